This design comes from an exercise in tuning for small area, a short achievable clock period and few clock cycles per item on the open sky130 flow, not from production work.
Where RTL was checked, it was by simulation tests only, not by an equivalence proof against the original.
Runs are listed by start time; runs that overlapped did not see each other's results, and the first one shown may already differ from the original design.
The series may have gaps, and a smaller design here may also do less where the tests do not look.
The RTL of runs 4 to 7, 11, 12, 14, 15, 17 to 23, 25, 26 and 32 was laid out without a check of its function.

--- flow/design.v ---
module stripe_engine (
  input  wire        clk,
  input  wire        rst,
  input  wire        cmd_valid,
  output wire        cmd_ready,
  input  wire [1:0]  cmd_op,        
  input  wire [4:0]  cmd_dcount,    
  input  wire [21:0] cmd_miss,      
  input  wire        cmd_miss_p,    
  input  wire        cmd_miss_q,    
  input  wire        in_valid,
  output wire        in_ready,
  input  wire [63:0] in_data,
  output wire        res_valid,
  input  wire        res_ready,
  output reg  [2:0]  res_status,
  output reg  [4:0]  res_pos,
  output reg  [63:0] res_p,
  output reg  [63:0] res_q,
  output reg  [63:0] res_dx,
  output reg  [63:0] res_dy
);
  localparam OP_REC = 2'd1, OP_CHK = 2'd2;
  localparam ST_OK = 3'd0, ST_QBAD = 3'd1, ST_PBAD = 3'd2, ST_LOST = 3'd3, ST_DBAD = 3'd4;
  localparam S_IDLE = 3'd0, S_BEAT = 3'd1, S_CALC1 = 3'd2, S_CALC2 = 3'd3,
             S_CALC3 = 3'd4, S_RES = 3'd5;
  function automatic [7:0] gf_mul(input [7:0] a, input [7:0] b);
    reg [7:0] r, t;
    integer i;
    begin
      r = 8'h00;
      t = a;
      for (i = 0; i < 8; i = i + 1) begin
        if (b[i]) r = r ^ t;
        t = {t[6:0], 1'b0} ^ (t[7] ? 8'h1D : 8'h00);
      end
      gf_mul = r;
    end
  endfunction
  function automatic [7:0] gf_xtime(input [7:0] a);
    gf_xtime = {a[6:0], 1'b0} ^ (a[7] ? 8'h1D : 8'h00);
  endfunction
  function automatic [7:0] gf_exp(input [7:0] e);
    case (e)
      8'd0: gf_exp = 8'h01;
      8'd1: gf_exp = 8'h02;
      8'd2: gf_exp = 8'h04;
      8'd3: gf_exp = 8'h08;
      8'd4: gf_exp = 8'h10;
      8'd5: gf_exp = 8'h20;
      8'd6: gf_exp = 8'h40;
      8'd7: gf_exp = 8'h80;
      8'd8: gf_exp = 8'h1D;
      8'd9: gf_exp = 8'h3A;
      8'd10: gf_exp = 8'h74;
      8'd11: gf_exp = 8'hE8;
      8'd12: gf_exp = 8'hCD;
      8'd13: gf_exp = 8'h87;
      8'd14: gf_exp = 8'h13;
      8'd15: gf_exp = 8'h26;
      8'd16: gf_exp = 8'h4C;
      8'd17: gf_exp = 8'h98;
      8'd18: gf_exp = 8'h2D;
      8'd19: gf_exp = 8'h5A;
      8'd20: gf_exp = 8'hB4;
      8'd21: gf_exp = 8'h75;
      8'd22: gf_exp = 8'hEA;
      8'd23: gf_exp = 8'hC9;
      8'd24: gf_exp = 8'h8F;
      8'd25: gf_exp = 8'h03;
      8'd26: gf_exp = 8'h06;
      8'd27: gf_exp = 8'h0C;
      8'd28: gf_exp = 8'h18;
      8'd29: gf_exp = 8'h30;
      8'd30: gf_exp = 8'h60;
      8'd31: gf_exp = 8'hC0;
      8'd32: gf_exp = 8'h9D;
      8'd33: gf_exp = 8'h27;
      8'd34: gf_exp = 8'h4E;
      8'd35: gf_exp = 8'h9C;
      8'd36: gf_exp = 8'h25;
      8'd37: gf_exp = 8'h4A;
      8'd38: gf_exp = 8'h94;
      8'd39: gf_exp = 8'h35;
      8'd40: gf_exp = 8'h6A;
      8'd41: gf_exp = 8'hD4;
      8'd42: gf_exp = 8'hB5;
      8'd43: gf_exp = 8'h77;
      8'd44: gf_exp = 8'hEE;
      8'd45: gf_exp = 8'hC1;
      8'd46: gf_exp = 8'h9F;
      8'd47: gf_exp = 8'h23;
      8'd48: gf_exp = 8'h46;
      8'd49: gf_exp = 8'h8C;
      8'd50: gf_exp = 8'h05;
      8'd51: gf_exp = 8'h0A;
      8'd52: gf_exp = 8'h14;
      8'd53: gf_exp = 8'h28;
      8'd54: gf_exp = 8'h50;
      8'd55: gf_exp = 8'hA0;
      8'd56: gf_exp = 8'h5D;
      8'd57: gf_exp = 8'hBA;
      8'd58: gf_exp = 8'h69;
      8'd59: gf_exp = 8'hD2;
      8'd60: gf_exp = 8'hB9;
      8'd61: gf_exp = 8'h6F;
      8'd62: gf_exp = 8'hDE;
      8'd63: gf_exp = 8'hA1;
      8'd64: gf_exp = 8'h5F;
      8'd65: gf_exp = 8'hBE;
      8'd66: gf_exp = 8'h61;
      8'd67: gf_exp = 8'hC2;
      8'd68: gf_exp = 8'h99;
      8'd69: gf_exp = 8'h2F;
      8'd70: gf_exp = 8'h5E;
      8'd71: gf_exp = 8'hBC;
      8'd72: gf_exp = 8'h65;
      8'd73: gf_exp = 8'hCA;
      8'd74: gf_exp = 8'h89;
      8'd75: gf_exp = 8'h0F;
      8'd76: gf_exp = 8'h1E;
      8'd77: gf_exp = 8'h3C;
      8'd78: gf_exp = 8'h78;
      8'd79: gf_exp = 8'hF0;
      8'd80: gf_exp = 8'hFD;
      8'd81: gf_exp = 8'hE7;
      8'd82: gf_exp = 8'hD3;
      8'd83: gf_exp = 8'hBB;
      8'd84: gf_exp = 8'h6B;
      8'd85: gf_exp = 8'hD6;
      8'd86: gf_exp = 8'hB1;
      8'd87: gf_exp = 8'h7F;
      8'd88: gf_exp = 8'hFE;
      8'd89: gf_exp = 8'hE1;
      8'd90: gf_exp = 8'hDF;
      8'd91: gf_exp = 8'hA3;
      8'd92: gf_exp = 8'h5B;
      8'd93: gf_exp = 8'hB6;
      8'd94: gf_exp = 8'h71;
      8'd95: gf_exp = 8'hE2;
      8'd96: gf_exp = 8'hD9;
      8'd97: gf_exp = 8'hAF;
      8'd98: gf_exp = 8'h43;
      8'd99: gf_exp = 8'h86;
      8'd100: gf_exp = 8'h11;
      8'd101: gf_exp = 8'h22;
      8'd102: gf_exp = 8'h44;
      8'd103: gf_exp = 8'h88;
      8'd104: gf_exp = 8'h0D;
      8'd105: gf_exp = 8'h1A;
      8'd106: gf_exp = 8'h34;
      8'd107: gf_exp = 8'h68;
      8'd108: gf_exp = 8'hD0;
      8'd109: gf_exp = 8'hBD;
      8'd110: gf_exp = 8'h67;
      8'd111: gf_exp = 8'hCE;
      8'd112: gf_exp = 8'h81;
      8'd113: gf_exp = 8'h1F;
      8'd114: gf_exp = 8'h3E;
      8'd115: gf_exp = 8'h7C;
      8'd116: gf_exp = 8'hF8;
      8'd117: gf_exp = 8'hED;
      8'd118: gf_exp = 8'hC7;
      8'd119: gf_exp = 8'h93;
      8'd120: gf_exp = 8'h3B;
      8'd121: gf_exp = 8'h76;
      8'd122: gf_exp = 8'hEC;
      8'd123: gf_exp = 8'hC5;
      8'd124: gf_exp = 8'h97;
      8'd125: gf_exp = 8'h33;
      8'd126: gf_exp = 8'h66;
      8'd127: gf_exp = 8'hCC;
      8'd128: gf_exp = 8'h85;
      8'd129: gf_exp = 8'h17;
      8'd130: gf_exp = 8'h2E;
      8'd131: gf_exp = 8'h5C;
      8'd132: gf_exp = 8'hB8;
      8'd133: gf_exp = 8'h6D;
      8'd134: gf_exp = 8'hDA;
      8'd135: gf_exp = 8'hA9;
      8'd136: gf_exp = 8'h4F;
      8'd137: gf_exp = 8'h9E;
      8'd138: gf_exp = 8'h21;
      8'd139: gf_exp = 8'h42;
      8'd140: gf_exp = 8'h84;
      8'd141: gf_exp = 8'h15;
      8'd142: gf_exp = 8'h2A;
      8'd143: gf_exp = 8'h54;
      8'd144: gf_exp = 8'hA8;
      8'd145: gf_exp = 8'h4D;
      8'd146: gf_exp = 8'h9A;
      8'd147: gf_exp = 8'h29;
      8'd148: gf_exp = 8'h52;
      8'd149: gf_exp = 8'hA4;
      8'd150: gf_exp = 8'h55;
      8'd151: gf_exp = 8'hAA;
      8'd152: gf_exp = 8'h49;
      8'd153: gf_exp = 8'h92;
      8'd154: gf_exp = 8'h39;
      8'd155: gf_exp = 8'h72;
      8'd156: gf_exp = 8'hE4;
      8'd157: gf_exp = 8'hD5;
      8'd158: gf_exp = 8'hB7;
      8'd159: gf_exp = 8'h73;
      8'd160: gf_exp = 8'hE6;
      8'd161: gf_exp = 8'hD1;
      8'd162: gf_exp = 8'hBF;
      8'd163: gf_exp = 8'h63;
      8'd164: gf_exp = 8'hC6;
      8'd165: gf_exp = 8'h91;
      8'd166: gf_exp = 8'h3F;
      8'd167: gf_exp = 8'h7E;
      8'd168: gf_exp = 8'hFC;
      8'd169: gf_exp = 8'hE5;
      8'd170: gf_exp = 8'hD7;
      8'd171: gf_exp = 8'hB3;
      8'd172: gf_exp = 8'h7B;
      8'd173: gf_exp = 8'hF6;
      8'd174: gf_exp = 8'hF1;
      8'd175: gf_exp = 8'hFF;
      8'd176: gf_exp = 8'hE3;
      8'd177: gf_exp = 8'hDB;
      8'd178: gf_exp = 8'hAB;
      8'd179: gf_exp = 8'h4B;
      8'd180: gf_exp = 8'h96;
      8'd181: gf_exp = 8'h31;
      8'd182: gf_exp = 8'h62;
      8'd183: gf_exp = 8'hC4;
      8'd184: gf_exp = 8'h95;
      8'd185: gf_exp = 8'h37;
      8'd186: gf_exp = 8'h6E;
      8'd187: gf_exp = 8'hDC;
      8'd188: gf_exp = 8'hA5;
      8'd189: gf_exp = 8'h57;
      8'd190: gf_exp = 8'hAE;
      8'd191: gf_exp = 8'h41;
      8'd192: gf_exp = 8'h82;
      8'd193: gf_exp = 8'h19;
      8'd194: gf_exp = 8'h32;
      8'd195: gf_exp = 8'h64;
      8'd196: gf_exp = 8'hC8;
      8'd197: gf_exp = 8'h8D;
      8'd198: gf_exp = 8'h07;
      8'd199: gf_exp = 8'h0E;
      8'd200: gf_exp = 8'h1C;
      8'd201: gf_exp = 8'h38;
      8'd202: gf_exp = 8'h70;
      8'd203: gf_exp = 8'hE0;
      8'd204: gf_exp = 8'hDD;
      8'd205: gf_exp = 8'hA7;
      8'd206: gf_exp = 8'h53;
      8'd207: gf_exp = 8'hA6;
      8'd208: gf_exp = 8'h51;
      8'd209: gf_exp = 8'hA2;
      8'd210: gf_exp = 8'h59;
      8'd211: gf_exp = 8'hB2;
      8'd212: gf_exp = 8'h79;
      8'd213: gf_exp = 8'hF2;
      8'd214: gf_exp = 8'hF9;
      8'd215: gf_exp = 8'hEF;
      8'd216: gf_exp = 8'hC3;
      8'd217: gf_exp = 8'h9B;
      8'd218: gf_exp = 8'h2B;
      8'd219: gf_exp = 8'h56;
      8'd220: gf_exp = 8'hAC;
      8'd221: gf_exp = 8'h45;
      8'd222: gf_exp = 8'h8A;
      8'd223: gf_exp = 8'h09;
      8'd224: gf_exp = 8'h12;
      8'd225: gf_exp = 8'h24;
      8'd226: gf_exp = 8'h48;
      8'd227: gf_exp = 8'h90;
      8'd228: gf_exp = 8'h3D;
      8'd229: gf_exp = 8'h7A;
      8'd230: gf_exp = 8'hF4;
      8'd231: gf_exp = 8'hF5;
      8'd232: gf_exp = 8'hF7;
      8'd233: gf_exp = 8'hF3;
      8'd234: gf_exp = 8'hFB;
      8'd235: gf_exp = 8'hEB;
      8'd236: gf_exp = 8'hCB;
      8'd237: gf_exp = 8'h8B;
      8'd238: gf_exp = 8'h0B;
      8'd239: gf_exp = 8'h16;
      8'd240: gf_exp = 8'h2C;
      8'd241: gf_exp = 8'h58;
      8'd242: gf_exp = 8'hB0;
      8'd243: gf_exp = 8'h7D;
      8'd244: gf_exp = 8'hFA;
      8'd245: gf_exp = 8'hE9;
      8'd246: gf_exp = 8'hCF;
      8'd247: gf_exp = 8'h83;
      8'd248: gf_exp = 8'h1B;
      8'd249: gf_exp = 8'h36;
      8'd250: gf_exp = 8'h6C;
      8'd251: gf_exp = 8'hD8;
      8'd252: gf_exp = 8'hAD;
      8'd253: gf_exp = 8'h47;
      8'd254: gf_exp = 8'h8E;
      default: gf_exp = 8'h01;
    endcase
  endfunction
  function automatic [7:0] gf_log(input [7:0] a);
    case (a)
      8'h01: gf_log = 8'd0;
      8'h02: gf_log = 8'd1;
      8'h03: gf_log = 8'd25;
      8'h04: gf_log = 8'd2;
      8'h05: gf_log = 8'd50;
      8'h06: gf_log = 8'd26;
      8'h07: gf_log = 8'd198;
      8'h08: gf_log = 8'd3;
      8'h09: gf_log = 8'd223;
      8'h0A: gf_log = 8'd51;
      8'h0B: gf_log = 8'd238;
      8'h0C: gf_log = 8'd27;
      8'h0D: gf_log = 8'd104;
      8'h0E: gf_log = 8'd199;
      8'h0F: gf_log = 8'd75;
      8'h10: gf_log = 8'd4;
      8'h11: gf_log = 8'd100;
      8'h12: gf_log = 8'd224;
      8'h13: gf_log = 8'd14;
      8'h14: gf_log = 8'd52;
      8'h15: gf_log = 8'd141;
      8'h16: gf_log = 8'd239;
      8'h17: gf_log = 8'd129;
      8'h18: gf_log = 8'd28;
      8'h19: gf_log = 8'd193;
      8'h1A: gf_log = 8'd105;
      8'h1B: gf_log = 8'd248;
      8'h1C: gf_log = 8'd200;
      8'h1D: gf_log = 8'd8;
      8'h1E: gf_log = 8'd76;
      8'h1F: gf_log = 8'd113;
      8'h20: gf_log = 8'd5;
      8'h21: gf_log = 8'd138;
      8'h22: gf_log = 8'd101;
      8'h23: gf_log = 8'd47;
      8'h24: gf_log = 8'd225;
      8'h25: gf_log = 8'd36;
      8'h26: gf_log = 8'd15;
      8'h27: gf_log = 8'd33;
      8'h28: gf_log = 8'd53;
      8'h29: gf_log = 8'd147;
      8'h2A: gf_log = 8'd142;
      8'h2B: gf_log = 8'd218;
      8'h2C: gf_log = 8'd240;
      8'h2D: gf_log = 8'd18;
      8'h2E: gf_log = 8'd130;
      8'h2F: gf_log = 8'd69;
      8'h30: gf_log = 8'd29;
      8'h31: gf_log = 8'd181;
      8'h32: gf_log = 8'd194;
      8'h33: gf_log = 8'd125;
      8'h34: gf_log = 8'd106;
      8'h35: gf_log = 8'd39;
      8'h36: gf_log = 8'd249;
      8'h37: gf_log = 8'd185;
      8'h38: gf_log = 8'd201;
      8'h39: gf_log = 8'd154;
      8'h3A: gf_log = 8'd9;
      8'h3B: gf_log = 8'd120;
      8'h3C: gf_log = 8'd77;
      8'h3D: gf_log = 8'd228;
      8'h3E: gf_log = 8'd114;
      8'h3F: gf_log = 8'd166;
      8'h40: gf_log = 8'd6;
      8'h41: gf_log = 8'd191;
      8'h42: gf_log = 8'd139;
      8'h43: gf_log = 8'd98;
      8'h44: gf_log = 8'd102;
      8'h45: gf_log = 8'd221;
      8'h46: gf_log = 8'd48;
      8'h47: gf_log = 8'd253;
      8'h48: gf_log = 8'd226;
      8'h49: gf_log = 8'd152;
      8'h4A: gf_log = 8'd37;
      8'h4B: gf_log = 8'd179;
      8'h4C: gf_log = 8'd16;
      8'h4D: gf_log = 8'd145;
      8'h4E: gf_log = 8'd34;
      8'h4F: gf_log = 8'd136;
      8'h50: gf_log = 8'd54;
      8'h51: gf_log = 8'd208;
      8'h52: gf_log = 8'd148;
      8'h53: gf_log = 8'd206;
      8'h54: gf_log = 8'd143;
      8'h55: gf_log = 8'd150;
      8'h56: gf_log = 8'd219;
      8'h57: gf_log = 8'd189;
      8'h58: gf_log = 8'd241;
      8'h59: gf_log = 8'd210;
      8'h5A: gf_log = 8'd19;
      8'h5B: gf_log = 8'd92;
      8'h5C: gf_log = 8'd131;
      8'h5D: gf_log = 8'd56;
      8'h5E: gf_log = 8'd70;
      8'h5F: gf_log = 8'd64;
      8'h60: gf_log = 8'd30;
      8'h61: gf_log = 8'd66;
      8'h62: gf_log = 8'd182;
      8'h63: gf_log = 8'd163;
      8'h64: gf_log = 8'd195;
      8'h65: gf_log = 8'd72;
      8'h66: gf_log = 8'd126;
      8'h67: gf_log = 8'd110;
      8'h68: gf_log = 8'd107;
      8'h69: gf_log = 8'd58;
      8'h6A: gf_log = 8'd40;
      8'h6B: gf_log = 8'd84;
      8'h6C: gf_log = 8'd250;
      8'h6D: gf_log = 8'd133;
      8'h6E: gf_log = 8'd186;
      8'h6F: gf_log = 8'd61;
      8'h70: gf_log = 8'd202;
      8'h71: gf_log = 8'd94;
      8'h72: gf_log = 8'd155;
      8'h73: gf_log = 8'd159;
      8'h74: gf_log = 8'd10;
      8'h75: gf_log = 8'd21;
      8'h76: gf_log = 8'd121;
      8'h77: gf_log = 8'd43;
      8'h78: gf_log = 8'd78;
      8'h79: gf_log = 8'd212;
      8'h7A: gf_log = 8'd229;
      8'h7B: gf_log = 8'd172;
      8'h7C: gf_log = 8'd115;
      8'h7D: gf_log = 8'd243;
      8'h7E: gf_log = 8'd167;
      8'h7F: gf_log = 8'd87;
      8'h80: gf_log = 8'd7;
      8'h81: gf_log = 8'd112;
      8'h82: gf_log = 8'd192;
      8'h83: gf_log = 8'd247;
      8'h84: gf_log = 8'd140;
      8'h85: gf_log = 8'd128;
      8'h86: gf_log = 8'd99;
      8'h87: gf_log = 8'd13;
      8'h88: gf_log = 8'd103;
      8'h89: gf_log = 8'd74;
      8'h8A: gf_log = 8'd222;
      8'h8B: gf_log = 8'd237;
      8'h8C: gf_log = 8'd49;
      8'h8D: gf_log = 8'd197;
      8'h8E: gf_log = 8'd254;
      8'h8F: gf_log = 8'd24;
      8'h90: gf_log = 8'd227;
      8'h91: gf_log = 8'd165;
      8'h92: gf_log = 8'd153;
      8'h93: gf_log = 8'd119;
      8'h94: gf_log = 8'd38;
      8'h95: gf_log = 8'd184;
      8'h96: gf_log = 8'd180;
      8'h97: gf_log = 8'd124;
      8'h98: gf_log = 8'd17;
      8'h99: gf_log = 8'd68;
      8'h9A: gf_log = 8'd146;
      8'h9B: gf_log = 8'd217;
      8'h9C: gf_log = 8'd35;
      8'h9D: gf_log = 8'd32;
      8'h9E: gf_log = 8'd137;
      8'h9F: gf_log = 8'd46;
      8'hA0: gf_log = 8'd55;
      8'hA1: gf_log = 8'd63;
      8'hA2: gf_log = 8'd209;
      8'hA3: gf_log = 8'd91;
      8'hA4: gf_log = 8'd149;
      8'hA5: gf_log = 8'd188;
      8'hA6: gf_log = 8'd207;
      8'hA7: gf_log = 8'd205;
      8'hA8: gf_log = 8'd144;
      8'hA9: gf_log = 8'd135;
      8'hAA: gf_log = 8'd151;
      8'hAB: gf_log = 8'd178;
      8'hAC: gf_log = 8'd220;
      8'hAD: gf_log = 8'd252;
      8'hAE: gf_log = 8'd190;
      8'hAF: gf_log = 8'd97;
      8'hB0: gf_log = 8'd242;
      8'hB1: gf_log = 8'd86;
      8'hB2: gf_log = 8'd211;
      8'hB3: gf_log = 8'd171;
      8'hB4: gf_log = 8'd20;
      8'hB5: gf_log = 8'd42;
      8'hB6: gf_log = 8'd93;
      8'hB7: gf_log = 8'd158;
      8'hB8: gf_log = 8'd132;
      8'hB9: gf_log = 8'd60;
      8'hBA: gf_log = 8'd57;
      8'hBB: gf_log = 8'd83;
      8'hBC: gf_log = 8'd71;
      8'hBD: gf_log = 8'd109;
      8'hBE: gf_log = 8'd65;
      8'hBF: gf_log = 8'd162;
      8'hC0: gf_log = 8'd31;
      8'hC1: gf_log = 8'd45;
      8'hC2: gf_log = 8'd67;
      8'hC3: gf_log = 8'd216;
      8'hC4: gf_log = 8'd183;
      8'hC5: gf_log = 8'd123;
      8'hC6: gf_log = 8'd164;
      8'hC7: gf_log = 8'd118;
      8'hC8: gf_log = 8'd196;
      8'hC9: gf_log = 8'd23;
      8'hCA: gf_log = 8'd73;
      8'hCB: gf_log = 8'd236;
      8'hCC: gf_log = 8'd127;
      8'hCD: gf_log = 8'd12;
      8'hCE: gf_log = 8'd111;
      8'hCF: gf_log = 8'd246;
      8'hD0: gf_log = 8'd108;
      8'hD1: gf_log = 8'd161;
      8'hD2: gf_log = 8'd59;
      8'hD3: gf_log = 8'd82;
      8'hD4: gf_log = 8'd41;
      8'hD5: gf_log = 8'd157;
      8'hD6: gf_log = 8'd85;
      8'hD7: gf_log = 8'd170;
      8'hD8: gf_log = 8'd251;
      8'hD9: gf_log = 8'd96;
      8'hDA: gf_log = 8'd134;
      8'hDB: gf_log = 8'd177;
      8'hDC: gf_log = 8'd187;
      8'hDD: gf_log = 8'd204;
      8'hDE: gf_log = 8'd62;
      8'hDF: gf_log = 8'd90;
      8'hE0: gf_log = 8'd203;
      8'hE1: gf_log = 8'd89;
      8'hE2: gf_log = 8'd95;
      8'hE3: gf_log = 8'd176;
      8'hE4: gf_log = 8'd156;
      8'hE5: gf_log = 8'd169;
      8'hE6: gf_log = 8'd160;
      8'hE7: gf_log = 8'd81;
      8'hE8: gf_log = 8'd11;
      8'hE9: gf_log = 8'd245;
      8'hEA: gf_log = 8'd22;
      8'hEB: gf_log = 8'd235;
      8'hEC: gf_log = 8'd122;
      8'hED: gf_log = 8'd117;
      8'hEE: gf_log = 8'd44;
      8'hEF: gf_log = 8'd215;
      8'hF0: gf_log = 8'd79;
      8'hF1: gf_log = 8'd174;
      8'hF2: gf_log = 8'd213;
      8'hF3: gf_log = 8'd233;
      8'hF4: gf_log = 8'd230;
      8'hF5: gf_log = 8'd231;
      8'hF6: gf_log = 8'd173;
      8'hF7: gf_log = 8'd232;
      8'hF8: gf_log = 8'd116;
      8'hF9: gf_log = 8'd214;
      8'hFA: gf_log = 8'd244;
      8'hFB: gf_log = 8'd234;
      8'hFC: gf_log = 8'd168;
      8'hFD: gf_log = 8'd80;
      8'hFE: gf_log = 8'd88;
      8'hFF: gf_log = 8'd175;
      default: gf_log = 8'd0;
    endcase
  endfunction
  reg [2:0]  state;
  reg [1:0]  op_r;
  reg [4:0]  dcnt_r;
  reg [21:0] miss_r;
  reg        mp_r, mq_r;
  reg [4:0]  beat_r;
  reg [7:0]  coef_r;      
  reg [63:0] pacc, qacc;  
  reg [63:0] pin, qin;    
  reg [1:0]  nd_r;        
  reg        lost_r;
  reg [7:0]  c1_r, c2_r, gx_r;
  reg [63:0] dx_r;
  reg [2:0]  chk_status_r;
  reg [4:0]  chk_pos_r;
  assign cmd_ready = (state == S_IDLE);
  assign in_ready  = (state == S_BEAT);
  assign res_valid = (state == S_RES);
  wire [63:0] sp = pin ^ pacc;
  wire [63:0] sq = qin ^ qacc;
  reg [63:0] scaled;
  integer l;
  always @(*) begin
    for (l = 0; l < 8; l = l + 1)
      scaled[8*l +: 8] = gf_mul(coef_r, in_data[8*l +: 8]);
  end
  wire beat_is_data = (beat_r < dcnt_r);
  wire beat_present = !miss_r[beat_r];
  reg [4:0] fx, fy;
  reg [1:0] fnd;
  integer k;
  always @(*) begin
    fx  = 5'd0;
    fy  = 5'd0;
    fnd = 2'd0;
    for (k = 0; k < 22; k = k + 1) begin
      if (miss_r[k]) begin
        if (fnd == 2'd0) fx = k[4:0];
        else if (fnd == 2'd1) fy = k[4:0];
        if (fnd != 2'd3) fnd = fnd + 2'd1;
      end
    end
  end
  wire [2:0] nlost = {1'b0, fnd} + {2'b00, mp_r} + {2'b00, mq_r};
  wire [7:0] g_negx = gf_exp(8'd255 - {3'b000, fx});
  wire [7:0] g_x    = gf_exp({3'b000, fx});
  wire [7:0] g_yx   = gf_exp({3'b000, fy} - {3'b000, fx});
  wire [7:0] den    = g_yx ^ 8'h01;
  wire [7:0] den_lg = gf_log(den);
  wire [7:0] den_inv = gf_exp(8'd255 - den_lg);
  wire [7:0] const_a = gf_mul(g_yx, den_inv);
  wire [7:0] const_b = gf_mul(g_negx, den_inv);
  reg [63:0] dx_new;
  always @(*) begin
    for (l = 0; l < 8; l = l + 1)
      dx_new[8*l +: 8] = gf_mul(c1_r, sp[8*l +: 8]) ^ gf_mul(c2_r, sq[8*l +: 8]);
  end
  reg [7:0] lx [0:7];
  reg       chk_bad;
  reg       chk_found;
  reg [7:0] chk_x;
  reg [7:0] lp, lq;
  reg [2:0] chk_status;
  always @(*) begin
    chk_bad   = 1'b0;
    chk_found = 1'b0;
    chk_x     = 8'd0;
    for (l = 0; l < 8; l = l + 1) begin
      lp = gf_log(sp[8*l +: 8]);
      lq = gf_log(sq[8*l +: 8]);
      lx[l] = (lq >= lp) ? (lq - lp) : (lq - lp + 8'd255);
      if ((sp[8*l +: 8] == 8'h00) != (sq[8*l +: 8] == 8'h00))
        chk_bad = 1'b1;
      if (sp[8*l +: 8] != 8'h00) begin
        if (!chk_found) begin
          chk_found = 1'b1;
          chk_x     = lx[l];
        end else if (lx[l] != chk_x) begin
          chk_bad = 1'b1;
        end
      end
    end
    if (sp == 64'd0 && sq == 64'd0)
      chk_status = ST_OK;
    else if (sp == 64'd0)
      chk_status = ST_QBAD;
    else if (sq == 64'd0)
      chk_status = ST_PBAD;
    else if (!chk_bad && chk_x < {3'b000, dcnt_r})
      chk_status = ST_DBAD;
    else
      chk_status = ST_LOST;
  end
  reg [63:0] qfix;
  always @(*) begin
    for (l = 0; l < 8; l = l + 1)
      qfix[8*l +: 8] = gf_mul(gx_r, dx_r[8*l +: 8]);
  end
  always @(posedge clk) begin
    if (rst) begin
      state <= S_IDLE;
    end else begin
      case (state)
        S_IDLE: begin
          if (cmd_valid) begin
            op_r   <= cmd_op;
            dcnt_r <= cmd_dcount;
            for (k = 0; k < 22; k = k + 1)
              miss_r[k] <= (cmd_op == OP_REC) && cmd_miss[k] && (k < cmd_dcount);
            mp_r   <= (cmd_op == OP_REC) && cmd_miss_p;
            mq_r   <= (cmd_op == OP_REC) && cmd_miss_q;
            beat_r <= 5'd0;
            coef_r <= 8'h01;
            pacc   <= 64'd0;
            qacc   <= 64'd0;
            state  <= S_BEAT;
          end
        end
        S_BEAT: begin
          if (in_valid) begin
            beat_r <= beat_r + 5'd1;
            if (beat_is_data) begin
              coef_r <= gf_xtime(coef_r);
              if (beat_present) begin
                pacc <= pacc ^ in_data;
                qacc <= qacc ^ scaled;
              end
            end else if (beat_r == dcnt_r) begin
              pin <= in_data;
            end else begin
              qin   <= in_data;
              state <= S_CALC1;
            end
          end
        end
        S_CALC1: begin
          nd_r   <= fnd;
          lost_r <= (nlost > 3'd2);
          gx_r   <= g_x;
          if (fnd == 2'd2) begin
            c1_r <= const_a;
            c2_r <= const_b;
          end else if (mp_r) begin
            c1_r <= 8'h00;
            c2_r <= g_negx;
          end else begin
            c1_r <= 8'h01;
            c2_r <= 8'h00;
          end
          state <= S_CALC2;
        end
        S_CALC2: begin
          dx_r         <= dx_new;
          chk_status_r <= chk_status;
          chk_pos_r    <= (chk_status == ST_DBAD) ? chk_x[4:0] : 5'd0;
          state        <= S_CALC3;
        end
        S_CALC3: begin
          res_status <= ST_OK;
          res_pos    <= 5'd0;
          res_dx     <= 64'd0;
          res_dy     <= 64'd0;
          case (op_r)
            OP_REC: begin
              if (lost_r) begin
                res_status <= ST_LOST;
                res_p      <= 64'd0;
                res_q      <= 64'd0;
              end else if (nd_r == 2'd0) begin
                res_p <= mp_r ? pacc : pin;
                res_q <= mq_r ? qacc : qin;
              end else if (nd_r == 2'd1) begin
                res_dx <= dx_r;
                res_p  <= mp_r ? (pacc ^ dx_r) : pin;
                res_q  <= mq_r ? (qacc ^ qfix) : qin;
              end else begin
                res_dx <= dx_r;
                res_dy <= sp ^ dx_r;
                res_p  <= pin;
                res_q  <= qin;
              end
            end
            OP_CHK: begin
              res_status <= chk_status_r;
              res_pos    <= chk_pos_r;
              res_p      <= sp;
              res_q      <= sq;
            end
            default: begin
              res_p <= pacc;
              res_q <= qacc;
            end
          endcase
          state <= S_RES;
        end
        S_RES: begin
          if (res_ready)
            state <= S_IDLE;
        end
        default: state <= S_IDLE;
      endcase
    end
  end
endmodule
--- flow/run.sh ---
#!/bin/bash
# synth_recipe.tcl (not shown) runs the flow's synth.tcl, then flattens the netlist and writes it again
# the make line also repeats each setting of config.mk as NAME=value (left out here)
make -C /OpenROAD-flow-scripts/flow DESIGN_CONFIG=/design/flow/config.mk WORK_HOME=/design/flow/orfs CLKGATE_MAP_FILE= SYNTH_SCRIPT=/design/flow/synth_recipe.tcl finish
--- flow/config.mk ---
export PLATFORM = sky130hd
export DESIGN_NAME = stripe_engine
export DESIGN_NICKNAME = stripe_engine
export VERILOG_FILES = /design/flow/design.v
export SDC_FILE = /design/flow/constraint.sdc
export NUM_CORES = 4
export LEC_CHECK = 0
export CAP_MARGIN = 20
export CORE_MARGIN = 2
export CORE_UTILIZATION = 25
export PLACE_DENSITY = 0.35
export SETUP_SLACK_MARGIN = 0.5
export SLEW_MARGIN = 20
--- flow/constraint.sdc ---
create_clock -name core_clock -period 15.0 [get_ports {clk}]
set_input_delay 3.0000 -clock core_clock [delete_from_list [all_inputs] [get_ports {clk}]]
set_output_delay 3.0000 -clock core_clock [all_outputs]
set_load 0.01 [all_outputs]
==> results of run 1 <==
layer usage:
metal,GRT usage,vias to the layer above
met2,0.495,8354
met5,0,-
met1,0.410,75300
met3,0.0479,1662
met4,0.162,14
li1,-,66900
per-stage QoR:
stage               cells  instance area (µm²)  setup TNS, ns  hold slack (ns)
floorplan           18900               128000              0            0.503
global placement    25100               143000        -0.0460            0.528
detailed placement  25100               144000              0            0.523
CTS                 25300               147000              0            0.533
global route        25300               147000              0            0.557
finish              25300               147000              0            0.524
Yosys cell counts (all sizes together), types with 25 or more instances:
| master | n |
|---|---|
| nor3b | 25 |
| inv | 417 |
| xnor2 | 2143 |
| o211ai | 371 |
| a31oi | 282 |
| o21ai | 1513 |
| nor2 | 2024 |
| a211oi | 366 |
| nor3 | 621 |
| nor4 | 46 |
| clkbuf | 1374 |
| a22oi | 94 |
| a21o | 38 |
| buf | 442 |
| xor2 | 502 |
| o311a | 30 |
| and2 | 124 |
| o21a | 38 |
| and3 | 52 |
| nand4 | 66 |
| mux4 | 33 |
| ha | 507 |
| a221oi | 131 |
| a2111oi | 56 |
| a32oi | 165 |
| nand2 | 2991 |
| a21oi | 1343 |
| o32ai | 28 |
| edfxtp | 663 |
| nor2b | 44 |
| o2111ai | 57 |
| a311oi | 254 |
| o22ai | 237 |
| nand3 | 535 |
| o311ai | 342 |
| o221ai | 112 |
| nand3b | 33 |
| o31ai | 91 |
| or3 | 78 |
| a21boi | 26 |
| mux2i | 117 |
| nand2b | 107 |
| mux2 | 49 |
cell families after synthesis:
family,count (synthesis)
mux,199
xor+xnor,2658
fa+ha+maj,519
compound gates,5782
flops,666
buf+inv,2253
simple gates,6823
worst max-delay path: cells and delay by family, from the launching register on:
kind	cells	cell delay [ns]
buf+inv	10	1.95
fa+ha+maj	4	1.69
simple gates	14	3.73
compound gates	19	4.20
flops	1	0.41
xor+xnor	6	1.53
timing repair:
item,CTS,global route
pin swaps,0,4
gates cloned,0,1
resized for setup,1,35
endpoints found under the setup margin,2,16
setup buffers,0,6
layout make-up:
class / instances / share of cell area
repair buffers: 1285 / 0.0742
diodes: 10 / 0.000170
clock buffers: 110 / 0.0158
flip-flops and latches: 666 / 0.136
clock inverters: 54 / 0.00456
multi-input cells: 16000 / 0.701
inverters: 437 / 0.0112
well taps: 6732 / 0.0574
state kept, by name, indices dropped and copies added, names as in the netlist, 22 cells and up:
| signal | flops |
|---|---|
| dx_r | 64 |
| pacc | 64 |
| pin | 64 |
| qacc | 64 |
| qin | 64 |
| res_dx | 64 |
| res_dy | 64 |
| res_p | 64 |
| res_q | 64 |
| miss_r | 22 |
placed cells by master, fill, tap and decap left out, drive strengths merged, types with 110 or more instances in the layout:
cell	count
o211ai	371
mux2i	117
edfxtp	663
buf	920
xnor2	2143
inv	424
clkdlybuf4s50	365
xor2	502
a311oi	254
o311ai	342
o221ai	112
clkbuf	110
nor3	621
o21ai	1513
a21oi	1343
nor2	2024
and2	124
a211oi	366
o22ai	237
nand2	2991
ha	507
a221oi	131
a31oi	282
nand3	535
a32oi	166
final timing paths:
check               start    endpoint  slack, ns  cells after the start
max             miss_r[0]     c2_r[5]       1.19                     53
min          chk_pos_r[1]  res_pos[1]       0.52                      1
min reg2reg  chk_pos_r[1]  res_pos[1]       0.52                      1
max reg2reg     miss_r[0]     c2_r[5]       1.19                     53
==> flow_results.org, run 1 <==
** Run status
- Status :: complete, no violations

** Final layout
- Sequential cell area :: 20000 µm²
- In the final design database the tool counted 19100 nets.
- Of the cells placed in the final design, the portion with a size suffix greater than 1 is 0.0852.
- Summing all multi-input logic gate instances after layout gives 103000 µm².
- Fill cell total of the finished layout :: 56100
- Share of the core filled with cells :: 0.288
- Synthesis-to-finish area growth :: 14.6%

** CTS
- TritonCTS built the clock tree.
- For the worst-skew pair, the clock arrives at the later sink with an insertion delay of 0.82 ns.
- Clk pin slew, worst setup/hold paths :: 0.09 ns
- The root buffer cell chosen for the clock tree is sky130_fd_sc_hd__clkbuf_16.
- Total clock buffers created by CTS :: 89
- CTS built an H-tree with a depth of 3.
- Clk sink count :: 666
- Hold-fix buffers, CTS :: 0
- Worst-case clock buffer depth :: 3

** Worst setup path
- CP max stage cell :: sky130_fd_sc_hd__ha_1
- Required time at the endpoint of the critical path :: 15.54 ns
- STA classifies the critical path endpoint as a flop.
- In this design, the stage delay of the slowest critical-path cell is 0.76 ns.
- Along the worst path, the maximum fanout reaches 18.
- Startpoint types :: flop
- CP most frequent cell :: sky130_fd_sc_hd__buf_4
- Data arrives at the worst endpoint at 14.35 ns.
- Worst Setup Path Type :: flop to flop

** Drt
- Wires add up to 854000 µm.
- The routed design uses 379000 µm of met2 wire.
- For this block, the initial DRC count from the detailed router was 19900.
- The highest layer touched by signal routing is met5.
- Detailed routing inserted a total of 152000 vias.
- First-pass DRT Iterations :: 8
- The detail route stage leaves a number of antenna-violating nets equal to 0.
- The detailed router put a total of 355000 µm of wire on met1.
- Using the TritonRoute via totals, the vias-per-cell ratio works out to 6.02.
- Dividing the detail-routed wire length by the instance count gives 33.8 µm.
- For this run, design rule violations remaining after detail routing come to 0.
- Detailed routing placed a total of 66200 µm of wire on met3.

** Yosys
- Synthesis inferred 666 register bits.
- The synthesized design spends more area on one cell type than any other, namely sky130_fd_sc_hd__edfxtp_1.
- Portion of netlist area occupied by mux cells :: 0.0194
- Synthesis produced a netlist whose cell count is 18900.
- Share of synthesized area occupied by flip-flops and latches :: 0.156
- Of the total synthesized cell area, the portion taken by XOR and XNOR cells is 0.184.
- Of the total synthesized cell area, the portion taken by AND, OR, NAND and NOR gates is 0.227.
- Of the post-synthesis cell area, the dominant cell type holds 0.155.
- By area, the combinational part of the netlist is dominated by compound AO/OA/AOI/OAI gates.
- Of the total synthesized cell area, the portion taken by full adders, half adders and majority gates is 0.0512.
- Nets in the synthesized netlist :: 19500
- Counting flops with a built-in enable in the synthesized netlist gives 663.
- A synthesized cell averages 6.78 µm².
- For this run, the leading register cell type out of synthesis is sky130_fd_sc_hd__edfxtp_1.
- Counting distinct cell types in the post-synthesis netlist gives 132.
- Number of warnings reported in the yosys synthesis log :: 2
- Cell area after technology mapping :: 128000 µm²
- Post-synthesis compound-gate area fraction :: 0.295
- Top cells by area, synth :: sky130_fd_sc_hd__edfxtp_1, sky130_fd_sc_hd__xnor2_1, sky130_fd_sc_hd__nand2_1
- Share of synthesized registers carrying an async set or reset :: 0

** STA
- Setup slack closes at 1.19 ns.
- In the finished design, the share of the clock period the worst path needs comes to 0.921.
- Counting I/O delays and the setup requirement, the final critical path takes 13.81 ns.
- The final count of pins violating max slew is 0.
- Hold violation total from the final report :: 0
- Headroom to the max-slew limit :: 0.0976
- Setup repair after global routing left no endpoint under its margin.
- Peak clock frequency supported by timing :: 72.4 MHz
- Setup violations remaining at the end of the flow were counted as 0.
- For the final database, setup skew stands at 0.0801 ns.
- At the pin with the least slew margin, the transition time is 1.35 ns.

** Floorplanning
- Die Height :: 720 µm
- The die covers 518000 µm².
- CORE AREA :: 510000 µm²
- Initial Util :: 0.251
- Site row count :: 262
- DIE WIDTH :: 720 µm
- Ports placed on the boundary :: 367

** Global route
- Across every metal layer, demand over resource in global routing totals 0.312.
- The first global-routing pass estimated 1180000 µm of wire.
- Entering global routing, the biggest net connects 109 pins.
- The via count of the first global-routing pass is 144000.
- Leftover overflow at the end of global routing :: 0
- Antenna violations before repair :: 42

** Job
- Across the run, the number of max-cap violations was 0.

** Place
- Dpl hpwl :: 607000 µm
- Port Buffer Count :: 366
- At the end of routability-driven placement, the weighted congestion stood at 0.999.
- Setup WS pre-CTS :: 0.455 ns

** Hold path
- The worst hold path belongs to the class flop to flop.
Testbench counts, summed over its fixed seeds: cycles 44,533, items 1,920.
Power of run 1 is not shown: default switching activity piles up to over one toggle a cycle in this logic, so the estimate is an artifact.
==> inputs of run 2 (changes only) <==
==> flow/design.v (replaced) <==
module stripe_engine (
  input  wire        clk,
  input  wire        rst,
  input  wire        cmd_valid,
  output wire        cmd_ready,
  input  wire [1:0]  cmd_op,        
  input  wire [4:0]  cmd_dcount,    
  input  wire [21:0] cmd_miss,      
  input  wire        cmd_miss_p,    
  input  wire        cmd_miss_q,    
  input  wire        in_valid,
  output wire        in_ready,
  input  wire [63:0] in_data,
  output wire        res_valid,
  input  wire        res_ready,
  output reg  [2:0]  res_status,
  output reg  [4:0]  res_pos,
  output reg  [63:0] res_p,
  output reg  [63:0] res_q,
  output reg  [63:0] res_dx,
  output reg  [63:0] res_dy
);
  localparam ST_OK = 3'd0, ST_QBAD = 3'd1, ST_PBAD = 3'd2, ST_LOST = 3'd3, ST_DBAD = 3'd4;
  function automatic [7:0] gf_mul(input [7:0] a, input [7:0] b);
    reg [7:0] r, t;
    integer i;
    begin
      r = 8'h00;
      t = a;
      for (i = 0; i < 8; i = i + 1) begin
        if (b[i]) r = r ^ t;
        t = {t[6:0], 1'b0} ^ (t[7] ? 8'h1D : 8'h00);
      end
      gf_mul = r;
    end
  endfunction
  function automatic [7:0] gf_xtime(input [7:0] a);
    gf_xtime = {a[6:0], 1'b0} ^ (a[7] ? 8'h1D : 8'h00);
  endfunction
  function automatic [7:0] gf_xinv(input [7:0] a);
    gf_xinv = {1'b0, a[7:1]} ^ (a[0] ? 8'h8E : 8'h00);
  endfunction
  function automatic [7:0] g_pos(input [4:0] e);
    case (e)
      5'd0: g_pos = 8'h01;
      5'd1: g_pos = 8'h02;
      5'd2: g_pos = 8'h04;
      5'd3: g_pos = 8'h08;
      5'd4: g_pos = 8'h10;
      5'd5: g_pos = 8'h20;
      5'd6: g_pos = 8'h40;
      5'd7: g_pos = 8'h80;
      5'd8: g_pos = 8'h1D;
      5'd9: g_pos = 8'h3A;
      5'd10: g_pos = 8'h74;
      5'd11: g_pos = 8'hE8;
      5'd12: g_pos = 8'hCD;
      5'd13: g_pos = 8'h87;
      5'd14: g_pos = 8'h13;
      5'd15: g_pos = 8'h26;
      5'd16: g_pos = 8'h4C;
      5'd17: g_pos = 8'h98;
      5'd18: g_pos = 8'h2D;
      5'd19: g_pos = 8'h5A;
      5'd20: g_pos = 8'hB4;
      5'd21: g_pos = 8'h75;
      default: g_pos = 8'h00;
    endcase
  endfunction
  function automatic [7:0] g_neg(input [4:0] e);
    case (e)
      5'd0: g_neg = 8'h01;
      5'd1: g_neg = 8'h8E;
      5'd2: g_neg = 8'h47;
      5'd3: g_neg = 8'hAD;
      5'd4: g_neg = 8'hD8;
      5'd5: g_neg = 8'h6C;
      5'd6: g_neg = 8'h36;
      5'd7: g_neg = 8'h1B;
      5'd8: g_neg = 8'h83;
      5'd9: g_neg = 8'hCF;
      5'd10: g_neg = 8'hE9;
      5'd11: g_neg = 8'hFA;
      5'd12: g_neg = 8'h7D;
      5'd13: g_neg = 8'hB0;
      5'd14: g_neg = 8'h58;
      5'd15: g_neg = 8'h2C;
      5'd16: g_neg = 8'h16;
      5'd17: g_neg = 8'h0B;
      5'd18: g_neg = 8'h8B;
      5'd19: g_neg = 8'hCB;
      5'd20: g_neg = 8'hEB;
      5'd21: g_neg = 8'hFB;
      default: g_neg = 8'h00;
    endcase
  endfunction
  function automatic [7:0] g_tinv(input [4:0] e);
    case (e)
      5'd1: g_tinv = 8'hF4;
      5'd2: g_tinv = 8'hA7;
      5'd3: g_tinv = 8'h9D;
      5'd4: g_tinv = 8'h72;
      5'd5: g_tinv = 8'hED;
      5'd6: g_tinv = 8'h5F;
      5'd7: g_tinv = 8'h54;
      5'd8: g_tinv = 8'hA0;
      5'd9: g_tinv = 8'hA9;
      5'd10: g_tinv = 8'hFB;
      5'd11: g_tinv = 8'h74;
      5'd12: g_tinv = 8'h85;
      5'd13: g_tinv = 8'hE4;
      5'd14: g_tinv = 8'hC0;
      5'd15: g_tinv = 8'h8A;
      5'd16: g_tinv = 8'h67;
      5'd17: g_tinv = 8'hDC;
      5'd18: g_tinv = 8'h26;
      5'd19: g_tinv = 8'h63;
      5'd20: g_tinv = 8'hF2;
      5'd21: g_tinv = 8'hE9;
      default: g_tinv = 8'h00;
    endcase
  endfunction
  reg        busy_in;           
  reg        cmd_ready_r;
  reg        in_ready_r;
  reg        rec_r, chk_r;      
  reg [4:0]  n_r;               
  reg [21:0] miss_r;
  reg        mp_r, mq_r;
  reg [4:0]  bcnt;              
  reg        ph_p, ph_q;        
  reg [4:0]  xr, yr;            
  reg [1:0]  nd;                
  reg [63:0] pacc, racc;        
  assign cmd_ready = cmd_ready_r;
  assign in_ready  = in_ready_r;
  wire cmd_take  = cmd_valid & cmd_ready_r;
  wire beat      = in_valid & in_ready_r;
  wire beat_d    = beat & ~ph_p & ~ph_q;
  wire beat_p    = beat & ph_p;
  wire beat_q    = beat & ph_q;
  wire missing   = rec_r & miss_r[bcnt];
  wire first     = (bcnt == 5'd0);
  wire last_d    = (bcnt == n_r - 5'd1);
  wire [63:0] din = missing ? 64'd0 : in_data;
  reg [63:0] racc_x;
  integer l;
  always @(*) begin
    for (l = 0; l < 8; l = l + 1)
      racc_x[8*l +: 8] = gf_xinv(racc[8*l +: 8]);
  end
  reg        pass;              
  reg        ldone;             
  reg [2:0]  lane;
  reg        rv;                
  reg [7:0]  kr, kq, kt;        
  reg        m_gen, m_chk, m_lost, m_c4, m_c5, m_c6, m_c7, m_mp, m_mq;
  reg [4:0]  n_pass;
  reg        found;             
  reg        bad;
  reg        spnz, sqnz;
  reg        sact;              
  reg [7:0]  st;                
  reg [4:0]  sj;
  reg        xfound;
  reg [4:0]  xpos;
  assign res_valid = rv;
  wire idle = ~pass & ~rv;
  wire [7:0] lp = res_p[7:0];
  wire [7:0] lq = res_q[7:0];
  wire [7:0] la = res_dx[7:0];
  wire [7:0] lr = res_dy[7:0];
  wire [7:0] sp  = lp ^ la;
  wire [7:0] mr  = gf_mul(kr, lr);
  wire [7:0] sq  = lq ^ mr;
  wire [7:0] opq = (m_c5 | m_chk) ? sp : lq;
  wire [7:0] mq  = gf_mul(kq, opq);
  wire [7:0] u   = sp ^ mq ^ mr;
  wire [7:0] opt = m_chk ? sq : u;
  wire [7:0] mt  = gf_mul(kt, opt);
  reg [7:0] np, nq, nx, ny;
  always @(*) begin
    np = 8'd0; nq = 8'd0; nx = 8'd0; ny = 8'd0;
    if (m_gen) begin
      np = la; nq = mr;
    end else if (m_chk) begin
      np = sp; nq = sq;
    end else if (m_c4) begin
      np = m_mp ? la : lp;
      nq = m_mq ? mr : lq;
    end else if (m_c5) begin
      np = lp;
      nq = m_mq ? (mr ^ mq) : lq;
      nx = sp;
    end else if (m_c6) begin
      nx = mq ^ mr;
      np = la ^ mq ^ mr;
      nq = lq;
    end else if (m_c7) begin
      np = lp; nq = lq;
      nx = sp ^ mt;
      ny = mt;
    end
  end
  wire [7:0] st1 = gf_xtime(st);
  wire [7:0] st2 = gf_xtime(st1);
  wire [7:0] st3 = gf_xtime(st2);
  wire [7:0] st4 = gf_xtime(st3);
  wire h0 = (st  == kq) && (sj        < n_pass);
  wire h1 = (st1 == kq) && (sj + 5'd1 < n_pass);
  wire h2 = (st2 == kq) && (sj + 5'd2 < n_pass);
  wire h3 = (st3 == kq) && (sj + 5'd3 < n_pass);
  wire [2:0] nlost = {1'b0, nd} + {2'b00, mp_r} + {2'b00, mq_r};
  wire s_lost = rec_r & (nlost > 3'd2);
  wire s_c4 = rec_r & ~s_lost & (nd == 2'd0);
  wire s_c5 = rec_r & ~s_lost & (nd == 2'd1) & ~mp_r;
  wire s_c6 = rec_r & ~s_lost & (nd == 2'd1) & mp_r;
  wire s_c7 = rec_r & ~s_lost & (nd == 2'd2);
  wire [4:0] e_r = (s_c6 | s_c7) ? (n_r - 5'd1 - xr) : (n_r - 5'd1);
  always @(posedge clk) begin
    if (rst) begin
      busy_in     <= 1'b0;
      cmd_ready_r <= 1'b1;
      in_ready_r  <= 1'b0;
      pass        <= 1'b0;
      ldone       <= 1'b0;
      rv          <= 1'b0;
      sact        <= 1'b0;
    end else begin
      if (cmd_take) begin
        busy_in     <= 1'b1;
        cmd_ready_r <= 1'b0;
        in_ready_r  <= 1'b1;
        rec_r  <= (cmd_op == 2'd1);
        chk_r  <= (cmd_op == 2'd2);
        n_r    <= cmd_dcount;
        miss_r <= cmd_miss;
        mp_r   <= cmd_miss_p;
        mq_r   <= cmd_miss_q;
        bcnt   <= 5'd0;
        ph_p   <= 1'b0;
        ph_q   <= 1'b0;
        nd     <= 2'd0;
      end
      if (beat_d) begin
        pacc <= (first ? 64'd0 : pacc)   ^ din;
        racc <= (first ? 64'd0 : racc_x) ^ din;
        bcnt <= bcnt + 5'd1;
        if (missing) begin
          if (nd == 2'd0) xr <= bcnt;
          if (nd == 2'd1) yr <= bcnt;
          if (nd != 2'd3) nd <= nd + 2'd1;
        end
        if (last_d) begin
          ph_p <= 1'b1;
          in_ready_r <= ~pass & ~(rv & ~res_ready);
        end
      end
      if (ph_p & ~beat_p & ~in_ready_r)
        in_ready_r <= ~pass & ~(rv & ~res_ready);
      if (beat_p) begin
        ph_p <= 1'b0;
        ph_q <= 1'b1;
      end
      if (beat_q) begin
        ph_q        <= 1'b0;
        busy_in     <= 1'b0;
        cmd_ready_r <= 1'b1;
        in_ready_r  <= 1'b0;
      end
      if (beat_q) begin
        pass   <= 1'b1;
        ldone  <= 1'b0;
        lane   <= 3'd0;
        m_gen  <= ~rec_r & ~chk_r;
        m_chk  <= chk_r;
        m_lost <= s_lost;
        m_c4   <= s_c4;
        m_c5   <= s_c5;
        m_c6   <= s_c6;
        m_c7   <= s_c7;
        m_mp   <= mp_r;
        m_mq   <= mq_r;
        n_pass <= n_r;
        kr     <= g_pos(e_r);
        kq     <= s_c5 ? g_pos(xr) : g_neg(xr);
        kt     <= g_tinv(yr - xr);
        found  <= 1'b0;
        bad    <= 1'b0;
        spnz   <= 1'b0;
        sqnz   <= 1'b0;
        sact   <= 1'b0;
        xfound <= 1'b0;
      end else if (pass) begin
        if (!ldone) begin
          lane <= lane + 3'd1;
          if (lane == 3'd7) ldone <= 1'b1;
          if (sp != 8'd0) spnz <= 1'b1;
          if (sq != 8'd0) sqnz <= 1'b1;
          if (m_chk) begin
            if (!found) begin
              if (sp != 8'd0) begin
                found <= 1'b1;
                kt    <= sp;
                kq    <= sq;
                st    <= sp;
                sj    <= 5'd0;
                sact  <= 1'b1;
              end else if (sq != 8'd0) begin
                bad <= 1'b1;
              end
            end else if (mt != mq) begin
              bad <= 1'b1;
            end
          end
        end
        if (sact) begin
          if (h0 | h1 | h2 | h3) begin
            xfound <= 1'b1;
            xpos   <= h0 ? sj : h1 ? sj + 5'd1 : h2 ? sj + 5'd2 : sj + 5'd3;
            sact   <= 1'b0;
          end else if (sj + 5'd4 >= n_pass) begin
            sact   <= 1'b0;
          end
          st <= st4;
          sj <= sj + 5'd4;
        end
        if (ldone && !sact) begin
          pass <= 1'b0;
          rv   <= 1'b1;
          res_pos <= 5'd0;
          if (m_chk) begin
            if (!spnz && !sqnz)      res_status <= ST_OK;
            else if (!spnz)          res_status <= ST_QBAD;
            else if (!sqnz)          res_status <= ST_PBAD;
            else if (!bad && xfound) begin
              res_status <= ST_DBAD;
              res_pos    <= xpos;
            end else                 res_status <= ST_LOST;
          end else begin
            res_status <= m_lost ? ST_LOST : ST_OK;
          end
        end
      end
      if (rv && res_ready)
        rv <= 1'b0;
    end
  end
  always @(posedge clk) begin
    if (beat_p)
      res_p <= in_data;
    if (beat_q) begin
      res_q  <= in_data;
      res_dx <= pacc;
      res_dy <= racc;
    end
    if (pass && !ldone) begin
      res_p  <= {np, res_p[63:8]};
      res_q  <= {nq, res_q[63:8]};
      res_dx <= {nx, res_dx[63:8]};
      res_dy <= {ny, res_dy[63:8]};
    end
  end
endmodule
==> run 2 against run 1 <==
Still clean on timing, DRC and antenna. Routed wire length decreased by 85%. Synthesized cell count decreased by 84%. Area after synthesis decreased by 76%. Non-clock buffer count decreased by 878. Utilization increased by 2.5 points. First-iteration DRC count decreased by 91%. Hold slack got worse by 0.021 ns. Highest routed layer unchanged.
==> flow_results.org, run 2 <==
** Floorplanning
- Initial Util :: 0.252 (+0.000969)
- The overall die area was 126000 µm² (-76%).
- DIE WIDTH :: 355 µm (-51%)
- The core box area was 122000 µm² (-76%).
- The number of top-level design ports is 367 (unchanged).
- Site row count :: 128 (-51%)
- The die height was 355 µm (-51%).

** Yosys
- The compound-gate portion of the synthesized area is 0.0871 (-0.207).
- The share of synthesized cell area in full adder, half adder and majority cells is 0.0211 (-0.0301).
- Synthesized netlist cell count :: 3079 (-84%)
- Nets in the synthesized netlist :: 3229 (-83%)
- Portion of netlist area occupied by mux cells :: 0.0200 (+0.000614)
- Count of flip-flops with a built-in enable after synthesis :: 504 (-24%)
- The share of the synthesized area in the top cell type came to 0.492 (+0.337).
- The post-synthesis share of cell area spent on xor and xnor gates was 0.157 (-0.0264).
- The post-synthesis async set-or-reset flop share came to 0 (unchanged).
- The sequential fraction of the synthesis area is 0.506 (+0.351).
- Area fraction in and, or, nand and nor cells after synthesis :: 0.177 (-0.0494)
- The count of yosys warnings during synthesis is 1 (-1).
- Library cell occupying the most area in the post-synthesis netlist :: sky130_fd_sc_hd__edfxtp_1
- Main combinational cell family by area after synthesis :: simple AND/OR/NAND/NOR gates
- After synthesis, the most frequently instantiated cells are sky130_fd_sc_hd__nand2_1, sky130_fd_sc_hd__edfxtp_1, sky130_fd_sc_hd__xor2_1.
- Top cells by area, synth :: sky130_fd_sc_hd__edfxtp_1, sky130_fd_sc_hd__nand2_1, sky130_fd_sc_hd__xor2_1
- Cell area after technology mapping :: 30800 µm² (-76%)
- The number of synthesized register bits is 526 (-21%).
- Post-Synthesis Mean Instance Area :: 9.99 µm² (+47%)
- Distinct cell type count of the synthesized netlist :: 92 (-30%)
- Dominant cell by count in the synthesized netlist :: sky130_fd_sc_hd__nand2_1
- In the synthesized netlist the dominant register cell turns out to be sky130_fd_sc_hd__edfxtp_1.

** Drt
- Highest routing layer actually used :: met5
- # DRC :: 0 (unchanged)
- Met2 routed wirelength :: 56200 µm (-85%)
- Starting DRC count in detailed routing :: 1726 (-91%)
- The detailed-route wire length was 126000 µm (-85%).
- First-pass DRT Iterations :: 5 (-3)
- Average wire per standard cell :: 24.9 µm (-26%)
- The wire length on met3 is 6230 µm (-91%).
- Number of antenna-violating nets in the routed design :: 0 (unchanged)
- The via density per instance came to 4.71 (-22%).
- Met1 wire length :: 60500 µm (-83%)
- Routed vias :: 23800 (-84%)

** Final layout
- Synthesis-to-finish area growth :: 24.1%
- Non-filler instance count after layout :: 5054 (-80%)
- Commonest cells after routing, fill and taps aside :: sky130_fd_sc_hd__nand2_1, sky130_fd_sc_hd__edfxtp_1, sky130_fd_sc_hd__clkdlybuf4s50_1
- The library cell used most frequently in the layout, excluding fill and tap cells, is sky130_fd_sc_hd__nand2_1.
- Nets@finish :: 3525 (-82%)
- Layout cell share with drive strength beyond 1 :: 0.0552 (-0.0300)

** STA
- Headroom to the max-slew limit :: 0.255 (+0.157)
- Total setup violations reported at the end of the flow :: 0 (unchanged)
- Setup repair after global routing left no endpoint under its margin.
- Final worst-path cycle share :: 0.398 (-0.522)
- The highest attainable clock frequency was 167 MHz (+130%).
- Max-slew violations :: 0 (unchanged)
- Setup total negative slack :: 0 ns (unchanged)
- The actual slew at the worst max-slew pin is 1.11 ns (-0.244 ns).
- Hold violation total from the final report :: 0 (unchanged)
- The worst-case setup margin in the final layout is 9.03 ns (+7.84 ns).
- The clock period minus worst slack was 5.97 ns (-7.84 ns).
- Fin Clk Skew :: 0.0300 ns (-0.0502 ns)

** CTS
- Clock root buffer :: sky130_fd_sc_hd__clkbuf_16
- The number of clock buffers inserted by TritonCTS was 69 (-22%).
- Clk sink count :: 526 (-21%)
- Worst-case clock buffer depth :: 3 (unchanged)
- The post-CTS resize count came to 0 (-1).
- Post-CTS repair timing setup buffer count :: 0 (unchanged)
- Hold-fix buffers, CTS :: 0 (unchanged)
- The clock latency reported for the late side of the worst-skew pair was 0.65 ns (-0.17 ns).
- CTS tree :: done
- The clock-pin transition on the worst setup and hold timing paths was 0.05 ns (-0.04 ns).
- The deepest level of the CTS H-tree is 3 (unchanged).

** Worst setup path
- Cell family with the largest share of critical-path delay :: buffers and inverters
- CP max stage cell :: sky130_fd_sc_hd__buf_4
- Depth of the most critical reg-to-reg path :: 15 (-72%)
- The top fanout value on the critical path was 54 (+36).
- Arrival @ worst endpoint :: 6.24 ns (-8.11 ns)
- The worst endpoint required time was 15.27 ns (-0.27 ns).
- Reg2Reg Capture Point :: res_dx[57]
- Worst R2R Setup Slack :: 9.08 ns (+7.89 ns)
- By startpoint and endpoint, the worst setup path is classified as input pin to flop.
- Maximum cell stage delay along the critical path :: 0.78 ns (+0.02 ns)
- By instance count, the cell type seen most on the critical path is sky130_fd_sc_hd__buf_4.
- Series of cell instances along the critical path :: clkdlybuf4s50_1 > nand3_1 > nor2_4 > buf_4 > buf_4
- Type of destination of the critical path :: flop
- Startpoint types :: input pin
- The count of buffering cells on the critical path with inverters included is 3 (-7).
- The startpoint identified for the worst register-to-register timing path is m_chk.

** Hold path
- The tightest min-delay check is of the flop to flop type.
- The depth of the worst hold-timing path was 2 (+1).
- The worst hold path terminates at rv.
- Hold_sp :: rv

** Place
- Routability cong. :: 0.808 (-19%)
- Number of placed instances with taps included :: 4929 (-80%)
- Port Buffer Count :: 366 (unchanged)
- The detailed placement HPWL was 92300 µm (-85%).
- The worst slack after detailed placement is 8.27 ns (+7.81 ns).

** Global route
- Leftover overflow at the end of global routing :: 0 (unchanged)
- Antenna violations before repair :: 4 (-90%)
- The via count of the first global-routing pass came to 24100 (-83%).
- Total track usage :: 0.195 (-0.117)
- Global-route wire length before repair :: 179000 µm (-85%)
- The pin count of the biggest net entering global routing was 166 (+52%).

** Job
- The max-capacitance violation count is 0 (unchanged).

** Run status
- Status :: complete, no violations
run 2: worst max path at each step:
stage,endpoint,start,depth (start not counted),slack [ns]
after CTS,res_dx[57],m_chk,15,8.96
after global placement,pacc[12],in_valid,5,8.32
after floorplan,pacc[0],in_valid,2,5.78
after global routing,bad,m_chk,15,8.69
final,pacc[1],in_valid,5,9.03
after detailed placement,pacc[12],in_valid,5,8.27
run 2: layout make-up:
| type | instances | area [µm²] |
|---|---|---|
| diodes | 2 | 5.00 |
| clock buffers | 84 | 1780 |
| clock inverters | 39 | 328 |
| fillers | 12600 | 83700 |
| inverters | 48 | 180 |
| multi-input cells | 2323 | 14300 |
| flip-flops and latches | 526 | 15600 |
| well taps | 1625 | 2030 |
| repair buffers | 407 | 3980 |
run 2: cells by family (layout without fill, tap and decap cells):
| kind of cell | Yosys count | count (layout) |
|---|---|---|
| fa+ha+maj | 50 | 50 |
| xor+xnor | 477 | 477 |
| compound gates | 406 | 406 |
| flops | 526 | 526 |
| buf+inv | 230 | 578 |
| other cells | 0 | 2 |
| simple gates | 1339 | 1339 |
| mux | 51 | 51 |
run 2: through the flow:
step | instance area (µm²) | hold WS, ns | util
after global placement | 36100 | 0.498 | 0.296
after CTS | 38200 | 0.500 | 0.313
final | 38200 | 0.503 | 0.313
after floorplan | 30800 | 0.426 | -
after global routing | 38200 | 0.511 | 0.313
after detailed placement | 36100 | 0.486 | 0.296
run 2: worst min-delay path: stages, from the launching register on:
cell and delay (ns):
sky130_fd_sc_hd__dfxtp_1 0.33, sky130_fd_sc_hd__nand2_1 0.06, sky130_fd_sc_hd__o31ai_1 0.05
run 2: metal layers:
metal  global-route usage  up-vias
met4               0.0469        2
met5                    0        -
met2                0.302      667
li1                     -    11100
met1                0.281    11900
met3               0.0348      133
Testbench counts for the RTL of run 2, summed over its fixed seeds: cycles 37,038, items 1,920.
Power of run 2 is not shown: the default activity estimate is doubtful for this run.
==> inputs of run 3 (changes only) <==
==> flow/flow/run.sh (new file) <==
#!/bin/bash
# Standard ORFS layout with a tighter repair target and small port buffers.
set -euo pipefail
bash standard.sh SETUP_SLACK_MARGIN=${MARGIN:-11} \
  "BUFFER_PORTS_ARGS=-buffer_cell sky130_fd_sc_hd__buf_1" finish > orfs_make.log 2>&1
==> flow/standard.sh (new file) <==
#!/bin/bash
# synth_recipe.tcl (not shown) runs the flow's synth.tcl, then flattens the netlist and writes it again
# the make line also repeats each setting of config.mk as NAME=value (left out here)
make -C /OpenROAD-flow-scripts/flow DESIGN_CONFIG=/design/flow/config.mk WORK_HOME=/design/flow/orfs CLKGATE_MAP_FILE= SYNTH_SCRIPT=/design/flow/synth_recipe.tcl "${@:-finish}"
--- a/flow/config.mk
+++ b/flow/config.mk
@@ -9,5 +9,4 @@
 export CORE_MARGIN = 2
 export CORE_UTILIZATION = 25
 export PLACE_DENSITY = 0.35
-export SETUP_SLACK_MARGIN = 0.5
 export SLEW_MARGIN = 20
removed: flow/run.sh
==> run 3 against run 2 <==
Still clean. Final area is 15% higher. Area after synthesis stayed put. Clock skew is 0.0085 ns higher. Flip-flop and latch count stayed put. Hold slack worse by 0.033 ns. Global-route usage is 0.93 points higher. Routed wire length is 6.5% higher. Clock-buffer cell count is 4 higher. Via count is 8.8% higher. Sequential share of layout area is 5.4 points lower. Critical endpoint is now res_dx[59].
==> flow_results.org, run 3 <==
** Drt
- The number of design rule violations left after detail routing is 0 (unchanged).
- The number of detailed-routing iterations run before antenna repair was 5 (unchanged).
- The number of routed nets with antenna violations is 0 (unchanged).
- Detail Route met3 WL :: 7320 µm (+17%)
- The initial DRC count was 1905 (+10%).
- Met2 routed wirelength :: 62300 µm (+11%)
- The via density per instance was 4.64 (-1.6%).
- The detailed router used layers up to and including met5.
- The detailed-route wire length was 134000 µm (+6.5%).
- Met1 wire length :: 60800 µm (+0.49%)
- Average wire per standard cell :: 23.9 µm (-3.7%)
- Routed vias :: 25900 (+8.8%)

** Floorplanning
- The overall die area was 126000 µm² (unchanged).
- The cell row count was 128 (unchanged).
- The initial standard-cell utilization of the core is 0.252 (unchanged).
- The die height came to 355 µm (unchanged).
- The core box area came to 122000 µm² (unchanged).
- The number of top-level design ports was 367 (unchanged).
- DIE WIDTH :: 355 µm (unchanged)

** Final layout
- The share of cells above drive strength 1 was 0.309 (+0.254).
- In the layout the commonest cells are sky130_fd_sc_hd__nand2_1, sky130_fd_sc_hd__edfxtp_1, sky130_fd_sc_hd__buf_4.
- The library cell used most frequently in the layout, excluding fill and tap cells, is sky130_fd_sc_hd__nand2_1.
- The filler cell count came to 12300 (-2.2%).
- Footprint of the multi-input gates :: 16400 µm² (+15%)
- Synthesis-to-finish area growth :: 43.0%
- The area of all sequential standard cells is 15600 µm² (about the same).
- Nets@finish :: 4063 (+15%)

** Worst setup path
- STA classifies the critical path startpoint as a flop.
- The arrival time at the worst endpoint was 5.17 ns (-1.07 ns).
- The stage delay of the slowest cell on the critical path came to 0.52 ns (-0.26 ns).
- Broken down by cell family, the worst path's largest delay share belongs to compound AO/OA/AOI/OAI gates.
- Series of cell instances along the critical path :: buf_12 > or2_4 > a21o_4 > a2111o_1 > o211ai_1 > xnor3_2 > xnor2_2 > a211o_1 > and2_4 > buf_6 > or4_1 > nand3_1 > xnor3_2 > mux2i_2 > o21ai_2 > a22o_1
- CP most frequent cell :: sky130_fd_sc_hd__xnor3_2
- Required time at the endpoint of the critical path :: 15.40 ns (+0.13 ns)
- On the critical path, the stage with the largest delay is an instance of sky130_fd_sc_hd__or4_1.
- The worst setup path is captured at a flop.
- The top fanout value on the critical path is 12 (-78%).
- CP bufs+invs :: 2 (-1)
- Worst Setup Path Type :: flop to flop

** STA
- The clock period minus worst slack was 4.77 ns (-1.20 ns).
- Transition time of the tightest slew-check pin :: 1.06 ns (-0.0515 ns)
- The total count of hold-check failures in the final report came to 0 (unchanged).
- Headroom to the max-slew limit :: 0.294 (+0.0396)
- RSZ-0062 raised after global routing :: true
- The final sum of negative setup slack is 0 ns (unchanged).
- The highest attainable clock frequency came to 209 MHz (+25%).
- Fin Clk Skew :: 0.0385 ns (+0.00848 ns)
- The final cycle utilization of the critical path is 0.318 (-0.0799).
- The worst slack on hold paths is 0.470 ns (-0.0330 ns).
- The final count of negative-setup-slack endpoints came to 0 (unchanged).
- Max-slew violations :: 0 (unchanged)

** CTS
- CTS tree :: done
- Worst-case clock buffer depth :: 3 (unchanged)
- Clock root buffer :: sky130_fd_sc_hd__clkbuf_16
- Clk pin slew, worst setup/hold paths :: 0.06 ns (about the same)
- Hold-fix buffers, CTS :: 0 (unchanged)
- The deepest level of the CTS H-tree came to 3 (unchanged).
- The total number of clock tree sinks came to 526 (unchanged).
- The number of clock buffers inserted by TritonCTS was 69 (unchanged).
- Insertion delay to the later sink of the worst-skew pair :: 0.67 ns (+0.02 ns)

** Yosys
- Count of flip-flops with a built-in enable after synthesis :: 504 (unchanged)
- The post-synthesis async set-or-reset flop share was 0 (unchanged).
- The sequential fraction of the synthesis area was 0.506 (unchanged).
- In the synthesized netlist, the cells that appear most often are sky130_fd_sc_hd__nand2_1, sky130_fd_sc_hd__edfxtp_1, sky130_fd_sc_hd__xor2_1.
- Post-Synthesis Mean Instance Area :: 9.99 µm² (unchanged)
- The post-synth net total was 3229 (unchanged).
- Number of warnings reported in the yosys synthesis log :: 1 (unchanged)
- Cell area after technology mapping :: 30800 µm² (unchanged)
- Seq cells post-synth :: 526 (unchanged)
- Distinct cell type count of the synthesized netlist :: 92 (unchanged)
- The most used flip-flop cell after synthesis is sky130_fd_sc_hd__edfxtp_1.
- Synthesized netlist cell count :: 3079 (unchanged)
- Top cells by area, synth :: sky130_fd_sc_hd__edfxtp_1, sky130_fd_sc_hd__nand2_1, sky130_fd_sc_hd__xor2_1
- The share of the synthesized area in the top cell type came to 0.492 (unchanged).
- The most common cell in the synthesized netlist is sky130_fd_sc_hd__nand2_1.
- The biggest area contributor in the post-synthesis netlist is sky130_fd_sc_hd__edfxtp_1.

** Run status
- The flow ran to the end and the layout has no timing, DRC or antenna violations.

** Global route
- Leftover overflow at the end of global routing :: 0 (unchanged)
- The pin count of the biggest net entering global routing is 84 (-49%).
- The combined global-route utilization of all metal layers is 0.204 (+0.00926).
- The number of antenna violations at the first check in global routing was 12 (+8).
- Vias in the first global route :: 25100 (+4.0%)
- Global-route wire length before repair :: 186000 µm (+4.2%)

** Place
- Port Buffer Count :: 366 (unchanged)
- The detailed placement HPWL is 89600 µm (-3.0%).
- The global placement routability congestion was 0.824 (+2.0%).

** Hold path
- The min-delay analysis places its worst path in the category flop to flop.

** Job
- Max-cap violation count :: 0 (unchanged)
-- run 3: changes by cell type in the layout (fill, tap and decap cells not counted), sizes merged, moves of 3 or more --
cell,change
or2,+3
bufbuf,+7
clkinv,-7
clkinvlp,+3
clkbuf,+119
bufinv,+4
nand2,+3
inv,-4
buf,+771
clkdlybuf4s50,-366
-- run 3: metal layers --
metal  global-route usage  up-vias
met5                    0        -
met4               0.0525        4
met3               0.0348      154
met2                0.329      694
met1                0.284    12800
li1                     -    12200
-- run 3: path summary, 6_finish.rpt --
path	start	end	slack (ns)	cells after the start
max reg2reg	m_c5	res_dx[59]	10.23	16
min	rv	rv	0.47	1
max	m_c5	res_dx[59]	10.23	16
min reg2reg	rv	rv	0.47	1
-- run 3: cells by family after synthesis --
family          Yosys count  synth area share
compound gates          406            0.0871
mux                      51            0.0200
flops                   526             0.506
xor+xnor                477             0.157
buf+inv                 230            0.0312
simple gates           1339             0.177
fa+ha+maj                50            0.0211
-- run 3: repair_timing --
item                       in CTS  in global routing
cloned                         21                  4
resized for setup             526                292
pin swaps                      76                 91
setup buffers                 387                131
setup endpoints to repair     680                414
-- run 3: through the flow --
stage	util	area (µm²)	setup WS, ns	std cells
2_1_floorplan	-	31500	9.53	3079
3_3_place_gp	0.281	34300	8.32	4924
3_5_place_dp	0.281	34300	8.27	4924
4_1_cts	0.343	41900	10.32	5453
5_1_grt	0.361	44000	10.09	5590
6_report	0.361	44000	10.23	5590
-- run 3: worst reg2reg max path: stages, from the launching register on --
cell and delay [ns]:
sky130_fd_sc_hd__edfxtp_1 0.44, sky130_fd_sc_hd__buf_12 0.18, sky130_fd_sc_hd__or2_4 0.29, sky130_fd_sc_hd__a21o_4 0.27, sky130_fd_sc_hd__a2111o_1 0.39, sky130_fd_sc_hd__o211ai_1 0.13
sky130_fd_sc_hd__xnor3_2 0.48, sky130_fd_sc_hd__xnor2_2 0.18, sky130_fd_sc_hd__a211o_1 0.31, sky130_fd_sc_hd__and2_4 0.21, sky130_fd_sc_hd__buf_6 0.12, sky130_fd_sc_hd__or4_1 0.52
sky130_fd_sc_hd__nand3_1 0.11, sky130_fd_sc_hd__xnor3_2 0.35, sky130_fd_sc_hd__mux2i_2 0.23, sky130_fd_sc_hd__o21ai_2 0.11, sky130_fd_sc_hd__a22o_1 0.19
-- run 3: cell type report --
| cell class | count | share of cell area |
|---|---|---|
| multi-input combinational | 2332 | 0.373 |
| sequential | 526 | 0.354 |
| timing repair buffer | 934 | 0.170 |
| tap | 1625 | 0.0462 |
| clock buffer | 88 | 0.0413 |
| clock inverter | 33 | 0.00910 |
| inverter | 48 | 0.00509 |
| timing repair inverter | 2 | 0.000512 |
| antenna | 2 | 0.000114 |
Power of run 3 is not shown: the default activity estimate is doubtful for this run.
==> inputs of run 4 (changes only) <==
--- a/flow/design.v
+++ b/flow/design.v
@@ -123,26 +123,25 @@
   reg        busy_in;           
   reg        cmd_ready_r;
   reg        in_ready_r;
+  reg        rdy_d, rdy_p, rdy_q;   
   reg        rec_r, chk_r;      
   reg [4:0]  n_r;               
   reg [21:0] miss_r;
   reg        mp_r, mq_r;
   reg [4:0]  bcnt;              
-  reg        ph_p, ph_q;        
   reg [4:0]  xr, yr;            
   reg [1:0]  nd;                
   reg [63:0] pacc, racc;        
   assign cmd_ready = cmd_ready_r;
   assign in_ready  = in_ready_r;
   wire cmd_take  = cmd_valid & cmd_ready_r;
-  wire beat      = in_valid & in_ready_r;
-  wire beat_d    = beat & ~ph_p & ~ph_q;
-  wire beat_p    = beat & ph_p;
-  wire beat_q    = beat & ph_q;
+  wire beat_d    = in_valid & rdy_d;
+  wire beat_p    = in_valid & rdy_p;
+  wire beat_q    = in_valid & rdy_q;
   wire missing   = rec_r & miss_r[bcnt];
   wire first     = (bcnt == 5'd0);
   wire last_d    = (bcnt == n_r - 5'd1);
-  wire [63:0] din = missing ? 64'd0 : in_data;
+  wire [4:0] bnext = bcnt + 5'd1;
   reg [63:0] racc_x;
   integer l;
   always @(*) begin
@@ -151,11 +150,12 @@
   end
   reg        pass;              
   reg        ldone;             
-  reg [2:0]  lane;
+  reg [3:0]  cnt;               
   reg        rv;                
   reg [7:0]  kr, kq, kt;        
   reg        m_gen, m_chk, m_lost, m_c4, m_c5, m_c6, m_c7, m_mp, m_mq;
   reg [4:0]  n_pass;
+  reg [7:0]  s_u, s_x;          
   reg        found;             
   reg        bad;
   reg        spnz, sqnz;
@@ -165,22 +165,22 @@
   reg        xfound;
   reg [4:0]  xpos;
   assign res_valid = rv;
-  wire idle = ~pass & ~rv;
   wire [7:0] lp = res_p[7:0];
   wire [7:0] lq = res_q[7:0];
   wire [7:0] la = res_dx[7:0];
   wire [7:0] lr = res_dy[7:0];
+  wire [7:0] tp = res_p[63:56];
+  wire [7:0] tq = res_q[63:56];
   wire [7:0] sp  = lp ^ la;
   wire [7:0] mr  = gf_mul(kr, lr);
   wire [7:0] sq  = lq ^ mr;
-  wire [7:0] opq = (m_c5 | m_chk) ? sp : lq;
+  wire [7:0] opq = m_c5 ? sp : m_chk ? tp : lq;
   wire [7:0] mq  = gf_mul(kq, opq);
-  wire [7:0] u   = sp ^ mq ^ mr;
-  wire [7:0] opt = m_chk ? sq : u;
+  wire [7:0] opt = m_chk ? tq : s_u;
   wire [7:0] mt  = gf_mul(kt, opt);
-  reg [7:0] np, nq, nx, ny;
+  reg [7:0] np, nq, x1;
   always @(*) begin
-    np = 8'd0; nq = 8'd0; nx = 8'd0; ny = 8'd0;
+    np = 8'd0; nq = 8'd0; x1 = 8'd0;
     if (m_gen) begin
       np = la; nq = mr;
     end else if (m_chk) begin
@@ -191,17 +191,18 @@
     end else if (m_c5) begin
       np = lp;
       nq = m_mq ? (mr ^ mq) : lq;
-      nx = sp;
+      x1 = sp;
     end else if (m_c6) begin
-      nx = mq ^ mr;
+      x1 = mq ^ mr;
       np = la ^ mq ^ mr;
       nq = lq;
     end else if (m_c7) begin
       np = lp; nq = lq;
-      nx = sp ^ mt;
-      ny = mt;
+      x1 = sp;
     end
   end
+  wire [7:0] nx = m_c7 ? (s_x ^ mt) : s_x;
+  wire [7:0] ny = m_c7 ? mt : 8'd0;
   wire [7:0] st1 = gf_xtime(st);
   wire [7:0] st2 = gf_xtime(st1);
   wire [7:0] st3 = gf_xtime(st2);
@@ -217,13 +218,16 @@
   wire s_c6 = rec_r & ~s_lost & (nd == 2'd1) & mp_r;
   wire s_c7 = rec_r & ~s_lost & (nd == 2'd2);
   wire [4:0] e_r = (s_c6 | s_c7) ? (n_r - 5'd1 - xr) : (n_r - 5'd1);
+  wire idle_next = ~pass & ~(rv & ~res_ready);
   always @(posedge clk) begin
     if (rst) begin
       busy_in     <= 1'b0;
       cmd_ready_r <= 1'b1;
       in_ready_r  <= 1'b0;
+      rdy_d       <= 1'b0;
+      rdy_p       <= 1'b0;
+      rdy_q       <= 1'b0;
       pass        <= 1'b0;
-      ldone       <= 1'b0;
       rv          <= 1'b0;
       sact        <= 1'b0;
     end else begin
@@ -231,6 +235,7 @@
         busy_in     <= 1'b1;
         cmd_ready_r <= 1'b0;
         in_ready_r  <= 1'b1;
+        rdy_d       <= 1'b1;
         rec_r  <= (cmd_op == 2'd1);
         chk_r  <= (cmd_op == 2'd2);
         n_r    <= cmd_dcount;
@@ -238,32 +243,31 @@
         mp_r   <= cmd_miss_p;
         mq_r   <= cmd_miss_q;
         bcnt   <= 5'd0;
-        ph_p   <= 1'b0;
-        ph_q   <= 1'b0;
         nd     <= 2'd0;
       end
       if (beat_d) begin
-        pacc <= (first ? 64'd0 : pacc)   ^ din;
-        racc <= (first ? 64'd0 : racc_x) ^ din;
-        bcnt <= bcnt + 5'd1;
+        bcnt <= bnext;
         if (missing) begin
           if (nd == 2'd0) xr <= bcnt;
           if (nd == 2'd1) yr <= bcnt;
           if (nd != 2'd3) nd <= nd + 2'd1;
         end
         if (last_d) begin
-          ph_p <= 1'b1;
-          in_ready_r <= ~pass & ~(rv & ~res_ready);
+          rdy_d      <= 1'b0;
+          in_ready_r <= idle_next;
+          rdy_p      <= idle_next;
         end
       end
-      if (ph_p & ~beat_p & ~in_ready_r)
-        in_ready_r <= ~pass & ~(rv & ~res_ready);
+      if (busy_in & ~rdy_d & ~rdy_q & ~in_ready_r) begin
+        in_ready_r <= idle_next;
+        rdy_p      <= idle_next;
+      end
       if (beat_p) begin
-        ph_p <= 1'b0;
-        ph_q <= 1'b1;
+        rdy_p <= 1'b0;
+        rdy_q <= 1'b1;
       end
       if (beat_q) begin
-        ph_q        <= 1'b0;
+        rdy_q       <= 1'b0;
         busy_in     <= 1'b0;
         cmd_ready_r <= 1'b1;
         in_ready_r  <= 1'b0;
@@ -271,7 +275,7 @@
       if (beat_q) begin
         pass   <= 1'b1;
         ldone  <= 1'b0;
-        lane   <= 3'd0;
+        cnt    <= 4'd0;
         m_gen  <= ~rec_r & ~chk_r;
         m_chk  <= chk_r;
         m_lost <= s_lost;
@@ -293,20 +297,28 @@
         xfound <= 1'b0;
       end else if (pass) begin
         if (!ldone) begin
-          lane <= lane + 3'd1;
-          if (lane == 3'd7) ldone <= 1'b1;
-          if (sp != 8'd0) spnz <= 1'b1;
-          if (sq != 8'd0) sqnz <= 1'b1;
-          if (m_chk) begin
+          cnt <= cnt + 4'd1;
+          if (cnt == 4'd8) begin
+            ldone <= 1'b1;
+            if (!m_chk) begin
+              pass       <= 1'b0;
+              rv         <= 1'b1;
+              res_pos    <= 5'd0;
+              res_status <= m_lost ? ST_LOST : ST_OK;
+            end
+          end
+          if (m_chk && cnt != 4'd0) begin
+            if (tp != 8'd0) spnz <= 1'b1;
+            if (tq != 8'd0) sqnz <= 1'b1;
             if (!found) begin
-              if (sp != 8'd0) begin
+              if (tp != 8'd0) begin
                 found <= 1'b1;
-                kt    <= sp;
-                kq    <= sq;
-                st    <= sp;
+                kt    <= tp;
+                kq    <= tq;
+                st    <= tp;
                 sj    <= 5'd0;
                 sact  <= 1'b1;
-              end else if (sq != 8'd0) begin
+              end else if (tq != 8'd0) begin
                 bad <= 1'b1;
               end
             end else if (mt != mq) begin
@@ -329,17 +341,13 @@
           pass <= 1'b0;
           rv   <= 1'b1;
           res_pos <= 5'd0;
-          if (m_chk) begin
-            if (!spnz && !sqnz)      res_status <= ST_OK;
-            else if (!spnz)          res_status <= ST_QBAD;
-            else if (!sqnz)          res_status <= ST_PBAD;
-            else if (!bad && xfound) begin
-              res_status <= ST_DBAD;
-              res_pos    <= xpos;
-            end else                 res_status <= ST_LOST;
-          end else begin
-            res_status <= m_lost ? ST_LOST : ST_OK;
-          end
+          if (!spnz && !sqnz)      res_status <= ST_OK;
+          else if (!spnz)          res_status <= ST_QBAD;
+          else if (!sqnz)          res_status <= ST_PBAD;
+          else if (!bad && xfound) begin
+            res_status <= ST_DBAD;
+            res_pos    <= xpos;
+          end else                 res_status <= ST_LOST;
         end
       end
       if (rv && res_ready)
@@ -347,6 +355,15 @@
     end
   end
   always @(posedge clk) begin
+    pacc <= ((beat_d & first) ? 64'd0 : pacc) ^ ((beat_d & ~missing) ? in_data : 64'd0);
+    if (beat_d)
+      racc <= (first ? 64'd0 : racc_x) ^ (missing ? 64'd0 : in_data);
+  end
+  always @(posedge clk) begin
+    s_u <= sp ^ mq ^ mr;
+    s_x <= x1;
+  end
+  always @(posedge clk) begin
     if (beat_p)
       res_p <= in_data;
     if (beat_q) begin
@@ -354,9 +371,11 @@
       res_dx <= pacc;
       res_dy <= racc;
     end
+    if (pass && !ldone && cnt != 4'd8) begin
+      res_p <= {np, res_p[63:8]};
+      res_q <= {nq, res_q[63:8]};
+    end
     if (pass && !ldone) begin
-      res_p  <= {np, res_p[63:8]};
-      res_q  <= {nq, res_q[63:8]};
       res_dx <= {nx, res_dx[63:8]};
       res_dy <= {ny, res_dy[63:8]};
     end
==> flow/flow/run.sh (replaced) <==
#!/bin/bash
# Standard ORFS layout with a tighter repair target and small port buffers.
set -euo pipefail
bash standard.sh SETUP_SLACK_MARGIN=10.6 \
  "BUFFER_PORTS_ARGS=-buffer_cell sky130_fd_sc_hd__buf_1" finish > orfs_make.log 2>&1
==> run 4 against run 3 <==
Final area decreased by 15%. Non-clock buffer count decreased by 425. Sequential share of layout area rose by 5.3 points. Clock skew grew 0.024 ns. Via count decreased by 6.3%. Die area decreased by 0.44%. Highest routed layer unchanged. Clock-buffer cell count rose by 11.
==> flow_results.org, run 4 <==
** Final layout
- Synthesis-to-finish area growth :: 22.8%
- Layout cell share with drive strength beyond 1 :: 0.111 (-0.198)
- Commonest non-fill, non-tap cell in the layout :: sky130_fd_sc_hd__nand2_1
- Commonest cells after routing, fill and taps aside :: sky130_fd_sc_hd__nand2_1, sky130_fd_sc_hd__edfxtp_1, sky130_fd_sc_hd__buf_1
- Share of the core filled with cells :: 0.309 (-0.0520)
- The count of nets after finishing is 3768 (-7.3%).

** CTS
- The clock-pin transition on the worst setup and hold timing paths is 0.05 ns (about the same).
- Worst-case clock buffer depth :: 3 (unchanged)
- H-tree depth :: 3 (unchanged)
- The total number of clock tree sinks came to 545 (+3.6%).
- The clock latency reported for the late side of the worst-skew pair was 0.68 ns (about the same).
- The tree is rooted in a sky130_fd_sc_hd__clkbuf_16.
- Hold-fix buffers, CTS :: 0 (unchanged)
- The number of clock buffers inserted by TritonCTS was 73 (+5.8%).
- TritonCTS built the clock tree.

** Global route
- Vias in the first global route :: 23900 (-4.9%)
- The combined global-route utilization of all metal layers is 0.201 (-0.00309).
- The pin count of the biggest net entering global routing came to 75 (-11%).
- The number of antenna violations at the first check in global routing is 13 (+1).
- The total global routing overflow was 0 (unchanged).
- The wire length of the first global-routing pass came to 182000 µm (-2.3%).

** Yosys
- Count of flip-flops with a built-in enable after synthesis :: 440 (-13%)
- Among all flip-flop cells after synthesis, the most frequent one is sky130_fd_sc_hd__edfxtp_1.
- Yosys attributes the largest share of cell area to sky130_fd_sc_hd__edfxtp_1, sky130_fd_sc_hd__nand2_1, sky130_fd_sc_hd__xor2_1.
- Area fraction in and, or, nand and nor cells after synthesis :: 0.186 (+0.00857)
- Post-synthesis compound-gate area fraction :: 0.0794 (-0.00774)
- The post-synthesis async set-or-reset flop share came to 0 (unchanged).
- Of all cell types, the one taking the most synthesized area is sky130_fd_sc_hd__edfxtp_1.
- The combined area of all synthesized cells came to 30600 µm² (-0.45%).
- Synthesized netlist cell count :: 3205 (+4.1%)
- The share of the synthesized area in the top cell type was 0.431 (-0.0605).
- Main combinational cell family by area after synthesis :: simple AND/OR/NAND/NOR gates
- Ranking of synthesized cells by instance count :: sky130_fd_sc_hd__nand2_1, sky130_fd_sc_hd__edfxtp_1, sky130_fd_sc_hd__xor2_1
- The sequential fraction of the synthesis area was 0.500 (-0.00620).
- Dominant cell by count in the synthesized netlist :: sky130_fd_sc_hd__nand2_1
- Post-Synthesis Mean Instance Area :: 9.55 µm² (-4.4%)
- Seq cells post-synth :: 545 (+3.6%)
- The count of yosys warnings during synthesis was 1 (unchanged).
- Xor/xnor cell area share of the yosys netlist :: 0.149 (-0.00811)
- The count of unique library cells instantiated by Yosys is 85 (-7.6%).
- Nets in the synthesized netlist :: 3355 (+3.9%)
- The mux contribution to synthesized area came to 0.0326 (+0.0126).
- The share of synthesized cell area in full adder, half adder and majority cells was 0.0212 (+0.0000956).

** Drt
- The number of routed nets with antenna violations came to 0 (unchanged).
- Routed Wire Length :: 129000 µm (-3.5%)
- The via density per instance came to 4.58 (-1.2%).
- Average wire per standard cell :: 24.3 µm (+1.7%)
- The initial DRC count came to 1903 (-0.10%).
- The number of design rule violations left after detail routing came to 0 (unchanged).
- The number of detailed-routing iterations run before antenna repair is 6 (+1).
- Routed vias :: 24300 (-6.3%)

** Place
- Routability cong. :: 0.829 (+0.58%)
- The number of buffers inserted by port buffering is 366 (unchanged).
- Dpl hpwl :: 90600 µm (+1.1%)
- Setup WS pre-CTS :: 9.13 ns (+0.866 ns)

** STA
- Fin Clk Skew :: 0.0629 ns (+0.0244 ns)
- The final sum of negative setup slack is 0 ns (unchanged).
- The highest attainable clock frequency is 227 MHz (+8.6%).
- Worst Hold Margin :: 0.475 ns (+0.00515 ns)
- Final worst setup slack :: 10.60 ns (+0.377 ns)
- Transition time of the tightest slew-check pin :: 1.17 ns (+0.109 ns)
- RSZ-0062 raised after global routing :: true
- The clock period minus worst slack came to 4.40 ns (-0.377 ns).
- The final count of pins violating max slew is 0 (unchanged).
- The normalized max-slew margin was 0.219 (-0.0753).
- Final worst-path cycle share :: 0.293 (-0.0251)
- Hold violation total from the final report :: 0 (unchanged)
- The final count of negative-setup-slack endpoints is 0 (unchanged).

** Floorplanning
- DIE WIDTH :: 354 µm (-0.22%)
- Overall die area :: 125000 µm² (-0.44%)
- Site row count :: 128 (unchanged)
- The initial standard-cell utilization of the core was 0.252 (-0.000809).
- Die Height :: 354 µm (-0.22%)
- Ports placed on the boundary :: 367 (unchanged)
- CORE AREA :: 122000 µm² (-0.13%)

** Worst setup path
- The slowest stage of the critical path belongs to the cell sky130_fd_sc_hd__nor4b_4.
- CP most frequent cell :: sky130_fd_sc_hd__buf_12
- The stage delay of the slowest cell on the critical path is 0.32 ns (-0.20 ns).
- The worst endpoint required time is 15.51 ns (+0.11 ns).
- Walking the worst path, the cells encountered are buf_6 > buf_12 > nor4b_4 > buf_12 > buf_8 > buf_12 > buf_4 > o21ai_4 > buf_6 > ha_4 > mux2i_2 > a221o_1.
- The top fanout value on the critical path was 6 (-6).
- The arrival time at the worst endpoint came to 4.91 ns (-0.26 ns).
- Worst Setup Path Type :: input pin to flop
- The worst setup path is captured at a flop.
- STA classifies the critical path startpoint as an input pin.

** Run status
- Status :: complete, no violations

** Hold path
- The worst hold path belongs to the class flop to flop.

** Job
- The max-capacitance violation count came to 0 (unchanged).
## run 4: cell types whose count changed in the layout (fill, tap and decap cells not counted), sizes merged, moves of 18 or more
| cell | change |
|---|---|
| edfxtp | -64 |
| clkbuf | -99 |
| inv | +18 |
| xnor3 | -26 |
| mux2 | +30 |
| dfxtp | +83 |
| nand2 | +140 |
| xnor2 | +33 |
| a21oi | -21 |
| buf | -308 |
## run 4: logic make-up after synthesis
group / after synthesis
AND/OR/NAND/NOR: 1428
flip-flops: 545
XOR/XNOR: 486
AO/OA/AOI/OAI: 373
buffers and inverters: 236
multiplexers: 87
adder cells (fa/ha/maj): 50
## run 4: per-stage QoR
stage	instances	instance area, µm²
finish	5306	37600
global route	5306	37600
CTS	5279	37300
detailed placement	5063	33900
global placement	5063	33900
floorplan	3205	31000
## run 4: per-layer routing
| metal | share of wire | wire (µm) | global-route usage |
|---|---|---|---|
| met2 | 0.45 | 58600 | 0.319 |
| met3 | 0.051 | 6560 | 0.0361 |
| met5 | 0.00045 | 58 | 0 |
| met1 | 0.47 | 61200 | 0.284 |
| met4 | 0.020 | 2650 | 0.0464 |
## run 4: path summary, 6_finish.rpt
| path | to | cells past startpoint | slack (ns) | start |
|---|---|---|---|---|
| max | flop | 12 | 10.60 | rst |
| min | pacc[35] | 2 | 0.48 | pacc[35] |
| max reg2reg | res_p[58] | 11 | 10.90 | m_chk |
| min reg2reg | pacc[35] | 2 | 0.48 | pacc[35] |
## run 4: critical path, delay by kind of cell
| family | cells | cell delay [ns] |
|---|---|---|
| simple gates | 1 | 0.32 |
| buf+inv | 7 | 0.84 |
| fa+ha+maj | 1 | 0.28 |
| mux | 1 | 0.07 |
| compound gates | 2 | 0.37 |
## run 4: cell type report
class                   instances  area (µm²)
repair inverters                1        5.00
fillers                     12900       84100
clock buffers                  99        1970
inverters                      62         254
well taps                    1625        2030
flip-flops and latches        545       15300
repair buffers                509        2840
diodes                          2        5.00
multi-input cells            2426       14700
clock inverters                37         468
## run 4: what timing repair did
action                                  CTS  global route
gates resized for setup                  88            42
setup buffers                            76            25
gates cloned                              4             0
endpoints found under the setup margin  311            55
pin swaps                                 5            10
endpoints found under the hold margin     0             0
Power of run 4 is not shown: the default activity estimate is doubtful for this run.
==> inputs of run 5 (changes only) <==
==> flow/flow/run.sh (replaced) <==
#!/bin/bash
# Standard ORFS layout with a tighter repair target and small port buffers.
set -euo pipefail
bash standard.sh SETUP_SLACK_MARGIN=10.2 \
  "BUFFER_PORTS_ARGS=-buffer_cell sky130_fd_sc_hd__buf_1" finish > orfs_make.log 2>&1
==> run 5 against run 4 <==
Area after synthesis unchanged. Fmax down 6.1%. Clock-buffer cell count up 4. Synthesized cell count unchanged. Utilization down 0.90 points. Routed wire length down 1.3%. Worst setup slack worse by 0.28 ns. Final area down 2.9%. Flip-flop and latch count unchanged. Critical path depth down 3. First-iteration DRC count up 11%. Sequential share of layout area up 1.2 points.
==> flow_results.org, run 5 <==
** Place
- The detailed placement HPWL came to 91200 µm (+0.68%).
- Placed Area :: 34000 µm² (+0.27%)
- Port Buffer Count :: 366 (unchanged)
- Routability cong. :: 0.811 (-2.1%)

** Run status
- The flow ran to the end and the layout has no timing, DRC or antenna violations.

** Job
- Max-cap violation count :: 0 (unchanged)

** Worst setup path
- Worst R2R Setup Slack :: 10.54 ns (-0.36 ns)
- Worst Setup Path Type :: input pin to flop
- The startpoint identified for the worst register-to-register timing path is m_chk.
- Arrival @ worst endpoint :: 5.25 ns (+0.34 ns)
- Required time at the endpoint of the critical path :: 15.57 ns (+0.06 ns)
- Top fanout value on the critical path :: 17 (+11)
- The cell depth of the worst flop-to-flop path came to 11 (unchanged).
- The worst register-to-register path ends at res_q[58].
- Startpoint types :: input pin
- The worst setup path is captured at a flop.

** Global route
- Vias in the first global route :: 23800 (-0.42%)
- The wire length of the first global-routing pass came to 181000 µm (-0.70%).
- Antenna violations before repair :: 11 (-2)
- Maximum number of pins on one net before global-route repair :: 75 (unchanged)
- Leftover overflow at the end of global routing :: 0 (unchanged)
- Total track usage :: 0.199 (-0.00245)

** Final layout
- The post-layout instance area is 36500 µm² (-2.9%).
- Commonest non-fill, non-tap cell in the layout :: sky130_fd_sc_hd__nand2_1
- Commonest cells after routing, fill and taps aside :: sky130_fd_sc_hd__nand2_1, sky130_fd_sc_hd__edfxtp_1, sky130_fd_sc_hd__buf_1
- Synthesis-to-finish area growth :: 19.3%
- The share of the core filled with cells in the final layout came to 0.300 (-0.00896).
- The share of cells above drive strength 1 came to 0.0894 (-0.0215).
- Nets@finish :: 3681 (-2.3%)

** Hold path
- In this run the most critical hold path is launched from bcnt[0].
- Worst hold-check path type :: flop to flop
- Endpoint of the worst hold path :: yr[0]
- Depth of the worst hold-timing path :: 0 (-2)

** Yosys
- The count of unique library cells instantiated by Yosys is 85 (unchanged).
- Cell area after technology mapping :: 30600 µm² (unchanged)
- Ranking of synthesized cells by instance count :: sky130_fd_sc_hd__nand2_1, sky130_fd_sc_hd__edfxtp_1, sky130_fd_sc_hd__xor2_1
- Sorting the synthesized cells by area gives the leading types as sky130_fd_sc_hd__edfxtp_1, sky130_fd_sc_hd__nand2_1, sky130_fd_sc_hd__xor2_1.
- Seq cells post-synth :: 545 (unchanged)
- Nets in the synthesized netlist :: 3355 (unchanged)
- sky130_fd_sc_hd__nand2_1 is the most common cell in the netlist.
- The post-synthesis average cell area came to 9.55 µm² (unchanged).
- Area fraction in and, or, nand and nor cells after synthesis :: 0.186 (unchanged)
- The compound-gate portion of the synthesized area came to 0.0794 (unchanged).
- Dominant synthesized flop cell :: sky130_fd_sc_hd__edfxtp_1
- Library cell occupying the most area in the post-synthesis netlist :: sky130_fd_sc_hd__edfxtp_1
- Count of flip-flops with a built-in enable after synthesis :: 440 (unchanged)
- Number of warnings reported in the yosys synthesis log :: 1 (unchanged)
- Portion of netlist area occupied by mux cells :: 0.0326 (unchanged)
- Synthesized netlist cell count :: 3205 (unchanged)
- By area, the combinational part of the netlist is dominated by simple AND/OR/NAND/NOR gates.
- Share of synthesized area occupied by flip-flops and latches :: 0.500 (unchanged)
- Post-synthesis share of cell area spent on full adders, half adders and majority gates :: 0.0212 (unchanged)
- Post-synth top area share :: 0.431 (unchanged)
- The post-synthesis async set-or-reset flop share came to 0 (unchanged).
- Xor/xnor cell area share of the yosys netlist :: 0.149 (unchanged)

** STA
- The final cycle utilization of the critical path was 0.312 (+0.0190).
- Hold violation total from the final report :: 0 (unchanged)
- Fin crit period :: 4.68 ns (+0.285 ns)
- Total setup violations reported at the end of the flow :: 0 (unchanged)
- Setup repair after global routing could not meet its margin everywhere.
- The final sum of negative setup slack came to 0 ns (unchanged).
- The highest attainable clock frequency came to 214 MHz (-6.1%).
- Max-slew violations :: 0 (unchanged)
- The worst slack on hold paths came to 0.469 ns (-0.00602 ns).
- The normalized max-slew margin was 0.214 (-0.00503).
- The actual slew at the worst max-slew pin is 1.17 ns (+0.00751 ns).
- The worst clock skew is 0.0263 ns (-0.0366 ns).

** Drt
- The mean routed wirelength per cell is 24.4 µm (+0.40%).
- The via density per instance is 4.60 (+0.52%).
- # DRC :: 0 (unchanged)
- Number of antenna-violating nets in the routed design :: 0 (unchanged)
- The via count of the routed design came to 24000 (-1.1%).
- The number of detailed-routing iterations run before antenna repair is 5 (-1).
- Starting DRC count in detailed routing :: 2115 (+11%)
- The detailed-route wire length is 127000 µm (-1.3%).

** CTS
- The clock-pin transition on the worst setup and hold timing paths came to 0.05 ns (about the same).
- Clock tree synthesis selected as its root buffer the cell sky130_fd_sc_hd__clkbuf_16.
- Clk sink count :: 545 (unchanged)
- Insertion delay to the later sink of the worst-skew pair :: 0.65 ns (-0.03 ns)
- H-tree depth :: 3 (unchanged)
- CTS tree :: done
- The count of hold-fix buffers inserted at cts is 0 (unchanged).
- The number of clock buffers inserted by TritonCTS came to 71 (-2.7%).
- Worst-case clock buffer depth :: 3 (unchanged)

** Floorplanning
- Overall die area :: 125000 µm² (unchanged)
- Initial Util :: 0.252 (unchanged)
- Site row count :: 128 (unchanged)
- The core box area was 122000 µm² (unchanged).
- DIE WIDTH :: 354 µm (unchanged)
- Ports placed on the boundary :: 367 (unchanged)
- Die Height :: 354 µm (unchanged)
[run 5: cell types whose count changed in the layout (fill, tap and decap cells not counted), moves of 7 or more]
cell	previous run	this run
sky130_fd_sc_hd__buf_1	337	365
sky130_fd_sc_hd__buf_6	28	1
sky130_fd_sc_hd__nand2_1	1125	1069
sky130_fd_sc_hd__o21ai_0	77	84
sky130_fd_sc_hd__buf_4	115	52
sky130_fd_sc_hd__buf_12	16	4
sky130_fd_sc_hd__nand2_2	4	63
[run 5: cell type report]
class / instances / area, µm²
multi-input combinational: 2425 / 14700
antenna: 4 / 10.0
tap: 1625 / 2030
fill: 13000 / 85200
inverter: 62 / 241
clock buffer: 103 / 2000
clock inverter: 28 / 318
sequential: 545 / 15300
timing repair buffer: 426 / 1900
[run 5: worst max-delay path by stage]
stage               startpoint         to  slack, ns  depth (start not counted)
detailed placement    in_valid      kt[1]       8.91                          9
global placement      in_valid      kt[1]       8.92                          9
global route          in_valid       flop      10.20                          8
CTS                  res_p[63]  res_p[63]      10.20                          1
floorplan             in_valid   pacc[10]       9.90                          6
finish                in_valid       flop      10.32                          9
[run 5: cell families (layout without fill, tap and decap cells)]
logic type / Yosys count / in the layout
DFF: 545 / 545
AOI/OAI and AO/OA: 373 / 373
other: 0 / 4
adders and majority gates: 50 / 50
buffers and inverters: 236 / 619
and+or+nand+nor: 1428 / 1429
xor gates and xnor gates: 486 / 486
muxes: 87 / 87
[run 5: what timing repair did]
| action | CTS | global route |
|---|---|---|
| pin swaps | 0 | 1 |
| gates cloned | 1 | 0 |
| setup buffers | 8 | 7 |
| setup endpoints to repair | 181 | 77 |
| gates resized for setup | 10 | 2 |
[run 5: critical path: stages]
cell and delay, ns:
sky130_fd_sc_hd__buf_2 0.17, sky130_fd_sc_hd__nand2_8 0.10, sky130_fd_sc_hd__nor4b_4 0.28, sky130_fd_sc_hd__buf_4 0.33, sky130_fd_sc_hd__mux2i_4 0.58, sky130_fd_sc_hd__nand2_1 0.28, sky130_fd_sc_hd__o32ai_1 0.32, sky130_fd_sc_hd__a21oi_1 0.08
sky130_fd_sc_hd__o21ai_1 0.09
[run 5: metal layers]
metal  up-vias  GRT usage  routed length (µm)
met5         -          0                   8
met4         2     0.0426                2220
met3       124     0.0282                6530
met2       655      0.311               57700
met1     11800      0.290               61000
li1      11500          -                   -
[run 5: per-stage QoR]
stage | cells | worst slack [ns]
floorplan | 3205 | 9.90
global placement | 5067 | 8.92
detailed placement | 5067 | 8.91
CTS | 5207 | 10.20
global route | 5216 | 10.20
finish | 5218 | 10.32
Power of run 5 is not shown: the default activity estimate is doubtful for this run.
==> inputs of run 6 (changes only) <==
--- a/flow/design.v
+++ b/flow/design.v
@@ -41,84 +41,81 @@
     gf_xinv = {1'b0, a[7:1]} ^ (a[0] ? 8'h8E : 8'h00);
   endfunction
   function automatic [7:0] g_pos(input [4:0] e);
-    case (e)
-      5'd0: g_pos = 8'h01;
-      5'd1: g_pos = 8'h02;
-      5'd2: g_pos = 8'h04;
-      5'd3: g_pos = 8'h08;
-      5'd4: g_pos = 8'h10;
-      5'd5: g_pos = 8'h20;
-      5'd6: g_pos = 8'h40;
-      5'd7: g_pos = 8'h80;
-      5'd8: g_pos = 8'h1D;
-      5'd9: g_pos = 8'h3A;
-      5'd10: g_pos = 8'h74;
-      5'd11: g_pos = 8'hE8;
-      5'd12: g_pos = 8'hCD;
-      5'd13: g_pos = 8'h87;
-      5'd14: g_pos = 8'h13;
-      5'd15: g_pos = 8'h26;
-      5'd16: g_pos = 8'h4C;
-      5'd17: g_pos = 8'h98;
-      5'd18: g_pos = 8'h2D;
-      5'd19: g_pos = 8'h5A;
-      5'd20: g_pos = 8'hB4;
-      5'd21: g_pos = 8'h75;
-      default: g_pos = 8'h00;
-    endcase
+    g_pos =
+      (e == 5'd0) ? 8'h01 :
+      (e == 5'd1) ? 8'h02 :
+      (e == 5'd2) ? 8'h04 :
+      (e == 5'd3) ? 8'h08 :
+      (e == 5'd4) ? 8'h10 :
+      (e == 5'd5) ? 8'h20 :
+      (e == 5'd6) ? 8'h40 :
+      (e == 5'd7) ? 8'h80 :
+      (e == 5'd8) ? 8'h1D :
+      (e == 5'd9) ? 8'h3A :
+      (e == 5'd10) ? 8'h74 :
+      (e == 5'd11) ? 8'hE8 :
+      (e == 5'd12) ? 8'hCD :
+      (e == 5'd13) ? 8'h87 :
+      (e == 5'd14) ? 8'h13 :
+      (e == 5'd15) ? 8'h26 :
+      (e == 5'd16) ? 8'h4C :
+      (e == 5'd17) ? 8'h98 :
+      (e == 5'd18) ? 8'h2D :
+      (e == 5'd19) ? 8'h5A :
+      (e == 5'd20) ? 8'hB4 :
+      (e == 5'd21) ? 8'h75 :
+      8'h00;
   endfunction
   function automatic [7:0] g_neg(input [4:0] e);
-    case (e)
-      5'd0: g_neg = 8'h01;
-      5'd1: g_neg = 8'h8E;
-      5'd2: g_neg = 8'h47;
-      5'd3: g_neg = 8'hAD;
-      5'd4: g_neg = 8'hD8;
-      5'd5: g_neg = 8'h6C;
-      5'd6: g_neg = 8'h36;
-      5'd7: g_neg = 8'h1B;
-      5'd8: g_neg = 8'h83;
-      5'd9: g_neg = 8'hCF;
-      5'd10: g_neg = 8'hE9;
-      5'd11: g_neg = 8'hFA;
-      5'd12: g_neg = 8'h7D;
-      5'd13: g_neg = 8'hB0;
-      5'd14: g_neg = 8'h58;
-      5'd15: g_neg = 8'h2C;
-      5'd16: g_neg = 8'h16;
-      5'd17: g_neg = 8'h0B;
-      5'd18: g_neg = 8'h8B;
-      5'd19: g_neg = 8'hCB;
-      5'd20: g_neg = 8'hEB;
-      5'd21: g_neg = 8'hFB;
-      default: g_neg = 8'h00;
-    endcase
+    g_neg =
+      (e == 5'd0) ? 8'h01 :
+      (e == 5'd1) ? 8'h8E :
+      (e == 5'd2) ? 8'h47 :
+      (e == 5'd3) ? 8'hAD :
+      (e == 5'd4) ? 8'hD8 :
+      (e == 5'd5) ? 8'h6C :
+      (e == 5'd6) ? 8'h36 :
+      (e == 5'd7) ? 8'h1B :
+      (e == 5'd8) ? 8'h83 :
+      (e == 5'd9) ? 8'hCF :
+      (e == 5'd10) ? 8'hE9 :
+      (e == 5'd11) ? 8'hFA :
+      (e == 5'd12) ? 8'h7D :
+      (e == 5'd13) ? 8'hB0 :
+      (e == 5'd14) ? 8'h58 :
+      (e == 5'd15) ? 8'h2C :
+      (e == 5'd16) ? 8'h16 :
+      (e == 5'd17) ? 8'h0B :
+      (e == 5'd18) ? 8'h8B :
+      (e == 5'd19) ? 8'hCB :
+      (e == 5'd20) ? 8'hEB :
+      (e == 5'd21) ? 8'hFB :
+      8'h00;
   endfunction
   function automatic [7:0] g_tinv(input [4:0] e);
-    case (e)
-      5'd1: g_tinv = 8'hF4;
-      5'd2: g_tinv = 8'hA7;
-      5'd3: g_tinv = 8'h9D;
-      5'd4: g_tinv = 8'h72;
-      5'd5: g_tinv = 8'hED;
-      5'd6: g_tinv = 8'h5F;
-      5'd7: g_tinv = 8'h54;
-      5'd8: g_tinv = 8'hA0;
-      5'd9: g_tinv = 8'hA9;
-      5'd10: g_tinv = 8'hFB;
-      5'd11: g_tinv = 8'h74;
-      5'd12: g_tinv = 8'h85;
-      5'd13: g_tinv = 8'hE4;
-      5'd14: g_tinv = 8'hC0;
-      5'd15: g_tinv = 8'h8A;
-      5'd16: g_tinv = 8'h67;
-      5'd17: g_tinv = 8'hDC;
-      5'd18: g_tinv = 8'h26;
-      5'd19: g_tinv = 8'h63;
-      5'd20: g_tinv = 8'hF2;
-      5'd21: g_tinv = 8'hE9;
-      default: g_tinv = 8'h00;
-    endcase
+    g_tinv =
+      (e == 5'd1) ? 8'hF4 :
+      (e == 5'd2) ? 8'hA7 :
+      (e == 5'd3) ? 8'h9D :
+      (e == 5'd4) ? 8'h72 :
+      (e == 5'd5) ? 8'hED :
+      (e == 5'd6) ? 8'h5F :
+      (e == 5'd7) ? 8'h54 :
+      (e == 5'd8) ? 8'hA0 :
+      (e == 5'd9) ? 8'hA9 :
+      (e == 5'd10) ? 8'hFB :
+      (e == 5'd11) ? 8'h74 :
+      (e == 5'd12) ? 8'h85 :
+      (e == 5'd13) ? 8'hE4 :
+      (e == 5'd14) ? 8'hC0 :
+      (e == 5'd15) ? 8'h8A :
+      (e == 5'd16) ? 8'h67 :
+      (e == 5'd17) ? 8'hDC :
+      (e == 5'd18) ? 8'h26 :
+      (e == 5'd19) ? 8'h63 :
+      (e == 5'd20) ? 8'hF2 :
+      (e == 5'd21) ? 8'hE9 :
+      8'h00;
   endfunction
   reg        busy_in;           
   reg        cmd_ready_r;
@@ -229,34 +226,17 @@
       rdy_q       <= 1'b0;
       pass        <= 1'b0;
       rv          <= 1'b0;
-      sact        <= 1'b0;
     end else begin
       if (cmd_take) begin
         busy_in     <= 1'b1;
         cmd_ready_r <= 1'b0;
         in_ready_r  <= 1'b1;
         rdy_d       <= 1'b1;
-        rec_r  <= (cmd_op == 2'd1);
-        chk_r  <= (cmd_op == 2'd2);
-        n_r    <= cmd_dcount;
-        miss_r <= cmd_miss;
-        mp_r   <= cmd_miss_p;
-        mq_r   <= cmd_miss_q;
-        bcnt   <= 5'd0;
-        nd     <= 2'd0;
-      end
-      if (beat_d) begin
-        bcnt <= bnext;
-        if (missing) begin
-          if (nd == 2'd0) xr <= bcnt;
-          if (nd == 2'd1) yr <= bcnt;
-          if (nd != 2'd3) nd <= nd + 2'd1;
-        end
-        if (last_d) begin
-          rdy_d      <= 1'b0;
-          in_ready_r <= idle_next;
-          rdy_p      <= idle_next;
-        end
+      end
+      if (beat_d & last_d) begin
+        rdy_d      <= 1'b0;
+        in_ready_r <= idle_next;
+        rdy_p      <= idle_next;
       end
       if (busy_in & ~rdy_d & ~rdy_q & ~in_ready_r) begin
         in_ready_r <= idle_next;
@@ -271,87 +251,113 @@
         busy_in     <= 1'b0;
         cmd_ready_r <= 1'b1;
         in_ready_r  <= 1'b0;
+        pass        <= 1'b1;
       end
-      if (beat_q) begin
-        pass   <= 1'b1;
-        ldone  <= 1'b0;
-        cnt    <= 4'd0;
-        m_gen  <= ~rec_r & ~chk_r;
-        m_chk  <= chk_r;
-        m_lost <= s_lost;
-        m_c4   <= s_c4;
-        m_c5   <= s_c5;
-        m_c6   <= s_c6;
-        m_c7   <= s_c7;
-        m_mp   <= mp_r;
-        m_mq   <= mq_r;
-        n_pass <= n_r;
-        kr     <= g_pos(e_r);
-        kq     <= s_c5 ? g_pos(xr) : g_neg(xr);
-        kt     <= g_tinv(yr - xr);
-        found  <= 1'b0;
-        bad    <= 1'b0;
-        spnz   <= 1'b0;
-        sqnz   <= 1'b0;
-        sact   <= 1'b0;
-        xfound <= 1'b0;
-      end else if (pass) begin
-        if (!ldone) begin
-          cnt <= cnt + 4'd1;
-          if (cnt == 4'd8) begin
-            ldone <= 1'b1;
-            if (!m_chk) begin
-              pass       <= 1'b0;
-              rv         <= 1'b1;
-              res_pos    <= 5'd0;
-              res_status <= m_lost ? ST_LOST : ST_OK;
-            end
+      if (pass && !ldone && cnt == 4'd8 && !m_chk) begin
+        pass <= 1'b0;
+        rv   <= 1'b1;
+      end
+      if (pass && ldone && !sact) begin
+        pass <= 1'b0;
+        rv   <= 1'b1;
+      end
+      if (rv && res_ready)
+        rv <= 1'b0;
+    end
+  end
+  always @(posedge clk) begin
+    if (cmd_take) begin
+      rec_r  <= (cmd_op == 2'd1);
+      chk_r  <= (cmd_op == 2'd2);
+      n_r    <= cmd_dcount;
+      miss_r <= cmd_miss;
+      mp_r   <= cmd_miss_p;
+      mq_r   <= cmd_miss_q;
+      bcnt   <= 5'd0;
+      nd     <= 2'd0;
+    end
+    if (beat_d) begin
+      bcnt <= bnext;
+      if (missing) begin
+        if (nd == 2'd0) xr <= bcnt;
+        if (nd == 2'd1) yr <= bcnt;
+        if (nd != 2'd3) nd <= nd + 2'd1;
+      end
+    end
+  end
+  always @(posedge clk) begin
+    if (beat_q) begin
+      ldone  <= 1'b0;
+      cnt    <= 4'd0;
+      m_gen  <= ~rec_r & ~chk_r;
+      m_chk  <= chk_r;
+      m_lost <= s_lost;
+      m_c4   <= s_c4;
+      m_c5   <= s_c5;
+      m_c6   <= s_c6;
+      m_c7   <= s_c7;
+      m_mp   <= mp_r;
+      m_mq   <= mq_r;
+      n_pass <= n_r;
+      kr     <= g_pos(e_r);
+      kq     <= s_c5 ? g_pos(xr) : g_neg(xr);
+      kt     <= g_tinv(yr - xr);
+      found  <= 1'b0;
+      bad    <= 1'b0;
+      spnz   <= 1'b0;
+      sqnz   <= 1'b0;
+      sact   <= 1'b0;
+      xfound <= 1'b0;
+    end else if (pass) begin
+      if (!ldone) begin
+        cnt <= cnt + 4'd1;
+        if (cnt == 4'd8) begin
+          ldone <= 1'b1;
+          if (!m_chk) begin
+            res_pos    <= 5'd0;
+            res_status <= m_lost ? ST_LOST : ST_OK;
           end
-          if (m_chk && cnt != 4'd0) begin
-            if (tp != 8'd0) spnz <= 1'b1;
-            if (tq != 8'd0) sqnz <= 1'b1;
-            if (!found) begin
-              if (tp != 8'd0) begin
-                found <= 1'b1;
-                kt    <= tp;
-                kq    <= tq;
-                st    <= tp;
-                sj    <= 5'd0;
-                sact  <= 1'b1;
-              end else if (tq != 8'd0) begin
-                bad <= 1'b1;
-              end
-            end else if (mt != mq) begin
+        end
+        if (m_chk && cnt != 4'd0) begin
+          if (tp != 8'd0) spnz <= 1'b1;
+          if (tq != 8'd0) sqnz <= 1'b1;
+          if (!found) begin
+            if (tp != 8'd0) begin
+              found <= 1'b1;
+              kt    <= tp;
+              kq    <= tq;
+              st    <= tp;
+              sj    <= 5'd0;
+              sact  <= 1'b1;
+            end else if (tq != 8'd0) begin
               bad <= 1'b1;
             end
+          end else if (mt != mq) begin
+            bad <= 1'b1;
           end
         end
-        if (sact) begin
-          if (h0 | h1 | h2 | h3) begin
-            xfound <= 1'b1;
-            xpos   <= h0 ? sj : h1 ? sj + 5'd1 : h2 ? sj + 5'd2 : sj + 5'd3;
-            sact   <= 1'b0;
-          end else if (sj + 5'd4 >= n_pass) begin
-            sact   <= 1'b0;
-          end
-          st <= st4;
-          sj <= sj + 5'd4;
-        end
-        if (ldone && !sact) begin
-          pass <= 1'b0;
-          rv   <= 1'b1;
-          res_pos <= 5'd0;
-          if (!spnz && !sqnz)      res_status <= ST_OK;
-          else if (!spnz)          res_status <= ST_QBAD;
-          else if (!sqnz)          res_status <= ST_PBAD;
-          else if (!bad && xfound) begin
-            res_status <= ST_DBAD;
-            res_pos    <= xpos;
-          end else                 res_status <= ST_LOST;
+      end
+      if (sact) begin
+        if (h0 | h1 | h2 | h3) begin
+          xfound <= 1'b1;
+          xpos   <= h0 ? sj : h1 ? sj + 5'd1 : h2 ? sj + 5'd2 : sj + 5'd3;
+          sact   <= 1'b0;
+        end else if (sj + 5'd4 >= n_pass) begin
+          sact   <= 1'b0;
         end
+        st <= st4;
+        sj <= sj + 5'd4;
+      end
+      if (ldone && !sact) begin
+        res_pos <= 5'd0;
+        if (!spnz && !sqnz)      res_status <= ST_OK;
+        else if (!spnz)          res_status <= ST_QBAD;
+        else if (!sqnz)          res_status <= ST_PBAD;
+        else if (!bad && xfound) begin
+          res_status <= ST_DBAD;
+          res_pos    <= xpos;
+        end else                 res_status <= ST_LOST;
       end
-      if (rv && res_ready)
-        rv <= 1'b0;
     end
   end
   always @(posedge clk) begin
==> flow/flow/run.sh (replaced) <==
#!/bin/bash
# Standard ORFS layout with a tighter repair target and small port buffers.
set -euo pipefail
bash standard.sh SETUP_SLACK_MARGIN=10.6 \
  "BUFFER_PORTS_ARGS=-buffer_cell sky130_fd_sc_hd__buf_1" finish > orfs_make.log 2>&1
==> run 6 against run 5 <==
Fmax rose by 4.8%. Non-clock buffer count grew 48. Die area down 3.1%. Clock skew is 0.0095 ns higher.
==> flow_results.org, run 6 <==
** Run status
- The flow ran to the end and the layout has no timing, DRC or antenna violations.

** Drt
- Average wire per standard cell :: 25.1 µm (+2.6%)
- Number of antenna-violating nets in the routed design :: 0 (unchanged)
- The via density per instance was 4.63 (+0.66%).
- The number of design rule violations left after detail routing is 0 (unchanged).
- Routed Wire Length :: 128000 µm (about the same)
- The number of detailed-routing iterations run before antenna repair came to 7 (+2).
- The initial DRC count came to 1886 (-11%).
- The via count of the routed design came to 23600 (-1.8%).

** STA
- Setup repair after global routing could not meet its margin everywhere.
- Final worst-path cycle share :: 0.298 (-0.0142)
- Setup total negative slack :: 0 ns (unchanged)
- Max-slew violations :: 0 (unchanged)
- The normalized max-slew margin came to 0.269 (+0.0548).
- The highest attainable clock frequency was 224 MHz (+4.8%).
- The worst slack on hold paths was 0.477 ns (+0.00753 ns).
- The final count of negative-setup-slack endpoints is 0 (unchanged).
- The worst-case setup margin in the final layout is 10.53 ns (+0.213 ns).
- Fin crit period :: 4.47 ns (-0.213 ns)
- Fin Clk Skew :: 0.0358 ns (+0.00949 ns)
- Transition time of the tightest slew-check pin :: 1.10 ns (-0.0782 ns)
- Hold violation total from the final report :: 0 (unchanged)

** Floorplanning
- The number of top-level design ports is 367 (unchanged).
- The cell row count was 126 (-1.6%).
- The overall die area was 121000 µm² (-3.1%).
- The width of the chip was 348 µm (-1.6%).
- The die height came to 348 µm (-1.6%).
- The initial standard-cell utilization of the core was 0.251 (about the same).
- The core box area was 118000 µm² (-3.1%).

** Worst setup path
- The worst endpoint required time was 12.00 ns (-3.57 ns).
- The setup slack of the worst register-to-register path is 10.84 ns (+0.30 ns).
- CP bufs+invs :: 1 (-1)
- Top fanout value on the critical path :: 3 (-14)
- The slowest stage of the critical path is the sky130_fd_sc_hd__edfxtp_1 cell.
- The stage delay of the slowest cell on the critical path is 0.60 ns (+0.02 ns).
- STA classifies the critical path endpoint as a primary output.
- Arrival @ worst endpoint :: 1.47 ns (-3.78 ns)
- Cell family with the largest share of critical-path delay :: flip-flops
- Startpoint types :: flop
- The signal on the critical path passes through buf_1.
- Worst Setup Path Type :: flop to primary output

** CTS
- The root buffer cell chosen for the clock tree is sky130_fd_sc_hd__clkbuf_16.
- Hold-fix buffers, CTS :: 0 (unchanged)
- Worst-case clock buffer depth :: 3 (unchanged)
- Insertion delay to the later sink of the worst-skew pair :: 0.67 ns (+0.02 ns)
- The clock-pin transition on the worst setup and hold timing paths was 0.06 ns (about the same).
- Total clock buffers created by CTS :: 61 (-14%)
- The deepest level of the CTS H-tree is 2 (-1).
- Clk sink count :: 529 (-2.9%)
- CTS tree :: done

** Global route
- Antenna violations before repair :: 12 (+1)
- The pin count of the biggest net entering global routing is 81 (+8.0%).
- Global-route wire length before repair :: 178000 µm (-1.5%)
- The via count of the first global-routing pass was 23100 (-2.9%).
- The total global routing overflow came to 0 (unchanged).
- The combined global-route utilization of all metal layers came to 0.205 (+0.00632).

** Yosys
- Library cell occupying the most area in the post-synthesis netlist :: sky130_fd_sc_hd__edfxtp_1
- The count of unique library cells instantiated by Yosys is 84 (-1.2%).
- The cell count after synthesis is 3156 (-1.5%).
- Ranking of synthesized cells by instance count :: sky130_fd_sc_hd__nand2_1, sky130_fd_sc_hd__edfxtp_1, sky130_fd_sc_hd__xor2_1
- The share of the synthesized area in the top cell type came to 0.433 (+0.00192).
- Dominant synthesized flop cell :: sky130_fd_sc_hd__edfxtp_1
- Top cells by area, synth :: sky130_fd_sc_hd__edfxtp_1, sky130_fd_sc_hd__nand2_1, sky130_fd_sc_hd__xor2_1
- Share of synthesized registers carrying an async set or reset :: 0 (unchanged)
- Number of warnings reported in the yosys synthesis log :: 1 (unchanged)
- Seq cells post-synth :: 529 (-2.9%)
- Share of synthesized area occupied by flip-flops and latches :: 0.502 (+0.00146)
- The post-synthesis average cell area came to 9.40 µm² (-1.7%).
- The number of flops mapped to enable cells by yosys was 428 (-2.7%).
- The post-synth net total was 3285 (-2.1%).
- Dominant cell by count in the synthesized netlist :: sky130_fd_sc_hd__nand2_1
- The combined area of all synthesized cells was 29700 µm² (-3.2%).

** Final layout
- Synthesis-to-finish area growth :: 19.7%
- Non-filler instance count after layout :: 5091 (-2.4%)
- Commonest cells after routing, fill and taps aside :: sky130_fd_sc_hd__nand2_1, sky130_fd_sc_hd__edfxtp_1, sky130_fd_sc_hd__buf_1
- The multi-input logic area was 13900 µm² (-5.5%).
- The filler cell count is 12700 (-2.4%).
- Sequential cell area :: 14900 µm² (-2.9%)
- Layout cell share with drive strength beyond 1 :: 0.0940 (+0.00459)
- Leaving out fill and tap cells, the most frequent cell in the layout is sky130_fd_sc_hd__nand2_1.
- Nets@finish :: 3628 (-1.4%)

** Hold path
- The worst hold path belongs to the class flop to flop.

** Place
- Port Buffer Count :: 366 (unchanged)
- Dpl hpwl :: 92400 µm (+1.4%)
- Routability cong. :: 0.839 (+3.4%)
- The worst slack after detailed placement came to 9.51 ns (+0.595 ns).
- Number of placed instances with taps included :: 4900 (-3.3%)

** Job
- The max-capacitance violation count is 0 (unchanged).
==> run 6: changes by cell type after synthesis, sizes merged, moves of 6 or more <==
cell,change
a31oi,-9
clkbuf,+22
edfxtp,-12
ha,-21
inv,-8
mux2,-7
mux2i,-8
nand2,-27
nor2,+12
nor3,+6
o21ai,+7
o22ai,+8
xnor2,+9
xor2,-13
==> run 6: area by class of cell <==
class / count / share of cell area
clock buffers: 86 / 0.0502
multi-input cells: 2376 / 0.392
diodes: 3 / 0.000212
repair buffers: 474 / 0.0694
clock inverters: 30 / 0.00881
well taps: 1536 / 0.0542
flip-flops and latches: 529 / 0.419
inverters: 57 / 0.00631
==> run 6: cells by family after synthesis <==
kind of cell             share of synthesized area
AO/OA/AOI/OAI                               0.0765
multiplexers                                0.0299
XOR/XNOR                                     0.152
AND/OR/NAND/NOR                              0.192
buffers and inverters                       0.0346
flip-flops                                   0.502
adder cells (fa/ha/maj)                     0.0133
==> run 6: stage by stage <==
step	utilization	instance area [µm²]
3_5_place_dp	0.276	32500
5_1_grt	0.301	35500
3_3_place_gp	0.276	32500
2_1_floorplan	-	29700
4_1_cts	0.300	35400
6_report	0.301	35500
==> run 6: what timing repair did <==
action | CTS | global route
endpoints found under the setup margin | 128 | 44
setup buffers | 69 | 2
gates resized for setup | 83 | 19
gates cloned | 1 | 0
pin swaps | 1 | 0
==> run 6: per-layer routing <==
layer  track usage  wire, µm  vias up  part of all wire
li1              -         -    11300                 -
met1         0.290     60400    11600              0.47
met2         0.325     57600      614              0.45
met3        0.0408      7190      117             0.056
met4        0.0388      2250       10             0.018
met5             0        70        -           0.00055
==> run 6: worst paths after layout <==
| kind | start | endpoint | depth (start not counted) |
|---|---|---|---|
| max | res_p[8] | res_p[8] | 1 |
| min | pacc[44] | pacc[44] | 2 |
| max reg2reg | mp_r | kr[6] | 12 |
| min reg2reg | pacc[44] | pacc[44] | 2 |
Power of run 6 is not shown: the default activity estimate is doubtful for this run.
==> inputs of run 7 (changes only) <==
--- a/flow/config.mk
+++ b/flow/config.mk
@@ -8,5 +8,6 @@
 export CAP_MARGIN = 20
 export CORE_MARGIN = 2
 export CORE_UTILIZATION = 25
+export CTS_BUF_LIST = sky130_fd_sc_hd__clkbuf_8
 export PLACE_DENSITY = 0.35
 export SLEW_MARGIN = 20
==> run 7 against run 6 <==
Utilization grew 0.39 points. Fmax shrank 0.86%. Cell count grew 2.7%. Final area grew 1.3%. Sequential share of layout area shrank 0.54 points. Critical path depth is the same. Largest cell class unchanged. Highest routed layer unchanged.
==> flow_results.org, run 7 <==
** Yosys
- Dominant synthesized flop cell :: sky130_fd_sc_hd__edfxtp_1
- The post-synthesis async set-or-reset flop share is 0 (unchanged).
- The cell count after synthesis is 3156 (unchanged).
- The sequential fraction of the synthesis area is 0.502 (unchanged).
- Distinct cell type count of the synthesized netlist :: 84 (unchanged)
- The synthesized design spends more area on one cell type than any other, namely sky130_fd_sc_hd__edfxtp_1.
- Count of flip-flops with a built-in enable after synthesis :: 428 (unchanged)
- Ranking of synthesized cells by instance count :: sky130_fd_sc_hd__nand2_1, sky130_fd_sc_hd__edfxtp_1, sky130_fd_sc_hd__xor2_1
- The number of synthesized register bits is 529 (unchanged).
- The count of yosys warnings during synthesis is 1 (unchanged).
- Top cells by area, synth :: sky130_fd_sc_hd__edfxtp_1, sky130_fd_sc_hd__nand2_1, sky130_fd_sc_hd__xor2_1
- sky130_fd_sc_hd__nand2_1 is the most common cell in the netlist.
- Cell area after technology mapping :: 29700 µm² (unchanged)
- Post-synth top area share :: 0.433 (unchanged)
- Nets in the synthesized netlist :: 3285 (unchanged)
- Post-Synthesis Mean Instance Area :: 9.40 µm² (unchanged)

** Worst setup path
- On the critical path the largest part of the delay comes from flip-flops.
- The count of buffering cells on the critical path with inverters included was 1 (unchanged).
- Type of destination of the critical path :: primary output
- The top fanout value on the critical path is 2 (-1).
- The worst endpoint required time is 12.00 ns (about the same).
- The stage delay of the slowest cell on the critical path was 0.58 ns (-0.02 ns).
- CP max stage cell :: sky130_fd_sc_hd__edfxtp_1
- Startpoint types :: flop
- Arrival @ worst endpoint :: 1.51 ns (+0.04 ns)
- Series of cell instances along the critical path :: buf_1
- Worst Setup Path Type :: flop to primary output

** Final layout
- Commonest non-fill, non-tap cell in the layout :: sky130_fd_sc_hd__nand2_1
- Layout cell share with drive strength beyond 1 :: 0.132 (+0.0375)
- From synthesis to final layout, the design area changed by 21.2%.
- The top cell types in the final layout, fill and taps aside, are sky130_fd_sc_hd__nand2_1, sky130_fd_sc_hd__edfxtp_1, sky130_fd_sc_hd__buf_1.
- The count of nets after finishing is 3732 (+2.9%).

** Run status
- Status :: complete, no violations

** Drt
- Starting DRC count in detailed routing :: 1698 (-10%)
- Routed vias :: 24200 (+2.6%)
- Average wire per standard cell :: 24.7 µm (-1.5%)
- # DRC :: 0 (unchanged)
- The via density per instance came to 4.63 (about the same).
- The number of detailed-routing iterations run before antenna repair is 5 (-2).
- Routed Wire Length :: 129000 µm (+1.2%)
- Number of antenna-violating nets in the routed design :: 0 (unchanged)

** STA
- Fin Clk Skew :: 0.0643 ns (+0.0285 ns)
- Fin crit period :: 4.51 ns (+0.0387 ns)
- Final worst-path cycle share :: 0.301 (+0.00258)
- Transition time of the tightest slew-check pin :: 1.11 ns (+0.0119 ns)
- The highest attainable clock frequency came to 222 MHz (-0.86%).
- Headroom to the max-slew limit :: 0.261 (-0.00791)
- The total count of hold-check failures in the final report came to 0 (unchanged).
- Setup total negative slack :: 0 ns (unchanged)
- The final count of pins violating max slew came to 0 (unchanged).
- Setup repair after global routing could not meet its margin everywhere.
- The final count of negative-setup-slack endpoints was 0 (unchanged).

** CTS
- Hold-fix buffers, CTS :: 0 (unchanged)
- Total clock buffers created by CTS :: 99 (+62%)
- Clk sink count :: 529 (unchanged)
- CTS tree :: done
- Clk pin slew, worst setup/hold paths :: 0.06 ns (about the same)
- Worst-case clock buffer depth :: 3 (unchanged)
- H-tree depth :: 3 (+1)
- Insertion delay to the later sink of the worst-skew pair :: 0.74 ns (+0.07 ns)
- The root buffer cell chosen for the clock tree is sky130_fd_sc_hd__clkbuf_8.

** Job
- Max-cap violation count :: 0 (unchanged)

** Global route
- Antenna violations before repair :: 13 (+1)
- The via count of the first global-routing pass was 23700 (+2.8%).
- Total track usage :: 0.208 (+0.00272)
- The pin count of the biggest net entering global routing came to 81 (unchanged).
- Global-route wire length before repair :: 180000 µm (+1.3%)
- Leftover overflow at the end of global routing :: 0 (unchanged)

** Floorplanning
- CORE AREA :: 118000 µm² (unchanged)
- Overall die area :: 121000 µm² (unchanged)
- The width of the chip was 348 µm (unchanged).
- Initial Util :: 0.251 (unchanged)
- Die Height :: 348 µm (unchanged)
- The number of top-level design ports was 367 (unchanged).
- The cell row count is 126 (unchanged).

** Place
- The global placement routability congestion was 0.839 (unchanged).
- Dpl hpwl :: 92400 µm (unchanged)
- The number of buffers inserted by port buffering was 366 (unchanged).

** Hold path
- Worst hold-check path type :: flop to flop
[run 7: cell counts after synthesis]
No cell type changed its count.
[run 7: final cells by class]
cell class | count | area (µm²)
Antenna cell | 5 | 12.5
Clock buffer | 110 | 1510
Clock inverter | 76 | 344
Fill cell | 12800 | 82000
Inverter | 57 | 221
Multi-Input combinational cell | 2376 | 13900
Sequential cell | 529 | 14900
Tap cell | 1536 | 1920
Timing Repair Buffer | 540 | 3150
[run 7: worst paths after layout]
path | cells after the start | slack (ns) | from | end
worst max-delay path | 1 | 10.49 | res_p[8] | res_p[8]
worst min-delay path | 1 | 0.47 | busy_in | busy_in
worst min register to register | 1 | 0.47 | busy_in | busy_in
worst max register to register | 12 | 10.84 | res_p[0] | res_p[62]
[run 7: logic make-up after synthesis]
group / after synthesis / synth area share
buf+inv: 252 / 0.0346
compound gates: 361 / 0.0765
flops: 529 / 0.502
simple gates: 1426 / 0.192
mux: 75 / 0.0299
fa+ha+maj: 30 / 0.0133
xor+xnor: 483 / 0.152
[run 7: what timing repair did]
action / CTS / global route
gates cloned: 1 / 0
pin swaps: 1 / 0
endpoints found under the setup margin: 221 / 110
resized for setup: 153 / 44
setup buffers: 122 / 15
[run 7: metal layers]
metal,up-vias,wire length [µm],track usage
li1,11500,-,-
met1,11900,60600,0.293
met2,713,58000,0.325
met3,126,7690,0.0433
met4,8,2760,0.0500
met5,-,56,0
[run 7: metrics by stage]
stage           util  cell area (µm²)  std cells  hold slack, ns  setup WS, ns
5_1_grt        0.305            35900       5226           0.495         10.43
6_report       0.305            36000       5229           0.475         10.49
3_3_place_gp   0.276            32500       4900           0.457          9.52
4_1_cts        0.303            35700       5209           0.476         10.41
3_5_place_dp   0.276            32500       4900           0.464          9.51
2_1_floorplan      -            29700       3156           0.427         10.22
[run 7: worst register-to-register path: stages (launching register included)]
cell and delay, ns:
sky130_fd_sc_hd__edfxtp_1 0.44, sky130_fd_sc_hd__buf_4 0.16, sky130_fd_sc_hd__buf_4 0.14, sky130_fd_sc_hd__xor2_1 0.56, sky130_fd_sc_hd__mux2_4 0.38, sky130_fd_sc_hd__nand2_1 0.11, sky130_fd_sc_hd__xnor2_1 0.17, sky130_fd_sc_hd__xnor3_1 0.42
sky130_fd_sc_hd__xor2_1 0.42, sky130_fd_sc_hd__xor2_1 0.41, sky130_fd_sc_hd__mux2_1 0.21, sky130_fd_sc_hd__nor3_1 0.04, sky130_fd_sc_hd__nor3_1 0.45
Power of run 7 is not shown: the default activity estimate is doubtful for this run.
==> inputs of run 8 (changes only) <==
--- a/flow/design.v
+++ b/flow/design.v
@@ -286,7 +286,7 @@
     end
   end
   always @(posedge clk) begin
-    if (beat_q) begin
+    if (rdy_q) begin
       ldone  <= 1'b0;
       cnt    <= 4'd0;
       m_gen  <= ~rec_r & ~chk_r;
@@ -370,13 +370,13 @@
     s_x <= x1;
   end
   always @(posedge clk) begin
-    if (beat_p)
-      res_p <= in_data;
-    if (beat_q) begin
-      res_q  <= in_data;
+    if (rdy_p) begin
+      res_p  <= in_data;
       res_dx <= pacc;
       res_dy <= racc;
     end
+    if (rdy_q)
+      res_q  <= in_data;
     if (pass && !ldone && cnt != 4'd8) begin
       res_p <= {np, res_p[63:8]};
       res_q <= {nq, res_q[63:8]};
==> flow/flow/run.sh (replaced) <==
#!/bin/bash
# Standard ORFS layout with a tighter repair target and small port buffers.
set -euo pipefail
bash standard.sh SETUP_SLACK_MARGIN=10.8 \
  "BUFFER_PORTS_ARGS=-buffer_cell sky130_fd_sc_hd__buf_1" finish > orfs_make.log 2>&1
--- a/flow/config.mk
+++ b/flow/config.mk
@@ -8,6 +8,5 @@
 export CAP_MARGIN = 20
 export CORE_MARGIN = 2
 export CORE_UTILIZATION = 25
-export CTS_BUF_LIST = sky130_fd_sc_hd__clkbuf_8
 export PLACE_DENSITY = 0.35
 export SLEW_MARGIN = 20
==> run 8 against run 7 <==
Hold slack worse by 0.0036 ns. Largest cell class unchanged. Register-to-register slack better by 0.17 ns. Routed wire length is 1.4% lower.
==> flow_results.org, run 8 <==
** Place
- The number of buffers inserted by port buffering was 366 (unchanged).
- The detailed placement HPWL came to 91500 µm (-0.95%).
- The global placement routability congestion came to 0.830 (-1.1%).

** CTS
- TritonCTS built the clock tree.
- The cell sitting at the root of the clock tree is a sky130_fd_sc_hd__clkbuf_16.
- Hold-fix buffers, CTS :: 0 (unchanged)
- Worst-case clock buffer depth :: 3 (unchanged)
- The total number of clock tree sinks came to 529 (unchanged).
- Total clock buffers created by CTS :: 66 (-33%)
- Clk pin slew, worst setup/hold paths :: 0.05 ns (about the same)
- Insertion delay to the later sink of the worst-skew pair :: 0.63 ns (-0.11 ns)
- H-tree depth :: 3 (unchanged)

** Run status
- Status :: complete, no violations

** Worst setup path
- CP bufs+invs :: 1 (unchanged)
- Arrival @ worst endpoint :: 1.37 ns (-0.14 ns)
- Required time at the endpoint of the critical path :: 12.00 ns (about the same)
- CP max stage cell :: sky130_fd_sc_hd__edfxtp_1
- Top fanout value on the critical path :: 2 (unchanged)
- Maximum cell stage delay along the critical path :: 0.54 ns (-0.04 ns)
- Cell family with the largest share of critical-path delay :: flip-flops
- Type of destination of the critical path :: primary output
- STA classifies the critical path startpoint as a flop.
- Series of cell instances along the critical path :: clkbuf_2
- The setup slack of the worst register-to-register path is 11.01 ns (+0.17 ns).
- The setup path with the least slack is of type flop to primary output.

** Yosys
- Dominant synthesized flop cell :: sky130_fd_sc_hd__edfxtp_1
- The combined area of all synthesized cells was 29800 µm² (+0.49%).
- Count of flip-flops with a built-in enable after synthesis :: 428 (unchanged)
- Synthesized netlist cell count :: 3110 (-1.5%)
- In the post-synthesis netlist, the biggest area contributors are sky130_fd_sc_hd__edfxtp_1, sky130_fd_sc_hd__nand2_1, sky130_fd_sc_hd__xor2_1.
- Seq cells post-synth :: 529 (unchanged)
- Nets in the synthesized netlist :: 3239 (-1.4%)
- Share of synthesized registers carrying an async set or reset :: 0 (unchanged)
- Post-synth top area share :: 0.431 (-0.00209)
- Dominant cell by count in the synthesized netlist :: sky130_fd_sc_hd__nand2_1
- The commonest cells after synthesis are sky130_fd_sc_hd__nand2_1, sky130_fd_sc_hd__edfxtp_1, sky130_fd_sc_hd__xor2_1.
- The post-synthesis average cell area came to 9.58 µm² (+2.0%).
- Distinct cell type count of the synthesized netlist :: 91 (+8.3%)
- Number of warnings reported in the yosys synthesis log :: 1 (unchanged)
- The sequential fraction of the synthesis area is 0.499 (-0.00242).
- Library cell occupying the most area in the post-synthesis netlist :: sky130_fd_sc_hd__edfxtp_1

** Final layout
- Footprint of the multi-input gates :: 14000 µm² (+0.35%)
- Fill cell total of the finished layout :: 12400 (-2.8%)
- Leaving out fill and tap cells, the most frequent cells in the layout are sky130_fd_sc_hd__nand2_1, sky130_fd_sc_hd__edfxtp_1, sky130_fd_sc_hd__xor2_1.
- Compared with the post-synthesis result, the final layout area differs by 25.1%.
- Layout cell share with drive strength beyond 1 :: 0.174 (+0.0421)
- Nets@finish :: 3724 (-0.21%)
- The area of all sequential standard cells was 14900 µm² (about the same).
- Commonest non-fill, non-tap cell in the layout :: sky130_fd_sc_hd__nand2_1

** STA
- The actual slew at the worst max-slew pin was 1.02 ns (-0.0838 ns).
- Peak clock frequency supported by timing :: 229 MHz (+3.2%)
- Final worst-path cycle share :: 0.291 (-0.00937)
- Fin crit period :: 4.37 ns (-0.140 ns)
- Total setup violations reported at the end of the flow :: 0 (unchanged)
- Setup total negative slack :: 0 ns (unchanged)
- The normalized max-slew margin is 0.317 (+0.0558).
- RSZ-0062 raised after global routing :: true
- Fin Clk Skew :: 0.0281 ns (-0.0362 ns)
- Max-slew violations :: 0 (unchanged)
- Hold violation total from the final report :: 0 (unchanged)

** Drt
- The via count of the routed design was 24000 (-0.77%).
- The initial DRC count is 1913 (+13%).
- The number of design rule violations left after detail routing is 0 (unchanged).
- The detailed-route wire length was 127000 µm (-1.4%).
- The via density per instance is 4.64 (about the same).
- The number of routed nets with antenna violations came to 0 (unchanged).
- First-pass DRT Iterations :: 8 (+3)
- The mean routed wirelength per cell came to 24.5 µm (-0.55%).

** Global route
- Leftover overflow at the end of global routing :: 0 (unchanged)
- Antenna violations before repair :: 4 (-9)
- The combined global-route utilization of all metal layers was 0.204 (-0.00357).
- The pin count of the biggest net entering global routing came to 79 (-2.5%).
- The wire length of the first global-routing pass came to 178000 µm (-1.1%).
- Vias in the first global route :: 23400 (-1.4%)

** Floorplanning
- Site row count :: 126 (unchanged)
- The number of top-level design ports came to 367 (unchanged).
- The core box area came to 118000 µm² (+0.13%).
- Initial Util :: 0.252 (+0.000883)
- The die height is 349 µm (+0.24%).
- DIE WIDTH :: 349 µm (+0.24%)
- Overall die area :: 122000 µm² (+0.48%)

** Job
- The max-capacitance violation count was 0 (unchanged).

** Hold path
- Worst hold-check path type :: flop to flop
-- run 8: changes by cell type after synthesis, moves of 10 or more --
cell                       change
sky130_fd_sc_hd__nand2_1      -46
sky130_fd_sc_hd__xnor2_1      -19
sky130_fd_sc_hd__nand3_1      -10
sky130_fd_sc_hd__xnor3_1      +11
sky130_fd_sc_hd__a21oi_1      +11
sky130_fd_sc_hd__nor2_1       -22
sky130_fd_sc_hd__o22ai_1      -13
sky130_fd_sc_hd__nand2b_1     +11
-- run 8: cell type report --
cell class,instances,area share
Multi-Input combinational cell,2321,0.374
Clock buffer,94,0.0499
Inverter,64,0.00665
Antenna cell,1,0.0000671
Sequential cell,529,0.399
Tap cell,1536,0.0516
Clock inverter,26,0.00668
Timing Repair Buffer,613,0.112
-- run 8: final timing paths --
check,start,endpoint,cells past startpoint
worst max-delay path,res_p[48],res_p[48],1
worst min-delay path,busy_in,busy_in,1
worst min register to register,busy_in,busy_in,1
worst max register to register,m_chk,res_dx[58],10
-- run 8: repair_timing --
| item | in CTS | in global routing |
|---|---|---|
| setup buffers | 169 | 41 |
| gates resized for setup | 211 | 156 |
| hold endpoints to repair | 0 | 0 |
| endpoints found under the setup margin | 372 | 306 |
-- run 8: cell families after synthesis --
family	share of synthesized area
AND/OR/NAND/NOR	0.185
AO/OA/AOI/OAI	0.0796
multiplexers	0.0304
adder cells (fa/ha/maj)	0.0129
buffers and inverters	0.0366
XOR/XNOR	0.156
flip-flops	0.499
-- run 8: metal layers --
metal / track usage / part of all wire / up-vias
li1: - / - / 11500
met1: 0.290 / 0.46 / 11800
met2: 0.325 / 0.46 / 705
met3: 0.0326 / 0.058 / 100
met4: 0.0450 / 0.017 / 4
met5: 0 / 0.00020 / -
-- run 8: worst reg2reg max path: stages (launching register included) --
cell and delay [ns]:
sky130_fd_sc_hd__edfxtp_1 0.44, sky130_fd_sc_hd__buf_6 0.47, sky130_fd_sc_hd__mux2i_1 0.84, sky130_fd_sc_hd__nor3_1 0.11, sky130_fd_sc_hd__a221oi_1 0.22, sky130_fd_sc_hd__o21ai_0 0.17
sky130_fd_sc_hd__xor2_1 0.20, sky130_fd_sc_hd__xnor2_1 0.54, sky130_fd_sc_hd__nand2_1 0.31, sky130_fd_sc_hd__xor2_1 0.31, sky130_fd_sc_hd__o21ai_0 0.11
-- run 8: metrics by stage --
stage                     hold WS [ns]  worst slack, ns  cell area, µm²  std cells   util
after detailed placement         0.456            10.08           32600       4852  0.276
final                            0.471            10.63           37300       5184  0.316
after global placement           0.452            10.15           32600       4852  0.276
after floorplan                  0.427            10.04           29900       3110      -
after CTS                        0.474            10.60           36600       5141  0.310
after global routing             0.492            10.60           37300       5183  0.316
Testbench counts for the RTL of run 8, summed over its fixed seeds: cycles 37,082, items 1,920.
Power of run 8 is not shown: the default activity estimate is doubtful for this run.
==> inputs of run 9 (changes only) <==
==> flow/flow/run.sh (replaced) <==
#!/bin/bash
# Standard ORFS layout with a tighter repair target and small port buffers.
set -euo pipefail
bash standard.sh SETUP_SLACK_MARGIN=10.6 \
  "BUFFER_PORTS_ARGS=-buffer_cell sky130_fd_sc_hd__buf_1" finish > orfs_make.log 2>&1
==> run 9 against run 8 <==
Clock skew decreased by 0.0013 ns. Clock-buffer cell count stayed put. Still clean on timing, DRC and antenna. Via count decreased by 2.4%. Die area is the same. Sequential share of layout area up 2.2 points. Flip-flop and latch count is the same. Critical endpoint is now res_q[56]. Hold slack got worse by 0.0057 ns. Utilization fell by 1.7 points. Global-route usage fell by 0.17 points.
==> flow_results.org, run 9 <==
** Run status
- The run finished with no timing, DRC or antenna violations.

** Yosys
- Summed over all instances, the cell type with the most area after synthesis is sky130_fd_sc_hd__edfxtp_1.
- Dominant cell by count in the synthesized netlist :: sky130_fd_sc_hd__nand2_1
- Number of warnings reported in the yosys synthesis log :: 1 (unchanged)
- By area the synthesized netlist is led by sky130_fd_sc_hd__edfxtp_1, sky130_fd_sc_hd__nand2_1, sky130_fd_sc_hd__xor2_1.
- Post-synth top area share :: 0.431 (unchanged)
- Distinct cell type count of the synthesized netlist :: 91 (unchanged)
- The post-synthesis average cell area was 9.58 µm² (unchanged).
- The number of flops mapped to enable cells by yosys is 428 (unchanged).
- Dominant synthesized flop cell :: sky130_fd_sc_hd__edfxtp_1
- After synthesis, the most frequently instantiated cells are sky130_fd_sc_hd__nand2_1, sky130_fd_sc_hd__edfxtp_1, sky130_fd_sc_hd__xor2_1.
- Synthesized netlist cell count :: 3110 (unchanged)
- Share of synthesized registers carrying an async set or reset :: 0 (unchanged)
- The number of synthesized register bits came to 529 (unchanged).
- The combined area of all synthesized cells is 29800 µm² (unchanged).
- Share of synthesized area occupied by flip-flops and latches :: 0.499 (unchanged)
- The post-synth net total was 3239 (unchanged).

** CTS
- Worst-case clock buffer depth :: 3 (unchanged)
- The number of clock buffers inserted by TritonCTS is 66 (unchanged).
- The total number of clock tree sinks was 529 (unchanged).
- Clock root buffer :: sky130_fd_sc_hd__clkbuf_16
- TritonCTS built the clock tree.
- H-tree depth :: 3 (unchanged)
- The clock latency reported for the late side of the worst-skew pair is 0.63 ns (about the same).
- Clk pin slew, worst setup/hold paths :: 0.06 ns (about the same)

** Worst setup path
- Capturing element of the worst setup path :: res_q[56]
- CP bufs+invs :: 1 (unchanged)
- The top fanout value on the critical path was 3 (+1).
- CP max stage cell :: sky130_fd_sc_hd__edfxtp_1
- The stage delay of the slowest cell on the critical path was 0.58 ns (+0.04 ns).
- The critical path in this run is classified as flop to primary output.
- In this design, the largest share of critical-path delay is due to flip-flops.
- In this run the worst setup path begins at res_q[56].
- CP Depth :: 1 (unchanged)
- Arrival @ worst endpoint :: 1.40 ns (+0.03 ns)
- Type of destination of the critical path :: primary output
- The worst register-to-register path begins at m_chk.
- Depth of the most critical reg-to-reg path :: 9 (-1)
- The endpoint identified for the worst register-to-register timing path is bad.
- The worst endpoint required time was 12.00 ns (about the same).
- The setup slack of the worst register-to-register path came to 10.80 ns (-0.21 ns).
- The worst setup path is launched from a flop.
- The critical path goes through buf_1.

** Global route
- The combined global-route utilization of all metal layers came to 0.203 (-0.00172).
- Antenna violations before repair :: 10 (+6)
- Global-route wire length before repair :: 176000 µm (-1.3%)
- Maximum number of pins on one net before global-route repair :: 79 (unchanged)
- Leftover overflow at the end of global routing :: 0 (unchanged)
- Vias in the first global route :: 22900 (-2.2%)

** Drt
- Number of antenna-violating nets in the routed design :: 0 (unchanged)
- The via density per instance was 4.66 (+0.55%).
- The mean routed wirelength per cell was 25.0 µm (+1.9%).
- # DRC :: 0 (unchanged)
- The number of detailed-routing iterations run before antenna repair was 5 (-3).
- The initial DRC count was 1995 (+4.3%).
- Routed Wire Length :: 126000 µm (-1.1%)
- The via count of the routed design came to 23500 (-2.4%).

** STA
- The total count of hold-check failures in the final report is 0 (unchanged).
- Setup total negative slack :: 0 ns (unchanged)
- Headroom to the max-slew limit :: 0.311 (-0.00599)
- Total setup violations reported at the end of the flow :: 0 (unchanged)
- The clock period minus worst slack is 4.40 ns (+0.0295 ns).
- The highest attainable clock frequency came to 227 MHz (-0.67%).
- The worst clock skew came to 0.0268 ns (-0.00129 ns).
- Setup repair after global routing could not meet its margin everywhere.
- The final count of pins violating max slew came to 0 (unchanged).
- The actual slew at the worst max-slew pin was 1.03 ns (+0.00898 ns).
- The final cycle utilization of the critical path came to 0.293 (+0.00197).

** Hold path
- The worst hold path begins at busy_in.
- Worst hold-check path type :: flop to flop

** Job
- Max-cap violation count :: 0 (unchanged)

** Floorplanning
- Die Height :: 349 µm (unchanged)
- The initial standard-cell utilization of the core is 0.252 (unchanged).
- CORE AREA :: 118000 µm² (unchanged)
- The overall die area was 122000 µm² (unchanged).
- DIE WIDTH :: 349 µm (unchanged)
- The number of top-level design ports is 367 (unchanged).
- Site row count :: 126 (unchanged)

** Final layout
- The area growth from synthesis to layout is 18.4%.
- The library cells used most frequently in the layout, excluding fill and tap cells, are sky130_fd_sc_hd__nand2_1, sky130_fd_sc_hd__edfxtp_1, sky130_fd_sc_hd__buf_1.
- The share of the core filled with cells in the final layout came to 0.299 (-0.0168).
- The final cell count without fillers is 5034 (-2.9%).
- The share of cells above drive strength 1 was 0.0821 (-0.0915).
- The count of nets after finishing is 3573 (-4.1%).
- The post-layout instance area is 35300 µm² (-5.3%).
- The library cell used most frequently in the layout, excluding fill and tap cells, is sky130_fd_sc_hd__nand2_1.

** Place
- Dpl hpwl :: 91500 µm (unchanged)
- Port Buffer Count :: 366 (unchanged)
- Routability cong. :: 0.830 (unchanged)
- The placed instance area came to 32600 µm² (unchanged).
- The number of placed instances with taps included is 4852 (unchanged).
[run 9: cells by family after synthesis]
kind of cell / Yosys count / synth area share
buf+inv: 260 / 0.0366
simple gates: 1370 / 0.185
mux: 77 / 0.0304
fa+ha+maj: 29 / 0.0129
flops: 529 / 0.499
xor+xnor: 472 / 0.156
compound gates: 373 / 0.0796
[run 9: worst min path at each step]
stage	end	cells past startpoint	slack, ns
3_5_place_dp	busy_in	1	0.46
4_1_cts	busy_in	1	0.47
6_report	busy_in	1	0.47
3_3_place_gp	busy_in	1	0.45
5_1_grt	pacc[61]	2	0.49
2_1_floorplan	m_chk	0	0.43
[run 9: through the flow]
| stage | hold WS, ns | worst slack (ns) |
|---|---|---|
| floorplan | 0.427 | 10.04 |
| detailed placement | 0.456 | 10.08 |
| CTS | 0.474 | 10.56 |
| finish | 0.465 | 10.60 |
| global placement | 0.452 | 10.15 |
| global route | 0.492 | 10.56 |
[run 9: timing repair]
action / 4_1_cts / 5_1_grt
endpoints found under the setup margin: 48 / 11
hold buffers: 0 / 0
resized for setup: 14 / 4
setup buffers: 55 / 4
[run 9: cell type report]
class	instances	area, µm²
repair buffers	462	2190
well taps	1536	1920
fillers	12500	82800
clock buffers	94	1860
clock inverters	26	249
diodes	2	5.00
multi-input cells	2321	13900
inverters	64	248
flip-flops and latches	529	14900
[run 9: per-layer routing]
metal,part of all wire,GRT usage
met1,0.47,0.288
met2,0.45,0.313
met3,0.058,0.0346
met4,0.027,0.0617
met5,0.00027,0
Power of run 9 is not shown: the default activity estimate is doubtful for this run.
==> inputs of run 10 (changes only) <==
--- a/flow/config.mk
+++ b/flow/config.mk
@@ -7,6 +7,6 @@
 export LEC_CHECK = 0
 export CAP_MARGIN = 20
 export CORE_MARGIN = 2
-export CORE_UTILIZATION = 25
-export PLACE_DENSITY = 0.35
+export CORE_UTILIZATION = 50
+export PLACE_DENSITY = 0.6
 export SLEW_MARGIN = 20
==> run 10 against run 9 <==
Still clean on timing, DRC and antenna. Routed wire length is 16% lower. Sequential share of layout area is 1.7 points higher. Die area is 50% lower. Critical endpoint is now res_q[57]. Largest cell class unchanged. Highest routed layer unchanged.
==> flow_results.org, run 10 <==
** Run status
- Status :: complete, no violations

** Drt
- The number of detailed-routing iterations run before antenna repair is 6 (+1).
- Starting DRC count in detailed routing :: 2915 (+46%)
- The number of design rule violations left after detail routing came to 0 (unchanged).
- Routed vias :: 24500 (+4.5%)
- Number of antenna-violating nets in the routed design :: 0 (unchanged)
- Number of vias per cell :: 5.79 (+24%)
- Routed Wire Length :: 106000 µm (-16%)
- The mean routed wirelength per cell came to 25.0 µm (about the same).

** Place
- The number of buffers inserted by port buffering came to 366 (unchanged).
- Routability cong. :: 0.932 (+12%)
- Dpl hpwl :: 76500 µm (-16%)
- Placed Area :: 31600 µm² (-3.0%)

** STA
- The highest attainable clock frequency is 227 MHz (-0.22%).
- Headroom to the max-slew limit :: 0.244 (-0.0666)
- Fin Clk Skew :: 0.0270 ns (+0.000231 ns)
- The final sum of negative setup slack came to 0 ns (unchanged).
- The final count of pins violating max slew is 0 (unchanged).
- Hold violation total from the final report :: 0 (unchanged)
- The actual slew at the worst max-slew pin is 1.13 ns (+0.0999 ns).
- Worst Hold Margin :: 0.478 ns (+0.0131 ns)
- The final cycle utilization of the critical path came to 0.294 (+0.000640).
- Total setup violations reported at the end of the flow :: 0 (unchanged)
- Fin crit period :: 4.41 ns (+0.00960 ns)
- Setup repair after global routing left no endpoint under its margin.

** CTS
- Clk pin slew, worst setup/hold paths :: 0.06 ns (about the same)
- TritonCTS built the clock tree.
- Clk sink count :: 529 (unchanged)
- Worst-case clock buffer depth :: 3 (unchanged)
- The deepest level of the CTS H-tree was 2 (-1).
- The number of clock buffers inserted by TritonCTS came to 57 (-14%).
- Insertion delay to the later sink of the worst-skew pair :: 0.63 ns (about the same)
- Hold-fix buffers, CTS :: 0 (unchanged)
- Clock root buffer :: sky130_fd_sc_hd__clkbuf_16

** Worst setup path
- Among all stages on the critical path, the largest delay is contributed by sky130_fd_sc_hd__edfxtp_1.
- Worst Setup Path Type :: flop to primary output
- STA classifies the critical path endpoint as a primary output.
- Broken down by cell family, the worst path's largest delay share belongs to flip-flops.
- Arrival @ worst endpoint :: 1.41 ns (about the same)
- Top fanout value on the critical path :: 5 (+2)
- The worst setup path is launched from a flop.
- The count of buffering cells on the critical path with inverters included was 1 (unchanged).
- Series of cell instances along the critical path :: buf_1
- Maximum cell stage delay along the critical path :: 0.60 ns (+0.02 ns)
- The worst endpoint required time is 12.00 ns (about the same).

** Yosys
- The count of yosys warnings during synthesis is 1 (unchanged).
- The number of synthesized register bits is 529 (unchanged).
- The biggest area contributor in the post-synthesis netlist is sky130_fd_sc_hd__edfxtp_1.
- Share of synthesized area occupied by flip-flops and latches :: 0.499 (unchanged)
- Sorting the synthesized cells by how often they occur yields sky130_fd_sc_hd__nand2_1, sky130_fd_sc_hd__edfxtp_1, sky130_fd_sc_hd__xor2_1.
- Cell area after technology mapping :: 29800 µm² (unchanged)
- Yosys instantiated no cell more often than sky130_fd_sc_hd__nand2_1.
- Synthesized netlist cell count :: 3110 (unchanged)
- The number of flops mapped to enable cells by yosys came to 428 (unchanged).
- Top cells by area, synth :: sky130_fd_sc_hd__edfxtp_1, sky130_fd_sc_hd__nand2_1, sky130_fd_sc_hd__xor2_1
- Dominant synthesized flop cell :: sky130_fd_sc_hd__edfxtp_1
- Distinct cell type count of the synthesized netlist :: 91 (unchanged)
- Post-synth top area share :: 0.431 (unchanged)
- Post-Synthesis Mean Instance Area :: 9.58 µm² (unchanged)
- Share of synthesized registers carrying an async set or reset :: 0 (unchanged)
- Nets in the synthesized netlist :: 3239 (unchanged)

** Final layout
- The share of the core filled with cells in the final layout came to 0.575 (+0.276).
- The library cell used most frequently in the layout, excluding fill and tap cells, is sky130_fd_sc_hd__nand2_1.
- Design area :: 33900 µm² (-3.8%)
- Commonest cells after routing, fill and taps aside :: sky130_fd_sc_hd__nand2_1, sky130_fd_sc_hd__edfxtp_1, sky130_fd_sc_hd__buf_1
- Synthesis-to-finish area growth :: 13.9%
- Layout cell share with drive strength beyond 1 :: 0.0724 (-0.00971)
- The count of nets after finishing is 3534 (-1.1%).

** Floorplanning
- Die Height :: 248 µm (-29%)
- The cell row count was 89 (-29%).
- DIE WIDTH :: 248 µm (-29%)
- CORE AREA :: 59000 µm² (-50%)
- Initial Util :: 0.505 (+0.253)
- Ports placed on the boundary :: 367 (unchanged)
- The overall die area is 61600 µm² (-50%).

** Job
- The max-capacitance violation count is 0 (unchanged).

** Global route
- Antenna violations before repair :: 7 (-3)
- The combined global-route utilization of all metal layers came to 0.335 (+0.133).
- Vias in the first global route :: 22600 (-0.88%)
- Leftover overflow at the end of global routing :: 0 (unchanged)
- Maximum number of pins on one net before global-route repair :: 102 (+29%)
- Global-route wire length before repair :: 151000 µm (-14%)

** Hold path
- In this run the worst hold path is classified as flop to flop.
run 10: cell count changes in the layout (fill, tap and decap cells not counted), moves of 3 or more:
cell	delta
sky130_fd_sc_hd__buf_2	-7
sky130_fd_sc_hd__clkinv_1	-3
sky130_fd_sc_hd__clkbuf_1	-7
sky130_fd_sc_hd__buf_12	-4
sky130_fd_sc_hd__clkinvlp_4	+3
sky130_fd_sc_hd__buf_1	+6
sky130_fd_sc_hd__clkbuf_8	+5
sky130_fd_sc_hd__clkbuf_16	-11
sky130_fd_sc_hd__clkinv_4	-3
sky130_fd_sc_hd__buf_4	-26
sky130_fd_sc_hd__bufinv_16	+5
run 10: per-stage QoR:
step                      worst slack (ns)  std cells
final                                10.59       4231
after global routing                 10.60       4229
after CTS                            10.60       4223
after detailed placement              9.86       4087
after global placement                9.93       4087
after floorplan                      10.04       3110
run 10: per-layer routing:
| layer | track usage | share of wire |
|---|---|---|
| met5 | 0 | 0.00045 |
| met4 | 0.103 | 0.030 |
| met3 | 0.0671 | 0.11 |
| met2 | 0.489 | 0.43 |
| met1 | 0.502 | 0.43 |
run 10: final timing paths:
check,start,endpoint,slack (ns),cells past startpoint
hold reg to reg,pacc[19],pacc[19],0.48,2
setup reg to reg,mp_r,kr[0],10.88,11
hold / removal,pacc[19],pacc[19],0.48,2
setup / recovery,res_q[57],res_q[57],10.59,1
run 10: area by class of cell:
cell class	instances	area [µm²]
inverter	64	248
sequential	529	14900
antenna	4	10.0
timing repair buffer	432	1910
fill	5268	25100
multi-input combinational	2321	13900
clock buffer	80	1610
clock inverter	28	372
tap	773	967
run 10: logic make-up after synthesis:
kind of cell	synth area share
AND/OR/NAND/NOR	0.185
flip-flops	0.499
XOR/XNOR	0.156
AO/OA/AOI/OAI	0.0796
buffers and inverters	0.0366
multiplexers	0.0304
adder cells (fa/ha/maj)	0.0129
run 10: repair_timing:
action                                  CTS  global route
setup buffers                            28             4
endpoints found under the setup margin   34            10
resized for setup                         8             5
Power of run 10 is not shown: the default activity estimate is doubtful for this run.
==> inputs of run 11 (changes only) <==
--- a/flow/design.v
+++ b/flow/design.v
@@ -266,7 +266,7 @@
     end
   end
   always @(posedge clk) begin
-    if (cmd_take) begin
+    if (cmd_ready_r) begin
       rec_r  <= (cmd_op == 2'd1);
       chk_r  <= (cmd_op == 2'd2);
       n_r    <= cmd_dcount;
@@ -362,8 +362,7 @@
   end
   always @(posedge clk) begin
     pacc <= ((beat_d & first) ? 64'd0 : pacc) ^ ((beat_d & ~missing) ? in_data : 64'd0);
-    if (beat_d)
-      racc <= (first ? 64'd0 : racc_x) ^ (missing ? 64'd0 : in_data);
+    racc <= racc ^ ({64{beat_d}} & (((first ? 64'd0 : racc_x) ^ racc) ^ (missing ? 64'd0 : in_data)));
   end
   always @(posedge clk) begin
     s_u <= sp ^ mq ^ mr;
--- a/flow/config.mk
+++ b/flow/config.mk
@@ -7,6 +7,6 @@
 export LEC_CHECK = 0
 export CAP_MARGIN = 20
 export CORE_MARGIN = 2
-export CORE_UTILIZATION = 50
-export PLACE_DENSITY = 0.6
+export CORE_UTILIZATION = 65
+export PLACE_DENSITY = 0.75
 export SLEW_MARGIN = 20
==> run 11 against run 10 <==
Critical path depth unchanged. Via count grew 7.5%. Clock skew increased by 0.018 ns. Hold slack got worse by 0.0072 ns. Die area fell by 23%. Clock-buffer cell count is 12 lower. Largest cell class is now multi-input gates.
==> flow_results.org, run 11 <==
** Floorplanning
- The die height was 218 µm (-12%).
- The initial standard-cell utilization of the core is 0.658 (+0.153).
- DIE WIDTH :: 218 µm (-12%)
- Ports placed on the boundary :: 367 (unchanged)
- Site row count :: 78 (-12%)
- Overall die area :: 47600 µm² (-23%)
- CORE AREA :: 45300 µm² (-23%)

** Yosys
- Library cell occupying the most area in the post-synthesis netlist :: sky130_fd_sc_hd__edfxtp_1
- The sequential fraction of the synthesis area was 0.478 (-0.0214).
- Post-synth top area share :: 0.367 (-0.0645)
- Ranking of synthesized cells by instance count :: sky130_fd_sc_hd__nand2_1, sky130_fd_sc_hd__edfxtp_1, sky130_fd_sc_hd__xnor2_1
- The number of synthesized register bits is 529 (unchanged).
- The post-synth net total was 3411 (+5.3%).
- Dominant synthesized flop cell :: sky130_fd_sc_hd__edfxtp_1
- Dominant cell by count in the synthesized netlist :: sky130_fd_sc_hd__nand2_1
- Distinct cell type count of the synthesized netlist :: 80 (-12%)
- The number of flops mapped to enable cells by yosys came to 364 (-15%).
- Post-Synthesis Mean Instance Area :: 9.08 µm² (-5.3%)
- Share of synthesized registers carrying an async set or reset :: 0 (unchanged)
- Cell area after technology mapping :: 29800 µm² (about the same)
- Top cells by area, synth :: sky130_fd_sc_hd__edfxtp_1, sky130_fd_sc_hd__nand2_1, sky130_fd_sc_hd__dfxtp_1
- Number of warnings reported in the yosys synthesis log :: 1 (unchanged)
- The cell count after synthesis is 3282 (+5.5%).

** Worst setup path
- The cell family contributing the most delay on the critical path is flip-flops.
- Type of destination of the critical path :: primary output
- Startpoint types :: flop
- The worst endpoint required time was 12.00 ns (about the same).
- The count of buffering cells on the critical path with inverters included came to 1 (unchanged).
- CP max stage cell :: sky130_fd_sc_hd__edfxtp_1
- Maximum cell stage delay along the critical path :: 0.52 ns (-0.08 ns)
- The critical path goes through buf_1.
- Arrival @ worst endpoint :: 1.40 ns (about the same)
- Worst Setup Path Type :: flop to primary output
- Top fanout value on the critical path :: 5 (unchanged)

** Drt
- The detailed-route wire length is 102000 µm (-3.7%).
- First-pass DRT Iterations :: 7 (+1)
- The via density per instance is 6.27 (+8.3%).
- # DRC :: 0 (unchanged)
- Number of antenna-violating nets in the routed design :: 0 (unchanged)
- Routed vias :: 26300 (+7.5%)
- The initial DRC count came to 3705 (+27%).
- The mean routed wirelength per cell is 24.3 µm (-3.0%).

** STA
- The worst clock skew came to 0.0452 ns (+0.0182 ns).
- The final count of negative-setup-slack endpoints is 0 (unchanged).
- Peak clock frequency supported by timing :: 227 MHz (+0.21%)
- Worst Hold Margin :: 0.471 ns (-0.00719 ns)
- The actual slew at the worst max-slew pin came to 1.13 ns (-0.000805 ns).
- Headroom to the max-slew limit :: 0.245 (+0.000537)
- The clock period minus worst slack is 4.40 ns (-0.00920 ns).
- The total count of hold-check failures in the final report came to 0 (unchanged).
- The final cycle utilization of the critical path came to 0.293 (-0.000613).
- Setup total negative slack :: 0 ns (unchanged)
- RSZ-0062 raised after global routing :: true
- The final count of pins violating max slew is 0 (unchanged).

** Global route
- Met2 GRT Util :: 0.636 (+0.147)
- The total global routing overflow is 0 (unchanged).
- Met3 track demand over resource in global routing :: 0.0924 (+0.0253)
- Vias in the first global route :: 24000 (+6.1%)
- The layer flagged by global routing as most heavily used is met2.
- The pin count of the biggest net entering global routing was 88 (-14%).
- Total track usage :: 0.418 (+0.0822)
- The wire length of the first global-routing pass is 148000 µm (-1.7%).
- The met1 track utilization from global routing was 0.576 (+0.0735).
- The number of antenna violations at the first check in global routing is 4 (-3).

** CTS
- The clock latency reported for the late side of the worst-skew pair was 0.64 ns (about the same).
- The total number of clock tree sinks was 529 (unchanged).
- Clk pin slew, worst setup/hold paths :: 0.06 ns (about the same)
- Clock root buffer :: sky130_fd_sc_hd__clkbuf_16
- Worst-case clock buffer depth :: 3 (unchanged)
- Hold-fix buffers, CTS :: 0 (unchanged)
- H-tree depth :: 2 (unchanged)
- The number of clock buffers inserted by TritonCTS came to 52 (-8.8%).
- CTS tree :: done

** Place
- The number of buffers inserted by port buffering came to 366 (unchanged).
- The detailed placement HPWL came to 71000 µm (-7.2%).
- The global placement routability congestion is 0.963 (+3.3%).

** Run status
- Status :: complete, no violations

** Final layout
- The top cell types in the final layout, fill and taps aside, are sky130_fd_sc_hd__nand2_1, sky130_fd_sc_hd__buf_1, sky130_fd_sc_hd__edfxtp_1.
- The library cell used most frequently in the layout, excluding fill and tap cells, is sky130_fd_sc_hd__nand2_1.
- Nets@finish :: 3685 (+4.3%)
- The share of cells above drive strength 1 is 0.0639 (-0.00847).
- Synthesis-to-finish area growth :: 12.8%

** Job
- The max-capacitance violation count was 0 (unchanged).

** Hold path
- The worst hold path belongs to the class flop to flop.
run 11: cell count changes after synthesis, moves of 54 or more:
| cell | change |
|---|---|
| sky130_fd_sc_hd__o21ai_0 | +54 |
| sky130_fd_sc_hd__edfxtp_1 | -64 |
| sky130_fd_sc_hd__xor2_1 | -57 |
| sky130_fd_sc_hd__nand2_1 | +62 |
| sky130_fd_sc_hd__dfxtp_1 | +64 |
| sky130_fd_sc_hd__xnor2_1 | +76 |
run 11: final timing paths:
| kind | from | end | slack, ns | cells past startpoint |
|---|---|---|---|---|
| setup / recovery | res_dx[5] | res_dx[5] | 10.60 | 1 |
| hold / removal | n_r[4] | n_pass[4] | 0.47 | 0 |
| setup reg to reg | m_chk | bad | 10.71 | 10 |
| hold reg to reg | n_r[4] | n_pass[4] | 0.47 | 0 |
run 11: cell type report:
| class | instances | area, µm² |
|---|---|---|
| diodes | 2 | 5.00 |
| clock buffers | 68 | 1490 |
| well taps | 600 | 751 |
| flip-flops and latches | 529 | 14200 |
| multi-input cells | 2490 | 14700 |
| repair buffers | 429 | 1870 |
| inverters | 54 | 203 |
| fillers | 3273 | 11700 |
| clock inverters | 29 | 394 |
run 11: through the flow:
| step | instance area, µm² | utilization | setup WS, ns | cells |
|---|---|---|---|---|
| after detailed placement | 31300 | 0.692 | 9.02 | 4060 |
| after global routing | 33600 | 0.742 | 10.58 | 4200 |
| after CTS | 33500 | 0.739 | 10.61 | 4183 |
| final | 33600 | 0.742 | 10.60 | 4201 |
| after global placement | 31300 | 0.692 | 9.16 | 4060 |
| after floorplan | 29800 | - | 10.69 | 3282 |
run 11: worst register-to-register path, delay by kind of cell (launching register included):
| kind | cells | cell delay, ns |
|---|---|---|
| buffers and inverters | 1 | 0.56 |
| and+or+nand+nor | 2 | 0.76 |
| xor gates and xnor gates | 4 | 1.38 |
| DFF | 1 | 0.32 |
| muxes | 2 | 0.95 |
| AOI/OAI and AO/OA | 1 | 0.19 |
run 11: cells by family after synthesis:
kind of cell | count (synthesis) | share of synthesized area
fa+ha+maj | 30 | 0.0133
flops | 529 | 0.478
buf+inv | 265 | 0.0347
compound gates | 438 | 0.0914
xor+xnor | 476 | 0.152
mux | 84 | 0.0322
simple gates | 1460 | 0.198
run 11: what timing repair did:
action,4_1_cts,5_1_grt
gates resized for setup,7,7
pin swaps,2,1
setup buffers,24,16
gates cloned,2,0
setup endpoints to repair,88,59
run 11: metal layers:
metal | vias to the layer above | part of all wire
met5 | - | 0.00011
met4 | 2 | 0.052
met3 | 301 | 0.13
met2 | 1986 | 0.44
met1 | 12500 | 0.37
li1 | 11500 | -
Power of run 11 is not shown: the default activity estimate is doubtful for this run.
==> inputs of run 12 (changes only) <==
==> flow/flow/run.sh (replaced) <==
#!/bin/bash
# Standard ORFS layout with a tighter repair target and small port buffers.
set -euo pipefail
bash standard.sh SETUP_SLACK_MARGIN=10.8 \
  "BUFFER_PORTS_ARGS=-buffer_cell sky130_fd_sc_hd__buf_1" finish > orfs_make.log 2>&1
==> run 12 against run 11 <==
Flip-flop and latch count is the same. Global-route usage increased by 1.6 points. Non-clock buffer count up 150. Clock skew is 0.014 ns lower. First-iteration DRC count increased by 11%. Fmax rose by 0.74%. Critical path depth is the same. Hold slack improved by 0.0015 ns. Die area stayed put. Still clean. Register-to-register slack gained 0.25 ns. Critical endpoint is now res_q[52]. Utilization grew 3.4 points.
==> flow_results.org, run 12 <==
** Job
- The max-capacitance violation count is 0 (unchanged).

** Yosys
- Number of warnings reported in the yosys synthesis log :: 1 (unchanged)
- By instance count, the leading cell after synthesis is sky130_fd_sc_hd__nand2_1.
- The sequential fraction of the synthesis area came to 0.478 (unchanged).
- Seq cells post-synth :: 529 (unchanged)
- The commonest cells after synthesis are sky130_fd_sc_hd__nand2_1, sky130_fd_sc_hd__edfxtp_1, sky130_fd_sc_hd__xnor2_1.
- The post-synthesis async set-or-reset flop share came to 0 (unchanged).
- Cell area after technology mapping :: 29800 µm² (unchanged)
- The count of unique library cells instantiated by Yosys was 80 (unchanged).
- Nets in the synthesized netlist :: 3411 (unchanged)
- Library cell occupying the most area in the post-synthesis netlist :: sky130_fd_sc_hd__edfxtp_1
- Post-synth top area share :: 0.367 (unchanged)
- Top cells by area, synth :: sky130_fd_sc_hd__edfxtp_1, sky130_fd_sc_hd__nand2_1, sky130_fd_sc_hd__dfxtp_1
- Synthesized netlist cell count :: 3282 (unchanged)
- The most used flip-flop cell after synthesis is sky130_fd_sc_hd__edfxtp_1.
- The number of flops mapped to enable cells by yosys is 364 (unchanged).
- The post-synthesis average cell area was 9.08 µm² (unchanged).

** Worst setup path
- Walking the worst path, the cells encountered are clkbuf_2.
- The worst endpoint required time came to 12.00 ns (about the same).
- The endpoint identified for the worst register-to-register timing path is res_q[56].
- The path length in cells of the critical path came to 1 (unchanged).
- The critical path is of the flop to primary output type.
- Maximum cell stage delay along the critical path :: 0.53 ns (about the same)
- The startpoint identified for the worst register-to-register timing path is kr[5].
- Startpoint types :: flop
- Following the worst setup path forward leads to its endpoint at res_q[52].
- The cell depth of the worst flop-to-flop path was 9 (-1).
- Grouping stages by cell kind, the critical path spends the most delay in flip-flops.
- Among all stages on the critical path, the largest delay is contributed by sky130_fd_sc_hd__edfxtp_1.
- The arrival time at the worst endpoint was 1.36 ns (-0.04 ns).
- The top fanout value on the critical path was 2 (-3).
- Worst setup path start :: res_q[52]
- CP bufs+invs :: 1 (unchanged)
- The setup slack of the worst register-to-register path came to 10.96 ns (+0.25 ns).
- STA classifies the critical path endpoint as a primary output.

** Run status
- The run finished with no timing, DRC or antenna violations.

** Floorplanning
- Ports placed on the boundary :: 367 (unchanged)
- Overall die area :: 47600 µm² (unchanged)
- Die Height :: 218 µm (unchanged)
- DIE WIDTH :: 218 µm (unchanged)
- The cell row count came to 78 (unchanged).
- Initial Util :: 0.658 (unchanged)
- CORE AREA :: 45300 µm² (unchanged)

** Final layout
- The count of nets after finishing came to 3840 (+4.2%).
- Commonest non-fill, non-tap cell in the layout :: sky130_fd_sc_hd__nand2_1
- Leaving out fill and tap cells, the most frequent cells in the layout are sky130_fd_sc_hd__nand2_1, sky130_fd_sc_hd__edfxtp_1, sky130_fd_sc_hd__xnor2_1.
- Antenna diodes :: 0 (-2)
- The share of cells above drive strength 1 came to 0.140 (+0.0759).
- Fill cell total of the finished layout :: 2990 (-8.6%)
- The area growth from synthesis to layout is 18.0%.

** Global route
- Antenna violations before repair :: 5 (+1)
- Leftover overflow at the end of global routing :: 0 (unchanged)
- Total track usage :: 0.433 (+0.0156)
- Global-route wire length before repair :: 153000 µm (+3.4%)
- Vias in the first global route :: 24900 (+3.8%)
- The pin count of the biggest net entering global routing was 90 (+2.3%).

** STA
- Fin crit period :: 4.37 ns (-0.0322 ns)
- The final count of negative-setup-slack endpoints is 0 (unchanged).
- Final worst-path cycle share :: 0.291 (-0.00215)
- Max-slew violations :: 0 (unchanged)
- Setup repair after global routing could not meet its margin everywhere.
- The normalized max-slew margin is 0.221 (-0.0237).
- The total count of hold-check failures in the final report is 0 (unchanged).
- The final sum of negative setup slack was 0 ns (unchanged).
- Fin Clk Skew :: 0.0309 ns (-0.0142 ns)
- Peak clock frequency supported by timing :: 229 MHz (+0.74%)
- Transition time of the tightest slew-check pin :: 1.16 ns (+0.0303 ns)

** Place
- Port Buffer Count :: 366 (unchanged)
- Dpl hpwl :: 70600 µm (-0.56%)
- Routability cong. :: 0.977 (+1.4%)

** Hold path
- Worst hold-check path type :: flop to flop

** Drt
- The number of design rule violations left after detail routing is 0 (unchanged).
- The detailed-route wire length came to 108000 µm (+6.3%).
- Number of antenna-violating nets in the routed design :: 0 (unchanged)
- The via count of the routed design is 27600 (+4.7%).
- Number of vias per cell :: 6.34 (+1.0%)
- First-pass DRT Iterations :: 6 (-1)
- The mean routed wirelength per cell came to 24.9 µm (+2.6%).
- Starting DRC count in detailed routing :: 4107 (+11%)

** CTS
- Hold-fix buffers, CTS :: 0 (unchanged)
- Clock root buffer :: sky130_fd_sc_hd__clkbuf_16
- Worst-case clock buffer depth :: 3 (unchanged)
- Clk sink count :: 529 (unchanged)
- The number of clock buffers inserted by TritonCTS is 53 (+1.9%).
- The clock latency reported for the late side of the worst-skew pair was 0.64 ns (about the same).
- Clk pin slew, worst setup/hold paths :: 0.07 ns (about the same)
- The deepest level of the CTS H-tree is 2 (unchanged).
- TritonCTS built the clock tree.
## run 12: cell count changes in the layout (fill, tap and decap cells not counted), moves of 5 or more
cell,delta
sky130_fd_sc_hd__buf_1,-142
sky130_fd_sc_hd__clkbuf_8,+5
sky130_fd_sc_hd__buf_4,+147
sky130_fd_sc_hd__clkbuf_1,+7
sky130_fd_sc_hd__clkinv_2,-5
sky130_fd_sc_hd__buf_2,+5
sky130_fd_sc_hd__buf_6,+30
sky130_fd_sc_hd__clkbuf_2,+107
## run 12: worst min-delay path by stage
stage	end	slack, ns	startpoint	depth (start not counted)
2_1_floorplan	m_chk	0.43	chk_r	0
3_3_place_gp	racc[57]	0.46	racc[57]	2
3_5_place_dp	n_pass[4]	0.46	n_r[4]	0
4_1_cts	m_chk	0.46	chk_r	0
5_1_grt	m_chk	0.47	chk_r	0
6_report	m_chk	0.47	chk_r	0
## run 12: kinds of logic after synthesis
kind of cell,count (synthesis),share of synthesized area
buffers and inverters,265,0.0347
adders and majority gates,30,0.0133
muxes,84,0.0322
AOI/OAI and AO/OA,438,0.0914
DFF,529,0.478
and+or+nand+nor,1460,0.198
xor gates and xnor gates,476,0.152
## run 12: what timing repair did
item | 4_1_cts | 5_1_grt
setup buffers | 124 | 69
pin swaps | 1 | 0
endpoints found under the setup margin | 401 | 418
resized for setup | 77 | 142
gates cloned | 3 | 3
## run 12: area by class of cell
class	count	area, µm²	share of cell area
Inverter	54	203	0.00577
Clock buffer	78	1530	0.0436
Timing Repair Buffer	579	3400	0.0967
Tap cell	600	751	0.0214
Multi-Input combinational cell	2494	14700	0.419
Sequential cell	529	14200	0.405
Clock inverter	20	297	0.00844
## run 12: metrics by stage
stage               setup slack, ns  instance area (µm²)  hold slack (ns)  instances  utilization
floorplan                     10.71                29800            0.427       3282            -
global placement               9.28                31300            0.460       4057        0.691
detailed placement             9.10                31300            0.464       4057        0.691
CTS                           10.64                34300            0.462       4282        0.758
global route                  10.63                35100            0.470       4354        0.776
finish                        10.64                35100            0.473       4354        0.776
## run 12: layer usage
layer	GRT usage	wire length (µm)	vias up
met2	0.645	47400	2232
met5	0	56	-
met3	0.120	15400	450
met1	0.576	38200	13000
li1	-	-	11900
met4	0.235	7370	8
Power of run 12 is not shown: the default activity estimate is doubtful for this run.
==> inputs of run 13 (changes only) <==
--- a/flow/design.v
+++ b/flow/design.v
@@ -266,7 +266,7 @@
     end
   end
   always @(posedge clk) begin
-    if (cmd_ready_r) begin
+    if (cmd_take) begin
       rec_r  <= (cmd_op == 2'd1);
       chk_r  <= (cmd_op == 2'd2);
       n_r    <= cmd_dcount;
@@ -362,7 +362,8 @@
   end
   always @(posedge clk) begin
     pacc <= ((beat_d & first) ? 64'd0 : pacc) ^ ((beat_d & ~missing) ? in_data : 64'd0);
-    racc <= racc ^ ({64{beat_d}} & (((first ? 64'd0 : racc_x) ^ racc) ^ (missing ? 64'd0 : in_data)));
+    if (beat_d)
+      racc <= (first ? 64'd0 : racc_x) ^ (missing ? 64'd0 : in_data);
   end
   always @(posedge clk) begin
     s_u <= sp ^ mq ^ mr;
==> flow/flow/run.sh (replaced) <==
#!/bin/bash
# Standard ORFS layout with a tighter repair target and small port buffers.
set -euo pipefail
bash standard.sh SETUP_SLACK_MARGIN=10.6 \
  "BUFFER_PORTS_ARGS=-buffer_cell sky130_fd_sc_hd__buf_1" finish > orfs_make.log 2>&1
==> run 13 against run 12 <==
Non-clock buffer count fell by 161. Utilization is 3.7 points lower. First-iteration DRC count decreased by 1.3%. Flip-flop and latch count did not move.
==> flow_results.org, run 13 <==
** CTS
- The tree is rooted in a sky130_fd_sc_hd__clkbuf_16.
- Insertion delay to the later sink of the worst-skew pair :: 0.64 ns (about the same)
- CTS tree :: done
- H-tree depth :: 2 (unchanged)
- The total number of clock tree sinks was 529 (unchanged).
- Hold-fix buffers, CTS :: 0 (unchanged)
- The maximum buffer depth of the clock tree was 3 (unchanged).
- The clock-pin transition on the worst setup and hold timing paths was 0.07 ns (about the same).
- The number of clock buffers inserted by TritonCTS is 52 (-1.9%).

** Worst setup path
- The top fanout value on the critical path is 5 (+3).
- Startpoint of the worst register-to-register path :: xr[1]
- The critical path is of the flop to primary output type.
- CP bufs+invs :: 1 (unchanged)
- The setup slack of the worst register-to-register path came to 10.93 ns (-0.03 ns).
- Depth of the most critical reg-to-reg path :: 10 (+1)
- Arrival @ worst endpoint :: 1.40 ns (+0.04 ns)
- Maximum cell stage delay along the critical path :: 0.58 ns (+0.05 ns)
- Startpoint types :: flop
- The worst endpoint required time is 12.00 ns (about the same).
- STA classifies the critical path endpoint as a primary output.
- Walking the worst path, the cells encountered are buf_1.
- Reg2Reg Capture Point :: kt[0]
- Among all stages on the critical path, the largest delay is contributed by sky130_fd_sc_hd__edfxtp_1.
- Among cell families on the critical path, the largest total delay comes from flip-flops.

** STA
- Hold violation total from the final report :: 0 (unchanged)
- The worst clock skew came to 0.0706 ns (+0.0397 ns).
- Setup total negative slack :: 0 ns (unchanged)
- Final worst-path cycle share :: 0.293 (+0.00201)
- Peak clock frequency supported by timing :: 228 MHz (-0.69%)
- The final count of negative-setup-slack endpoints is 0 (unchanged).
- Transition time of the tightest slew-check pin :: 1.11 ns (-0.0546 ns)
- Max-slew violations :: 0 (unchanged)
- The worst slack on hold paths came to 0.478 ns (+0.00494 ns).
- RSZ-0062 raised after global routing :: false
- Fin crit period :: 4.40 ns (+0.0302 ns)
- Headroom to the max-slew limit :: 0.261 (+0.0399)

** Global route
- The total global routing overflow came to 0 (unchanged).
- Total track usage :: 0.415 (-0.0180)
- The number of antenna violations at the first check in global routing is 5 (unchanged).
- Maximum number of pins on one net before global-route repair :: 107 (+19%)
- Global-route wire length before repair :: 147000 µm (-4.5%)
- The via count of the first global-routing pass came to 23500 (-5.6%).

** Yosys
- By count the netlist is led by sky130_fd_sc_hd__nand2_1, sky130_fd_sc_hd__edfxtp_1, sky130_fd_sc_hd__xor2_1.
- Dominant cell by count in the synthesized netlist :: sky130_fd_sc_hd__nand2_1
- Among all flip-flop cells after synthesis, the most frequent one is sky130_fd_sc_hd__edfxtp_1.
- Share of synthesized area occupied by flip-flops and latches :: 0.499 (+0.0214)
- Post-synth top area share :: 0.431 (+0.0645)
- The largest total area in the synthesized netlist belongs to sky130_fd_sc_hd__edfxtp_1.
- The post-synthesis async set-or-reset flop share came to 0 (unchanged).
- The count of yosys warnings during synthesis is 1 (unchanged).
- The post-synth net total was 3239 (-5.0%).
- The combined area of all synthesized cells was 29800 µm² (about the same).
- Post-Synthesis Mean Instance Area :: 9.58 µm² (+5.5%)
- Distinct cell type count of the synthesized netlist :: 91 (+14%)
- The number of synthesized register bits was 529 (unchanged).
- The cell count after synthesis was 3110 (-5.2%).
- Count of flip-flops with a built-in enable after synthesis :: 428 (+18%)
- Top cells by area, synth :: sky130_fd_sc_hd__edfxtp_1, sky130_fd_sc_hd__nand2_1, sky130_fd_sc_hd__xor2_1

** Final layout
- The multi-input logic area is 13900 µm² (-5.3%).
- The area of all sequential standard cells was 14900 µm² (+4.5%).
- The share of the core filled with cells in the final layout is 0.739 (-0.0375).
- The count of nets after finishing was 3515 (-8.5%).
- Leaving out fill and tap cells, the most frequent cell in the layout is sky130_fd_sc_hd__nand2_1.
- The final cell count without fillers was 4032 (-7.4%).
- Fill cell total of the finished layout :: 3297 (+10%)
- Commonest cells after routing, fill and taps aside :: sky130_fd_sc_hd__nand2_1, sky130_fd_sc_hd__edfxtp_1, sky130_fd_sc_hd__buf_1
- Synthesis-to-finish area growth :: 12.2%
- The share of cells above drive strength 1 came to 0.0679 (-0.0719).

** Job
- The max-capacitance violation count is 0 (unchanged).

** Drt
- The number of design rule violations left after detail routing is 0 (unchanged).
- Starting DRC count in detailed routing :: 4052 (-1.3%)
- Average wire per standard cell :: 25.0 µm (+0.37%)
- The number of detailed-routing iterations run before antenna repair came to 8 (+2).
- The via density per instance was 6.28 (-0.91%).
- The detailed-route wire length was 101000 µm (-7.1%).
- Number of antenna-violating nets in the routed design :: 0 (unchanged)
- Routed vias :: 25300 (-8.2%)

** Place
- The number of placed instances with taps included was 3901 (-3.8%).
- The number of buffers inserted by port buffering was 366 (unchanged).
- The detailed placement HPWL is 70300 µm (-0.36%).
- The global placement routability congestion was 0.994 (+1.8%).

** Floorplanning
- Site row count :: 78 (unchanged)
- The width of the chip came to 218 µm (about the same).
- The core box area came to 45300 µm² (unchanged).
- Ports placed on the boundary :: 367 (unchanged)
- Die Height :: 218 µm (about the same)
- Overall die area :: 47600 µm² (about the same)
- Initial Util :: 0.658 (about the same)

** Hold path
- The worst hold path begins at n_r[4].
- The depth of the worst hold-timing path came to 0 (unchanged).
- Worst hold-check path type :: flop to flop
- Endpoint of the worst hold path :: n_pass[4]

** Run status
- The flow ran to the end and the layout has no timing, DRC or antenna violations.
[run 13: worst max path at each step]
stage              start  slack (ns)  cells past startpoint    endpoint
5_1_grt        res_dx[2]       10.61                      1   res_dx[2]
4_1_cts        res_q[57]       10.60                      1   res_q[57]
2_1_floorplan   in_valid       10.04                      8  in_ready_r
3_3_place_gp    in_valid        9.90                      9  in_ready_r
3_5_place_dp    in_valid        9.82                      9  in_ready_r
6_report       res_q[59]       10.60                      1   res_q[59]
[run 13: final cells by class]
type,count,share of cell area
Antenna cell,2,0.000150
Clock buffer,69,0.0441
Clock inverter,29,0.0103
Inverter,64,0.00741
Multi-Input combinational cell,2321,0.417
Sequential cell,529,0.445
Tap cell,600,0.0224
Timing Repair Buffer,418,0.0536
[run 13: cells by family (layout without fill, tap and decap cells)]
logic type | after synthesis | after routing | share of synthesized area
simple gates | 1370 | 1370 | 0.185
flops | 529 | 529 | 0.499
xor+xnor | 472 | 472 | 0.156
compound gates | 373 | 373 | 0.0796
buf+inv | 260 | 580 | 0.0366
mux | 77 | 77 | 0.0304
fa+ha+maj | 29 | 29 | 0.0129
other cells | 0 | 2 | 0
[run 13: stage by stage]
stage,area [µm²],setup WS (ns)
global route,33400,10.61
global placement,31300,9.90
finish,33400,10.60
CTS,33300,10.60
floorplan,29900,10.04
detailed placement,31300,9.82
[run 13: layer usage]
| layer | track usage | share of wire | vias up |
|---|---|---|---|
| li1 | - | - | 11000 |
| met1 | 0.582 | 0.38 | 12100 |
| met2 | 0.607 | 0.43 | 1878 |
| met3 | 0.116 | 0.14 | 318 |
| met4 | 0.178 | 0.051 | 6 |
| met5 | 0 | 0.00040 | - |
[run 13: timing repair]
action	CTS	global route
endpoints found under the hold margin	0	0
endpoints found under the setup margin	27	14
setup buffers	24	6
gates resized for setup	2	7
Testbench counts for the RTL of run 13, summed over its fixed seeds: cycles 37,082, items 1,920.
Power of run 13 is not shown: the default activity estimate is doubtful for this run.
==> inputs of run 14 (changes only) <==
--- a/flow/design.v
+++ b/flow/design.v
@@ -136,7 +136,6 @@
   wire beat_p    = in_valid & rdy_p;
   wire beat_q    = in_valid & rdy_q;
   wire missing   = rec_r & miss_r[bcnt];
-  wire first     = (bcnt == 5'd0);
   wire last_d    = (bcnt == n_r - 5'd1);
   wire [4:0] bnext = bcnt + 5'd1;
   reg [63:0] racc_x;
@@ -266,7 +265,7 @@
     end
   end
   always @(posedge clk) begin
-    if (cmd_take) begin
+    if (cmd_ready_r) begin
       rec_r  <= (cmd_op == 2'd1);
       chk_r  <= (cmd_op == 2'd2);
       n_r    <= cmd_dcount;
@@ -360,10 +359,15 @@
       end
     end
   end
+  wire [63:0] gd = in_data & {64{beat_d & ~missing}};
   always @(posedge clk) begin
-    pacc <= ((beat_d & first) ? 64'd0 : pacc) ^ ((beat_d & ~missing) ? in_data : 64'd0);
-    if (beat_d)
-      racc <= (first ? 64'd0 : racc_x) ^ (missing ? 64'd0 : in_data);
+    if (cmd_ready_r) begin
+      pacc <= 64'd0;
+      racc <= 64'd0;
+    end else begin
+      pacc <= pacc ^ gd;
+      racc <= racc ^ ({64{beat_d}} & (racc_x ^ racc)) ^ gd;
+    end
   end
   always @(posedge clk) begin
     s_u <= sp ^ mq ^ mr;
==> run 14 against run 13 <==
Still clean. Fmax shrank 0.19%. Non-clock buffer count grew 1. Sequential share of layout area down 1.6 points. Area after synthesis shrank 0.71%. Via count is 0.26% higher. Clock-buffer cell count grew 4. Worst setup slack got worse by 0.0085 ns. Clock skew decreased by 0.036 ns. Final area fell by 0.68%. Largest cell class is now multi-input gates. Highest routed layer is now met4.
==> flow_results.org, run 14 <==
** Drt
- The number of design rule violations left after detail routing came to 0 (unchanged).
- Routed Wire Length :: 98900 µm (-1.8%)
- The via density per instance came to 6.17 (-1.8%).
- Starting DRC count in detailed routing :: 3063 (-24%)
- The number of routed nets with antenna violations is 0 (unchanged).
- Routed vias :: 25400 (+0.26%)
- First-pass DRT Iterations :: 6 (-2)
- Average wire per standard cell :: 24.0 µm (-3.8%)

** STA
- The final count of pins violating max slew was 0 (unchanged).
- Setup total negative slack :: 0 ns (unchanged)
- Peak clock frequency supported by timing :: 227 MHz (-0.19%)
- The actual slew at the worst max-slew pin was 1.13 ns (+0.0216 ns).
- RSZ-0062 raised after global routing :: true
- The final cycle utilization of the critical path is 0.294 (+0.000567).
- The final count of negative-setup-slack endpoints is 0 (unchanged).
- Fin Clk Skew :: 0.0343 ns (-0.0363 ns)
- Headroom to the max-slew limit :: 0.247 (-0.0144)
- Hold violation total from the final report :: 0 (unchanged)
- Fin crit period :: 4.40 ns (+0.00850 ns)

** Floorplanning
- The cell row count was 78 (unchanged).
- The die height is 217 µm (-0.35%).
- Overall die area :: 47200 µm² (-0.70%)
- CORE AREA :: 45200 µm² (-0.22%)
- DIE WIDTH :: 217 µm (-0.35%)
- Initial Util :: 0.655 (-0.00326)
- The number of top-level design ports was 367 (unchanged).

** Final layout
- Commonest cells after routing, fill and taps aside :: sky130_fd_sc_hd__nand2_1, sky130_fd_sc_hd__buf_1, sky130_fd_sc_hd__edfxtp_1
- The count of nets after finishing is 3596 (+2.3%).
- Layout cell share with drive strength beyond 1 :: 0.0677 (-0.000182)
- Commonest non-fill, non-tap cell in the layout :: sky130_fd_sc_hd__nand2_1
- The synthesis-to-finish area growth was 12.3% (about the same).
- The post-layout instance area is 33200 µm² (-0.68%).

** Global route
- The layer flagged by global routing as most heavily used is met2.
- Maximum number of pins on one net before global-route repair :: 101 (-5.6%)
- The met1 track utilization from global routing came to 0.558 (-0.0241).
- The met3 track demand over resource came to 0.0829 (-0.0333).
- The number of antenna violations at the first check in global routing is 2 (-3).
- The total global routing overflow came to 0 (unchanged).
- The global routing met2 resource utilization came to 0.631 (+0.0238).
- Total track usage :: 0.412 (-0.00297)
- Global-route wire length before repair :: 146000 µm (-0.41%)
- Vias in the first global route :: 23700 (+0.53%)

** Worst setup path
- The arrival time at the worst endpoint was 1.40 ns (about the same).
- The critical path is of the flop to primary output type.
- The count of buffering cells on the critical path with inverters included was 1 (unchanged).
- The slowest stage of the critical path belongs to the cell sky130_fd_sc_hd__edfxtp_1.
- Series of cell instances along the critical path :: buf_1
- In this design, the largest share of critical-path delay is due to flip-flops.
- Startpoint types :: flop
- Type of destination of the critical path :: primary output
- Top fanout value on the critical path :: 5 (unchanged)
- Required time at the endpoint of the critical path :: 12.00 ns (about the same)
- The stage delay of the slowest cell on the critical path came to 0.57 ns (about the same).

** Job
- Max-cap violation count :: 0 (unchanged)

** CTS
- Insertion delay to the later sink of the worst-skew pair :: 0.63 ns (about the same)
- The maximum buffer depth of the clock tree is 3 (unchanged).
- H-tree depth :: 2 (unchanged)
- Clk sink count :: 529 (unchanged)
- Hold-fix buffers, CTS :: 0 (unchanged)
- Clk pin slew, worst setup/hold paths :: 0.07 ns (about the same)
- The number of clock buffers inserted by TritonCTS is 54 (+3.8%).
- Clock root buffer :: sky130_fd_sc_hd__clkbuf_16
- TritonCTS built the clock tree.

** Yosys
- Library cell occupying the most area in the post-synthesis netlist :: sky130_fd_sc_hd__edfxtp_1
- The combined area of all synthesized cells came to 29600 µm² (-0.71%).
- Number of warnings reported in the yosys synthesis log :: 1 (unchanged)
- The number of flops mapped to enable cells by yosys was 364 (-15%).
- Post-synth top area share :: 0.369 (-0.0619)
- Ranking of synthesized cells by instance count :: sky130_fd_sc_hd__nand2_1, sky130_fd_sc_hd__edfxtp_1, sky130_fd_sc_hd__nor2_1
- Post-Synthesis Mean Instance Area :: 9.25 µm² (-3.5%)
- Share of synthesized registers carrying an async set or reset :: 0 (unchanged)
- The number of synthesized register bits is 529 (unchanged).
- For this run, the leading register cell type out of synthesis is sky130_fd_sc_hd__edfxtp_1.
- Dominant cell by count in the synthesized netlist :: sky130_fd_sc_hd__nand2_1
- Distinct cell type count of the synthesized netlist :: 88 (-3.3%)
- The cell count after synthesis is 3200 (+2.9%).
- Share of synthesized area occupied by flip-flops and latches :: 0.481 (-0.0181)
- Top cells by area, synth :: sky130_fd_sc_hd__edfxtp_1, sky130_fd_sc_hd__nand2_1, sky130_fd_sc_hd__dfxtp_1
- Nets in the synthesized netlist :: 3328 (+2.7%)

** Place
- Routability cong. :: 0.974 (-2.0%)
- The placed instance area is 31100 µm² (-0.66%).
- The detailed placement HPWL is 70200 µm (-0.20%).
- The number of buffers inserted by port buffering was 366 (unchanged).

** Run status
- The run finished with no timing, DRC or antenna violations.

** Hold path
- The min-delay analysis places its worst path in the category flop to flop.
==> run 14: changes by cell type after synthesis, moves of 14 or more <==
cell / change
sky130_fd_sc_hd__clkbuf_1: +14
sky130_fd_sc_hd__xnor2_1: +75
sky130_fd_sc_hd__xor2_1: -42
sky130_fd_sc_hd__edfxtp_1: -64
sky130_fd_sc_hd__nor2_1: +158
sky130_fd_sc_hd__dfxtp_1: +64
sky130_fd_sc_hd__o21ai_0: -17
sky130_fd_sc_hd__a21oi_1: +20
sky130_fd_sc_hd__nand2_1: -134
sky130_fd_sc_hd__a211oi_1: +43
==> run 14: per-stage QoR <==
stage | util | std cells | setup WS (ns) | hold WS [ns]
after detailed placement | 0.689 | 3986 | 9.75 | 0.466
after floorplan | - | 3200 | 10.63 | 0.427
after CTS | 0.733 | 4108 | 10.61 | 0.481
after global placement | 0.689 | 3986 | 9.86 | 0.455
final | 0.735 | 4116 | 10.60 | 0.484
after global routing | 0.735 | 4113 | 10.57 | 0.507
==> run 14: cell type report <==
cell class | count | area, µm²
multi-input combinational | 2413 | 14400
sequential | 529 | 14200
fill | 3345 | 12000
timing repair buffer | 419 | 1790
clock buffer | 73 | 1540
tap | 600 | 751
clock inverter | 28 | 305
inverter | 51 | 191
antenna | 3 | 7.51
==> run 14: per-layer routing <==
metal | vias to the layer above | share of wire
met5 | - | 0
met1 | 12200 | 0.38
met4 | 0 | 0.061
met2 | 1623 | 0.45
met3 | 299 | 0.11
li1 | 11300 | -
==> run 14: cell families after synthesis <==
family                     Yosys count  synth area share
and+or+nand+nor                   1368             0.184
adders and majority gates           28            0.0126
muxes                               83            0.0329
xor gates and xnor gates           493             0.157
buffers and inverters              258            0.0359
AOI/OAI and AO/OA                  441            0.0965
DFF                                529             0.481
==> run 14: path summary, 6_finish.rpt <==
kind	start	endpoint	slack [ns]	depth (start not counted)
setup / recovery	res_q[7]	res_q[7]	10.60	1
hold / removal	n_r[4]	n_pass[4]	0.48	0
setup reg to reg	mq_r	kr[6]	10.97	13
hold reg to reg	n_r[4]	n_pass[4]	0.48	0
==> run 14: repair_timing <==
item	in CTS	in global routing
gates cloned	0	0
setup buffers	21	5
gates resized for setup	2	4
endpoints found under the setup margin	74	56
Power of run 14 is not shown: the default activity estimate is doubtful for this run.
==> inputs of run 15 (changes only) <==
--- a/flow/config.mk
+++ b/flow/config.mk
@@ -5,6 +5,7 @@
 export SDC_FILE = /design/flow/constraint.sdc
 export NUM_CORES = 4
 export LEC_CHECK = 0
+export ABC_CLOCK_PERIOD_IN_PS = 4000
 export CAP_MARGIN = 20
 export CORE_MARGIN = 2
 export CORE_UTILIZATION = 65
==> run 15 against run 14 <==
Still clean on timing, DRC and antenna. Non-clock buffer count is the same. Clock-buffer cell count is the same. Register-to-register slack is essentially flat. Area after synthesis is the same. Via count is the same.
==> flow_results.org, run 15 <==
** Place
- Routability cong. :: 0.974 (unchanged)
- The detailed placement HPWL is 70200 µm (unchanged).
- Port Buffer Count :: 366 (unchanged)

** STA
- The actual slew at the worst max-slew pin is 1.13 ns (unchanged).
- Fin crit period :: 4.40 ns (unchanged)
- The final count of negative-setup-slack endpoints came to 0 (unchanged).
- The worst clock skew is 0.0343 ns (unchanged).
- The final cycle utilization of the critical path came to 0.294 (unchanged).
- The final count of pins violating max slew came to 0 (unchanged).
- Hold violation total from the final report :: 0 (unchanged)
- Setup repair after global routing could not meet its margin everywhere.
- The normalized max-slew margin came to 0.247 (unchanged).
- Setup total negative slack :: 0 ns (unchanged)
- The highest attainable clock frequency came to 227 MHz (unchanged).

** Worst setup path
- Arrival @ worst endpoint :: 1.40 ns (about the same)
- Worst R2R Setup Slack :: 10.97 ns (about the same)
- CP max stage cell :: sky130_fd_sc_hd__edfxtp_1
- The stage delay of the slowest cell on the critical path was 0.57 ns (about the same).
- Top fanout value on the critical path :: 5 (unchanged)
- The path length in cells of the critical path came to 1 (unchanged).
- CP bufs+invs :: 1 (unchanged)
- Worst Setup Path Type :: flop to primary output
- The cell depth of the worst flop-to-flop path was 13 (unchanged).
- The critical path goes through buf_1.
- Cell family with the largest share of critical-path delay :: flip-flops
- Startpoint types :: flop
- Required time at the endpoint of the critical path :: 12.00 ns (about the same)
- Type of destination of the critical path :: primary output

** Global route
- Met2 GRT Util :: 0.631 (unchanged)
- Global-route wire length before repair :: 146000 µm (unchanged)
- met2 is the most crowded layer.
- The combined global-route utilization of all metal layers was 0.412 (unchanged).
- Met3 track demand over resource in global routing :: 0.0829 (unchanged)
- Vias in the first global route :: 23700 (unchanged)
- Met1 track utilization from global routing :: 0.558 (unchanged)
- Leftover overflow at the end of global routing :: 0 (unchanged)
- The pin count of the biggest net entering global routing was 101 (unchanged).
- The number of antenna violations at the first check in global routing is 2 (unchanged).

** Yosys
- The count of unique library cells instantiated by Yosys is 88 (unchanged).
- Share of synthesized area occupied by flip-flops and latches :: 0.481 (unchanged)
- The cell count after synthesis is 3200 (unchanged).
- Dominant synthesized flop cell :: sky130_fd_sc_hd__edfxtp_1
- The post-synth net total was 3328 (unchanged).
- In the post-synthesis netlist, the cell with the most instances is sky130_fd_sc_hd__nand2_1.
- The post-synthesis async set-or-reset flop share came to 0 (unchanged).
- The combined area of all synthesized cells is 29600 µm² (unchanged).
- The number of flops mapped to enable cells by yosys came to 364 (unchanged).
- Post-synth top area share :: 0.369 (unchanged)
- After synthesis, the cell types taking the most area are sky130_fd_sc_hd__edfxtp_1, sky130_fd_sc_hd__nand2_1, sky130_fd_sc_hd__dfxtp_1.
- Ranking of synthesized cells by instance count :: sky130_fd_sc_hd__nand2_1, sky130_fd_sc_hd__edfxtp_1, sky130_fd_sc_hd__nor2_1
- Library cell occupying the most area in the post-synthesis netlist :: sky130_fd_sc_hd__edfxtp_1
- Post-Synthesis Mean Instance Area :: 9.25 µm² (unchanged)
- Number of warnings reported in the yosys synthesis log :: 1 (unchanged)
- The number of synthesized register bits was 529 (unchanged).

** Final layout
- The share of the core filled with cells in the final layout was 0.735 (unchanged).
- In the layout the commonest cells are sky130_fd_sc_hd__nand2_1, sky130_fd_sc_hd__buf_1, sky130_fd_sc_hd__edfxtp_1.
- The count of nets after finishing is 3596 (unchanged).
- The library cell used most frequently in the layout, excluding fill and tap cells, is sky130_fd_sc_hd__nand2_1.
- Synthesis-to-finish area growth :: 12.3% (unchanged)
- The share of cells above drive strength 1 was 0.0677 (unchanged).

** Floorplanning
- The cell row count is 78 (unchanged).
- Initial Util :: 0.655 (unchanged)
- Overall die area :: 47200 µm² (unchanged)
- DIE WIDTH :: 217 µm (unchanged)
- The number of top-level design ports is 367 (unchanged).
- The core box area came to 45200 µm² (unchanged).
- The die height is 217 µm (unchanged).

** Drt
- The number of routed nets with antenna violations was 0 (unchanged).
- # DRC :: 0 (unchanged)
- Average wire per standard cell :: 24.0 µm (unchanged)
- Routed Wire Length :: 98900 µm (unchanged)
- Starting DRC count in detailed routing :: 3063 (unchanged)
- First-pass DRT Iterations :: 6 (unchanged)
- The via density per instance is 6.17 (unchanged).
- Routed vias :: 25400 (unchanged)

** CTS
- The clock latency reported for the late side of the worst-skew pair is 0.63 ns (about the same).
- H-tree depth :: 2 (unchanged)
- CTS placed an instance of sky130_fd_sc_hd__clkbuf_16 at the clock tree root.
- Total clock buffers created by CTS :: 54 (unchanged)
- CTS tree :: done
- Clk pin slew, worst setup/hold paths :: 0.07 ns (about the same)
- Hold-fix buffers, CTS :: 0 (unchanged)
- The total number of clock tree sinks came to 529 (unchanged).
- Worst-case clock buffer depth :: 3 (unchanged)

** Hold path
- Depth of the worst hold-timing path :: 0 (unchanged)
- The worst hold path belongs to the class flop to flop.

** Run status
- The flow ran to the end and the layout has no timing, DRC or antenna violations.

** Job
- The max-capacitance violation count is 0 (unchanged).
## run 15: cell counts in the layout (fill, tap and decap cells not counted)
Identical to the previous run, type by type.
## run 15: cells by family (layout without fill, tap and decap cells)
group	after synthesis	count (layout)	synth area share
AO/OA/AOI/OAI	441	441	0.0965
XOR/XNOR	493	493	0.157
adder cells (fa/ha/maj)	28	28	0.0126
buffers and inverters	258	571	0.0359
flip-flops	529	529	0.481
multiplexers	83	83	0.0329
other	0	3	0
AND/OR/NAND/NOR	1368	1368	0.184
## run 15: metrics by stage
step | worst slack (ns) | instances | area, µm² | hold WS, ns
after floorplan | 10.63 | 3200 | 29600 | 0.427
final | 10.60 | 4116 | 33200 | 0.484
after detailed placement | 9.75 | 3986 | 31100 | 0.466
after CTS | 10.61 | 4108 | 33100 | 0.481
after global routing | 10.57 | 4113 | 33200 | 0.507
after global placement | 9.86 | 3986 | 31100 | 0.455
## run 15: path summary, 6_finish.rpt
path | to | start
hold / removal | n_pass[4] | n_r[4]
hold reg to reg | n_pass[4] | n_r[4]
setup reg to reg | kr[6] | mq_r
setup / recovery | res_q[7] | res_q[7]
## run 15: final cells by class
type                       count  area (µm²)
multi-input combinational   2413       14400
sequential                   529       14200
fill                        3345       12000
timing repair buffer         419        1790
clock buffer                  73        1540
tap                          600         751
clock inverter                28         305
inverter                      51         191
antenna                        3        7.51
## run 15: timing repair
action                                  CTS  global route
gates resized for setup                   2             4
gates cloned                              0             0
endpoints found under the setup margin   74            56
setup buffers                            21             5
## run 15: metal layers
metal  share of wire  vias to the layer above
met5               0                        -
met3            0.11                      299
met4           0.061                        0
li1                -                    11300
met1            0.38                    12200
met2            0.45                     1623
Power of run 15 is not shown: the default activity estimate is doubtful for this run.
==> inputs of run 16 (changes only) <==
--- a/flow/design.v
+++ b/flow/design.v
@@ -135,8 +135,8 @@
   wire beat_d    = in_valid & rdy_d;
   wire beat_p    = in_valid & rdy_p;
   wire beat_q    = in_valid & rdy_q;
-  wire missing   = rec_r & miss_r[bcnt];
-  wire last_d    = (bcnt == n_r - 5'd1);
+  wire missing   = rec_r & miss_r[0];      
+  reg  last_d;                   
   wire [4:0] bnext = bcnt + 5'd1;
   reg [63:0] racc_x;
   integer l;
@@ -274,9 +274,12 @@
       mq_r   <= cmd_miss_q;
       bcnt   <= 5'd0;
       nd     <= 2'd0;
+      last_d <= (cmd_dcount == 5'd1);
     end
     if (beat_d) begin
-      bcnt <= bnext;
+      bcnt   <= bnext;
+      miss_r <= {1'b0, miss_r[21:1]};
+      last_d <= (bnext == n_r - 5'd1);
       if (missing) begin
         if (nd == 2'd0) xr <= bcnt;
         if (nd == 2'd1) yr <= bcnt;
--- a/flow/config.mk
+++ b/flow/config.mk
@@ -5,7 +5,6 @@
 export SDC_FILE = /design/flow/constraint.sdc
 export NUM_CORES = 4
 export LEC_CHECK = 0
-export ABC_CLOCK_PERIOD_IN_PS = 4000
 export CAP_MARGIN = 20
 export CORE_MARGIN = 2
 export CORE_UTILIZATION = 65
==> run 16 against run 15 <==
Global-route usage about the same. Highest routed layer is now met5. Clock-buffer cell count increased by 7. Area after synthesis decreased by 1.1%. Via count decreased by 0.17%.
==> flow_results.org, run 16 <==
** STA
- The actual slew at the worst max-slew pin is 1.08 ns (-0.0473 ns).
- Setup repair after global routing left no endpoint under its margin.
- Peak clock frequency supported by timing :: 228 MHz (+0.25%)
- Setup total negative slack :: 0 ns (unchanged)
- Max-slew violations :: 0 (unchanged)
- The clock period minus worst slack came to 4.39 ns (-0.0108 ns).
- Headroom to the max-slew limit :: 0.278 (+0.0316)
- Total setup violations reported at the end of the flow :: 0 (unchanged)
- Final worst-path cycle share :: 0.293 (-0.000720)
- Fin Clk Skew :: 0.0272 ns (-0.00714 ns)
- The worst slack on hold paths came to 0.468 ns (-0.0161 ns).
- Hold violation total from the final report :: 0 (unchanged)

** CTS
- Insertion delay to the later sink of the worst-skew pair :: 0.62 ns (about the same)
- The count of hold-fix buffers inserted at cts came to 0 (unchanged).
- The deepest level of the CTS H-tree came to 2 (unchanged).
- CTS tree :: done
- Clk sink count :: 530 (+0.19%)
- The root buffer cell chosen for the clock tree is sky130_fd_sc_hd__clkbuf_16.
- Worst-case clock buffer depth :: 3 (unchanged)
- Clk pin slew, worst setup/hold paths :: 0.07 ns (about the same)
- The number of clock buffers inserted by TritonCTS was 54 (unchanged).

** Drt
- The initial DRC count is 3219 (+5.1%).
- Routed Wire Length :: 99000 µm (about the same)
- The number of detailed-routing iterations run before antenna repair was 6 (unchanged).
- Number of vias per cell :: 6.19 (+0.39%)
- Routed vias :: 25300 (-0.17%)
- # DRC :: 0 (unchanged)
- The mean routed wirelength per cell is 24.2 µm (+0.65%).
- The number of routed nets with antenna violations came to 0 (unchanged).

** Yosys
- The post-synthesis async set-or-reset flop share came to 0 (unchanged).
- The sequential fraction of the synthesis area was 0.487 (+0.00587).
- Ranking of synthesized cells by instance count :: sky130_fd_sc_hd__nand2_1, sky130_fd_sc_hd__edfxtp_1, sky130_fd_sc_hd__nor2_1
- Dominant cell by count in the synthesized netlist :: sky130_fd_sc_hd__nand2_1
- The share of the synthesized area in the top cell type was 0.373 (+0.00398).
- Sorting the synthesized cells by area gives the leading types as sky130_fd_sc_hd__edfxtp_1, sky130_fd_sc_hd__nand2_1, sky130_fd_sc_hd__dfxtp_1.
- Distinct cell type count of the synthesized netlist :: 80 (-9.1%)
- Library cell occupying the most area in the post-synthesis netlist :: sky130_fd_sc_hd__edfxtp_1
- The cell count after synthesis is 3190 (-0.31%).
- The number of flops mapped to enable cells by yosys is 364 (unchanged).
- The post-synthesis average cell area came to 9.18 µm² (-0.76%).
- The number of synthesized register bits is 530 (+0.19%).
- Dominant synthesized flop cell :: sky130_fd_sc_hd__edfxtp_1
- Nets in the synthesized netlist :: 3318 (-0.30%)
- The combined area of all synthesized cells came to 29300 µm² (-1.1%).
- Number of warnings reported in the yosys synthesis log :: 1 (unchanged)

** Final layout
- In the layout the commonest cells are sky130_fd_sc_hd__nand2_1, sky130_fd_sc_hd__buf_1, sky130_fd_sc_hd__edfxtp_1.
- The post-layout instance area was 32900 µm² (-1.0%).
- Leaving out fill and tap cells, the most frequent cell in the layout is sky130_fd_sc_hd__nand2_1.
- Non-filler instance count after layout :: 4093 (-0.56%)
- Synthesis-to-finish area growth :: 12.3% (about the same)
- The count of nets after finishing came to 3583 (-0.36%).
- The share of cells above drive strength 1 was 0.0566 (-0.0111).

** Worst setup path
- Cell family with the largest share of critical-path delay :: flip-flops
- The stage delay of the slowest cell on the critical path was 0.58 ns (about the same).
- Series of cell instances along the critical path :: buf_1
- Depth of the most critical reg-to-reg path :: 8 (-5)
- Worst Setup Path Type :: flop to primary output
- Reg2Reg Capture Point :: bad
- The worst endpoint required time came to 12.00 ns (about the same).
- The arrival time at the worst endpoint came to 1.39 ns (about the same).
- The worst setup path is captured at a primary output.
- Startpoint types :: flop
- The path length in cells of the critical path was 1 (unchanged).
- CP bufs+invs :: 1 (unchanged)
- Startpoint of the worst register-to-register path :: m_c5
- The slowest stage of the critical path is the sky130_fd_sc_hd__edfxtp_1 cell.
- The top fanout value on the critical path is 5 (unchanged).
- The critical path starts at res_q[57].
- Worst R2R Setup Slack :: 10.89 ns (-0.08 ns)
- The critical path ends at res_q[57].

** Global route
- Global-route wire length before repair :: 145000 µm (-0.90%)
- The combined global-route utilization of all metal layers is 0.412 (about the same).
- The pin count of the biggest net entering global routing is 93 (-7.9%).
- Leftover overflow at the end of global routing :: 0 (unchanged)
- The via count of the first global-routing pass came to 23700 (+0.14%).
- The number of antenna violations at the first check in global routing is 4 (+2).

** Floorplanning
- Overall die area :: 46700 µm² (-1.0%)
- Site row count :: 77 (-1.3%)
- CORE AREA :: 44300 µm² (-1.9%)
- The width of the chip is 216 µm (-0.52%).
- Initial Util :: 0.660 (+0.00571)
- Die Height :: 216 µm (-0.52%)
- Ports placed on the boundary :: 367 (unchanged)

** Hold path
- Worst hold-check path type :: flop to flop

** Job
- The max-capacitance violation count was 0 (unchanged).

** Place
- Routability cong. :: 0.952 (-2.3%)
- Number of placed instances with taps included :: 3966 (-0.50%)
- The placed instance area came to 30800 µm² (-0.96%).
- The number of buffers inserted by port buffering came to 366 (unchanged).
- The detailed placement HPWL is 70700 µm (+0.71%).

** Run status
- The flow ran to the end and the layout has no timing, DRC or antenna violations.
run 16: layout make-up:
class,count,area (µm²)
Sequential cell,530,14300
Multi-Input combinational cell,2412,14200
Fill cell,3249,11400
Timing Repair Buffer,407,1730
Clock buffer,80,1580
Tap cell,592,741
Clock inverter,19,214
Inverter,50,191
Antenna cell,3,7.51
run 16: worst min-delay path by stage:
stage / start / end / slack (ns) / cells after the start
3_3_place_gp: busy_in / busy_in / 0.44 / 1
5_1_grt: busy_in / busy_in / 0.47 / 1
2_1_floorplan: chk_r / m_chk / 0.43 / 0
4_1_cts: busy_in / busy_in / 0.46 / 1
3_5_place_dp: busy_in / busy_in / 0.44 / 1
6_report: busy_in / busy_in / 0.47 / 1
run 16: what timing repair did:
item	in CTS	in global routing
setup endpoints to repair	158	68
setup buffers	20	4
resized for setup	3	6
cloned	0	0
pin swaps	0	0
run 16: through the flow:
step / utilization / worst slack [ns]
after floorplan: - / 10.59
after global placement: 0.695 / 9.88
after detailed placement: 0.695 / 9.78
after CTS: 0.740 / 10.52
after global routing: 0.742 / 10.61
final: 0.742 / 10.61
run 16: kinds of logic (layout without fill, tap and decap cells):
family	count (synthesis)	in the layout	share of synthesized area
flops	530	530	0.487
fa+ha+maj	29	29	0.0131
simple gates	1409	1409	0.193
other cells	0	3	0
buf+inv	248	556	0.0335
mux	112	112	0.0402
xor+xnor	495	495	0.156
compound gates	367	367	0.0774
run 16: metal layers:
metal  vias to the layer above  global-route usage  share of wire  wire [µm]
li1                      11200                   -              -          -
met1                     12100               0.562           0.37      36800
met2                      1741               0.628           0.45      44200
met3                       305              0.0801           0.12      12100
met4                         4               0.215          0.059       5800
met5                         -                   0        0.00067         66
Testbench counts for the RTL of run 16, summed over its fixed seeds: cycles 37,082, items 1,920.
Power of run 16 is not shown: the default activity estimate is doubtful for this run.
==> inputs of run 17 (changes only) <==
--- a/flow/design.v
+++ b/flow/design.v
@@ -135,9 +135,11 @@
   wire beat_d    = in_valid & rdy_d;
   wire beat_p    = in_valid & rdy_p;
   wire beat_q    = in_valid & rdy_q;
-  wire missing   = rec_r & miss_r[0];      
+  reg  missing;                  
   reg  last_d;                   
   wire [4:0] bnext = bcnt + 5'd1;
+  wire [31:0] miss_x = {10'd0, miss_r};
+  wire [1:0] nd_next = (missing && nd != 2'd3) ? nd + 2'd1 : nd;
   reg [63:0] racc_x;
   integer l;
   always @(*) begin
@@ -266,26 +268,25 @@
   end
   always @(posedge clk) begin
     if (cmd_ready_r) begin
-      rec_r  <= (cmd_op == 2'd1);
-      chk_r  <= (cmd_op == 2'd2);
-      n_r    <= cmd_dcount;
-      miss_r <= cmd_miss;
-      mp_r   <= cmd_miss_p;
-      mq_r   <= cmd_miss_q;
-      bcnt   <= 5'd0;
-      nd     <= 2'd0;
-      last_d <= (cmd_dcount == 5'd1);
+      rec_r   <= (cmd_op == 2'd1);
+      chk_r   <= (cmd_op == 2'd2);
+      n_r     <= cmd_dcount;
+      miss_r  <= cmd_miss;
+      mp_r    <= cmd_miss_p;
+      mq_r    <= cmd_miss_q;
+      bcnt    <= 5'd0;
+      nd      <= 2'd0;
+      missing <= (cmd_op == 2'd1) & cmd_miss[0];
+      last_d  <= (cmd_dcount == 5'd1);
     end
     if (beat_d) begin
-      bcnt   <= bnext;
-      miss_r <= {1'b0, miss_r[21:1]};
-      last_d <= (bnext == n_r - 5'd1);
-      if (missing) begin
-        if (nd == 2'd0) xr <= bcnt;
-        if (nd == 2'd1) yr <= bcnt;
-        if (nd != 2'd3) nd <= nd + 2'd1;
-      end
+      bcnt    <= bnext;
+      nd      <= nd_next;
+      missing <= rec_r & miss_x[bnext];
+      last_d  <= (bnext == n_r - 5'd1);
     end
+    if (rdy_d && missing && nd == 2'd0) xr <= bcnt;
+    if (rdy_d && missing && nd == 2'd1) yr <= bcnt;
   end
   always @(posedge clk) begin
     if (rdy_q) begin
--- a/flow/config.mk
+++ b/flow/config.mk
@@ -8,5 +8,7 @@
 export CAP_MARGIN = 20
 export CORE_MARGIN = 2
 export CORE_UTILIZATION = 65
+export CTS_CLUSTER_DIAMETER = 60
+export CTS_CLUSTER_SIZE = 28
 export PLACE_DENSITY = 0.75
 export SLEW_MARGIN = 20
==> run 17 against run 16 <==
Largest cell class is now multi-input gates. Synthesized cell count up 1.1%. Worst setup slack better by 0.0011 ns. Highest routed layer unchanged. Register-to-register slack worse by 0.18 ns. Sequential share of layout area up 0.32 points. Area after synthesis up 0.96%. Utilization down 1.5 points. Via count up 1.7%. Critical endpoint is now res_q[62].
==> flow_results.org, run 17 <==
** Run status
- The run finished with no timing, DRC or antenna violations.

** Yosys
- The post-synth net total was 3354 (+1.1%).
- Post-synth top area share :: 0.374 (+0.000507)
- The biggest area contributor in the post-synthesis netlist is sky130_fd_sc_hd__edfxtp_1.
- The commonest cells after synthesis are sky130_fd_sc_hd__nand2_1, sky130_fd_sc_hd__edfxtp_1, sky130_fd_sc_hd__xnor2_1.
- The number of synthesized register bits is 531 (+0.19%).
- The combined area of all synthesized cells is 29600 µm² (+0.96%).
- Share of synthesized area occupied by flip-flops and latches :: 0.484 (-0.00261)
- Share of synthesized registers carrying an async set or reset :: 0 (unchanged)
- Sorting the synthesized cells by area gives the leading types as sky130_fd_sc_hd__edfxtp_1, sky130_fd_sc_hd__nand2_1, sky130_fd_sc_hd__dfxtp_1.
- The cell count after synthesis is 3226 (+1.1%).
- Distinct cell type count of the synthesized netlist :: 75 (-6.3%)
- In the synthesized netlist the dominant register cell turns out to be sky130_fd_sc_hd__edfxtp_1.
- The count of yosys warnings during synthesis is 1 (unchanged).
- Post-Synthesis Mean Instance Area :: 9.16 µm² (-0.16%)
- Dominant cell by count in the synthesized netlist :: sky130_fd_sc_hd__nand2_1
- The number of flops mapped to enable cells by yosys was 368 (+1.1%).

** STA
- The worst-case setup margin in the final layout came to 10.61 ns (+0.00110 ns).
- Worst Hold Margin :: 0.486 ns (+0.0175 ns)
- Hold violation total from the final report :: 0 (unchanged)
- RSZ-0062 raised after global routing :: true
- Max-slew violations :: 0 (unchanged)
- The actual slew at the worst max-slew pin was 1.11 ns (+0.0287 ns).
- The highest attainable clock frequency was 228 MHz (about the same).
- Fin Clk Skew :: 0.0401 ns (+0.0129 ns)
- The normalized max-slew margin was 0.259 (-0.0191).
- Fin crit period :: 4.39 ns (-0.00110 ns)
- Total setup violations reported at the end of the flow :: 0 (unchanged)
- Setup total negative slack :: 0 ns (unchanged)
- The final cycle utilization of the critical path is 0.293 (about the same).

** CTS
- The clock-pin transition on the worst setup and hold timing paths is 0.10 ns (+0.03 ns).
- Hold-fix buffers, CTS :: 0 (unchanged)
- The clock latency reported for the late side of the worst-skew pair is 0.60 ns (-0.02 ns).
- The deepest level of the CTS H-tree came to 2 (unchanged).
- TritonCTS built the clock tree.
- Total clock buffers created by CTS :: 36 (-33%)
- Worst-case clock buffer depth :: 3 (unchanged)
- The total number of clock tree sinks is 531 (+0.19%).
- In this run the clock root is driven by a sky130_fd_sc_hd__clkbuf_16.

** Hold path
- Endpoint of the worst hold path :: busy_in
- Depth of the worst hold-timing path :: 1 (unchanged)
- Worst hold-check path type :: flop to flop
- Hold_sp :: busy_in

** Place
- Routability cong. :: 0.998 (+4.8%)
- The number of buffers inserted by port buffering came to 366 (unchanged).
- Dpl hpwl :: 71300 µm (+0.83%)
- The worst slack after detailed placement was 9.96 ns (+0.181 ns).

** Drt
- Starting DRC count in detailed routing :: 3712 (+15%)
- Routed vias :: 25800 (+1.7%)
- # DRC :: 0 (unchanged)
- The mean routed wirelength per cell is 24.5 µm (+1.4%).
- Routed Wire Length :: 101000 µm (+1.9%)
- The number of detailed-routing iterations run before antenna repair came to 6 (unchanged).
- Met1 wire length :: 37800 µm (+2.7%)
- Number of antenna-violating nets in the routed design :: 0 (unchanged)
- Detail Route met3 WL :: 12400 µm (+3.0%)
- Highest routing layer actually used :: met5
- Met2 routed wirelength :: 45200 µm (+2.3%)
- Number of vias per cell :: 6.27 (+1.3%)

** Worst setup path
- CP max stage cell :: sky130_fd_sc_hd__edfxtp_1
- Type of destination of the critical path :: primary output
- The count of buffering cells on the critical path with inverters included was 1 (unchanged).
- The critical path in this run is classified as flop to primary output.
- The setup slack of the worst register-to-register path came to 10.71 ns (-0.18 ns).
- Depth of the most critical reg-to-reg path :: 10 (+2)
- The arrival time at the worst endpoint is 1.39 ns (about the same).
- Reg2Reg Capture Point :: res_p[56]
- Startpoint types :: flop
- The signal on the critical path passes through buf_1.
- Maximum cell stage delay along the critical path :: 0.62 ns (+0.04 ns)
- Cell family with the largest share of critical-path delay :: flip-flops
- The worst endpoint required time came to 12.00 ns (about the same).
- Startpoint of the worst register-to-register path :: m_c5
- The top fanout value on the critical path is 6 (+1).

** Final layout
- Layout cell share with drive strength beyond 1 :: 0.0544 (-0.00217)
- Nets@finish :: 3609 (+0.73%)
- In the layout the commonest cells are sky130_fd_sc_hd__nand2_1, sky130_fd_sc_hd__edfxtp_1, sky130_fd_sc_hd__buf_1.
- Sequential cell area :: 14300 µm² (+0.42%)
- The library cell used most frequently in the layout, excluding fill and tap cells, is sky130_fd_sc_hd__nand2_1.
- Relative to the synthesized area, the layout overhead comes to 10.9%.
- Footprint of the multi-input gates :: 14300 µm² (+1.2%)
- The filler cell count is 3371 (+3.8%).

** Global route
- The number of antenna violations at the first check in global routing was 5 (+1).
- Total track usage :: 0.416 (+0.00456)
- Leftover overflow at the end of global routing :: 0 (unchanged)
- Maximum number of pins on one net before global-route repair :: 109 (+17%)
- Vias in the first global route :: 23400 (-1.2%)
- Global-route wire length before repair :: 146000 µm (+1.3%)

** Floorplanning
- The overall die area came to 47200 µm² (+0.95%).
- The cell row count came to 78 (+1.3%).
- The initial standard-cell utilization of the core was 0.655 (-0.00505).
- CORE AREA :: 45100 µm² (+1.7%)
- Ports placed on the boundary :: 367 (unchanged)
- DIE WIDTH :: 217 µm (+0.47%)
- Die Height :: 217 µm (+0.47%)

** Job
- The max-capacitance violation count came to 0 (unchanged).
run 17: changes by cell type in the layout (fill, tap and decap cells not counted), moves of 10 or more:
cell and change:
sky130_fd_sc_hd__clkbuf_16 -17, sky130_fd_sc_hd__nor2b_1 +59, sky130_fd_sc_hd__nand3_1 +19, sky130_fd_sc_hd__o21ai_0 +37, sky130_fd_sc_hd__nor2_1 -75, sky130_fd_sc_hd__buf_4 +11, sky130_fd_sc_hd__a211oi_1 +44, sky130_fd_sc_hd__clkbuf_8 -10
sky130_fd_sc_hd__mux2i_1 -45, sky130_fd_sc_hd__clkbuf_1 -14
run 17: routing by layer:
metal / vias to the layer above / global-route usage
li1: 11400 / -
met4: 6 / 0.184
met2: 1861 / 0.641
met1: 12300 / 0.571
met5: - / 0
met3: 310 / 0.0886
run 17: layout make-up:
type                            instances  share of cell area
Multi-Input combinational cell       2439               0.437
Sequential cell                       531               0.437
Timing Repair Buffer                  418              0.0553
Clock buffer                           39              0.0294
Tap cell                              600              0.0229
Clock inverter                         27              0.0118
Inverter                               55             0.00630
Antenna cell                            4            0.000305
run 17: kinds of logic after synthesis:
group,synth area share
buf+inv,0.0343
compound gates,0.0911
fa+ha+maj,0.0130
flops,0.484
simple gates,0.198
xor+xnor,0.150
mux,0.0289
run 17: how the worst max path moves through the flow:
stage                     end  cells past startpoint  startpoint  slack [ns]
finish              res_q[62]                      1   res_q[62]       10.61
floorplan            pacc[10]                      7    in_valid       10.67
CTS                 res_p[56]                     11       m_chk       10.61
detailed placement   pacc[18]                      8    in_valid        9.96
global route        res_dy[7]                      1   res_dy[7]       10.58
global placement     pacc[12]                      8    in_valid       10.08
run 17: metrics by stage:
step / utilization / instances / instance area, µm²
5_1_grt: 0.727 / 4110 / 32800
6_report: 0.727 / 4113 / 32800
3_3_place_gp: 0.689 / 4010 / 31100
2_1_floorplan: - / 3226 / 29600
3_5_place_dp: 0.689 / 4010 / 31100
4_1_cts: 0.722 / 4092 / 32600
run 17: timing repair:
item	CTS	global route
endpoints found under the setup margin	38	28
gates resized for setup	3	7
setup buffers	16	15
pin swaps	0	0
Power of run 17 is not shown: the default activity estimate is doubtful for this run.
==> inputs of run 18 (changes only) <==
--- a/flow/config.mk
+++ b/flow/config.mk
@@ -8,7 +8,7 @@
 export CAP_MARGIN = 20
 export CORE_MARGIN = 2
 export CORE_UTILIZATION = 65
-export CTS_CLUSTER_DIAMETER = 60
-export CTS_CLUSTER_SIZE = 28
+export CTS_CLUSTER_DIAMETER = 70
+export CTS_CLUSTER_SIZE = 34
 export PLACE_DENSITY = 0.75
 export SLEW_MARGIN = 20
==> run 18 against run 17 <==
Critical path depth unchanged. Non-clock buffer count is 5 lower. Flip-flop and latch count unchanged. Critical endpoint unchanged.
==> flow_results.org, run 18 <==
** Floorplanning
- The number of top-level design ports is 367 (unchanged).
- The overall die area was 47200 µm² (unchanged).
- Initial Util :: 0.655 (unchanged)
- CORE AREA :: 45100 µm² (unchanged)
- The die height was 217 µm (unchanged).
- Site row count :: 78 (unchanged)
- DIE WIDTH :: 217 µm (unchanged)

** Yosys
- Dominant cell by count in the synthesized netlist :: sky130_fd_sc_hd__nand2_1
- The post-synthesis average cell area is 9.16 µm² (unchanged).
- Library cell occupying the most area in the post-synthesis netlist :: sky130_fd_sc_hd__edfxtp_1
- Number of warnings reported in the yosys synthesis log :: 1 (unchanged)
- Synthesized netlist cell count :: 3226 (unchanged)
- Count of flip-flops with a built-in enable after synthesis :: 368 (unchanged)
- The number of synthesized register bits is 531 (unchanged).
- The count of unique library cells instantiated by Yosys is 75 (unchanged).
- Nets in the synthesized netlist :: 3354 (unchanged)
- In the synthesized netlist the dominant register cell turns out to be sky130_fd_sc_hd__edfxtp_1.
- Post-synth top area share :: 0.374 (unchanged)
- The sequential fraction of the synthesis area was 0.484 (unchanged).
- Cell area after technology mapping :: 29600 µm² (unchanged)
- Top cells by area, synth :: sky130_fd_sc_hd__edfxtp_1, sky130_fd_sc_hd__nand2_1, sky130_fd_sc_hd__dfxtp_1
- The post-synthesis async set-or-reset flop share is 0 (unchanged).
- Ranking of synthesized cells by instance count :: sky130_fd_sc_hd__nand2_1, sky130_fd_sc_hd__edfxtp_1, sky130_fd_sc_hd__xnor2_1

** Global route
- The pin count of the biggest net entering global routing is 109 (unchanged).
- The via count of the first global-routing pass was 23400 (-0.034%).
- Leftover overflow at the end of global routing :: 0 (unchanged)
- The combined global-route utilization of all metal layers came to 0.416 (-0.000478).
- The number of antenna violations at the first check in global routing was 4 (-1).
- The wire length of the first global-routing pass was 146000 µm (-0.17%).

** STA
- Final worst-path cycle share :: 0.294 (+0.00120)
- Peak clock frequency supported by timing :: 227 MHz (-0.41%)
- The worst clock skew was 0.0412 ns (+0.00113 ns).
- Hold violation total from the final report :: 0 (unchanged)
- Setup total negative slack :: 0 ns (unchanged)
- RSZ-0062 raised after global routing :: false
- Max-slew violations :: 0 (unchanged)
- Transition time of the tightest slew-check pin :: 1.13 ns (+0.0162 ns)
- Headroom to the max-slew limit :: 0.248 (-0.0108)
- The clock period minus worst slack is 4.41 ns (+0.0180 ns).
- Total setup violations reported at the end of the flow :: 0 (unchanged)

** Place
- The detailed placement HPWL is 71300 µm (unchanged).
- The placed instance area was 31100 µm² (unchanged).
- The global placement routability congestion was 0.998 (unchanged).
- The number of buffers inserted by port buffering is 366 (unchanged).

** CTS
- The number of clock buffers inserted by TritonCTS was 34 (-5.6%).
- H-tree depth :: 2 (unchanged)
- The clock latency reported for the late side of the worst-skew pair was 0.60 ns (about the same).
- Hold-fix buffers, CTS :: 0 (unchanged)
- The maximum buffer depth of the clock tree came to 3 (unchanged).
- The clock-pin transition on the worst setup and hold timing paths is 0.10 ns (about the same).
- Clk sink count :: 531 (unchanged)
- Clock root buffer :: sky130_fd_sc_hd__clkbuf_16
- TritonCTS built the clock tree.

** Final layout
- Relative to the synthesized area, the layout overhead comes to 10.3%.
- Leaving out fill and tap cells, the most frequent cells in the layout are sky130_fd_sc_hd__nand2_1, sky130_fd_sc_hd__edfxtp_1, sky130_fd_sc_hd__buf_1.
- The count of nets after finishing is 3602 (-0.19%).
- Layout cell share with drive strength beyond 1 :: 0.0512 (-0.00327)
- The post-layout instance area is 32600 µm² (-0.53%).
- Commonest non-fill, non-tap cell in the layout :: sky130_fd_sc_hd__nand2_1
- Fill cell total of the finished layout :: 3390 (+0.56%)
- Share of the core filled with cells :: 0.723 (-0.00388)

** Worst setup path
- Traced cell by cell, the critical path runs through buf_1.
- Worst setup path start :: res_q[62]
- Startpoint of the worst register-to-register path :: m_c5
- The top fanout value on the critical path was 6 (unchanged).
- The setup slack of the worst register-to-register path was 10.67 ns (-0.04 ns).
- The worst setup path is launched from a flop.
- The arrival time at the worst endpoint came to 1.41 ns (+0.02 ns).
- The count of buffering cells on the critical path with inverters included came to 1 (unchanged).
- CP Depth :: 1 (unchanged)
- In this run the critical register-to-register path is captured at res_p[56].
- Depth of the most critical reg-to-reg path :: 10 (unchanged)
- The stage delay of the slowest cell on the critical path is 0.64 ns (+0.02 ns).
- Type of destination of the critical path :: primary output
- For this design, the slowest cell found on the critical path is sky130_fd_sc_hd__edfxtp_1.
- Cell family with the largest share of critical-path delay :: flip-flops
- The critical path is of the flop to primary output type.
- Required time at the endpoint of the critical path :: 12.00 ns (about the same)
- The most critical setup path has its endpoint at res_q[62].

** Drt
- The number of detailed-routing iterations run before antenna repair was 7 (+1).
- Routed vias :: 25800 (+0.17%)
- Routed Wire Length :: 100000 µm (-0.34%)
- The number of design rule violations left after detail routing is 0 (unchanged).
- Average wire per standard cell :: 24.5 µm (about the same)
- The via density per instance was 6.30 (+0.46%).
- Starting DRC count in detailed routing :: 3597 (-3.1%)
- The number of routed nets with antenna violations is 0 (unchanged).

** Job
- Max-cap violation count :: 0 (unchanged)

** Hold path
- Worst hold-check path type :: flop to flop

** Run status
- The run finished with no timing, DRC or antenna violations.
==> run 18: changes by cell type in the layout (fill, tap and decap cells not counted), sizes merged <==
cell,delta
buf,-5
bufinv,-1
clkbuf,-1
clkinv,-1
clkinvlp,-2
diode,-2
==> run 18: metal layers <==
metal | wire length (µm) | GRT usage
met5 | 21 | 0
met4 | 5630 | 0.205
met3 | 12200 | 0.0762
met2 | 44800 | 0.632
met1 | 37800 | 0.577
==> run 18: worst min path at each step <==
| stage | from | end | slack, ns | depth (start not counted) |
|---|---|---|---|---|
| floorplan | chk_r | m_chk | 0.43 | 0 |
| global placement | busy_in | busy_in | 0.44 | 1 |
| detailed placement | busy_in | busy_in | 0.46 | 1 |
| CTS | busy_in | busy_in | 0.48 | 1 |
| global route | busy_in | busy_in | 0.51 | 1 |
| finish | busy_in | busy_in | 0.49 | 1 |
==> run 18: metrics by stage <==
| step | setup slack (ns) | hold slack (ns) | cells |
|---|---|---|---|
| floorplan | 10.67 | 0.427 | 3226 |
| global placement | 10.08 | 0.440 | 4010 |
| detailed placement | 9.96 | 0.460 | 4010 |
| CTS | 10.61 | 0.483 | 4086 |
| global route | 10.60 | 0.507 | 4100 |
| finish | 10.59 | 0.487 | 4101 |
==> run 18: what timing repair did <==
action / CTS / global route
setup buffers: 15 / 11
endpoints found under the setup margin: 35 / 25
gates resized for setup: 3 / 7
==> run 18: cell families (layout without fill, tap and decap cells) <==
kind of cell | Yosys count | count (layout) | share of synthesized area
AND/OR/NAND/NOR | 1415 | 1415 | 0.198
flip-flops | 531 | 531 | 0.484
XOR/XNOR | 491 | 491 | 0.150
AO/OA/AOI/OAI | 433 | 433 | 0.0911
buffers and inverters | 256 | 529 | 0.0343
multiplexers | 71 | 71 | 0.0289
adder cells (fa/ha/maj) | 29 | 29 | 0.0130
other | 0 | 2 | 0
==> run 18: layout make-up <==
type                    count  area, µm²  share of cell area
multi-input cells        2439      14300               0.440
flip-flops and latches    531      14300               0.439
repair buffers            413       1770              0.0544
clock buffers              38        908              0.0279
well taps                 600        751              0.0230
clock inverters            23        309             0.00948
inverters                  55        206             0.00633
diodes                      2       5.00            0.000154
Power of run 18 is not shown: the default activity estimate is doubtful for this run.
==> inputs of run 19 (changes only) <==
--- a/flow/design.v
+++ b/flow/design.v
@@ -121,6 +121,7 @@
   reg        cmd_ready_r;
   reg        in_ready_r;
   reg        rdy_d, rdy_p, rdy_q;   
+  reg        gq;                
   reg        rec_r, chk_r;      
   reg [4:0]  n_r;               
   reg [21:0] miss_r;
@@ -223,6 +224,7 @@
       cmd_ready_r <= 1'b1;
       in_ready_r  <= 1'b0;
       rdy_d       <= 1'b0;
+      gq          <= 1'b0;
       rdy_p       <= 1'b0;
       rdy_q       <= 1'b0;
       pass        <= 1'b0;
@@ -233,7 +235,10 @@
         cmd_ready_r <= 1'b0;
         in_ready_r  <= 1'b1;
         rdy_d       <= 1'b1;
+        gq          <= ~((cmd_op == 2'd1) & cmd_miss[0]);
       end
+      if (beat_d)
+        gq <= ~last_d & ~(rec_r & miss_x[bnext]);
       if (beat_d & last_d) begin
         rdy_d      <= 1'b0;
         in_ready_r <= idle_next;
@@ -363,7 +368,7 @@
       end
     end
   end
-  wire [63:0] gd = in_data & {64{beat_d & ~missing}};
+  wire [63:0] gd = in_data & {64{in_valid & gq}};
   always @(posedge clk) begin
     if (cmd_ready_r) begin
       pacc <= 64'd0;
==> flow/flow/run.sh (replaced) <==
#!/bin/bash
# Standard ORFS layout with a tighter repair target; every port gets a
# buffer: buf_1 on the outputs, buf_2 on the inputs.
set -euo pipefail
here=$(pwd)
bash standard.sh SETUP_SLACK_MARGIN=10.6 \
  "PRE_GLOBAL_PLACE_TCL=$here/flow/pre_gpl.tcl" \
  "BUFFER_PORTS_ARGS=-inputs -buffer_cell sky130_fd_sc_hd__buf_2" finish > orfs_make.log 2>&1
==> flow/flow/pre_gpl.tcl (new file) <==
# output ports get the smallest buffer; the inputs are buffered right after
buffer_ports -outputs -buffer_cell sky130_fd_sc_hd__buf_1
==> run 19 against run 18 <==
Die area grew 0.53%. Routed wire length decreased by 1.1%. Largest cell class unchanged. Sequential share of layout area rose by 1.3 points. Hold slack better by 0.0059 ns. Non-clock buffer count is 284 lower. Critical path type unchanged. Flip-flop and latch count up 1. Critical path depth is 1 lower.
==> flow_results.org, run 19 <==
** Worst setup path
- STA classifies the critical path startpoint as a flop.
- The worst setup path is of the flop to primary output kind.
- The worst endpoint required time is 12.00 ns (about the same).
- The worst setup path is captured at a primary output.
- Top fanout value on the critical path :: 6 (unchanged)
- The arrival time at the worst endpoint came to 1.49 ns (+0.08 ns).

** Yosys
- The most used flip-flop cell after synthesis is sky130_fd_sc_hd__edfxtp_1.
- Distinct cell type count of the synthesized netlist :: 76 (+1.3%)
- Dominant cell by count in the synthesized netlist :: sky130_fd_sc_hd__nand2_1
- Post-synth top area share :: 0.372 (-0.00203)
- Post-Synthesis Mean Instance Area :: 9.22 µm² (+0.61%)
- Library cell occupying the most area in the post-synthesis netlist :: sky130_fd_sc_hd__edfxtp_1
- The post-synth net total came to 3352 (-0.060%).
- The count of yosys warnings during synthesis came to 1 (unchanged).
- Seq cells post-synth :: 532 (+0.19%)
- Cell area after technology mapping :: 29700 µm² (+0.55%)
- The sequential fraction of the synthesis area was 0.482 (-0.00196).
- By area the synthesized netlist is led by sky130_fd_sc_hd__edfxtp_1, sky130_fd_sc_hd__nand2_1, sky130_fd_sc_hd__dfxtp_1.
- The cell count after synthesis is 3224 (-0.062%).
- Share of synthesized registers carrying an async set or reset :: 0 (unchanged)
- Sorting the synthesized cells by how often they occur yields sky130_fd_sc_hd__nand2_1, sky130_fd_sc_hd__edfxtp_1, sky130_fd_sc_hd__nor2_1.
- The number of flops mapped to enable cells by yosys came to 368 (unchanged).

** Global route
- Global-route wire length before repair :: 147000 µm (+0.37%)
- Vias in the first global route :: 22900 (-2.2%)
- Total track usage :: 0.417 (+0.000532)
- Maximum number of pins on one net before global-route repair :: 87 (-20%)
- Leftover overflow at the end of global routing :: 0 (unchanged)
- The number of antenna violations at the first check in global routing was 9 (+5).

** STA
- The clock period minus worst slack came to 4.49 ns (+0.0758 ns).
- The final count of negative-setup-slack endpoints was 0 (unchanged).
- The final sum of negative setup slack came to 0 ns (unchanged).
- The highest attainable clock frequency is 223 MHz (-1.7%).
- The final cycle utilization of the critical path came to 0.299 (+0.00505).
- The actual slew at the worst max-slew pin came to 1.10 ns (-0.0282 ns).
- Max-slew violations :: 0 (unchanged)
- Setup repair after global routing could not meet its margin everywhere.
- Hold violation total from the final report :: 0 (unchanged)
- The normalized max-slew margin came to 0.265 (+0.0170).
- Fin Clk Skew :: 0.0621 ns (+0.0208 ns)

** CTS
- Insertion delay to the later sink of the worst-skew pair :: 0.61 ns (about the same)
- H-tree depth :: 2 (unchanged)
- Total clock buffers created by CTS :: 34 (unchanged)
- The total number of clock tree sinks is 532 (+0.19%).
- The cell sitting at the root of the clock tree is a sky130_fd_sc_hd__clkbuf_16.
- Clk pin slew, worst setup/hold paths :: 0.08 ns (-0.02 ns)
- The maximum buffer depth of the clock tree came to 3 (unchanged).
- TritonCTS built the clock tree.

** Drt
- # DRC :: 0 (unchanged)
- Number of vias per cell :: 6.34 (+0.74%)
- Routed vias :: 24200 (-6.5%)
- Starting DRC count in detailed routing :: 2823 (-22%)
- Routed Wire Length :: 99400 µm (-1.1%)
- Number of antenna-violating nets in the routed design :: 0 (unchanged)
- The mean routed wirelength per cell was 26.1 µm (+6.5%).
- First-pass DRT Iterations :: 5 (-2)

** Final layout
- Leaving out fill and tap cells, the most frequent cell in the layout is sky130_fd_sc_hd__nand2_1.
- Commonest cells after routing, fill and taps aside :: sky130_fd_sc_hd__nand2_1, sky130_fd_sc_hd__edfxtp_1, sky130_fd_sc_hd__nor2_1
- The count of nets after finishing is 3307 (-8.2%).
- Layout cell share with drive strength beyond 1 :: 0.0808 (+0.0297)
- The filler cell count was 3523 (+3.9%).
- Synthesis-to-finish area growth :: 6.81%

** Run status
- The run finished with no timing, DRC or antenna violations.

** Floorplanning
- DIE WIDTH :: 218 µm (+0.27%)
- Initial Util :: 0.656 (+0.000739)
- Die Height :: 218 µm (+0.27%)
- Ports placed on the boundary :: 367 (unchanged)
- The cell row count came to 78 (unchanged).
- Overall die area :: 47400 µm² (+0.53%)
- The core box area was 45300 µm² (+0.43%).

** Job
- The max-capacitance violation count is 0 (unchanged).

** Hold path
- In this run the worst hold path is classified as flop to flop.

** Place
- The number of buffers inserted by port buffering came to 366 (unchanged).
- The global placement routability congestion is 1.06 (+5.8%).
- The detailed placement HPWL is 72200 µm (+1.3%).
-- run 19: changes by cell type in the layout (fill, tap and decap cells not counted), moves of 45 or more --
cell | previous run | this run
sky130_fd_sc_hd__nor2b_1 | 80 | 14
sky130_fd_sc_hd__nor2_1 | 238 | 313
sky130_fd_sc_hd__mux2i_1 | 29 | 74
sky130_fd_sc_hd__nand2_1 | 932 | 883
sky130_fd_sc_hd__buf_1 | 366 | 0
sky130_fd_sc_hd__buf_2 | 0 | 99
-- run 19: layout make-up --
class                   instances  area, µm²  share of cell area
repair buffers                129        724              0.0228
flip-flops and latches        532      14300               0.452
clock buffers                  36        880              0.0277
well taps                     600        751              0.0237
diodes                          4       10.0            0.000315
inverters                      45        169             0.00532
multi-input cells            2437      14500               0.456
clock inverters                25        407              0.0128
-- run 19: worst paths after layout --
check / from / end / slack, ns / depth (start not counted)
setup / recovery: res_p[57] / res_p[57] / 10.51 / 0
hold / removal: n_r[4] / n_pass[4] / 0.49 / 0
setup reg to reg: pass / res_q[57] / 10.77 / 5
hold reg to reg: n_r[4] / n_pass[4] / 0.49 / 0
-- run 19: kinds of logic after synthesis --
logic type	after synthesis	synth area share
xor+xnor	478	0.150
flops	532	0.482
simple gates	1376	0.186
buf+inv	255	0.0341
fa+ha+maj	28	0.0125
compound gates	443	0.0929
mux	112	0.0418
-- run 19: timing repair --
item / in CTS / in global routing
setup buffers: 0 / 2
gates cloned: 0 / 0
endpoints found under the hold margin: 0 / 0
hold buffers: 0 / 0
gates resized for setup: 1 / 1
endpoints found under the setup margin: 4 / 6
-- run 19: metal layers --
layer	up-vias	routed length (µm)	track usage
met2	1485	44500	0.637
met3	281	11400	0.106
li1	10800	-	-
met5	-	80	0
met1	11600	36900	0.541
met4	10	6440	0.239
-- run 19: metrics by stage --
step                 util  cells  worst slack [ns]  instance area (µm²)  hold slack, ns
finish              0.701   3808             10.51                31700           0.493
global route        0.701   3804             10.56                31700           0.503
CTS                 0.700   3802             10.55                31700           0.481
detailed placement  0.671   3741             10.20                30400           0.466
global placement    0.671   3741             10.30                30400           0.448
floorplan               -   3224             10.65                29700           0.427
Power of run 19 is not shown: the default activity estimate is doubtful for this run.
==> inputs of run 20 (changes only) <==
--- a/flow/design.v
+++ b/flow/design.v
@@ -293,7 +293,12 @@
     if (rdy_d && missing && nd == 2'd0) xr <= bcnt;
     if (rdy_d && missing && nd == 2'd1) yr <= bcnt;
   end
+  wire [7:0] g_pos_k = g_pos(rdy_p ? xr : e_r);
   always @(posedge clk) begin
+    if (rdy_p) begin
+      kq <= s_c5 ? g_pos_k : g_neg(xr);
+      kt <= g_tinv(yr - xr);
+    end
     if (rdy_q) begin
       ldone  <= 1'b0;
       cnt    <= 4'd0;
@@ -307,9 +312,7 @@
       m_mp   <= mp_r;
       m_mq   <= mq_r;
       n_pass <= n_r;
-      kr     <= g_pos(e_r);
-      kq     <= s_c5 ? g_pos(xr) : g_neg(xr);
-      kt     <= g_tinv(yr - xr);
+      kr     <= g_pos_k;
       found  <= 1'b0;
       bad    <= 1'b0;
       spnz   <= 1'b0;
==> flow/flow/run.sh (replaced) <==
#!/bin/bash
# Standard ORFS layout with a tighter repair target and small port buffers.
set -euo pipefail
bash standard.sh SETUP_SLACK_MARGIN=10.6 \
  "BUFFER_PORTS_ARGS=-buffer_cell sky130_fd_sc_hd__buf_1" finish > orfs_make.log 2>&1
--- a/flow/config.mk
+++ b/flow/config.mk
@@ -8,7 +8,7 @@
 export CAP_MARGIN = 20
 export CORE_MARGIN = 2
 export CORE_UTILIZATION = 65
-export CTS_CLUSTER_DIAMETER = 70
-export CTS_CLUSTER_SIZE = 34
+export CTS_CLUSTER_DIAMETER = 60
+export CTS_CLUSTER_SIZE = 28
 export PLACE_DENSITY = 0.75
 export SLEW_MARGIN = 20
removed: flow/flow/pre_gpl.tcl
==> run 20 against run 19 <==
Largest cell class unchanged. Synthesized cell count decreased by 0.96%. Clock skew shrank 0.012 ns. Clock-buffer cell count up 7. Register-to-register slack about the same. Final area increased by 2.8%. Worst setup slack better by 0.085 ns. Die area down 0.92%. Utilization rose by 3.4 points. First-iteration DRC count increased by 16%. Routed wire length is 1.2% lower. Critical endpoint is now res_p[56]. Highest routed layer is now met4.
==> flow_results.org, run 20 <==
** Place
- Dpl hpwl :: 70300 µm (-2.6%)
- Setup WS pre-CTS :: 10.07 ns (-0.133 ns)
- The number of buffers inserted by port buffering was 366 (unchanged).
- The global placement routability congestion was 1.03 (-2.5%).
- Placed Area :: 31000 µm² (+2.1%)

** Global route
- Leftover overflow at the end of global routing :: 0 (unchanged)
- Global-route wire length before repair :: 145000 µm (-1.5%)
- Met1 track utilization from global routing :: 0.573 (+0.0322)
- The number of antenna violations at the first check in global routing came to 4 (-5).
- The combined global-route utilization of all metal layers was 0.409 (-0.00792).
- The global routing met2 resource utilization was 0.624 (-0.0127).
- The via count of the first global-routing pass was 23600 (+2.9%).
- The met3 track demand over resource came to 0.0876 (-0.0179).
- Maximum number of pins on one net before global-route repair :: 129 (+48%)
- Highest-utilization routing layer at the global route stage :: met2

** Yosys
- Seq cells post-synth :: 532 (unchanged)
- Top cells by area, synth :: sky130_fd_sc_hd__edfxtp_1, sky130_fd_sc_hd__dfxtp_1, sky130_fd_sc_hd__nand2_1
- Nets in the synthesized netlist :: 3321 (-0.92%)
- Number of warnings reported in the yosys synthesis log :: 1 (unchanged)
- Count of flip-flops with a built-in enable after synthesis :: 352 (-4.3%)
- The post-synthesis average cell area is 9.22 µm² (about the same).
- The sequential fraction of the synthesis area was 0.482 (-0.000868).
- Dominant synthesized flop cell :: sky130_fd_sc_hd__edfxtp_1
- Library cell occupying the most area in the post-synthesis netlist :: sky130_fd_sc_hd__edfxtp_1
- The post-synthesis async set-or-reset flop share is 0 (unchanged).
- The count of unique library cells instantiated by Yosys is 84 (+11%).
- The cell count after synthesis is 3193 (-0.96%).
- The share of the synthesized area in the top cell type was 0.359 (-0.0128).
- Ranking of synthesized cells by instance count :: sky130_fd_sc_hd__nand2_1, sky130_fd_sc_hd__edfxtp_1, sky130_fd_sc_hd__nor2_1
- The combined area of all synthesized cells came to 29400 µm² (-0.94%).
- Dominant cell by count in the synthesized netlist :: sky130_fd_sc_hd__nand2_1

** Floorplanning
- CORE AREA :: 44400 µm² (-1.9%)
- The cell row count was 77 (-1.3%).
- The number of top-level design ports is 367 (unchanged).
- Die Height :: 217 µm (-0.46%)
- The width of the chip was 217 µm (-0.46%).
- Overall die area :: 47000 µm² (-0.92%)
- Initial Util :: 0.663 (+0.00656)

** STA
- Final worst-path cycle share :: 0.293 (-0.00566)
- The worst slack on hold paths is 0.484 ns (-0.00901 ns).
- The clock period minus worst slack came to 4.40 ns (-0.0849 ns).
- The actual slew at the worst max-slew pin came to 1.07 ns (-0.0284 ns).
- The final sum of negative setup slack came to 0 ns (unchanged).
- The total count of hold-check failures in the final report is 0 (unchanged).
- The final count of pins violating max slew came to 0 (unchanged).
- Final worst setup slack :: 10.60 ns (+0.0849 ns)
- The worst clock skew is 0.0503 ns (-0.0118 ns).
- The highest attainable clock frequency was 227 MHz (+1.9%).
- RSZ-0062 raised after global routing :: false
- The normalized max-slew margin came to 0.278 (+0.0131).
- Total setup violations reported at the end of the flow :: 0 (unchanged)

** Worst setup path
- Arrival @ worst endpoint :: 1.40 ns (-0.09 ns)
- Startpoint types :: flop
- Traced cell by cell, the critical path runs through buf_1.
- By startpoint and endpoint, the worst setup path is classified as flop to primary output.
- Type of destination of the critical path :: primary output
- On the critical path the largest part of the delay comes from flip-flops.
- In this design, the stage delay of the slowest critical-path cell is 0.61 ns.
- CP max stage cell :: sky130_fd_sc_hd__edfxtp_1
- Required time at the endpoint of the critical path :: 12.00 ns (about the same)
- Together, buffers and inverters on the worst path number 1.
- The setup slack of the worst register-to-register path is 10.76 ns (about the same).
- Top fanout value on the critical path :: 3 (-3)

** Final layout
- Fill cell total of the finished layout :: 3273 (-7.1%)
- Compared with the post-synthesis result, the final layout area differs by 10.9%.
- Commonest cells after routing, fill and taps aside :: sky130_fd_sc_hd__nand2_1, sky130_fd_sc_hd__buf_1, sky130_fd_sc_hd__edfxtp_1
- Layout cell share with drive strength beyond 1 :: 0.0542 (-0.0266)
- The count of nets after finishing is 3585 (+8.4%).
- Design area :: 32600 µm² (+2.8%)
- Leaving out fill and tap cells, the most frequent cell in the layout is sky130_fd_sc_hd__nand2_1.

** CTS
- Insertion delay to the later sink of the worst-skew pair :: 0.60 ns (about the same)
- Worst-case clock buffer depth :: 3 (unchanged)
- The deepest level of the CTS H-tree was 2 (unchanged).
- TritonCTS built the clock tree.
- Clk pin slew, worst setup/hold paths :: 0.10 ns (+0.02 ns)
- The number of clock buffers inserted by TritonCTS was 37 (+8.8%).
- Clock root buffer :: sky130_fd_sc_hd__clkbuf_16
- The total number of clock tree sinks is 532 (unchanged).

** Drt
- # DRC :: 0 (unchanged)
- The via count of the routed design came to 25500 (+5.6%).
- Number of antenna-violating nets in the routed design :: 0 (unchanged)
- The mean routed wirelength per cell was 24.1 µm (-7.8%).
- Number of vias per cell :: 6.25 (-1.5%)
- The number of detailed-routing iterations run before antenna repair came to 6 (+1).
- The detailed-route wire length is 98200 µm (-1.2%).
- The initial DRC count was 3283 (+16%).

** Job
- Max-cap violation count :: 0 (unchanged)

** Run status
- Status :: complete, no violations

** Hold path
- Worst hold-check path type :: flop to flop
## run 20: area by class of cell
| type | count | area (µm²) | area share |
|---|---|---|---|
| antenna | 3 | 7.51 | 0.000230 |
| clock buffer | 43 | 991 | 0.0304 |
| clock inverter | 25 | 315 | 0.00966 |
| inverter | 52 | 195 | 0.00598 |
| multi-input combinational | 2417 | 14400 | 0.441 |
| sequential | 532 | 14200 | 0.434 |
| tap | 592 | 741 | 0.0227 |
| timing repair buffer | 417 | 1800 | 0.0552 |
## run 20: logic make-up (layout without fill, tap and decap cells)
group / Yosys count / after routing / share of synthesized area
AO/OA/AOI/OAI: 408 / 408 / 0.0877
multiplexers: 111 / 111 / 0.0420
AND/OR/NAND/NOR: 1389 / 1389 / 0.192
adder cells (fa/ha/maj): 29 / 29 / 0.0130
flip-flops: 532 / 532 / 0.482
other: 0 / 3 / 0
XOR/XNOR: 480 / 480 / 0.151
buffers and inverters: 244 / 537 / 0.0325
## run 20: worst paths after layout
kind | startpoint | end | cells after the start
min | chk_r | m_chk | 0
max reg2reg | m_chk | res_p[60] | 10
max | res_p[56] | res_p[56] | 1
min reg2reg | chk_r | m_chk | 0
## run 20: timing repair
| action | 4_1_cts | 5_1_grt |
|---|---|---|
| setup endpoints to repair | 21 | 40 |
| hold buffers | 0 | 0 |
| setup buffers | 20 | 8 |
| resized for setup | 1 | 7 |
| gates cloned | 0 | 0 |
| hold endpoints to repair | 0 | 0 |
## run 20: stage by stage
| step | utilization | cells |
|---|---|---|
| 2_1_floorplan | - | 3193 |
| 3_3_place_gp | 0.699 | 3981 |
| 3_5_place_dp | 0.699 | 3981 |
| 4_1_cts | 0.732 | 4069 |
| 5_1_grt | 0.735 | 4078 |
| 6_report | 0.735 | 4081 |
## run 20: metal layers
| metal | routed length, µm | up-vias |
|---|---|---|
| met5 | 0 | - |
| met4 | 4520 | 0 |
| met3 | 12400 | 264 |
| met2 | 43300 | 1752 |
| met1 | 37900 | 12200 |
| li1 | - | 11300 |
Power of run 20 is not shown: the default activity estimate is doubtful for this run.
==> inputs of run 21 (changes only) <==
==> flow/flow/run.sh (replaced) <==
#!/bin/bash
# Standard ORFS layout with a tighter repair target and buf_1 port buffers;
# after global placement the buffers of the control inputs are upsized.
set -euo pipefail
here=$(pwd)
bash standard.sh SETUP_SLACK_MARGIN=10.6 \
  "POST_GLOBAL_PLACE_TCL=$here/flow/post_gpl.tcl" \
  "BUFFER_PORTS_ARGS=-buffer_cell sky130_fd_sc_hd__buf_1" finish > orfs_make.log 2>&1
==> flow/flow/post_gpl.tcl (new file) <==
# the control inputs fan out widely: give their port buffers more drive
foreach port {in_valid cmd_valid res_ready rst} {
  foreach inst [get_cells -of_objects [get_nets $port]] {
    puts "upsizing [get_full_name $inst] on $port"
    replace_cell $inst sky130_fd_sc_hd__buf_4
  }
}
==> run 21 against run 20 <==
Critical path depth did not move. First-iteration DRC count increased by 6.3%. Utilization about the same. Global-route usage is essentially flat. Highest routed layer is now met5.
==> flow_results.org, run 21 <==
** Global route
- The pin count of the biggest net entering global routing came to 129 (unchanged).
- Leftover overflow at the end of global routing :: 0 (unchanged)
- The via count of the first global-routing pass came to 23600 (+0.23%).
- Antenna violations before repair :: 2 (-2)
- The wire length of the first global-routing pass came to 144000 µm (-0.18%).
- Total track usage :: 0.408 (about the same)

** Place
- The worst slack after detailed placement was 10.16 ns (+0.0935 ns).
- The number of buffers inserted by port buffering came to 366 (unchanged).
- Dpl hpwl :: 70300 µm (about the same)
- Placed Area :: 31000 µm² (about the same)

** Floorplanning
- The initial standard-cell utilization of the core was 0.663 (unchanged).
- The width of the chip came to 217 µm (unchanged).
- Die Height :: 217 µm (unchanged)
- Site row count :: 77 (unchanged)
- The core box area was 44400 µm² (unchanged).
- The overall die area is 47000 µm² (unchanged).
- Ports placed on the boundary :: 367 (unchanged)

** Yosys
- The post-synthesis average cell area came to 9.22 µm² (unchanged).
- The number of flops mapped to enable cells by yosys came to 352 (unchanged).
- The share of the synthesized area in the top cell type is 0.359 (unchanged).
- Top cells by area, synth :: sky130_fd_sc_hd__edfxtp_1, sky130_fd_sc_hd__dfxtp_1, sky130_fd_sc_hd__nand2_1
- Synthesized netlist cell count :: 3193 (unchanged)
- Among all flip-flop cells after synthesis, the most frequent one is sky130_fd_sc_hd__edfxtp_1.
- The count of yosys warnings during synthesis was 1 (unchanged).
- Yosys instantiated no cell more often than sky130_fd_sc_hd__nand2_1.
- Post-synthesis compound-gate area fraction :: 0.0877 (unchanged)
- The mux contribution to synthesized area was 0.0420 (unchanged).
- Post-synthesis share of cell area spent on full adders, half adders and majority gates :: 0.0130 (unchanged)
- Area fraction in and, or, nand and nor cells after synthesis :: 0.192 (unchanged)
- Main combinational cell family by area after synthesis :: simple AND/OR/NAND/NOR gates
- Of all cell types, the one taking the most synthesized area is sky130_fd_sc_hd__edfxtp_1.
- Share of synthesized area occupied by flip-flops and latches :: 0.482 (unchanged)
- Ranking of synthesized cells by instance count :: sky130_fd_sc_hd__nand2_1, sky130_fd_sc_hd__edfxtp_1, sky130_fd_sc_hd__nor2_1
- The combined area of all synthesized cells came to 29400 µm² (unchanged).
- The post-synthesis share of cell area spent on xor and xnor gates came to 0.151 (unchanged).
- The post-synthesis async set-or-reset flop share was 0 (unchanged).
- Distinct cell type count of the synthesized netlist :: 84 (unchanged)
- The post-synth net total is 3321 (unchanged).
- Seq cells post-synth :: 532 (unchanged)

** Final layout
- The library cell used most frequently in the layout, excluding fill and tap cells, is sky130_fd_sc_hd__nand2_1.
- The synthesis-to-finish area growth is 10.9% (about the same).
- Sequential cell area :: 14200 µm² (unchanged)
- The filler cell count was 3293 (+0.61%).
- Commonest cells after routing, fill and taps aside :: sky130_fd_sc_hd__nand2_1, sky130_fd_sc_hd__buf_1, sky130_fd_sc_hd__edfxtp_1
- The count of nets after finishing is 3584 (-0.028%).
- The share of cells above drive strength 1 came to 0.0557 (+0.00145).
- The share of the core filled with cells in the final layout is 0.735 (about the same).
- The multi-input logic area came to 14400 µm² (unchanged).
- The post-layout instance area came to 32700 µm² (about the same).

** STA
- Setup repair after global routing could not meet its margin everywhere.
- Fin Clk Skew :: 0.0565 ns (+0.00622 ns)
- The total count of hold-check failures in the final report came to 0 (unchanged).
- Peak clock frequency supported by timing :: 227 MHz (-0.22%)
- Transition time of the tightest slew-check pin :: 1.14 ns (+0.0680 ns)
- The final count of negative-setup-slack endpoints came to 0 (unchanged).
- The final cycle utilization of the critical path came to 0.294 (+0.000653).
- The worst-case setup margin in the final layout was 10.59 ns (-0.00980 ns).
- Max-slew violations :: 0 (unchanged)
- Fin crit period :: 4.41 ns (+0.00980 ns)
- The final sum of negative setup slack came to 0 ns (unchanged).
- Headroom to the max-slew limit :: 0.232 (-0.0458)

** CTS
- The tree is rooted in a sky130_fd_sc_hd__clkbuf_16.
- Insertion delay to the later sink of the worst-skew pair :: 0.61 ns (about the same)
- Clk pin slew, worst setup/hold paths :: 0.10 ns (about the same)
- The deepest level of the CTS H-tree was 2 (unchanged).
- Clk sink count :: 532 (unchanged)
- The number of clock buffers inserted by TritonCTS is 38 (+2.7%).
- Hold-fix buffers, CTS :: 0 (unchanged)
- Worst-case clock buffer depth :: 3 (unchanged)
- CTS tree :: done

** Worst setup path
- The setup slack of the worst register-to-register path was 10.70 ns (-0.06 ns).
- Top fanout value on the critical path :: 6 (+3)
- STA classifies the critical path endpoint as a primary output.
- Arrival @ worst endpoint :: 1.41 ns (about the same)
- CP bufs+invs :: 1 (unchanged)
- Worst Setup Path Type :: flop to primary output
- The cell family contributing the most delay on the critical path is flip-flops.
- Walking the worst path, the cells encountered are buf_1.
- Required time at the endpoint of the critical path :: 12.00 ns (about the same)
- Startpoint types :: flop
- CP max stage cell :: sky130_fd_sc_hd__edfxtp_1
- The stage delay of the slowest cell on the critical path was 0.61 ns (about the same).

** Drt
- The via count of the routed design came to 25700 (+0.66%).
- The number of design rule violations left after detail routing is 0 (unchanged).
- Average wire per standard cell :: 24.0 µm (-0.10%)
- Routed Wire Length :: 98000 µm (-0.15%)
- Starting DRC count in detailed routing :: 3491 (+6.3%)
- The via density per instance was 6.30 (+0.71%).
- Number of antenna-violating nets in the routed design :: 0 (unchanged)
- First-pass DRT Iterations :: 7 (+1)

** Job
- Max-cap violation count :: 0 (unchanged)

** Run status
- The run finished with no timing, DRC or antenna violations.

** Hold path
- Worst hold-check path type :: flop to flop
==> run 21: cell counts after synthesis <==
Identical to the previous run, type by type.
==> run 21: final cells by class <==
class | count | area share
diodes | 2 | 0.000153
inverters | 52 | 0.00598
well taps | 592 | 0.0227
clock buffers | 41 | 0.0301
flip-flops and latches | 532 | 0.434
clock inverters | 28 | 0.0108
repair buffers | 415 | 0.0548
multi-input cells | 2417 | 0.441
==> run 21: stage by stage <==
stage | hold WS [ns] | instances
5_1_grt | 0.494 | 4077
3_5_place_dp | 0.465 | 3981
6_report | 0.486 | 4079
3_3_place_gp | 0.450 | 3981
4_1_cts | 0.485 | 4070
2_1_floorplan | 0.427 | 3193
==> run 21: what timing repair did <==
| item | CTS | global route |
|---|---|---|
| resized for setup | 1 | 5 |
| hold endpoints to repair | 0 | 0 |
| setup buffers | 20 | 7 |
| setup endpoints to repair | 21 | 14 |
==> run 21: cell families (layout without fill, tap and decap cells) <==
kind of cell,count (synthesis),after routing
adders and majority gates,29,29
and+or+nand+nor,1389,1389
other,0,2
muxes,111,111
xor gates and xnor gates,480,480
buffers and inverters,244,536
DFF,532,532
AOI/OAI and AO/OA,408,408
==> run 21: final timing paths <==
path             from   endpoint  cells past startpoint
max          res_q[1]   res_q[1]                      1
min             chk_r      m_chk                      0
max reg2reg     m_chk  res_p[60]                     10
min reg2reg     chk_r      m_chk                      0
==> run 21: routing by layer <==
metal,up-vias,part of all wire,GRT usage
met2,1810,0.45,0.628
met5,-,0.000071,0
met1,12300,0.38,0.573
met4,2,0.043,0.151
met3,260,0.13,0.0860
li1,11300,-,-
Power of run 21 is not shown: the default activity estimate is doubtful for this run.
==> inputs of run 22 (changes only) <==
==> flow/flow/run.sh (replaced) <==
#!/bin/bash
# Standard ORFS layout with a tighter repair target and small port buffers.
set -euo pipefail
bash standard.sh SETUP_SLACK_MARGIN=10.75 \
  "BUFFER_PORTS_ARGS=-buffer_cell sky130_fd_sc_hd__buf_1" finish > orfs_make.log 2>&1
removed: flow/flow/post_gpl.tcl
==> run 22 against run 21 <==
Clock-buffer cell count up 2. Routed wire length up 2.5%. Critical path depth unchanged. Fmax up 2.4%.
==> flow_results.org, run 22 <==
** Yosys
- By count the netlist is led by sky130_fd_sc_hd__nand2_1, sky130_fd_sc_hd__edfxtp_1, sky130_fd_sc_hd__nor2_1.
- The post-synth net total was 3321 (unchanged).
- The sequential fraction of the synthesis area is 0.482 (unchanged).
- Yosys instantiated no cell more often than sky130_fd_sc_hd__nand2_1.
- The share of the synthesized area in the top cell type is 0.359 (unchanged).
- Top cells by area, synth :: sky130_fd_sc_hd__edfxtp_1, sky130_fd_sc_hd__dfxtp_1, sky130_fd_sc_hd__nand2_1
- The number of flops mapped to enable cells by yosys was 352 (unchanged).
- The count of unique library cells instantiated by Yosys is 84 (unchanged).
- Cell area after technology mapping :: 29400 µm² (unchanged)
- The post-synthesis average cell area was 9.22 µm² (unchanged).
- The biggest area contributor in the post-synthesis netlist is sky130_fd_sc_hd__edfxtp_1.
- Synthesized netlist cell count :: 3193 (unchanged)
- The number of synthesized register bits was 532 (unchanged).
- Dominant synthesized flop cell :: sky130_fd_sc_hd__edfxtp_1
- Share of synthesized registers carrying an async set or reset :: 0 (unchanged)
- Number of warnings reported in the yosys synthesis log :: 1 (unchanged)

** Drt
- Number of vias per cell :: 6.25 (-0.68%)
- The number of design rule violations left after detail routing was 0 (unchanged).
- The number of detailed-routing iterations run before antenna repair came to 6 (-1).
- Starting DRC count in detailed routing :: 3500 (+0.26%)
- Routed vias :: 26000 (+1.3%)
- Number of antenna-violating nets in the routed design :: 0 (unchanged)
- Routed Wire Length :: 100000 µm (+2.5%)
- Average wire per standard cell :: 24.1 µm (+0.50%)

** Final layout
- Nets@finish :: 3665 (+2.3%)
- Commonest cells after routing, fill and taps aside :: sky130_fd_sc_hd__nand2_1, sky130_fd_sc_hd__edfxtp_1, sky130_fd_sc_hd__buf_1
- The post-layout instance area was 33500 µm² (+2.5%).
- The share of cells above drive strength 1 is 0.0903 (+0.0346).
- The library cell used most frequently in the layout, excluding fill and tap cells, is sky130_fd_sc_hd__nand2_1.
- Compared with the post-synthesis result, the final layout area differs by 13.7%.
- The filler cell count was 3129 (-5.0%).

** Worst setup path
- Worst R2R Setup Slack :: 10.91 ns (+0.21 ns)
- In this run the critical register-to-register path is captured at res_q[60].
- Series of cell instances along the critical path :: buf_1
- The worst endpoint required time came to 12.00 ns (about the same).
- Startpoint types :: flop
- Depth of the most critical reg-to-reg path :: 10 (unchanged)
- Arrival @ worst endpoint :: 1.31 ns (-0.10 ns)
- Startpoint of the worst register-to-register path :: m_chk
- The stage delay of the slowest cell on the critical path was 0.55 ns (-0.06 ns).
- CP max stage cell :: sky130_fd_sc_hd__edfxtp_1
- Worst Setup Path Type :: flop to primary output
- Type of destination of the critical path :: primary output
- The count of buffering cells on the critical path with inverters included was 1 (unchanged).
- Cell family with the largest share of critical-path delay :: flip-flops
- Top fanout value on the critical path :: 2 (-4)

** Hold path
- The min-delay analysis places its worst path in the category flop to flop.
- The depth of the worst hold-timing path is 0 (unchanged).
- Hold_sp :: chk_r
- The path with the worst hold slack has its endpoint at m_chk.

** CTS
- Clk sink count :: 532 (unchanged)
- The deepest level of the CTS H-tree is 2 (unchanged).
- The number of clock buffers inserted by TritonCTS is 37 (-2.6%).
- Worst-case clock buffer depth :: 3 (unchanged)
- Clock root buffer :: sky130_fd_sc_hd__clkbuf_16
- The clock latency reported for the late side of the worst-skew pair was 0.61 ns (about the same).
- CTS tree :: done
- Clk pin slew, worst setup/hold paths :: 0.10 ns (about the same)

** Global route
- The number of antenna violations at the first check in global routing is 5 (+3).
- Maximum number of pins on one net before global-route repair :: 110 (-15%)
- The wire length of the first global-routing pass came to 147000 µm (+1.9%).
- The combined global-route utilization of all metal layers came to 0.416 (+0.00783).
- The via count of the first global-routing pass is 24000 (+1.6%).
- Leftover overflow at the end of global routing :: 0 (unchanged)

** Place
- At the end of routability-driven placement, the weighted congestion stood at 1.03.
- The placed instance area was 31000 µm² (about the same).
- The detailed placement HPWL came to 70200 µm (-0.12%).
- Port Buffer Count :: 366 (unchanged)

** STA
- Peak clock frequency supported by timing :: 232 MHz (+2.4%)
- The total count of hold-check failures in the final report came to 0 (unchanged).
- RSZ-0062 raised after global routing :: true
- The actual slew at the worst max-slew pin came to 1.19 ns (+0.0531 ns).
- Fin crit period :: 4.31 ns (-0.103 ns)
- The final sum of negative setup slack was 0 ns (unchanged).
- Headroom to the max-slew limit :: 0.197 (-0.0358)
- The final cycle utilization of the critical path is 0.287 (-0.00685).
- The worst slack on hold paths came to 0.473 ns (-0.0134 ns).
- Max-slew violations :: 0 (unchanged)
- Total setup violations reported at the end of the flow :: 0 (unchanged)
- Fin Clk Skew :: 0.0481 ns (-0.00841 ns)

** Floorplanning
- The die height was 217 µm (unchanged).
- The initial standard-cell utilization of the core was 0.663 (unchanged).
- The number of top-level design ports came to 367 (unchanged).
- The cell row count was 77 (unchanged).
- The width of the chip is 217 µm (unchanged).
- CORE AREA :: 44400 µm² (unchanged)
- The overall die area is 47000 µm² (unchanged).

** Run status
- Status :: complete, no violations

** Job
- The max-capacitance violation count is 0 (unchanged).
==> run 22: cell families after synthesis <==
family | count (synthesis) | share of synthesized area
compound gates | 408 | 0.0877
xor+xnor | 480 | 0.151
fa+ha+maj | 29 | 0.0130
buf+inv | 244 | 0.0325
flops | 532 | 0.482
mux | 111 | 0.0420
simple gates | 1389 | 0.192
==> run 22: layout make-up <==
cell class / count / area, µm² / share of cell area
Antenna cell: 3 / 7.51 / 0.000224
Clock buffer: 43 / 1020 / 0.0306
Clock inverter: 25 / 300 / 0.00898
Inverter: 52 / 195 / 0.00583
Multi-Input combinational cell: 2417 / 14400 / 0.432
Sequential cell: 532 / 14200 / 0.424
Tap cell: 592 / 741 / 0.0221
Timing Repair Buffer: 497 / 2570 / 0.0767
==> run 22: how the worst max path moves through the flow <==
| stage | start | end | cells past startpoint |
|---|---|---|---|
| after floorplan | in_valid | bcnt[0] | 5 |
| after CTS | cmd_ready_r | cmd_ready | 1 |
| final | res_q[56] | res_q[56] | 1 |
| after global routing | res_p[61] | res_p[61] | 2 |
| after global placement | in_valid | gq | 5 |
| after detailed placement | in_valid | gq | 5 |
==> run 22: what timing repair did <==
| action | CTS | global route |
|---|---|---|
| endpoints found under the setup margin | 101 | 113 |
| hold buffers | 0 | 0 |
| gates resized for setup | 26 | 57 |
| pin swaps | 0 | 2 |
| setup buffers | 75 | 34 |
==> run 22: per-stage QoR <==
stage | instances | setup slack [ns] | utilization
floorplan | 3193 | 10.76 | -
global placement | 3980 | 10.14 | 0.698
detailed placement | 3980 | 10.07 | 0.698
CTS | 4123 | 10.54 | 0.743
global route | 4158 | 10.67 | 0.753
finish | 4161 | 10.69 | 0.753
==> run 22: routing by layer <==
layer	GRT usage	wire length [µm]	vias to the layer above
li1	-	-	11400
met1	0.583	38100	12400
met2	0.629	44100	1918
met3	0.0890	13000	291
met4	0.179	5200	4
met5	0	27	-
Power of run 22 is not shown: the default activity estimate is doubtful for this run.
==> inputs of run 23 (changes only) <==
==> flow/flow/run.sh (replaced) <==
#!/bin/bash
# Standard ORFS layout with a tighter repair target and small port buffers.
set -euo pipefail
bash standard.sh SETUP_SLACK_MARGIN=10.9 \
  "BUFFER_PORTS_ARGS=-buffer_cell sky130_fd_sc_hd__buf_1" finish > orfs_make.log 2>&1
==> run 23 against run 22 <==
Cell count grew 3.0%. Routed wire length grew 4.4%. Register-to-register slack gained 0.09 ns. Die area is the same. Area after synthesis is the same. Hold slack lost 0.014 ns. Global-route usage grew 0.85 points. Final area grew 3.9%. Clock-buffer cell count grew 2. Fmax shrank 0.33%. Utilization grew 2.9 points. Critical endpoint is now res_p[20].
==> flow_results.org, run 23 <==
** Job
- Max-cap violation count :: 0 (unchanged)

** Drt
- # DRC :: 0 (unchanged)
- The initial DRC count came to 3744 (+7.0%).
- Routed vias :: 26800 (+3.2%)
- Average wire per standard cell :: 24.5 µm (+1.3%)
- Number of antenna-violating nets in the routed design :: 0 (unchanged)
- The detailed-route wire length was 105000 µm (+4.4%).
- The number of detailed-routing iterations run before antenna repair came to 9 (+3).
- Number of vias per cell :: 6.26 (+0.13%)

** Worst setup path
- Required time at the endpoint of the critical path :: 12.00 ns (about the same)
- Depth of the most critical reg-to-reg path :: 11 (+1)
- Cell family with the largest share of critical-path delay :: flip-flops
- The critical path is of the flop to primary output type.
- The worst setup path is launched from a flop.
- The setup slack of the worst register-to-register path was 11.00 ns (+0.09 ns).
- Maximum cell stage delay along the critical path :: 0.53 ns (-0.02 ns)
- The top fanout value on the critical path was 2 (unchanged).
- CP bufs+invs :: 1 (unchanged)
- Series of cell instances along the critical path :: clkbuf_2
- The arrival time at the worst endpoint was 1.32 ns (about the same).
- CP Depth :: 1 (unchanged)
- Type of destination of the critical path :: primary output
- CP max stage cell :: sky130_fd_sc_hd__edfxtp_1

** CTS
- The total number of clock tree sinks came to 532 (unchanged).
- Insertion delay to the later sink of the worst-skew pair :: 0.60 ns (about the same)
- The number of clock buffers inserted by TritonCTS came to 36 (-2.7%).
- TritonCTS built the clock tree.
- The tree is rooted in a sky130_fd_sc_hd__clkbuf_16.
- Worst-case clock buffer depth :: 3 (unchanged)
- The count of hold-fix buffers inserted at cts came to 0 (unchanged).
- The clock-pin transition on the worst setup and hold timing paths was 0.10 ns (about the same).
- H-tree depth :: 2 (unchanged)

** Yosys
- The number of synthesized register bits is 532 (unchanged).
- Post-synth top area share :: 0.359 (unchanged)
- The most used flip-flop cell after synthesis is sky130_fd_sc_hd__edfxtp_1.
- Top cells by area, synth :: sky130_fd_sc_hd__edfxtp_1, sky130_fd_sc_hd__dfxtp_1, sky130_fd_sc_hd__nand2_1
- Synthesized netlist cell count :: 3193 (unchanged)
- The sequential fraction of the synthesis area was 0.482 (unchanged).
- The post-synthesis async set-or-reset flop share came to 0 (unchanged).
- The post-synth net total came to 3321 (unchanged).
- Distinct cell type count of the synthesized netlist :: 84 (unchanged)
- Library cell occupying the most area in the post-synthesis netlist :: sky130_fd_sc_hd__edfxtp_1
- Cell area after technology mapping :: 29400 µm² (unchanged)
- Number of warnings reported in the yosys synthesis log :: 1 (unchanged)
- By instance count, the leading cell after synthesis is sky130_fd_sc_hd__nand2_1.
- Count of flip-flops with a built-in enable after synthesis :: 352 (unchanged)
- Ranking of synthesized cells by instance count :: sky130_fd_sc_hd__nand2_1, sky130_fd_sc_hd__edfxtp_1, sky130_fd_sc_hd__nor2_1
- The post-synthesis average cell area came to 9.22 µm² (unchanged).

** Place
- The detailed placement HPWL was 70400 µm (+0.21%).
- The number of buffers inserted by port buffering is 366 (unchanged).
- The global placement routability congestion was 1.01 (-1.8%).

** Hold path
- Depth of the worst hold-timing path :: 0 (unchanged)
- Worst hold-check path type :: flop to flop

** Floorplanning
- The core box area was 44400 µm² (unchanged).
- The overall die area is 47000 µm² (unchanged).
- The width of the chip is 217 µm (unchanged).
- Initial Util :: 0.663 (unchanged)
- Ports placed on the boundary :: 367 (unchanged)
- Die Height :: 217 µm (unchanged)
- Site row count :: 77 (unchanged)

** STA
- The final count of negative-setup-slack endpoints is 0 (unchanged).
- The final cycle utilization of the critical path came to 0.288 (+0.000960).
- Setup repair after global routing could not meet its margin everywhere.
- The total count of hold-check failures in the final report is 0 (unchanged).
- The worst clock skew is 0.0500 ns (+0.00187 ns).
- Peak clock frequency supported by timing :: 231 MHz (-0.33%)
- Max-slew violations :: 0 (unchanged)
- The normalized max-slew margin was 0.205 (+0.00840).
- The clock period minus worst slack is 4.32 ns (+0.0144 ns).
- The actual slew at the worst max-slew pin was 1.18 ns (-0.0125 ns).
- Setup total negative slack :: 0 ns (unchanged)

** Final layout
- Synthesis-to-finish area growth :: 18.1%
- The count of nets after finishing came to 3792 (+3.5%).
- Commonest cells after routing, fill and taps aside :: sky130_fd_sc_hd__nand2_1, sky130_fd_sc_hd__edfxtp_1, sky130_fd_sc_hd__nor2_1
- Commonest non-fill, non-tap cell in the layout :: sky130_fd_sc_hd__nand2_1
- Layout cell share with drive strength beyond 1 :: 0.171 (+0.0803)

** Global route
- The via count of the first global-routing pass came to 24700 (+3.0%).
- The number of antenna violations at the first check in global routing was 5 (unchanged).
- Leftover overflow at the end of global routing :: 0 (unchanged)
- Total track usage :: 0.425 (+0.00852)
- Global-route wire length before repair :: 151000 µm (+2.3%)
- The pin count of the biggest net entering global routing is 129 (+17%).

** Run status
- The run finished with no timing, DRC or antenna violations.
run 23: cell types whose count changed in the layout (fill, tap and decap cells not counted), sizes merged:
cell,delta
buf,+2
bufinv,-1
clkbuf,+128
clkinv,-3
run 23: worst register-to-register path: stages (launching register included):
cell,delay [ns]
sky130_fd_sc_hd__edfxtp_1,0.46
sky130_fd_sc_hd__buf_4,0.17
sky130_fd_sc_hd__buf_4,0.14
sky130_fd_sc_hd__xor2_1,0.51
sky130_fd_sc_hd__mux2_2,0.51
sky130_fd_sc_hd__o221ai_1,0.21
sky130_fd_sc_hd__a221oi_1,0.35
sky130_fd_sc_hd__xnor2_1,0.17
sky130_fd_sc_hd__xnor3_1,0.43
sky130_fd_sc_hd__a31o_2,0.33
sky130_fd_sc_hd__a221o_1,0.30
sky130_fd_sc_hd__o2bb2ai_1,0.17
run 23: final timing paths:
| kind | from | endpoint |
|---|---|---|
| setup / recovery | res_p[20] | res_p[20] |
| hold / removal | chk_r | m_chk |
| setup reg to reg | res_p[1] | res_q[59] |
| hold reg to reg | chk_r | m_chk |
run 23: repair_timing:
item / 4_1_cts / 5_1_grt
gates cloned: 0 / 0
setup buffers: 161 / 72
pin swaps: 0 / 2
resized for setup: 110 / 220
setup endpoints to repair: 394 / 379
run 23: cells by family (layout without fill, tap and decap cells):
kind of cell	after synthesis	in the layout	synth area share
xor gates and xnor gates	480	480	0.151
other	0	3	0
AOI/OAI and AO/OA	408	408	0.0877
adders and majority gates	29	29	0.0130
muxes	111	111	0.0420
buffers and inverters	244	743	0.0325
and+or+nand+nor	1389	1389	0.192
DFF	532	532	0.482
run 23: area by class of cell:
type | instances | area [µm²]
sequential | 532 | 14200
multi-input combinational | 2417 | 14500
clock buffer | 45 | 986
fill | 2910 | 9660
antenna | 3 | 7.51
clock inverter | 21 | 218
timing repair buffer | 625 | 3950
tap | 592 | 741
inverter | 52 | 199
run 23: layer usage:
| layer | up-vias | routed length [µm] | global-route usage |
|---|---|---|---|
| met2 | 2012 | 46500 | 0.652 |
| li1 | 11700 | - | - |
| met4 | 4 | 6100 | 0.185 |
| met5 | - | 25 | 0 |
| met3 | 351 | 13500 | 0.0953 |
| met1 | 12800 | 38700 | 0.582 |
run 23: through the flow:
stage	hold WS (ns)	instance area, µm²	worst slack (ns)	util	std cells
2_1_floorplan	0.427	29500	10.89	-	3193
3_3_place_gp	0.443	31100	10.14	0.699	3985
3_5_place_dp	0.450	31100	10.03	0.699	3985
4_1_cts	0.457	33800	10.69	0.761	4212
5_1_grt	0.480	34700	10.65	0.782	4285
6_report	0.459	34800	10.68	0.782	4287
Power of run 23 is not shown: the default activity estimate is doubtful for this run.
==> inputs of run 24 (changes only) <==
==> flow/design.v: back to that of run 16 <==
==> flow/flow/run.sh (replaced) <==
#!/bin/bash
# Standard ORFS layout with a tighter repair target and small port buffers.
set -euo pipefail
bash standard.sh SETUP_SLACK_MARGIN=10.6 \
  "BUFFER_PORTS_ARGS=-buffer_cell sky130_fd_sc_hd__buf_1" finish > orfs_make.log 2>&1
==> run 24 against run 23 <==
Still clean on timing, DRC and antenna. Area after synthesis shrank 0.56%. Worst setup slack worse by 0.075 ns. Die area shrank 0.55%. Utilization shrank 4.9 points. Final area down 6.5%. Sequential share of layout area is 3.1 points higher. Global-route usage down 1.6 points. Critical path depth did not move. Flip-flop and latch count shrank 2.
==> flow_results.org, run 24 <==
** Worst setup path
- Required time at the endpoint of the critical path :: 12.00 ns (about the same)
- Arrival @ worst endpoint :: 1.40 ns (+0.08 ns)
- The count of buffering cells on the critical path with inverters included is 1 (unchanged).
- Cell family with the largest share of critical-path delay :: flip-flops
- Startpoint types :: flop
- Worst Setup Path Type :: flop to primary output
- Among all stages on the critical path, the largest delay is contributed by sky130_fd_sc_hd__edfxtp_1.
- The stage delay of the slowest cell on the critical path was 0.59 ns (+0.06 ns).
- Type of destination of the critical path :: primary output
- The worst register-to-register path begins at m_c5.
- In this run the worst setup path begins at res_q[6].
- The signal on the critical path passes through buf_1.
- The top fanout value on the critical path was 5 (+3).
- The setup slack of the worst register-to-register path came to 10.78 ns (-0.22 ns).

** Place
- The global placement routability congestion came to 0.952 (-5.7%).
- The worst slack after detailed placement was 9.78 ns (-0.254 ns).
- The detailed placement HPWL was 70700 µm (+0.46%).
- Port Buffer Count :: 366 (unchanged)
- Number of placed instances with taps included :: 3966 (-0.48%)
- The placed instance area is 30800 µm² (-0.78%).

** Final layout
- Commonest cells after routing, fill and taps aside :: sky130_fd_sc_hd__nand2_1, sky130_fd_sc_hd__buf_1, sky130_fd_sc_hd__edfxtp_1
- The number of antenna cells inserted was 0 (-3).
- The share of cells above drive strength 1 was 0.0525 (-0.118).
- Non-filler instance count after layout :: 4060 (-5.3%)
- From synthesis to final layout, the design area changed by 11.0%.
- Design area :: 32500 µm² (-6.5%)
- Leaving out fill and tap cells, the most frequent cell in the layout is sky130_fd_sc_hd__nand2_1.
- The count of nets after finishing came to 3567 (-5.9%).

** Yosys
- The count of yosys warnings during synthesis came to 1 (unchanged).
- Ranked by total cell area, the synthesized netlist is headed by sky130_fd_sc_hd__edfxtp_1, sky130_fd_sc_hd__nand2_1, sky130_fd_sc_hd__dfxtp_1.
- Ranking of synthesized cells by instance count :: sky130_fd_sc_hd__nand2_1, sky130_fd_sc_hd__edfxtp_1, sky130_fd_sc_hd__nor2_1
- Share of synthesized area occupied by flip-flops and latches :: 0.487 (+0.00543)
- Synthesized netlist cell count :: 3190 (-0.094%)
- Distinct cell type count of the synthesized netlist :: 80 (-4.8%)
- The post-synthesis async set-or-reset flop share came to 0 (unchanged).
- For this run, the leading register cell type out of synthesis is sky130_fd_sc_hd__edfxtp_1.
- The combined area of all synthesized cells came to 29300 µm² (-0.56%).
- The synthesized design spends more area on one cell type than any other, namely sky130_fd_sc_hd__edfxtp_1.
- Post-synth top area share :: 0.373 (+0.0143)
- The post-synth net total is 3318 (-0.090%).
- Post-Synthesis Mean Instance Area :: 9.18 µm² (-0.46%)
- Seq cells post-synth :: 530 (-0.38%)
- Dominant cell by count in the synthesized netlist :: sky130_fd_sc_hd__nand2_1
- The number of flops mapped to enable cells by yosys came to 364 (+3.4%).

** Global route
- Vias in the first global route :: 23500 (-5.1%)
- Global-route wire length before repair :: 144000 µm (-4.6%)
- Maximum number of pins on one net before global-route repair :: 93 (-28%)
- The number of antenna violations at the first check in global routing is 3 (-2).
- The total global routing overflow was 0 (unchanged).
- Total track usage :: 0.408 (-0.0163)

** CTS
- The total number of clock tree sinks is 530 (-0.38%).
- The maximum buffer depth of the clock tree came to 3 (unchanged).
- The cell sitting at the root of the clock tree is a sky130_fd_sc_hd__clkbuf_16.
- Total clock buffers created by CTS :: 37 (+2.8%)
- The clock-pin transition on the worst setup and hold timing paths came to 0.10 ns (about the same).
- The clock latency reported for the late side of the worst-skew pair was 0.60 ns (about the same).
- The deepest level of the CTS H-tree came to 2 (unchanged).
- TritonCTS built the clock tree.

** STA
- The final count of pins violating max slew came to 0 (unchanged).
- Peak clock frequency supported by timing :: 227 MHz (-1.7%)
- Total setup violations reported at the end of the flow :: 0 (unchanged)
- The worst clock skew came to 0.0409 ns (-0.00914 ns).
- Final worst setup slack :: 10.60 ns (-0.0755 ns)
- Setup total negative slack :: 0 ns (unchanged)
- Transition time of the tightest slew-check pin :: 1.09 ns (-0.0869 ns)
- RSZ-0062 raised after global routing :: false
- The total count of hold-check failures in the final report came to 0 (unchanged).
- Final worst-path cycle share :: 0.293 (+0.00503)
- The normalized max-slew margin was 0.271 (+0.0662).
- Fin crit period :: 4.40 ns (+0.0755 ns)

** Drt
- Number of vias per cell :: 6.17 (-1.4%)
- First-pass DRT Iterations :: 9 (unchanged)
- Routed vias :: 25100 (-6.6%)
- The number of routed nets with antenna violations came to 0 (unchanged).
- The mean routed wirelength per cell is 24.1 µm (-1.5%).
- Routed Wire Length :: 97900 µm (-6.7%)
- # DRC :: 0 (unchanged)
- The initial DRC count was 3487 (-6.9%).

** Floorplanning
- Ports placed on the boundary :: 367 (unchanged)
- The overall die area is 46700 µm² (-0.55%).
- The width of the chip came to 216 µm (-0.27%).
- CORE AREA :: 44300 µm² (-0.22%)
- The initial standard-cell utilization of the core is 0.660 (-0.00226).
- Site row count :: 77 (unchanged)
- Die Height :: 216 µm (-0.27%)

** Run status
- Status :: complete, no violations

** Hold path
- Hold_sp :: busy_in
- Worst hold-check path type :: flop to flop

** Job
- Max-cap violation count :: 0 (unchanged)
-- run 24: cell types whose count changed in the layout (fill, tap and decap cells not counted), moves of 20 or more --
cell                       previous run  this run
sky130_fd_sc_hd__nand2_1            891       936
sky130_fd_sc_hd__buf_6               51         0
sky130_fd_sc_hd__buf_1              144       366
sky130_fd_sc_hd__o21ai_0             98        78
sky130_fd_sc_hd__buf_4              247        37
sky130_fd_sc_hd__clkbuf_2           160         0
-- run 24: cells by family (layout without fill, tap and decap cells) --
group | count (synthesis) | in the layout | share of synthesized area
AOI/OAI and AO/OA | 367 | 367 | 0.0774
xor gates and xnor gates | 495 | 495 | 0.156
adders and majority gates | 29 | 29 | 0.0131
buffers and inverters | 248 | 526 | 0.0335
and+or+nand+nor | 1409 | 1409 | 0.193
muxes | 112 | 112 | 0.0402
DFF | 530 | 530 | 0.487
-- run 24: path summary, 6_finish.rpt --
path | end | cells past startpoint
min | busy_in | 1
max | res_q[6] | 1
max reg2reg | bad | 8
min reg2reg | busy_in | 1
-- run 24: repair_timing --
item,in CTS,in global routing
hold buffers,0,0
resized for setup,2,8
endpoints found under the setup margin,158,140
pin swaps,0,0
hold endpoints to repair,0,0
setup buffers,20,5
-- run 24: metal layers --
metal,vias to the layer above,share of wire,global-route usage
met2,1708,0.45,0.629
met5,-,0.00041,0
li1,11100,-,-
met1,12000,0.38,0.564
met4,6,0.054,0.191
met3,271,0.12,0.0742
-- run 24: cell type report --
type	instances	area [µm²]
Fill cell	3312	11800
Clock buffer	41	983
Sequential cell	530	14300
Timing Repair Buffer	408	1750
Inverter	50	191
Clock inverter	27	413
Tap cell	592	741
Multi-Input combinational cell	2412	14200
-- run 24: stage by stage --
stage          hold WS [ns]  utilization
2_1_floorplan         0.427            -
3_3_place_gp          0.444        0.695
3_5_place_dp          0.445        0.695
4_1_cts               0.467        0.731
5_1_grt               0.475        0.733
6_report              0.467        0.733
Testbench counts for the RTL of run 24, summed over its fixed seeds: cycles 37,082, items 1,920.
Power of run 24 is not shown: the default activity estimate is doubtful for this run.
==> inputs of run 25 (changes only) <==
==> flow/design.v: back to that of run 20 <==
--- a/flow/config.mk
+++ b/flow/config.mk
@@ -7,8 +7,8 @@
 export LEC_CHECK = 0
 export CAP_MARGIN = 20
 export CORE_MARGIN = 2
-export CORE_UTILIZATION = 65
+export CORE_UTILIZATION = 72
 export CTS_CLUSTER_DIAMETER = 60
-export CTS_CLUSTER_SIZE = 28
-export PLACE_DENSITY = 0.75
+export CTS_CLUSTER_SIZE = 30
+export PLACE_DENSITY = 0.82
 export SLEW_MARGIN = 20
==> run 25 against run 24 <==
Sequential share of layout area is 0.48 points lower. Still clean. Non-clock buffer count is 13 higher. Critical endpoint is now res_q[62]. Via count is 5.2% higher. First-iteration DRC count is 12% higher.
==> flow_results.org, run 25 <==
** Run status
- The flow ran to the end and the layout has no timing, DRC or antenna violations.

** Final layout
- Commonest non-fill, non-tap cell in the layout :: sky130_fd_sc_hd__nand2_1
- The synthesis-to-finish area growth was 11.0% (about the same).
- The share of cells above drive strength 1 was 0.0561 (+0.00366).
- The post-layout instance area came to 32700 µm² (+0.53%).
- Commonest cells after routing, fill and taps aside :: sky130_fd_sc_hd__nand2_1, sky130_fd_sc_hd__buf_1, sky130_fd_sc_hd__edfxtp_1
- The filler cell count came to 2431 (-27%).
- Nets@finish :: 3590 (+0.64%)

** CTS
- In this run the clock root is driven by a sky130_fd_sc_hd__clkbuf_16.
- H-tree depth :: 2 (unchanged)
- CTS tree :: done
- Clk sink count :: 532 (+0.38%)
- The number of clock buffers inserted by TritonCTS is 38 (+2.7%).
- Clk pin slew, worst setup/hold paths :: 0.08 ns (-0.02 ns)
- The maximum buffer depth of the clock tree is 3 (unchanged).
- The clock latency reported for the late side of the worst-skew pair came to 0.62 ns (+0.02 ns).

** Global route
- Leftover overflow at the end of global routing :: 0 (unchanged)
- Total track usage :: 0.470 (+0.0619)
- Global-route wire length before repair :: 149000 µm (+3.5%)
- Antenna violations before repair :: 5 (+2)
- Maximum number of pins on one net before global-route repair :: 100 (+7.5%)
- The via count of the first global-routing pass was 24800 (+5.9%).

** STA
- The final cycle utilization of the critical path came to 0.295 (+0.00136).
- Peak clock frequency supported by timing :: 226 MHz (-0.46%)
- The total count of hold-check failures in the final report is 0 (unchanged).
- Setup repair after global routing left no endpoint under its margin.
- The worst clock skew was 0.0636 ns (+0.0227 ns).
- The final sum of negative setup slack was 0 ns (unchanged).
- The final count of negative-setup-slack endpoints was 0 (unchanged).
- Fin crit period :: 4.42 ns (+0.0204 ns)
- Worst Hold Margin :: 0.465 ns (-0.00236 ns)
- The actual slew at the worst max-slew pin came to 1.09 ns (-0.00206 ns).
- The final count of pins violating max slew was 0 (unchanged).
- The normalized max-slew margin came to 0.252 (-0.0194).

** Drt
- The initial DRC count is 3904 (+12%).
- The detailed-route wire length was 102000 µm (+4.0%).
- The via count of the routed design came to 26400 (+5.2%).
- The number of design rule violations left after detail routing is 0 (unchanged).
- The number of detailed-routing iterations run before antenna repair came to 6 (-3).
- The via density per instance was 6.55 (+6.1%).
- Number of antenna-violating nets in the routed design :: 0 (unchanged)
- Average wire per standard cell :: 25.3 µm (+4.9%)

** Worst setup path
- The cell depth of the worst flop-to-flop path was 9 (+1).
- CP max stage cell :: sky130_fd_sc_hd__edfxtp_1
- The count of buffering cells on the critical path with inverters included is 1 (unchanged).
- The worst endpoint required time is 12.00 ns (about the same).
- Worst setup path start :: res_q[62]
- The stage delay of the slowest cell on the critical path is 0.59 ns (about the same).
- Worst Setup Path Type :: flop to primary output
- Type of destination of the critical path :: primary output
- The worst register-to-register path ends at res_p[60].
- Startpoint types :: flop
- The arrival time at the worst endpoint is 1.42 ns (+0.02 ns).
- The setup slack of the worst register-to-register path is 10.77 ns (about the same).
- The startpoint identified for the worst register-to-register timing path is m_chk.
- On the critical path the largest part of the delay comes from flip-flops.
- The signal on the critical path passes through buf_1.
- Top fanout value on the critical path :: 5 (unchanged)

** Hold path
- Worst hold-check path type :: flop to flop
- Depth of the worst hold-timing path :: 0 (-1)
- Endpoint of the worst hold path :: m_chk
- The worst hold path begins at chk_r.

** Yosys
- Seq cells post-synth :: 532 (+0.38%)
- Ranking of synthesized cells by instance count :: sky130_fd_sc_hd__nand2_1, sky130_fd_sc_hd__edfxtp_1, sky130_fd_sc_hd__nor2_1
- Distinct cell type count of the synthesized netlist :: 84 (+5.0%)
- By area the synthesized netlist is led by sky130_fd_sc_hd__edfxtp_1, sky130_fd_sc_hd__dfxtp_1, sky130_fd_sc_hd__nand2_1.
- Nets in the synthesized netlist :: 3321 (+0.090%)
- The post-synthesis async set-or-reset flop share came to 0 (unchanged).
- Count of flip-flops with a built-in enable after synthesis :: 352 (-3.3%)
- The sequential fraction of the synthesis area was 0.482 (-0.00543).
- Number of warnings reported in the yosys synthesis log :: 1 (unchanged)
- Library cell occupying the most area in the post-synthesis netlist :: sky130_fd_sc_hd__edfxtp_1
- In the synthesized netlist the dominant register cell turns out to be sky130_fd_sc_hd__edfxtp_1.
- The share of the synthesized area in the top cell type came to 0.359 (-0.0143).
- The combined area of all synthesized cells is 29400 µm² (+0.56%).
- Post-Synthesis Mean Instance Area :: 9.22 µm² (+0.47%)
- Dominant cell by count in the synthesized netlist :: sky130_fd_sc_hd__nand2_1
- The cell count after synthesis is 3193 (+0.094%).

** Place
- Placed Area :: 30900 µm² (+0.39%)
- The global placement routability congestion is 0.995 (+4.6%).
- The number of buffers inserted by port buffering came to 366 (unchanged).
- Dpl hpwl :: 70800 µm (about the same)

** Floorplanning
- The width of the chip was 206 µm (-4.6%).
- The core box area is 40600 µm² (-8.5%).
- The overall die area is 42500 µm² (-9.0%).
- The initial standard-cell utilization of the core came to 0.726 (+0.0653).
- Site row count :: 74 (-3.9%)
- The die height came to 206 µm (-4.6%).
- The number of top-level design ports came to 367 (unchanged).

** Job
- The max-capacitance violation count came to 0 (unchanged).
==> run 25: changes by cell type after synthesis, moves of 8 or more <==
cell	before	now
sky130_fd_sc_hd__buf_1	27	18
sky130_fd_sc_hd__xor2_1	165	155
sky130_fd_sc_hd__nand3_1	21	31
sky130_fd_sc_hd__o21ai_0	78	102
sky130_fd_sc_hd__nand2_1	939	896
sky130_fd_sc_hd__a211oi_1	6	15
sky130_fd_sc_hd__a31oi_1	9	17
sky130_fd_sc_hd__dfxtp_1	166	180
sky130_fd_sc_hd__and3_1	7	15
sky130_fd_sc_hd__edfxtp_1	364	352
sky130_fd_sc_hd__o22ai_1	34	18
sky130_fd_sc_hd__nor2_1	314	306
==> run 25: area by class of cell <==
cell class,instances,area [µm²],area share
antenna,2,5.00,0.000153
clock inverter,28,392,0.0120
inverter,52,195,0.00598
sequential,532,14200,0.434
timing repair buffer,421,1830,0.0561
clock buffer,41,993,0.0304
tap,532,666,0.0204
multi-input combinational,2417,14400,0.441
==> run 25: through the flow <==
| stage | instances | setup WS [ns] | utilization |
|---|---|---|---|
| 3_5_place_dp | 3920 | 10.07 | 0.763 |
| 4_1_cts | 4008 | 10.48 | 0.801 |
| 5_1_grt | 4024 | 10.61 | 0.805 |
| 2_1_floorplan | 3193 | 10.62 | - |
| 6_report | 4025 | 10.58 | 0.805 |
| 3_3_place_gp | 3920 | 10.16 | 0.763 |
==> run 25: layer usage <==
layer | global-route usage | wire, µm | vias to the layer above
met3 | 0.126 | 14100 | 457
li1 | - | - | 11300
met1 | 0.607 | 35700 | 12400
met4 | 0.277 | 7080 | 6
met2 | 0.715 | 44900 | 2191
met5 | 0 | 35 | -
==> run 25: timing repair <==
item / 4_1_cts / 5_1_grt
setup buffers: 19 / 15
setup endpoints to repair: 19 / 123
gates resized for setup: 0 / 6
hold buffers: 0 / 0
==> run 25: worst max-delay path by stage <==
stage | to | cells past startpoint
6_report | res_q[62] | 1
5_1_grt | res_q[3] | 1
4_1_cts | cmd_ready | 1
3_5_place_dp | bcnt[3] | 3
3_3_place_gp | gq | 5
2_1_floorplan | racc[31] | 7
==> run 25: kinds of logic (layout without fill, tap and decap cells) <==
group                      Yosys count  after routing  share of synthesized area
other                                0              2                          0
and+or+nand+nor                   1389           1389                      0.192
xor gates and xnor gates           480            480                      0.151
DFF                                532            532                      0.482
adders and majority gates           29             29                     0.0130
buffers and inverters              244            542                     0.0325
AOI/OAI and AO/OA                  408            408                     0.0877
muxes                              111            111                     0.0420
Power of run 25 is not shown: the default activity estimate is doubtful for this run.
==> inputs of run 26 (changes only) <==
--- a/flow/design.v
+++ b/flow/design.v
@@ -168,8 +168,7 @@
   wire [7:0] lq = res_q[7:0];
   wire [7:0] la = res_dx[7:0];
   wire [7:0] lr = res_dy[7:0];
-  wire [7:0] tp = res_p[63:56];
-  wire [7:0] tq = res_q[63:56];
+  reg  [7:0] tp, tq;
   wire [7:0] sp  = lp ^ la;
   wire [7:0] mr  = gf_mul(kr, lr);
   wire [7:0] sq  = lq ^ mr;
@@ -384,6 +383,8 @@
   always @(posedge clk) begin
     s_u <= sp ^ mq ^ mr;
     s_x <= x1;
+    tp  <= sp;
+    tq  <= sq;
   end
   always @(posedge clk) begin
     if (rdy_p) begin
--- a/flow/config.mk
+++ b/flow/config.mk
@@ -7,8 +7,8 @@
 export LEC_CHECK = 0
 export CAP_MARGIN = 20
 export CORE_MARGIN = 2
-export CORE_UTILIZATION = 72
+export CORE_UTILIZATION = 65
 export CTS_CLUSTER_DIAMETER = 60
-export CTS_CLUSTER_SIZE = 30
-export PLACE_DENSITY = 0.82
+export CTS_CLUSTER_SIZE = 28
+export PLACE_DENSITY = 0.75
 export SLEW_MARGIN = 20
==> run 26 against run 25 <==
Clock skew down 0.0074 ns. Cell count up 1.8%. Final area up 1.6%. Synthesized cell count up 0.41%. Die area up 13%. Global-route usage down 4.0 points. Utilization down 7.6 points. Routed wire length up 3.0%. Critical path depth unchanged. Register-to-register slack worse by 0.15 ns. Non-clock buffer count down 7. Fmax up 0.33%. Critical path type unchanged. Highest routed layer is now met4.
==> flow_results.org, run 26 <==
** Yosys
- Distinct cell type count of the synthesized netlist :: 89 (+6.0%)
- The post-synthesis average cell area is 9.35 µm² (+1.4%).
- For this run, the leading register cell type out of synthesis is sky130_fd_sc_hd__edfxtp_1.
- Cell area after technology mapping :: 30000 µm² (+1.8%)
- The number of synthesized register bits was 548 (+3.0%).
- Share of synthesized registers carrying an async set or reset :: 0 (unchanged)
- Sorting the synthesized cells by area gives the leading types as sky130_fd_sc_hd__edfxtp_1, sky130_fd_sc_hd__dfxtp_1, sky130_fd_sc_hd__nand2_1.
- The number of flops mapped to enable cells by yosys came to 352 (unchanged).
- The cell count after synthesis is 3206 (+0.41%).
- The post-synth net total was 3334 (+0.39%).
- The sequential fraction of the synthesis area was 0.484 (+0.00214).
- The count of yosys warnings during synthesis is 1 (unchanged).
- Ranking of synthesized cells by instance count :: sky130_fd_sc_hd__nand2_1, sky130_fd_sc_hd__edfxtp_1, sky130_fd_sc_hd__nor2_1
- Post-synth top area share :: 0.353 (-0.00637)
- Library cell occupying the most area in the post-synthesis netlist :: sky130_fd_sc_hd__edfxtp_1
- Yosys instantiated no cell more often than sky130_fd_sc_hd__nand2_1.

** Final layout
- The share of cells above drive strength 1 came to 0.0569 (+0.000729).
- The number of antenna cells inserted was 0 (-2).
- Nets@finish :: 3598 (+0.22%)
- Fill cell total of the finished layout :: 3305 (+36%)
- Share of the core filled with cells :: 0.730 (-0.0758)
- Synthesis-to-finish area growth :: 10.7%
- Commonest cells after routing, fill and taps aside :: sky130_fd_sc_hd__nand2_1, sky130_fd_sc_hd__buf_1, sky130_fd_sc_hd__edfxtp_1
- Non-filler instance count after layout :: 4099 (+1.8%)
- The library cell used most frequently in the layout, excluding fill and tap cells, is sky130_fd_sc_hd__nand2_1.
- The post-layout instance area came to 33200 µm² (+1.6%).

** Floorplanning
- The overall die area was 47800 µm² (+13%).
- Ports placed on the boundary :: 367 (unchanged)
- Initial Util :: 0.659 (-0.0669)
- The width of the chip was 219 µm (+6.1%).
- The die height came to 219 µm (+6.1%).
- Site row count :: 78 (+5.4%)
- CORE AREA :: 45500 µm² (+12%)

** Drt
- The number of design rule violations left after detail routing came to 0 (unchanged).
- The highest metal layer carrying signal wires in the routed design is met4.
- The number of routed nets with antenna violations is 0 (unchanged).
- Met2 routed wirelength :: 45300 µm (+0.76%)
- Starting DRC count in detailed routing :: 3704 (-5.1%)
- Number of vias per cell :: 6.35 (-3.1%)
- Detail Route met3 WL :: 12600 µm (-11%)
- The number of detailed-routing iterations run before antenna repair came to 7 (+1).
- The via count of the routed design came to 26000 (-1.3%).
- The wire length on met1 came to 38600 µm (+8.2%).
- The detailed-route wire length came to 105000 µm (+3.0%).
- The mean routed wirelength per cell was 25.6 µm (+1.1%).

** STA
- Total setup violations reported at the end of the flow :: 0 (unchanged)
- The normalized max-slew margin came to 0.269 (+0.0169).
- Final worst-path cycle share :: 0.294 (-0.000980)
- The clock period minus worst slack is 4.40 ns (-0.0147 ns).
- Max-slew violations :: 0 (unchanged)
- Setup repair after global routing left no endpoint under its margin.
- The final sum of negative setup slack came to 0 ns (unchanged).
- The total count of hold-check failures in the final report was 0 (unchanged).
- The highest attainable clock frequency is 227 MHz (+0.33%).
- Transition time of the tightest slew-check pin :: 1.10 ns (+0.00589 ns)
- Fin Clk Skew :: 0.0562 ns (-0.00737 ns)

** Global route
- Total track usage :: 0.431 (-0.0395)
- The wire length of the first global-routing pass came to 152000 µm (+2.0%).
- The pin count of the biggest net entering global routing came to 85 (-15%).
- Antenna violations before repair :: 1 (-4)
- Leftover overflow at the end of global routing :: 0 (unchanged)
- The via count of the first global-routing pass came to 24300 (-2.0%).

** Place
- Port Buffer Count :: 366 (unchanged)
- The placed instance area came to 31600 µm² (+2.0%).
- Routability cong. :: 1.05 (+5.1%)
- The detailed placement HPWL is 76500 µm (+8.1%).
- The number of placed instances with taps included came to 4006 (+2.2%).

** Worst setup path
- In this design, the largest share of critical-path delay is due to flip-flops.
- CP bufs+invs :: 1 (unchanged)
- The startpoint identified for the worst register-to-register timing path is kr[7].
- The slowest stage of the critical path is the sky130_fd_sc_hd__edfxtp_1 cell.
- The arrival time at the worst endpoint was 1.40 ns (-0.02 ns).
- The worst setup path is launched from a flop.
- The worst setup path is of the flop to primary output kind.
- Walking the worst path, the cells encountered are buf_1.
- Worst setup path start :: res_q[3]
- The top fanout value on the critical path was 5 (unchanged).
- Required time at the endpoint of the critical path :: 12.00 ns (about the same)
- STA classifies the critical path endpoint as a primary output.
- The stage delay of the slowest cell on the critical path is 0.60 ns (about the same).

** CTS
- The cell sitting at the root of the clock tree is a sky130_fd_sc_hd__clkbuf_16.
- Clk sink count :: 548 (+3.0%)
- The clock latency reported for the late side of the worst-skew pair is 0.61 ns (about the same).
- Clk pin slew, worst setup/hold paths :: 0.10 ns (+0.02 ns)
- The count of hold-fix buffers inserted at cts was 0 (unchanged).
- Worst-case clock buffer depth :: 3 (unchanged)
- Total clock buffers created by CTS :: 38 (unchanged)
- H-tree depth :: 2 (unchanged)
- CTS tree :: done

** Job
- The max-capacitance violation count was 0 (unchanged).

** Hold path
- The worst hold path begins at busy_in.
- In this run the worst hold path is classified as flop to flop.

** Run status
- The run finished with no timing, DRC or antenna violations.
[run 26: path summary, 6_finish.rpt]
kind | slack [ns] | cells after the start | to
setup / recovery | 10.60 | 1 | res_q[3]
setup reg to reg | 10.62 | 9 | res_q[56]
hold reg to reg | 0.48 | 1 | busy_in
hold / removal | 0.48 | 1 | busy_in
[run 26: repair_timing]
action / in CTS / in global routing
resized for setup: 2 / 3
setup buffers: 13 / 11
setup endpoints to repair: 16 / 138
endpoints found under the hold margin: 0 / 0
[run 26: stage by stage]
stage | setup WS, ns | hold slack, ns
final | 10.60 | 0.484
after global routing | 10.60 | 0.525
after CTS | 10.58 | 0.485
after detailed placement | 9.92 | 0.461
after global placement | 9.91 | 0.449
after floorplan | 10.62 | 0.427
[run 26: cell type report]
| class | instances | area [µm²] | share of cell area |
|---|---|---|---|
| clock buffer | 42 | 987 | 0.0297 |
| clock inverter | 27 | 380 | 0.0115 |
| inverter | 50 | 188 | 0.00566 |
| multi-input combinational | 2418 | 14600 | 0.440 |
| sequential | 548 | 14500 | 0.437 |
| tap | 600 | 751 | 0.0226 |
| timing repair buffer | 414 | 1770 | 0.0534 |
[run 26: kinds of logic after synthesis]
family | count (synthesis) | synth area share
buffers and inverters | 240 | 0.0319
AO/OA/AOI/OAI | 424 | 0.0912
flip-flops | 548 | 0.484
XOR/XNOR | 468 | 0.149
adder cells (fa/ha/maj) | 28 | 0.0124
multiplexers | 117 | 0.0436
AND/OR/NAND/NOR | 1381 | 0.188
[run 26: metal layers]
metal,vias up,global-route usage
met5,-,0
met4,0,0.285
met3,407,0.0956
met2,1860,0.640
met1,12400,0.568
li1,11400,-
Power of run 26 is not shown: the default activity estimate is doubtful for this run.
==> inputs of run 27 (changes only) <==
==> flow/design.v: back to that of run 16 <==
==> flow/flow/run.sh (replaced) <==
#!/bin/bash
# Standard ORFS layout with a tighter repair target and small port buffers.
set -euo pipefail
bash standard.sh SETUP_SLACK_MARGIN=10.7 \
  "BUFFER_PORTS_ARGS=-buffer_cell sky130_fd_sc_hd__buf_1" finish > orfs_make.log 2>&1
==> run 27 against run 26 <==
Via count shrank 3.2%. Cell count is essentially flat. Flip-flop and latch count shrank 18. Non-clock buffer count grew 40. Area after synthesis shrank 2.3%. Register-to-register slack gained 0.20 ns. Critical path depth is the same. Die area shrank 2.3%. Clock-buffer cell count shrank 3. Synthesized cell count shrank 0.50%. Largest cell class is now registers.
==> flow_results.org, run 27 <==
** Drt
- Starting DRC count in detailed routing :: 3734 (+0.81%)
- Number of vias per cell :: 6.14 (-3.3%)
- The number of routed nets with antenna violations came to 0 (unchanged).
- The number of detailed-routing iterations run before antenna repair came to 8 (+1).
- Routed vias :: 25200 (-3.2%)
- The mean routed wirelength per cell came to 23.9 µm (-6.5%).
- # DRC :: 0 (unchanged)
- The detailed-route wire length is 98100 µm (-6.4%).

** Floorplanning
- The overall die area came to 46700 µm² (-2.3%).
- CORE AREA :: 44300 µm² (-2.6%)
- Site row count :: 77 (-1.3%)
- Ports placed on the boundary :: 367 (unchanged)
- Initial Util :: 0.660 (+0.00157)
- Die Height :: 216 µm (-1.1%)
- DIE WIDTH :: 216 µm (-1.1%)

** Final layout
- Layout cell share with drive strength beyond 1 :: 0.0689 (+0.0121)
- Fill cell total of the finished layout :: 3243 (-1.9%)
- Synthesis-to-finish area growth :: 12.1%
- Footprint of the multi-input gates :: 14200 µm² (-2.9%)
- Nets@finish :: 3611 (+0.36%)
- Leaving out fill and tap cells, the most frequent cell in the layout is sky130_fd_sc_hd__nand2_1.
- The area of all sequential standard cells was 14300 µm² (-1.7%).
- The post-layout instance area was 32800 µm² (-1.1%).
- Commonest cells after routing, fill and taps aside :: sky130_fd_sc_hd__nand2_1, sky130_fd_sc_hd__edfxtp_1, sky130_fd_sc_hd__buf_1

** CTS
- The maximum buffer depth of the clock tree is 3 (unchanged).
- H-tree depth :: 2 (unchanged)
- Clk pin slew, worst setup/hold paths :: 0.10 ns (about the same)
- Insertion delay to the later sink of the worst-skew pair :: 0.60 ns (about the same)
- Clk sink count :: 530 (-3.3%)
- The number of clock buffers inserted by TritonCTS came to 35 (-7.9%).
- TritonCTS built the clock tree.
- Clock root buffer :: sky130_fd_sc_hd__clkbuf_16

** Worst setup path
- Arrival @ worst endpoint :: 1.36 ns (-0.04 ns)
- STA classifies the critical path endpoint as a primary output.
- Worst Setup Path Type :: flop to primary output
- Top fanout value on the critical path :: 2 (-3)
- The count of buffering cells on the critical path with inverters included was 1 (unchanged).
- The signal on the critical path passes through clkbuf_2.
- STA classifies the critical path startpoint as a flop.
- CP max stage cell :: sky130_fd_sc_hd__edfxtp_1
- The worst endpoint required time came to 12.00 ns (about the same).
- Among cell families on the critical path, the largest total delay comes from flip-flops.
- The stage delay of the slowest cell on the critical path came to 0.55 ns (-0.05 ns).

** STA
- Headroom to the max-slew limit :: 0.260 (-0.00871)
- Setup repair after global routing could not meet its margin everywhere.
- The actual slew at the worst max-slew pin is 1.11 ns (+0.0131 ns).
- The total count of hold-check failures in the final report is 0 (unchanged).
- The final count of negative-setup-slack endpoints came to 0 (unchanged).
- Setup total negative slack :: 0 ns (unchanged)
- The final count of pins violating max slew is 0 (unchanged).
- The clock period minus worst slack came to 4.36 ns (-0.0407 ns).
- Peak clock frequency supported by timing :: 229 MHz (+0.93%)
- The final cycle utilization of the critical path was 0.291 (-0.00271).
- Fin Clk Skew :: 0.0326 ns (-0.0236 ns)

** Global route
- Global-route wire length before repair :: 144000 µm (-5.3%)
- Total track usage :: 0.408 (-0.0224)
- The via count of the first global-routing pass is 23600 (-3.1%).
- The number of antenna violations at the first check in global routing was 3 (+2).
- The pin count of the biggest net entering global routing was 106 (+25%).
- Leftover overflow at the end of global routing :: 0 (unchanged)

** Yosys
- By area the synthesized netlist is led by sky130_fd_sc_hd__edfxtp_1, sky130_fd_sc_hd__nand2_1, sky130_fd_sc_hd__dfxtp_1.
- Share of synthesized registers carrying an async set or reset :: 0 (unchanged)
- Ranking of synthesized cells by instance count :: sky130_fd_sc_hd__nand2_1, sky130_fd_sc_hd__edfxtp_1, sky130_fd_sc_hd__nor2_1
- Post-Synthesis Mean Instance Area :: 9.18 µm² (-1.8%)
- Post-synth top area share :: 0.373 (+0.0207)
- Distinct cell type count of the synthesized netlist :: 80 (-10%)
- The largest total area in the synthesized netlist belongs to sky130_fd_sc_hd__edfxtp_1.
- Dominant synthesized flop cell :: sky130_fd_sc_hd__edfxtp_1
- The sequential fraction of the synthesis area is 0.487 (+0.00329).
- The most common cell in the synthesized netlist is sky130_fd_sc_hd__nand2_1.
- The number of flops mapped to enable cells by yosys was 364 (+3.4%).
- The post-synth net total came to 3318 (-0.48%).
- Seq cells post-synth :: 530 (-3.3%)
- Cell area after technology mapping :: 29300 µm² (-2.3%)
- Synthesized netlist cell count :: 3190 (-0.50%)
- Number of warnings reported in the yosys synthesis log :: 1 (unchanged)

** Place
- Dpl hpwl :: 69600 µm (-8.9%)
- Port Buffer Count :: 366 (unchanged)
- The global placement routability congestion came to 0.968 (-7.4%).
- The placed instance area came to 30800 µm² (-2.3%).

** Run status
- The run finished with no timing, DRC or antenna violations.

** Hold path
- Worst hold-check path type :: flop to flop

** Job
- Max-cap violation count :: 0 (unchanged)
## run 27: metal layers
layer	vias to the layer above	GRT usage	wire (µm)
li1	11200	-	-
met1	12000	0.551	37000
met2	1650	0.625	43700
met3	308	0.0925	11600
met4	6	0.203	5810
met5	-	0	80
## run 27: metrics by stage
| stage | cells | utilization | setup WS [ns] | hold WS [ns] |
|---|---|---|---|---|
| 6_report | 4103 | 0.740 | 10.64 | 0.476 |
| 4_1_cts | 4080 | 0.735 | 10.67 | 0.477 |
| 3_3_place_gp | 3968 | 0.696 | 9.85 | 0.446 |
| 5_1_grt | 4102 | 0.740 | 10.66 | 0.499 |
| 2_1_floorplan | 3190 | - | 10.71 | 0.427 |
| 3_5_place_dp | 3968 | 0.696 | 9.75 | 0.454 |
## run 27: cells by family (layout without fill, tap and decap cells)
kind of cell | Yosys count | count (layout) | synth area share
AND/OR/NAND/NOR | 1409 | 1409 | 0.193
flip-flops | 530 | 530 | 0.487
XOR/XNOR | 495 | 495 | 0.156
AO/OA/AOI/OAI | 367 | 367 | 0.0774
buffers and inverters | 248 | 568 | 0.0335
multiplexers | 112 | 112 | 0.0402
adder cells (fa/ha/maj) | 29 | 29 | 0.0131
other | 0 | 1 | 0
## run 27: final timing paths
path / start / cells after the start / slack, ns / to
worst max-delay path: res_dy[49] / 1 / 10.64 / res_dy[49]
worst min-delay path: busy_in / 1 / 0.48 / busy_in
worst min register to register: busy_in / 1 / 0.48 / busy_in
worst max register to register: kr[6] / 9 / 10.82 / res_q[61]
## run 27: area by class of cell
class | instances | share of cell area
antenna | 1 | 0.0000763
clock buffer | 39 | 0.0284
clock inverter | 25 | 0.0114
inverter | 50 | 0.00583
multi-input combinational | 2412 | 0.432
sequential | 530 | 0.435
tap | 592 | 0.0226
timing repair buffer | 454 | 0.0650
## run 27: worst register-to-register path: cells and delay by family (launching register included)
kind / cells / cell delay [ns]
AND/OR/NAND/NOR: 1 / 0.16
flip-flops: 1 / 0.85
AO/OA/AOI/OAI: 2 / 0.75
XOR/XNOR: 6 / 2.10
## run 27: timing repair
| item | in CTS | in global routing |
|---|---|---|
| endpoints found under the setup margin | 178 | 155 |
| hold buffers | 0 | 0 |
| setup buffers | 48 | 21 |
| gates resized for setup | 7 | 28 |
Testbench counts for the RTL of run 27, summed over its fixed seeds: cycles 37,082, items 1,920.
Power of run 27 is not shown: the default activity estimate is doubtful for this run.
==> inputs of run 28 (changes only) <==
==> flow/flow/run.sh (replaced) <==
#!/bin/bash
# Standard ORFS layout with a tighter repair target and small port buffers.
set -euo pipefail
bash standard.sh SETUP_SLACK_MARGIN=10.6 \
  "BUFFER_PORTS_ARGS=-buffer_cell sky130_fd_sc_hd__buf_1" finish > orfs_make.log 2>&1
--- a/flow/config.mk
+++ b/flow/config.mk
@@ -10,5 +10,5 @@
 export CORE_UTILIZATION = 65
 export CTS_CLUSTER_DIAMETER = 60
 export CTS_CLUSTER_SIZE = 28
-export PLACE_DENSITY = 0.75
+export PLACE_DENSITY = 0.65
 export SLEW_MARGIN = 20
==> run 28 against run 27 <==
Fmax shrank 1.1%. Flip-flop and latch count is the same. Utilization shrank 0.37 points. Routed wire length shrank 1.2%. Clock skew grew 0.0023 ns. Register-to-register slack lost 0.05 ns. First-iteration DRC count shrank 14%. Synthesized cell count is the same. Global-route usage shrank 0.14 points.
==> flow_results.org, run 28 <==
** Worst setup path
- The top fanout value on the critical path is 5 (+3).
- Arrival @ worst endpoint :: 1.41 ns (+0.05 ns)
- The worst endpoint required time was 12.00 ns (about the same).
- The count of buffering cells on the critical path with inverters included came to 1 (unchanged).
- Cell family with the largest share of critical-path delay :: flip-flops
- Maximum cell stage delay along the critical path :: 0.54 ns (about the same)
- Worst Setup Path Type :: flop to primary output
- The critical path goes through buf_1.
- The worst setup path is captured at a primary output.
- The slowest stage of the critical path belongs to the cell sky130_fd_sc_hd__edfxtp_1.
- The worst setup path is launched from a flop.

** Final layout
- The count of nets after finishing is 3580 (-0.86%).
- The library cell used most frequently in the layout, excluding fill and tap cells, is sky130_fd_sc_hd__nand2_1.
- The library cells used most frequently in the layout, excluding fill and tap cells, are sky130_fd_sc_hd__nand2_1, sky130_fd_sc_hd__buf_1, sky130_fd_sc_hd__edfxtp_1.
- The post-layout instance area was 32700 µm² (-0.50%).
- From synthesis to final layout, the design area changed by 11.5%.
- The filler cell count is 3275 (+0.99%).
- The share of cells above drive strength 1 came to 0.0574 (-0.0115).

** Hold path
- Worst hold-check path type :: flop to flop

** Drt
- Starting DRC count in detailed routing :: 3213 (-14%)
- First-pass DRT Iterations :: 6 (-2)
- Number of antenna-violating nets in the routed design :: 0 (unchanged)
- The detailed-route wire length came to 96900 µm (-1.2%).
- Routed vias :: 24900 (-1.0%)
- The via density per instance was 6.12 (-0.33%).
- The mean routed wirelength per cell is 23.8 µm (-0.54%).
- # DRC :: 0 (unchanged)

** Global route
- The global routing met2 resource utilization came to 0.616 (-0.00908).
- The via count of the first global-routing pass came to 23400 (-0.84%).
- The met1 track utilization from global routing came to 0.548 (-0.00304).
- Global-route wire length before repair :: 143000 µm (-0.34%)
- Maximum number of pins on one net before global-route repair :: 90 (-15%)
- The met3 track demand over resource is 0.0877 (-0.00477).
- The total global routing overflow was 0 (unchanged).
- Antenna violations before repair :: 3 (unchanged)
- After global routing, the most crowded layer is met2.
- The combined global-route utilization of all metal layers is 0.407 (-0.00138).

** Floorplanning
- The core box area is 44300 µm² (unchanged).
- The overall die area is 46700 µm² (unchanged).
- Site row count :: 77 (unchanged)
- The number of top-level design ports came to 367 (unchanged).
- Die Height :: 216 µm (unchanged)
- The initial standard-cell utilization of the core was 0.660 (unchanged).
- DIE WIDTH :: 216 µm (unchanged)

** STA
- Setup repair after global routing left no endpoint under its margin.
- The clock period minus worst slack was 4.41 ns (+0.0487 ns).
- The total count of hold-check failures in the final report was 0 (unchanged).
- Peak clock frequency supported by timing :: 227 MHz (-1.1%)
- Transition time of the tightest slew-check pin :: 1.02 ns (-0.0900 ns)
- Final worst-path cycle share :: 0.294 (+0.00325)
- The final count of pins violating max slew is 0 (unchanged).
- The final count of negative-setup-slack endpoints was 0 (unchanged).
- Fin Clk Skew :: 0.0349 ns (+0.00232 ns)
- Setup total negative slack :: 0 ns (unchanged)
- The normalized max-slew margin was 0.301 (+0.0405).
- The worst slack on hold paths came to 0.475 ns (-0.00158 ns).

** CTS
- The maximum buffer depth of the clock tree was 3 (unchanged).
- Clock root buffer :: sky130_fd_sc_hd__clkbuf_16
- Total clock buffers created by CTS :: 38 (+8.6%)
- The clock latency reported for the late side of the worst-skew pair is 0.60 ns (about the same).
- The count of hold-fix buffers inserted at cts came to 0 (unchanged).
- TritonCTS built the clock tree.
- The total number of clock tree sinks is 530 (unchanged).
- The deepest level of the CTS H-tree was 2 (unchanged).
- The clock-pin transition on the worst setup and hold timing paths is 0.07 ns (-0.03 ns).

** Yosys
- Dominant synthesized flop cell :: sky130_fd_sc_hd__edfxtp_1
- Post-Synthesis Mean Instance Area :: 9.18 µm² (unchanged)
- Of all cell types, the one taking the most synthesized area is sky130_fd_sc_hd__edfxtp_1.
- Post-synth top area share :: 0.373 (unchanged)
- The post-synth net total came to 3318 (unchanged).
- The combined area of all synthesized cells is 29300 µm² (unchanged).
- Synthesized netlist cell count :: 3190 (unchanged)
- sky130_fd_sc_hd__nand2_1 is the most common cell in the netlist.
- Share of synthesized registers carrying an async set or reset :: 0 (unchanged)
- The count of yosys warnings during synthesis came to 1 (unchanged).
- Distinct cell type count of the synthesized netlist :: 80 (unchanged)
- Top cells by area, synth :: sky130_fd_sc_hd__edfxtp_1, sky130_fd_sc_hd__nand2_1, sky130_fd_sc_hd__dfxtp_1
- Count of flip-flops with a built-in enable after synthesis :: 364 (unchanged)
- Share of synthesized area occupied by flip-flops and latches :: 0.487 (unchanged)
- The number of synthesized register bits came to 530 (unchanged).
- Ranking of synthesized cells by instance count :: sky130_fd_sc_hd__nand2_1, sky130_fd_sc_hd__edfxtp_1, sky130_fd_sc_hd__nor2_1

** Job
- The max-capacitance violation count is 0 (unchanged).

** Place
- Routability cong. :: 1.01 (+4.0%)
- The detailed placement HPWL was 69600 µm (about the same).
- The placed instance area is 30800 µm² (about the same).
- The number of buffers inserted by port buffering came to 366 (unchanged).

** Run status
- The run finished with no timing, DRC or antenna violations.
run 28: layout make-up:
cell class	count	area, µm²	share of cell area
Clock inverter	27	408	0.0125
Inverter	50	191	0.00586
Timing Repair Buffer	420	1820	0.0558
Clock buffer	43	1050	0.0323
Tap cell	592	741	0.0227
Sequential cell	530	14300	0.437
Antenna cell	1	2.50	0.0000766
Multi-Input combinational cell	2412	14200	0.434
run 28: worst paths after layout:
check / start / to / slack (ns) / depth (start not counted)
max reg2reg: m_c5 / res_p[58] / 10.77 / 9
min: xfound / xfound / 0.47 / 2
max: res_q[3] / res_q[3] / 10.59 / 1
min reg2reg: xfound / xfound / 0.47 / 2
run 28: cell families (layout without fill, tap and decap cells):
kind of cell / after synthesis / in the layout / synth area share
AO/OA/AOI/OAI: 367 / 367 / 0.0774
XOR/XNOR: 495 / 495 / 0.156
adder cells (fa/ha/maj): 29 / 29 / 0.0131
buffers and inverters: 248 / 540 / 0.0335
flip-flops: 530 / 530 / 0.487
multiplexers: 112 / 112 / 0.0402
other: 0 / 1 / 0
AND/OR/NAND/NOR: 1409 / 1409 / 0.193
run 28: worst reg2reg max path, stage by stage (launching register included):
cell	delay [ns]
sky130_fd_sc_hd__edfxtp_1	0.98
sky130_fd_sc_hd__mux2i_1	0.94
sky130_fd_sc_hd__o22ai_1	0.24
sky130_fd_sc_hd__o21ai_1	0.19
sky130_fd_sc_hd__o211ai_1	0.13
sky130_fd_sc_hd__xor2_1	0.41
sky130_fd_sc_hd__xnor3_1	0.57
sky130_fd_sc_hd__xor2_1	0.18
sky130_fd_sc_hd__a221oi_1	0.26
sky130_fd_sc_hd__nor3_1	0.11
run 28: per-layer routing:
layer	vias up	share of wire
met5	-	0.00024
met4	4	0.064
met3	288	0.13
met2	1671	0.44
met1	11800	0.37
li1	11100	-
run 28: repair_timing:
action                                  in CTS  in global routing
setup buffers                               20                 20
endpoints found under the setup margin     148                124
gates resized for setup                      4                  9
run 28: metrics by stage:
stage	std cells	worst slack, ns	util
2_1_floorplan	3190	10.59	-
3_3_place_gp	3964	9.88	0.695
3_5_place_dp	3964	9.80	0.695
4_1_cts	4054	10.60	0.732
5_1_grt	4074	10.60	0.737
6_report	4075	10.59	0.737
Power of run 28 is not shown: the default activity estimate is doubtful for this run.
==> inputs of run 29 (changes only) <==
--- a/flow/config.mk
+++ b/flow/config.mk
@@ -6,9 +6,11 @@
 export NUM_CORES = 4
 export LEC_CHECK = 0
 export CAP_MARGIN = 20
+export CELL_PAD_IN_SITES_DETAIL_PLACEMENT = 0
+export CELL_PAD_IN_SITES_GLOBAL_PLACEMENT = 0
 export CORE_MARGIN = 2
 export CORE_UTILIZATION = 65
 export CTS_CLUSTER_DIAMETER = 60
 export CTS_CLUSTER_SIZE = 28
-export PLACE_DENSITY = 0.65
+export PLACE_DENSITY = 0.75
 export SLEW_MARGIN = 20
==> run 29 against run 28 <==
Area after synthesis stayed put. Flip-flop and latch count stayed put. Highest routed layer unchanged. Routed wire length increased by 0.99%. Via count up 0.51%. Critical path depth stayed put. Fmax grew 0.31%. Clock-buffer cell count fell by 2. Synthesized cell count is the same.
==> flow_results.org, run 29 <==
** Worst setup path
- CP max stage cell :: sky130_fd_sc_hd__edfxtp_1
- Type of destination of the critical path :: primary output
- Top fanout value on the critical path :: 5 (unchanged)
- In this run the critical register-to-register path is captured at bad.
- Required time at the endpoint of the critical path :: 12.00 ns (about the same)
- The count of buffering cells on the critical path with inverters included was 1 (unchanged).
- Worst R2R Setup Slack :: 10.78 ns (about the same)
- Arrival @ worst endpoint :: 1.40 ns (about the same)
- The critical path is of the flop to primary output type.
- Depth of the most critical reg-to-reg path :: 8 (-1)
- Series of cell instances along the critical path :: buf_1
- Startpoint types :: flop
- Maximum cell stage delay along the critical path :: 0.59 ns (+0.05 ns)
- Startpoint of the worst register-to-register path :: m_c5
- Cell family with the largest share of critical-path delay :: flip-flops

** STA
- RSZ-0062 raised after global routing :: false
- The actual slew at the worst max-slew pin was 1.09 ns (+0.0731 ns).
- The final count of negative-setup-slack endpoints was 0 (unchanged).
- The total count of hold-check failures in the final report is 0 (unchanged).
- The worst clock skew was 0.0409 ns (+0.00592 ns).
- Fin crit period :: 4.40 ns (-0.0137 ns)
- Max-slew violations :: 0 (unchanged)
- Peak clock frequency supported by timing :: 227 MHz (+0.31%)
- Final worst-path cycle share :: 0.293 (-0.000913)
- Headroom to the max-slew limit :: 0.271 (-0.0293)
- Setup total negative slack :: 0 ns (unchanged)

** Yosys
- Share of synthesized registers carrying an async set or reset :: 0 (unchanged)
- By instance count, the leading cell after synthesis is sky130_fd_sc_hd__nand2_1.
- Ranked by instance count, the synthesized netlist is headed by sky130_fd_sc_hd__nand2_1, sky130_fd_sc_hd__edfxtp_1, sky130_fd_sc_hd__nor2_1.
- The post-synth net total was 3318 (unchanged).
- The cell count after synthesis is 3190 (unchanged).
- The number of synthesized register bits was 530 (unchanged).
- Cell area after technology mapping :: 29300 µm² (unchanged)
- The number of flops mapped to enable cells by yosys is 364 (unchanged).
- The count of yosys warnings during synthesis was 1 (unchanged).
- The share of the synthesized area in the top cell type came to 0.373 (unchanged).
- Area fraction in and, or, nand and nor cells after synthesis :: 0.193 (unchanged)
- The post-synthesis average cell area was 9.18 µm² (unchanged).
- The sequential fraction of the synthesis area came to 0.487 (unchanged).
- Library cell occupying the most area in the post-synthesis netlist :: sky130_fd_sc_hd__edfxtp_1
- The count of unique library cells instantiated by Yosys is 80 (unchanged).
- The most used flip-flop cell after synthesis is sky130_fd_sc_hd__edfxtp_1.
- Portion of netlist area occupied by mux cells :: 0.0402 (unchanged)
- The compound-gate portion of the synthesized area came to 0.0774 (unchanged).
- The post-synthesis share of cell area spent on xor and xnor gates was 0.156 (unchanged).
- Post-synthesis share of cell area spent on full adders, half adders and majority gates :: 0.0131 (unchanged)
- By area the synthesized netlist is led by sky130_fd_sc_hd__edfxtp_1, sky130_fd_sc_hd__nand2_1, sky130_fd_sc_hd__dfxtp_1.
- Main combinational cell family by area after synthesis :: simple AND/OR/NAND/NOR gates

** Floorplanning
- Site row count :: 77 (unchanged)
- The number of top-level design ports was 367 (unchanged).
- Overall die area :: 46700 µm² (unchanged)
- The die height is 216 µm (unchanged).
- The width of the chip is 216 µm (unchanged).
- Initial Util :: 0.660 (unchanged)
- CORE AREA :: 44300 µm² (unchanged)

** Hold path
- The path class of the tightest hold or removal check is flop to flop.
- Hold_sp :: busy_in
- Endpoint of the worst hold path :: busy_in
- Depth of the worst hold-timing path :: 1 (-1)

** Final layout
- The number of antenna cells inserted was 0 (-1).
- The area of all sequential standard cells is 14300 µm² (unchanged).
- Footprint of the multi-input gates :: 14200 µm² (-0.12%)
- The count of nets after finishing was 3567 (-0.36%).
- Layout cell share with drive strength beyond 1 :: 0.0525 (-0.00496)
- The share of the core filled with cells in the final layout is 0.733 (-0.00361).
- Synthesis-to-finish area growth :: 11.0%
- Leaving out fill and tap cells, the most frequent cells in the layout are sky130_fd_sc_hd__nand2_1, sky130_fd_sc_hd__buf_1, sky130_fd_sc_hd__edfxtp_1.
- Commonest non-fill, non-tap cell in the layout :: sky130_fd_sc_hd__nand2_1
- Fill cell total of the finished layout :: 3312 (+1.1%)

** CTS
- H-tree depth :: 2 (unchanged)
- Hold-fix buffers, CTS :: 0 (unchanged)
- The number of clock buffers inserted by TritonCTS was 37 (-2.6%).
- The tree is rooted in a sky130_fd_sc_hd__clkbuf_16.
- Insertion delay to the later sink of the worst-skew pair :: 0.60 ns (about the same)
- The maximum buffer depth of the clock tree came to 3 (unchanged).
- The total number of clock tree sinks was 530 (unchanged).
- The clock-pin transition on the worst setup and hold timing paths is 0.10 ns (+0.03 ns).
- TritonCTS built the clock tree.

** Drt
- The number of detailed-routing iterations run before antenna repair was 9 (+3).
- Starting DRC count in detailed routing :: 3487 (+8.5%)
- # DRC :: 0 (unchanged)
- Routed vias :: 25100 (+0.51%)
- The mean routed wirelength per cell is 24.1 µm (+1.4%).
- The detailed-route wire length came to 97900 µm (+0.99%).
- Number of antenna-violating nets in the routed design :: 0 (unchanged)
- Number of vias per cell :: 6.17 (+0.88%)

** Place
- Dpl hpwl :: 70700 µm (+1.5%)
- The number of buffers inserted by port buffering is 366 (unchanged).
- The global placement routability congestion came to 0.952 (-5.5%).

** Global route
- The via count of the first global-routing pass was 23500 (+0.36%).
- The met1 track utilization from global routing is 0.564 (+0.0164).
- The wire length of the first global-routing pass came to 144000 µm (+0.32%).
- Met2 GRT Util :: 0.629 (+0.0136)
- Antenna violations before repair :: 3 (unchanged)
- met2 is the most crowded layer.
- The pin count of the biggest net entering global routing is 93 (+3.3%).
- Total track usage :: 0.408 (+0.00137)
- The total global routing overflow was 0 (unchanged).
- Met3 track demand over resource in global routing :: 0.0742 (-0.0135)

** Job
- Max-cap violation count :: 0 (unchanged)

** Run status
- The run finished with no timing, DRC or antenna violations.
run 29: timing repair:
action                     4_1_cts  5_1_grt
setup endpoints to repair      158      140
gates resized for setup          2        8
pin swaps                        0        0
setup buffers                   20        5
run 29: per-stage QoR:
stage,std cells,hold slack (ns),worst slack (ns),area (µm²)
2_1_floorplan,3190,0.427,10.59,29300
3_3_place_gp,3966,0.444,9.88,30800
3_5_place_dp,3966,0.445,9.78,30800
4_1_cts,4054,0.467,10.53,32400
5_1_grt,4060,0.475,10.60,32500
6_report,4060,0.467,10.60,32500
run 29: routing by layer:
layer	vias to the layer above	share of wire	routed length, µm
li1	11100	-	-
met1	12000	0.38	36800
met2	1708	0.45	43800
met3	271	0.12	11900
met4	6	0.054	5300
met5	-	0.00041	40
run 29: final cells by class:
class	count	share of cell area
flip-flops and latches	530	0.439
clock buffers	41	0.0303
clock inverters	27	0.0127
repair buffers	408	0.0538
inverters	50	0.00589
multi-input cells	2412	0.436
well taps	592	0.0228
run 29: cell families (layout without fill, tap and decap cells):
logic type,Yosys count,in the layout
xor gates and xnor gates,495,495
DFF,530,530
AOI/OAI and AO/OA,367,367
muxes,112,112
and+or+nand+nor,1409,1409
buffers and inverters,248,526
adders and majority gates,29,29
run 29: how the worst max path moves through the flow:
stage / from / end / slack [ns] / cells past startpoint
2_1_floorplan: in_valid / racc[15] / 10.59 / 7
5_1_grt: res_q[6] / res_q[6] / 10.60 / 1
6_report: res_q[6] / res_q[6] / 10.60 / 1
4_1_cts: cmd_ready_r / cmd_ready / 10.53 / 1
3_5_place_dp: in_valid / racc[23] / 9.78 / 7
3_3_place_gp: in_valid / racc[51] / 9.88 / 7
Power of run 29 is not shown: the default activity estimate is doubtful for this run.
==> inputs of run 30 (changes only) <==
==> flow/config.mk (replaced) <==
export PLATFORM = sky130hd
export DESIGN_NAME = stripe_engine
export DESIGN_NICKNAME = stripe_engine
export VERILOG_FILES = /design/flow/design.v
export SDC_FILE = /design/flow/constraint.sdc
export NUM_CORES = 4
export LEC_CHECK = 0
export CAP_MARGIN = 5
export CORE_MARGIN = 2
export CORE_UTILIZATION = 65
export CTS_CLUSTER_DIAMETER = 60
export CTS_CLUSTER_SIZE = 28
export PLACE_DENSITY = 0.75
export SLEW_MARGIN = 5
==> run 30 against run 29 <==
Still clean on timing, DRC and antenna. Die area stayed put. Area after synthesis stayed put. Via count is 0.11% lower. Sequential share of layout area hardly changed. Utilization is 0.079 points lower. Worst setup slack better by 0.010 ns. Final area is 0.11% lower. Flip-flop and latch count stayed put. Critical endpoint unchanged.
==> flow_results.org, run 30 <==
** Yosys
- Count of flip-flops with a built-in enable after synthesis :: 364 (unchanged)
- In the synthesized netlist the dominant register cell turns out to be sky130_fd_sc_hd__edfxtp_1.
- The post-synthesis average cell area is 9.18 µm² (unchanged).
- Library cell occupying the most area in the post-synthesis netlist :: sky130_fd_sc_hd__edfxtp_1
- The number of synthesized register bits is 530 (unchanged).
- The count of unique library cells instantiated by Yosys came to 80 (unchanged).
- Share of synthesized registers carrying an async set or reset :: 0 (unchanged)
- Share of synthesized area occupied by flip-flops and latches :: 0.487 (unchanged)
- Sorting the synthesized cells by area gives the leading types as sky130_fd_sc_hd__edfxtp_1, sky130_fd_sc_hd__nand2_1, sky130_fd_sc_hd__dfxtp_1.
- The post-synth net total was 3318 (unchanged).
- In the post-synthesis netlist, the cell with the most instances is sky130_fd_sc_hd__nand2_1.
- The combined area of all synthesized cells came to 29300 µm² (unchanged).
- Ranking of synthesized cells by instance count :: sky130_fd_sc_hd__nand2_1, sky130_fd_sc_hd__edfxtp_1, sky130_fd_sc_hd__nor2_1
- Post-synth top area share :: 0.373 (unchanged)
- Synthesized netlist cell count :: 3190 (unchanged)
- The count of yosys warnings during synthesis came to 1 (unchanged).

** Final layout
- The count of nets after finishing is 3566 (-0.028%).
- The top cell types in the final layout, fill and taps aside, are sky130_fd_sc_hd__nand2_1, sky130_fd_sc_hd__buf_1, sky130_fd_sc_hd__edfxtp_1.
- Share of the core filled with cells :: 0.732 (-0.000790)
- The final cell count without fillers was 4059 (-0.025%).
- The area growth from synthesis to layout is 10.9%.
- Commonest non-fill, non-tap cell in the layout :: sky130_fd_sc_hd__nand2_1
- Layout cell share with drive strength beyond 1 :: 0.0519 (-0.000562)
- The number of antenna cells inserted is 0 (unchanged).

** Worst setup path
- The worst setup path is of the flop to primary output kind.
- Required time at the endpoint of the critical path :: 12.00 ns (about the same)
- The arrival time at the worst endpoint was 1.39 ns (about the same).
- The setup slack of the worst register-to-register path was 10.87 ns (+0.09 ns).
- CP bufs+invs :: 1 (unchanged)
- Startpoint types :: flop
- The stage delay of the slowest cell on the critical path was 0.58 ns (about the same).
- STA classifies the critical path endpoint as a primary output.
- Broken down by cell family, the worst path's largest delay share belongs to flip-flops.
- The top fanout value on the critical path was 5 (unchanged).
- Depth of the most critical reg-to-reg path :: 9 (+1)
- Series of cell instances along the critical path :: buf_1
- The slowest stage of the critical path is the sky130_fd_sc_hd__edfxtp_1 cell.
- The path length in cells of the critical path came to 1 (unchanged).

** Drt
- Number of antenna-violating nets in the routed design :: 0 (unchanged)
- First-pass DRT Iterations :: 6 (-3)
- Number of vias per cell :: 6.17 (about the same)
- Routed vias :: 25000 (-0.11%)
- The initial DRC count was 3536 (+1.4%).
- Average wire per standard cell :: 24.1 µm (about the same)
- The number of design rule violations left after detail routing was 0 (unchanged).
- The detailed-route wire length came to 97900 µm (about the same).

** STA
- Final worst-path cycle share :: 0.292 (-0.000693)
- Setup repair after global routing left no endpoint under its margin.
- The normalized max-slew margin is 0.168 (-0.104).
- The total count of hold-check failures in the final report was 0 (unchanged).
- The worst slack on hold paths was 0.465 ns (-0.00279 ns).
- The final sum of negative setup slack is 0 ns (unchanged).
- Fin crit period :: 4.39 ns (-0.0104 ns)
- The final count of pins violating max slew is 0 (unchanged).
- The actual slew at the worst max-slew pin was 1.24 ns (+0.146 ns).
- The highest attainable clock frequency was 228 MHz (+0.24%).
- Total setup violations reported at the end of the flow :: 0 (unchanged)
- Fin Clk Skew :: 0.0384 ns (-0.00243 ns)

** Floorplanning
- Ports placed on the boundary :: 367 (unchanged)
- The die height came to 216 µm (unchanged).
- The core box area came to 44300 µm² (unchanged).
- Site row count :: 77 (unchanged)
- The initial standard-cell utilization of the core is 0.660 (unchanged).
- The width of the chip is 216 µm (unchanged).
- Overall die area :: 46700 µm² (unchanged)

** CTS
- Clk sink count :: 530 (unchanged)
- The clock-pin transition on the worst setup and hold timing paths was 0.10 ns (about the same).
- Clock root buffer :: sky130_fd_sc_hd__clkbuf_16
- Worst-case clock buffer depth :: 3 (unchanged)
- The clock latency reported for the late side of the worst-skew pair was 0.60 ns (about the same).
- CTS tree :: done
- Total clock buffers created by CTS :: 37 (unchanged)
- H-tree depth :: 2 (unchanged)

** Global route
- Leftover overflow at the end of global routing :: 0 (unchanged)
- Total track usage :: 0.408 (unchanged)
- The global routing stage identified its most utilized layer as met2.
- The met1 track utilization from global routing is 0.564 (unchanged).
- Antenna violations before repair :: 3 (unchanged)
- The global routing met2 resource utilization came to 0.629 (unchanged).
- Met3 track demand over resource in global routing :: 0.0742 (unchanged)
- The pin count of the biggest net entering global routing is 93 (unchanged).
- The via count of the first global-routing pass came to 23500 (unchanged).
- The wire length of the first global-routing pass came to 144000 µm (unchanged).

** Place
- The detailed placement HPWL came to 70700 µm (unchanged).
- Port Buffer Count :: 366 (unchanged)
- Routability cong. :: 0.952 (unchanged)
- Number of placed instances with taps included :: 3966 (unchanged)

** Run status
- The flow ran to the end and the layout has no timing, DRC or antenna violations.

** Hold path
- Depth of the worst hold-timing path :: 1 (unchanged)
- Worst hold-check path type :: flop to flop

** Job
- Max-cap violation count :: 0 (unchanged)
[run 30: cell counts after synthesis]
No cell type changed its count.
[run 30: layout make-up]
class,count,area (µm²)
flip-flops and latches,530,14300
multi-input cells,2412,14100
fillers,3318,11900
repair buffers,407,1720
clock buffers,41,983
well taps,592,741
clock inverters,27,413
inverters,50,191
[run 30: layer usage]
| metal | routed length (µm) | up-vias |
|---|---|---|
| met3 | 11300 | 252 |
| met4 | 5120 | 6 |
| met2 | 44100 | 1689 |
| met5 | 40 | - |
| li1 | - | 11100 |
| met1 | 37300 | 12000 |
[run 30: final timing paths]
kind,from,to
worst min register to register,busy_in,busy_in
worst min-delay path,busy_in,busy_in
worst max register to register,m_c5,res_p[58]
worst max-delay path,res_q[6],res_q[6]
[run 30: kinds of logic after synthesis]
logic type | share of synthesized area
simple gates | 0.193
xor+xnor | 0.156
fa+ha+maj | 0.0131
mux | 0.0402
flops | 0.487
compound gates | 0.0774
buf+inv | 0.0335
[run 30: what timing repair did]
item / in CTS / in global routing
hold buffers: 0 / 0
gates resized for setup: 2 / 8
pin swaps: 0 / 0
endpoints found under the setup margin: 158 / 140
setup buffers: 20 / 5
[run 30: worst reg2reg max path: cells and delay by family, from the launching register on]
kind	cells	cell delay, ns
flip-flops	1	0.99
AND/OR/NAND/NOR	1	0.35
AO/OA/AOI/OAI	4	0.60
XOR/XNOR	3	1.10
multiplexers	1	0.87
[run 30: through the flow]
stage	setup WS [ns]	cell area, µm²
after floorplan	10.59	29300
after global placement	9.88	30800
after detailed placement	9.78	30800
after CTS	10.53	32400
after global routing	10.60	32500
final	10.61	32500
Power of run 30 is not shown: the default activity estimate is doubtful for this run.
==> inputs of run 31 (changes only) <==
==> flow/run.sh (new file) <==
#!/bin/bash
# synth_recipe.tcl (not shown) runs the flow's synth.tcl, then flattens the netlist and writes it again
# the make line also repeats each setting of config.mk as NAME=value (left out here)
make -C /OpenROAD-flow-scripts/flow DESIGN_CONFIG=/design/flow/config.mk WORK_HOME=/design/flow/orfs CLKGATE_MAP_FILE= SYNTH_SCRIPT=/design/flow/synth_recipe.tcl finish
--- a/flow/config.mk
+++ b/flow/config.mk
@@ -5,10 +5,11 @@
 export SDC_FILE = /design/flow/constraint.sdc
 export NUM_CORES = 4
 export LEC_CHECK = 0
-export CAP_MARGIN = 5
+export CAP_MARGIN = 20
 export CORE_MARGIN = 2
 export CORE_UTILIZATION = 65
 export CTS_CLUSTER_DIAMETER = 60
 export CTS_CLUSTER_SIZE = 28
 export PLACE_DENSITY = 0.75
-export SLEW_MARGIN = 5
+export SETUP_SLACK_MARGIN = 5
+export SLEW_MARGIN = 20
removed: flow/flow/run.sh
removed: flow/standard.sh
==> run 31 against run 30 <==
Still clean. Utilization increased by 4.3 points. Final area grew 5.9%. Via count shrank 0.40%. Critical path depth increased by 6. Sequential share of layout area fell by 2.4 points. Clock skew grew 0.015 ns. First-iteration DRC count is 4.7% higher. Critical endpoint is now racc[51].
==> flow_results.org, run 31 <==
** STA
- The normalized max-slew margin came to 0.227 (+0.0590).
- Final worst-path cycle share :: 0.353 (+0.0610)
- Hold violation total from the final report :: 0 (unchanged)
- The worst clock skew is 0.0537 ns (+0.0153 ns).
- Transition time of the tightest slew-check pin :: 1.16 ns (-0.0796 ns)
- Setup repair after global routing left no endpoint under its margin.
- Setup total negative slack :: 0 ns (unchanged)
- Fin crit period :: 5.30 ns (+0.915 ns)
- The final count of pins violating max slew was 0 (unchanged).
- The highest attainable clock frequency was 189 MHz (-17%).
- The final count of negative-setup-slack endpoints came to 0 (unchanged).

** CTS
- Clock root buffer :: sky130_fd_sc_hd__clkbuf_16
- H-tree depth :: 2 (unchanged)
- CTS tree :: done
- The number of clock buffers inserted by TritonCTS was 36 (-2.7%).
- The count of hold-fix buffers inserted at cts is 0 (unchanged).
- Worst-case clock buffer depth :: 3 (unchanged)
- Post-CTS repair timing setup buffer count :: 0 (-100%)
- Clk pin slew, worst setup/hold paths :: 0.10 ns (about the same)
- Total of cells resized after clock tree synthesis :: 0 (-2)
- Clk sink count :: 530 (unchanged)
- Insertion delay to the later sink of the worst-skew pair :: 0.61 ns (about the same)

** Floorplanning
- Ports placed on the boundary :: 367 (unchanged)
- The die height came to 216 µm (unchanged).
- Overall die area :: 46700 µm² (unchanged)
- The core box area came to 44300 µm² (unchanged).
- The initial standard-cell utilization of the core is 0.660 (unchanged).
- DIE WIDTH :: 216 µm (unchanged)
- The cell row count came to 77 (unchanged).

** Final layout
- The filler cell count came to 2932 (-12%).
- Commonest cells after routing, fill and taps aside :: sky130_fd_sc_hd__nand2_1, sky130_fd_sc_hd__clkdlybuf4s50_1, sky130_fd_sc_hd__edfxtp_1
- Commonest non-fill, non-tap cell in the layout :: sky130_fd_sc_hd__nand2_1
- Relative to the synthesized area, the layout overhead comes to 17.4%.
- The count of nets after finishing is 3539 (-0.76%).
- The share of cells above drive strength 1 came to 0.0433 (-0.00858).
- The share of the core filled with cells in the final layout was 0.775 (+0.0431).

** Place
- Port Buffer Count :: 366 (unchanged)
- The global placement routability congestion is 0.961 (+1.0%).
- The detailed placement HPWL was 71300 µm (+0.90%).

** Drt
- Starting DRC count in detailed routing :: 3703 (+4.7%)
- The number of detailed-routing iterations run before antenna repair is 7 (+1).
- The detailed-route wire length was 97600 µm (-0.23%).
- # DRC :: 0 (unchanged)
- Routed vias :: 24900 (-0.40%)
- Average wire per standard cell :: 24.2 µm (+0.46%)
- Number of antenna-violating nets in the routed design :: 0 (unchanged)
- The via density per instance came to 6.19 (+0.29%).

** Yosys
- The sequential fraction of the synthesis area is 0.487 (unchanged).
- Number of warnings reported in the yosys synthesis log :: 1 (unchanged)
- The number of synthesized register bits is 530 (unchanged).
- By area the synthesized netlist is led by sky130_fd_sc_hd__edfxtp_1, sky130_fd_sc_hd__nand2_1, sky130_fd_sc_hd__dfxtp_1.
- Library cell occupying the most area in the post-synthesis netlist :: sky130_fd_sc_hd__edfxtp_1
- Distinct cell type count of the synthesized netlist :: 80 (unchanged)
- The most common cell in the synthesized netlist is sky130_fd_sc_hd__nand2_1.
- Ranking of synthesized cells by instance count :: sky130_fd_sc_hd__nand2_1, sky130_fd_sc_hd__edfxtp_1, sky130_fd_sc_hd__nor2_1
- The combined area of all synthesized cells is 29300 µm² (unchanged).
- The post-synthesis average cell area was 9.18 µm² (unchanged).
- Synthesized netlist cell count :: 3190 (unchanged)
- The post-synthesis async set-or-reset flop share was 0 (unchanged).
- The share of the synthesized area in the top cell type came to 0.373 (unchanged).
- The post-synth net total came to 3318 (unchanged).
- The most used flip-flop cell after synthesis is sky130_fd_sc_hd__edfxtp_1.
- Count of flip-flops with a built-in enable after synthesis :: 364 (unchanged)

** Global route
- The combined global-route utilization of all metal layers came to 0.409 (+0.000460).
- The total global routing overflow was 0 (unchanged).
- Vias in the first global route :: 23700 (+1.2%)
- Maximum number of pins on one net before global-route repair :: 113 (+22%)
- Antenna violations before repair :: 1 (-2)
- Global-route wire length before repair :: 144000 µm (+0.29%)

** Job
- The max-capacitance violation count is 0 (unchanged).

** Worst setup path
- The worst endpoint required time was 15.46 ns (+3.46 ns).
- Arrival @ worst endpoint :: 5.76 ns (+4.37 ns)
- STA classifies the critical path startpoint as an input pin.
- The setup path with the least slack is of type input pin to flop.
- Type of destination of the critical path :: flop
- Top fanout value on the critical path :: 41 (+36)

** Run status
- Status :: complete, no violations

** Hold path
- Worst hold-check path type :: flop to flop
[run 31: layer usage]
layer  up-vias  GRT usage  wire [µm]
met5         -          0          0
met4         0      0.243       6680
met3       349      0.100      12400
met2      1795      0.623      43100
met1     11700      0.532      35400
li1      11100          -          -
[run 31: area by class of cell]
cell class	instances	area [µm²]	share of cell area
multi-input combinational	2412	14100	0.411
tap	592	741	0.0216
antenna	1	2.50	0.0000728
clock buffer	38	908	0.0264
sequential	530	14300	0.415
timing repair buffer	381	3780	0.110
clock inverter	27	363	0.0106
inverter	50	188	0.00546
[run 31: path summary, 6_finish.rpt]
path | start | endpoint | slack (ns) | cells after the start
hold / removal | xfound | xfound | 0.48 | 2
setup reg to reg | mp_r | kr[6] | 10.31 | 9
setup / recovery | in_valid | racc[51] | 9.70 | 7
hold reg to reg | xfound | xfound | 0.48 | 2
[run 31: kinds of logic (layout without fill, tap and decap cells)]
family	count (synthesis)	count (layout)	share of synthesized area
AOI/OAI and AO/OA	367	367	0.0774
xor gates and xnor gates	495	495	0.156
adders and majority gates	29	29	0.0131
buffers and inverters	248	496	0.0335
DFF	530	530	0.487
muxes	112	112	0.0402
other	0	1	0
and+or+nand+nor	1409	1409	0.193
[run 31: critical path, stage by stage]
cell                              delay [ns]
sky130_fd_sc_hd__clkdlybuf4s50_1        0.69
sky130_fd_sc_hd__nand2_4                0.28
sky130_fd_sc_hd__a21oi_4                0.63
sky130_fd_sc_hd__buf_4                  0.59
sky130_fd_sc_hd__nand2_1                0.21
sky130_fd_sc_hd__xnor2_1                0.24
sky130_fd_sc_hd__nor2_1                 0.07
[run 31: through the flow]
| step | cell area (µm²) | setup WS, ns | hold WS, ns | cells |
|---|---|---|---|---|
| final | 34400 | 9.70 | 0.480 | 4031 |
| after global routing | 34400 | 9.57 | 0.498 | 4030 |
| after CTS | 34300 | 9.80 | 0.480 | 4030 |
| after detailed placement | 33100 | 9.19 | 0.469 | 3965 |
| after global placement | 33100 | 9.31 | 0.444 | 3965 |
| after floorplan | 29300 | 9.93 | 0.427 | 3190 |
Power of run 31 is not shown: the default activity estimate is doubtful for this run.
==> inputs of run 32 (changes only) <==
==> flow/design.v: back to that of run 20 <==
==> flow/flow/run.sh (new file) <==
#!/bin/bash
# Standard ORFS layout with a tighter repair target and small port buffers.
set -euo pipefail
bash standard.sh SETUP_SLACK_MARGIN=10.65 \
  "BUFFER_PORTS_ARGS=-buffer_cell sky130_fd_sc_hd__buf_1" finish > orfs_make.log 2>&1
==> flow/standard.sh (new file) <==
#!/bin/bash
# synth_recipe.tcl (not shown) runs the flow's synth.tcl, then flattens the netlist and writes it again
# the make line also repeats each setting of config.mk as NAME=value (left out here)
make -C /OpenROAD-flow-scripts/flow DESIGN_CONFIG=/design/flow/config.mk WORK_HOME=/design/flow/orfs CLKGATE_MAP_FILE= SYNTH_SCRIPT=/design/flow/synth_recipe.tcl "${@:-finish}"
==> flow/config.mk (replaced) <==
export PLATFORM = sky130hd
export DESIGN_NAME = stripe_engine
export DESIGN_NICKNAME = stripe_engine
export VERILOG_FILES = /design/flow/design.v
export SDC_FILE = /design/flow/constraint.sdc
export NUM_CORES = 4
export LEC_CHECK = 0
export CAP_MARGIN = 5
export CORE_MARGIN = 2
export CORE_UTILIZATION = 65
export CTS_CLUSTER_DIAMETER = 60
export CTS_CLUSTER_SIZE = 30
export PLACE_DENSITY = 0.75
export SLEW_MARGIN = 5
removed: flow/run.sh
==> run 32 against run 31 <==
Via count up 3.7%. First-iteration DRC count up 3.6%. Critical path type is now flop to primary output. Register-to-register slack better by 0.47 ns. Global-route usage up 1.1 points.
==> flow_results.org, run 32 <==
** Global route
- Antenna violations before repair :: 7 (+6)
- Vias in the first global route :: 24200 (+1.9%)
- The met1 track utilization from global routing was 0.586 (+0.0532).
- After global routing, the most crowded layer is met2.
- The combined global-route utilization of all metal layers came to 0.420 (+0.0109).
- Maximum number of pins on one net before global-route repair :: 105 (-7.1%)
- Leftover overflow at the end of global routing :: 0 (unchanged)
- The wire length of the first global-routing pass came to 148000 µm (+3.0%).
- Met3 track demand over resource in global routing :: 0.0855 (-0.0147)
- The global routing met2 resource utilization is 0.641 (+0.0184).

** CTS
- H-tree depth :: 2 (unchanged)
- The maximum buffer depth of the clock tree is 3 (unchanged).
- CTS tree :: done
- The number of clock buffers inserted by TritonCTS was 35 (-2.8%).
- The total number of clock tree sinks was 532 (+0.38%).
- Clock tree synthesis selected as its root buffer the cell sky130_fd_sc_hd__clkbuf_16.
- The clock-pin transition on the worst setup and hold timing paths is 0.09 ns (about the same).
- Hold-fix buffers, CTS :: 0 (unchanged)
- The clock latency reported for the late side of the worst-skew pair is 0.62 ns (about the same).

** Drt
- The mean routed wirelength per cell was 24.7 µm (+1.8%).
- Number of antenna-violating nets in the routed design :: 0 (unchanged)
- The initial DRC count is 3835 (+3.6%).
- First-pass DRT Iterations :: 7 (unchanged)
- Number of vias per cell :: 6.32 (+2.1%)
- The detailed-route wire length is 101000 µm (+3.4%).
- # DRC :: 0 (unchanged)
- Routed vias :: 25900 (+3.7%)

** Floorplanning
- Initial Util :: 0.663 (+0.00226)
- The width of the chip was 217 µm (+0.28%).
- The die height is 217 µm (+0.28%).
- CORE AREA :: 44400 µm² (+0.22%)
- Ports placed on the boundary :: 367 (unchanged)
- Overall die area :: 47000 µm² (+0.55%)
- Site row count :: 77 (unchanged)

** Place
- The global placement routability congestion was 1.02 (+5.7%).
- Setup WS pre-CTS :: 10.04 ns (+0.845 ns)
- The placed instance area came to 31000 µm² (-6.1%).
- The number of buffers inserted by port buffering came to 366 (unchanged).
- Dpl hpwl :: 71800 µm (+0.65%)

** Worst setup path
- CP bufs+invs :: 1 (-1)
- In this design, the largest share of critical-path delay is due to flip-flops.
- For this design, the slowest cell found on the critical path is sky130_fd_sc_hd__edfxtp_1.
- The top fanout value on the critical path came to 6 (-85%).
- The arrival time at the worst endpoint is 1.36 ns (-4.40 ns).
- Traced cell by cell, the critical path runs through buf_1.
- Maximum cell stage delay along the critical path :: 0.56 ns (-0.13 ns)
- The critical path is of the flop to primary output type.
- The worst setup path is captured at a primary output.
- The worst setup path is launched from a flop.
- Required time at the endpoint of the critical path :: 12.00 ns (-3.46 ns)

** Yosys
- The cell count after synthesis is 3193 (+0.094%).
- The share of the synthesized area in the top cell type came to 0.359 (-0.0143).
- The biggest area contributor in the post-synthesis netlist is sky130_fd_sc_hd__edfxtp_1.
- The number of synthesized register bits came to 532 (+0.38%).
- Post-Synthesis Mean Instance Area :: 9.22 µm² (+0.47%)
- By instance count, the leading cell after synthesis is sky130_fd_sc_hd__nand2_1.
- The number of flops mapped to enable cells by yosys is 352 (-3.3%).
- Ranking of synthesized cells by instance count :: sky130_fd_sc_hd__nand2_1, sky130_fd_sc_hd__edfxtp_1, sky130_fd_sc_hd__nor2_1
- Number of warnings reported in the yosys synthesis log :: 1 (unchanged)
- Distinct cell type count of the synthesized netlist :: 84 (+5.0%)
- The combined area of all synthesized cells is 29400 µm² (+0.56%).
- Share of synthesized registers carrying an async set or reset :: 0 (unchanged)
- Yosys attributes the largest share of cell area to sky130_fd_sc_hd__edfxtp_1, sky130_fd_sc_hd__dfxtp_1, sky130_fd_sc_hd__nand2_1.
- The post-synth net total is 3321 (+0.090%).
- Among all flip-flop cells after synthesis, the most frequent one is sky130_fd_sc_hd__edfxtp_1.
- The sequential fraction of the synthesis area was 0.482 (-0.00543).

** Final layout
- Design area :: 32700 µm² (-4.9%)
- The share of cells above drive strength 1 was 0.0586 (+0.0152).
- Commonest non-fill, non-tap cell in the layout :: sky130_fd_sc_hd__nand2_1
- Commonest cells after routing, fill and taps aside :: sky130_fd_sc_hd__nand2_1, sky130_fd_sc_hd__buf_1, sky130_fd_sc_hd__edfxtp_1
- Synthesis-to-finish area growth :: 11.1%
- Fill cell total of the finished layout :: 3234 (+10%)
- The count of nets after finishing was 3602 (+1.8%).

** STA
- The worst-case setup margin in the final layout is 10.64 ns (+0.945 ns).
- Fin crit period :: 4.36 ns (-0.945 ns)
- Final worst-path cycle share :: 0.290 (-0.0630)
- The final sum of negative setup slack is 0 ns (unchanged).
- The highest attainable clock frequency is 230 MHz (+22%).
- The total count of hold-check failures in the final report was 0 (unchanged).
- Max-slew violations :: 0 (unchanged)
- The normalized max-slew margin is 0.169 (-0.0575).
- The actual slew at the worst max-slew pin was 1.23 ns (+0.0733 ns).
- Total setup violations reported at the end of the flow :: 0 (unchanged)
- RSZ-0062 raised after global routing :: true
- The worst clock skew is 0.0706 ns (+0.0169 ns).

** Run status
- The flow ran to the end and the layout has no timing, DRC or antenna violations.

** Hold path
- Worst hold-check path type :: flop to flop

** Job
- Max-cap violation count :: 0 (unchanged)
-- run 32: changes by cell type in the layout (fill, tap and decap cells not counted), sizes merged, moves of 10 or more --
cell	change
buf	+420
clkdlybuf4s50	-366
nand2	-43
o21ai	+22
o22ai	-16
dfxtp	+14
edfxtp	-12
xnor2	-11
a211oi	+10
nand3	+10
-- run 32: area by class of cell --
cell class | instances | area, µm² | area share
Clock inverter | 26 | 359 | 0.0110
Inverter | 52 | 195 | 0.00597
Sequential cell | 532 | 14200 | 0.434
Tap cell | 592 | 741 | 0.0227
Multi-Input combinational cell | 2417 | 14400 | 0.441
Timing Repair Buffer | 436 | 1930 | 0.0591
Clock buffer | 37 | 883 | 0.0270
Antenna cell | 1 | 2.50 | 0.0000765
-- run 32: worst paths after layout --
path / from / end / slack, ns / cells after the start
setup / recovery: res_q[2] / res_q[2] / 10.64 / 1
hold / removal: chk_r / m_chk / 0.46 / 0
setup reg to reg: mp_r / kq[5] / 10.78 / 11
hold reg to reg: chk_r / m_chk / 0.46 / 0
-- run 32: metal layers --
| metal | vias to the layer above | share of wire | wire length (µm) |
|---|---|---|---|
| li1 | 11300 | - | - |
| met2 | 1831 | 0.44 | 44700 |
| met4 | 10 | 0.054 | 5410 |
| met5 | - | 0.00063 | 64 |
| met1 | 12400 | 0.38 | 37900 |
| met3 | 308 | 0.13 | 12900 |
-- run 32: cells by family after synthesis --
kind of cell / after synthesis / share of synthesized area
compound gates: 408 / 0.0877
flops: 532 / 0.482
xor+xnor: 480 / 0.151
buf+inv: 244 / 0.0325
fa+ha+maj: 29 / 0.0130
mux: 111 / 0.0420
simple gates: 1389 / 0.192
-- run 32: metrics by stage --
stage,util,cells,hold slack (ns)
2_1_floorplan,-,3193,0.427
3_3_place_gp,0.699,3984,0.440
3_5_place_dp,0.699,3984,0.436
4_1_cts,0.733,4078,0.460
5_1_grt,0.736,4092,0.465
6_report,0.736,4093,0.457
-- run 32: timing repair --
item	in CTS	in global routing
pin swaps	0	0
gates resized for setup	3	9
setup buffers	31	14
endpoints found under the setup margin	33	143
Power of run 32 is not shown: the default activity estimate is doubtful for this run.
==> inputs of run 33 (changes only) <==
==> flow/design.v: back to that of run 16 <==
==> run 33 against run 32 <==
Still clean. Register-to-register slack about the same. First-iteration DRC count decreased by 7.1%. Flip-flop and latch count decreased by 2. Non-clock buffer count decreased by 12. Sequential share of layout area increased by 0.36 points. Hold slack improved by 0.019 ns. Global-route usage decreased by 0.99 points. Via count decreased by 2.2%. Fmax increased by 0.26%. Clock-buffer cell count increased by 2.
==> flow_results.org, run 33 <==
** Yosys
- The count of unique library cells instantiated by Yosys is 80 (-4.8%).
- The cell count after synthesis came to 3190 (-0.094%).
- The number of flops mapped to enable cells by yosys came to 364 (+3.4%).
- Post-Synthesis Mean Instance Area :: 9.18 µm² (-0.46%)
- By area the synthesized netlist is led by sky130_fd_sc_hd__edfxtp_1, sky130_fd_sc_hd__nand2_1, sky130_fd_sc_hd__dfxtp_1.
- sky130_fd_sc_hd__nand2_1 is the most common cell in the netlist.
- Share of synthesized area occupied by flip-flops and latches :: 0.487 (+0.00543)
- The count of yosys warnings during synthesis was 1 (unchanged).
- Share of synthesized registers carrying an async set or reset :: 0 (unchanged)
- Seq cells post-synth :: 530 (-0.38%)
- Nets in the synthesized netlist :: 3318 (-0.090%)
- Summed over all instances, the cell type with the most area after synthesis is sky130_fd_sc_hd__edfxtp_1.
- The share of the synthesized area in the top cell type was 0.373 (+0.0143).
- The combined area of all synthesized cells was 29300 µm² (-0.56%).
- Sorting the synthesized cells by how often they occur yields sky130_fd_sc_hd__nand2_1, sky130_fd_sc_hd__edfxtp_1, sky130_fd_sc_hd__nor2_1.
- Dominant synthesized flop cell :: sky130_fd_sc_hd__edfxtp_1

** CTS
- The count of hold-fix buffers inserted at cts was 0 (unchanged).
- H-tree depth :: 2 (unchanged)
- The clock-pin transition on the worst setup and hold timing paths is 0.10 ns (about the same).
- The number of clock buffers inserted by TritonCTS is 37 (+5.7%).
- The clock latency reported for the late side of the worst-skew pair is 0.60 ns (-0.02 ns).
- The maximum buffer depth of the clock tree came to 3 (unchanged).
- The total number of clock tree sinks was 530 (-0.38%).
- TritonCTS built the clock tree.
- In this run the clock root is driven by a sky130_fd_sc_hd__clkbuf_16.

** STA
- Setup total negative slack :: 0 ns (unchanged)
- The final count of pins violating max slew is 0 (unchanged).
- The highest attainable clock frequency came to 230 MHz (+0.26%).
- The actual slew at the worst max-slew pin is 1.15 ns (-0.0834 ns).
- The worst clock skew is 0.0300 ns (-0.0406 ns).
- The normalized max-slew margin was 0.234 (+0.0643).
- The total count of hold-check failures in the final report is 0 (unchanged).
- RSZ-0062 raised after global routing :: false
- Final worst-path cycle share :: 0.290 (-0.000767)
- The final count of negative-setup-slack endpoints was 0 (unchanged).
- Fin crit period :: 4.34 ns (-0.0115 ns)

** Global route
- The via count of the first global-routing pass came to 23500 (-3.1%).
- The total global routing overflow was 0 (unchanged).
- The wire length of the first global-routing pass was 144000 µm (-3.0%).
- Total track usage :: 0.410 (-0.00991)
- The pin count of the biggest net entering global routing is 105 (unchanged).
- The number of antenna violations at the first check in global routing is 1 (-6).

** Drt
- The via count of the routed design was 25300 (-2.2%).
- The number of routed nets with antenna violations is 0 (unchanged).
- Starting DRC count in detailed routing :: 3561 (-7.1%)
- Routed Wire Length :: 97600 µm (-3.3%)
- The mean routed wirelength per cell came to 24.0 µm (-2.9%).
- The via density per instance is 6.20 (-1.8%).
- The number of design rule violations left after detail routing was 0 (unchanged).
- First-pass DRT Iterations :: 6 (-1)

** Hold path
- Hold_sp :: busy_in
- In this run the worst hold path is classified as flop to flop.
- The depth of the worst hold-timing path was 1 (+1).
- Endpoint of the worst hold path :: busy_in

** Final layout
- The final cell count without fillers is 4077 (-0.39%).
- In the layout the commonest cells are sky130_fd_sc_hd__nand2_1, sky130_fd_sc_hd__edfxtp_1, sky130_fd_sc_hd__buf_1.
- The share of cells above drive strength 1 was 0.0589 (+0.000286).
- Sequential cell area :: 14300 µm² (+0.57%)
- The multi-input logic area came to 14200 µm² (-1.6%).
- Fill cell total of the finished layout :: 3265 (+0.96%)
- The area growth from synthesis to layout is 11.4%.
- Commonest non-fill, non-tap cell in the layout :: sky130_fd_sc_hd__nand2_1
- The count of nets after finishing came to 3583 (-0.53%).

** Floorplanning
- Overall die area :: 46700 µm² (-0.55%)
- Site row count :: 77 (unchanged)
- Ports placed on the boundary :: 367 (unchanged)
- DIE WIDTH :: 216 µm (-0.27%)
- The core box area came to 44300 µm² (-0.22%).
- Initial Util :: 0.660 (-0.00226)
- The die height is 216 µm (-0.27%).

** Place
- Dpl hpwl :: 70300 µm (-2.1%)
- The number of placed instances with taps included is 3971 (-0.33%).
- The number of buffers inserted by port buffering came to 366 (unchanged).
- The global placement routability congestion is 0.984 (-3.2%).

** Worst setup path
- The slowest stage of the critical path is the sky130_fd_sc_hd__edfxtp_1 cell.
- Worst R2R Setup Slack :: 10.77 ns (about the same)
- Required time at the endpoint of the critical path :: 12.00 ns (about the same)
- Startpoint of the worst register-to-register path :: kr[5]
- CP bufs+invs :: 1 (unchanged)
- Reg2Reg Capture Point :: res_p[63]
- Startpoint types :: flop
- CP Depth :: 1 (unchanged)
- The top fanout value on the critical path is 2 (-4).
- Maximum cell stage delay along the critical path :: 0.55 ns (about the same)
- Series of cell instances along the critical path :: buf_1
- Depth of the most critical reg-to-reg path :: 9 (-2)
- Type of destination of the critical path :: primary output
- The arrival time at the worst endpoint came to 1.34 ns (-0.02 ns).
- Cell family with the largest share of critical-path delay :: flip-flops
- Worst Setup Path Type :: flop to primary output

** Run status
- The flow ran to the end and the layout has no timing, DRC or antenna violations.

** Job
- Max-cap violation count :: 0 (unchanged)
## run 33: worst max path at each step
stage                         from        to
after CTS                 res_q[6]  res_q[6]
after floorplan           in_valid  racc[15]
final                     res_q[7]  res_q[7]
after global placement    in_valid   racc[1]
after detailed placement  in_valid  racc[22]
after global routing      in_valid   racc[7]
## run 33: final cells by class
| cell class | count | area share |
|---|---|---|
| multi-input cells | 2412 | 0.435 |
| flip-flops and latches | 530 | 0.437 |
| diodes | 2 | 0.000153 |
| inverters | 50 | 0.00587 |
| repair buffers | 424 | 0.0567 |
| clock buffers | 39 | 0.0286 |
| clock inverters | 28 | 0.0142 |
| well taps | 592 | 0.0227 |
## run 33: stage by stage
step	area, µm²	util	hold WS, ns	worst slack [ns]
2_1_floorplan	29300	-	0.427	10.68
3_3_place_gp	30900	0.696	0.446	9.89
3_5_place_dp	30900	0.696	0.457	9.77
4_1_cts	32500	0.734	0.482	10.66
5_1_grt	32600	0.736	0.504	10.65
6_report	32600	0.736	0.477	10.66
## run 33: cell families (layout without fill, tap and decap cells)
family,after synthesis,after routing,share of synthesized area
compound gates,367,367,0.0774
xor+xnor,495,495,0.156
fa+ha+maj,29,29,0.0131
buf+inv,248,541,0.0335
flops,530,530,0.487
mux,112,112,0.0402
other cells,0,2,0
simple gates,1409,1409,0.193
## run 33: timing repair
item | 4_1_cts | 5_1_grt
setup buffers | 32 | 5
endpoints found under the setup margin | 173 | 153
gates resized for setup | 6 | 13
pin swaps | 0 | 0
## run 33: layer usage
metal	global-route usage	part of all wire	up-vias
li1	-	-	11100
met1	0.560	0.38	12100
met2	0.621	0.44	1719
met3	0.0803	0.12	297
met4	0.218	0.059	0
met5	0	0	-
Testbench counts for the RTL of run 33, summed over its fixed seeds: cycles 37,082, items 1,920.
Power of run 33 is not shown: the default activity estimate is doubtful for this run.

## static timing again, ports no longer ideal
The results above use ideal ports. As a check the final layouts listed here were re-extracted and re-timed, cells and wires unchanged.
Step 1 (the two cells are an assumption about what drives the block):
set clk [get_ports {clk}]
set_driving_cell -lib_cell sky130_fd_sc_hd__clkbuf_16 $clk
set_driving_cell -lib_cell sky130_fd_sc_hd__buf_2 [delete_from_list [all_inputs] $clk]
Step 2 moves the port delays by t, midway between the first and last clock arrival at a register: inputs arrive t later, outputs are due t later. That takes back most of the time a late clock gives input paths.
Slacks: no drivers / after step 1 / after step 2; pairs: no drivers / after step 1.
| run | t (ns) | setup WS [ns] | clock arrival spread, ns |
|---|---|---|---|
| run 1 | 0.881 | 1.191 / 1.191 / 1.191 | 0.084 / 0.085 |
| run 2 | 0.709 | 9.028 / 9.068 / 8.359 | 0.036 / 0.036 |
| run 3 | 0.712 | 10.226 / 10.226 / 10.059 | 0.043 / 0.043 |
| run 4 | 0.724 | 10.603 / 10.539 / 9.882 | 0.063 / 0.063 |
| run 5 | 0.712 | 10.318 / 10.287 / 9.594 | 0.028 / 0.028 |
| run 6 | 0.729 | 10.531 / 10.458 / 10.036 | 0.036 / 0.036 |
| run 7 | 0.776 | 10.492 / 10.422 / 9.960 | 0.069 / 0.069 |
| run 8 | 0.677 | 10.633 / 10.569 / 10.256 | 0.031 / 0.031 |
| run 9 | 0.677 | 10.603 / 10.538 / 10.124 | 0.032 / 0.032 |
| run 10 | 0.682 | 10.594 / 10.528 / 10.115 | 0.028 / 0.028 |
| run 11 | 0.677 | 10.603 / 10.539 / 10.044 | 0.046 / 0.046 |
| run 12 | 0.684 | 10.635 / 10.570 / 10.172 | 0.032 / 0.032 |
| run 13 | 0.660 | 10.605 / 10.547 / 10.193 | 0.077 / 0.076 |
| run 14 | 0.670 | 10.596 / 10.537 / 10.026 | 0.036 / 0.036 |
| run 15 | 0.670 | 10.596 / 10.537 / 10.026 | 0.036 / 0.036 |
| run 16 | 0.665 | 10.607 / 10.547 / 10.077 | 0.028 / 0.027 |
| run 17 | 0.643 | 10.608 / 10.544 / 10.096 | 0.041 / 0.041 |
| run 18 | 0.639 | 10.590 / 10.530 / 10.113 | 0.042 / 0.042 |
| run 19 | 0.643 | 10.514 / 10.453 / 10.098 | 0.063 / 0.062 |
| run 20 | 0.635 | 10.599 / 10.538 / 10.220 | 0.054 / 0.053 |
| run 21 | 0.640 | 10.589 / 10.527 / 10.087 | 0.057 / 0.056 |
| run 22 | 0.642 | 10.692 / 10.632 / 10.369 | 0.048 / 0.048 |
| run 23 | 0.641 | 10.678 / 10.615 / 10.394 | 0.054 / 0.055 |
| run 24 | 0.640 | 10.602 / 10.545 / 10.103 | 0.043 / 0.044 |
| run 25 | 0.648 | 10.582 / 10.521 / 10.008 | 0.064 / 0.064 |
| run 26 | 0.641 | 10.597 / 10.533 / 10.128 | 0.057 / 0.057 |
| run 27 | 0.646 | 10.637 / 10.578 / 10.298 | 0.034 / 0.034 |
| run 28 | 0.643 | 10.589 / 10.529 / 10.074 | 0.040 / 0.040 |
| run 29 | 0.640 | 10.602 / 10.545 / 10.103 | 0.043 / 0.044 |
| run 30 | 0.642 | 10.613 / 10.556 / 10.108 | 0.040 / 0.040 |
| run 31 | 0.638 | 9.698 / 9.726 / 9.088 | 0.057 / 0.058 |
| run 32 | 0.649 | 10.644 / 10.578 / 10.102 | 0.071 / 0.071 |
| run 33 | 0.645 | 10.655 / 10.595 / 10.113 | 0.033 / 0.033 |
After both steps every run listed still meets setup and hold. The setup slack of run 5, which loses most, moves by -0.031 ns with the drivers and by -0.724 ns with both steps.
